This design comes from an exercise in tuning for small area on the open sky130 flow, not from production work. Where RTL was checked, it was by simulation tests only, not by an equivalence proof against the original. Order is by start time. A run may have started before the one above it ended, and the first run may already hold edits. The series may have gaps, and a smaller design here may also do less where the tests do not look. Function not checked in runs 1, 2, 5, 6 and 10 to 12: the RTL went through the layout flow alone. No activity file was given, so power comes from the tool's default toggle rates.

## flow/config.mk

```make
export PLATFORM = sky130hd
export DESIGN_NAME = hem_core
export DESIGN_NICKNAME = hem_core
export VERILOG_FILES = /design/flow/design.v
export SDC_FILE = /design/flow/constraint.sdc
export NUM_CORES = 4
export LEC_CHECK = 0
export CAP_MARGIN = 20
export CORE_MARGIN = 2
export CORE_UTILIZATION = 40
export PLACE_DENSITY = 0.6
export SLEW_MARGIN = 20
```

## flow/constraint.sdc

```tcl
create_clock -name core_clock -period 15.0 [get_ports {clk}]
set_input_delay 3.0000 -clock core_clock [delete_from_list [all_inputs] [get_ports {clk}]]
set_output_delay 3.0000 -clock core_clock [all_outputs]
set_load 0.01 [all_outputs]
```

## flow/design.v

```verilog
module hem_core (
    input              clk,
    input              rst,
    input              start,
    input      [11:0]  entry,
    input      [19:0]  state_ptr,
    input      [127:0] operands,
    output reg         busy,
    output     [11:0]  imem_addr,
    input      [31:0]  imem_rdata,
    output             dmem_en,
    output             dmem_we,
    output     [3:0]   dmem_be,
    output     [12:0]  dmem_addr,
    output     [31:0]  dmem_wdata,
    input      [31:0]  dmem_rdata,
    output reg         post_valid,
    output reg [1:0]   post_dest,
    output reg [31:0]  post_data,
    output reg         done,
    output reg [3:0]   done_cause,
    output reg [11:0]  done_pc
);
    localparam [5:0] OP_NOP  = 6'h00, OP_LDI  = 6'h01, OP_MOV  = 6'h02,
                     OP_LD   = 6'h03, OP_ST   = 6'h04, OP_LDA  = 6'h05,
                     OP_STAH = 6'h06, OP_MVH  = 6'h07, OP_MVA  = 6'h08,
                     OP_CLR  = 6'h09, OP_LDP  = 6'h0A, OP_SETB = 6'h0B,
                     OP_SETL = 6'h0C, OP_ADDP = 6'h0D, OP_STAW = 6'h0E,
                     OP_MPY  = 6'h10, OP_MAC  = 6'h11, OP_MSU  = 6'h12,
                     OP_MACL = 6'h13, OP_ADDA = 6'h14, OP_ASL  = 6'h15,
                     OP_SATA = 6'h16, OP_ADD  = 6'h18, OP_SUB  = 6'h19,
                     OP_ADDI = 6'h1A, OP_AND  = 6'h1B, OP_OR   = 6'h1C,
                     OP_SHL  = 6'h1D, OP_CMP  = 6'h1E, OP_B    = 6'h20,
                     OP_CALL = 6'h21, OP_RET  = 6'h22, OP_REP  = 6'h23,
                     OP_RDO  = 6'h28, OP_POST = 6'h29, OP_END  = 6'h2A,
                     OP_MFS  = 6'h2B;
    localparam [3:0] C_END = 4'd0, C_ILLEGAL = 4'd1, C_SEQ = 4'd2,
                     C_MISALIGN = 4'd3, C_UNMAPPED = 4'd4, C_STACK = 4'd7,
                     C_CIRC = 4'd8;
    localparam [25:0] M_A    = 26'h2000000, M_DD  = 26'h1C00000,
                      M_DS   = 26'h0380000, M_DT  = 26'h0070000,
                      M_P    = 26'h000C000, M_AM  = 26'h0003000,
                      M_MM   = 26'h0000C00, M_FR  = 26'h0000200,
                      M_X    = 26'h0000100, M_OFF = 26'h0000FFF,
                      M_PA   = 26'h3000000, M_CND = 26'h3C00000,
                      M_I20  = 26'h00FFFFF, M_I16 = 26'h000FFFF,
                      M_N    = 26'h00000FF, M_SH6 = 26'h000003F,
                      M_SH5  = 26'h000001F, M_K   = 26'h0000003;
    reg [15:0] dr  [0:7];
    reg [39:0] acc [0:1];
    reg [19:0] pr  [0:3];
    reg [19:0] br  [0:3];
    reg [15:0] lr  [0:3];
    reg [31:0] orr [0:3];
    reg [3:0]  st;              
    reg [11:0] stk [0:3];
    reg [2:0]  sp;
    reg [11:0] fpc;             
    reg [11:0] xpc;             
    reg        iv;              
    reg        slot;            
    reg        after_rep;       
    reg [7:0]  rcnt;            
    reg        wb_v;
    reg        wb_acc;          
    reg [2:0]  wb_idx;
    reg        wb_hi;           
    assign imem_addr = fpc;
    wire [31:0] ins  = imem_rdata;
    wire [5:0]  op   = ins[31:26];
    wire        fa   = ins[25];
    wire [2:0]  fdd  = ins[24:22];
    wire [2:0]  fds  = ins[21:19];
    wire [2:0]  fdt  = ins[18:16];
    wire [1:0]  fp   = ins[15:14];
    wire [1:0]  fam  = ins[13:12];
    wire [1:0]  fmm  = ins[11:10];
    wire        ffr  = ins[9];
    wire        fx   = ins[8];
    wire [11:0] off  = ins[11:0];
    wire [1:0]  fpa  = ins[25:24];
    wire [3:0]  cond = ins[25:22];
    wire [19:0] imm20 = ins[19:0];
    wire [15:0] imm16 = ins[15:0];
    wire [7:0]  repn = ins[7:0];
    wire [5:0]  sh6  = ins[5:0];
    wire [4:0]  sh5  = ins[4:0];
    wire [1:0]  kj   = ins[1:0];
    reg        known;
    reg [25:0] used;
    always @(*) begin
        known = 1'b1;
        used  = 26'h0;
        case (op)
            OP_NOP:  used = 26'h0;
            OP_LDI:  used = M_DD | M_I16;
            OP_MOV:  used = M_DD | M_DS;
            OP_LD:   used = M_DD | M_P | M_AM | M_OFF;
            OP_ST:   used = M_DS | M_P | M_AM | M_OFF;
            OP_LDA, OP_STAH, OP_STAW:
                     used = M_A | M_P | M_AM | M_OFF;
            OP_MVH:  used = M_A | M_DD;
            OP_MVA:  used = M_A | M_DS;
            OP_CLR, OP_ADDA, OP_SATA:
                     used = M_A;
            OP_LDP, OP_SETB:
                     used = M_PA | M_I20;
            OP_SETL, OP_ADDP:
                     used = M_PA | M_I16;
            OP_MPY, OP_MAC, OP_MSU:
                     used = M_A | M_DS | M_DT | M_MM | M_FR;
            OP_MACL: used = M_A | M_DD | M_DS | M_DT | M_P | M_AM | M_MM | M_FR | M_X;
            OP_ASL:  used = M_A | M_SH6;
            OP_ADD, OP_SUB, OP_AND, OP_OR:
                     used = M_DD | M_DS | M_DT;
            OP_ADDI: used = M_DD | M_I16;
            OP_SHL:  used = M_DD | M_DS | M_SH5;
            OP_CMP:  used = M_DS | M_DT;
            OP_B:    used = M_CND | M_OFF;
            OP_CALL: used = M_OFF;
            OP_RET:  used = 26'h0;
            OP_REP:  used = M_N;
            OP_RDO:  used = (fx ? M_A : M_DD) | M_X | M_K;
            OP_POST: used = (fx ? M_A : M_DS) | M_X | M_K;
            OP_END:  used = 26'h0;
            OP_MFS:  used = M_DD;
            default: known = 1'b0;
        endcase
    end
    wire illegal = !known
                 || ((ins[25:0] & ~used) != 26'h0)
                 || (op == OP_B    && cond > 4'd8)
                 || (op == OP_MACL && (fam == 2'd0 || fam == 2'd3));
    wire is_branch = (op == OP_B) || (op == OP_CALL) || (op == OP_RET);
    wire seq_bad   = (slot && (is_branch || op == OP_REP || op == OP_END))
                  || (after_rep && (is_branch || op == OP_REP || op == OP_END
                                    || op == OP_POST || op == OP_RDO));
    wire [15:0] vds = dr[fds];
    wire [15:0] vdt = dr[fdt];
    wire [15:0] vdd = dr[fdd];
    wire [39:0] va  = acc[fa];
    wire [39:0] vo  = acc[~fa];
    function [16:0] sat16;
        input [16:0] x;
        begin
            if (x[16] != x[15])
                sat16 = {1'b1, x[16] ? 16'h8000 : 16'h7FFF};
            else
                sat16 = {1'b0, x[15:0]};
        end
    endfunction
    function [16:0] store_high;
        input [39:0] a;
        reg   [40:0] r;
        begin
            r = {a[39], a} + 41'h0_0000_8000;
            if (!r[40] && r[39:31] != 9'h000)
                store_high = {1'b1, 16'h7FFF};
            else if (r[40] && r[39:31] != 9'h1FF)
                store_high = {1'b1, 16'h8000};
            else
                store_high = {1'b0, r[31:16]};
        end
    endfunction
    function [32:0] store_word;
        input [39:0] a;
        begin
            if (!a[39] && a[38:31] != 8'h00)
                store_word = {1'b1, 32'h7FFF_FFFF};
            else if (a[39] && a[38:31] != 8'hFF)
                store_word = {1'b1, 32'h8000_0000};
            else
                store_word = {1'b0, a[31:0]};
        end
    endfunction
    function [19:0] cwrap;
        input [19:0] np;
        input [19:0] bb;
        input [15:0] ll;
        reg   [20:0] lim;
        begin
            lim = {1'b0, bb} + {5'b0, ll};
            if (ll == 16'h0)
                cwrap = np;
            else if ({1'b0, np} >= lim)
                cwrap = np - {4'b0, ll};
            else if (np < bb)
                cwrap = np + {4'b0, ll};
            else
                cwrap = np;
        end
    endfunction
    wire        m1_uns = fmm[0];              
    wire        m2_uns = fmm[0] ^ fmm[1];     
    wire signed [16:0] m1 = {m1_uns ? 1'b0 : vds[15], vds};
    wire signed [16:0] m2 = {m2_uns ? 1'b0 : vdt[15], vdt};
    wire signed [33:0] mprod = m1 * m2;
    wire [39:0] prod = ffr ? {{5{mprod[33]}}, mprod, 1'b0}
                           : {{6{mprod[33]}}, mprod};
    wire [40:0] mac_sum  = {va[39], va} + {prod[39], prod};
    wire [40:0] msu_sum  = {va[39], va} - {prod[39], prod};
    wire [40:0] adda_sum = {va[39], va} + {vo[39], vo};
    wire        asl_left = !sh6[5];
    wire [5:0]  asl_rn   = -sh6;
    wire [71:0] asl_ext  = {{32{va[39]}}, va} << sh6[4:0];
    wire signed [39:0] va_s = va;
    wire [39:0] asl_rsh  = va_s >>> asl_rn;
    wire [39:0] asl_res  = asl_left ? asl_ext[39:0] : asl_rsh;
    wire        asl_ovf  = asl_left && (asl_ext[71:39] != {33{asl_ext[71]}});
    wire [16:0] sh_va    = store_high(va);
    wire [32:0] sw_va    = store_word(va);
    wire [16:0] add_x  = {vds[15], vds} + {vdt[15], vdt};
    wire [16:0] sub_x  = {vds[15], vds} - {vdt[15], vdt};
    wire [16:0] addi_x = {vdd[15], vdd} + {imm16[15], imm16};
    wire [16:0] add_s  = sat16(add_x);
    wire [16:0] sub_s  = sat16(sub_x);
    wire [16:0] addi_s = sat16(addi_x);
    wire        shl_left = !sh5[4];
    wire [4:0]  shl_rn   = -sh5;
    wire [31:0] shl_ext  = {{16{vds[15]}}, vds} << sh5[3:0];
    wire        shl_sat  = shl_left && (shl_ext[31:15] != {17{shl_ext[31]}});
    wire signed [15:0] vds_s = vds;
    wire [15:0] shl_rsh  = vds_s >>> shl_rn;
    wire [15:0] shl_res  = !shl_left ? shl_rsh
                         : shl_sat   ? (vds[15] ? 16'h8000 : 16'h7FFF)
                         : shl_ext[15:0];
    wire        pa_op = (op == OP_LDP) || (op == OP_SETB) || (op == OP_SETL) || (op == OP_ADDP);
    wire [1:0]  pi    = pa_op ? fpa : fp;
    wire [19:0] pv    = pr[pi];
    wire [19:0] bv    = br[pi];
    wire [15:0] lv    = lr[pi];
    wire        is_mem  = (op == OP_LD) || (op == OP_ST) || (op == OP_LDA) ||
                          (op == OP_STAH) || (op == OP_STAW) || (op == OP_MACL);
    wire        is_load = (op == OP_LD) || (op == OP_LDA) || (op == OP_MACL);
    wire        size4   = (op == OP_LDA) || (op == OP_STAW);
    wire [19:0] maddr   = (fam == 2'd3) ? pv + {8'h00, off} : pv;
    wire [19:0] mstep   = (fam == 2'd1) ? (size4 ? 20'd4 : 20'd2)
                        : (fam == 2'd2) ? (size4 ? -20'd4 : -20'd2)
                        : 20'd0;
    wire [19:0] p_mem   = cwrap(pv + mstep, bv, lv);
    wire [19:0] p_addp  = cwrap(pv + {{4{imm16[15]}}, imm16}, bv, lv);
    wire        misalign = size4 ? (maddr[1:0] != 2'b00) : maddr[0];
    wire        unmapped = (maddr[19:15] != 5'h0);
    reg taken;
    always @(*) begin
        case (cond)
            4'd0: taken = 1'b1;
            4'd1: taken = st[1];
            4'd2: taken = !st[1];
            4'd3: taken = st[0];
            4'd4: taken = !st[0];
            4'd5: taken = !st[0] && !st[1];
            4'd6: taken = st[0] || st[1];
            4'd7: taken = st[2];
            4'd8: taken = st[3];
            default: taken = 1'b0;
        endcase
    end
    reg       fault;
    reg [3:0] fcause;
    always @(*) begin
        fault  = 1'b1;
        fcause = C_ILLEGAL;
        if (illegal)
            fcause = C_ILLEGAL;
        else if (seq_bad)
            fcause = C_SEQ;
        else if (op == OP_CALL && sp == 3'd4)
            fcause = C_STACK;
        else if (op == OP_RET && sp == 3'd0)
            fcause = C_STACK;
        else if (op == OP_SETL && (imm16[0] || imm16 > 16'h8000))
            fcause = C_CIRC;
        else if (is_mem && misalign)
            fcause = C_MISALIGN;
        else if (is_mem && unmapped)
            fcause = C_UNMAPPED;
        else
            fault = 1'b0;
    end
    wire ex      = iv;                        
    wire abort   = ex && fault;
    wire go      = ex && !fault;              
    wire ending  = abort || (go && op == OP_END);
    wire        st_is_half = (op == OP_ST) || (op == OP_STAH);
    wire [15:0] st_half    = (op == OP_ST) ? vds : sh_va[15:0];
    assign dmem_en    = go && is_mem;
    assign dmem_we    = (op == OP_ST) || (op == OP_STAH) || (op == OP_STAW);
    assign dmem_addr  = maddr[14:2];
    assign dmem_be    = !st_is_half ? 4'b1111 : (maddr[1] ? 4'b1100 : 4'b0011);
    assign dmem_wdata = st_is_half ? {st_half, st_half} : sw_va[31:0];
    reg        d_we;
    reg [15:0] d_val;
    reg        a_we;
    reg [39:0] a_val;
    reg        n_we, z_we;
    reg        n_val, z_val;
    reg        sat_set, ovf_set, st_clr;
    always @(*) begin
        d_we = 1'b0;  d_val = 16'h0;
        a_we = 1'b0;  a_val = 40'h0;
        n_we = 1'b0;  z_we = 1'b0;  n_val = 1'b0;  z_val = 1'b0;
        sat_set = 1'b0;  ovf_set = 1'b0;  st_clr = 1'b0;
        case (op)
            OP_LDI:  begin d_we = 1'b1; d_val = imm16; end
            OP_MOV:  begin d_we = 1'b1; d_val = vds; end
            OP_MVH:  begin d_we = 1'b1; d_val = sh_va[15:0]; sat_set = sh_va[16]; end
            OP_STAH: sat_set = sh_va[16];
            OP_STAW: sat_set = sw_va[32];
            OP_MVA:  begin a_we = 1'b1; a_val = {{8{vds[15]}}, vds, 16'h0000}; end
            OP_CLR:  begin a_we = 1'b1; a_val = 40'h0; end
            OP_MPY:  begin a_we = 1'b1; a_val = prod; end
            OP_MAC:  begin a_we = 1'b1; a_val = mac_sum[39:0];
                           ovf_set = mac_sum[40] != mac_sum[39]; end
            OP_MSU:  begin a_we = 1'b1; a_val = msu_sum[39:0];
                           ovf_set = msu_sum[40] != msu_sum[39]; end
            OP_MACL: begin
                         a_we = 1'b1;
                         if (fx) begin
                             a_val = prod;
                         end else begin
                             a_val = mac_sum[39:0];
                             ovf_set = mac_sum[40] != mac_sum[39];
                         end
                     end
            OP_ADDA: begin a_we = 1'b1; a_val = adda_sum[39:0];
                           ovf_set = adda_sum[40] != adda_sum[39]; end
            OP_ASL:  begin a_we = 1'b1; a_val = asl_res; ovf_set = asl_ovf; end
            OP_SATA: begin a_we = 1'b1; a_val = {{8{sw_va[31]}}, sw_va[31:0]};
                           sat_set = sw_va[32]; end
            OP_ADD:  begin d_we = 1'b1; d_val = add_s[15:0]; sat_set = add_s[16];
                           n_we = 1'b1; z_we = 1'b1;
                           n_val = add_s[15]; z_val = add_s[15:0] == 16'h0; end
            OP_SUB:  begin d_we = 1'b1; d_val = sub_s[15:0]; sat_set = sub_s[16];
                           n_we = 1'b1; z_we = 1'b1;
                           n_val = sub_s[15]; z_val = sub_s[15:0] == 16'h0; end
            OP_ADDI: begin d_we = 1'b1; d_val = addi_s[15:0]; sat_set = addi_s[16];
                           n_we = 1'b1; z_we = 1'b1;
                           n_val = addi_s[15]; z_val = addi_s[15:0] == 16'h0; end
            OP_AND:  begin d_we = 1'b1; d_val = vds & vdt;
                           n_we = 1'b1; z_we = 1'b1;
                           n_val = d_val[15]; z_val = d_val == 16'h0; end
            OP_OR:   begin d_we = 1'b1; d_val = vds | vdt;
                           n_we = 1'b1; z_we = 1'b1;
                           n_val = d_val[15]; z_val = d_val == 16'h0; end
            OP_SHL:  begin d_we = 1'b1; d_val = shl_res; sat_set = shl_sat;
                           n_we = 1'b1; z_we = 1'b1;
                           n_val = shl_res[15]; z_val = shl_res == 16'h0; end
            OP_CMP:  begin n_we = 1'b1; z_we = 1'b1;
                           n_val = sub_x[16]; z_val = sub_x == 17'h0; end
            OP_RDO:  begin
                         if (fx) begin
                             a_we = 1'b1;
                             a_val = {{8{orr[kj][31]}}, orr[kj]};
                         end else begin
                             d_we = 1'b1;
                             d_val = orr[kj][15:0];
                         end
                     end
            OP_POST: if (fx) sat_set = sw_va[32];
            OP_MFS:  begin d_we = 1'b1; d_val = {12'h000, st}; st_clr = 1'b1; end
            default: ;
        endcase
    end
    wire [31:0] post_val = fx ? sw_va[31:0] : {{16{vds[15]}}, vds};
    wire [2:0]  sp_m1   = sp - 3'd1;
    wire [15:0] wb_half = wb_hi ? dmem_rdata[31:16] : dmem_rdata[15:0];
    integer i;
    always @(posedge clk) begin
        if (rst) begin
            busy       <= 1'b0;
            fpc        <= 12'h000;
            iv         <= 1'b0;
            slot       <= 1'b0;
            after_rep  <= 1'b0;
            rcnt       <= 8'd0;
            wb_v       <= 1'b0;
            post_valid <= 1'b0;
            done       <= 1'b0;
        end else begin
            post_valid <= 1'b0;
            done       <= 1'b0;
            xpc        <= fpc;
            if (!busy) begin
                iv <= 1'b0;
                if (start) begin
                    busy      <= 1'b1;
                    fpc       <= entry;
                    slot      <= 1'b0;
                    after_rep <= 1'b0;
                    rcnt      <= 8'd0;
                    st        <= 4'h0;
                    sp        <= 3'd0;
                    for (i = 0; i < 8; i = i + 1) dr[i] <= 16'h0;
                    acc[0] <= 40'h0;
                    acc[1] <= 40'h0;
                    for (i = 0; i < 4; i = i + 1) begin
                        pr[i] <= (i == 0) ? state_ptr : 20'h0;
                        br[i] <= 20'h0;
                        lr[i] <= 16'h0;
                        orr[i] <= operands[32*i +: 32];
                        stk[i] <= 12'h0;
                    end
                end
            end else begin
                iv <= !ending;
                if (ending) begin
                    busy       <= 1'b0;
                    done       <= 1'b1;
                    done_cause <= abort ? fcause : C_END;
                    done_pc    <= xpc;
                end
                if (go && op == OP_B && taken)
                    fpc <= off;
                else if (go && op == OP_CALL)
                    fpc <= off;
                else if (go && op == OP_RET)
                    fpc <= stk[sp_m1[1:0]];
                else if (go && op == OP_REP && repn != 8'd0)
                    fpc <= fpc;
                else if (go && rcnt >= 8'd2)
                    fpc <= fpc;
                else
                    fpc <= fpc + 12'd1;
                if (ex) begin
                    slot      <= go && is_branch;
                    after_rep <= go && op == OP_REP;
                    if (go && op == OP_REP)
                        rcnt <= repn;
                    else if (rcnt != 8'd0)
                        rcnt <= abort ? 8'd0 : rcnt - 8'd1;
                end
                if (go) begin
                    if (d_we) dr[fdd] <= d_val;
                    if (a_we) acc[fa] <= a_val;
                    if (n_we) st[0] <= n_val;
                    if (z_we) st[1] <= z_val;
                    if (st_clr) begin
                        st[2] <= sat_set;
                        st[3] <= ovf_set;
                    end else begin
                        if (sat_set) st[2] <= 1'b1;
                        if (ovf_set) st[3] <= 1'b1;
                    end
                    case (op)
                        OP_LDP:  pr[pi] <= imm20;
                        OP_SETB: br[pi] <= imm20;
                        OP_SETL: lr[pi] <= imm16;
                        OP_ADDP: pr[pi] <= p_addp;
                        default: if (is_mem && (fam == 2'd1 || fam == 2'd2))
                                     pr[pi] <= p_mem;
                    endcase
                    if (op == OP_CALL) begin
                        stk[sp[1:0]] <= xpc + 12'd2;
                        sp <= sp + 3'd1;
                    end
                    if (op == OP_RET)
                        sp <= sp - 3'd1;
                    if (op == OP_POST) begin
                        post_valid <= 1'b1;
                        post_dest  <= kj;
                        post_data  <= post_val;
                    end
                end
            end
            wb_v <= go && is_load;
            if (go && is_load) begin
                wb_acc <= (op == OP_LDA);
                wb_idx <= (op == OP_LDA) ? {2'b00, fa} : fdd;
                wb_hi  <= maddr[1];
            end
            if (wb_v) begin
                if (wb_acc)
                    acc[wb_idx[0]] <= {{8{dmem_rdata[31]}}, dmem_rdata};
                else
                    dr[wb_idx] <= wb_half;
            end
        end
    end
endmodule
```

## flow/run.sh

```bash
#!/bin/bash
# synth_recipe.tcl (not shown) runs the flow's synth.tcl, then flattens the netlist and writes it again
# the make line also repeats each setting of config.mk as NAME=value (left out here)
make -C /OpenROAD-flow-scripts/flow DESIGN_CONFIG=/design/flow/config.mk WORK_HOME=/design/flow/orfs CLKGATE_MAP_FILE= SYNTH_SCRIPT=/design/flow/synth_recipe.tcl finish
```

==> impl_results.md, run 1 <==
* Post-cts gate resize count at 0
* Number of slew-limit violations in the final report at 0
* Path length in cells of the critical path at 39
* Syn Inst Count at 8129
* Number of buffers and inverters on the critical path at 9
* Number of distinct library cells after synthesis at 120
* 1st-iter DRT viols at 10380
* Count of buffers added by post-CTS timing repair for setup at 0
* Cell taking the most area after synthesis: edfxtp_1
* Sequential element share of the synthesized area at 28.32%
* Total clock buffers created by CTS at 82
* Area added between synthesis and finish at 13.34%
* Mean instance size in the synthesized netlist at 9.131 sq um
* Worst-case reg-to-reg path depth at 39
* Critical Path AT at 14.75 ns
* Final cell count without fillers at 10930
* Clock tree root driver cell: clkbuf_16
* Nets at 9383
* Latest clock arrival within the worst-skew pair at 0.80 ns
* Maximum fanout encountered on the critical timing path at 17
* Share of async-settable or async-resettable flops after synthesis at 0%
* Pin slew with the least headroom to its limit at 1.375 ns
* # setup viols final at 0
* Sum of net half-perimeters after detailed placement at 284600 microns
* Clock tree from TritonCTS: done
* Cell with the most instances after synthesis: nand2_1
* Chip Width at 434.8 microns
* Category of the worst setup path capture point: flop
* Global-route wire length before repair at 520800 microns
* Clock Pin Slew Worst Setup and Hold Paths at 0.07 ns
* Max-Slew Margin vs Limit at 7.984%
* Setup repair after global routing missed its margin: false
* Highest Clock Rate at 70.03 MHz
* Critical path launch point type: input pin
* H-tree depth at 3
* Via count at 72240
* Worst Clk Skew at 0.06427 ns
* Post-synth EDFFs at 682
* Slowest stage cell on the critical path: xor2_1
* Depth of the worst hold-timing path at 2
* Gpl congestion at 1.126
* Synth top cells by count: 811 x nand2_1, 742 x nor2_1, 682 x edfxtp_1, 601 x inv_1, 507 x a21oi_1
* Placement row count at 158
* Post-Syn Area at 74220 sq um
* Vias in the first global route at 69410
* Initial antenna violation count at 18
* Proportion of layout cells with a drive suffix above 1 at 11.62%
* Number of buffers between clock root and the deepest sink at 3
* Initial core utilization at 40.16%
* Initial DRT Pass Iterations at 7
* Placed Cells at 10760
* Core Region at 184800 sq um
* Critical path class: in2reg
* Aggregate routed wire length at 372200 microns
* Antenna-violating nets left at 0
* Final worst-path setup slack at 0.7198 ns
* Residual DRC count at 0
* Number of buffers added to fix hold violations after cts at 0
* Via density per instance at 6.612
* Predominant post-synthesis flop cell: edfxtp_1
* Global routing usage summed across all routing layers at 38.14%
* Outcome: timing/DRC/antenna clean
* Die extent in y at 434.8 microns
* Filler cells at 17770
* Cell type group with the largest total delay on the critical path: adder cells
* Total congestion overflow at 0
* Worst slack at placement at 0.3552 ns
* Delay of the slowest cell on the worst path at 0.77 ns
* Top post-synthesis cells by area: edfxtp_1 28%, fa_1 8.3%, ha_1 8.1%
* Post-synth top area share at 27.59%
* Top Ports at 343
* Pin count of the biggest net entering global routing at 90
* Final hold vios at 0
* Number of sinks on the clock net at 709
* Synth warnings at 2
* Die ar. at 189000 sq um
* Most repeated library cell on the critical path: fa_1
* Number of buffers inserted by port buffering at 342
* Flops & latches, synth at 709
* Wirelength per Cell at 34.07 microns
* Endpoint required time on the critical path at 15.47 ns
* Number of maximum-capacitance violations at 0
* Part of the cycle the worst path needs at 95.20%
* Sum of negative setup slack at 0 ns
* Post-route minimum period at 14.28 ns
* HP Class: reg2reg
kinds of logic after synthesis:
| logic type | share of synthesized area, % |
|---|---|
| buffers and inverters | 6.079 |
| adder cells (fa/ha/maj) | 16.43 |
| flip-flops | 28.32 |
| other | 0.005052 |
| AO/OA/AOI/OAI | 19.89 |
| XOR/XNOR | 2.844 |
| multiplexers | 11.00 |
| AND/OR/NAND/NOR | 15.44 |
per-layer routing:
metal	part of all wire [%]	routed length (microns)	track usage (%)
met3	12	43940	10.24
met1	37	136900	47.36
met4	9.2	34060	28.43
met2	42	157100	56.74
met5	0.034	125	0
sequential cells by signal, summed over array words and instances (netlist names), 4 cells and up:
signal	count
dr	128
br	80
done_cause	4
post_data	32
stk	48
st	4
lr	64
done_pc	12
pr	80
acc	80
orr	128
xpc	12
fpc	12
rcnt	8
cells in the final DEF (no fill, tap or decap), types with 103 or more instances in the layout:
cell type        synthesis  layout
edfxtp_1               682     682
o21ai_0                495     484
mux2_2                 127     127
clkdlybuf4s50_1          0     326
nand2_1                811     808
inv_1                  601     598
buf_4                   29     318
o22ai_1                191     191
fa_1                   309     309
ha_1                   480     479
a21o_1                 103     103
nand3_1                151     149
nor2_1                 742     736
mux4_2                 202     202
mux2i_1                212     189
xnor2_1                168     164
a21oi_1                507     507
and2_1                 108     108
nor3_1                 144     139
stage by stage:
stage,cell area (sq um),hold WS [ns],utilization (%)
final,84130,0.4770,45.51
after global routing,84100,0.4995,45.50
after CTS,84020,0.4747,45.46
after detailed placement,81280,0.4672,43.97
after global placement,81230,0.4554,43.95
after floorplan,74230,0.4264,-
layout make-up:
class | count | area (sq um) | share of cell area, %
Clock inverter | 46 | 569.3 | 0.6767
Sequential cell | 709 | 21020 | 24.99
Antenna cell | 11 | 27.53 | 0.03272
Inverter | 633 | 2386 | 2.836
Timing Repair Buffer | 659 | 5787 | 6.879
Tap cell | 2480 | 3103 | 3.688
Clock buffer | 105 | 2168 | 2.577
Multi-Input combinational cell | 6282 | 49070 | 58.32
tightest hold or removal path: cells and delay by family (launching register included):
| kind | cells | cell delay [ns] |
|---|---|---|
| compound gates | 1 | 0.06 |
| flops | 1 | 0.31 |
| simple gates | 1 | 0.06 |
final timing paths:
kind	startpoint	to	slack, ns
worst min register to register	slot	slot	0.48
worst max register to register	dr[6][2]	st[3]	3.25
worst min-delay path	slot	slot	0.48
worst max-delay path	imem_rdata[16]	st[3]	0.72
Power of run 1 is not shown: default switching activity piles up to over one toggle a cycle in this logic, so the estimate is an artifact.
==> run 2: changes to the inputs <==
==> flow/design.v (replaced) <==
module hem_core (
    input              clk,
    input              rst,
    input              start,
    input      [11:0]  entry,
    input      [19:0]  state_ptr,
    input      [127:0] operands,
    output reg         busy,
    output     [11:0]  imem_addr,
    input      [31:0]  imem_rdata,
    output             dmem_en,
    output             dmem_we,
    output     [3:0]   dmem_be,
    output     [12:0]  dmem_addr,
    output     [31:0]  dmem_wdata,
    input      [31:0]  dmem_rdata,
    output             post_valid,
    output     [1:0]   post_dest,
    output     [31:0]  post_data,
    output reg         done,
    output reg [3:0]   done_cause,
    output     [11:0]  done_pc
);
    localparam [5:0] OP_NOP  = 6'h00, OP_LDI  = 6'h01, OP_MOV  = 6'h02,
                     OP_LD   = 6'h03, OP_ST   = 6'h04, OP_LDA  = 6'h05,
                     OP_STAH = 6'h06, OP_MVH  = 6'h07, OP_MVA  = 6'h08,
                     OP_CLR  = 6'h09, OP_LDP  = 6'h0A, OP_SETB = 6'h0B,
                     OP_SETL = 6'h0C, OP_ADDP = 6'h0D, OP_STAW = 6'h0E,
                     OP_MPY  = 6'h10, OP_MAC  = 6'h11, OP_MSU  = 6'h12,
                     OP_MACL = 6'h13, OP_ADDA = 6'h14, OP_ASL  = 6'h15,
                     OP_SATA = 6'h16, OP_ADD  = 6'h18, OP_SUB  = 6'h19,
                     OP_ADDI = 6'h1A, OP_AND  = 6'h1B, OP_OR   = 6'h1C,
                     OP_SHL  = 6'h1D, OP_CMP  = 6'h1E, OP_B    = 6'h20,
                     OP_CALL = 6'h21, OP_RET  = 6'h22, OP_REP  = 6'h23,
                     OP_RDO  = 6'h28, OP_POST = 6'h29, OP_END  = 6'h2A,
                     OP_MFS  = 6'h2B;
    localparam [3:0] C_END = 4'd0, C_ILLEGAL = 4'd1, C_SEQ = 4'd2,
                     C_MISALIGN = 4'd3, C_UNMAPPED = 4'd4, C_STACK = 4'd7,
                     C_CIRC = 4'd8;
    localparam [25:0] M_A    = 26'h2000000, M_DD  = 26'h1C00000,
                      M_DS   = 26'h0380000, M_DT  = 26'h0070000,
                      M_P    = 26'h000C000, M_AM  = 26'h0003000,
                      M_MM   = 26'h0000C00, M_FR  = 26'h0000200,
                      M_X    = 26'h0000100, M_OFF = 26'h0000FFF,
                      M_PA   = 26'h3000000, M_CND = 26'h3C00000,
                      M_I20  = 26'h00FFFFF, M_I16 = 26'h000FFFF,
                      M_N    = 26'h00000FF, M_SH6 = 26'h000003F,
                      M_SH5  = 26'h000001F, M_K   = 26'h0000003;
    reg [15:0] dr  [0:7];
    reg [39:0] acc [0:1];
    reg [19:0] pr  [0:3];
    reg [19:0] br  [0:3];
    reg [15:1] lr  [0:3];       
    reg [31:0] orr [0:3];
    reg [3:0]  st;              
    reg [11:0] stk [0:3];
    reg [2:0]  sp;
    reg [11:0] fpc;             
    reg [11:0] xpc;             
    reg        iv;              
    reg        slot;            
    reg        after_rep;       
    reg [7:0]  rcnt;            
    reg        wb_v;
    reg        wb_acc;
    reg [2:0]  wb_idx;
    reg        wb_hi;
    assign imem_addr = fpc;
    assign done_pc   = xpc;     
    wire [31:0] ins  = imem_rdata;
    wire [5:0]  op   = ins[31:26];
    wire        fa   = ins[25];
    wire [2:0]  fdd  = ins[24:22];
    wire [2:0]  fds  = ins[21:19];
    wire [2:0]  fdt  = ins[18:16];
    wire [1:0]  fp   = ins[15:14];
    wire [1:0]  fam  = ins[13:12];
    wire [1:0]  fmm  = ins[11:10];
    wire        ffr  = ins[9];
    wire        fx   = ins[8];
    wire [11:0] off  = ins[11:0];
    wire [1:0]  fpa  = ins[25:24];
    wire [3:0]  cond = ins[25:22];
    wire [19:0] imm20 = ins[19:0];
    wire [15:0] imm16 = ins[15:0];
    wire [7:0]  repn = ins[7:0];
    wire [5:0]  sh6  = ins[5:0];
    wire [1:0]  kj   = ins[1:0];
    wire i_nop  = op == OP_NOP;
    wire i_ldi  = op == OP_LDI;
    wire i_mov  = op == OP_MOV;
    wire i_ld   = op == OP_LD;
    wire i_st   = op == OP_ST;
    wire i_lda  = op == OP_LDA;
    wire i_stah = op == OP_STAH;
    wire i_mvh  = op == OP_MVH;
    wire i_mva  = op == OP_MVA;
    wire i_clr  = op == OP_CLR;
    wire i_ldp  = op == OP_LDP;
    wire i_setb = op == OP_SETB;
    wire i_setl = op == OP_SETL;
    wire i_addp = op == OP_ADDP;
    wire i_staw = op == OP_STAW;
    wire i_mpy  = op == OP_MPY;
    wire i_mac  = op == OP_MAC;
    wire i_msu  = op == OP_MSU;
    wire i_macl = op == OP_MACL;
    wire i_adda = op == OP_ADDA;
    wire i_asl  = op == OP_ASL;
    wire i_sata = op == OP_SATA;
    wire i_add  = op == OP_ADD;
    wire i_sub  = op == OP_SUB;
    wire i_addi = op == OP_ADDI;
    wire i_and  = op == OP_AND;
    wire i_or   = op == OP_OR;
    wire i_shl  = op == OP_SHL;
    wire i_cmp  = op == OP_CMP;
    wire i_b    = op == OP_B;
    wire i_call = op == OP_CALL;
    wire i_ret  = op == OP_RET;
    wire i_rep  = op == OP_REP;
    wire i_rdo  = op == OP_RDO;
    wire i_post = op == OP_POST;
    wire i_end  = op == OP_END;
    wire i_mfs  = op == OP_MFS;
    reg        known;
    reg [25:0] used;
    always @(*) begin
        known = 1'b1;
        used  = 26'h0;
        case (op)
            OP_NOP:  used = 26'h0;
            OP_LDI:  used = M_DD | M_I16;
            OP_MOV:  used = M_DD | M_DS;
            OP_LD:   used = M_DD | M_P | M_AM | M_OFF;
            OP_ST:   used = M_DS | M_P | M_AM | M_OFF;
            OP_LDA, OP_STAH, OP_STAW:
                     used = M_A | M_P | M_AM | M_OFF;
            OP_MVH:  used = M_A | M_DD;
            OP_MVA:  used = M_A | M_DS;
            OP_CLR, OP_ADDA, OP_SATA:
                     used = M_A;
            OP_LDP, OP_SETB:
                     used = M_PA | M_I20;
            OP_SETL, OP_ADDP:
                     used = M_PA | M_I16;
            OP_MPY, OP_MAC, OP_MSU:
                     used = M_A | M_DS | M_DT | M_MM | M_FR;
            OP_MACL: used = M_A | M_DD | M_DS | M_DT | M_P | M_AM | M_MM | M_FR | M_X;
            OP_ASL:  used = M_A | M_SH6;
            OP_ADD, OP_SUB, OP_AND, OP_OR:
                     used = M_DD | M_DS | M_DT;
            OP_ADDI: used = M_DD | M_I16;
            OP_SHL:  used = M_DD | M_DS | M_SH5;
            OP_CMP:  used = M_DS | M_DT;
            OP_B:    used = M_CND | M_OFF;
            OP_CALL: used = M_OFF;
            OP_RET:  used = 26'h0;
            OP_REP:  used = M_N;
            OP_RDO:  used = (fx ? M_A : M_DD) | M_X | M_K;
            OP_POST: used = (fx ? M_A : M_DS) | M_X | M_K;
            OP_END:  used = 26'h0;
            OP_MFS:  used = M_DD;
            default: known = 1'b0;
        endcase
    end
    wire illegal = !known
                 || ((ins[25:0] & ~used) != 26'h0)
                 || (i_b    && cond > 4'd8)
                 || (i_macl && (fam == 2'd0 || fam == 2'd3));
    wire is_branch = i_b || i_call || i_ret;
    wire seq_bad   = (slot && (is_branch || i_rep || i_end))
                  || (after_rep && (is_branch || i_rep || i_end || i_post || i_rdo));
    wire [2:0]  rs_idx = i_addi ? fdd : fds;       
    wire [15:0] vds = dr[rs_idx];
    wire [15:0] vdt = dr[fdt];
    wire [39:0] va  = acc[fa];
    wire [39:0] vo  = acc[~fa];
    wire [31:0] vok = orr[kj];
    wire        mulop  = i_mpy | i_mac | i_msu | i_macl;
    wire        m1_uns = fmm[0];
    wire        m2_uns = fmm[0] ^ fmm[1];
    wire [16:0] m1 = {~m1_uns & vds[15], vds};
    wire        frs = ffr | i_mva;
    wire [17:0] mA = frs ? {m1, 1'b0} : {m1[16], m1};
    wire [16:0] mB = mulop ? {~m2_uns & vdt[15], vdt} : {1'b0, i_mva, 15'h0};
    wire        selx = i_mac | i_msu | (i_macl & ~fx) | i_adda | i_mvh | i_stah;
    wire [40:0] mX = selx ? {va[39], va} : 41'h0;
    wire [40:0] mZ = i_adda ? {vo[39], vo} : 41'h0;
    wire [40:0] msum;
    hem_core_mac u_mac (
        .A(mA), .B(mB), .negp(i_msu), .X(mX), .Z(mZ),
        .c15(i_mvh | i_stah), .S(msum));
    wire        mac_ovf = msum[40] ^ msum[39];
    wire        shp = !msum[40] && (msum[39:31] != 9'h000);
    wire        shn =  msum[40] && (msum[39:31] != 9'h1FF);
    wire [15:0] sh_val = shp ? 16'h7FFF : shn ? 16'h8000 : msum[31:16];
    wire        sh_sat = shp | shn;
    wire        swp = !va[39] && (va[38:31] != 8'h00);
    wire        swn =  va[39] && (va[38:31] != 8'hFF);
    wire [31:0] sw_val = swp ? 32'h7FFF_FFFF : swn ? 32'h8000_0000 : va[31:0];
    wire        sw_sat = swp | swn;
    wire [31:0] wbus = (i_post & ~fx) ? {{16{vds[15]}}, vds}
                     : i_rdo          ? vok
                     :                  sw_val;
    wire [39:0] shin  = i_asl ? va : {vds, 24'h0};
    wire [5:0]  shamt = i_asl ? sh6 : {sh6[4], sh6[4:0]};
    wire [5:0]  rsh   = {shamt[5], ~shamt[4:0]};         
    wire signed [70:0] shext = {shin, 31'h0};
    wire [70:0] shout = shext >>> rsh;
    wire [39:0] shres = shout[39:0];
    wire [38:8] shdiff = shin[38:8] ^ {31{shin[39]}};
    reg         sh_ovf;
    integer     j;
    always @(*) begin
        sh_ovf = 1'b0;
        for (j = 0; j < 31; j = j + 1)
            if (shamt[4:0] > j && shdiff[38 - j]) sh_ovf = 1'b1;
        sh_ovf = sh_ovf & ~shamt[5];
    end
    wire [15:0] shl_val = sh_ovf ? (vds[15] ? 16'h8000 : 16'h7FFF) : shres[39:24];
    wire        a_sub = i_sub | i_cmp;
    wire [15:0] ax = i_ldi ? 16'h0 : vds;
    wire [15:0] ay = (i_addi | i_ldi) ? imm16 : i_mov ? 16'h0 : vdt;
    wire [16:0] asum = {ax[15], ax} + ({ay[15], ay} ^ {17{a_sub}}) + {16'h0, a_sub};
    wire        a_sat = asum[16] ^ asum[15];
    wire [15:0] add_val = a_sat ? (asum[16] ? 16'h8000 : 16'h7FFF) : asum[15:0];
    wire [15:0] log_val = i_or ? (vds | vdt) : (vds & vdt);
    wire s_add = i_add | i_sub | i_addi | i_cmp | i_mov | i_ldi;
    wire s_log = i_and | i_or;
    wire [15:0] d_val = ({16{s_add}}  & add_val)
                      | ({16{s_log}}  & log_val)
                      | ({16{i_shl}}  & shl_val)
                      | ({16{i_mvh}}  & sh_val)
                      | ({16{i_rdo}}  & wbus[15:0])
                      | ({16{i_mfs}}  & {12'h000, st});
    wire d_we = s_add & ~i_cmp | s_log | i_shl | i_mvh | (i_rdo & ~fx) | i_mfs;
    wire nz_we = i_add | i_sub | i_addi | i_and | i_or | i_shl | i_cmp;
    wire s_w = (i_rdo & fx) | i_sata;
    wire [39:0] a_val = i_asl ? shres : s_w ? {{8{wbus[31]}}, wbus} : msum[39:0];
    wire a_we = mulop | i_mva | i_clr | i_adda | i_asl | s_w;
    wire sat_set = ((i_add | i_sub | i_addi) & a_sat)
                 | (i_shl & sh_ovf)
                 | ((i_mvh | i_stah) & sh_sat)
                 | ((i_staw | i_sata | (i_post & fx)) & sw_sat);
    wire ovf_set = ((i_mac | i_msu | (i_macl & ~fx) | i_adda) & mac_ovf)
                 | (i_asl & sh_ovf);
    wire        pa_op = i_ldp | i_setb | i_setl | i_addp;
    wire [1:0]  pi    = pa_op ? fpa : fp;
    wire [19:0] pv    = pr[pi];
    wire [19:0] bv    = br[pi];
    wire [15:0] lv    = {lr[pi], 1'b0};
    wire        is_mem  = i_ld | i_st | i_lda | i_stah | i_staw | i_macl;
    wire        is_load = i_ld | i_lda | i_macl;
    wire        size4   = i_lda | i_staw;
    wire [19:0] ystep   = (fam == 2'd3) ? {8'h00, off}
                        : (fam == 2'd1) ? (size4 ? 20'd4 : 20'd2)
                        : (fam == 2'd2) ? (size4 ? 20'hFFFFC : 20'hFFFFE)
                        : 20'd0;
    wire [19:0] yaddr   = i_addp ? {{4{imm16[15]}}, imm16} : ystep;
    wire [19:0] asum20  = pv + yaddr;
    wire [19:0] maddr   = (fam == 2'd3) ? asum20 : pv;
    wire [20:0] wd   = {1'b0, asum20} - {1'b0, bv};        
    wire        w_lt = wd[20];
    wire        w_ge = !wd[20] && ((wd[19:16] != 4'h0) || (wd[15:0] >= lv));
    wire        w_on = (lv != 16'h0) && (w_lt || w_ge);
    wire [19:0] wadj = w_ge ? -{4'h0, lv} : {4'h0, lv};
    wire [19:0] pwrap = asum20 + (w_on ? wadj : 20'h0);
    wire        misalign = size4 ? (maddr[1:0] != 2'b00) : maddr[0];
    wire        unmapped = (maddr[19:15] != 5'h0);
    reg taken;
    always @(*) begin
        case (cond)
            4'd0: taken = 1'b1;
            4'd1: taken = st[1];
            4'd2: taken = !st[1];
            4'd3: taken = st[0];
            4'd4: taken = !st[0];
            4'd5: taken = !st[0] && !st[1];
            4'd6: taken = st[0] || st[1];
            4'd7: taken = st[2];
            4'd8: taken = st[3];
            default: taken = 1'b0;
        endcase
    end
    reg       fault;
    reg [3:0] fcause;
    always @(*) begin
        fault  = 1'b1;
        fcause = C_ILLEGAL;
        if (illegal)
            fcause = C_ILLEGAL;
        else if (seq_bad)
            fcause = C_SEQ;
        else if (i_call && sp == 3'd4)
            fcause = C_STACK;
        else if (i_ret && sp == 3'd0)
            fcause = C_STACK;
        else if (i_setl && (imm16[0] || imm16 > 16'h8000))
            fcause = C_CIRC;
        else if (is_mem && misalign)
            fcause = C_MISALIGN;
        else if (is_mem && unmapped)
            fcause = C_UNMAPPED;
        else
            fault = 1'b0;
    end
    wire go     = iv && !fault;
    wire ending = iv && (fault || i_end);
    wire        st_half = i_st | i_stah;
    wire [15:0] hval    = i_st ? vds : sh_val;
    assign dmem_en    = go && is_mem;
    assign dmem_we    = i_st | i_stah | i_staw;
    assign dmem_addr  = maddr[14:2];
    assign dmem_be    = !st_half ? 4'b1111 : (maddr[1] ? 4'b1100 : 4'b0011);
    assign dmem_wdata = st_half ? {hval, hval} : wbus;
    assign post_valid = go && i_post && !rst;
    assign post_dest  = kj;
    assign post_data  = wbus;
    wire [11:0] fpc_inc = fpc + 12'd1;
    wire [2:0]  sp_m1   = sp - 3'd1;
    wire [15:0] wb_half = wb_hi ? dmem_rdata[31:16] : dmem_rdata[15:0];
    wire        ex      = iv;
    integer i;
    always @(posedge clk) begin
        if (rst) begin
            busy <= 1'b0;
            iv   <= 1'b0;
            wb_v <= 1'b0;
            done <= 1'b0;
        end else begin
            done <= ending;
            done_cause <= fault ? fcause : C_END;
            if (!busy) begin
                busy <= start;
                iv   <= 1'b0;
            end else begin
                busy <= !ending;
                iv   <= !ending;
            end
            wb_v <= go && is_load;
        end
        if (!busy)
            fpc <= entry;
        else if (ex && ((i_b && taken) || i_call))
            fpc <= off;
        else if (ex && i_ret)
            fpc <= stk[sp_m1[1:0]];
        else if ((ex && i_rep && repn != 8'd0) || rcnt >= 8'd2)
            fpc <= fpc;
        else
            fpc <= fpc_inc;
        if (busy && !ending)
            xpc <= fpc;
        if (!busy) begin
            slot      <= 1'b0;
            after_rep <= 1'b0;
            rcnt      <= 8'd0;
            sp        <= 3'd0;
            st        <= 4'h0;
        end else begin
            slot      <= ex && is_branch;
            after_rep <= ex && i_rep;
            if (ex && i_rep)
                rcnt <= repn;
            else if (rcnt != 8'd0)
                rcnt <= rcnt - 8'd1;
            if (ex && i_call) begin
                stk[sp[1:0]] <= fpc_inc;
                sp <= sp + 3'd1;
            end
            if (ex && i_ret)
                sp <= sp_m1;
            if (ex) begin
                if (nz_we) begin
                    st[0] <= d_val[15];
                    st[1] <= d_val == 16'h0;
                end
                if (i_mfs) begin
                    st[2] <= 1'b0;
                    st[3] <= 1'b0;
                end else begin
                    if (sat_set) st[2] <= 1'b1;
                    if (ovf_set) st[3] <= 1'b1;
                end
            end
        end
        for (i = 0; i < 8; i = i + 1) begin
            if (!busy)
                dr[i] <= 16'h0;
            else if (wb_v && !wb_acc && wb_idx == i)
                dr[i] <= wb_half;
            else if (ex && d_we && fdd == i)
                dr[i] <= d_val;
        end
        for (i = 0; i < 2; i = i + 1) begin
            if (!busy)
                acc[i] <= 40'h0;
            else if (wb_v && wb_acc && wb_idx[0] == i)
                acc[i] <= {{8{dmem_rdata[31]}}, dmem_rdata};
            else if (ex && a_we && fa == i)
                acc[i] <= a_val;
        end
        for (i = 0; i < 4; i = i + 1) begin
            if (!busy) begin
                pr[i]  <= (i == 0) ? state_ptr : 20'h0;
                br[i]  <= 20'h0;
                lr[i]  <= 15'h0;
                orr[i] <= operands[32*i +: 32];
            end else if (ex && pi == i) begin
                if (i_ldp)
                    pr[i] <= imm20;
                else if (i_addp || (is_mem && (fam == 2'd1 || fam == 2'd2)))
                    pr[i] <= pwrap;
                if (i_setb)
                    br[i] <= imm20;
                if (i_setl)
                    lr[i] <= imm16[15:1];
            end
        end
        if (go && is_load) begin
            wb_acc <= i_lda;
            wb_idx <= i_lda ? {2'b00, fa} : fdd;
            wb_hi  <= maddr[1];
        end
    end
endmodule
module hem_core_mac (
    input  [17:0] A,
    input  [16:0] B,
    input         negp,
    input  [40:0] X,
    input  [40:0] Z,
    input         c15,
    output [40:0] S
);
    wire [18:0] bx = {B[16], B, 1'b0};    
    wire one0 = bx[1] ^ bx[0];
    wire two0 = (bx[2] & ~bx[1] & ~bx[0]) | (~bx[2] & bx[1] & bx[0]);
    wire neg0 = bx[2] ^ negp;
    wire pp0_0 = ((one0 & A[0]) | (two0 & 1'b0)) ^ neg0;
    wire pp0_1 = ((one0 & A[1]) | (two0 & A[0])) ^ neg0;
    wire pp0_2 = ((one0 & A[2]) | (two0 & A[1])) ^ neg0;
    wire pp0_3 = ((one0 & A[3]) | (two0 & A[2])) ^ neg0;
    wire pp0_4 = ((one0 & A[4]) | (two0 & A[3])) ^ neg0;
    wire pp0_5 = ((one0 & A[5]) | (two0 & A[4])) ^ neg0;
    wire pp0_6 = ((one0 & A[6]) | (two0 & A[5])) ^ neg0;
    wire pp0_7 = ((one0 & A[7]) | (two0 & A[6])) ^ neg0;
    wire pp0_8 = ((one0 & A[8]) | (two0 & A[7])) ^ neg0;
    wire pp0_9 = ((one0 & A[9]) | (two0 & A[8])) ^ neg0;
    wire pp0_10 = ((one0 & A[10]) | (two0 & A[9])) ^ neg0;
    wire pp0_11 = ((one0 & A[11]) | (two0 & A[10])) ^ neg0;
    wire pp0_12 = ((one0 & A[12]) | (two0 & A[11])) ^ neg0;
    wire pp0_13 = ((one0 & A[13]) | (two0 & A[12])) ^ neg0;
    wire pp0_14 = ((one0 & A[14]) | (two0 & A[13])) ^ neg0;
    wire pp0_15 = ((one0 & A[15]) | (two0 & A[14])) ^ neg0;
    wire pp0_16 = ((one0 & A[16]) | (two0 & A[15])) ^ neg0;
    wire pp0_17 = ((one0 & A[17]) | (two0 & A[16])) ^ neg0;
    wire pp0_18 = ((one0 & A[17]) | (two0 & A[17])) ^ neg0;
    wire one1 = bx[3] ^ bx[2];
    wire two1 = (bx[4] & ~bx[3] & ~bx[2]) | (~bx[4] & bx[3] & bx[2]);
    wire neg1 = bx[4] ^ negp;
    wire pp1_0 = ((one1 & A[0]) | (two1 & 1'b0)) ^ neg1;
    wire pp1_1 = ((one1 & A[1]) | (two1 & A[0])) ^ neg1;
    wire pp1_2 = ((one1 & A[2]) | (two1 & A[1])) ^ neg1;
    wire pp1_3 = ((one1 & A[3]) | (two1 & A[2])) ^ neg1;
    wire pp1_4 = ((one1 & A[4]) | (two1 & A[3])) ^ neg1;
    wire pp1_5 = ((one1 & A[5]) | (two1 & A[4])) ^ neg1;
    wire pp1_6 = ((one1 & A[6]) | (two1 & A[5])) ^ neg1;
    wire pp1_7 = ((one1 & A[7]) | (two1 & A[6])) ^ neg1;
    wire pp1_8 = ((one1 & A[8]) | (two1 & A[7])) ^ neg1;
    wire pp1_9 = ((one1 & A[9]) | (two1 & A[8])) ^ neg1;
    wire pp1_10 = ((one1 & A[10]) | (two1 & A[9])) ^ neg1;
    wire pp1_11 = ((one1 & A[11]) | (two1 & A[10])) ^ neg1;
    wire pp1_12 = ((one1 & A[12]) | (two1 & A[11])) ^ neg1;
    wire pp1_13 = ((one1 & A[13]) | (two1 & A[12])) ^ neg1;
    wire pp1_14 = ((one1 & A[14]) | (two1 & A[13])) ^ neg1;
    wire pp1_15 = ((one1 & A[15]) | (two1 & A[14])) ^ neg1;
    wire pp1_16 = ((one1 & A[16]) | (two1 & A[15])) ^ neg1;
    wire pp1_17 = ((one1 & A[17]) | (two1 & A[16])) ^ neg1;
    wire pp1_18 = ((one1 & A[17]) | (two1 & A[17])) ^ neg1;
    wire one2 = bx[5] ^ bx[4];
    wire two2 = (bx[6] & ~bx[5] & ~bx[4]) | (~bx[6] & bx[5] & bx[4]);
    wire neg2 = bx[6] ^ negp;
    wire pp2_0 = ((one2 & A[0]) | (two2 & 1'b0)) ^ neg2;
    wire pp2_1 = ((one2 & A[1]) | (two2 & A[0])) ^ neg2;
    wire pp2_2 = ((one2 & A[2]) | (two2 & A[1])) ^ neg2;
    wire pp2_3 = ((one2 & A[3]) | (two2 & A[2])) ^ neg2;
    wire pp2_4 = ((one2 & A[4]) | (two2 & A[3])) ^ neg2;
    wire pp2_5 = ((one2 & A[5]) | (two2 & A[4])) ^ neg2;
    wire pp2_6 = ((one2 & A[6]) | (two2 & A[5])) ^ neg2;
    wire pp2_7 = ((one2 & A[7]) | (two2 & A[6])) ^ neg2;
    wire pp2_8 = ((one2 & A[8]) | (two2 & A[7])) ^ neg2;
    wire pp2_9 = ((one2 & A[9]) | (two2 & A[8])) ^ neg2;
    wire pp2_10 = ((one2 & A[10]) | (two2 & A[9])) ^ neg2;
    wire pp2_11 = ((one2 & A[11]) | (two2 & A[10])) ^ neg2;
    wire pp2_12 = ((one2 & A[12]) | (two2 & A[11])) ^ neg2;
    wire pp2_13 = ((one2 & A[13]) | (two2 & A[12])) ^ neg2;
    wire pp2_14 = ((one2 & A[14]) | (two2 & A[13])) ^ neg2;
    wire pp2_15 = ((one2 & A[15]) | (two2 & A[14])) ^ neg2;
    wire pp2_16 = ((one2 & A[16]) | (two2 & A[15])) ^ neg2;
    wire pp2_17 = ((one2 & A[17]) | (two2 & A[16])) ^ neg2;
    wire pp2_18 = ((one2 & A[17]) | (two2 & A[17])) ^ neg2;
    wire one3 = bx[7] ^ bx[6];
    wire two3 = (bx[8] & ~bx[7] & ~bx[6]) | (~bx[8] & bx[7] & bx[6]);
    wire neg3 = bx[8] ^ negp;
    wire pp3_0 = ((one3 & A[0]) | (two3 & 1'b0)) ^ neg3;
    wire pp3_1 = ((one3 & A[1]) | (two3 & A[0])) ^ neg3;
    wire pp3_2 = ((one3 & A[2]) | (two3 & A[1])) ^ neg3;
    wire pp3_3 = ((one3 & A[3]) | (two3 & A[2])) ^ neg3;
    wire pp3_4 = ((one3 & A[4]) | (two3 & A[3])) ^ neg3;
    wire pp3_5 = ((one3 & A[5]) | (two3 & A[4])) ^ neg3;
    wire pp3_6 = ((one3 & A[6]) | (two3 & A[5])) ^ neg3;
    wire pp3_7 = ((one3 & A[7]) | (two3 & A[6])) ^ neg3;
    wire pp3_8 = ((one3 & A[8]) | (two3 & A[7])) ^ neg3;
    wire pp3_9 = ((one3 & A[9]) | (two3 & A[8])) ^ neg3;
    wire pp3_10 = ((one3 & A[10]) | (two3 & A[9])) ^ neg3;
    wire pp3_11 = ((one3 & A[11]) | (two3 & A[10])) ^ neg3;
    wire pp3_12 = ((one3 & A[12]) | (two3 & A[11])) ^ neg3;
    wire pp3_13 = ((one3 & A[13]) | (two3 & A[12])) ^ neg3;
    wire pp3_14 = ((one3 & A[14]) | (two3 & A[13])) ^ neg3;
    wire pp3_15 = ((one3 & A[15]) | (two3 & A[14])) ^ neg3;
    wire pp3_16 = ((one3 & A[16]) | (two3 & A[15])) ^ neg3;
    wire pp3_17 = ((one3 & A[17]) | (two3 & A[16])) ^ neg3;
    wire pp3_18 = ((one3 & A[17]) | (two3 & A[17])) ^ neg3;
    wire one4 = bx[9] ^ bx[8];
    wire two4 = (bx[10] & ~bx[9] & ~bx[8]) | (~bx[10] & bx[9] & bx[8]);
    wire neg4 = bx[10] ^ negp;
    wire pp4_0 = ((one4 & A[0]) | (two4 & 1'b0)) ^ neg4;
    wire pp4_1 = ((one4 & A[1]) | (two4 & A[0])) ^ neg4;
    wire pp4_2 = ((one4 & A[2]) | (two4 & A[1])) ^ neg4;
    wire pp4_3 = ((one4 & A[3]) | (two4 & A[2])) ^ neg4;
    wire pp4_4 = ((one4 & A[4]) | (two4 & A[3])) ^ neg4;
    wire pp4_5 = ((one4 & A[5]) | (two4 & A[4])) ^ neg4;
    wire pp4_6 = ((one4 & A[6]) | (two4 & A[5])) ^ neg4;
    wire pp4_7 = ((one4 & A[7]) | (two4 & A[6])) ^ neg4;
    wire pp4_8 = ((one4 & A[8]) | (two4 & A[7])) ^ neg4;
    wire pp4_9 = ((one4 & A[9]) | (two4 & A[8])) ^ neg4;
    wire pp4_10 = ((one4 & A[10]) | (two4 & A[9])) ^ neg4;
    wire pp4_11 = ((one4 & A[11]) | (two4 & A[10])) ^ neg4;
    wire pp4_12 = ((one4 & A[12]) | (two4 & A[11])) ^ neg4;
    wire pp4_13 = ((one4 & A[13]) | (two4 & A[12])) ^ neg4;
    wire pp4_14 = ((one4 & A[14]) | (two4 & A[13])) ^ neg4;
    wire pp4_15 = ((one4 & A[15]) | (two4 & A[14])) ^ neg4;
    wire pp4_16 = ((one4 & A[16]) | (two4 & A[15])) ^ neg4;
    wire pp4_17 = ((one4 & A[17]) | (two4 & A[16])) ^ neg4;
    wire pp4_18 = ((one4 & A[17]) | (two4 & A[17])) ^ neg4;
    wire one5 = bx[11] ^ bx[10];
    wire two5 = (bx[12] & ~bx[11] & ~bx[10]) | (~bx[12] & bx[11] & bx[10]);
    wire neg5 = bx[12] ^ negp;
    wire pp5_0 = ((one5 & A[0]) | (two5 & 1'b0)) ^ neg5;
    wire pp5_1 = ((one5 & A[1]) | (two5 & A[0])) ^ neg5;
    wire pp5_2 = ((one5 & A[2]) | (two5 & A[1])) ^ neg5;
    wire pp5_3 = ((one5 & A[3]) | (two5 & A[2])) ^ neg5;
    wire pp5_4 = ((one5 & A[4]) | (two5 & A[3])) ^ neg5;
    wire pp5_5 = ((one5 & A[5]) | (two5 & A[4])) ^ neg5;
    wire pp5_6 = ((one5 & A[6]) | (two5 & A[5])) ^ neg5;
    wire pp5_7 = ((one5 & A[7]) | (two5 & A[6])) ^ neg5;
    wire pp5_8 = ((one5 & A[8]) | (two5 & A[7])) ^ neg5;
    wire pp5_9 = ((one5 & A[9]) | (two5 & A[8])) ^ neg5;
    wire pp5_10 = ((one5 & A[10]) | (two5 & A[9])) ^ neg5;
    wire pp5_11 = ((one5 & A[11]) | (two5 & A[10])) ^ neg5;
    wire pp5_12 = ((one5 & A[12]) | (two5 & A[11])) ^ neg5;
    wire pp5_13 = ((one5 & A[13]) | (two5 & A[12])) ^ neg5;
    wire pp5_14 = ((one5 & A[14]) | (two5 & A[13])) ^ neg5;
    wire pp5_15 = ((one5 & A[15]) | (two5 & A[14])) ^ neg5;
    wire pp5_16 = ((one5 & A[16]) | (two5 & A[15])) ^ neg5;
    wire pp5_17 = ((one5 & A[17]) | (two5 & A[16])) ^ neg5;
    wire pp5_18 = ((one5 & A[17]) | (two5 & A[17])) ^ neg5;
    wire one6 = bx[13] ^ bx[12];
    wire two6 = (bx[14] & ~bx[13] & ~bx[12]) | (~bx[14] & bx[13] & bx[12]);
    wire neg6 = bx[14] ^ negp;
    wire pp6_0 = ((one6 & A[0]) | (two6 & 1'b0)) ^ neg6;
    wire pp6_1 = ((one6 & A[1]) | (two6 & A[0])) ^ neg6;
    wire pp6_2 = ((one6 & A[2]) | (two6 & A[1])) ^ neg6;
    wire pp6_3 = ((one6 & A[3]) | (two6 & A[2])) ^ neg6;
    wire pp6_4 = ((one6 & A[4]) | (two6 & A[3])) ^ neg6;
    wire pp6_5 = ((one6 & A[5]) | (two6 & A[4])) ^ neg6;
    wire pp6_6 = ((one6 & A[6]) | (two6 & A[5])) ^ neg6;
    wire pp6_7 = ((one6 & A[7]) | (two6 & A[6])) ^ neg6;
    wire pp6_8 = ((one6 & A[8]) | (two6 & A[7])) ^ neg6;
    wire pp6_9 = ((one6 & A[9]) | (two6 & A[8])) ^ neg6;
    wire pp6_10 = ((one6 & A[10]) | (two6 & A[9])) ^ neg6;
    wire pp6_11 = ((one6 & A[11]) | (two6 & A[10])) ^ neg6;
    wire pp6_12 = ((one6 & A[12]) | (two6 & A[11])) ^ neg6;
    wire pp6_13 = ((one6 & A[13]) | (two6 & A[12])) ^ neg6;
    wire pp6_14 = ((one6 & A[14]) | (two6 & A[13])) ^ neg6;
    wire pp6_15 = ((one6 & A[15]) | (two6 & A[14])) ^ neg6;
    wire pp6_16 = ((one6 & A[16]) | (two6 & A[15])) ^ neg6;
    wire pp6_17 = ((one6 & A[17]) | (two6 & A[16])) ^ neg6;
    wire pp6_18 = ((one6 & A[17]) | (two6 & A[17])) ^ neg6;
    wire one7 = bx[15] ^ bx[14];
    wire two7 = (bx[16] & ~bx[15] & ~bx[14]) | (~bx[16] & bx[15] & bx[14]);
    wire neg7 = bx[16] ^ negp;
    wire pp7_0 = ((one7 & A[0]) | (two7 & 1'b0)) ^ neg7;
    wire pp7_1 = ((one7 & A[1]) | (two7 & A[0])) ^ neg7;
    wire pp7_2 = ((one7 & A[2]) | (two7 & A[1])) ^ neg7;
    wire pp7_3 = ((one7 & A[3]) | (two7 & A[2])) ^ neg7;
    wire pp7_4 = ((one7 & A[4]) | (two7 & A[3])) ^ neg7;
    wire pp7_5 = ((one7 & A[5]) | (two7 & A[4])) ^ neg7;
    wire pp7_6 = ((one7 & A[6]) | (two7 & A[5])) ^ neg7;
    wire pp7_7 = ((one7 & A[7]) | (two7 & A[6])) ^ neg7;
    wire pp7_8 = ((one7 & A[8]) | (two7 & A[7])) ^ neg7;
    wire pp7_9 = ((one7 & A[9]) | (two7 & A[8])) ^ neg7;
    wire pp7_10 = ((one7 & A[10]) | (two7 & A[9])) ^ neg7;
    wire pp7_11 = ((one7 & A[11]) | (two7 & A[10])) ^ neg7;
    wire pp7_12 = ((one7 & A[12]) | (two7 & A[11])) ^ neg7;
    wire pp7_13 = ((one7 & A[13]) | (two7 & A[12])) ^ neg7;
    wire pp7_14 = ((one7 & A[14]) | (two7 & A[13])) ^ neg7;
    wire pp7_15 = ((one7 & A[15]) | (two7 & A[14])) ^ neg7;
    wire pp7_16 = ((one7 & A[16]) | (two7 & A[15])) ^ neg7;
    wire pp7_17 = ((one7 & A[17]) | (two7 & A[16])) ^ neg7;
    wire pp7_18 = ((one7 & A[17]) | (two7 & A[17])) ^ neg7;
    wire one8 = bx[17] ^ bx[16];
    wire two8 = (bx[18] & ~bx[17] & ~bx[16]) | (~bx[18] & bx[17] & bx[16]);
    wire neg8 = bx[18] ^ negp;
    wire pp8_0 = ((one8 & A[0]) | (two8 & 1'b0)) ^ neg8;
    wire pp8_1 = ((one8 & A[1]) | (two8 & A[0])) ^ neg8;
    wire pp8_2 = ((one8 & A[2]) | (two8 & A[1])) ^ neg8;
    wire pp8_3 = ((one8 & A[3]) | (two8 & A[2])) ^ neg8;
    wire pp8_4 = ((one8 & A[4]) | (two8 & A[3])) ^ neg8;
    wire pp8_5 = ((one8 & A[5]) | (two8 & A[4])) ^ neg8;
    wire pp8_6 = ((one8 & A[6]) | (two8 & A[5])) ^ neg8;
    wire pp8_7 = ((one8 & A[7]) | (two8 & A[6])) ^ neg8;
    wire pp8_8 = ((one8 & A[8]) | (two8 & A[7])) ^ neg8;
    wire pp8_9 = ((one8 & A[9]) | (two8 & A[8])) ^ neg8;
    wire pp8_10 = ((one8 & A[10]) | (two8 & A[9])) ^ neg8;
    wire pp8_11 = ((one8 & A[11]) | (two8 & A[10])) ^ neg8;
    wire pp8_12 = ((one8 & A[12]) | (two8 & A[11])) ^ neg8;
    wire pp8_13 = ((one8 & A[13]) | (two8 & A[12])) ^ neg8;
    wire pp8_14 = ((one8 & A[14]) | (two8 & A[13])) ^ neg8;
    wire pp8_15 = ((one8 & A[15]) | (two8 & A[14])) ^ neg8;
    wire pp8_16 = ((one8 & A[16]) | (two8 & A[15])) ^ neg8;
    wire pp8_17 = ((one8 & A[17]) | (two8 & A[16])) ^ neg8;
    wire pp8_18 = ((one8 & A[17]) | (two8 & A[17])) ^ neg8;
    wire t1 = pp0_12 ^ pp1_10;
    wire t2 = pp0_12 & pp1_10;
    wire t3 = pp0_13 ^ pp1_11;
    wire t4 = pp0_13 & pp1_11;
    wire t5 = pp0_14 ^ pp1_12 ^ pp2_10;
    wire t6 = (pp0_14 & pp1_12) | (pp0_14 & pp2_10) | (pp1_12 & pp2_10);
    wire t7 = pp3_8 ^ pp4_6;
    wire t8 = pp3_8 & pp4_6;
    wire t9 = pp0_15 ^ pp1_13 ^ pp2_11;
    wire t10 = (pp0_15 & pp1_13) | (pp0_15 & pp2_11) | (pp1_13 & pp2_11);
    wire t11 = pp3_9 ^ pp4_7 ^ pp5_5;
    wire t12 = (pp3_9 & pp4_7) | (pp3_9 & pp5_5) | (pp4_7 & pp5_5);
    wire t13 = pp0_16 ^ pp1_14 ^ pp2_12;
    wire t14 = (pp0_16 & pp1_14) | (pp0_16 & pp2_12) | (pp1_14 & pp2_12);
    wire t15 = pp3_10 ^ pp4_8 ^ pp5_6;
    wire t16 = (pp3_10 & pp4_8) | (pp3_10 & pp5_6) | (pp4_8 & pp5_6);
    wire t17 = pp6_4 ^ pp7_2;
    wire t18 = pp6_4 & pp7_2;
    wire t19 = pp0_17 ^ pp1_15 ^ pp2_13;
    wire t20 = (pp0_17 & pp1_15) | (pp0_17 & pp2_13) | (pp1_15 & pp2_13);
    wire t21 = pp3_11 ^ pp4_9 ^ pp5_7;
    wire t22 = (pp3_11 & pp4_9) | (pp3_11 & pp5_7) | (pp4_9 & pp5_7);
    wire t23 = pp6_5 ^ pp7_3;
    wire t24 = pp6_5 & pp7_3;
    wire t25 = ~pp0_18 ^ pp1_16 ^ pp2_14;
    wire t26 = (~pp0_18 & pp1_16) | (~pp0_18 & pp2_14) | (pp1_16 & pp2_14);
    wire t27 = pp3_12 ^ pp4_10 ^ pp5_8;
    wire t28 = (pp3_12 & pp4_10) | (pp3_12 & pp5_8) | (pp4_10 & pp5_8);
    wire t29 = pp6_6 ^ pp7_4 ^ pp8_2;
    wire t30 = (pp6_6 & pp7_4) | (pp6_6 & pp8_2) | (pp7_4 & pp8_2);
    wire t31 = pp1_17 ^ pp2_15 ^ pp3_13;
    wire t32 = (pp1_17 & pp2_15) | (pp1_17 & pp3_13) | (pp2_15 & pp3_13);
    wire t33 = pp4_11 ^ pp5_9 ^ pp6_7;
    wire t34 = (pp4_11 & pp5_9) | (pp4_11 & pp6_7) | (pp5_9 & pp6_7);
    wire t35 = pp7_5 ^ pp8_3;
    wire t36 = pp7_5 & pp8_3;
    wire t37 = ~pp1_18 ^ pp2_16 ^ pp3_14;
    wire t38 = (~pp1_18 & pp2_16) | (~pp1_18 & pp3_14) | (pp2_16 & pp3_14);
    wire t39 = pp4_12 ^ pp5_10 ^ pp6_8;
    wire t40 = (pp4_12 & pp5_10) | (pp4_12 & pp6_8) | (pp5_10 & pp6_8);
    wire t41 = pp2_17 ^ pp3_15 ^ pp4_13;
    wire t42 = (pp2_17 & pp3_15) | (pp2_17 & pp4_13) | (pp3_15 & pp4_13);
    wire t43 = pp5_11 ^ pp6_9;
    wire t44 = pp5_11 & pp6_9;
    wire t45 = ~pp2_18 ^ pp3_16 ^ pp4_14;
    wire t46 = (~pp2_18 & pp3_16) | (~pp2_18 & pp4_14) | (pp3_16 & pp4_14);
    wire t47 = pp3_17 ^ pp4_15;
    wire t48 = pp3_17 & pp4_15;
    wire t49 = pp0_6 ^ pp1_4;
    wire t50 = pp0_6 & pp1_4;
    wire t51 = pp0_7 ^ pp1_5;
    wire t52 = pp0_7 & pp1_5;
    wire t53 = pp0_8 ^ pp1_6 ^ pp2_4;
    wire t54 = (pp0_8 & pp1_6) | (pp0_8 & pp2_4) | (pp1_6 & pp2_4);
    wire t55 = pp3_2 ^ pp4_0;
    wire t56 = pp3_2 & pp4_0;
    wire t57 = pp0_9 ^ pp1_7 ^ pp2_5;
    wire t58 = (pp0_9 & pp1_7) | (pp0_9 & pp2_5) | (pp1_7 & pp2_5);
    wire t59 = pp3_3 ^ pp4_1;
    wire t60 = pp3_3 & pp4_1;
    wire t61 = pp0_10 ^ pp1_8 ^ pp2_6;
    wire t62 = (pp0_10 & pp1_8) | (pp0_10 & pp2_6) | (pp1_8 & pp2_6);
    wire t63 = pp3_4 ^ pp4_2 ^ pp5_0;
    wire t64 = (pp3_4 & pp4_2) | (pp3_4 & pp5_0) | (pp4_2 & pp5_0);
    wire t65 = neg5 ^ X[10];
    wire t66 = neg5 & X[10];
    wire t67 = pp0_11 ^ pp1_9 ^ pp2_7;
    wire t68 = (pp0_11 & pp1_9) | (pp0_11 & pp2_7) | (pp1_9 & pp2_7);
    wire t69 = pp3_5 ^ pp4_3 ^ pp5_1;
    wire t70 = (pp3_5 & pp4_3) | (pp3_5 & pp5_1) | (pp4_3 & pp5_1);
    wire t71 = X[11] ^ Z[11];
    wire t72 = X[11] & Z[11];
    wire t73 = t1 ^ pp2_8 ^ pp3_6;
    wire t74 = (t1 & pp2_8) | (t1 & pp3_6) | (pp2_8 & pp3_6);
    wire t75 = pp4_4 ^ pp5_2 ^ pp6_0;
    wire t76 = (pp4_4 & pp5_2) | (pp4_4 & pp6_0) | (pp5_2 & pp6_0);
    wire t77 = neg6 ^ X[12] ^ Z[12];
    wire t78 = (neg6 & X[12]) | (neg6 & Z[12]) | (X[12] & Z[12]);
    wire t79 = t2 ^ t3 ^ pp2_9;
    wire t80 = (t2 & t3) | (t2 & pp2_9) | (t3 & pp2_9);
    wire t81 = pp3_7 ^ pp4_5 ^ pp5_3;
    wire t82 = (pp3_7 & pp4_5) | (pp3_7 & pp5_3) | (pp4_5 & pp5_3);
    wire t83 = pp6_1 ^ X[13] ^ Z[13];
    wire t84 = (pp6_1 & X[13]) | (pp6_1 & Z[13]) | (X[13] & Z[13]);
    wire t85 = t4 ^ t5 ^ t7;
    wire t86 = (t4 & t5) | (t4 & t7) | (t5 & t7);
    wire t87 = pp5_4 ^ pp6_2 ^ pp7_0;
    wire t88 = (pp5_4 & pp6_2) | (pp5_4 & pp7_0) | (pp6_2 & pp7_0);
    wire t89 = neg7 ^ X[14] ^ Z[14];
    wire t90 = (neg7 & X[14]) | (neg7 & Z[14]) | (X[14] & Z[14]);
    wire t91 = t6 ^ t8 ^ t9;
    wire t92 = (t6 & t8) | (t6 & t9) | (t8 & t9);
    wire t93 = t11 ^ pp6_3 ^ pp7_1;
    wire t94 = (t11 & pp6_3) | (t11 & pp7_1) | (pp6_3 & pp7_1);
    wire t95 = X[15] ^ Z[15] ^ c15;
    wire t96 = (X[15] & Z[15]) | (X[15] & c15) | (Z[15] & c15);
    wire t97 = t10 ^ t12 ^ t13;
    wire t98 = (t10 & t12) | (t10 & t13) | (t12 & t13);
    wire t99 = t15 ^ t17 ^ pp8_0;
    wire t100 = (t15 & t17) | (t15 & pp8_0) | (t17 & pp8_0);
    wire t101 = neg8 ^ X[16] ^ Z[16];
    wire t102 = (neg8 & X[16]) | (neg8 & Z[16]) | (X[16] & Z[16]);
    wire t103 = t14 ^ t16 ^ t18;
    wire t104 = (t14 & t16) | (t14 & t18) | (t16 & t18);
    wire t105 = t19 ^ t21 ^ t23;
    wire t106 = (t19 & t21) | (t19 & t23) | (t21 & t23);
    wire t107 = pp8_1 ^ X[17] ^ Z[17];
    wire t108 = (pp8_1 & X[17]) | (pp8_1 & Z[17]) | (X[17] & Z[17]);
    wire t109 = t20 ^ t22 ^ t24;
    wire t110 = (t20 & t22) | (t20 & t24) | (t22 & t24);
    wire t111 = t25 ^ t27 ^ t29;
    wire t112 = (t25 & t27) | (t25 & t29) | (t27 & t29);
    wire t113 = X[18] ^ Z[18] ^ 1'b1;
    wire t114 = (X[18] & Z[18]) | (X[18] & 1'b1) | (Z[18] & 1'b1);
    wire t115 = t26 ^ t28 ^ t30;
    wire t116 = (t26 & t28) | (t26 & t30) | (t28 & t30);
    wire t117 = t31 ^ t33 ^ t35;
    wire t118 = (t31 & t33) | (t31 & t35) | (t33 & t35);
    wire t119 = X[19] ^ Z[19] ^ 1'b1;
    wire t120 = (X[19] & Z[19]) | (X[19] & 1'b1) | (Z[19] & 1'b1);
    wire t121 = t32 ^ t34 ^ t36;
    wire t122 = (t32 & t34) | (t32 & t36) | (t34 & t36);
    wire t123 = t37 ^ t39 ^ pp7_6;
    wire t124 = (t37 & t39) | (t37 & pp7_6) | (t39 & pp7_6);
    wire t125 = pp8_4 ^ X[20] ^ Z[20];
    wire t126 = (pp8_4 & X[20]) | (pp8_4 & Z[20]) | (X[20] & Z[20]);
    wire t127 = t38 ^ t40 ^ t41;
    wire t128 = (t38 & t40) | (t38 & t41) | (t40 & t41);
    wire t129 = t43 ^ pp7_7 ^ pp8_5;
    wire t130 = (t43 & pp7_7) | (t43 & pp8_5) | (pp7_7 & pp8_5);
    wire t131 = X[21] ^ Z[21] ^ 1'b1;
    wire t132 = (X[21] & Z[21]) | (X[21] & 1'b1) | (Z[21] & 1'b1);
    wire t133 = t42 ^ t44 ^ t45;
    wire t134 = (t42 & t44) | (t42 & t45) | (t44 & t45);
    wire t135 = pp5_12 ^ pp6_10 ^ pp7_8;
    wire t136 = (pp5_12 & pp6_10) | (pp5_12 & pp7_8) | (pp6_10 & pp7_8);
    wire t137 = pp8_6 ^ X[22] ^ Z[22];
    wire t138 = (pp8_6 & X[22]) | (pp8_6 & Z[22]) | (X[22] & Z[22]);
    wire t139 = t46 ^ t47 ^ pp5_13;
    wire t140 = (t46 & t47) | (t46 & pp5_13) | (t47 & pp5_13);
    wire t141 = pp6_11 ^ pp7_9 ^ pp8_7;
    wire t142 = (pp6_11 & pp7_9) | (pp6_11 & pp8_7) | (pp7_9 & pp8_7);
    wire t143 = X[23] ^ Z[23] ^ 1'b1;
    wire t144 = (X[23] & Z[23]) | (X[23] & 1'b1) | (Z[23] & 1'b1);
    wire t145 = t48 ^ ~pp3_18 ^ pp4_16;
    wire t146 = (t48 & ~pp3_18) | (t48 & pp4_16) | (~pp3_18 & pp4_16);
    wire t147 = pp5_14 ^ pp6_12 ^ pp7_10;
    wire t148 = (pp5_14 & pp6_12) | (pp5_14 & pp7_10) | (pp6_12 & pp7_10);
    wire t149 = pp8_8 ^ X[24] ^ Z[24];
    wire t150 = (pp8_8 & X[24]) | (pp8_8 & Z[24]) | (X[24] & Z[24]);
    wire t151 = pp4_17 ^ pp5_15 ^ pp6_13;
    wire t152 = (pp4_17 & pp5_15) | (pp4_17 & pp6_13) | (pp5_15 & pp6_13);
    wire t153 = pp7_11 ^ pp8_9 ^ X[25];
    wire t154 = (pp7_11 & pp8_9) | (pp7_11 & X[25]) | (pp8_9 & X[25]);
    wire t155 = Z[25] ^ 1'b1;
    wire t156 = Z[25] & 1'b1;
    wire t157 = ~pp4_18 ^ pp5_16 ^ pp6_14;
    wire t158 = (~pp4_18 & pp5_16) | (~pp4_18 & pp6_14) | (pp5_16 & pp6_14);
    wire t159 = pp7_12 ^ pp8_10 ^ X[26];
    wire t160 = (pp7_12 & pp8_10) | (pp7_12 & X[26]) | (pp8_10 & X[26]);
    wire t161 = pp5_17 ^ pp6_15 ^ pp7_13;
    wire t162 = (pp5_17 & pp6_15) | (pp5_17 & pp7_13) | (pp6_15 & pp7_13);
    wire t163 = pp8_11 ^ X[27];
    wire t164 = pp8_11 & X[27];
    wire t165 = ~pp5_18 ^ pp6_16 ^ pp7_14;
    wire t166 = (~pp5_18 & pp6_16) | (~pp5_18 & pp7_14) | (pp6_16 & pp7_14);
    wire t167 = pp6_17 ^ pp7_15;
    wire t168 = pp6_17 & pp7_15;
    wire t169 = pp0_2 ^ pp1_0;
    wire t170 = pp0_2 & pp1_0;
    wire t171 = pp0_3 ^ pp1_1;
    wire t172 = pp0_3 & pp1_1;
    wire t173 = pp0_4 ^ pp1_2 ^ pp2_0;
    wire t174 = (pp0_4 & pp1_2) | (pp0_4 & pp2_0) | (pp1_2 & pp2_0);
    wire t175 = neg2 ^ X[4];
    wire t176 = neg2 & X[4];
    wire t177 = pp0_5 ^ pp1_3 ^ pp2_1;
    wire t178 = (pp0_5 & pp1_3) | (pp0_5 & pp2_1) | (pp1_3 & pp2_1);
    wire t179 = X[5] ^ Z[5];
    wire t180 = X[5] & Z[5];
    wire t181 = t49 ^ pp2_2 ^ pp3_0;
    wire t182 = (t49 & pp2_2) | (t49 & pp3_0) | (pp2_2 & pp3_0);
    wire t183 = neg3 ^ X[6] ^ Z[6];
    wire t184 = (neg3 & X[6]) | (neg3 & Z[6]) | (X[6] & Z[6]);
    wire t185 = t50 ^ t51 ^ pp2_3;
    wire t186 = (t50 & t51) | (t50 & pp2_3) | (t51 & pp2_3);
    wire t187 = pp3_1 ^ X[7] ^ Z[7];
    wire t188 = (pp3_1 & X[7]) | (pp3_1 & Z[7]) | (X[7] & Z[7]);
    wire t189 = t52 ^ t53 ^ t55;
    wire t190 = (t52 & t53) | (t52 & t55) | (t53 & t55);
    wire t191 = neg4 ^ X[8] ^ Z[8];
    wire t192 = (neg4 & X[8]) | (neg4 & Z[8]) | (X[8] & Z[8]);
    wire t193 = t54 ^ t56 ^ t57;
    wire t194 = (t54 & t56) | (t54 & t57) | (t56 & t57);
    wire t195 = t59 ^ X[9] ^ Z[9];
    wire t196 = (t59 & X[9]) | (t59 & Z[9]) | (X[9] & Z[9]);
    wire t197 = t58 ^ t60 ^ t61;
    wire t198 = (t58 & t60) | (t58 & t61) | (t60 & t61);
    wire t199 = t63 ^ t65 ^ Z[10];
    wire t200 = (t63 & t65) | (t63 & Z[10]) | (t65 & Z[10]);
    wire t201 = t62 ^ t64 ^ t66;
    wire t202 = (t62 & t64) | (t62 & t66) | (t64 & t66);
    wire t203 = t67 ^ t69 ^ t71;
    wire t204 = (t67 & t69) | (t67 & t71) | (t69 & t71);
    wire t205 = t68 ^ t70 ^ t72;
    wire t206 = (t68 & t70) | (t68 & t72) | (t70 & t72);
    wire t207 = t73 ^ t75 ^ t77;
    wire t208 = (t73 & t75) | (t73 & t77) | (t75 & t77);
    wire t209 = t74 ^ t76 ^ t78;
    wire t210 = (t74 & t76) | (t74 & t78) | (t76 & t78);
    wire t211 = t79 ^ t81 ^ t83;
    wire t212 = (t79 & t81) | (t79 & t83) | (t81 & t83);
    wire t213 = t80 ^ t82 ^ t84;
    wire t214 = (t80 & t82) | (t80 & t84) | (t82 & t84);
    wire t215 = t85 ^ t87 ^ t89;
    wire t216 = (t85 & t87) | (t85 & t89) | (t87 & t89);
    wire t217 = t86 ^ t88 ^ t90;
    wire t218 = (t86 & t88) | (t86 & t90) | (t88 & t90);
    wire t219 = t91 ^ t93 ^ t95;
    wire t220 = (t91 & t93) | (t91 & t95) | (t93 & t95);
    wire t221 = t92 ^ t94 ^ t96;
    wire t222 = (t92 & t94) | (t92 & t96) | (t94 & t96);
    wire t223 = t97 ^ t99 ^ t101;
    wire t224 = (t97 & t99) | (t97 & t101) | (t99 & t101);
    wire t225 = t98 ^ t100 ^ t102;
    wire t226 = (t98 & t100) | (t98 & t102) | (t100 & t102);
    wire t227 = t103 ^ t105 ^ t107;
    wire t228 = (t103 & t105) | (t103 & t107) | (t105 & t107);
    wire t229 = t104 ^ t106 ^ t108;
    wire t230 = (t104 & t106) | (t104 & t108) | (t106 & t108);
    wire t231 = t109 ^ t111 ^ t113;
    wire t232 = (t109 & t111) | (t109 & t113) | (t111 & t113);
    wire t233 = t110 ^ t112 ^ t114;
    wire t234 = (t110 & t112) | (t110 & t114) | (t112 & t114);
    wire t235 = t115 ^ t117 ^ t119;
    wire t236 = (t115 & t117) | (t115 & t119) | (t117 & t119);
    wire t237 = t116 ^ t118 ^ t120;
    wire t238 = (t116 & t118) | (t116 & t120) | (t118 & t120);
    wire t239 = t121 ^ t123 ^ t125;
    wire t240 = (t121 & t123) | (t121 & t125) | (t123 & t125);
    wire t241 = t122 ^ t124 ^ t126;
    wire t242 = (t122 & t124) | (t122 & t126) | (t124 & t126);
    wire t243 = t127 ^ t129 ^ t131;
    wire t244 = (t127 & t129) | (t127 & t131) | (t129 & t131);
    wire t245 = t128 ^ t130 ^ t132;
    wire t246 = (t128 & t130) | (t128 & t132) | (t130 & t132);
    wire t247 = t133 ^ t135 ^ t137;
    wire t248 = (t133 & t135) | (t133 & t137) | (t135 & t137);
    wire t249 = t134 ^ t136 ^ t138;
    wire t250 = (t134 & t136) | (t134 & t138) | (t136 & t138);
    wire t251 = t139 ^ t141 ^ t143;
    wire t252 = (t139 & t141) | (t139 & t143) | (t141 & t143);
    wire t253 = t140 ^ t142 ^ t144;
    wire t254 = (t140 & t142) | (t140 & t144) | (t142 & t144);
    wire t255 = t145 ^ t147 ^ t149;
    wire t256 = (t145 & t147) | (t145 & t149) | (t147 & t149);
    wire t257 = t146 ^ t148 ^ t150;
    wire t258 = (t146 & t148) | (t146 & t150) | (t148 & t150);
    wire t259 = t151 ^ t153 ^ t155;
    wire t260 = (t151 & t153) | (t151 & t155) | (t153 & t155);
    wire t261 = t152 ^ t154 ^ t156;
    wire t262 = (t152 & t154) | (t152 & t156) | (t154 & t156);
    wire t263 = t157 ^ t159 ^ Z[26];
    wire t264 = (t157 & t159) | (t157 & Z[26]) | (t159 & Z[26]);
    wire t265 = t158 ^ t160 ^ t161;
    wire t266 = (t158 & t160) | (t158 & t161) | (t160 & t161);
    wire t267 = t163 ^ Z[27] ^ 1'b1;
    wire t268 = (t163 & Z[27]) | (t163 & 1'b1) | (Z[27] & 1'b1);
    wire t269 = t162 ^ t164 ^ t165;
    wire t270 = (t162 & t164) | (t162 & t165) | (t164 & t165);
    wire t271 = pp8_12 ^ X[28] ^ Z[28];
    wire t272 = (pp8_12 & X[28]) | (pp8_12 & Z[28]) | (X[28] & Z[28]);
    wire t273 = t166 ^ t167 ^ pp8_13;
    wire t274 = (t166 & t167) | (t166 & pp8_13) | (t167 & pp8_13);
    wire t275 = X[29] ^ Z[29] ^ 1'b1;
    wire t276 = (X[29] & Z[29]) | (X[29] & 1'b1) | (Z[29] & 1'b1);
    wire t277 = t168 ^ ~pp6_18 ^ pp7_16;
    wire t278 = (t168 & ~pp6_18) | (t168 & pp7_16) | (~pp6_18 & pp7_16);
    wire t279 = pp8_14 ^ X[30] ^ Z[30];
    wire t280 = (pp8_14 & X[30]) | (pp8_14 & Z[30]) | (X[30] & Z[30]);
    wire t281 = pp7_17 ^ pp8_15 ^ X[31];
    wire t282 = (pp7_17 & pp8_15) | (pp7_17 & X[31]) | (pp8_15 & X[31]);
    wire t283 = Z[31] ^ 1'b1;
    wire t284 = Z[31] & 1'b1;
    wire t285 = ~pp7_18 ^ pp8_16 ^ X[32];
    wire t286 = (~pp7_18 & pp8_16) | (~pp7_18 & X[32]) | (pp8_16 & X[32]);
    wire t287 = pp8_17 ^ X[33];
    wire t288 = pp8_17 & X[33];
    wire t289 = pp0_0 ^ neg0;
    wire t290 = pp0_0 & neg0;
    wire t291 = pp0_1 ^ X[1];
    wire t292 = pp0_1 & X[1];
    wire t293 = t169 ^ neg1 ^ X[2];
    wire t294 = (t169 & neg1) | (t169 & X[2]) | (neg1 & X[2]);
    wire t295 = t170 ^ t171 ^ X[3];
    wire t296 = (t170 & t171) | (t170 & X[3]) | (t171 & X[3]);
    wire t297 = t172 ^ t173 ^ t175;
    wire t298 = (t172 & t173) | (t172 & t175) | (t173 & t175);
    wire t299 = t174 ^ t176 ^ t177;
    wire t300 = (t174 & t176) | (t174 & t177) | (t176 & t177);
    wire t301 = t178 ^ t180 ^ t181;
    wire t302 = (t178 & t180) | (t178 & t181) | (t180 & t181);
    wire t303 = t182 ^ t184 ^ t185;
    wire t304 = (t182 & t184) | (t182 & t185) | (t184 & t185);
    wire t305 = t186 ^ t188 ^ t189;
    wire t306 = (t186 & t188) | (t186 & t189) | (t188 & t189);
    wire t307 = t190 ^ t192 ^ t193;
    wire t308 = (t190 & t192) | (t190 & t193) | (t192 & t193);
    wire t309 = t194 ^ t196 ^ t197;
    wire t310 = (t194 & t196) | (t194 & t197) | (t196 & t197);
    wire t311 = t198 ^ t200 ^ t201;
    wire t312 = (t198 & t200) | (t198 & t201) | (t200 & t201);
    wire t313 = t202 ^ t204 ^ t205;
    wire t314 = (t202 & t204) | (t202 & t205) | (t204 & t205);
    wire t315 = t206 ^ t208 ^ t209;
    wire t316 = (t206 & t208) | (t206 & t209) | (t208 & t209);
    wire t317 = t210 ^ t212 ^ t213;
    wire t318 = (t210 & t212) | (t210 & t213) | (t212 & t213);
    wire t319 = t214 ^ t216 ^ t217;
    wire t320 = (t214 & t216) | (t214 & t217) | (t216 & t217);
    wire t321 = t218 ^ t220 ^ t221;
    wire t322 = (t218 & t220) | (t218 & t221) | (t220 & t221);
    wire t323 = t222 ^ t224 ^ t225;
    wire t324 = (t222 & t224) | (t222 & t225) | (t224 & t225);
    wire t325 = t226 ^ t228 ^ t229;
    wire t326 = (t226 & t228) | (t226 & t229) | (t228 & t229);
    wire t327 = t230 ^ t232 ^ t233;
    wire t328 = (t230 & t232) | (t230 & t233) | (t232 & t233);
    wire t329 = t234 ^ t236 ^ t237;
    wire t330 = (t234 & t236) | (t234 & t237) | (t236 & t237);
    wire t331 = t238 ^ t240 ^ t241;
    wire t332 = (t238 & t240) | (t238 & t241) | (t240 & t241);
    wire t333 = t242 ^ t244 ^ t245;
    wire t334 = (t242 & t244) | (t242 & t245) | (t244 & t245);
    wire t335 = t246 ^ t248 ^ t249;
    wire t336 = (t246 & t248) | (t246 & t249) | (t248 & t249);
    wire t337 = t250 ^ t252 ^ t253;
    wire t338 = (t250 & t252) | (t250 & t253) | (t252 & t253);
    wire t339 = t254 ^ t256 ^ t257;
    wire t340 = (t254 & t256) | (t254 & t257) | (t256 & t257);
    wire t341 = t258 ^ t260 ^ t261;
    wire t342 = (t258 & t260) | (t258 & t261) | (t260 & t261);
    wire t343 = t262 ^ t264 ^ t265;
    wire t344 = (t262 & t264) | (t262 & t265) | (t264 & t265);
    wire t345 = t266 ^ t268 ^ t269;
    wire t346 = (t266 & t268) | (t266 & t269) | (t268 & t269);
    wire t347 = t270 ^ t272 ^ t273;
    wire t348 = (t270 & t272) | (t270 & t273) | (t272 & t273);
    wire t349 = t274 ^ t276 ^ t277;
    wire t350 = (t274 & t276) | (t274 & t277) | (t276 & t277);
    wire t351 = t278 ^ t280 ^ t281;
    wire t352 = (t278 & t280) | (t278 & t281) | (t280 & t281);
    wire t353 = t282 ^ t284 ^ t285;
    wire t354 = (t282 & t284) | (t282 & t285) | (t284 & t285);
    wire t355 = t286 ^ t287 ^ Z[33];
    wire t356 = (t286 & t287) | (t286 & Z[33]) | (t287 & Z[33]);
    wire t357 = t288 ^ ~pp8_18 ^ X[34];
    wire t358 = (t288 & ~pp8_18) | (t288 & X[34]) | (~pp8_18 & X[34]);
    wire t359 = X[35] ^ Z[35];
    wire t360 = X[35] & Z[35];
    wire t361 = X[36] ^ Z[36];
    wire t362 = X[36] & Z[36];
    wire t363 = X[37] ^ Z[37];
    wire t364 = X[37] & Z[37];
    wire t365 = X[38] ^ Z[38];
    wire t366 = X[38] & Z[38];
    wire t367 = X[39] ^ Z[39];
    wire t368 = X[39] & Z[39];
    wire t369 = X[40] ^ Z[40];
    wire t370 = X[40] & Z[40];
    wire t371 = t289 ^ X[0];
    wire t372 = t289 & X[0];
    wire t373 = t290 ^ t291 ^ Z[1];
    wire t374 = (t290 & t291) | (t290 & Z[1]) | (t291 & Z[1]);
    wire t375 = t292 ^ t293 ^ Z[2];
    wire t376 = (t292 & t293) | (t292 & Z[2]) | (t293 & Z[2]);
    wire t377 = t294 ^ t295 ^ Z[3];
    wire t378 = (t294 & t295) | (t294 & Z[3]) | (t295 & Z[3]);
    wire t379 = t296 ^ t297 ^ Z[4];
    wire t380 = (t296 & t297) | (t296 & Z[4]) | (t297 & Z[4]);
    wire t381 = t298 ^ t299 ^ t179;
    wire t382 = (t298 & t299) | (t298 & t179) | (t299 & t179);
    wire t383 = t300 ^ t301 ^ t183;
    wire t384 = (t300 & t301) | (t300 & t183) | (t301 & t183);
    wire t385 = t302 ^ t303 ^ t187;
    wire t386 = (t302 & t303) | (t302 & t187) | (t303 & t187);
    wire t387 = t304 ^ t305 ^ t191;
    wire t388 = (t304 & t305) | (t304 & t191) | (t305 & t191);
    wire t389 = t306 ^ t307 ^ t195;
    wire t390 = (t306 & t307) | (t306 & t195) | (t307 & t195);
    wire t391 = t308 ^ t309 ^ t199;
    wire t392 = (t308 & t309) | (t308 & t199) | (t309 & t199);
    wire t393 = t310 ^ t311 ^ t203;
    wire t394 = (t310 & t311) | (t310 & t203) | (t311 & t203);
    wire t395 = t312 ^ t313 ^ t207;
    wire t396 = (t312 & t313) | (t312 & t207) | (t313 & t207);
    wire t397 = t314 ^ t315 ^ t211;
    wire t398 = (t314 & t315) | (t314 & t211) | (t315 & t211);
    wire t399 = t316 ^ t317 ^ t215;
    wire t400 = (t316 & t317) | (t316 & t215) | (t317 & t215);
    wire t401 = t318 ^ t319 ^ t219;
    wire t402 = (t318 & t319) | (t318 & t219) | (t319 & t219);
    wire t403 = t320 ^ t321 ^ t223;
    wire t404 = (t320 & t321) | (t320 & t223) | (t321 & t223);
    wire t405 = t322 ^ t323 ^ t227;
    wire t406 = (t322 & t323) | (t322 & t227) | (t323 & t227);
    wire t407 = t324 ^ t325 ^ t231;
    wire t408 = (t324 & t325) | (t324 & t231) | (t325 & t231);
    wire t409 = t326 ^ t327 ^ t235;
    wire t410 = (t326 & t327) | (t326 & t235) | (t327 & t235);
    wire t411 = t328 ^ t329 ^ t239;
    wire t412 = (t328 & t329) | (t328 & t239) | (t329 & t239);
    wire t413 = t330 ^ t331 ^ t243;
    wire t414 = (t330 & t331) | (t330 & t243) | (t331 & t243);
    wire t415 = t332 ^ t333 ^ t247;
    wire t416 = (t332 & t333) | (t332 & t247) | (t333 & t247);
    wire t417 = t334 ^ t335 ^ t251;
    wire t418 = (t334 & t335) | (t334 & t251) | (t335 & t251);
    wire t419 = t336 ^ t337 ^ t255;
    wire t420 = (t336 & t337) | (t336 & t255) | (t337 & t255);
    wire t421 = t338 ^ t339 ^ t259;
    wire t422 = (t338 & t339) | (t338 & t259) | (t339 & t259);
    wire t423 = t340 ^ t341 ^ t263;
    wire t424 = (t340 & t341) | (t340 & t263) | (t341 & t263);
    wire t425 = t342 ^ t343 ^ t267;
    wire t426 = (t342 & t343) | (t342 & t267) | (t343 & t267);
    wire t427 = t344 ^ t345 ^ t271;
    wire t428 = (t344 & t345) | (t344 & t271) | (t345 & t271);
    wire t429 = t346 ^ t347 ^ t275;
    wire t430 = (t346 & t347) | (t346 & t275) | (t347 & t275);
    wire t431 = t348 ^ t349 ^ t279;
    wire t432 = (t348 & t349) | (t348 & t279) | (t349 & t279);
    wire t433 = t350 ^ t351 ^ t283;
    wire t434 = (t350 & t351) | (t350 & t283) | (t351 & t283);
    wire t435 = t352 ^ t353 ^ Z[32];
    wire t436 = (t352 & t353) | (t352 & Z[32]) | (t353 & Z[32]);
    wire t437 = t354 ^ t355 ^ 1'b1;
    wire t438 = (t354 & t355) | (t354 & 1'b1) | (t355 & 1'b1);
    wire t439 = t356 ^ t357 ^ Z[34];
    wire t440 = (t356 & t357) | (t356 & Z[34]) | (t357 & Z[34]);
    wire t441 = t358 ^ t359 ^ 1'b1;
    wire t442 = (t358 & t359) | (t358 & 1'b1) | (t359 & 1'b1);
    wire t443 = t360 ^ t361 ^ 1'b1;
    wire t444 = (t360 & t361) | (t360 & 1'b1) | (t361 & 1'b1);
    wire t445 = t362 ^ t363 ^ 1'b1;
    wire t446 = (t362 & t363) | (t362 & 1'b1) | (t363 & 1'b1);
    wire t447 = t364 ^ t365 ^ 1'b1;
    wire t448 = (t364 & t365) | (t364 & 1'b1) | (t365 & 1'b1);
    wire t449 = t366 ^ t367 ^ 1'b1;
    wire t450 = (t366 & t367) | (t366 & 1'b1) | (t367 & 1'b1);
    wire t451 = t368 ^ t369 ^ 1'b1;
    wire t452 = (t368 & t369) | (t368 & 1'b1) | (t369 & 1'b1);
    wire [40:0] ra = {t450 , t448 , t446 , t444 , t442 , t440 , t438 , t436 , t434 , t432 , t430 , t428 , t426 , t424 , t422 , t420 , t418 , t416 , t414 , t412 , t410 , t408 , t406 , t404 , t402 , t400 , t398 , t396 , t394 , t392 , t390 , t388 , t386 , t384 , t382 , t380 , t378 , t376 , t374 , t372 , t371};
    wire [40:0] rb = {t451 , t449 , t447 , t445 , t443 , t441 , t439 , t437 , t435 , t433 , t431 , t429 , t427 , t425 , t423 , t421 , t419 , t417 , t415 , t413 , t411 , t409 , t407 , t405 , t403 , t401 , t399 , t397 , t395 , t393 , t391 , t389 , t387 , t385 , t383 , t381 , t379 , t377 , t375 , t373 , Z[0]};
    assign S = ra + rb;
endmodule
==> impl_results.md, run 2 <==
* Clock Pin Slew Worst Setup and Hold Paths at 0.06 ns (about the same)
* Global-route wire length before repair at 444300 microns (-15%)
* Part of the cycle the worst path needs at 100.9% (+5.7 points)
* Die extent in y at 379.9 microns (-13%)
* End point of the worst hold path: br[1][19]
* Share of async-settable or async-resettable flops after synthesis at 0% (unchanged)
* 1st-iter DRT viols at 8250 (-21%)
* Total congestion overflow at 0 (unchanged)
* Predominant post-synthesis flop cell: dfxtp_1
* Global routing usage summed across all routing layers at 42.92% (+4.8 points)
* Nets at 8535 (-9.0%)
* Delay of the slowest cell on the worst path at 0.62 ns (-0.15 ns)
* Pin slew with the least headroom to its limit at 1.335 ns (-0.03978 ns)
* Highest Clock Rate at 66.06 MHz (-5.7%)
* Top post-synthesis cells by area: dfxtp_1 15%, edfxtp_1 12%, nand2_1 7.4%
* Sum of negative setup slack at -0.5287 ns (-0.5287 ns)
* Clock tree from TritonCTS: done
* Number of sinks on the clock net at 658 (-7.2%)
* Number of distinct library cells after synthesis at 118 (-1.7%)
* Flops & latches, synth at 658 (-7.2%)
* Via density per instance at 6.295 (-4.8%)
* Worst Clk Skew at 0.07447 ns (+0.01020 ns)
* HP Class: reg2reg
* Outcome: failed layout checks
* H-tree depth at 3 (unchanged)
* Worst-case reg-to-reg path depth at 53 (+36%)
* Number of slew-limit violations in the final report at 0 (unchanged)
* Post-synth EDFFs at 229 (-66%)
* # setup viols final at 10 (+10)
* Die ar. at 144300 sq um (-24%)
* Number of buffers between clock root and the deepest sink at 3 (unchanged)
* Via count at 62250 (-14%)
* Slowest stage cell on the critical path: fa_1
* Worst hold slack at 0.4548 ns (-0.02213 ns)
* Final worst-path setup slack at -0.1374 ns (-0.8572 ns)
* Gpl congestion at 1.101 (-2.2%)
* Synth top cells by count: 1112 x nand2_1, 774 x nor2_1, 613 x a21oi_1, 429 x dfxtp_1, 420 x clkbuf_1
* Number of buffers added to fix hold violations after cts at 0 (unchanged)
* Critical path class: in2out
* Placement-stage cell area at 67070 sq um (-17%)
* Total clock buffers created by CTS at 76 (-7.3%)
* Post-synth top area share at 15.19% (-12 points)
* R2R Path End: pr[0][17]
* Core Region at 139900 sq um (-24%)
* Most common cell after layout, fill and taps aside: nand2_1
* Pin count of the biggest net entering global routing at 122 (+36%)
* Peak supply drop at 0.1285 mV
* Cell taking the most area after synthesis: dfxtp_1
* Syn Inst Count at 7175 (-12%)
* Area added between synthesis and finish at 26.04%
* Beginning of the worst hold path: br[1][19]
* Post-Syn Area at 56530 sq um (-24%)
* Number of maximum-capacitance violations at 0 (unchanged)
* Setup repair after global routing missed its margin: true
* Clock tree root driver cell: clkbuf_16
* Initial core utilization at 40.41% (+0.26 points)
* Number of buffers inserted by port buffering at 342 (unchanged)
* Maximum fanout encountered on the critical timing path at 6 (-11)
* Sequential element share of the synthesized area at 27.36% (-0.96 points)
* Registers with the most flip-flops: dr (128), orr (128)
* Static leakage at 27.23 nW
* Latest clock arrival within the worst-skew pair at 0.74 ns (-0.06 ns)
* Post-layout instance area at 71250 sq um (-15%)
* Total chip power at 7.047 mW
* Wirelength per Cell at 32.74 microns (-3.9%)
* Antenna-violating nets left at 0 (unchanged)
* Category of the worst setup path capture point: output pin
* Initial DRT Pass Iterations at 9 (+2)
* Residual DRC count at 0 (unchanged)
* Chip Width at 379.9 microns (-13%)
* Sum of net half-perimeters after detailed placement at 255900 microns (-10%)
* Slack of the worst reg-to-reg path at 4.42 ns (+1.17 ns)
* Endpoint required time on the critical path at 12.00 ns (-3.47 ns)
* Mean instance size in the synthesized netlist at 7.878 sq um (-14%)
* Placement row count at 137 (-13%)
* Max-Slew Margin vs Limit at 9.214% (+1.2 points)
* Cell with the most instances after synthesis: nand2_1
* Post-route minimum period at 15.14 ns (+0.8572 ns)
* Proportion of layout cells with a drive suffix above 1 at 19.49% (+7.9 points)
* Critical path launch point type: input pin
* Ratio of total power to cell area at 98.91 nW/um^2
* Top Ports at 343 (unchanged)
* Commonest cells after routing, fill and taps aside: 1101 x nand2_1, 835 x buf_4, 752 x nor2_1
* Final hold vios at 0 (unchanged)
* Depth of the worst hold-timing path at 2 (unchanged)
* Worst R2R Start: pr[0][0]
* SO Faults: setup timing
* Aggregate routed wire length at 323700 microns (-13%)
* Synth warnings at 7 (+5)
* Final core occ at 50.94% (+5.4 points)
* Initial antenna violation count at 32 (+14)
* Vias in the first global route at 58200 (-16%)
* Critical Path AT at 12.14 ns (-2.61 ns)
## run 2: critical path, delay by kind of cell
family	cells	cell delay, ns
adder cells (fa/ha/maj)	6	2.83
AO/OA/AOI/OAI	13	2.63
buffers and inverters	11	1.78
AND/OR/NAND/NOR	4	1.63
XOR/XNOR	2	0.25
## run 2: logic make-up (layout without fill, tap and decap cells)
| logic type | Yosys count | in the layout | synth area share (%) |
|---|---|---|---|
| other cells | 0 | 12 | 0 |
| mux | 352 | 352 | 8.174 |
| simple gates | 2500 | 2500 | 19.14 |
| xor+xnor | 336 | 336 | 5.206 |
| fa+ha+maj | 372 | 372 | 10.68 |
| flops | 658 | 658 | 27.36 |
| compound gates | 2059 | 2059 | 23.15 |
| buf+inv | 898 | 1723 | 6.282 |
## run 2: final cells by class
type	count	area (sq um)
Sequential cell	658	15470
Clock buffer	108	2125
Inverter	340	1287
Multi-Input combinational cell	5619	38900
Fill cell	13730	68620
Clock inverter	32	415.4
Timing Repair Buffer	1243	10680
Tap cell	1876	2347
Antenna cell	12	30.03
## run 2: repair_timing
action | 4_1_cts | 5_1_grt
setup buffers | 49 | 16
gates cloned | 2 | 1
pin swaps | 79 | 106
resized for setup | 237 | 182
endpoints found under the setup margin | 32 | 45
## run 2: worst max-delay path by stage
stage | start | slack, ns | end
after CTS | imem_rdata[31] | 0.0001 | dmem_wdata[23]
after global routing | imem_rdata[24] | -0.29 | dmem_wdata[23]
after global placement | imem_rdata[28] | -1.28 | dmem_wdata[2]
after floorplan | imem_rdata[18] | 0.0006 | dmem_wdata[10]
final | imem_rdata[22] | -0.14 | dmem_wdata[23]
after detailed placement | imem_rdata[28] | -1.26 | dmem_wdata[7]
## run 2: per-layer routing
metal / part of all wire, % / vias to the layer above / routed length, microns / global-route usage [%]
li1: - / 27010 / - / -
met1: 40 / 30480 / 129300 / 55.83
met2: 41 / 3838 / 133400 / 62.10
met3: 12 / 895 / 40150 / 15.21
met4: 6.4 / 28 / 20630 / 22.75
met5: 0.057 / - / 183 / 0
## run 2: power breakdown
group,switching [mW],internal (mW)
registers,0.0513,1.96
logic,1.90,1.21
clock network,0.839,1.09
total,2.79,4.26
## run 2: per-stage QoR
step	setup slack (ns)	cells
after floorplan	0.0005667	7175
after global placement	-1.276	9669
after detailed placement	-1.264	9670
after CTS	0.0001252	9861
after global routing	-0.2886	9876
final	-0.1374	9888
==> run 3: changes to the inputs <==
--- a/flow/design.v
+++ b/flow/design.v
@@ -176,4 +176,3 @@
     wire [15:0] vdt = dr[fdt];
-    wire [39:0] va  = acc[fa];
-    wire [39:0] vo  = acc[~fa];
+    wire [39:0] va  = acc[fa & ~i_adda];    
     wire [31:0] vok = orr[kj];
@@ -185,6 +184,8 @@
     wire [17:0] mA = frs ? {m1, 1'b0} : {m1[16], m1};
-    wire [16:0] mB = mulop ? {~m2_uns & vdt[15], vdt} : {1'b0, i_mva, 15'h0};
-    wire        selx = i_mac | i_msu | (i_macl & ~fx) | i_adda | i_mvh | i_stah;
+    wire [16:0] mB = mulop ? {~m2_uns & vdt[15], vdt}
+                    : i_shl ? {1'b0, 16'h1 << sh6[3:0]}    
+                    : {1'b0, i_mva, 15'h0};
+    wire        selx = i_mac | i_msu | (i_macl & ~fx) | i_adda;
     wire [40:0] mX = selx ? {va[39], va} : 41'h0;
-    wire [40:0] mZ = i_adda ? {vo[39], vo} : 41'h0;
+    wire [40:0] mZ = i_adda ? {acc[1][39], acc[1]} : 41'h0;
     wire [40:0] msum;
@@ -192,7 +193,8 @@
         .A(mA), .B(mB), .negp(i_msu), .X(mX), .Z(mZ),
-        .c15(i_mvh | i_stah), .S(msum));
+        .c15(1'b0), .S(msum));
     wire        mac_ovf = msum[40] ^ msum[39];
-    wire        shp = !msum[40] && (msum[39:31] != 9'h000);
-    wire        shn =  msum[40] && (msum[39:31] != 9'h1FF);
-    wire [15:0] sh_val = shp ? 16'h7FFF : shn ? 16'h8000 : msum[31:16];
+    wire [25:0] shr = {va[39], va[39:15]} + 26'd1;
+    wire        shp = !shr[25] && (shr[24:16] != 9'h000);
+    wire        shn =  shr[25] && (shr[24:16] != 9'h1FF);
+    wire [15:0] sh_val = shp ? 16'h7FFF : shn ? 16'h8000 : shr[16:1];
     wire        sh_sat = shp | shn;
@@ -205,18 +207,20 @@
                      :                  sw_val;
-    wire [39:0] shin  = i_asl ? va : {vds, 24'h0};
-    wire [5:0]  shamt = i_asl ? sh6 : {sh6[4], sh6[4:0]};
-    wire [5:0]  rsh   = {shamt[5], ~shamt[4:0]};         
-    wire signed [70:0] shext = {shin, 31'h0};
+    wire        shl_r   = sh6[4];
+    wire        shl_sat = !shl_r && !((&msum[30:15]) || !(|msum[30:15]));
+    wire [15:0] shl_val = shl_r   ? msum[31:16]
+                        : shl_sat ? (vds[15] ? 16'h8000 : 16'h7FFF)
+                        :           msum[15:0];
+    wire [5:0]  rsh   = {sh6[5], ~sh6[4:0]};         
+    wire signed [70:0] shext = {va, 31'h0};
     wire [70:0] shout = shext >>> rsh;
     wire [39:0] shres = shout[39:0];
-    wire [38:8] shdiff = shin[38:8] ^ {31{shin[39]}};
-    reg         sh_ovf;
+    wire [38:8] shdiff = va[38:8] ^ {31{va[39]}};
+    reg         asl_ovf;
     integer     j;
     always @(*) begin
-        sh_ovf = 1'b0;
+        asl_ovf = 1'b0;
         for (j = 0; j < 31; j = j + 1)
-            if (shamt[4:0] > j && shdiff[38 - j]) sh_ovf = 1'b1;
-        sh_ovf = sh_ovf & ~shamt[5];
+            if (sh6[4:0] > j && shdiff[38 - j]) asl_ovf = 1'b1;
+        asl_ovf = asl_ovf & ~sh6[5];
     end
-    wire [15:0] shl_val = sh_ovf ? (vds[15] ? 16'h8000 : 16'h7FFF) : shres[39:24];
     wire        a_sub = i_sub | i_cmp;
@@ -242,3 +246,3 @@
     wire sat_set = ((i_add | i_sub | i_addi) & a_sat)
-                 | (i_shl & sh_ovf)
+                 | (i_shl & shl_sat)
                  | ((i_mvh | i_stah) & sh_sat)
@@ -246,3 +250,3 @@
     wire ovf_set = ((i_mac | i_msu | (i_macl & ~fx) | i_adda) & mac_ovf)
-                 | (i_asl & sh_ovf);
+                 | (i_asl & asl_ovf);
     wire        pa_op = i_ldp | i_setb | i_setl | i_addp;
@@ -323,2 +327,10 @@
     wire        ex      = iv;
+    wire [7:0]  dwb_sel = (wb_v && !wb_acc) ? (8'd1 << wb_idx) : 8'd0;
+    wire [1:0]  awb_sel = (wb_v &&  wb_acc) ? (2'd1 << wb_idx[0]) : 2'd0;
+    wire [15:0] dbus = busy ? d_val : 16'h0;
+    wire [39:0] abus = busy ? a_val : 40'h0;
+    wire        p_we = i_ldp || i_addp || (is_mem && (fam == 2'd1 || fam == 2'd2));
+    wire [19:0] pbus = !busy ? 20'h0 : i_ldp ? imm20 : pwrap;
+    wire [19:0] bbus = busy ? imm20 : 20'h0;
+    wire [15:1] lbus = busy ? imm16[15:1] : 15'h0;
     integer i;
@@ -387,34 +399,17 @@
         end
-        for (i = 0; i < 8; i = i + 1) begin
-            if (!busy)
-                dr[i] <= 16'h0;
-            else if (wb_v && !wb_acc && wb_idx == i)
-                dr[i] <= wb_half;
-            else if (ex && d_we && fdd == i)
-                dr[i] <= d_val;
-        end
-        for (i = 0; i < 2; i = i + 1) begin
-            if (!busy)
-                acc[i] <= 40'h0;
-            else if (wb_v && wb_acc && wb_idx[0] == i)
-                acc[i] <= {{8{dmem_rdata[31]}}, dmem_rdata};
-            else if (ex && a_we && fa == i)
-                acc[i] <= a_val;
-        end
+        for (i = 0; i < 8; i = i + 1)
+            if (!busy || dwb_sel[i] || (ex && d_we && fdd == i))
+                dr[i] <= dwb_sel[i] ? wb_half : dbus;
+        for (i = 0; i < 2; i = i + 1)
+            if (!busy || awb_sel[i] || (ex && a_we && fa == i))
+                acc[i] <= awb_sel[i] ? {{8{dmem_rdata[31]}}, dmem_rdata} : abus;
         for (i = 0; i < 4; i = i + 1) begin
-            if (!busy) begin
-                pr[i]  <= (i == 0) ? state_ptr : 20'h0;
-                br[i]  <= 20'h0;
-                lr[i]  <= 15'h0;
+            if (!busy || (ex && p_we && pi == i))
+                pr[i] <= (i == 0 && !busy) ? state_ptr : pbus;
+            if (!busy || (ex && i_setb && pi == i))
+                br[i] <= bbus;
+            if (!busy || (ex && i_setl && pi == i))
+                lr[i] <= lbus;
+            if (!busy)
                 orr[i] <= operands[32*i +: 32];
-            end else if (ex && pi == i) begin
-                if (i_ldp)
-                    pr[i] <= imm20;
-                else if (i_addp || (is_mem && (fam == 2'd1 || fam == 2'd2)))
-                    pr[i] <= pwrap;
-                if (i_setb)
-                    br[i] <= imm20;
-                if (i_setl)
-                    lr[i] <= imm16[15:1];
-            end
         end
==> impl_results.md, run 3 <==
* Clock tree from TritonCTS: done
* Total congestion overflow at 0 (unchanged)
* Worst hold slack at 0.5552 ns (+0.1004 ns)
* Number of distinct library cells after synthesis at 96 (-19%)
* Synth warnings at 7 (unchanged)
* Syn Inst Count at 5859 (-18%)
* Total clock buffers created by CTS at 76 (unchanged)
* Outcome: timing/DRC/antenna clean
* Initial core utilization at 40.23% (-0.18 points)
* Number of slew-limit violations in the final report at 0 (unchanged)
* Via count at 50060 (-20%)
* Post-synth top area share at 35.14% (+20 points)
* Number of maximum-capacitance violations at 0 (unchanged)
* Post-synth EDFFs at 637 (+180%)
* Chip Width at 372.9 microns (-1.9%)
* Placement row count at 135 (-1.5%)
* Max-Slew Margin vs Limit at 8.522% (-0.69 points)
* Number of buffers added to fix hold violations after cts at 0 (unchanged)
* Gpl congestion at 1.092 (-0.89%)
* Maximum fanout encountered on the critical timing path at 9 (+3)
* Ratio of total power to cell area at 162.9 nW/um^2 (+65%)
* Clock Pin Slew Worst Setup and Hold Paths at 0.06 ns (about the same)
* Number of buffers between clock root and the deepest sink at 3 (unchanged)
* Static leakage at 25.27 nW (-7.2%)
* Cell with the most instances after synthesis: nand2_1
* Area added between synthesis and finish at 17.16%
* Critical path class: in2reg
* Die ar. at 139100 sq um (-3.7%)
* Dominant combinational cell family by area after synthesis: compound AO/OA/AOI/OAI gates
* Part of the cycle the worst path needs at 94.21% (-6.7 points)
* Setup repair after global routing missed its margin: false
* Global-route wire length before repair at 348700 microns (-22%)
* Post-Syn Area at 54430 sq um (-3.7%)
* Nets at 6788 (-20%)
* Cell taking the most area after synthesis: edfxtp_1
* Filler cells at 12720 (-7.3%)
* 1st-iter DRT viols at 6752 (-18%)
* Post-route minimum period at 14.13 ns (-1.006 ns)
* Core Region at 135300 sq um (-3.3%)
* Proportion of layout cells with a drive suffix above 1 at 10.20% (-9.3 points)
* Post-synthesis xor/xnor area fraction at 6.034% (+0.83 points)
* Via density per instance at 6.231 (-1.0%)
* Share of synthesized cell area in full adder, half adder and majority cells at 11.22% (+0.54 points)
* Top post-synthesis cells by area: edfxtp_1 35%, fa_1 6.8%, mux2i_1 5.9%
* Critical Path AT at 14.57 ns (+2.43 ns)
* Latest clock arrival within the worst-skew pair at 0.70 ns (-0.04 ns)
* Slowest stage cell on the critical path: clkdlybuf4s50_1
* Registers with the most flip-flops: dr (128), orr (128)
* Highest Clock Rate at 70.76 MHz (+7.1%)
* Vias in the first global route at 48080 (-17%)
* Sequential element share of the synthesized area at 35.91% (+8.6 points)
* Sum of negative setup slack at 0 ns (+0.5287 ns)
* Sum of net half-perimeters after detailed placement at 187300 microns (-27%)
* Flops & latches, synth at 658 (unchanged)
* Category of the worst setup path capture point: flop
* Number of buffers inserted by port buffering at 342 (unchanged)
* Most common cell after layout, fill and taps aside: nand2_1
* Compound-cell area share of the yosys netlist at 16.50% (-6.7 points)
* Final hold vios at 0 (unchanged)
* Post-synthesis share of cell area spent on and, or, nand and nor gates at 15.67% (-3.5 points)
* Commonest cells after routing, fill and taps aside: 776 x nand2_1, 637 x edfxtp_1, 443 x nor2_1
* Pin slew with the least headroom to its limit at 1.372 ns (+0.03680 ns)
* Antenna-violating nets left at 0 (unchanged)
* Residual DRC count at 0 (unchanged)
* Global routing usage summed across all routing layers at 34.37% (-8.6 points)
* Share of async-settable or async-resettable flops after synthesis at 0% (unchanged)
* Aggregate routed wire length at 244300 microns (-25%)
* # setup viols final at 0 (-10)
* Die extent in y at 372.9 microns (-1.9%)
* Area taken by multi-input logic gates at 32350 sq um (-17%)
* Multiplexer area fraction after synthesis at 9.440% (+1.3 points)
* Number of sinks on the clock net at 658 (unchanged)
* Pin count of the biggest net entering global routing at 80 (-34%)
* Synth top cells by count: 779 x nand2_1, 637 x edfxtp_1, 447 x nor2_1, 369 x o21ai_0
* Endpoint required time on the critical path at 15.44 ns (+3.44 ns)
* Mean instance size in the synthesized netlist at 9.291 sq um (+18%)
* Delay of the slowest cell on the worst path at 0.62 ns (about the same)
* Initial DRT Pass Iterations at 8 (-1)
* Initial antenna violation count at 10 (-69%)
* Most repeated library cell on the critical path: o21ai_0
* FF+latch area at 19550 sq um (+26%)
* Worst Clk Skew at 0.03428 ns (-0.04018 ns)
* Clock tree root driver cell: clkbuf_16
* Peak supply drop at 0.1196 mV (-6.9%)
* HP Class: reg2reg
* H-tree depth at 3 (unchanged)
* Top Ports at 343 (unchanged)
* Wirelength per Cell at 30.41 microns (-7.1%)
* Predominant post-synthesis flop cell: edfxtp_1
* Critical path launch point type: input pin
==> run 3: changes by cell type in the layout (fill, tap and decap cells not counted), moves of 309 or more <==
cell and delta:
dfxtp_1 -408, a21oi_1 -333, edfxtp_1 +408, nand2_1 -325, buf_4 -527, nor2_1 -309
==> run 3: cell type report <==
cell class	instances	area share, %
well taps	1781	3.494
repair buffers	654	9.084
clock inverters	48	0.9692
flip-flops and latches	658	30.66
diodes	5	0.01962
multi-input cells	4473	50.72
clock buffers	89	3.123
inverters	326	1.931
==> run 3: metrics by stage <==
stage	power, mW	utilization, %	setup slack, ns	std cells	cell area (sq um)
2_1_floorplan	6.000	-	0.9996	5859	54430
6_report	10.39	47.14	0.8686	8034	63770
4_1_cts	10.23	47.10	0.8464	8029	63730
3_5_place_dp	8.238	45.17	0.1830	7892	61120
5_1_grt	10.84	47.13	0.08279	8029	63760
3_3_place_gp	8.229	45.16	0.1991	7890	61100
==> run 3: timing repair <==
action	CTS	global route
gates resized for setup	0	4
setup endpoints to repair	0	4
setup buffers	0	0
==> run 3: cells by family after synthesis <==
logic type	Yosys count
simple gates	1895
compound gates	1400
buf+inv	728
flops	658
mux	424
fa+ha+maj	379
xor+xnor	375
==> run 3: path summary, 6_finish.rpt <==
| path | startpoint | endpoint | slack, ns | cells past startpoint |
|---|---|---|---|---|
| setup / recovery | imem_rdata[25] | pr[0][19] | 0.87 | 56 |
| hold / removal | fpc[10] | xpc[10] | 0.56 | 0 |
| setup reg to reg | pr[3][0] | pr[0][19] | 4.33 | 52 |
| hold reg to reg | fpc[10] | xpc[10] | 0.56 | 0 |
==> run 3: critical path: cells and delay by family <==
kind,cells,cell delay [ns]
AO/OA/AOI/OAI,22,4.69
AND/OR/NAND/NOR,18,2.85
adder cells (fa/ha/maj),6,1.80
buffers and inverters,6,1.43
XOR/XNOR,4,0.78
==> run 3: where the power goes <==
part	switching (mW)	internal [mW]	total, mW
Clock	0.830	1.14	1.97
Combinational	3.59	2.10	5.69
Sequential	0.252	2.48	2.73
==> run 3: metal layers <==
layer / vias up / global-route usage [%] / wire (microns)
met5: - / 0 / 86
met2: 2975 / 52.07 / 106000
met3: 642 / 7.931 / 25170
met4: 12 / 20.41 / 17090
li1: 21920 / - / -
met1: 24510 / 44.78 / 96010
==> run 4: changes to the inputs <==
--- a/flow/config.mk
+++ b/flow/config.mk
@@ -10,2 +10,4 @@
 export CORE_UTILIZATION = 40
+export CTS_BUF_LIST = sky130_fd_sc_hd__clkbuf_4
+export CTS_CLUSTER_SIZE = 20
 export PLACE_DENSITY = 0.6
==> impl_results.md, run 4 <==
* Number of buffers between clock root and the deepest sink at 3 (unchanged)
* Delay of the slowest cell on the worst path at 0.61 ns (about the same)
* Setup repair after global routing missed its margin: false
* Synth warnings at 7 (unchanged)
* Vias in the first global route at 48910 (+1.7%)
* Initial core utilization at 40.23% (unchanged)
* Final hold vios at 0 (unchanged)
* Critical path launch point type: input pin
* Placed Cells at 7892 (unchanged)
* Clock tree from TritonCTS: done
* Share of async-settable or async-resettable flops after synthesis at 0% (unchanged)
* Static leakage at 25.37 nW (+0.41%)
* Antenna-violating nets left at 0 (unchanged)
* Die ar. at 139100 sq um (unchanged)
* Top post-synthesis cells by area: edfxtp_1 35%, fa_1 6.8%, mux2i_1 5.9%
* Chip Width at 372.9 microns (unchanged)
* Ratio of total power to cell area at 158.6 nW/um^2 (-2.6%)
* Worst Clk Skew at 0.07202 ns (+0.03774 ns)
* Sum of routed wire segments on met1 at 96290 microns (+0.30%)
* Number of buffers and inverters on the critical path at 6 (unchanged)
* Final core occ at 46.91% (-0.23 points)
* Clock Pin Slew Worst Setup and Hold Paths at 0.08 ns (+0.02 ns)
* Pin count of the biggest net entering global routing at 80 (unchanged)
* Placement-stage cell area at 61120 sq um (unchanged)
* Total congestion overflow at 0 (unchanged)
* Mean instance size in the synthesized netlist at 9.291 sq um (unchanged)
* Number of slew-limit violations in the final report at 0 (unchanged)
* Initial antenna violation count at 12 (+2)
* Flops & latches, synth at 658 (unchanged)
* Worst slack at placement at 0.1830 ns (unchanged)
* Die extent in y at 372.9 microns (unchanged)
* Post-synth EDFFs at 637 (unchanged)
* Clock tree root driver cell: clkbuf_4
* Sum of net half-perimeters after detailed placement at 187300 microns (unchanged)
* # setup viols final at 0 (unchanged)
* Pin slew with the least headroom to its limit at 1.246 ns (-0.1260 ns)
* Predominant post-synthesis flop cell: edfxtp_1
* HP Class: reg2reg
* Global-route wire length before repair at 348700 microns (about the same)
* Aggregate routed wire length at 244700 microns (+0.16%)
* Count of buffers added by post-CTS timing repair for setup at 0 (unchanged)
* Cell with the most instances after synthesis: nand2_1
* Peak supply drop at 0.1232 mV (+3.0%)
* Outcome: timing/DRC/antenna clean
* Via count at 50670 (+1.2%)
* Synth top cells by count: 779 x nand2_1, 637 x edfxtp_1, 447 x nor2_1, 369 x o21ai_0
* H-tree depth at 4 (+1)
* Met3 WL post-DR at 24410 microns (-3.0%)
* Core Region at 135300 sq um (unchanged)
* Latest clock arrival within the worst-skew pair at 1.22 ns (+0.52 ns)
* Commonest cells after routing, fill and taps aside: 776 x nand2_1, 637 x edfxtp_1, 443 x nor2_1
* Worst hold slack at 0.5705 ns (+0.01536 ns)
* Critical path class: in2reg
* Slowest stage cell on the critical path: clkdlybuf4s50_1
* Sequential element share of the synthesized area at 35.91% (unchanged)
* Via density per instance at 6.161 (-1.1%)
* Global routing usage summed across all routing layers at 34.37% (about the same)
* Cell taking the most area after synthesis: edfxtp_1
* Total clock buffers created by CTS at 181 (+140%)
* Post-route minimum period at 13.88 ns (-0.2564 ns)
* Post-Syn Area at 54430 sq um (unchanged)
* Most common cell after layout, fill and taps aside: nand2_1
* Area added between synthesis and finish at 16.60%
* Cell type group with the largest total delay on the critical path: compound AO/OA/AOI/OAI gates
* Gpl congestion at 1.092 (unchanged)
* Met2 routed WL at 106700 microns (+0.66%)
* Number of buffers inserted by port buffering at 342 (unchanged)
* Max-Slew Margin vs Limit at 16.92% (+8.4 points)
* Post-layout instance area at 63470 sq um (-0.48%)
* Highest Clock Rate at 72.07 MHz (+1.8%)
* Final worst-path setup slack at 1.125 ns (+0.2564 ns)
* Post-synth top area share at 35.14% (unchanged)
* Top Ports at 343 (unchanged)
* Placement row count at 135 (unchanged)
* Number of buffers added to fix hold violations after cts at 0 (unchanged)
* Top Metal Used: met5
* Proportion of layout cells with a drive suffix above 1 at 12.52% (+2.3 points)
* Wirelength per Cell at 29.75 microns (-2.2%)
* Number of maximum-capacitance violations at 0 (unchanged)
* Most repeated library cell on the critical path: o21ai_0
* 1st-iter DRT viols at 6351 (-5.9%)
* Number of distinct library cells after synthesis at 96 (unchanged)
* Maximum fanout encountered on the critical timing path at 9 (unchanged)
* Critical Path AT at 14.82 ns (+0.25 ns)
* Nets at 6893 (+1.5%)
* Filler cells at 12910 (+1.4%)
* Initial DRT Pass Iterations at 6 (-2)
* Sum of negative setup slack at 0 ns (unchanged)
* Endpoint required time on the critical path at 15.94 ns (+0.50 ns)
* Syn Inst Count at 5859 (unchanged)
* Number of sinks on the clock net at 658 (unchanged)
* Category of the worst setup path capture point: flop
* Final cell count without fillers at 8224 (+2.4%)
* Post-cts gate resize count at 0 (unchanged)
* Residual DRC count at 0 (unchanged)
* Registers with the most flip-flops: dr (128), orr (128)
* Part of the cycle the worst path needs at 92.50% (-1.7 points)
* Total chip power at 10.07 mW (-3.1%)
-- run 4: cell count changes in the layout (fill, tap and decap cells not counted), sizes merged --
cell,before,now
bufinv,10,2
diode,5,12
clkinv,31,52
clkinvlp,4,3
inv,329,326
clkbuf,89,263
-- run 4: final timing paths --
kind	slack [ns]	start	to	cells after the start
worst max-delay path	1.12	imem_rdata[25]	pr[0][19]	56
worst min-delay path	0.57	fpc[11]	xpc[11]	0
worst min register to register	0.57	fpc[11]	xpc[11]	0
worst max register to register	4.27	pr[3][0]	pr[0][19]	52
-- run 4: cell families after synthesis --
kind of cell	after synthesis	share of synthesized area, %
flip-flops	658	35.91
adder cells (fa/ha/maj)	379	11.22
AO/OA/AOI/OAI	1400	16.50
XOR/XNOR	375	6.034
multiplexers	424	9.440
AND/OR/NAND/NOR	1895	15.67
buffers and inverters	728	5.220
-- run 4: cell type report --
type / count / area (sq um) / share of cell area, %
tap: 1781 / 2228 / 3.511
timing repair buffer: 654 / 5789 / 9.122
antenna: 12 / 30.03 / 0.04731
clock buffer: 263 / 1974 / 3.111
clock inverter: 57 / 326.6 / 0.5145
inverter: 326 / 1231 / 1.940
sequential: 658 / 19550 / 30.81
multi-input combinational: 4473 / 32330 / 50.95
-- run 4: where the power goes --
part	internal, mW	total (mW)	switching [mW]
registers	2.48	2.73	0.248
logic	2.10	5.69	3.59
clock network	0.841	1.65	0.807
total	5.42	10.1	4.64
-- run 4: metal layers --
layer | vias up | track usage (%)
li1 | 22230 | -
met2 | 2983 | 51.93
met5 | - | 0
met3 | 646 | 8.677
met1 | 24800 | 44.06
met4 | 12 | 21.38
==> run 5: changes to the inputs <==
==> flow/design.v (replaced) <==
module hem_core (
    input              clk,
    input              rst,
    input              start,
    input      [11:0]  entry,
    input      [19:0]  state_ptr,
    input      [127:0] operands,
    output reg         busy,
    output     [11:0]  imem_addr,
    input      [31:0]  imem_rdata,
    output             dmem_en,
    output             dmem_we,
    output     [3:0]   dmem_be,
    output     [12:0]  dmem_addr,
    output     [31:0]  dmem_wdata,
    input      [31:0]  dmem_rdata,
    output             post_valid,
    output     [1:0]   post_dest,
    output     [31:0]  post_data,
    output reg         done,
    output reg [3:0]   done_cause,
    output     [11:0]  done_pc
);
    localparam [5:0] OP_NOP  = 6'h00, OP_LDI  = 6'h01, OP_MOV  = 6'h02,
                     OP_LD   = 6'h03, OP_ST   = 6'h04, OP_LDA  = 6'h05,
                     OP_STAH = 6'h06, OP_MVH  = 6'h07, OP_MVA  = 6'h08,
                     OP_CLR  = 6'h09, OP_LDP  = 6'h0A, OP_SETB = 6'h0B,
                     OP_SETL = 6'h0C, OP_ADDP = 6'h0D, OP_STAW = 6'h0E,
                     OP_MPY  = 6'h10, OP_MAC  = 6'h11, OP_MSU  = 6'h12,
                     OP_MACL = 6'h13, OP_ADDA = 6'h14, OP_ASL  = 6'h15,
                     OP_SATA = 6'h16, OP_ADD  = 6'h18, OP_SUB  = 6'h19,
                     OP_ADDI = 6'h1A, OP_AND  = 6'h1B, OP_OR   = 6'h1C,
                     OP_SHL  = 6'h1D, OP_CMP  = 6'h1E, OP_B    = 6'h20,
                     OP_CALL = 6'h21, OP_RET  = 6'h22, OP_REP  = 6'h23,
                     OP_RDO  = 6'h28, OP_POST = 6'h29, OP_END  = 6'h2A,
                     OP_MFS  = 6'h2B;
    localparam [3:0] C_END = 4'd0, C_ILLEGAL = 4'd1, C_SEQ = 4'd2,
                     C_MISALIGN = 4'd3, C_UNMAPPED = 4'd4, C_STACK = 4'd7,
                     C_CIRC = 4'd8;
    localparam [25:0] M_A    = 26'h2000000, M_DD  = 26'h1C00000,
                      M_DS   = 26'h0380000, M_DT  = 26'h0070000,
                      M_P    = 26'h000C000, M_AM  = 26'h0003000,
                      M_MM   = 26'h0000C00, M_FR  = 26'h0000200,
                      M_X    = 26'h0000100, M_OFF = 26'h0000FFF,
                      M_PA   = 26'h3000000, M_CND = 26'h3C00000,
                      M_I20  = 26'h00FFFFF, M_I16 = 26'h000FFFF,
                      M_N    = 26'h00000FF, M_SH6 = 26'h000003F,
                      M_SH5  = 26'h000001F, M_K   = 26'h0000003;
    reg [15:0] dr  [0:7];
    reg [39:0] acc [0:1];
    reg [19:0] pr  [0:3];
    reg [19:0] br  [0:3];
    reg [15:1] lr  [0:3];       
    reg [31:0] orr [0:3];
    reg [3:0]  st;              
    reg [11:0] stk [0:3];
    reg [2:0]  sp;
    reg [11:0] fpc;             
    reg [11:0] xpc;             
    reg        iv;              
    reg        slot;            
    reg        after_rep;       
    reg [7:0]  rcnt;            
    reg        wb_v;
    reg        wb_acc;
    reg [2:0]  wb_idx;
    reg        wb_hi;
    assign imem_addr = fpc;
    assign done_pc   = xpc;     
    wire [31:0] ins  = imem_rdata;
    wire [5:0]  op   = ins[31:26];
    wire        fa   = ins[25];
    wire [2:0]  fdd  = ins[24:22];
    wire [2:0]  fds  = ins[21:19];
    wire [2:0]  fdt  = ins[18:16];
    wire [1:0]  fp   = ins[15:14];
    wire [1:0]  fam  = ins[13:12];
    wire [1:0]  fmm  = ins[11:10];
    wire        ffr  = ins[9];
    wire        fx   = ins[8];
    wire [11:0] off  = ins[11:0];
    wire [1:0]  fpa  = ins[25:24];
    wire [3:0]  cond = ins[25:22];
    wire [19:0] imm20 = ins[19:0];
    wire [15:0] imm16 = ins[15:0];
    wire [7:0]  repn = ins[7:0];
    wire [5:0]  sh6  = ins[5:0];
    wire [1:0]  kj   = ins[1:0];
    wire i_nop  = op == OP_NOP;
    wire i_ldi  = op == OP_LDI;
    wire i_mov  = op == OP_MOV;
    wire i_ld   = op == OP_LD;
    wire i_st   = op == OP_ST;
    wire i_lda  = op == OP_LDA;
    wire i_stah = op == OP_STAH;
    wire i_mvh  = op == OP_MVH;
    wire i_mva  = op == OP_MVA;
    wire i_clr  = op == OP_CLR;
    wire i_ldp  = op == OP_LDP;
    wire i_setb = op == OP_SETB;
    wire i_setl = op == OP_SETL;
    wire i_addp = op == OP_ADDP;
    wire i_staw = op == OP_STAW;
    wire i_mpy  = op == OP_MPY;
    wire i_mac  = op == OP_MAC;
    wire i_msu  = op == OP_MSU;
    wire i_macl = op == OP_MACL;
    wire i_adda = op == OP_ADDA;
    wire i_asl  = op == OP_ASL;
    wire i_sata = op == OP_SATA;
    wire i_add  = op == OP_ADD;
    wire i_sub  = op == OP_SUB;
    wire i_addi = op == OP_ADDI;
    wire i_and  = op == OP_AND;
    wire i_or   = op == OP_OR;
    wire i_shl  = op == OP_SHL;
    wire i_cmp  = op == OP_CMP;
    wire i_b    = op == OP_B;
    wire i_call = op == OP_CALL;
    wire i_ret  = op == OP_RET;
    wire i_rep  = op == OP_REP;
    wire i_rdo  = op == OP_RDO;
    wire i_post = op == OP_POST;
    wire i_end  = op == OP_END;
    wire i_mfs  = op == OP_MFS;
    reg        known;
    reg [25:0] used;
    always @(*) begin
        known = 1'b1;
        used  = 26'h0;
        case (op)
            OP_NOP:  used = 26'h0;
            OP_LDI:  used = M_DD | M_I16;
            OP_MOV:  used = M_DD | M_DS;
            OP_LD:   used = M_DD | M_P | M_AM | M_OFF;
            OP_ST:   used = M_DS | M_P | M_AM | M_OFF;
            OP_LDA, OP_STAH, OP_STAW:
                     used = M_A | M_P | M_AM | M_OFF;
            OP_MVH:  used = M_A | M_DD;
            OP_MVA:  used = M_A | M_DS;
            OP_CLR, OP_ADDA, OP_SATA:
                     used = M_A;
            OP_LDP, OP_SETB:
                     used = M_PA | M_I20;
            OP_SETL, OP_ADDP:
                     used = M_PA | M_I16;
            OP_MPY, OP_MAC, OP_MSU:
                     used = M_A | M_DS | M_DT | M_MM | M_FR;
            OP_MACL: used = M_A | M_DD | M_DS | M_DT | M_P | M_AM | M_MM | M_FR | M_X;
            OP_ASL:  used = M_A | M_SH6;
            OP_ADD, OP_SUB, OP_AND, OP_OR:
                     used = M_DD | M_DS | M_DT;
            OP_ADDI: used = M_DD | M_I16;
            OP_SHL:  used = M_DD | M_DS | M_SH5;
            OP_CMP:  used = M_DS | M_DT;
            OP_B:    used = M_CND | M_OFF;
            OP_CALL: used = M_OFF;
            OP_RET:  used = 26'h0;
            OP_REP:  used = M_N;
            OP_RDO:  used = (fx ? M_A : M_DD) | M_X | M_K;
            OP_POST: used = (fx ? M_A : M_DS) | M_X | M_K;
            OP_END:  used = 26'h0;
            OP_MFS:  used = M_DD;
            default: known = 1'b0;
        endcase
    end
    wire illegal = !known
                 || ((ins[25:0] & ~used) != 26'h0)
                 || (i_b    && cond > 4'd8)
                 || (i_macl && (fam == 2'd0 || fam == 2'd3));
    wire is_branch = i_b || i_call || i_ret;
    wire seq_bad   = (slot && (is_branch || i_rep || i_end))
                  || (after_rep && (is_branch || i_rep || i_end || i_post || i_rdo));
    wire [2:0]  rs_idx = i_addi ? fdd : fds;       
    wire [15:0] vds = dr[rs_idx];
    wire [15:0] vdt = dr[fdt];
    wire [39:0] va  = acc[fa & ~i_adda];    
    wire [31:0] vok = orr[kj];
    wire        mulop  = i_mpy | i_mac | i_msu | i_macl;
    wire        m1_uns = fmm[0];
    wire        m2_uns = fmm[0] ^ fmm[1];
    wire [16:0] m1 = {~m1_uns & vds[15], vds};
    wire        frs = ffr | i_mva;
    wire [17:0] mA = frs ? {m1, 1'b0} : {m1[16], m1};
    wire [16:0] mB = mulop ? {~m2_uns & vdt[15], vdt}
                    : i_shl ? {1'b0, 16'h1 << sh6[3:0]}    
                    : {1'b0, i_mva, 15'h0};
    wire        selx = i_mac | i_msu | (i_macl & ~fx) | i_adda;
    wire [40:0] mX = selx ? {va[39], va} : 41'h0;
    wire [40:0] mZ = {acc[1][39], acc[1]};
    wire [40:0] msum;
    hem_core_mac u_mac (
        .A(mA), .B(mB), .negp(i_msu), .X(mX), .Z(mZ), .zen(i_adda),
        .c15(1'b0), .S(msum));
    wire        mac_ovf = msum[40] ^ msum[39];
    wire [25:0] shr = {va[39], va[39:15]} + 26'd1;
    wire        shp = !shr[25] && (shr[24:16] != 9'h000);
    wire        shn =  shr[25] && (shr[24:16] != 9'h1FF);
    wire [15:0] sh_val = shp ? 16'h7FFF : shn ? 16'h8000 : shr[16:1];
    wire        sh_sat = shp | shn;
    wire        swp = !va[39] && (va[38:31] != 8'h00);
    wire        swn =  va[39] && (va[38:31] != 8'hFF);
    wire [31:0] sw_val = swp ? 32'h7FFF_FFFF : swn ? 32'h8000_0000 : va[31:0];
    wire        sw_sat = swp | swn;
    wire [31:0] wbus = (i_post & ~fx) ? {{16{vds[15]}}, vds}
                     : i_rdo          ? vok
                     :                  sw_val;
    wire        shl_r   = sh6[4];
    wire        shl_sat = !shl_r && !((&msum[30:15]) || !(|msum[30:15]));
    wire [15:0] shl_val = shl_r   ? msum[31:16]
                        : shl_sat ? (vds[15] ? 16'h8000 : 16'h7FFF)
                        :           msum[15:0];
    wire [5:0]  rsh   = {sh6[5], ~sh6[4:0]};         
    wire signed [70:0] shext = {va, 31'h0};
    wire [70:0] shout = shext >>> rsh;
    wire [39:0] shres = shout[39:0];
    wire [38:8] shdiff = va[38:8] ^ {31{va[39]}};
    reg  [31:0] shq;
    integer     j;
    always @(*) begin
        shq[0] = 1'b0;
        for (j = 1; j < 32; j = j + 1)
            shq[j] = shq[j-1] | shdiff[39 - j];
    end
    wire        asl_ovf = shq[sh6[4:0]] & ~sh6[5];
    wire        a_sub = i_sub | i_cmp;
    wire [15:0] ax = i_ldi ? 16'h0 : vds;
    wire [15:0] ay = (i_addi | i_ldi) ? imm16 : i_mov ? 16'h0 : vdt;
    wire [17:0] asum_c = {ax[15], ax, a_sub} + {{ay[15], ay} ^ {17{a_sub}}, a_sub};
    wire [16:0] asum = asum_c[17:1];
    wire        a_sat = asum[16] ^ asum[15];
    wire [15:0] add_val = a_sat ? (asum[16] ? 16'h8000 : 16'h7FFF) : asum[15:0];
    wire [15:0] log_val = i_or ? (vds | vdt) : (vds & vdt);
    wire s_add = i_add | i_sub | i_addi | i_cmp | i_mov | i_ldi;
    wire s_log = i_and | i_or;
    wire [15:0] d_val = ({16{s_add}}  & add_val)
                      | ({16{s_log}}  & log_val)
                      | ({16{i_shl}}  & shl_val)
                      | ({16{i_mvh}}  & sh_val)
                      | ({16{i_rdo}}  & wbus[15:0])
                      | ({16{i_mfs}}  & {12'h000, st});
    wire d_we = s_add & ~i_cmp | s_log | i_shl | i_mvh | (i_rdo & ~fx) | i_mfs;
    wire nz_we = i_add | i_sub | i_addi | i_and | i_or | i_shl | i_cmp;
    wire s_w = (i_rdo & fx) | i_sata;
    wire [39:0] a_val = i_asl ? shres : s_w ? {{8{wbus[31]}}, wbus} : msum[39:0];
    wire a_we = mulop | i_mva | i_clr | i_adda | i_asl | s_w;
    wire sat_set = ((i_add | i_sub | i_addi) & a_sat)
                 | (i_shl & shl_sat)
                 | ((i_mvh | i_stah) & sh_sat)
                 | ((i_staw | i_sata | (i_post & fx)) & sw_sat);
    wire ovf_set = ((i_mac | i_msu | (i_macl & ~fx) | i_adda) & mac_ovf)
                 | (i_asl & asl_ovf);
    wire        pa_op = i_ldp | i_setb | i_setl | i_addp;
    wire [1:0]  pi    = pa_op ? fpa : fp;
    wire [19:0] pv    = pr[pi];
    wire [19:0] bv    = br[pi];
    wire [15:0] lv    = {lr[pi], 1'b0};
    wire        is_mem  = i_ld | i_st | i_lda | i_stah | i_staw | i_macl;
    wire        is_load = i_ld | i_lda | i_macl;
    wire        size4   = i_lda | i_staw;
    wire [19:0] ystep   = (fam == 2'd3) ? {8'h00, off}
                        : (fam == 2'd1) ? (size4 ? 20'd4 : 20'd2)
                        : (fam == 2'd2) ? (size4 ? 20'hFFFFC : 20'hFFFFE)
                        : 20'd0;
    wire [19:0] yaddr   = i_addp ? {{4{imm16[15]}}, imm16} : ystep;
    wire [19:0] asum20  = pv + yaddr;
    wire [19:0] maddr   = (fam == 2'd3) ? asum20 : pv;
    wire [20:0] wd   = {1'b0, asum20} - {1'b0, bv};        
    wire        w_lt = wd[20];
    wire        w_ge = !wd[20] && ((wd[19:16] != 4'h0) || (wd[15:0] >= lv));
    wire        w_on = (lv != 16'h0) && (w_lt || w_ge);
    wire        wneg = w_on & w_ge;
    wire [19:0] wadj = w_on ? ({4'h0, lv} ^ {20{w_ge}}) : 20'h0;
    wire [20:0] pwrap_c = {asum20, wneg} + {wadj, wneg};
    wire [19:0] pwrap = pwrap_c[20:1];
    wire        misalign = size4 ? (maddr[1:0] != 2'b00) : maddr[0];
    wire        unmapped = (maddr[19:15] != 5'h0);
    reg taken;
    always @(*) begin
        case (cond)
            4'd0: taken = 1'b1;
            4'd1: taken = st[1];
            4'd2: taken = !st[1];
            4'd3: taken = st[0];
            4'd4: taken = !st[0];
            4'd5: taken = !st[0] && !st[1];
            4'd6: taken = st[0] || st[1];
            4'd7: taken = st[2];
            4'd8: taken = st[3];
            default: taken = 1'b0;
        endcase
    end
    reg       fault;
    reg [3:0] fcause;
    always @(*) begin
        fault  = 1'b1;
        fcause = C_ILLEGAL;
        if (illegal)
            fcause = C_ILLEGAL;
        else if (seq_bad)
            fcause = C_SEQ;
        else if (i_call && sp == 3'd4)
            fcause = C_STACK;
        else if (i_ret && sp == 3'd0)
            fcause = C_STACK;
        else if (i_setl && (imm16[0] || imm16 > 16'h8000))
            fcause = C_CIRC;
        else if (is_mem && misalign)
            fcause = C_MISALIGN;
        else if (is_mem && unmapped)
            fcause = C_UNMAPPED;
        else
            fault = 1'b0;
    end
    wire go     = iv && !fault;
    wire ending = iv && (fault || i_end);
    wire        st_half = i_st | i_stah;
    wire [15:0] hval    = i_st ? vds : sh_val;
    assign dmem_en    = go && is_mem;
    assign dmem_we    = i_st | i_stah | i_staw;
    assign dmem_addr  = maddr[14:2];
    assign dmem_be    = !st_half ? 4'b1111 : (maddr[1] ? 4'b1100 : 4'b0011);
    assign dmem_wdata = st_half ? {hval, hval} : wbus;
    assign post_valid = go && i_post && !rst;
    assign post_dest  = kj;
    assign post_data  = wbus;
    wire [11:0] fpc_inc = fpc + 12'd1;
    wire [2:0]  sp_m1   = sp - 3'd1;
    wire [15:0] wb_half = wb_hi ? dmem_rdata[31:16] : dmem_rdata[15:0];
    wire        ex      = iv;
    wire [7:0]  dwb_sel = (wb_v && !wb_acc) ? (8'd1 << wb_idx) : 8'd0;
    wire [1:0]  awb_sel = (wb_v &&  wb_acc) ? (2'd1 << wb_idx[0]) : 2'd0;
    wire [15:0] dbus = busy ? d_val : 16'h0;
    wire [39:0] abus = busy ? a_val : 40'h0;
    wire        p_we = i_ldp || i_addp || (is_mem && (fam == 2'd1 || fam == 2'd2));
    wire [19:0] pbus = !busy ? 20'h0 : i_ldp ? imm20 : pwrap;
    wire [19:0] bbus = busy ? imm20 : 20'h0;
    wire [15:1] lbus = busy ? imm16[15:1] : 15'h0;
    integer i;
    always @(posedge clk) begin
        if (rst) begin
            busy <= 1'b0;
            iv   <= 1'b0;
            wb_v <= 1'b0;
            done <= 1'b0;
        end else begin
            done <= ending;
            done_cause <= fault ? fcause : C_END;
            if (!busy) begin
                busy <= start;
                iv   <= 1'b0;
            end else begin
                busy <= !ending;
                iv   <= !ending;
            end
            wb_v <= go && is_load;
        end
        if (!busy)
            fpc <= entry;
        else if (ex && ((i_b && taken) || i_call))
            fpc <= off;
        else if (ex && i_ret)
            fpc <= stk[sp_m1[1:0]];
        else if ((ex && i_rep && repn != 8'd0) || rcnt >= 8'd2)
            fpc <= fpc;
        else
            fpc <= fpc_inc;
        if (busy && !ending)
            xpc <= fpc;
        if (!busy) begin
            slot      <= 1'b0;
            after_rep <= 1'b0;
            rcnt      <= 8'd0;
            sp        <= 3'd0;
            st        <= 4'h0;
        end else begin
            slot      <= ex && is_branch;
            after_rep <= ex && i_rep;
            if (ex && i_rep)
                rcnt <= repn;
            else if (rcnt != 8'd0)
                rcnt <= rcnt - 8'd1;
            if (ex && i_call) begin
                stk[sp[1:0]] <= fpc_inc;
                sp <= sp + 3'd1;
            end
            if (ex && i_ret)
                sp <= sp_m1;
            if (ex) begin
                if (nz_we) begin
                    st[0] <= d_val[15];
                    st[1] <= d_val == 16'h0;
                end
                if (i_mfs) begin
                    st[2] <= 1'b0;
                    st[3] <= 1'b0;
                end else begin
                    if (sat_set) st[2] <= 1'b1;
                    if (ovf_set) st[3] <= 1'b1;
                end
            end
        end
        for (i = 0; i < 8; i = i + 1)
            if (!busy || dwb_sel[i] || (ex && d_we && fdd == i))
                dr[i] <= dwb_sel[i] ? wb_half : dbus;
        for (i = 0; i < 2; i = i + 1)
            if (!busy || awb_sel[i] || (ex && a_we && fa == i))
                acc[i] <= awb_sel[i] ? {{8{dmem_rdata[31]}}, dmem_rdata} : abus;
        for (i = 0; i < 4; i = i + 1) begin
            if (!busy || (ex && p_we && pi == i))
                pr[i] <= (i == 0 && !busy) ? state_ptr : pbus;
            if (!busy || (ex && i_setb && pi == i))
                br[i] <= bbus;
            if (!busy || (ex && i_setl && pi == i))
                lr[i] <= lbus;
            if (!busy)
                orr[i] <= operands[32*i +: 32];
        end
        if (go && is_load) begin
            wb_acc <= i_lda;
            wb_idx <= i_lda ? {2'b00, fa} : fdd;
            wb_hi  <= maddr[1];
        end
    end
endmodule
module hem_core_mac (
    input  [17:0] A,
    input  [16:0] B,
    input         negp,
    input  [40:0] X,
    input  [40:0] Z,       
    input         zen,
    input         c15,
    output [40:0] S
);
    wire [18:0] bx = {B[16], B, 1'b0};    
    wire one0 = bx[1] ^ bx[0];
    wire two0 = (bx[2] & ~bx[1] & ~bx[0]) | (~bx[2] & bx[1] & bx[0]);
    wire neg0 = bx[2] ^ negp;
    wire pp0_0 = ((one0 & A[0]) | (two0 & 1'b0) | (zen & Z[0])) ^ neg0;
    wire pp0_1 = ((one0 & A[1]) | (two0 & A[0]) | (zen & Z[1])) ^ neg0;
    wire pp0_2 = ((one0 & A[2]) | (two0 & A[1]) | (zen & Z[2])) ^ neg0;
    wire pp0_3 = ((one0 & A[3]) | (two0 & A[2]) | (zen & Z[3])) ^ neg0;
    wire pp0_4 = ((one0 & A[4]) | (two0 & A[3]) | (zen & Z[4])) ^ neg0;
    wire pp0_5 = ((one0 & A[5]) | (two0 & A[4]) | (zen & Z[5])) ^ neg0;
    wire pp0_6 = ((one0 & A[6]) | (two0 & A[5]) | (zen & Z[6])) ^ neg0;
    wire pp0_7 = ((one0 & A[7]) | (two0 & A[6]) | (zen & Z[7])) ^ neg0;
    wire pp0_8 = ((one0 & A[8]) | (two0 & A[7]) | (zen & Z[8])) ^ neg0;
    wire pp0_9 = ((one0 & A[9]) | (two0 & A[8]) | (zen & Z[9])) ^ neg0;
    wire pp0_10 = ((one0 & A[10]) | (two0 & A[9]) | (zen & Z[10])) ^ neg0;
    wire pp0_11 = ((one0 & A[11]) | (two0 & A[10]) | (zen & Z[11])) ^ neg0;
    wire pp0_12 = ((one0 & A[12]) | (two0 & A[11]) | (zen & Z[12])) ^ neg0;
    wire pp0_13 = ((one0 & A[13]) | (two0 & A[12]) | (zen & Z[13])) ^ neg0;
    wire pp0_14 = ((one0 & A[14]) | (two0 & A[13]) | (zen & Z[14])) ^ neg0;
    wire pp0_15 = ((one0 & A[15]) | (two0 & A[14]) | (zen & Z[15])) ^ neg0;
    wire pp0_16 = ((one0 & A[16]) | (two0 & A[15]) | (zen & Z[16])) ^ neg0;
    wire pp0_17 = ((one0 & A[17]) | (two0 & A[16]) | (zen & Z[17])) ^ neg0;
    wire pp0_18 = ((one0 & A[17]) | (two0 & A[17])) ^ neg0;
    wire one1 = bx[3] ^ bx[2];
    wire two1 = (bx[4] & ~bx[3] & ~bx[2]) | (~bx[4] & bx[3] & bx[2]);
    wire neg1 = bx[4] ^ negp;
    wire pp1_0 = ((one1 & A[0]) | (two1 & 1'b0)) ^ neg1;
    wire pp1_1 = ((one1 & A[1]) | (two1 & A[0])) ^ neg1;
    wire pp1_2 = ((one1 & A[2]) | (two1 & A[1])) ^ neg1;
    wire pp1_3 = ((one1 & A[3]) | (two1 & A[2])) ^ neg1;
    wire pp1_4 = ((one1 & A[4]) | (two1 & A[3])) ^ neg1;
    wire pp1_5 = ((one1 & A[5]) | (two1 & A[4])) ^ neg1;
    wire pp1_6 = ((one1 & A[6]) | (two1 & A[5])) ^ neg1;
    wire pp1_7 = ((one1 & A[7]) | (two1 & A[6])) ^ neg1;
    wire pp1_8 = ((one1 & A[8]) | (two1 & A[7])) ^ neg1;
    wire pp1_9 = ((one1 & A[9]) | (two1 & A[8])) ^ neg1;
    wire pp1_10 = ((one1 & A[10]) | (two1 & A[9])) ^ neg1;
    wire pp1_11 = ((one1 & A[11]) | (two1 & A[10])) ^ neg1;
    wire pp1_12 = ((one1 & A[12]) | (two1 & A[11])) ^ neg1;
    wire pp1_13 = ((one1 & A[13]) | (two1 & A[12])) ^ neg1;
    wire pp1_14 = ((one1 & A[14]) | (two1 & A[13])) ^ neg1;
    wire pp1_15 = ((one1 & A[15]) | (two1 & A[14])) ^ neg1;
    wire pp1_16 = ((one1 & A[16]) | (two1 & A[15]) | (zen & Z[18])) ^ neg1;
    wire pp1_17 = ((one1 & A[17]) | (two1 & A[16]) | (zen & Z[19])) ^ neg1;
    wire pp1_18 = ((one1 & A[17]) | (two1 & A[17])) ^ neg1;
    wire one2 = bx[5] ^ bx[4];
    wire two2 = (bx[6] & ~bx[5] & ~bx[4]) | (~bx[6] & bx[5] & bx[4]);
    wire neg2 = bx[6] ^ negp;
    wire pp2_0 = ((one2 & A[0]) | (two2 & 1'b0)) ^ neg2;
    wire pp2_1 = ((one2 & A[1]) | (two2 & A[0])) ^ neg2;
    wire pp2_2 = ((one2 & A[2]) | (two2 & A[1])) ^ neg2;
    wire pp2_3 = ((one2 & A[3]) | (two2 & A[2])) ^ neg2;
    wire pp2_4 = ((one2 & A[4]) | (two2 & A[3])) ^ neg2;
    wire pp2_5 = ((one2 & A[5]) | (two2 & A[4])) ^ neg2;
    wire pp2_6 = ((one2 & A[6]) | (two2 & A[5])) ^ neg2;
    wire pp2_7 = ((one2 & A[7]) | (two2 & A[6])) ^ neg2;
    wire pp2_8 = ((one2 & A[8]) | (two2 & A[7])) ^ neg2;
    wire pp2_9 = ((one2 & A[9]) | (two2 & A[8])) ^ neg2;
    wire pp2_10 = ((one2 & A[10]) | (two2 & A[9])) ^ neg2;
    wire pp2_11 = ((one2 & A[11]) | (two2 & A[10])) ^ neg2;
    wire pp2_12 = ((one2 & A[12]) | (two2 & A[11])) ^ neg2;
    wire pp2_13 = ((one2 & A[13]) | (two2 & A[12])) ^ neg2;
    wire pp2_14 = ((one2 & A[14]) | (two2 & A[13])) ^ neg2;
    wire pp2_15 = ((one2 & A[15]) | (two2 & A[14])) ^ neg2;
    wire pp2_16 = ((one2 & A[16]) | (two2 & A[15]) | (zen & Z[20])) ^ neg2;
    wire pp2_17 = ((one2 & A[17]) | (two2 & A[16]) | (zen & Z[21])) ^ neg2;
    wire pp2_18 = ((one2 & A[17]) | (two2 & A[17])) ^ neg2;
    wire one3 = bx[7] ^ bx[6];
    wire two3 = (bx[8] & ~bx[7] & ~bx[6]) | (~bx[8] & bx[7] & bx[6]);
    wire neg3 = bx[8] ^ negp;
    wire pp3_0 = ((one3 & A[0]) | (two3 & 1'b0)) ^ neg3;
    wire pp3_1 = ((one3 & A[1]) | (two3 & A[0])) ^ neg3;
    wire pp3_2 = ((one3 & A[2]) | (two3 & A[1])) ^ neg3;
    wire pp3_3 = ((one3 & A[3]) | (two3 & A[2])) ^ neg3;
    wire pp3_4 = ((one3 & A[4]) | (two3 & A[3])) ^ neg3;
    wire pp3_5 = ((one3 & A[5]) | (two3 & A[4])) ^ neg3;
    wire pp3_6 = ((one3 & A[6]) | (two3 & A[5])) ^ neg3;
    wire pp3_7 = ((one3 & A[7]) | (two3 & A[6])) ^ neg3;
    wire pp3_8 = ((one3 & A[8]) | (two3 & A[7])) ^ neg3;
    wire pp3_9 = ((one3 & A[9]) | (two3 & A[8])) ^ neg3;
    wire pp3_10 = ((one3 & A[10]) | (two3 & A[9])) ^ neg3;
    wire pp3_11 = ((one3 & A[11]) | (two3 & A[10])) ^ neg3;
    wire pp3_12 = ((one3 & A[12]) | (two3 & A[11])) ^ neg3;
    wire pp3_13 = ((one3 & A[13]) | (two3 & A[12])) ^ neg3;
    wire pp3_14 = ((one3 & A[14]) | (two3 & A[13])) ^ neg3;
    wire pp3_15 = ((one3 & A[15]) | (two3 & A[14])) ^ neg3;
    wire pp3_16 = ((one3 & A[16]) | (two3 & A[15]) | (zen & Z[22])) ^ neg3;
    wire pp3_17 = ((one3 & A[17]) | (two3 & A[16]) | (zen & Z[23])) ^ neg3;
    wire pp3_18 = ((one3 & A[17]) | (two3 & A[17])) ^ neg3;
    wire one4 = bx[9] ^ bx[8];
    wire two4 = (bx[10] & ~bx[9] & ~bx[8]) | (~bx[10] & bx[9] & bx[8]);
    wire neg4 = bx[10] ^ negp;
    wire pp4_0 = ((one4 & A[0]) | (two4 & 1'b0)) ^ neg4;
    wire pp4_1 = ((one4 & A[1]) | (two4 & A[0])) ^ neg4;
    wire pp4_2 = ((one4 & A[2]) | (two4 & A[1])) ^ neg4;
    wire pp4_3 = ((one4 & A[3]) | (two4 & A[2])) ^ neg4;
    wire pp4_4 = ((one4 & A[4]) | (two4 & A[3])) ^ neg4;
    wire pp4_5 = ((one4 & A[5]) | (two4 & A[4])) ^ neg4;
    wire pp4_6 = ((one4 & A[6]) | (two4 & A[5])) ^ neg4;
    wire pp4_7 = ((one4 & A[7]) | (two4 & A[6])) ^ neg4;
    wire pp4_8 = ((one4 & A[8]) | (two4 & A[7])) ^ neg4;
    wire pp4_9 = ((one4 & A[9]) | (two4 & A[8])) ^ neg4;
    wire pp4_10 = ((one4 & A[10]) | (two4 & A[9])) ^ neg4;
    wire pp4_11 = ((one4 & A[11]) | (two4 & A[10])) ^ neg4;
    wire pp4_12 = ((one4 & A[12]) | (two4 & A[11])) ^ neg4;
    wire pp4_13 = ((one4 & A[13]) | (two4 & A[12])) ^ neg4;
    wire pp4_14 = ((one4 & A[14]) | (two4 & A[13])) ^ neg4;
    wire pp4_15 = ((one4 & A[15]) | (two4 & A[14])) ^ neg4;
    wire pp4_16 = ((one4 & A[16]) | (two4 & A[15]) | (zen & Z[24])) ^ neg4;
    wire pp4_17 = ((one4 & A[17]) | (two4 & A[16]) | (zen & Z[25])) ^ neg4;
    wire pp4_18 = ((one4 & A[17]) | (two4 & A[17])) ^ neg4;
    wire one5 = bx[11] ^ bx[10];
    wire two5 = (bx[12] & ~bx[11] & ~bx[10]) | (~bx[12] & bx[11] & bx[10]);
    wire neg5 = bx[12] ^ negp;
    wire pp5_0 = ((one5 & A[0]) | (two5 & 1'b0)) ^ neg5;
    wire pp5_1 = ((one5 & A[1]) | (two5 & A[0])) ^ neg5;
    wire pp5_2 = ((one5 & A[2]) | (two5 & A[1])) ^ neg5;
    wire pp5_3 = ((one5 & A[3]) | (two5 & A[2])) ^ neg5;
    wire pp5_4 = ((one5 & A[4]) | (two5 & A[3])) ^ neg5;
    wire pp5_5 = ((one5 & A[5]) | (two5 & A[4])) ^ neg5;
    wire pp5_6 = ((one5 & A[6]) | (two5 & A[5])) ^ neg5;
    wire pp5_7 = ((one5 & A[7]) | (two5 & A[6])) ^ neg5;
    wire pp5_8 = ((one5 & A[8]) | (two5 & A[7])) ^ neg5;
    wire pp5_9 = ((one5 & A[9]) | (two5 & A[8])) ^ neg5;
    wire pp5_10 = ((one5 & A[10]) | (two5 & A[9])) ^ neg5;
    wire pp5_11 = ((one5 & A[11]) | (two5 & A[10])) ^ neg5;
    wire pp5_12 = ((one5 & A[12]) | (two5 & A[11])) ^ neg5;
    wire pp5_13 = ((one5 & A[13]) | (two5 & A[12])) ^ neg5;
    wire pp5_14 = ((one5 & A[14]) | (two5 & A[13])) ^ neg5;
    wire pp5_15 = ((one5 & A[15]) | (two5 & A[14])) ^ neg5;
    wire pp5_16 = ((one5 & A[16]) | (two5 & A[15]) | (zen & Z[26])) ^ neg5;
    wire pp5_17 = ((one5 & A[17]) | (two5 & A[16]) | (zen & Z[27])) ^ neg5;
    wire pp5_18 = ((one5 & A[17]) | (two5 & A[17])) ^ neg5;
    wire one6 = bx[13] ^ bx[12];
    wire two6 = (bx[14] & ~bx[13] & ~bx[12]) | (~bx[14] & bx[13] & bx[12]);
    wire neg6 = bx[14] ^ negp;
    wire pp6_0 = ((one6 & A[0]) | (two6 & 1'b0)) ^ neg6;
    wire pp6_1 = ((one6 & A[1]) | (two6 & A[0])) ^ neg6;
    wire pp6_2 = ((one6 & A[2]) | (two6 & A[1])) ^ neg6;
    wire pp6_3 = ((one6 & A[3]) | (two6 & A[2])) ^ neg6;
    wire pp6_4 = ((one6 & A[4]) | (two6 & A[3])) ^ neg6;
    wire pp6_5 = ((one6 & A[5]) | (two6 & A[4])) ^ neg6;
    wire pp6_6 = ((one6 & A[6]) | (two6 & A[5])) ^ neg6;
    wire pp6_7 = ((one6 & A[7]) | (two6 & A[6])) ^ neg6;
    wire pp6_8 = ((one6 & A[8]) | (two6 & A[7])) ^ neg6;
    wire pp6_9 = ((one6 & A[9]) | (two6 & A[8])) ^ neg6;
    wire pp6_10 = ((one6 & A[10]) | (two6 & A[9])) ^ neg6;
    wire pp6_11 = ((one6 & A[11]) | (two6 & A[10])) ^ neg6;
    wire pp6_12 = ((one6 & A[12]) | (two6 & A[11])) ^ neg6;
    wire pp6_13 = ((one6 & A[13]) | (two6 & A[12])) ^ neg6;
    wire pp6_14 = ((one6 & A[14]) | (two6 & A[13])) ^ neg6;
    wire pp6_15 = ((one6 & A[15]) | (two6 & A[14])) ^ neg6;
    wire pp6_16 = ((one6 & A[16]) | (two6 & A[15]) | (zen & Z[28])) ^ neg6;
    wire pp6_17 = ((one6 & A[17]) | (two6 & A[16]) | (zen & Z[29])) ^ neg6;
    wire pp6_18 = ((one6 & A[17]) | (two6 & A[17])) ^ neg6;
    wire one7 = bx[15] ^ bx[14];
    wire two7 = (bx[16] & ~bx[15] & ~bx[14]) | (~bx[16] & bx[15] & bx[14]);
    wire neg7 = bx[16] ^ negp;
    wire pp7_0 = ((one7 & A[0]) | (two7 & 1'b0)) ^ neg7;
    wire pp7_1 = ((one7 & A[1]) | (two7 & A[0])) ^ neg7;
    wire pp7_2 = ((one7 & A[2]) | (two7 & A[1])) ^ neg7;
    wire pp7_3 = ((one7 & A[3]) | (two7 & A[2])) ^ neg7;
    wire pp7_4 = ((one7 & A[4]) | (two7 & A[3])) ^ neg7;
    wire pp7_5 = ((one7 & A[5]) | (two7 & A[4])) ^ neg7;
    wire pp7_6 = ((one7 & A[6]) | (two7 & A[5])) ^ neg7;
    wire pp7_7 = ((one7 & A[7]) | (two7 & A[6])) ^ neg7;
    wire pp7_8 = ((one7 & A[8]) | (two7 & A[7])) ^ neg7;
    wire pp7_9 = ((one7 & A[9]) | (two7 & A[8])) ^ neg7;
    wire pp7_10 = ((one7 & A[10]) | (two7 & A[9])) ^ neg7;
    wire pp7_11 = ((one7 & A[11]) | (two7 & A[10])) ^ neg7;
    wire pp7_12 = ((one7 & A[12]) | (two7 & A[11])) ^ neg7;
    wire pp7_13 = ((one7 & A[13]) | (two7 & A[12])) ^ neg7;
    wire pp7_14 = ((one7 & A[14]) | (two7 & A[13])) ^ neg7;
    wire pp7_15 = ((one7 & A[15]) | (two7 & A[14])) ^ neg7;
    wire pp7_16 = ((one7 & A[16]) | (two7 & A[15]) | (zen & Z[30])) ^ neg7;
    wire pp7_17 = ((one7 & A[17]) | (two7 & A[16]) | (zen & Z[31])) ^ neg7;
    wire pp7_18 = ((one7 & A[17]) | (two7 & A[17])) ^ neg7;
    wire one8 = bx[17] ^ bx[16];
    wire two8 = (bx[18] & ~bx[17] & ~bx[16]) | (~bx[18] & bx[17] & bx[16]);
    wire neg8 = bx[18] ^ negp;
    wire pp8_0 = ((one8 & A[0]) | (two8 & 1'b0)) ^ neg8;
    wire pp8_1 = ((one8 & A[1]) | (two8 & A[0])) ^ neg8;
    wire pp8_2 = ((one8 & A[2]) | (two8 & A[1])) ^ neg8;
    wire pp8_3 = ((one8 & A[3]) | (two8 & A[2])) ^ neg8;
    wire pp8_4 = ((one8 & A[4]) | (two8 & A[3])) ^ neg8;
    wire pp8_5 = ((one8 & A[5]) | (two8 & A[4])) ^ neg8;
    wire pp8_6 = ((one8 & A[6]) | (two8 & A[5])) ^ neg8;
    wire pp8_7 = ((one8 & A[7]) | (two8 & A[6])) ^ neg8;
    wire pp8_8 = ((one8 & A[8]) | (two8 & A[7])) ^ neg8;
    wire pp8_9 = ((one8 & A[9]) | (two8 & A[8])) ^ neg8;
    wire pp8_10 = ((one8 & A[10]) | (two8 & A[9])) ^ neg8;
    wire pp8_11 = ((one8 & A[11]) | (two8 & A[10])) ^ neg8;
    wire pp8_12 = ((one8 & A[12]) | (two8 & A[11])) ^ neg8;
    wire pp8_13 = ((one8 & A[13]) | (two8 & A[12])) ^ neg8;
    wire pp8_14 = ((one8 & A[14]) | (two8 & A[13])) ^ neg8;
    wire pp8_15 = ((one8 & A[15]) | (two8 & A[14])) ^ neg8;
    wire pp8_16 = ((one8 & A[16]) | (two8 & A[15]) | (zen & Z[32])) ^ neg8;
    wire pp8_17 = ((one8 & A[17]) | (two8 & A[16]) | (zen & Z[33])) ^ neg8;
    wire pp8_18 = ((one8 & A[17]) | (two8 & A[17])) ^ neg8;
    wire t1 = pp0_14 ^ pp1_12;
    wire t2 = pp0_14 & pp1_12;
    wire t3 = pp0_15 ^ pp1_13 ^ pp2_11;
    wire t4 = (pp0_15 & pp1_13) | (pp0_15 & pp2_11) | (pp1_13 & pp2_11);
    wire t5 = pp0_16 ^ pp1_14 ^ pp2_12;
    wire t6 = (pp0_16 & pp1_14) | (pp0_16 & pp2_12) | (pp1_14 & pp2_12);
    wire t7 = pp3_10 ^ pp4_8;
    wire t8 = pp3_10 & pp4_8;
    wire t9 = pp0_17 ^ pp1_15 ^ pp2_13;
    wire t10 = (pp0_17 & pp1_15) | (pp0_17 & pp2_13) | (pp1_15 & pp2_13);
    wire t11 = pp3_11 ^ pp4_9;
    wire t12 = pp3_11 & pp4_9;
    wire t13 = ~pp0_18 ^ pp1_16 ^ pp2_14;
    wire t14 = (~pp0_18 & pp1_16) | (~pp0_18 & pp2_14) | (pp1_16 & pp2_14);
    wire t15 = pp3_12 ^ pp4_10 ^ pp5_8;
    wire t16 = (pp3_12 & pp4_10) | (pp3_12 & pp5_8) | (pp4_10 & pp5_8);
    wire t17 = pp1_17 ^ pp2_15 ^ pp3_13;
    wire t18 = (pp1_17 & pp2_15) | (pp1_17 & pp3_13) | (pp2_15 & pp3_13);
    wire t19 = pp4_11 ^ pp5_9;
    wire t20 = pp4_11 & pp5_9;
    wire t21 = ~pp1_18 ^ pp2_16 ^ pp3_14;
    wire t22 = (~pp1_18 & pp2_16) | (~pp1_18 & pp3_14) | (pp2_16 & pp3_14);
    wire t23 = pp2_17 ^ pp3_15;
    wire t24 = pp2_17 & pp3_15;
    wire t25 = pp0_8 ^ pp1_6;
    wire t26 = pp0_8 & pp1_6;
    wire t27 = pp0_9 ^ pp1_7;
    wire t28 = pp0_9 & pp1_7;
    wire t29 = pp0_10 ^ pp1_8 ^ pp2_6;
    wire t30 = (pp0_10 & pp1_8) | (pp0_10 & pp2_6) | (pp1_8 & pp2_6);
    wire t31 = pp3_4 ^ pp4_2;
    wire t32 = pp3_4 & pp4_2;
    wire t33 = pp0_11 ^ pp1_9 ^ pp2_7;
    wire t34 = (pp0_11 & pp1_9) | (pp0_11 & pp2_7) | (pp1_9 & pp2_7);
    wire t35 = pp3_5 ^ pp4_3;
    wire t36 = pp3_5 & pp4_3;
    wire t37 = pp0_12 ^ pp1_10 ^ pp2_8;
    wire t38 = (pp0_12 & pp1_10) | (pp0_12 & pp2_8) | (pp1_10 & pp2_8);
    wire t39 = pp3_6 ^ pp4_4 ^ pp5_2;
    wire t40 = (pp3_6 & pp4_4) | (pp3_6 & pp5_2) | (pp4_4 & pp5_2);
    wire t41 = pp6_0 ^ neg6;
    wire t42 = pp6_0 & neg6;
    wire t43 = pp0_13 ^ pp1_11 ^ pp2_9;
    wire t44 = (pp0_13 & pp1_11) | (pp0_13 & pp2_9) | (pp1_11 & pp2_9);
    wire t45 = pp3_7 ^ pp4_5 ^ pp5_3;
    wire t46 = (pp3_7 & pp4_5) | (pp3_7 & pp5_3) | (pp4_5 & pp5_3);
    wire t47 = pp6_1 ^ X[13];
    wire t48 = pp6_1 & X[13];
    wire t49 = t1 ^ pp2_10 ^ pp3_8;
    wire t50 = (t1 & pp2_10) | (t1 & pp3_8) | (pp2_10 & pp3_8);
    wire t51 = pp4_6 ^ pp5_4 ^ pp6_2;
    wire t52 = (pp4_6 & pp5_4) | (pp4_6 & pp6_2) | (pp5_4 & pp6_2);
    wire t53 = pp7_0 ^ neg7 ^ X[14];
    wire t54 = (pp7_0 & neg7) | (pp7_0 & X[14]) | (neg7 & X[14]);
    wire t55 = t2 ^ t3 ^ pp3_9;
    wire t56 = (t2 & t3) | (t2 & pp3_9) | (t3 & pp3_9);
    wire t57 = pp4_7 ^ pp5_5 ^ pp6_3;
    wire t58 = (pp4_7 & pp5_5) | (pp4_7 & pp6_3) | (pp5_5 & pp6_3);
    wire t59 = pp7_1 ^ X[15] ^ c15;
    wire t60 = (pp7_1 & X[15]) | (pp7_1 & c15) | (X[15] & c15);
    wire t61 = t4 ^ t5 ^ t7;
    wire t62 = (t4 & t5) | (t4 & t7) | (t5 & t7);
    wire t63 = pp5_6 ^ pp6_4 ^ pp7_2;
    wire t64 = (pp5_6 & pp6_4) | (pp5_6 & pp7_2) | (pp6_4 & pp7_2);
    wire t65 = pp8_0 ^ neg8 ^ X[16];
    wire t66 = (pp8_0 & neg8) | (pp8_0 & X[16]) | (neg8 & X[16]);
    wire t67 = t6 ^ t8 ^ t9;
    wire t68 = (t6 & t8) | (t6 & t9) | (t8 & t9);
    wire t69 = t11 ^ pp5_7 ^ pp6_5;
    wire t70 = (t11 & pp5_7) | (t11 & pp6_5) | (pp5_7 & pp6_5);
    wire t71 = pp7_3 ^ pp8_1 ^ X[17];
    wire t72 = (pp7_3 & pp8_1) | (pp7_3 & X[17]) | (pp8_1 & X[17]);
    wire t73 = t10 ^ t12 ^ t13;
    wire t74 = (t10 & t12) | (t10 & t13) | (t12 & t13);
    wire t75 = t15 ^ pp6_6 ^ pp7_4;
    wire t76 = (t15 & pp6_6) | (t15 & pp7_4) | (pp6_6 & pp7_4);
    wire t77 = pp8_2 ^ X[18] ^ 1'b1;
    wire t78 = (pp8_2 & X[18]) | (pp8_2 & 1'b1) | (X[18] & 1'b1);
    wire t79 = t14 ^ t16 ^ t17;
    wire t80 = (t14 & t16) | (t14 & t17) | (t16 & t17);
    wire t81 = t19 ^ pp6_7 ^ pp7_5;
    wire t82 = (t19 & pp6_7) | (t19 & pp7_5) | (pp6_7 & pp7_5);
    wire t83 = pp8_3 ^ X[19] ^ 1'b1;
    wire t84 = (pp8_3 & X[19]) | (pp8_3 & 1'b1) | (X[19] & 1'b1);
    wire t85 = t18 ^ t20 ^ t21;
    wire t86 = (t18 & t20) | (t18 & t21) | (t20 & t21);
    wire t87 = pp4_12 ^ pp5_10 ^ pp6_8;
    wire t88 = (pp4_12 & pp5_10) | (pp4_12 & pp6_8) | (pp5_10 & pp6_8);
    wire t89 = pp7_6 ^ pp8_4 ^ X[20];
    wire t90 = (pp7_6 & pp8_4) | (pp7_6 & X[20]) | (pp8_4 & X[20]);
    wire t91 = t22 ^ t23 ^ pp4_13;
    wire t92 = (t22 & t23) | (t22 & pp4_13) | (t23 & pp4_13);
    wire t93 = pp5_11 ^ pp6_9 ^ pp7_7;
    wire t94 = (pp5_11 & pp6_9) | (pp5_11 & pp7_7) | (pp6_9 & pp7_7);
    wire t95 = pp8_5 ^ X[21] ^ 1'b1;
    wire t96 = (pp8_5 & X[21]) | (pp8_5 & 1'b1) | (X[21] & 1'b1);
    wire t97 = t24 ^ ~pp2_18 ^ pp3_16;
    wire t98 = (t24 & ~pp2_18) | (t24 & pp3_16) | (~pp2_18 & pp3_16);
    wire t99 = pp4_14 ^ pp5_12 ^ pp6_10;
    wire t100 = (pp4_14 & pp5_12) | (pp4_14 & pp6_10) | (pp5_12 & pp6_10);
    wire t101 = pp7_8 ^ pp8_6 ^ X[22];
    wire t102 = (pp7_8 & pp8_6) | (pp7_8 & X[22]) | (pp8_6 & X[22]);
    wire t103 = pp3_17 ^ pp4_15 ^ pp5_13;
    wire t104 = (pp3_17 & pp4_15) | (pp3_17 & pp5_13) | (pp4_15 & pp5_13);
    wire t105 = pp6_11 ^ pp7_9 ^ pp8_7;
    wire t106 = (pp6_11 & pp7_9) | (pp6_11 & pp8_7) | (pp7_9 & pp8_7);
    wire t107 = X[23] ^ 1'b1;
    wire t108 = X[23] & 1'b1;
    wire t109 = ~pp3_18 ^ pp4_16 ^ pp5_14;
    wire t110 = (~pp3_18 & pp4_16) | (~pp3_18 & pp5_14) | (pp4_16 & pp5_14);
    wire t111 = pp6_12 ^ pp7_10 ^ pp8_8;
    wire t112 = (pp6_12 & pp7_10) | (pp6_12 & pp8_8) | (pp7_10 & pp8_8);
    wire t113 = pp4_17 ^ pp5_15 ^ pp6_13;
    wire t114 = (pp4_17 & pp5_15) | (pp4_17 & pp6_13) | (pp5_15 & pp6_13);
    wire t115 = pp7_11 ^ pp8_9;
    wire t116 = pp7_11 & pp8_9;
    wire t117 = ~pp4_18 ^ pp5_16 ^ pp6_14;
    wire t118 = (~pp4_18 & pp5_16) | (~pp4_18 & pp6_14) | (pp5_16 & pp6_14);
    wire t119 = pp5_17 ^ pp6_15;
    wire t120 = pp5_17 & pp6_15;
    wire t121 = pp0_4 ^ pp1_2;
    wire t122 = pp0_4 & pp1_2;
    wire t123 = pp0_5 ^ pp1_3;
    wire t124 = pp0_5 & pp1_3;
    wire t125 = pp0_6 ^ pp1_4 ^ pp2_2;
    wire t126 = (pp0_6 & pp1_4) | (pp0_6 & pp2_2) | (pp1_4 & pp2_2);
    wire t127 = pp3_0 ^ neg3;
    wire t128 = pp3_0 & neg3;
    wire t129 = pp0_7 ^ pp1_5 ^ pp2_3;
    wire t130 = (pp0_7 & pp1_5) | (pp0_7 & pp2_3) | (pp1_5 & pp2_3);
    wire t131 = pp3_1 ^ X[7];
    wire t132 = pp3_1 & X[7];
    wire t133 = t25 ^ pp2_4 ^ pp3_2;
    wire t134 = (t25 & pp2_4) | (t25 & pp3_2) | (pp2_4 & pp3_2);
    wire t135 = pp4_0 ^ neg4 ^ X[8];
    wire t136 = (pp4_0 & neg4) | (pp4_0 & X[8]) | (neg4 & X[8]);
    wire t137 = t26 ^ t27 ^ pp2_5;
    wire t138 = (t26 & t27) | (t26 & pp2_5) | (t27 & pp2_5);
    wire t139 = pp3_3 ^ pp4_1 ^ X[9];
    wire t140 = (pp3_3 & pp4_1) | (pp3_3 & X[9]) | (pp4_1 & X[9]);
    wire t141 = t28 ^ t29 ^ t31;
    wire t142 = (t28 & t29) | (t28 & t31) | (t29 & t31);
    wire t143 = pp5_0 ^ neg5 ^ X[10];
    wire t144 = (pp5_0 & neg5) | (pp5_0 & X[10]) | (neg5 & X[10]);
    wire t145 = t30 ^ t32 ^ t33;
    wire t146 = (t30 & t32) | (t30 & t33) | (t32 & t33);
    wire t147 = t35 ^ pp5_1 ^ X[11];
    wire t148 = (t35 & pp5_1) | (t35 & X[11]) | (pp5_1 & X[11]);
    wire t149 = t34 ^ t36 ^ t37;
    wire t150 = (t34 & t36) | (t34 & t37) | (t36 & t37);
    wire t151 = t39 ^ t41 ^ X[12];
    wire t152 = (t39 & t41) | (t39 & X[12]) | (t41 & X[12]);
    wire t153 = t38 ^ t40 ^ t42;
    wire t154 = (t38 & t40) | (t38 & t42) | (t40 & t42);
    wire t155 = t43 ^ t45 ^ t47;
    wire t156 = (t43 & t45) | (t43 & t47) | (t45 & t47);
    wire t157 = t44 ^ t46 ^ t48;
    wire t158 = (t44 & t46) | (t44 & t48) | (t46 & t48);
    wire t159 = t49 ^ t51 ^ t53;
    wire t160 = (t49 & t51) | (t49 & t53) | (t51 & t53);
    wire t161 = t50 ^ t52 ^ t54;
    wire t162 = (t50 & t52) | (t50 & t54) | (t52 & t54);
    wire t163 = t55 ^ t57 ^ t59;
    wire t164 = (t55 & t57) | (t55 & t59) | (t57 & t59);
    wire t165 = t56 ^ t58 ^ t60;
    wire t166 = (t56 & t58) | (t56 & t60) | (t58 & t60);
    wire t167 = t61 ^ t63 ^ t65;
    wire t168 = (t61 & t63) | (t61 & t65) | (t63 & t65);
    wire t169 = t62 ^ t64 ^ t66;
    wire t170 = (t62 & t64) | (t62 & t66) | (t64 & t66);
    wire t171 = t67 ^ t69 ^ t71;
    wire t172 = (t67 & t69) | (t67 & t71) | (t69 & t71);
    wire t173 = t68 ^ t70 ^ t72;
    wire t174 = (t68 & t70) | (t68 & t72) | (t70 & t72);
    wire t175 = t73 ^ t75 ^ t77;
    wire t176 = (t73 & t75) | (t73 & t77) | (t75 & t77);
    wire t177 = t74 ^ t76 ^ t78;
    wire t178 = (t74 & t76) | (t74 & t78) | (t76 & t78);
    wire t179 = t79 ^ t81 ^ t83;
    wire t180 = (t79 & t81) | (t79 & t83) | (t81 & t83);
    wire t181 = t80 ^ t82 ^ t84;
    wire t182 = (t80 & t82) | (t80 & t84) | (t82 & t84);
    wire t183 = t85 ^ t87 ^ t89;
    wire t184 = (t85 & t87) | (t85 & t89) | (t87 & t89);
    wire t185 = t86 ^ t88 ^ t90;
    wire t186 = (t86 & t88) | (t86 & t90) | (t88 & t90);
    wire t187 = t91 ^ t93 ^ t95;
    wire t188 = (t91 & t93) | (t91 & t95) | (t93 & t95);
    wire t189 = t92 ^ t94 ^ t96;
    wire t190 = (t92 & t94) | (t92 & t96) | (t94 & t96);
    wire t191 = t97 ^ t99 ^ t101;
    wire t192 = (t97 & t99) | (t97 & t101) | (t99 & t101);
    wire t193 = t98 ^ t100 ^ t102;
    wire t194 = (t98 & t100) | (t98 & t102) | (t100 & t102);
    wire t195 = t103 ^ t105 ^ t107;
    wire t196 = (t103 & t105) | (t103 & t107) | (t105 & t107);
    wire t197 = t104 ^ t106 ^ t108;
    wire t198 = (t104 & t106) | (t104 & t108) | (t106 & t108);
    wire t199 = t109 ^ t111 ^ X[24];
    wire t200 = (t109 & t111) | (t109 & X[24]) | (t111 & X[24]);
    wire t201 = t110 ^ t112 ^ t113;
    wire t202 = (t110 & t112) | (t110 & t113) | (t112 & t113);
    wire t203 = t115 ^ X[25] ^ 1'b1;
    wire t204 = (t115 & X[25]) | (t115 & 1'b1) | (X[25] & 1'b1);
    wire t205 = t114 ^ t116 ^ t117;
    wire t206 = (t114 & t116) | (t114 & t117) | (t116 & t117);
    wire t207 = pp7_12 ^ pp8_10 ^ X[26];
    wire t208 = (pp7_12 & pp8_10) | (pp7_12 & X[26]) | (pp8_10 & X[26]);
    wire t209 = t118 ^ t119 ^ pp7_13;
    wire t210 = (t118 & t119) | (t118 & pp7_13) | (t119 & pp7_13);
    wire t211 = pp8_11 ^ X[27] ^ 1'b1;
    wire t212 = (pp8_11 & X[27]) | (pp8_11 & 1'b1) | (X[27] & 1'b1);
    wire t213 = t120 ^ ~pp5_18 ^ pp6_16;
    wire t214 = (t120 & ~pp5_18) | (t120 & pp6_16) | (~pp5_18 & pp6_16);
    wire t215 = pp7_14 ^ pp8_12 ^ X[28];
    wire t216 = (pp7_14 & pp8_12) | (pp7_14 & X[28]) | (pp8_12 & X[28]);
    wire t217 = pp6_17 ^ pp7_15 ^ pp8_13;
    wire t218 = (pp6_17 & pp7_15) | (pp6_17 & pp8_13) | (pp7_15 & pp8_13);
    wire t219 = X[29] ^ 1'b1;
    wire t220 = X[29] & 1'b1;
    wire t221 = ~pp6_18 ^ pp7_16 ^ pp8_14;
    wire t222 = (~pp6_18 & pp7_16) | (~pp6_18 & pp8_14) | (pp7_16 & pp8_14);
    wire t223 = pp7_17 ^ pp8_15;
    wire t224 = pp7_17 & pp8_15;
    wire t225 = pp0_2 ^ pp1_0;
    wire t226 = pp0_2 & pp1_0;
    wire t227 = pp0_3 ^ pp1_1;
    wire t228 = pp0_3 & pp1_1;
    wire t229 = t121 ^ pp2_0 ^ neg2;
    wire t230 = (t121 & pp2_0) | (t121 & neg2) | (pp2_0 & neg2);
    wire t231 = t122 ^ t123 ^ pp2_1;
    wire t232 = (t122 & t123) | (t122 & pp2_1) | (t123 & pp2_1);
    wire t233 = t124 ^ t125 ^ t127;
    wire t234 = (t124 & t125) | (t124 & t127) | (t125 & t127);
    wire t235 = t126 ^ t128 ^ t129;
    wire t236 = (t126 & t128) | (t126 & t129) | (t128 & t129);
    wire t237 = t130 ^ t132 ^ t133;
    wire t238 = (t130 & t132) | (t130 & t133) | (t132 & t133);
    wire t239 = t134 ^ t136 ^ t137;
    wire t240 = (t134 & t136) | (t134 & t137) | (t136 & t137);
    wire t241 = t138 ^ t140 ^ t141;
    wire t242 = (t138 & t140) | (t138 & t141) | (t140 & t141);
    wire t243 = t142 ^ t144 ^ t145;
    wire t244 = (t142 & t144) | (t142 & t145) | (t144 & t145);
    wire t245 = t146 ^ t148 ^ t149;
    wire t246 = (t146 & t148) | (t146 & t149) | (t148 & t149);
    wire t247 = t150 ^ t152 ^ t153;
    wire t248 = (t150 & t152) | (t150 & t153) | (t152 & t153);
    wire t249 = t154 ^ t156 ^ t157;
    wire t250 = (t154 & t156) | (t154 & t157) | (t156 & t157);
    wire t251 = t158 ^ t160 ^ t161;
    wire t252 = (t158 & t160) | (t158 & t161) | (t160 & t161);
    wire t253 = t162 ^ t164 ^ t165;
    wire t254 = (t162 & t164) | (t162 & t165) | (t164 & t165);
    wire t255 = t166 ^ t168 ^ t169;
    wire t256 = (t166 & t168) | (t166 & t169) | (t168 & t169);
    wire t257 = t170 ^ t172 ^ t173;
    wire t258 = (t170 & t172) | (t170 & t173) | (t172 & t173);
    wire t259 = t174 ^ t176 ^ t177;
    wire t260 = (t174 & t176) | (t174 & t177) | (t176 & t177);
    wire t261 = t178 ^ t180 ^ t181;
    wire t262 = (t178 & t180) | (t178 & t181) | (t180 & t181);
    wire t263 = t182 ^ t184 ^ t185;
    wire t264 = (t182 & t184) | (t182 & t185) | (t184 & t185);
    wire t265 = t186 ^ t188 ^ t189;
    wire t266 = (t186 & t188) | (t186 & t189) | (t188 & t189);
    wire t267 = t190 ^ t192 ^ t193;
    wire t268 = (t190 & t192) | (t190 & t193) | (t192 & t193);
    wire t269 = t194 ^ t196 ^ t197;
    wire t270 = (t194 & t196) | (t194 & t197) | (t196 & t197);
    wire t271 = t198 ^ t200 ^ t201;
    wire t272 = (t198 & t200) | (t198 & t201) | (t200 & t201);
    wire t273 = t202 ^ t204 ^ t205;
    wire t274 = (t202 & t204) | (t202 & t205) | (t204 & t205);
    wire t275 = t206 ^ t208 ^ t209;
    wire t276 = (t206 & t208) | (t206 & t209) | (t208 & t209);
    wire t277 = t210 ^ t212 ^ t213;
    wire t278 = (t210 & t212) | (t210 & t213) | (t212 & t213);
    wire t279 = t214 ^ t216 ^ t217;
    wire t280 = (t214 & t216) | (t214 & t217) | (t216 & t217);
    wire t281 = t218 ^ t220 ^ t221;
    wire t282 = (t218 & t220) | (t218 & t221) | (t220 & t221);
    wire t283 = t222 ^ t223 ^ X[31];
    wire t284 = (t222 & t223) | (t222 & X[31]) | (t223 & X[31]);
    wire t285 = t224 ^ ~pp7_18 ^ pp8_16;
    wire t286 = (t224 & ~pp7_18) | (t224 & pp8_16) | (~pp7_18 & pp8_16);
    wire t287 = pp8_17 ^ X[33];
    wire t288 = pp8_17 & X[33];
    wire t289 = ~pp8_18 ^ X[34];
    wire t290 = ~pp8_18 & X[34];
    wire t291 = X[35] ^ (zen & Z[35]);
    wire t292 = X[35] & (zen & Z[35]);
    wire t293 = X[36] ^ (zen & Z[36]);
    wire t294 = X[36] & (zen & Z[36]);
    wire t295 = X[37] ^ (zen & Z[37]);
    wire t296 = X[37] & (zen & Z[37]);
    wire t297 = X[38] ^ (zen & Z[38]);
    wire t298 = X[38] & (zen & Z[38]);
    wire t299 = X[39] ^ (zen & Z[39]);
    wire t300 = X[39] & (zen & Z[39]);
    wire t301 = X[40] ^ (zen & Z[40]);
    wire t302 = X[40] & (zen & Z[40]);
    wire t303 = pp0_0 ^ neg0;
    wire t304 = pp0_0 & neg0;
    wire t305 = pp0_1 ^ X[1];
    wire t306 = pp0_1 & X[1];
    wire t307 = t225 ^ neg1 ^ X[2];
    wire t308 = (t225 & neg1) | (t225 & X[2]) | (neg1 & X[2]);
    wire t309 = t226 ^ t227 ^ X[3];
    wire t310 = (t226 & t227) | (t226 & X[3]) | (t227 & X[3]);
    wire t311 = t228 ^ t229 ^ X[4];
    wire t312 = (t228 & t229) | (t228 & X[4]) | (t229 & X[4]);
    wire t313 = t230 ^ t231 ^ X[5];
    wire t314 = (t230 & t231) | (t230 & X[5]) | (t231 & X[5]);
    wire t315 = t232 ^ t233 ^ X[6];
    wire t316 = (t232 & t233) | (t232 & X[6]) | (t233 & X[6]);
    wire t317 = t234 ^ t235 ^ t131;
    wire t318 = (t234 & t235) | (t234 & t131) | (t235 & t131);
    wire t319 = t236 ^ t237 ^ t135;
    wire t320 = (t236 & t237) | (t236 & t135) | (t237 & t135);
    wire t321 = t238 ^ t239 ^ t139;
    wire t322 = (t238 & t239) | (t238 & t139) | (t239 & t139);
    wire t323 = t240 ^ t241 ^ t143;
    wire t324 = (t240 & t241) | (t240 & t143) | (t241 & t143);
    wire t325 = t242 ^ t243 ^ t147;
    wire t326 = (t242 & t243) | (t242 & t147) | (t243 & t147);
    wire t327 = t244 ^ t245 ^ t151;
    wire t328 = (t244 & t245) | (t244 & t151) | (t245 & t151);
    wire t329 = t246 ^ t247 ^ t155;
    wire t330 = (t246 & t247) | (t246 & t155) | (t247 & t155);
    wire t331 = t248 ^ t249 ^ t159;
    wire t332 = (t248 & t249) | (t248 & t159) | (t249 & t159);
    wire t333 = t250 ^ t251 ^ t163;
    wire t334 = (t250 & t251) | (t250 & t163) | (t251 & t163);
    wire t335 = t252 ^ t253 ^ t167;
    wire t336 = (t252 & t253) | (t252 & t167) | (t253 & t167);
    wire t337 = t254 ^ t255 ^ t171;
    wire t338 = (t254 & t255) | (t254 & t171) | (t255 & t171);
    wire t339 = t256 ^ t257 ^ t175;
    wire t340 = (t256 & t257) | (t256 & t175) | (t257 & t175);
    wire t341 = t258 ^ t259 ^ t179;
    wire t342 = (t258 & t259) | (t258 & t179) | (t259 & t179);
    wire t343 = t260 ^ t261 ^ t183;
    wire t344 = (t260 & t261) | (t260 & t183) | (t261 & t183);
    wire t345 = t262 ^ t263 ^ t187;
    wire t346 = (t262 & t263) | (t262 & t187) | (t263 & t187);
    wire t347 = t264 ^ t265 ^ t191;
    wire t348 = (t264 & t265) | (t264 & t191) | (t265 & t191);
    wire t349 = t266 ^ t267 ^ t195;
    wire t350 = (t266 & t267) | (t266 & t195) | (t267 & t195);
    wire t351 = t268 ^ t269 ^ t199;
    wire t352 = (t268 & t269) | (t268 & t199) | (t269 & t199);
    wire t353 = t270 ^ t271 ^ t203;
    wire t354 = (t270 & t271) | (t270 & t203) | (t271 & t203);
    wire t355 = t272 ^ t273 ^ t207;
    wire t356 = (t272 & t273) | (t272 & t207) | (t273 & t207);
    wire t357 = t274 ^ t275 ^ t211;
    wire t358 = (t274 & t275) | (t274 & t211) | (t275 & t211);
    wire t359 = t276 ^ t277 ^ t215;
    wire t360 = (t276 & t277) | (t276 & t215) | (t277 & t215);
    wire t361 = t278 ^ t279 ^ t219;
    wire t362 = (t278 & t279) | (t278 & t219) | (t279 & t219);
    wire t363 = t280 ^ t281 ^ X[30];
    wire t364 = (t280 & t281) | (t280 & X[30]) | (t281 & X[30]);
    wire t365 = t282 ^ t283 ^ 1'b1;
    wire t366 = (t282 & t283) | (t282 & 1'b1) | (t283 & 1'b1);
    wire t367 = t284 ^ t285 ^ X[32];
    wire t368 = (t284 & t285) | (t284 & X[32]) | (t285 & X[32]);
    wire t369 = t286 ^ t287 ^ 1'b1;
    wire t370 = (t286 & t287) | (t286 & 1'b1) | (t287 & 1'b1);
    wire t371 = t288 ^ t289 ^ (zen & Z[34]);
    wire t372 = (t288 & t289) | (t288 & (zen & Z[34])) | (t289 & (zen & Z[34]));
    wire t373 = t290 ^ t291 ^ 1'b1;
    wire t374 = (t290 & t291) | (t290 & 1'b1) | (t291 & 1'b1);
    wire t375 = t292 ^ t293 ^ 1'b1;
    wire t376 = (t292 & t293) | (t292 & 1'b1) | (t293 & 1'b1);
    wire t377 = t294 ^ t295 ^ 1'b1;
    wire t378 = (t294 & t295) | (t294 & 1'b1) | (t295 & 1'b1);
    wire t379 = t296 ^ t297 ^ 1'b1;
    wire t380 = (t296 & t297) | (t296 & 1'b1) | (t297 & 1'b1);
    wire t381 = t298 ^ t299 ^ 1'b1;
    wire t382 = (t298 & t299) | (t298 & 1'b1) | (t299 & 1'b1);
    wire t383 = t300 ^ t301 ^ 1'b1;
    wire t384 = (t300 & t301) | (t300 & 1'b1) | (t301 & 1'b1);
    wire [40:0] ra = {t382 , t380 , t378 , t376 , t374 , t372 , t370 , t368 , t366 , t364 , t362 , t360 , t358 , t356 , t354 , t352 , t350 , t348 , t346 , t344 , t342 , t340 , t338 , t336 , t334 , t332 , t330 , t328 , t326 , t324 , t322 , t320 , t318 , t316 , t314 , t312 , t310 , t308 , t306 , t304 , t303};
    wire [40:0] rb = {t383 , t381 , t379 , t377 , t375 , t373 , t371 , t369 , t367 , t365 , t363 , t361 , t359 , t357 , t355 , t353 , t351 , t349 , t347 , t345 , t343 , t341 , t339 , t337 , t335 , t333 , t331 , t329 , t327 , t325 , t323 , t321 , t319 , t317 , t315 , t313 , t311 , t309 , t307 , t305 , X[0]};
    assign S = ra + rb;
endmodule
--- a/flow/config.mk
+++ b/flow/config.mk
@@ -10,4 +10,2 @@
 export CORE_UTILIZATION = 40
-export CTS_BUF_LIST = sky130_fd_sc_hd__clkbuf_4
-export CTS_CLUSTER_SIZE = 20
 export PLACE_DENSITY = 0.6
==> impl_results.md, run 5 <==
* Wirelength per Cell at 31.38 microns (+5.4%)
* Mean instance size in the synthesized netlist at 9.388 sq um (+1.1%)
* Number of slew-limit violations in the final report at 0 (unchanged)
* Pin slew with the least headroom to its limit at 1.297 ns (+0.05131 ns)
* Clock tree root driver cell: clkbuf_16
* Proportion of layout cells with a drive suffix above 1 at 11.23% (-1.3 points)
* Via density per instance at 6.371 (+3.4%)
* Peak supply drop at 0.1504 mV (+22%)
* Share of synthesized cell area in full adder, half adder and majority cells at 9.723% (-1.5 points)
* Die extent in y at 371.7 microns (-0.33%)
* Launch point of the worst path: imem_rdata[29]
* Commonest cells after routing, fill and taps aside: 747 x nand2_1, 637 x edfxtp_1, 420 x nor2_1
* Total clock buffers created by CTS at 76 (-58%)
* Number of maximum-capacitance violations at 0 (unchanged)
* Endpoint required time on the critical path at 12.00 ns (-3.94 ns)
* Flops & latches, synth at 658 (unchanged)
* Setup repair after global routing missed its margin: false
* Total congestion overflow at 0 (unchanged)
* Placement row count at 134 (-0.74%)
* # setup viols final at 0 (unchanged)
* Beginning of the worst hold path: fpc[10]
* Sum of negative setup slack at 0 ns (unchanged)
* Sum of net half-perimeters after detailed placement at 188300 microns (+0.55%)
* Number of distinct library cells after synthesis at 107 (+11%)
* Critical Path AT at 10.96 ns (-3.86 ns)
* Initial antenna violation count at 12 (unchanged)
* Vias in the first global route at 47710 (-2.4%)
* Global routing usage summed across all routing layers at 35.16% (+0.79 points)
* Synth warnings at 7 (unchanged)
* Post-synth top area share at 35.37% (+0.23 points)
* Cell taking the most area after synthesis: edfxtp_1
* 1st-iter DRT viols at 7703 (+21%)
* Number of sinks on the clock net at 658 (unchanged)
* Antenna-violating nets left at 0 (unchanged)
* Cell with the most instances after synthesis: nand2_1
* Initial core utilization at 40.42% (+0.19 points)
* Critical path launch point type: input pin
* Die ar. at 138100 sq um (-0.65%)
* Outcome: timing/DRC/antenna clean
* Area added between synthesis and finish at 17.40%
* Aggregate routed wire length at 248300 microns (+1.5%)
* Multiplexer area fraction after synthesis at 10.21% (+0.77 points)
* Synth top cells by count: 751 x nand2_1, 637 x edfxtp_1, 423 x nor2_1, 363 x o21ai_0, 312 x mux2i_1
* Filler cells at 12650 (-2.0%)
* Syn Inst Count at 5760 (-1.7%)
* Depth of the worst hold-timing path at 0 (unchanged)
* Predominant post-synthesis flop cell: edfxtp_1
* Nets at 6645 (-3.6%)
* Gpl congestion at 1.075 (-1.5%)
* Post-synthesis share of cell area spent on and, or, nand and nor gates at 15.02% (-0.66 points)
* Post-route minimum period at 13.96 ns (+0.08156 ns)
* H-tree depth at 3 (-1)
* Number of buffers inserted by port buffering at 342 (unchanged)
* Number of buffers between clock root and the deepest sink at 3 (unchanged)
* Clock tree from TritonCTS: done
* Post-cts gate resize count at 0 (unchanged)
* Worst hold slack at 0.5245 ns (-0.04605 ns)
* Category of the worst setup path capture point: output pin
* HP Class: reg2reg
* Worst Clk Skew at 0.04972 ns (-0.02231 ns)
* Critical path class: in2out
* Clock Pin Slew Worst Setup and Hold Paths at 0.06 ns (-0.02 ns)
* Top post-synthesis cells by area: edfxtp_1 35%, mux2i_1 5.8%, fa_1 5.3%
* Ratio of total power to cell area at 167.1 nW/um^2 (+5.3%)
* Registers with the most flip-flops: dr (128), orr (128)
* Static leakage at 25.11 nW (-1.0%)
* Post-synthesis xor/xnor area fraction at 5.798% (-0.24 points)
* Top Ports at 343 (unchanged)
* Worst-case reg-to-reg path depth at 33 (-37%)
* Global-route wire length before repair at 349100 microns (+0.12%)
* Initial DRT Pass Iterations at 7 (+1)
* Final hold vios at 0 (unchanged)
* Residual DRC count at 0 (unchanged)
* Count of buffers added by post-CTS timing repair for setup at 0 (unchanged)
* Compound-cell area share of the yosys netlist at 18.02% (+1.5 points)
* Worst R2R Start: dr[7][3]
* Share of async-settable or async-resettable flops after synthesis at 0% (unchanged)
* Core Region at 133800 sq um (-1.1%)
* Most common cell after layout, fill and taps aside: nand2_1
* Dominant combinational cell family by area after synthesis: compound AO/OA/AOI/OAI gates
* Highest Clock Rate at 71.65 MHz (-0.58%)
* Post-Syn Area at 54080 sq um (-0.66%)
* Part of the cycle the worst path needs at 93.04% (+0.54 points)
* Via count at 50430 (-0.48%)
* Post-synth EDFFs at 637 (unchanged)
* Pin count of the biggest net entering global routing at 76 (-5.0%)
* Number of buffers added to fix hold violations after cts at 0 (unchanged)
* Sequential element share of the synthesized area at 36.15% (+0.24 points)
* Latest clock arrival within the worst-skew pair at 0.73 ns (-0.49 ns)
* Chip Width at 371.7 microns (-0.33%)
* Max-Slew Margin vs Limit at 12.59% (-4.3 points)
* Maximum fanout encountered on the critical timing path at 36 (+27)
-- run 5: cell families (layout without fill, tap and decap cells) --
| kind of cell | Yosys count | count (layout) |
|---|---|---|
| AO/OA/AOI/OAI | 1488 | 1488 |
| multiplexers | 444 | 444 |
| buffers and inverters | 694 | 1079 |
| adder cells (fa/ha/maj) | 334 | 334 |
| AND/OR/NAND/NOR | 1784 | 1784 |
| flip-flops | 658 | 658 |
| other | 0 | 2 |
| XOR/XNOR | 358 | 358 |
-- run 5: area by class of cell --
class	count	area [sq um]	area share (%)
Inverter	277	1047	1.650
Multi-Input combinational cell	4408	32140	50.62
Sequential cell	658	19550	30.80
Antenna cell	2	5.005	0.007884
Timing Repair Buffer	664	5854	9.222
Tap cell	1768	2212	3.485
Clock buffer	85	1978	3.116
Clock inverter	53	695.7	1.096
-- run 5: critical path, stage by stage --
cell and delay, ns:
clkdlybuf4s50_1 0.62, buf_4 0.41, or3b_1 0.46, o21ai_1 0.29
and2_4 0.50, buf_4 0.37, nand2_1 0.08, and3_1 0.16
a31oi_1 0.19, ha_1 0.31, a21o_1 0.18, a21oi_1 0.23
o21ai_0 0.23, a31oi_1 0.36, a21oi_1 0.16, a211oi_1 0.40
xnor2_1 0.27, or4b_2 0.70, o311ai_0 0.36, buf_4 0.21
nand4_1 0.23, nor3b_1 0.52, clkdlybuf4s50_1 0.67
-- run 5: power breakdown --
group | leakage [nW] | switching [mW] | internal [mW]
clock network | 1.30 | 0.846 | 1.19
logic | 17.0 | 3.76 | 2.19
registers | 6.82 | 0.175 | 2.46
-- run 5: per-stage QoR --
step | power (mW) | cells | area [sq um] | utilization, % | setup slack (ns)
after floorplan | 6.086 | 5760 | 54080 | - | 2.143
after global placement | 8.387 | 7770 | 60740 | 45.40 | 0.7723
after detailed placement | 8.386 | 7771 | 60770 | 45.42 | 0.6677
after CTS | 10.44 | 7909 | 63440 | 47.42 | 1.138
after global routing | 11.04 | 7913 | 63480 | 47.45 | 0.6082
final | 10.61 | 7915 | 63480 | 47.45 | 1.043
-- run 5: final timing paths --
check | to | slack [ns]
worst min register to register | xpc[10] | 0.52
worst max register to register | dr[6][9] | 4.70
worst max-delay path | dmem_en | 1.04
worst min-delay path | xpc[10] | 0.52
-- run 5: routing by layer --
layer,routed length (microns),vias to the layer above,track usage (%)
li1,-,21720,-
met1,97700,24660,46.72
met2,104900,3392,52.01
met3,30240,646,9.991
met4,15440,10,18.06
met5,66,-,0
==> run 6: changes to the inputs <==
==> flow/flow/run.sh (new file) <==
#!/bin/bash
# Standard layout, except that the port buffers are the smallest buffer cell
# (buf_1) instead of the default clkdlybuf4s50_1. Each tool's output goes to
# a log file in this folder.
set -euo pipefail
bash standard.sh synth > synth.log 2>&1
bash standard.sh BUFFER_PORTS_ARGS="-buffer_cell sky130_fd_sc_hd__buf_1" finish > layout.log 2>&1
test -f out/final.def
==> flow/standard.sh (new file) <==
#!/bin/bash
# synth_recipe.tcl (not shown) runs the flow's synth.tcl, then flattens the netlist and writes it again
# the make line also repeats each setting of config.mk as NAME=value (left out here)
make -C /OpenROAD-flow-scripts/flow DESIGN_CONFIG=/design/flow/config.mk WORK_HOME=/design/flow/orfs CLKGATE_MAP_FILE= SYNTH_SCRIPT=/design/flow/synth_recipe.tcl "${@:-finish}"
removed: flow/run.sh
==> impl_results.md, run 6 <==
* Cell Chain, Critical Path: clkbuf_2 -> buf_4 -> or3b_1 -> or3b_1 -> nand2_4 -> nand2_1 -> and3_1 -> a31oi_1 -> ha_1 -> a21o_1 -> a21oi_1 -> o21ai_0 -> a31oi_1 -> a21oi_1 -> a211oi_1 -> xnor2_1 -> or4b_2 -> o311ai_0 -> nand4_1 -> nor4_1 -> buf_1
* Gpl congestion at 1.072 (-0.29%)
* Predominant post-synthesis flop cell: edfxtp_1
* Clock tree root driver cell: clkbuf_16
* Count of buffers added by post-CTS timing repair for setup at 0 (unchanged)
* Chip Width at 371.7 microns (unchanged)
* Latest clock arrival within the worst-skew pair at 0.74 ns (about the same)
* Sum of net half-perimeters after detailed placement at 192400 microns (+2.2%)
* Clock tree from TritonCTS: done
* Die extent in y at 371.7 microns (unchanged)
* Static leakage at 24.02 nW (-4.3%)
* Number of distinct library cells after synthesis at 107 (unchanged)
* Via density per instance at 6.373 (about the same)
* Total clock buffers created by CTS at 77 (+1.3%)
* Registers with the most flip-flops: dr (128), orr (128)
* Global-route wire length before repair at 353900 microns (+1.4%)
* Endpoint required time on the critical path at 12.00 ns (about the same)
* Slowest stage cell on the critical path: o311ai_0
* Number of slew-limit violations in the final report at 0 (unchanged)
* GRT met1 Usage at 46.95% (+0.23 points)
* Number of maximum-capacitance violations at 0 (unchanged)
* Slack of the worst reg-to-reg path at 4.06 ns (-0.64 ns)
* Total congestion overflow at 0 (unchanged)
* End point of the worst hold path: xpc[10]
* Nets at 6616 (-0.44%)
* Top Ports at 343 (unchanged)
* Part of the cycle the worst path needs at 93.27% (+0.23 points)
* Initial core utilization at 40.42% (unchanged)
* H-tree depth at 3 (unchanged)
* Global routing usage summed across all routing layers at 35.80% (+0.64 points)
* Synth top cells by count: 751 x nand2_1, 637 x edfxtp_1, 423 x nor2_1, 363 x o21ai_0, 312 x mux2i_1
* # setup viols final at 0 (unchanged)
* Share of async-settable or async-resettable flops after synthesis at 0% (unchanged)
* Die ar. at 138100 sq um (unchanged)
* Number of buffers added to fix hold violations after cts at 0 (unchanged)
* Cell taking the most area after synthesis: edfxtp_1
* Most common cell after layout, fill and taps aside: nand2_1
* 1st-iter DRT viols at 7017 (-8.9%)
* Delay of the slowest cell on the worst path at 0.90 ns (+0.20 ns)
* Antenna-violating nets left at 0 (unchanged)
* HP Class: reg2reg
* Area added between synthesis and finish at 12.90%
* R2R Path End: dr[4][4]
* Max-Slew Margin vs Limit at 14.15% (+1.6 points)
* Outcome: timing/DRC/antenna clean
* Peak supply drop at 0.1170 mV (-22%)
* Initial antenna violation count at 14 (+2)
* Worst-case reg-to-reg path depth at 33 (unchanged)
* Top post-synthesis cells by area: edfxtp_1 35%, mux2i_1 5.8%, fa_1 5.3%
* Critical Path AT at 10.99 ns (+0.03 ns)
* Flops & latches, synth at 658 (unchanged)
* Fraction of met3 tracks used by global routing at 9.755% (-0.24 points)
* Critical path class: in2out
* Worst R2R Start: dr[5][5]
* Category of the worst setup path capture point: output pin
* Busiest metal layer after global routing: met2
* Highest Clock Rate at 71.48 MHz (-0.24%)
* Clock Pin Slew Worst Setup and Hold Paths at 0.06 ns (about the same)
* Post-Syn Area at 54080 sq um (unchanged)
* Core Region at 133800 sq um (unchanged)
* Proportion of layout cells with a drive suffix above 1 at 10.76% (-0.47 points)
* Placement-stage cell area at 58440 sq um (-3.8%)
* Synth warnings at 7 (unchanged)
* Final hold vios at 0 (unchanged)
* Post-synth top area share at 35.37% (unchanged)
* Post-synth EDFFs at 637 (unchanged)
* Aggregate routed wire length at 252700 microns (+1.8%)
* Beginning of the worst hold path: fpc[10]
* Pin slew with the least headroom to its limit at 1.288 ns (-0.009779 ns)
* Critical path launch point type: input pin
* Setup repair after global routing missed its margin: false
* Maximum fanout encountered on the critical timing path at 53 (+47%)
* Post-route minimum period at 13.99 ns (+0.03387 ns)
* Residual DRC count at 0 (unchanged)
* Number of sinks on the clock net at 658 (unchanged)
* Initial DRT Pass Iterations at 9 (+2)
* Placement row count at 134 (unchanged)
* Number of buffers inserted by port buffering at 342 (unchanged)
* Post-layout instance area at 61050 sq um (-3.8%)
* Depth of the worst hold-timing path at 0 (unchanged)
* Commonest cells after routing, fill and taps aside: 747 x nand2_1, 637 x edfxtp_1, 419 x nor2_1
* Via count at 50260 (-0.32%)
* Pin count of the biggest net entering global routing at 88 (+16%)
* Vias in the first global route at 47010 (-1.5%)
* Worst Clk Skew at 0.06056 ns (+0.01084 ns)
* Sequential element share of the synthesized area at 36.15% (unchanged)
* Mean instance size in the synthesized netlist at 9.388 sq um (unchanged)
* Syn Inst Count at 5760 (unchanged)
* Post-cts gate resize count at 0 (unchanged)
* Ratio of total power to cell area at 168.7 nW/um^2 (+1.0%)
* Sum of negative setup slack at 0 ns (unchanged)
* GR Util met2 at 53.81% (+1.8 points)
* Number of buffers between clock root and the deepest sink at 3 (unchanged)
* Cell with the most instances after synthesis: nand2_1
* Wirelength per Cell at 32.04 microns (+2.1%)
[run 6: cell counts after synthesis]
No cell type changed its count.
[run 6: cell type report]
type	instances	area [sq um]
inverters	277	1047
flip-flops and latches	658	19550
clock inverters	44	585.6
fillers	12860	72740
well taps	1768	2212
repair buffers	634	3490
clock buffers	97	2022
multi-input cells	4408	32140
diodes	1	2.502
[run 6: cells by family after synthesis]
group | count (synthesis) | synth area share, %
simple gates | 1784 | 15.02
compound gates | 1488 | 18.02
buf+inv | 694 | 5.076
flops | 658 | 36.15
mux | 444 | 10.21
xor+xnor | 358 | 5.798
fa+ha+maj | 334 | 9.723
[run 6: where the power goes]
| group | total, mW | internal, mW | switching, mW |
|---|---|---|---|
| sequential | 2.63 | 2.46 | 0.174 |
| combinational | 5.69 | 1.95 | 3.74 |
| clock | 1.98 | 1.13 | 0.852 |
| total | 10.3 | 5.54 | 4.77 |
[run 6: worst max-delay path by stage]
stage              startpoint    endpoint  slack (ns)  depth (start not counted)
2_1_floorplan   imem_rdata[1]   pr[0][19]        2.14                         47
4_1_cts        imem_rdata[29]  post_valid        1.18                         22
6_report       imem_rdata[29]  post_valid        1.01                         21
5_1_grt        imem_rdata[29]   pr[3][17]        0.31                         44
3_5_place_dp   imem_rdata[29]   pr[2][17]        0.61                         40
3_3_place_gp   imem_rdata[29]   pr[3][17]        0.57                         47
[run 6: worst max-delay path, delay by kind of cell]
family	cells	cell delay (ns)
adder cells (fa/ha/maj)	1	0.38
AO/OA/AOI/OAI	8	2.75
XOR/XNOR	1	0.27
AND/OR/NAND/NOR	8	3.72
buffers and inverters	3	0.82
[run 6: metal layers]
layer / vias up / wire (microns)
met5: - / 111
met4: 16 / 16350
met3: 646 / 28860
met2: 3303 / 108200
met1: 24650 / 99230
li1: 21650 / -
[run 6: through the flow]
step,power [mW],cells,hold slack (ns),util [%],setup WS [ns]
floorplan,6.086,5760,0.4586,-,2.143
finish,10.30,7887,0.5393,45.63,1.010
detailed placement,8.153,7745,0.5295,43.68,0.6102
global route,10.72,7886,0.5583,45.63,0.3142
global placement,8.164,7741,0.5247,43.65,0.5733
CTS,10.15,7886,0.5436,45.63,1.181
==> run 7: changes to the inputs <==
--- a/flow/design.v
+++ b/flow/design.v
@@ -204,5 +204,8 @@
     wire        sw_sat = swp | swn;
-    wire [31:0] wbus = (i_post & ~fx) ? {{16{vds[15]}}, vds}
-                     : i_rdo          ? vok
-                     :                  sw_val;
+    wire        w_half = i_st | i_stah | i_mvh;             
+    wire        w_post = i_post & ~fx;                       
+    wire [15:0] hv     = (i_st | w_post) ? vds : sh_val;
+    wire [31:0] wbus;
+    assign wbus[15:0]  = (w_half | w_post) ? hv : i_rdo ? vok[15:0] : sw_val[15:0];
+    assign wbus[31:16] = w_half ? hv : w_post ? {16{vds[15]}} : i_rdo ? vok[31:16] : sw_val[31:16];
     wire        shl_r   = sh6[4];
@@ -238,4 +241,3 @@
                       | ({16{i_shl}}  & shl_val)
-                      | ({16{i_mvh}}  & sh_val)
-                      | ({16{i_rdo}}  & wbus[15:0])
+                      | ({16{i_rdo | i_mvh}} & wbus[15:0])
                       | ({16{i_mfs}}  & {12'h000, st});
@@ -317,3 +319,2 @@
     wire        st_half = i_st | i_stah;
-    wire [15:0] hval    = i_st ? vds : sh_val;
     assign dmem_en    = go && is_mem;
@@ -322,3 +323,3 @@
     assign dmem_be    = !st_half ? 4'b1111 : (maddr[1] ? 4'b1100 : 4'b0011);
-    assign dmem_wdata = st_half ? {hval, hval} : wbus;
+    assign dmem_wdata = wbus;
     assign post_valid = go && i_post && !rst;
--- a/flow/config.mk
+++ b/flow/config.mk
@@ -7,2 +7,3 @@
 export LEC_CHECK = 0
+export ABC_AREA = 1
 export CAP_MARGIN = 20
==> impl_results.md, run 7 <==
* Outcome: timing/DRC/antenna clean
* Sum of negative setup slack at 0 ns (unchanged)
* Number of buffers inserted by port buffering at 342 (unchanged)
* Post-Syn Area at 53050 sq um (-1.9%)
* Power dissipated by switching net loads at 4.756 mW (-0.22%)
* Clock Pin Slew Worst Setup and Hold Paths at 0.06 ns (about the same)
* Depth of the worst hold-timing path at 2 (+2)
* Global-route wire length before repair at 358800 microns (+1.4%)
* Die ar. at 135600 sq um (-1.9%)
* Power Internal at 5.297 mW (-4.3%)
* Final cell count without fillers at 8900 (+13%)
* # setup viols final at 0 (unchanged)
* Critical path launch point type: input pin
* Cell with the most instances after synthesis: nand2_1
* Sum of net half-perimeters after detailed placement at 196200 microns (+2.0%)
* Global routing usage summed across all routing layers at 36.71% (+0.91 points)
* Placement row count at 133 (-0.75%)
* Post-synth top area share at 36.06% (+0.68 points)
* Beginning of the worst hold path: rcnt[5]
* Sequential element share of the synthesized area at 36.85% (+0.70 points)
* Flop pwr share at 27.0% (+1.5 points)
* Die extent in y at 368.2 microns (-0.94%)
* Number of buffers and inverters on the critical path at 8 (+5)
* Proportion of layout cells with a drive suffix above 1 at 7.239% (-3.5 points)
* Share of async-settable or async-resettable flops after synthesis at 0% (unchanged)
* Core Region at 131600 sq um (-1.6%)
* Cell type group with the largest total delay on the critical path: simple AND/OR/NAND/NOR gates
* 1st-iter DRT viols at 7101 (+1.2%)
* Initial DRT Pass Iterations at 7 (-2)
* Placed Cells at 8755 (+13%)
* Clock network fraction of design power at 19.7% (+0.5 points)
* Switching power as a share of total power at 47.31% (+1.0 points)
* FF+latch area at 19550 sq um (unchanged)
* Filler cells at 13310 (+3.5%)
* Syn Inst Count at 6810 (+18%)
* Gpl congestion at 1.010 (-5.7%)
* Latest clock arrival within the worst-skew pair at 0.72 ns (-0.02 ns)
* Total congestion overflow at 0 (unchanged)
* Number of buffers between clock root and the deepest sink at 3 (unchanged)
* Ratio of total power to cell area at 169.4 nW/um^2 (+0.40%)
* Mean instance size in the synthesized netlist at 7.790 sq um (-17%)
* Number of slew-limit violations in the final report at 0 (unchanged)
* Path length in cells of the critical path at 44 (+110%)
* Nets at 7639 (+15%)
* Total clock buffers created by CTS at 77 (unchanged)
* Worst R2R Start: dr[4][4]
* Placement-stage cell area at 56710 sq um (-3.0%)
* Area taken by multi-input logic gates at 28890 sq um (-10%)
* Residual DRC count at 0 (unchanged)
* Antenna-violating nets left at 0 (unchanged)
* Post-layout instance area at 59340 sq um (-2.8%)
* Endpoint required time on the critical path at 15.53 ns (+3.53 ns)
* Static leakage at 25.07 nW (+4.4%)
* H-tree depth at 3 (unchanged)
* Total chip power at 10.05 mW (-2.4%)
* Clock tree root driver cell: clkbuf_16
* End point of the worst hold path: rcnt[5]
* Number of sinks on the clock net at 658 (unchanged)
* Via density per instance at 5.956 (-6.5%)
* Count of buffers added by post-CTS timing repair for setup at 0 (unchanged)
* Post-route minimum period at 14.24 ns (+0.2515 ns)
* Number of maximum-capacitance violations at 0 (unchanged)
* Combinational group share of total power at 53.2% (-2.0 points)
* Commonest cells after routing, fill and taps aside: 1655 x nand2_1, 800 x o21ai_0, 795 x inv_1
* HP Class: reg2reg
* Critical Path AT at 14.78 ns (+3.79 ns)
* Pin slew with the least headroom to its limit at 1.207 ns (-0.08076 ns)
* Initial antenna violation count at 14 (unchanged)
* Category of the worst setup path capture point: flop
* Registers with the most flip-flops: dr (128), orr (128)
* Synth top cells by count: 1656 x nand2_1, 825 x o21ai_0, 797 x inv_1, 637 x edfxtp_1, 455 x nor2_1
* Slowest stage cell on the critical path: nor2_1
* Synth warnings at 7 (unchanged)
* Top Ports at 343 (unchanged)
* Peak supply drop at 0.1443 mV (+23%)
* Most common cell after layout, fill and taps aside: nand2_1
* Flops & latches, synth at 658 (unchanged)
* Aggregate routed wire length at 255500 microns (+1.1%)
* Slack of the worst reg-to-reg path at 4.50 ns (+0.44 ns)
* Chip Width at 368.2 microns (-0.94%)
* Most repeated library cell on the critical path: nand2_1
* Critical path class: in2reg
* Final hold vios at 0 (unchanged)
* Worst slack at placement at 0.4909 ns (-0.1193 ns)
* Wirelength per Cell at 28.70 microns (-10%)
* Clock tree from TritonCTS: done
* Predominant post-synthesis flop cell: edfxtp_1
* Initial core utilization at 40.30% (-0.11 points)
* Vias in the first global route at 49780 (+5.9%)
* Top post-synthesis cells by area: edfxtp_1 36%, nand2_1 12%, o21ai_0 7.8%
* Area added between synthesis and finish at 11.85%
* Delay of the slowest cell on the worst path at 0.87 ns (-0.03 ns)
* Highest Clock Rate at 70.21 MHz (-1.8%)
* Via count at 53010 (+5.5%)
* Worst-case reg-to-reg path depth at 41 (+24%)
* Number of distinct library cells after synthesis at 72 (-33%)
* Cell taking the most area after synthesis: edfxtp_1
* Post-synth EDFFs at 637 (unchanged)
* Maximum fanout encountered on the critical timing path at 16 (-70%)
* Post-cts gate resize count at 0 (unchanged)
* Max-Slew Margin vs Limit at 19.54% (+5.4 points)
* Setup repair after global routing missed its margin: false
* Number of buffers added to fix hold violations after cts at 0 (unchanged)
* Pin count of the biggest net entering global routing at 124 (+41%)
* R2R Path End: dr[7][13]
* Part of the cycle the worst path needs at 94.95% (+1.7 points)
* Worst Clk Skew at 0.05387 ns (-0.006688 ns)
* Final worst-path setup slack at 0.7580 ns (-0.2515 ns)
run 7: cells by family (layout without fill, tap and decap cells):
group | count (synthesis) | count (layout) | share of synthesized area, %
AOI/OAI and AO/OA | 1680 | 1680 | 18.45
xor gates and xnor gates | 297 | 297 | 4.931
adders and majority gates | 333 | 333 | 9.891
buffers and inverters | 1207 | 1539 | 9.165
DFF | 658 | 658 | 36.85
muxes | 21 | 21 | 0.4198
other | 0 | 3 | 0
and+or+nand+nor | 2614 | 2614 | 20.29
run 7: cell type report:
type	instances	share of cell area [%]
multi-input cells	4945	48.68
flip-flops and latches	658	32.95
inverters	839	5.320
repair buffers	558	4.932
well taps	1755	3.701
clock buffers	97	3.477
clock inverters	45	0.9257
diodes	3	0.01265
run 7: metrics by stage:
stage | hold WS [ns] | util [%]
detailed placement | 0.4871 | 43.09
global route | 0.5322 | 45.07
floorplan | 0.4508 | -
CTS | 0.4952 | 45.07
finish | 0.4975 | 45.08
global placement | 0.4749 | 43.08
run 7: worst max-delay path by stage:
| stage | startpoint | endpoint | slack (ns) |
|---|---|---|---|
| 6_report | imem_rdata[26] | dr[7][13] | 0.76 |
| 2_1_floorplan | imem_rdata[26] | pr[1][19] | 3.27 |
| 3_3_place_gp | imem_rdata[26] | dr[7][12] | 0.11 |
| 5_1_grt | imem_rdata[26] | dr[1][12] | 0.21 |
| 3_5_place_dp | imem_rdata[26] | dr[1][12] | 0.49 |
| 4_1_cts | imem_rdata[26] | dr[1][12] | 1.19 |
run 7: power by group through the flow:
stage / sequential [mW] / clock (mW) / combinational, mW
after detailed placement: 2.75 / 0 / 5.17
final: 2.72 / 1.98 / 5.35
after floorplan: 2.68 / 0 / 3.36
after global routing: 2.74 / 2.06 / 5.82
after global placement: 2.74 / 0 / 5.17
after CTS: 2.71 / 2.00 / 5.20
run 7: routing by layer:
metal	up-vias	global-route usage, %	routed length (microns)
met5	-	0	46
met4	8	19.11	15730
met3	626	8.350	27220
met2	3287	55.56	110100
met1	25420	48.94	102300
li1	23670	-	-
run 7: worst min-delay path, cell delays in order (launching register included):
cell and delay [ns]:
dfxtp_1 0.31, nand2_1 0.06, a311oi_1 0.08
==> run 8: changes to the inputs <==
--- a/flow/design.v
+++ b/flow/design.v
@@ -327,3 +327,18 @@
     assign post_data  = wbus;
-    wire [11:0] fpc_inc = fpc + 12'd1;
+    reg  [11:0] fpc_inc;
+    reg  [7:0]  rcnt_dec;
+    reg         icy, dbw;
+    integer     q;
+    always @(*) begin
+        icy = 1'b1;
+        for (q = 0; q < 12; q = q + 1) begin
+            fpc_inc[q] = fpc[q] ^ icy;
+            icy = icy & fpc[q];
+        end
+        dbw = 1'b1;
+        for (q = 0; q < 8; q = q + 1) begin
+            rcnt_dec[q] = rcnt[q] ^ dbw;
+            dbw = dbw & ~rcnt[q];
+        end
+    end
     wire [2:0]  sp_m1   = sp - 3'd1;
@@ -333,4 +348,15 @@
     wire [1:0]  awb_sel = (wb_v &&  wb_acc) ? (2'd1 << wb_idx[0]) : 2'd0;
-    wire [15:0] dbus = busy ? d_val : 16'h0;
-    wire [39:0] abus = busy ? a_val : 40'h0;
+    reg  [7:0]  d_wsel, d_hold;
+    reg  [1:0]  a_wsel, a_hold;
+    integer     r;
+    always @(*) begin
+        for (r = 0; r < 8; r = r + 1) begin
+            d_wsel[r] = busy && !dwb_sel[r] && ex && d_we && fdd == r;
+            d_hold[r] = busy && !dwb_sel[r] && !d_wsel[r];
+        end
+        for (r = 0; r < 2; r = r + 1) begin
+            a_wsel[r] = busy && !awb_sel[r] && ex && a_we && fa == r;
+            a_hold[r] = busy && !awb_sel[r] && !a_wsel[r];
+        end
+    end
     wire        p_we = i_ldp || i_addp || (is_mem && (fam == 2'd1 || fam == 2'd2));
@@ -382,3 +408,3 @@
             else if (rcnt != 8'd0)
-                rcnt <= rcnt - 8'd1;
+                rcnt <= rcnt_dec;
             if (ex && i_call) begin
@@ -404,7 +430,9 @@
         for (i = 0; i < 8; i = i + 1)
-            if (!busy || dwb_sel[i] || (ex && d_we && fdd == i))
-                dr[i] <= dwb_sel[i] ? wb_half : dbus;
+            dr[i] <= ({16{d_hold[i]}} & dr[i])
+                   | ({16{dwb_sel[i]}} & wb_half)
+                   | ({16{d_wsel[i]}} & d_val);
         for (i = 0; i < 2; i = i + 1)
-            if (!busy || awb_sel[i] || (ex && a_we && fa == i))
-                acc[i] <= awb_sel[i] ? {{8{dmem_rdata[31]}}, dmem_rdata} : abus;
+            acc[i] <= ({40{a_hold[i]}} & acc[i])
+                    | ({40{awb_sel[i]}} & {{8{dmem_rdata[31]}}, dmem_rdata})
+                    | ({40{a_wsel[i]}} & a_val);
         for (i = 0; i < 4; i = i + 1) begin
--- a/flow/config.mk
+++ b/flow/config.mk
@@ -8,6 +8,8 @@
 export ABC_AREA = 1
-export CAP_MARGIN = 20
+export CAP_MARGIN = 5
 export CORE_MARGIN = 2
 export CORE_UTILIZATION = 40
+export CTS_CLUSTER_DIAMETER = 100
+export CTS_CLUSTER_SIZE = 24
 export PLACE_DENSITY = 0.6
-export SLEW_MARGIN = 20
+export SLEW_MARGIN = 5
==> impl_results.md, run 8 <==
* Outcome: failed layout checks
* SO Faults: capacitance limit
* Share of async-settable or async-resettable flops after synthesis at 0% (unchanged)
* Core Region at 129600 sq um (-1.5%)
* Total chip power at 7.424 mW (-26%)
* Critical Path AT at 14.84 ns (+0.06 ns)
* Worst slack at placement at 0.7708 ns (+0.2798 ns)
* Critical path launch point type: input pin
* Cell with the most instances after synthesis: nand2_1
* Total congestion overflow at 0 (unchanged)
* GRT met1 Usage at 47.14% (-1.8 points)
* Top Ports at 343 (unchanged)
* Area added between synthesis and finish at 8.953%
* Via count at 54810 (+3.4%)
* Clock Pin Slew Worst Setup and Hold Paths at 0.10 ns (+0.04 ns)
* Critical path class: in2reg
* Post-synth top area share at 24.66% (-11 points)
* H-tree depth at 2 (-1)
* Post-cts gate resize count at 0 (unchanged)
* Capture point of the worst path: dr[3][15]
* Registers with the most flip-flops: dr (128), orr (128)
* Global-route wire length before repair at 359700 microns (+0.26%)
* Nets at 7928 (+3.8%)
* Wirelength per Cell at 27.92 microns (-2.7%)
* Most common cell after layout, fill and taps aside: nand2_1
* Number of maximum-capacitance violations at 1 (+1)
* Commonest cells after routing, fill and taps aside: 1989 x nand2_1, 828 x inv_1, 619 x o21ai_0
* Sequential element share of the synthesized area at 33.43% (-3.4 points)
* Mean instance size in the synthesized netlist at 7.312 sq um (-6.1%)
* Worst hold slack at 0.4691 ns (-0.02839 ns)
* Final worst-path setup slack at 0.7212 ns (-0.03676 ns)
* Delay of the slowest cell on the worst path at 1.02 ns (+0.15 ns)
* Cell taking the most area after synthesis: edfxtp_1
* Worst Clk Skew at 0.06379 ns (+0.009918 ns)
* Endpoint required time on the critical path at 15.56 ns (+0.03 ns)
* Final core occ at 43.91% (-1.2 points)
* Max-Slew Margin vs Limit at 1.363% (-18 points)
* Global routing usage summed across all routing layers at 37.19% (+0.47 points)
* Fraction of met3 tracks used by global routing at 8.678% (+0.33 points)
* Flops & latches, synth at 658 (unchanged)
* HP Class: reg2reg
* Latest clock arrival within the worst-skew pair at 0.71 ns (about the same)
* Post-layout instance area at 56930 sq um (-4.1%)
* Predominant post-synthesis flop cell: edfxtp_1
* Die extent in y at 365.4 microns (-0.75%)
* Ratio of total power to cell area at 130.4 nW/um^2 (-23%)
* Sum of net half-perimeters after detailed placement at 195700 microns (-0.27%)
* Total clock buffers created by CTS at 37 (-52%)
* Die ar. at 133500 sq um (-1.5%)
* Busiest metal layer after global routing: met2
* Final cell count without fillers at 9140 (+2.7%)
* Worst R2R Start: dr[3][3]
* Placement-stage cell area at 55730 sq um (-1.7%)
* Number of sinks on the clock net at 658 (unchanged)
* Synth top cells by count: 1990 x nand2_1, 830 x inv_1, 644 x o21ai_0, 435 x nor2_1, 429 x edfxtp_1
* Number of slew-limit violations in the final report at 0 (unchanged)
* Top post-synthesis cells by area: edfxtp_1 25%, nand2_1 14%, dfxtp_1 8.8%
* Final hold vios at 0 (unchanged)
* Proportion of layout cells with a drive suffix above 1 at 5.409% (-1.8 points)
* Pin count of the biggest net entering global routing at 76 (-39%)
* Via density per instance at 5.996 (+0.68%)
* Most repeated library cell on the critical path: nand2_1
* Launch point of the worst path: imem_rdata[27]
* Clock tree from TritonCTS: done
* R2R Path End: dr[3][15]
* Initial core utilization at 40.30% (about the same)
* Worst-case reg-to-reg path depth at 40 (-2.4%)
* 1st-iter DRT viols at 7860 (+11%)
* Synth warnings at 7 (unchanged)
* Setup repair after global routing missed its margin: false
* GR Util met2 at 56.49% (+0.93 points)
* Residual DRC count at 0 (unchanged)
* Placement row count at 132 (-0.75%)
* Peak supply drop at 0.1316 mV (-8.8%)
* Highest Clock Rate at 70.03 MHz (-0.26%)
* Vias in the first global route at 50650 (+1.7%)
* Syn Inst Count at 7146 (+4.9%)
* Number of buffers between clock root and the deepest sink at 3 (unchanged)
* Sum of negative setup slack at 0 ns (unchanged)
* Antenna-violating nets left at 0 (unchanged)
* # setup viols final at 0 (unchanged)
* Initial DRT Pass Iterations at 8 (+1)
* Post-Syn Area at 52250 sq um (-1.5%)
* Clock tree root driver cell: clkbuf_16
* Chip Width at 365.4 microns (-0.75%)
* Part of the cycle the worst path needs at 95.19% (+0.25 points)
* Gpl congestion at 1.099 (+8.8%)
* Placed Cells at 9055 (+3.4%)
* Count of buffers added by post-CTS timing repair for setup at 0 (unchanged)
* Initial antenna violation count at 31 (+17)
* Slowest stage cell on the critical path: o21ai_0
* Post-synth EDFFs at 429 (-33%)
* Number of distinct library cells after synthesis at 70 (-2.8%)
* Pin slew with the least headroom to its limit at 1.464 ns (+0.2572 ns)
* Static leakage at 24.21 nW (-3.4%)
* Number of buffers inserted by port buffering at 342 (unchanged)
* Slack of the worst reg-to-reg path at 4.50 ns (about the same)
* Aggregate routed wire length at 255200 microns (about the same)
* Category of the worst setup path capture point: flop
* Number of buffers added to fix hold violations after cts at 0 (unchanged)
* Post-route minimum period at 14.28 ns (+0.03676 ns)
* Maximum fanout encountered on the critical timing path at 16 (unchanged)
-- run 8: changes by cell type in the layout (fill, tap and decap cells not counted), moves of 17 or more --
| cell | before | now |
|---|---|---|
| a21oi_1 | 276 | 295 |
| buf_4 | 215 | 194 |
| clkbuf_16 | 78 | 37 |
| clkinv_1 | 33 | 16 |
| dfxtp_1 | 20 | 228 |
| diode_2 | 3 | 21 |
| edfxtp_1 | 637 | 429 |
| inv_1 | 795 | 828 |
| nand2_1 | 1655 | 1989 |
| nand3_1 | 279 | 408 |
| nor2_1 | 438 | 417 |
| o211ai_1 | 62 | 92 |
| o21ai_0 | 800 | 619 |
| o221ai_1 | 39 | 68 |
-- run 8: area by class of cell --
class / count / area [sq um]
Fill cell: 13480 / 72720
Timing Repair Buffer: 537 / 2763
Multi-Input combinational cell: 5249 / 30080
Clock buffer: 49 / 970.9
Inverter: 872 / 3278
Antenna cell: 21 / 52.55
Clock inverter: 12 / 141.4
Tap cell: 1742 / 2180
Sequential cell: 658 / 17470
-- run 8: critical path: cells and delay by family --
family / cells / cell delay [ns]
fa+ha+maj: 5 / 2.50
xor+xnor: 1 / 0.20
compound gates: 9 / 3.26
simple gates: 18 / 3.44
buf+inv: 10 / 2.41
-- run 8: where the power goes --
part / leakage, nW / total, mW / internal [mW] / switching, mW
Combinational: 17.4 / 3.88 / 1.20 / 2.68
Sequential: 6.28 / 2.38 / 2.30 / 0.0853
Clock: 0.534 / 1.16 / 0.477 / 0.685
-- run 8: cell families after synthesis --
logic type | synth area share [%]
simple gates | 24.10
compound gates | 17.71
flops | 33.43
fa+ha+maj | 10.35
buf+inv | 9.442
xor+xnor | 4.873
mux | 0.09579
-- run 8: worst min path at each step --
stage / from / endpoint / slack (ns) / cells after the start
floorplan: acc[0][5] / acc[0][5] / 0.44 / 2
global placement: acc[0][2] / acc[0][2] / 0.45 / 2
detailed placement: acc[0][13] / acc[0][13] / 0.45 / 2
CTS: rcnt[0] / rcnt[0] / 0.47 / 1
global route: rcnt[0] / rcnt[0] / 0.50 / 1
finish: acc[0][10] / acc[0][10] / 0.47 / 2
-- run 8: layer usage --
layer | part of all wire (%) | wire length (microns)
met5 | 0.049 | 126
met4 | 7.9 | 20080
met3 | 12 | 29730
met2 | 43 | 109500
met1 | 38 | 95790
==> run 9: changes to the inputs <==
--- a/flow/config.mk
+++ b/flow/config.mk
@@ -8,3 +8,3 @@
 export ABC_AREA = 1
-export CAP_MARGIN = 5
+export CAP_MARGIN = 20
 export CORE_MARGIN = 2
@@ -14,2 +14,2 @@
 export PLACE_DENSITY = 0.6
-export SLEW_MARGIN = 5
+export SLEW_MARGIN = 20
==> impl_results.md, run 9 <==
* Initial antenna violation count at 26 (-16%)
* Synth top cells by count: 1990 x nand2_1, 830 x inv_1, 644 x o21ai_0, 435 x nor2_1, 429 x edfxtp_1
* Sum of negative setup slack at 0 ns (unchanged)
* Post-cts gate resize count at 0 (unchanged)
* Total chip power at 7.469 mW (+0.62%)
* Pin slew with the least headroom to its limit at 1.351 ns (-0.1132 ns)
* Slowest stage cell on the critical path: nand3_1
* Filler cells at 13530 (+0.38%)
* Outcome: timing/DRC/antenna clean
* Total congestion overflow at 0 (unchanged)
* Busiest metal layer after global routing: met2
* Delay of the slowest cell on the worst path at 0.59 ns (-0.43 ns)
* Peak supply drop at 0.1271 mV (-3.4%)
* Ratio of total power to cell area at 130.9 nW/um^2 (+0.39%)
* Clock Pin Slew Worst Setup and Hold Paths at 0.09 ns (about the same)
* Nets at 7928 (unchanged)
* Category of the worst setup path capture point: flop
* Area added between synthesis and finish at 9.198%
* H-tree depth at 2 (unchanged)
* Top post-synthesis cells by area: edfxtp_1 25%, nand2_1 14%, dfxtp_1 8.8%
* Vias in the first global route at 50730 (+0.15%)
* Number of buffers inserted by port buffering at 342 (unchanged)
* HP Class: reg2reg
* Number of distinct library cells after synthesis at 70 (unchanged)
* Count of buffers added by post-CTS timing repair for setup at 0 (unchanged)
* Total clock buffers created by CTS at 38 (+2.7%)
* Global-route wire length before repair at 360500 microns (+0.23%)
* Die ar. at 133500 sq um (unchanged)
* Pin count of the biggest net entering global routing at 76 (unchanged)
* Latest clock arrival within the worst-skew pair at 0.70 ns (about the same)
* Sum of net half-perimeters after detailed placement at 195600 microns (about the same)
* Global routing usage summed across all routing layers at 37.25% (+0.067 points)
* Clock tree from TritonCTS: done
* Core Region at 129600 sq um (unchanged)
* Synth warnings at 7 (unchanged)
* Number of slew-limit violations in the final report at 0 (unchanged)
* Endpoint required time on the critical path at 15.56 ns (about the same)
* Final hold vios at 0 (unchanged)
* Share of async-settable or async-resettable flops after synthesis at 0% (unchanged)
* Post-layout instance area at 57060 sq um (+0.22%)
* Worst Clk Skew at 0.07057 ns (+0.006785 ns)
* Critical path launch point type: input pin
* Initial core utilization at 40.30% (unchanged)
* Post-route minimum period at 14.01 ns (-0.2720 ns)
* Sequential element share of the synthesized area at 33.43% (unchanged)
* Via density per instance at 6.007 (+0.18%)
* Die extent in y at 365.4 microns (unchanged)
* Predominant post-synthesis flop cell: edfxtp_1
* Post-synth EDFFs at 429 (unchanged)
* Proportion of layout cells with a drive suffix above 1 at 5.543% (+0.13 points)
* Placement row count at 132 (unchanged)
* Static leakage at 24.26 nW (+0.22%)
* Maximum fanout encountered on the critical timing path at 16 (unchanged)
* Mean instance size in the synthesized netlist at 7.312 sq um (unchanged)
* Post-synth top area share at 24.66% (unchanged)
* Initial DRT Pass Iterations at 7 (-1)
* Fraction of met3 tracks used by global routing at 9.000% (+0.32 points)
* Top Ports at 343 (unchanged)
* Cell taking the most area after synthesis: edfxtp_1
* Critical path class: in2reg
* Critical Path AT at 14.56 ns (-0.28 ns)
* Via count at 54870 (+0.13%)
* Chip Width at 365.4 microns (unchanged)
* GR Util met2 at 56.09% (-0.40 points)
* Wirelength per Cell at 27.88 microns (-0.16%)
* 1st-iter DRT viols at 8070 (+2.7%)
* Flops & latches, synth at 658 (unchanged)
* Clock tree root driver cell: clkbuf_16
* Aggregate routed wire length at 254700 microns (-0.21%)
* # setup viols final at 0 (unchanged)
* Number of maximum-capacitance violations at 0 (-1)
* Syn Inst Count at 7146 (unchanged)
* Number of sinks on the clock net at 658 (unchanged)
* Number of buffers added to fix hold violations after cts at 0 (unchanged)
* Part of the cycle the worst path needs at 93.38% (-1.8 points)
* Residual DRC count at 0 (unchanged)
* FF+latch area at 17470 sq um (unchanged)
* Number of buffers between clock root and the deepest sink at 3 (unchanged)
* Gpl congestion at 1.099 (unchanged)
* Cell with the most instances after synthesis: nand2_1
* Commonest cells after routing, fill and taps aside: 1989 x nand2_1, 828 x inv_1, 618 x o21ai_0
* GRT met1 Usage at 47.02% (-0.12 points)
* Max-Slew Margin vs Limit at 9.337% (+8.0 points)
* Placement-stage cell area at 55740 sq um (about the same)
* Area taken by multi-input logic gates at 30120 sq um (+0.14%)
* Registers with the most flip-flops: dr (128), orr (128)
* Antenna-violating nets left at 0 (unchanged)
* Highest Clock Rate at 71.39 MHz (+1.9%)
* Post-Syn Area at 52250 sq um (unchanged)
* Setup repair after global routing missed its margin: false
* Most common cell after layout, fill and taps aside: nand2_1
run 9: cell counts after synthesis:
Identical to the previous run, type by type.
run 9: critical path: cells and delay by family:
kind	cells	cell delay, ns
fa+ha+maj	6	2.81
xor+xnor	1	0.27
compound gates	8	1.67
simple gates	19	4.26
buf+inv	12	2.46
run 9: per-stage QoR:
| step | instances | hold slack [ns] | worst slack, ns | utilization [%] |
|---|---|---|---|---|
| floorplan | 7146 | 0.4355 | 2.981 | - |
| global placement | 9053 | 0.4466 | 0.5230 | 42.97 |
| global route | 9125 | 0.4999 | 0.7491 | 43.99 |
| detailed placement | 9055 | 0.4508 | 1.019 | 42.99 |
| finish | 9135 | 0.4694 | 0.9932 | 44.01 |
| CTS | 9119 | 0.4737 | 1.726 | 43.93 |
run 9: layer usage:
layer	routed length, microns	share of wire [%]
met5	173	0.068
met4	21340	8.4
met3	28890	11
met2	108000	42
met1	96250	38
run 9: worst paths after layout:
check / startpoint / to / slack [ns] / cells past startpoint
min reg2reg: acc[0][10] / acc[0][10] / 0.47 / 2
min: acc[0][10] / acc[0][10] / 0.47 / 2
max: imem_rdata[29] / dr[3][15] / 0.99 / 46
max reg2reg: dr[3][3] / dr[3][15] / 4.84 / 39
run 9: final cells by class:
cell class | instances | share of cell area, %
clock inverter | 13 | 0.3487
clock buffer | 51 | 1.787
tap | 1742 | 3.820
antenna | 14 | 0.06140
timing repair buffer | 536 | 4.838
multi-input combinational | 5249 | 52.78
inverter | 872 | 5.745
sequential | 658 | 30.62
run 9: cells by family (layout without fill, tap and decap cells):
family / count (synthesis) / after routing / share of synthesized area (%)
AO/OA/AOI/OAI: 1558 / 1558 / 17.71
XOR/XNOR: 289 / 289 / 4.873
adder cells (fa/ha/maj): 346 / 346 / 10.35
buffers and inverters: 1239 / 1472 / 9.442
flip-flops: 658 / 658 / 33.43
multiplexers: 5 / 5 / 0.09579
other: 0 / 14 / 0
AND/OR/NAND/NOR: 3051 / 3051 / 24.10
run 9: power breakdown:
| group | switching [mW] | internal (mW) |
|---|---|---|
| Sequential | 0.0855 | 2.30 |
| Combinational | 2.68 | 1.20 |
| Clock | 0.699 | 0.506 |
| Total | 3.47 | 4.00 |
==> run 10: changes to the inputs <==
--- a/flow/design.v
+++ b/flow/design.v
@@ -447,7 +447,5 @@
         end
-        if (go && is_load) begin
-            wb_acc <= i_lda;
-            wb_idx <= i_lda ? {2'b00, fa} : fdd;
-            wb_hi  <= maddr[1];
-        end
+        wb_acc <= i_lda;
+        wb_idx <= i_lda ? {2'b00, fa} : fdd;
+        wb_hi  <= maddr[1];
     end
--- a/flow/config.mk
+++ b/flow/config.mk
@@ -10,6 +10,6 @@
 export CORE_MARGIN = 2
-export CORE_UTILIZATION = 40
+export CORE_UTILIZATION = 50
 export CTS_CLUSTER_DIAMETER = 100
 export CTS_CLUSTER_SIZE = 24
-export PLACE_DENSITY = 0.6
+export PLACE_DENSITY = 0.65
 export SLEW_MARGIN = 20
==> impl_results.md, run 10 <==
* Sequential element share of the synthesized area at 33.17% (-0.26 points)
* Launch point of the worst path: imem_rdata[17]
* Number of buffers between clock root and the deepest sink at 3 (unchanged)
* Chip Width at 328.1 microns (-10%)
* Peak supply drop at 0.1498 mV (+18%)
* Post-route minimum period at 14.25 ns (+0.2452 ns)
* Initial DRT Pass Iterations at 7 (unchanged)
* Via count at 56680 (+3.3%)
* Cell with the most instances after synthesis: nand2_1
* Power dissipated by switching net loads at 3.409 mW (-1.7%)
* Slack of the worst reg-to-reg path at 4.39 ns (-0.45 ns)
* Endpoint required time on the critical path at 15.57 ns (about the same)
* Power Internal at 3.976 mW (-0.60%)
* GRT met1 Usage at 59.81% (+13 points)
* Proportion of layout cells with a drive suffix above 1 at 6.366% (+0.82 points)
* Number of maximum-capacitance violations at 0 (unchanged)
* GR Util met2 at 68.74% (+13 points)
* Most repeated library cell on the critical path: nand2_1
* Count of buffers added by post-CTS timing repair for setup at 0 (unchanged)
* Number of sinks on the clock net at 658 (unchanged)
* Clock network fraction of design power at 15.9% (-0.2 points)
* Static leakage at 24.39 nW (+0.52%)
* Global routing usage summed across all routing layers at 48.32% (+11 points)
* Predominant post-synthesis flop cell: edfxtp_1
* Post-Syn Area at 52510 sq um (+0.50%)
* Maximum fanout encountered on the critical timing path at 15 (-1)
* Vias in the first global route at 51740 (+2.0%)
* Gpl congestion at 1.111 (+1.1%)
* R2R Path End: st[1]
* Aggregate routed wire length at 267100 microns (+4.9%)
* Path length in cells of the critical path at 47 (+2.2%)
* Highest Clock Rate at 70.17 MHz (-1.7%)
* Initial antenna violation count at 32 (+23%)
* Part of the cycle the worst path needs at 95.01% (+1.6 points)
* Total chip power at 7.386 mW (-1.1%)
* Ratio of total power to cell area at 130.0 nW/um^2 (-0.73%)
* Delay of the slowest cell on the worst path at 0.92 ns (+0.33 ns)
* Area added between synthesis and finish at 8.233%
* Pin count of the biggest net entering global routing at 86 (+13%)
* Depth of the worst hold-timing path at 0 (-2)
* H-tree depth at 2 (unchanged)
* Syn Inst Count at 7173 (+0.38%)
* Critical path launch point type: input pin
* Sum of negative setup slack at 0 ns (unchanged)
* Total clock buffers created by CTS at 37 (-2.6%)
* Switching power as a share of total power at 46.16% (-0.28 points)
* Post-synth EDFFs at 424 (-1.2%)
* Top post-synthesis cells by area: edfxtp_1 24%, nand2_1 14%, dfxtp_1 8.9%
* Clock tree root driver cell: clkbuf_16
* Number of distinct library cells after synthesis at 75 (+7.1%)
* Outcome: timing/DRC/antenna clean
* Most common cell after layout, fill and taps aside: nand2_1
* Mean instance size in the synthesized netlist at 7.320 sq um (+0.12%)
* Die extent in y at 328.1 microns (-10%)
* Final hold vios at 0 (unchanged)
* HP Class: reg2reg
* Placement row count at 118 (-11%)
* Registers with the most flip-flops: dr (128), orr (128)
* Worst R2R Start: dr[5][1]
* Total congestion overflow at 0 (unchanged)
* Worst Clk Skew at 0.09196 ns (+0.02139 ns)
* Final cell count without fillers at 8815 (-3.5%)
* # setup viols final at 0 (unchanged)
* Max-Slew Margin vs Limit at 11.88% (+2.5 points)
* Clock tree from TritonCTS: done
* Clock Pin Slew Worst Setup and Hold Paths at 0.10 ns (about the same)
* Initial core utilization at 50.59% (+10 points)
* Antenna-violating nets left at 0 (unchanged)
* Number of buffers inserted by port buffering at 342 (unchanged)
* Die ar. at 107600 sq um (-19%)
* Critical path class: in2reg
* Busiest metal layer after global routing: met2
* Synth top cells by count: 1955 x nand2_1, 838 x inv_1, 612 x o21ai_0, 470 x nor2_1, 424 x edfxtp_1
* Nets at 7962 (+0.43%)
* Commonest cells after routing, fill and taps aside: 1955 x nand2_1, 834 x inv_1, 587 x o21ai_0
* Number of slew-limit violations in the final report at 0 (unchanged)
* Latest clock arrival within the worst-skew pair at 0.70 ns (about the same)
* Combinational group share of total power at 51.8% (-0.2 points)
* Flops & latches, synth at 658 (unchanged)
* Post-synth top area share at 24.25% (-0.41 points)
* Flop pwr share at 32.3% (+0.4 points)
* 1st-iter DRT viols at 8706 (+7.9%)
* Sum of net half-perimeters after detailed placement at 205700 microns (+5.2%)
* Pin slew with the least headroom to its limit at 1.312 ns (-0.03910 ns)
* Core Region at 103800 sq um (-20%)
* Post-cts gate resize count at 0 (unchanged)
* Placed Cells at 8729 (-3.6%)
* Critical Path AT at 14.82 ns (+0.26 ns)
* Synth warnings at 7 (unchanged)
* Capture point of the worst path: st[1]
* Setup repair after global routing missed its margin: false
* Number of buffers and inverters on the critical path at 9 (-3)
* Top Ports at 343 (unchanged)
* Slowest stage cell on the critical path: nor2_1
* Cell taking the most area after synthesis: edfxtp_1
* Beginning of the worst hold path: fpc[2]
* Category of the worst setup path capture point: flop
* Residual DRC count at 0 (unchanged)
* Cell type group with the largest total delay on the critical path: simple AND/OR/NAND/NOR gates
* Wirelength per Cell at 30.30 microns (+8.7%)
* Number of buffers added to fix hold violations after cts at 0 (unchanged)
* Fraction of met3 tracks used by global routing at 15.21% (+6.2 points)
* Share of async-settable or async-resettable flops after synthesis at 0% (unchanged)
* Worst-case reg-to-reg path depth at 47 (+21%)
* Via density per instance at 6.429 (+7.0%)
* Global-route wire length before repair at 370700 microns (+2.8%)
==> run 10: metrics by stage <==
step / instance area (sq um) / util [%] / hold slack [ns] / setup WS [ns]
4_1_cts: 56770 / 54.69 / 0.4810 / 1.301
6_report: 56830 / 54.76 / 0.4739 / 0.7480
3_5_place_dp: 55610 / 53.58 / 0.4630 / 0.7154
2_1_floorplan: 52510 / - / 0.4418 / 3.610
5_1_grt: 56790 / 54.71 / 0.4969 / 0.2935
3_3_place_gp: 55600 / 53.56 / 0.4535 / 0.6819
==> run 10: power groups by stage <==
stage | clock network (mW) | registers [mW] | logic [mW]
2_1_floorplan | 0 | 2.41 | 2.49
3_3_place_gp | 0 | 2.42 | 3.60
3_5_place_dp | 0 | 2.43 | 3.65
4_1_cts | 1.17 | 2.39 | 3.67
5_1_grt | 1.23 | 2.41 | 4.14
6_report | 1.17 | 2.39 | 3.83
==> run 10: how the worst min path moves through the flow <==
stage / endpoint / slack [ns]
after detailed placement: dr[4][1] / 0.46
after global placement: dr[0][0] / 0.45
after global routing: xpc[2] / 0.50
after CTS: xpc[2] / 0.48
after floorplan: dr[0][0] / 0.44
final: xpc[2] / 0.47
==> run 10: cell type report <==
class,instances,area (sq um)
Inverter,887,3336
Timing Repair Buffer,555,2893
Sequential cell,658,17420
Clock inverter,14,160.2
Tap cell,1380,1727
Multi-Input combinational cell,5250,30250
Clock buffer,50,996.0
Fill cell,10150,46960
Antenna cell,21,52.55
==> run 10: kinds of logic after synthesis <==
group / after synthesis / synth area share (%)
buffers and inverters: 1265 / 9.643
AOI/OAI and AO/OA: 1519 / 17.43
adders and majority gates: 346 / 10.30
and+or+nand+nor: 3097 / 24.65
muxes: 1 / 0.01906
xor gates and xnor gates: 287 / 4.787
DFF: 658 / 33.17
==> run 10: routing by layer <==
metal / share of wire, % / vias up
met5: 0.057 / -
met2: 40 / 4418
met1: 36 / 26730
met4: 10 / 14
li1: - / 24460
met3: 13 / 1057
==> run 11: changes to the inputs <==
--- a/flow/design.v
+++ b/flow/design.v
@@ -362,3 +362,6 @@
     wire        p_we = i_ldp || i_addp || (is_mem && (fam == 2'd1 || fam == 2'd2));
-    wire [19:0] pbus = !busy ? 20'h0 : i_ldp ? imm20 : pwrap;
+    wire [19:0] pnew = i_ldp ? imm20 : pwrap;
+    wire [19:0] pbus = busy ? pnew : 20'h0;
+    wire        p0_wsel = busy && ex && p_we && pi == 2'd0;
+    wire        p0_hold = busy && !p0_wsel;
     wire [19:0] bbus = busy ? imm20 : 20'h0;
@@ -438,4 +441,8 @@
         for (i = 0; i < 4; i = i + 1) begin
-            if (!busy || (ex && p_we && pi == i))
-                pr[i] <= (i == 0 && !busy) ? state_ptr : pbus;
+            if (i == 0)
+                pr[0] <= ({20{p0_hold}} & pr[0])
+                       | ({20{!busy}} & state_ptr)
+                       | ({20{p0_wsel}} & pnew);
+            else if (!busy || (ex && p_we && pi == i))
+                pr[i] <= pbus;
             if (!busy || (ex && i_setb && pi == i))
--- a/flow/config.mk
+++ b/flow/config.mk
@@ -10,6 +10,6 @@
 export CORE_MARGIN = 2
-export CORE_UTILIZATION = 50
+export CORE_UTILIZATION = 40
 export CTS_CLUSTER_DIAMETER = 100
 export CTS_CLUSTER_SIZE = 24
-export PLACE_DENSITY = 0.65
+export PLACE_DENSITY = 0.6
 export SLEW_MARGIN = 20
==> impl_results.md, run 11 <==
* Outcome: timing/DRC/antenna clean
* Proportion of layout cells with a drive suffix above 1 at 6.887% (+0.52 points)
* Final core occ at 44.01% (-11 points)
* Post-cts gate resize count at 0 (unchanged)
* Initial DRT Pass Iterations at 7 (unchanged)
* Area added between synthesis and finish at 9.428%
* End point of the worst hold path: pr[0][13]
* R2R Path End: st[1]
* Setup repair after global routing missed its margin: false
* Post-Syn Area at 52810 sq um (+0.56%)
* Slowest stage cell on the critical path: inv_1
* Final hold vios at 0 (unchanged)
* Number of distinct library cells after synthesis at 73 (-2.7%)
* Post-synth top area share at 22.97% (-1.3 points)
* Delay of the slowest cell on the worst path at 0.67 ns (-0.25 ns)
* Most common cell after layout, fill and taps aside: nand2_1
* Via count at 55070 (-2.8%)
* HP Class: reg2reg
* Initial core utilization at 40.22% (-10 points)
* Residual DRC count at 0 (unchanged)
* Category of the worst setup path capture point: flop
* Synth warnings at 7 (unchanged)
* Endpoint required time on the critical path at 15.62 ns (+0.05 ns)
* Sum of negative setup slack at 0 ns (unchanged)
* Die extent in y at 367.3 microns (+12%)
* Number of buffers added to fix hold violations after cts at 0 (unchanged)
* Worst slack at placement at 0.5066 ns (-0.2089 ns)
* Top Ports at 343 (unchanged)
* Launch point of the worst path: imem_rdata[30]
* Vias in the first global route at 51500 (-0.45%)
* Post-route minimum period at 14.24 ns (-0.01522 ns)
* Worst Clk Skew at 0.04980 ns (-0.04217 ns)
* Via density per instance at 5.968 (-7.2%)
* Total chip power at 7.534 mW (+2.0%)
* Pin count of the biggest net entering global routing at 70 (-19%)
* Predominant post-synthesis flop cell: edfxtp_1
* Static leakage at 24.56 nW (+0.69%)
* Cell type group with the largest total delay on the critical path: simple AND/OR/NAND/NOR gates
* Mean instance size in the synthesized netlist at 7.309 sq um (-0.16%)
* Number of buffers inserted by port buffering at 342 (unchanged)
* Nets at 8011 (+0.62%)
* Beginning of the worst hold path: pr[0][13]
* Peak supply drop at 0.1317 mV (-12%)
* Wirelength per Cell at 29.22 microns (-3.6%)
* Sum of net half-perimeters after detailed placement at 209400 microns (+1.8%)
* Filler cells at 13660 (+35%)
* Flops & latches, synth at 658 (unchanged)
* Gpl congestion at 1.074 (-3.4%)
* Global routing usage summed across all routing layers at 38.71% (-9.6 points)
* Clock Pin Slew Worst Setup and Hold Paths at 0.11 ns (about the same)
* Registers with the most flip-flops: dr (128), orr (128)
* Antenna-violating nets left at 0 (unchanged)
* Clock tree from TritonCTS: done
* H-tree depth at 2 (unchanged)
* Highest Clock Rate at 70.24 MHz (+0.11%)
* Critical Path AT at 14.86 ns (+0.04 ns)
* Placement row count at 133 (+13%)
* Cell with the most instances after synthesis: nand2_1
* Aggregate routed wire length at 269600 microns (+0.95%)
* Most repeated library cell on the critical path: nand2_1
* Critical path class: in2reg
* Cell taking the most area after synthesis: edfxtp_1
* Clock tree root driver cell: clkbuf_16
* Core Region at 131300 sq um (+27%)
* Sequential element share of the synthesized area at 32.60% (-0.57 points)
* Critical path launch point type: input pin
* Commonest cells after routing, fill and taps aside: 1981 x nand2_1, 791 x inv_1, 598 x o21ai_0
* 1st-iter DRT viols at 7176 (-18%)
* Share of async-settable or async-resettable flops after synthesis at 0% (unchanged)
* Chip Width at 367.3 microns (+12%)
* Post-synth EDFFs at 404 (-4.7%)
* Die ar. at 134900 sq um (+25%)
* Worst R2R Start: dr[2][15]
* Pin slew with the least headroom to its limit at 1.301 ns (-0.01029 ns)
* Latest clock arrival within the worst-skew pair at 0.68 ns (-0.02 ns)
* Max-Slew Margin vs Limit at 12.65% (+0.78 points)
* Depth of the worst hold-timing path at 2 (+2)
* Slack of the worst reg-to-reg path at 4.79 ns (+0.40 ns)
* # setup viols final at 0 (unchanged)
* Maximum fanout encountered on the critical timing path at 13 (-2)
* Top post-synthesis cells by area: edfxtp_1 23%, nand2_1 14%, dfxtp_1 9.6%
* Syn Inst Count at 7225 (+0.72%)
* Number of buffers and inverters on the critical path at 11 (+2)
* Global-route wire length before repair at 377700 microns (+1.9%)
* Part of the cycle the worst path needs at 94.91% (-0.10 points)
* Initial antenna violation count at 24 (-25%)
* Final worst-path setup slack at 0.7632 ns (+0.01522 ns)
* Number of buffers between clock root and the deepest sink at 3 (unchanged)
* Number of slew-limit violations in the final report at 0 (unchanged)
* Worst-case reg-to-reg path depth at 45 (-4.3%)
* Total congestion overflow at 0 (unchanged)
* Number of sinks on the clock net at 658 (unchanged)
* Synth top cells by count: 1981 x nand2_1, 795 x inv_1, 627 x o21ai_0, 446 x nor2_1, 438 x nand3_1
* Total clock buffers created by CTS at 38 (+2.7%)
* Count of buffers added by post-CTS timing repair for setup at 0 (unchanged)
* Ratio of total power to cell area at 130.4 nW/um^2 (+0.33%)
* Number of maximum-capacitance violations at 0 (unchanged)
-- run 11: report_power, final --
part / internal [mW] / leakage [nW] / total [mW] / switching, mW
logic: 1.22 / 17.7 / 4.02 / 2.80
registers: 2.23 / 6.24 / 2.30 / 0.0709
clock network: 0.526 / 0.602 / 1.22 / 0.695
total: 3.97 / 24.6 / 7.53 / 3.56
-- run 11: worst max-delay path by stage --
stage / end / slack, ns / cells past startpoint
2_1_floorplan: pr[1][17] / 3.22 / 59
3_3_place_gp: st[1] / 0.22 / 51
3_5_place_dp: st[1] / 0.51 / 52
4_1_cts: st[1] / 1.19 / 52
5_1_grt: pr[1][19] / 0.19 / 62
6_report: st[1] / 0.76 / 52
-- run 11: area by class of cell --
| type | count | area, sq um | share of cell area (%) |
|---|---|---|---|
| well taps | 1755 | 2196 | 3.800 |
| repair buffers | 565 | 3007 | 5.203 |
| diodes | 10 | 25.02 | 0.04331 |
| clock inverters | 14 | 231.5 | 0.4006 |
| inverters | 839 | 3157 | 5.463 |
| clock buffers | 51 | 1021 | 1.767 |
| multi-input cells | 5336 | 30930 | 53.53 |
| flip-flops and latches | 658 | 17220 | 29.80 |
-- run 11: metrics by stage --
stage          hold WS (ns)  instances  area [sq um]
6_report             0.4622       9228         57780
5_1_grt              0.4778       9218         57760
4_1_cts              0.4628       9214         57690
3_5_place_dp         0.4454       9149         56440
3_3_place_gp         0.4430       9146         56360
2_1_floorplan        0.4209       7225         52810
-- run 11: kinds of logic after synthesis --
group           share of synthesized area (%)
simple gates                            25.23
compound gates                          17.37
buf+inv                                 9.366
flops                                   32.60
fa+ha+maj                               10.25
xor+xnor                                5.052
mux                                    0.1327
-- run 11: tightest hold or removal path: stages, from the launching register on --
cell and delay, ns:
dfxtp_1 0.32, nand2_1 0.06, nand2_1 0.04
-- run 11: layer usage --
| metal | track usage [%] | routed length (microns) | up-vias |
|---|---|---|---|
| met4 | 27.40 | 23460 | 28 |
| met5 | 0.7479 | 316 | - |
| met2 | 58.62 | 115100 | 3445 |
| li1 | - | - | 24620 |
| met3 | 9.403 | 29130 | 787 |
| met1 | 48.25 | 101600 | 26190 |
==> run 12: changes to the inputs <==
--- a/flow/config.mk
+++ b/flow/config.mk
@@ -11,4 +11,4 @@
 export CORE_UTILIZATION = 40
-export CTS_CLUSTER_DIAMETER = 100
-export CTS_CLUSTER_SIZE = 24
+export CTS_CLUSTER_DIAMETER = 110
+export CTS_CLUSTER_SIZE = 27
 export PLACE_DENSITY = 0.6
==> impl_results.md, run 12 <==
* Outcome: timing/DRC/antenna clean
* Final core occ at 43.84% (-0.17 points)
* Sum of negative setup slack at 0 ns (unchanged)
* Pin slew with the least headroom to its limit at 1.284 ns (-0.01704 ns)
* Core Region at 131300 sq um (unchanged)
* Post-Syn Area at 52810 sq um (unchanged)
* Clock Pin Slew Worst Setup and Hold Paths at 0.12 ns (about the same)
* Post-synth top area share at 22.97% (unchanged)
* Top post-synthesis cells by area: edfxtp_1 23%, nand2_1 14%, dfxtp_1 9.6%
* Residual DRC count at 0 (unchanged)
* Post-cts gate resize count at 0 (unchanged)
* Number of maximum-capacitance violations at 0 (unchanged)
* Initial DRT Pass Iterations at 7 (unchanged)
* Share of async-settable or async-resettable flops after synthesis at 0% (unchanged)
* Post-synthesis xor/xnor area fraction at 5.052% (unchanged)
* Proportion of layout cells with a drive suffix above 1 at 6.709% (-0.18 points)
* Critical Path AT at 14.84 ns (-0.02 ns)
* Clock tree root driver cell: clkbuf_16
* Peak supply drop at 0.1322 mV (+0.40%)
* Met2 routed WL at 116000 microns (+0.82%)
* Maximum fanout encountered on the critical timing path at 13 (unchanged)
* Total congestion overflow at 0 (unchanged)
* Gpl congestion at 1.074 (unchanged)
* Latest clock arrival within the worst-skew pair at 0.73 ns (+0.05 ns)
* Most repeated library cell on the critical path: nand2_1
* Share of synthesized cell area in full adder, half adder and majority cells at 10.25% (unchanged)
* Initial antenna violation count at 24 (unchanged)
* Placement row count at 133 (unchanged)
* Cell with the most instances after synthesis: nand2_1
* Number of buffers inserted by port buffering at 342 (unchanged)
* Count of buffers added by post-CTS timing repair for setup at 0 (unchanged)
* 1st-iter DRT viols at 7239 (+0.88%)
* Nets at 8002 (-0.11%)
* Post-synth EDFFs at 404 (unchanged)
* Antenna-violating nets left at 0 (unchanged)
* Cell taking the most area after synthesis: edfxtp_1
* Initial core utilization at 40.22% (unchanged)
* Number of distinct library cells after synthesis at 73 (unchanged)
* Dominant combinational cell family by area after synthesis: simple AND/OR/NAND/NOR gates
* Post-route minimum period at 14.17 ns (-0.06887 ns)
* Depth of the worst hold-timing path at 2 (unchanged)
* # setup viols final at 0 (unchanged)
* Pin count of the biggest net entering global routing at 70 (unchanged)
* Delay of the slowest cell on the worst path at 0.67 ns (about the same)
* Aggregate routed wire length at 269300 microns (-0.11%)
* Critical path launch point type: input pin
* Sum of net half-perimeters after detailed placement at 209400 microns (unchanged)
* H-tree depth at 1 (-1)
* Static leakage at 24.45 nW (-0.44%)
* Global routing usage summed across all routing layers at 38.59% (-0.13 points)
* Ratio of total power to cell area at 129.2 nW/um^2 (-0.91%)
* Top Ports at 343 (unchanged)
* Worst-case reg-to-reg path depth at 46 (+2.2%)
* Worst Clk Skew at 0.03747 ns (-0.01233 ns)
* Global-route wire length before repair at 377300 microns (-0.12%)
* Clock tree from TritonCTS: done
* Chip Width at 367.3 microns (unchanged)
* Via density per instance at 5.956 (-0.21%)
* Met3 WL post-DR at 27110 microns (-6.9%)
* Commonest cells after routing, fill and taps aside: 1981 x nand2_1, 791 x inv_1, 598 x o21ai_0
* Most common cell after layout, fill and taps aside: nand2_1
* Die ar. at 134900 sq um (unchanged)
* Critical path class: in2reg
* Synth warnings at 7 (unchanged)
* Category of the worst setup path capture point: flop
* HP Class: reg2reg
* Number of sinks on the clock net at 658 (unchanged)
* Compound-cell area share of the yosys netlist at 17.37% (unchanged)
* Endpoint required time on the critical path at 15.67 ns (+0.05 ns)
* Multiplexer area fraction after synthesis at 0.1327% (unchanged)
* Part of the cycle the worst path needs at 94.45% (-0.46 points)
* Predominant post-synthesis flop cell: edfxtp_1
* Number of buffers between clock root and the deepest sink at 3 (unchanged)
* Syn Inst Count at 7225 (unchanged)
* Top Metal Used: met5
* Slowest stage cell on the critical path: inv_1
* Total clock buffers created by CTS at 31 (-18%)
* Max-Slew Margin vs Limit at 13.47% (+0.81 points)
* Via count at 54870 (-0.36%)
* Number of slew-limit violations in the final report at 0 (unchanged)
* Wirelength per Cell at 29.23 microns (about the same)
* Flops & latches, synth at 658 (unchanged)
* Final hold vios at 0 (unchanged)
* Highest Clock Rate at 70.58 MHz (+0.49%)
* Setup repair after global routing missed its margin: false
* Post-synthesis share of cell area spent on and, or, nand and nor gates at 25.23% (unchanged)
* Registers with the most flip-flops: dr (128), orr (128)
* Vias in the first global route at 51430 (-0.14%)
* Area added between synthesis and finish at 9.011%
* Mean instance size in the synthesized netlist at 7.309 sq um (unchanged)
* Die extent in y at 367.3 microns (unchanged)
* Number of buffers added to fix hold violations after cts at 0 (unchanged)
* Sequential element share of the synthesized area at 32.60% (unchanged)
* Sum of routed wire segments on met1 at 103200 microns (+1.5%)
* Synth top cells by count: 1981 x nand2_1, 795 x inv_1, 627 x o21ai_0, 446 x nor2_1, 438 x nand3_1
## run 12: cell counts after synthesis
Identical to the previous run, type by type.
## run 12: final cells by class
| class | instances | area (sq um) |
|---|---|---|
| clock inverter | 10 | 183.9 |
| tap | 1755 | 2196 |
| fill | 13680 | 73730 |
| timing repair buffer | 563 | 2985 |
| clock buffer | 47 | 878.3 |
| multi-input combinational | 5336 | 30930 |
| antenna | 6 | 15.01 |
| sequential | 658 | 17220 |
| inverter | 839 | 3157 |
## run 12: critical path: cells and delay by family
| family | cells | cell delay (ns) |
|---|---|---|
| buf+inv | 11 | 2.21 |
| compound gates | 9 | 1.66 |
| xor+xnor | 1 | 0.11 |
| simple gates | 25 | 4.95 |
| fa+ha+maj | 6 | 2.87 |
## run 12: per-layer routing
metal / track usage, % / vias up
met5: 0 / -
met4: 26.45 / 34
met3: 8.748 / 767
met2: 59.03 / 3200
met1: 48.37 / 26270
li1: - / 24600
## run 12: final timing paths
kind | start | end | slack, ns
min | pr[0][13] | pr[0][13] | 0.47
max | imem_rdata[30] | st[1] | 0.83
max reg2reg | dr[4][5] | st[1] | 4.75
min reg2reg | pr[0][13] | pr[0][13] | 0.47
## run 12: report_power, final
| group | leakage, nW | switching (mW) | internal [mW] | total [mW] |
|---|---|---|---|---|
| combinational | 17.7 | 2.80 | 1.22 | 4.02 |
| sequential | 6.24 | 0.0718 | 2.23 | 2.30 |
| clock | 0.508 | 0.656 | 0.459 | 1.12 |
| total | 24.4 | 3.53 | 3.91 | 7.44 |
## run 12: cell families after synthesis
family	count (synthesis)
flip-flops	658
multiplexers	7
AND/OR/NAND/NOR	3157
adder cells (fa/ha/maj)	346
XOR/XNOR	302
buffers and inverters	1231
AO/OA/AOI/OAI	1524
## run 12: through the flow
stage,cells,hold WS [ns],total power [mW],cell area (sq um),setup WS (ns)
floorplan,7225,0.4209,4.867,52810,3.215
global placement,9146,0.4430,6.221,56360,0.2209
detailed placement,9149,0.4454,6.221,56440,0.5066
CTS,9206,0.4670,7.326,57500,1.254
global route,9209,0.4827,7.855,57550,0.05544
finish,9214,0.4698,7.437,57560,0.8321
==> run 13: changes to the inputs <==
--- a/flow/design.v
+++ b/flow/design.v
@@ -362,6 +362,3 @@
     wire        p_we = i_ldp || i_addp || (is_mem && (fam == 2'd1 || fam == 2'd2));
-    wire [19:0] pnew = i_ldp ? imm20 : pwrap;
-    wire [19:0] pbus = busy ? pnew : 20'h0;
-    wire        p0_wsel = busy && ex && p_we && pi == 2'd0;
-    wire        p0_hold = busy && !p0_wsel;
+    wire [19:0] pbus = !busy ? 20'h0 : i_ldp ? imm20 : pwrap;
     wire [19:0] bbus = busy ? imm20 : 20'h0;
@@ -441,8 +438,4 @@
         for (i = 0; i < 4; i = i + 1) begin
-            if (i == 0)
-                pr[0] <= ({20{p0_hold}} & pr[0])
-                       | ({20{!busy}} & state_ptr)
-                       | ({20{p0_wsel}} & pnew);
-            else if (!busy || (ex && p_we && pi == i))
-                pr[i] <= pbus;
+            if (!busy || (ex && p_we && pi == i))
+                pr[i] <= (i == 0 && !busy) ? state_ptr : pbus;
             if (!busy || (ex && i_setb && pi == i))
@@ -454,5 +447,7 @@
         end
-        wb_acc <= i_lda;
-        wb_idx <= i_lda ? {2'b00, fa} : fdd;
-        wb_hi  <= maddr[1];
+        if (go && is_load) begin
+            wb_acc <= i_lda;
+            wb_idx <= i_lda ? {2'b00, fa} : fdd;
+            wb_hi  <= maddr[1];
+        end
     end
==> flow/flow/run.sh (replaced) <==
#!/bin/bash
# Standard layout, except that the port buffers are the smallest buffer cell
# (buf_1) instead of the default clkdlybuf4s50_1, and clock tree synthesis
# inserts no dummy loads. Each tool's output goes to a log file in this folder.
set -euo pipefail
bash standard.sh synth > synth.log 2>&1
bash standard.sh BUFFER_PORTS_ARGS="-buffer_cell sky130_fd_sc_hd__buf_1" \
    CTS_ARGS="-sink_clustering_enable -repair_clock_nets -dont_use_dummy_load -sink_clustering_size 24 -sink_clustering_max_diameter 100" \
    finish > layout.log 2>&1
test -f out/final.def
--- a/flow/config.mk
+++ b/flow/config.mk
@@ -11,4 +11,4 @@
 export CORE_UTILIZATION = 40
-export CTS_CLUSTER_DIAMETER = 110
-export CTS_CLUSTER_SIZE = 27
+export CTS_CLUSTER_DIAMETER = 100
+export CTS_CLUSTER_SIZE = 24
 export PLACE_DENSITY = 0.6
==> impl_results.md, run 13 <==
* Outcome: timing/DRC/antenna clean
* Pin slew with the least headroom to its limit at 1.256 ns (-0.02882 ns)
* Critical Path AT at 14.51 ns (-0.33 ns)
* Depth of the worst hold-timing path at 2 (unchanged)
* Post-synthesis xor/xnor area fraction at 4.873% (-0.18 points)
* Endpoint required time on the critical path at 15.62 ns (-0.05 ns)
* Most repeated library cell on the critical path: nand2_1
* Critical path class: in2reg
* Number of slew-limit violations in the final report at 0 (unchanged)
* Die ar. at 133500 sq um (-1.0%)
* Die extent in y at 365.4 microns (-0.52%)
* Clock tree root driver cell: clkbuf_16
* Max-Slew Margin vs Limit at 16.20% (+2.7 points)
* Peak supply drop at 0.1284 mV (-2.9%)
* Critical path launch point type: input pin
* Proportion of layout cells with a drive suffix above 1 at 5.371% (-1.3 points)
* Antenna-violating nets left at 0 (unchanged)
* Gpl congestion at 1.099 (+2.4%)
* Latest clock arrival within the worst-skew pair at 0.70 ns (-0.03 ns)
* Pin count of the biggest net entering global routing at 76 (+8.6%)
* Post-synthesis share of cell area spent on and, or, nand and nor gates at 24.10% (-1.1 points)
* Setup repair after global routing missed its margin: false
* H-tree depth at 2 (+1)
* Placed Cells at 9055 (-1.0%)
* Cell taking the most area after synthesis: edfxtp_1
* Initial core utilization at 40.30% (+0.083 points)
* Commonest cells after routing, fill and taps aside: 1989 x nand2_1, 828 x inv_1, 618 x o21ai_0
* Placement row count at 132 (-0.75%)
* Final hold vios at 0 (unchanged)
* Slowest stage cell on the critical path: fa_1
* Registers with the most flip-flops: dr (128), orr (128)
* Initial antenna violation count at 28 (+17%)
* Worst Clk Skew at 0.1036 ns (+0.06611 ns)
* Vias in the first global route at 50590 (-1.6%)
* Aggregate routed wire length at 255100 microns (-5.3%)
* Total clock buffers created by CTS at 38 (+23%)
* Mean instance size in the synthesized netlist at 7.312 sq um (about the same)
* Nets at 7929 (-0.91%)
* Filler cells at 13560 (-0.90%)
* Synth top cells by count: 1990 x nand2_1, 830 x inv_1, 644 x o21ai_0, 435 x nor2_1, 429 x edfxtp_1
* Core Region at 129600 sq um (-1.3%)
* Number of buffers inserted by port buffering at 342 (unchanged)
* Predominant post-synthesis flop cell: edfxtp_1
* Sum of net half-perimeters after detailed placement at 195600 microns (-6.6%)
* Highest Clock Rate at 71.99 MHz (+2.0%)
* Residual DRC count at 0 (unchanged)
* # setup viols final at 0 (unchanged)
* HP Class: reg2reg
* Sum of negative setup slack at 0 ns (unchanged)
* Sequential element share of the synthesized area at 33.43% (+0.83 points)
* Cell type group with the largest total delay on the critical path: simple AND/OR/NAND/NOR gates
* Total chip power at 7.345 mW (-1.2%)
* Number of buffers between clock root and the deepest sink at 3 (unchanged)
* Flops & latches, synth at 658 (unchanged)
* Clock Pin Slew Worst Setup and Hold Paths at 0.08 ns (-0.04 ns)
* Area added between synthesis and finish at 8.702%
* Share of async-settable or async-resettable flops after synthesis at 0% (unchanged)
* 1st-iter DRT viols at 8352 (+15%)
* Via density per instance at 6.019 (+1.1%)
* Dominant combinational cell family by area after synthesis: simple AND/OR/NAND/NOR gates
* Total congestion overflow at 0 (unchanged)
* Number of maximum-capacitance violations at 0 (unchanged)
* Worst-case reg-to-reg path depth at 45 (-2.2%)
* Global routing usage summed across all routing layers at 37.26% (-1.3 points)
* Post-synth EDFFs at 429 (+6.2%)
* Number of sinks on the clock net at 658 (unchanged)
* Part of the cycle the worst path needs at 92.61% (-1.8 points)
* Post-route minimum period at 13.89 ns (-0.2763 ns)
* Clock tree from TritonCTS: done
* Synth warnings at 7 (unchanged)
* Cell with the most instances after synthesis: nand2_1
* Maximum fanout encountered on the critical timing path at 16 (+3)
* Category of the worst setup path capture point: flop
* Top Ports at 343 (unchanged)
* Delay of the slowest cell on the worst path at 0.57 ns (-0.10 ns)
* Final cell count without fillers at 9111 (-1.1%)
* Syn Inst Count at 7146 (-1.1%)
* Ratio of total power to cell area at 129.3 nW/um^2 (about the same)
* Most common cell after layout, fill and taps aside: nand2_1
* Via count at 54840 (-0.058%)
* Global-route wire length before repair at 360400 microns (-4.5%)
* Top post-synthesis cells by area: edfxtp_1 25%, nand2_1 14%, dfxtp_1 8.8%
* Post-synth top area share at 24.66% (+1.7 points)
* Number of buffers and inverters on the critical path at 11 (unchanged)
* Post-cts gate resize count at 0 (unchanged)
* Path length in cells of the critical path at 51 (-1.9%)
* Initial DRT Pass Iterations at 7 (unchanged)
* Wirelength per Cell at 27.99 microns (-4.2%)
* Number of buffers added to fix hold violations after cts at 0 (unchanged)
* Post-Syn Area at 52250 sq um (-1.1%)
* Compound-cell area share of the yosys netlist at 17.71% (+0.34 points)
* Multiplexer area fraction after synthesis at 0.09579% (-0.037 points)
* Share of synthesized cell area in full adder, half adder and majority cells at 10.35% (+0.11 points)
* Chip Width at 365.4 microns (-0.52%)
* Count of buffers added by post-CTS timing repair for setup at 0 (unchanged)
* Static leakage at 24.15 nW (-1.2%)
* Number of distinct library cells after synthesis at 70 (-4.1%)
-- run 13: cell types whose count changed after synthesis, moves of 19 or more --
cell / previous run / this run
a21oi_1: 261 / 296
dfxtp_1: 254 / 229
edfxtp_1: 404 / 429
inv_1: 795 / 830
nand2_2: 67 / 26
nand3_1: 438 / 408
o22ai_1: 145 / 167
xnor2_1: 77 / 58
-- run 13: final timing paths --
check / startpoint / slack (ns) / endpoint
worst max-delay path: imem_rdata[27] / 1.11 / st[1]
worst min-delay path: acc[0][10] / 0.47 / acc[0][10]
worst max register to register: dr[3][3] / 4.95 / st[1]
worst min register to register: acc[0][10] / 0.47 / acc[0][10]
-- run 13: cells by family after synthesis --
group	Yosys count
multiplexers	5
adder cells (fa/ha/maj)	346
flip-flops	658
XOR/XNOR	289
buffers and inverters	1239
AND/OR/NAND/NOR	3051
AO/OA/AOI/OAI	1558
-- run 13: report_power, final --
part	switching (mW)	total, mW	internal [mW]
registers	0.0851	2.38	2.30
logic	2.69	3.89	1.20
clock network	0.622	1.07	0.452
-- run 13: worst min-delay path, delay by kind of cell, from the launching register on --
kind             cells  cell delay, ns
flip-flops           1            0.33
AO/OA/AOI/OAI        1            0.05
AND/OR/NAND/NOR      1            0.05
-- run 13: cell type report --
type	count	area [sq um]	share of cell area [%]
well taps	1742	2180	3.838
clock buffers	38	950.9	1.674
diodes	15	37.54	0.06609
flip-flops and latches	658	17470	30.76
multi-input cells	5249	30110	53.02
repair buffers	537	2771	4.880
inverters	872	3278	5.772
-- run 13: stage by stage --
step | worst slack (ns) | hold WS (ns) | cell area, sq um | util (%)
finish | 1.108 | 0.4671 | 56800 | 43.81
global route | 0.8002 | 0.4966 | 56770 | 43.79
CTS | 1.706 | 0.4705 | 56690 | 43.73
detailed placement | 1.019 | 0.4508 | 55740 | 42.99
global placement | 0.5230 | 0.4466 | 55710 | 42.97
floorplan | 2.981 | 0.4355 | 52250 | -
-- run 13: metal layers --
metal / GRT usage, % / routed length, microns
met1: 47.05 / 95630
met2: 56.35 / 108500
met3: 9.083 / 29990
met4: 25.12 / 20850
met5: 0 / 106
==> run 14: changes to the inputs <==
==> flow/flow/run.sh (replaced) <==
#!/bin/bash
# Standard layout, except that the port buffers are the smallest buffer cell
# (buf_1) instead of the default clkdlybuf4s50_1, and clock tree synthesis
# uses clkbuf_8 with smaller clusters and inserts no dummy loads. Each tool's output goes to a log file in this folder.
set -euo pipefail
bash standard.sh synth > synth.log 2>&1
bash standard.sh BUFFER_PORTS_ARGS="-buffer_cell sky130_fd_sc_hd__buf_1" \
    CTS_ARGS="-sink_clustering_enable -repair_clock_nets -dont_use_dummy_load -sink_clustering_size 16 -sink_clustering_max_diameter 80 -buf_list sky130_fd_sc_hd__clkbuf_8" \
    finish > layout.log 2>&1
test -f out/final.def
==> impl_results.md, run 14 <==
* Outcome: timing/DRC/antenna clean
* Post-layout instance area at 56570 sq um (-0.40%)
* Number of buffers and inverters on the critical path at 10 (-1)
* Antenna-violating nets left at 0 (unchanged)
* Post-synth top area share at 24.66% (unchanged)
* Power dissipated by switching net loads at 3.410 mW (+0.34%)
* Top Ports at 343 (unchanged)
* Number of buffers between clock root and the deepest sink at 3 (unchanged)
* Filler cells at 13610 (+0.35%)
* Predominant post-synthesis flop cell: edfxtp_1
* Top post-synthesis cells by area: edfxtp_1 25%, nand2_1 14%, dfxtp_1 8.8%
* Category of the worst setup path capture point: flop
* Initial core utilization at 40.30% (unchanged)
* Met2 routed WL at 108800 microns (+0.28%)
* Proportion of layout cells with a drive suffix above 1 at 5.551% (+0.18 points)
* Clock tree root driver cell: clkbuf_8
* Post-synthesis share of cell area spent on and, or, nand and nor gates at 24.10% (unchanged)
* Combinational group share of total power at 53.9% (+1.0 points)
* Number of sinks on the clock net at 658 (unchanged)
* Area added between synthesis and finish at 8.266%
* Clock network fraction of design power at 13.1% (-1.5 points)
* Number of buffers inserted by port buffering at 342 (unchanged)
* Slowest stage cell on the critical path: fa_1
* Clock Pin Slew Worst Setup and Hold Paths at 0.09 ns (about the same)
* Flop pwr share at 33.0% (+0.6 points)
* Core Region at 129600 sq um (unchanged)
* Part of the cycle the worst path needs at 91.16% (-1.5 points)
* 1st-iter DRT viols at 8321 (-0.37%)
* Initial antenna violation count at 29 (+3.6%)
* Share of async-settable or async-resettable flops after synthesis at 0% (unchanged)
* Aggregate routed wire length at 255300 microns (about the same)
* Worst hold slack at 0.4689 ns (+0.001749 ns)
* Max-Slew Margin vs Limit at 13.70% (-2.5 points)
* Final hold vios at 0 (unchanged)
* Endpoint required time on the critical path at 15.72 ns (+0.10 ns)
* Via count at 55030 (+0.34%)
* Critical path class: in2reg
* Maximum fanout encountered on the critical timing path at 16 (unchanged)
* Post-Syn Area at 52250 sq um (unchanged)
* Synth top cells by count: 1990 x nand2_1, 830 x inv_1, 644 x o21ai_0, 435 x nor2_1, 429 x edfxtp_1
* Number of buffers added to fix hold violations after cts at 0 (unchanged)
* Share of synthesized cell area in full adder, half adder and majority cells at 10.35% (unchanged)
* Nets at 7943 (+0.18%)
* Count of buffers added by post-CTS timing repair for setup at 0 (unchanged)
* Wirelength per Cell at 27.98 microns (about the same)
* Sum of negative setup slack at 0 ns (unchanged)
* Commonest cells after routing, fill and taps aside: 1989 x nand2_1, 828 x inv_1, 616 x o21ai_0
* Post-cts gate resize count at 0 (unchanged)
* Registers with the most flip-flops: dr (128), orr (128)
* Number of distinct library cells after synthesis at 70 (unchanged)
* Switching power as a share of total power at 47.20% (+0.94 points)
* Latest clock arrival within the worst-skew pair at 0.87 ns (+0.17 ns)
* # setup viols final at 0 (unchanged)
* H-tree depth at 2 (unchanged)
* Setup repair after global routing missed its margin: false
* Residual DRC count at 0 (unchanged)
* Synth warnings at 7 (unchanged)
* Total congestion overflow at 0 (unchanged)
* Via density per instance at 6.031 (+0.20%)
* Number of maximum-capacitance violations at 0 (unchanged)
* Sum of routed wire segments on met1 at 95980 microns (+0.37%)
* Top Metal Used: met5
* Mean instance size in the synthesized netlist at 7.312 sq um (unchanged)
* Cell with the most instances after synthesis: nand2_1
* Post-route minimum period at 13.67 ns (-0.2176 ns)
* Worst-case reg-to-reg path depth at 39 (-13%)
* Pin count of the biggest net entering global routing at 76 (unchanged)
* Ratio of total power to cell area at 127.7 nW/um^2 (-1.3%)
* Number of slew-limit violations in the final report at 0 (unchanged)
* Multiplexer area fraction after synthesis at 0.09579% (unchanged)
* Vias in the first global route at 50840 (+0.50%)
* Syn Inst Count at 7146 (unchanged)
* Dominant combinational cell family by area after synthesis: simple AND/OR/NAND/NOR gates
* Delay of the slowest cell on the worst path at 0.55 ns (-0.02 ns)
* Cell taking the most area after synthesis: edfxtp_1
* Global routing usage summed across all routing layers at 37.34% (+0.082 points)
* Critical Path AT at 14.40 ns (-0.11 ns)
* Post-synthesis xor/xnor area fraction at 4.873% (unchanged)
* HP Class: reg2reg
* Post-synth EDFFs at 429 (unchanged)
* Total clock buffers created by CTS at 54 (+42%)
* Power Internal at 3.814 mW (-3.4%)
* Global-route wire length before repair at 361100 microns (+0.18%)
* Gpl congestion at 1.099 (unchanged)
* Most common cell after layout, fill and taps aside: nand2_1
* Chip Width at 365.4 microns (unchanged)
* Worst Clk Skew at 0.1218 ns (+0.01824 ns)
* Die ar. at 133500 sq um (unchanged)
* Most repeated library cell on the critical path: nand2_1
* Path length in cells of the critical path at 43 (-16%)
* Placement-stage cell area at 55740 sq um (unchanged)
* Placement row count at 132 (unchanged)
* Clock tree from TritonCTS: done
* Sum of net half-perimeters after detailed placement at 195600 microns (unchanged)
* Compound-cell area share of the yosys netlist at 17.71% (unchanged)
* Highest Clock Rate at 73.13 MHz (+1.6%)
* Initial DRT Pass Iterations at 7 (unchanged)
* Sequential element share of the synthesized area at 33.43% (unchanged)
* Flops & latches, synth at 658 (unchanged)
* Met3 WL post-DR at 29320 microns (-2.2%)
* Critical path launch point type: input pin
* Depth of the worst hold-timing path at 2 (unchanged)
* Pin slew with the least headroom to its limit at 1.286 ns (+0.03025 ns)
* Cell type group with the largest total delay on the critical path: simple AND/OR/NAND/NOR gates
* Peak supply drop at 0.1289 mV (+0.35%)
* Die extent in y at 365.4 microns (unchanged)
* Static leakage at 24.06 nW (-0.38%)
==> run 14: cell counts after synthesis <==
Identical to the previous run, type by type.
==> run 14: area by class of cell <==
cell class | instances | area [sq um] | share of cell area (%)
inverters | 872 | 3278 | 5.795
repair buffers | 535 | 2749 | 4.859
clock buffers | 54 | 743.2 | 1.314
multi-input cells | 5249 | 30120 | 53.24
well taps | 1742 | 2180 | 3.853
flip-flops and latches | 658 | 17470 | 30.88
diodes | 14 | 35.03 | 0.06193
==> run 14: final timing paths <==
| path | start | to | slack [ns] |
|---|---|---|---|
| setup / recovery | imem_rdata[18] | dr[3][15] | 1.33 |
| hold / removal | acc[0][10] | acc[0][10] | 0.47 |
| hold reg to reg | acc[0][10] | acc[0][10] | 0.47 |
| setup reg to reg | dr[3][3] | dr[3][15] | 4.87 |
==> run 14: power by group through the flow <==
stage | Clock [mW] | Combinational [mW] | Sequential (mW)
2_1_floorplan | 0 | 2.49 | 2.40
3_3_place_gp | 0 | 3.74 | 2.42
3_5_place_dp | 0 | 3.75 | 2.42
4_1_cts | 0.959 | 3.77 | 2.38
5_1_grt | 1.01 | 4.20 | 2.40
6_report | 0.944 | 3.90 | 2.38
==> run 14: kinds of logic after synthesis <==
| family | after synthesis |
|---|---|
| compound gates | 1558 |
| xor+xnor | 289 |
| fa+ha+maj | 346 |
| buf+inv | 1239 |
| flops | 658 |
| mux | 5 |
| simple gates | 3051 |
==> run 14: worst reg2reg max path: cells and delay by family (launching register included) <==
family	cells	cell delay [ns]
xor+xnor	1	0.24
buf+inv	7	1.42
compound gates	11	2.88
flops	1	0.35
simple gates	15	2.64
fa+ha+maj	5	2.44
==> run 14: per-stage QoR <==
| step | std cells | setup WS, ns | total power [mW] | utilization (%) |
|---|---|---|---|---|
| after global routing | 9116 | 0.9660 | 7.613 | 43.62 |
| after detailed placement | 9055 | 1.019 | 6.169 | 42.99 |
| final | 9124 | 1.326 | 7.224 | 43.63 |
| after CTS | 9109 | 1.881 | 7.109 | 43.57 |
| after floorplan | 7146 | 2.981 | 4.893 | - |
| after global placement | 9053 | 0.5230 | 6.166 | 42.97 |
==> run 14: per-layer routing <==
metal	vias to the layer above	track usage, %
li1	24370	-
met1	26040	47.30
met2	3708	56.15
met3	887	8.737
met4	24	26.02
met5	-	0.2542
==> run 15: changes to the inputs <==
--- a/flow/flow/run.sh
+++ b/flow/flow/run.sh
@@ -7,3 +7,3 @@
 bash standard.sh BUFFER_PORTS_ARGS="-buffer_cell sky130_fd_sc_hd__buf_1" \
-    CTS_ARGS="-sink_clustering_enable -repair_clock_nets -dont_use_dummy_load -sink_clustering_size 16 -sink_clustering_max_diameter 80 -buf_list sky130_fd_sc_hd__clkbuf_8" \
+    CTS_ARGS="-sink_clustering_enable -repair_clock_nets -dont_use_dummy_load -sink_clustering_size 14 -sink_clustering_max_diameter 70 -buf_list sky130_fd_sc_hd__clkbuf_8" \
     finish > layout.log 2>&1
==> impl_results.md, run 15 <==
* Worst Clk Skew at 0.1282 ns (+0.006344 ns)
* Total congestion overflow at 0 (unchanged)
* Most common cell after layout, fill and taps aside: nand2_1
* Final hold vios at 0 (unchanged)
* H-tree depth at 3 (+1)
* Final core occ at 43.80% (+0.16 points)
* Antenna-violating nets left at 0 (unchanged)
* Post-synth top area share at 24.66% (unchanged)
* Max-Slew Margin vs Limit at 12.72% (-0.97 points)
* Number of sinks on the clock net at 658 (unchanged)
* Proportion of layout cells with a drive suffix above 1 at 5.729% (+0.18 points)
* Count of buffers added by post-CTS timing repair for setup at 0 (unchanged)
* Highest Clock Rate at 72.64 MHz (-0.67%)
* Gpl congestion at 1.099 (unchanged)
* Endpoint required time on the critical path at 15.73 ns (about the same)
* Top post-synthesis cells by area: edfxtp_1 25%, nand2_1 14%, dfxtp_1 8.8%
* Number of buffers and inverters on the critical path at 11 (+1)
* Delay of the slowest cell on the worst path at 0.56 ns (about the same)
* Clock tree from TritonCTS: done
* Static leakage at 24.17 nW (+0.47%)
* Via density per instance at 6.025 (-0.10%)
* Part of the cycle the worst path needs at 91.77% (+0.61 points)
* Post-synth EDFFs at 429 (unchanged)
* Initial antenna violation count at 28 (-3.4%)
* Synth top cells by count: 1990 x nand2_1, 830 x inv_1, 644 x o21ai_0, 435 x nor2_1, 429 x edfxtp_1
* Post-Syn Area at 52250 sq um (unchanged)
* Aggregate routed wire length at 255600 microns (+0.11%)
* Maximum fanout encountered on the critical timing path at 16 (unchanged)
* Peak supply drop at 0.1262 mV (-2.1%)
* Top Ports at 343 (unchanged)
* Nets at 7959 (+0.20%)
* Commonest cells after routing, fill and taps aside: 1989 x nand2_1, 828 x inv_1, 619 x o21ai_0
* Clock tree root driver cell: clkbuf_8
* HP Class: reg2reg
* Die extent in y at 365.4 microns (unchanged)
* Flops & latches, synth at 658 (unchanged)
* Final worst-path setup slack at 1.234 ns (-0.09198 ns)
* Pin slew with the least headroom to its limit at 1.300 ns (+0.01453 ns)
* Mean instance size in the synthesized netlist at 7.312 sq um (unchanged)
* Initial DRT Pass Iterations at 7 (unchanged)
* Initial core utilization at 40.30% (unchanged)
* Synth warnings at 7 (unchanged)
* Predominant post-synthesis flop cell: edfxtp_1
* Number of distinct library cells after synthesis at 70 (unchanged)
* Number of buffers inserted by port buffering at 342 (unchanged)
* Worst hold slack at 0.4665 ns (-0.002398 ns)
* Sequential element share of the synthesized area at 33.43% (unchanged)
* Cell type group with the largest total delay on the critical path: simple AND/OR/NAND/NOR gates
* Critical Path AT at 14.49 ns (+0.09 ns)
* Slowest stage cell on the critical path: fa_1
* Via count at 55090 (+0.11%)
* Post-route minimum period at 13.77 ns (+0.09198 ns)
* Sum of net half-perimeters after detailed placement at 195600 microns (unchanged)
* Post-cts gate resize count at 0 (unchanged)
* Sum of negative setup slack at 0 ns (unchanged)
* Residual DRC count at 0 (unchanged)
* Wirelength per Cell at 27.95 microns (-0.11%)
* Placement row count at 132 (unchanged)
* Syn Inst Count at 7146 (unchanged)
* Registers with the most flip-flops: dr (128), orr (128)
* 1st-iter DRT viols at 8057 (-3.2%)
* Setup repair after global routing missed its margin: false
* Area taken by multi-input logic gates at 30110 sq um (about the same)
* Ratio of total power to cell area at 128.9 nW/um^2 (+0.94%)
* Global routing usage summed across all routing layers at 37.35% (about the same)
* Latest clock arrival within the worst-skew pair at 0.85 ns (-0.02 ns)
* Critical path launch point type: input pin
* Total clock buffers created by CTS at 68 (+26%)
* Filler cells at 13580 (-0.18%)
* # setup viols final at 0 (unchanged)
* Number of maximum-capacitance violations at 0 (unchanged)
* Cell with the most instances after synthesis: nand2_1
* Chip Width at 365.4 microns (unchanged)
* Number of buffers between clock root and the deepest sink at 3 (unchanged)
* Number of buffers added to fix hold violations after cts at 0 (unchanged)
* Category of the worst setup path capture point: flop
* FF+latch area at 17470 sq um (unchanged)
* Outcome: timing/DRC/antenna clean
* Die ar. at 133500 sq um (unchanged)
* Core Region at 129600 sq um (unchanged)
* Total chip power at 7.319 mW (+1.3%)
* Cell taking the most area after synthesis: edfxtp_1
* Area added between synthesis and finish at 8.671%
* Global-route wire length before repair at 360700 microns (-0.10%)
* Share of async-settable or async-resettable flops after synthesis at 0% (unchanged)
* Pin count of the biggest net entering global routing at 76 (unchanged)
* Vias in the first global route at 50900 (+0.12%)
* Most repeated library cell on the critical path: nand2_1
* Clock Pin Slew Worst Setup and Hold Paths at 0.07 ns (-0.02 ns)
* Worst slack at placement at 1.019 ns (unchanged)
* Number of slew-limit violations in the final report at 0 (unchanged)
* Critical path class: in2reg
[run 15: per-layer routing]
layer  GRT usage (%)  vias to the layer above  part of all wire [%]
met5               0                        -                 0.050
met4           26.00                       20                   8.3
met3           9.181                      862                    12
met2           56.18                     3758                    42
met1           47.05                    26050                    38
li1                -                    24400                     -
[run 15: where the power goes]
| part | internal, mW | leakage [nW] | switching (mW) |
|---|---|---|---|
| logic | 1.20 | 17.4 | 2.69 |
| registers | 2.30 | 6.28 | 0.0849 |
| clock network | 0.404 | 0.489 | 0.644 |
[run 15: worst min-delay path: stages (launching register included)]
cell,delay [ns]
dfxtp_1,0.33
nand2_1,0.05
o221ai_1,0.05
[run 15: kinds of logic after synthesis]
group           share of synthesized area [%]
buf+inv                                 9.442
fa+ha+maj                               10.35
mux                                   0.09579
xor+xnor                                4.873
simple gates                            24.10
flops                                   33.43
compound gates                          17.71
[run 15: metrics by stage]
step	cell area, sq um	std cells
floorplan	52250	7146
global placement	55710	9053
detailed placement	55740	9055
CTS	56680	9123
global route	56760	9136
finish	56780	9144
[run 15: cell type report]
class,count,share of cell area [%]
Multi-Input combinational cell,5249,53.02
Timing Repair Buffer,537,4.874
Inverter,872,5.773
Clock buffer,68,1.648
Tap cell,1742,3.839
Antenna cell,18,0.07933
Sequential cell,658,30.76
[run 15: final timing paths]
kind,startpoint,end,cells past startpoint,slack [ns]
min reg2reg,acc[0][10],acc[0][10],2,0.47
max,imem_rdata[29],st[1],53,1.23
max reg2reg,dr[3][3],st[1],46,4.92
min,acc[0][10],acc[0][10],2,0.47
==> run 16: changes to the inputs <==
--- a/flow/flow/run.sh
+++ b/flow/flow/run.sh
@@ -7,3 +7,3 @@
 bash standard.sh BUFFER_PORTS_ARGS="-buffer_cell sky130_fd_sc_hd__buf_1" \
-    CTS_ARGS="-sink_clustering_enable -repair_clock_nets -dont_use_dummy_load -sink_clustering_size 14 -sink_clustering_max_diameter 70 -buf_list sky130_fd_sc_hd__clkbuf_8" \
+    CTS_ARGS="-sink_clustering_enable -repair_clock_nets -dont_use_dummy_load -sink_clustering_size 18 -sink_clustering_max_diameter 66 -buf_list sky130_fd_sc_hd__clkbuf_8" \
     finish > layout.log 2>&1
==> impl_results.md, run 16 <==
* Beginning of the worst hold path: acc[0][10]
* Number of slew-limit violations in the final report at 0 (unchanged)
* Most repeated library cell on the critical path: nand2_1
* Slack of the worst reg-to-reg path at 4.84 ns (-0.08 ns)
* Registers with the most flip-flops: dr (128), orr (128)
* Number of distinct library cells after synthesis at 70 (unchanged)
* Number of sinks on the clock net at 658 (unchanged)
* Post-cts gate resize count at 0 (unchanged)
* Sequential element share of the synthesized area at 33.43% (unchanged)
* Pin slew with the least headroom to its limit at 1.231 ns (-0.06951 ns)
* Placed Cells at 9055 (unchanged)
* Worst Clk Skew at 0.1809 ns (+0.05274 ns)
* Area added between synthesis and finish at 8.520%
* Ratio of total power to cell area at 128.0 nW/um^2 (-0.71%)
* Wirelength per Cell at 27.95 microns (about the same)
* Worst R2R Start: dr[3][3]
* End point of the worst hold path: acc[0][10]
* Mean instance size in the synthesized netlist at 7.312 sq um (unchanged)
* Setup repair after global routing missed its margin: false
* Cell taking the most area after synthesis: edfxtp_1
* Depth of the worst hold-timing path at 2 (unchanged)
* Most common cell after layout, fill and taps aside: nand2_1
* Total chip power at 7.257 mW (-0.85%)
* Die extent in y at 365.4 microns (unchanged)
* Die ar. at 133500 sq um (unchanged)
* Endpoint required time on the critical path at 15.78 ns (+0.05 ns)
* Post-Syn Area at 52250 sq um (unchanged)
* Number of buffers inserted by port buffering at 342 (unchanged)
* Critical path class: in2reg
* Clock tree root driver cell: clkbuf_8
* Sum of negative setup slack at 0 ns (unchanged)
* Predominant post-synthesis flop cell: edfxtp_1
* Nets at 7952 (-0.088%)
* Aggregate routed wire length at 255500 microns (about the same)
* Post-route minimum period at 13.74 ns (-0.02645 ns)
* Global routing usage summed across all routing layers at 37.32% (about the same)
* Max-Slew Margin vs Limit at 17.39% (+4.7 points)
* Initial core utilization at 40.30% (unchanged)
* Compound-cell area share of the yosys netlist at 17.71% (unchanged)
* Latest clock arrival within the worst-skew pair at 0.88 ns (+0.03 ns)
* Pin count of the biggest net entering global routing at 76 (unchanged)
* Outcome: timing/DRC/antenna clean
* Initial DRT Pass Iterations at 8 (+1)
* H-tree depth at 2 (-1)
* Sum of net half-perimeters after detailed placement at 195600 microns (unchanged)
* Final cell count without fillers at 9140 (-0.044%)
* Total clock buffers created by CTS at 60 (-12%)
* Dominant combinational cell family by area after synthesis: simple AND/OR/NAND/NOR gates
* Final hold vios at 0 (unchanged)
* Post-synth top area share at 24.66% (unchanged)
* Initial antenna violation count at 28 (unchanged)
* Top post-synthesis cells by area: edfxtp_1 25%, nand2_1 14%, dfxtp_1 8.8%
* Commonest cells after routing, fill and taps aside: 1989 x nand2_1, 828 x inv_1, 616 x o21ai_0
* Cell with the most instances after synthesis: nand2_1
* 1st-iter DRT viols at 7853 (-2.5%)
* Maximum fanout encountered on the critical timing path at 16 (unchanged)
* Global-route wire length before repair at 361000 microns (about the same)
* Share of async-settable or async-resettable flops after synthesis at 0% (unchanged)
* # setup viols final at 0 (unchanged)
* Final worst-path setup slack at 1.260 ns (+0.02645 ns)
* Residual DRC count at 0 (unchanged)
* Syn Inst Count at 7146 (unchanged)
* Critical path launch point type: input pin
* R2R Path End: st[1]
* Share of synthesized cell area in full adder, half adder and majority cells at 10.35% (unchanged)
* Proportion of layout cells with a drive suffix above 1 at 5.680% (-0.049 points)
* Total congestion overflow at 0 (unchanged)
* Worst-case reg-to-reg path depth at 46 (unchanged)
* Top Ports at 343 (unchanged)
* Number of buffers between clock root and the deepest sink at 3 (unchanged)
* Via count at 54970 (-0.23%)
* Multiplexer area fraction after synthesis at 0.09579% (unchanged)
* Number of buffers added to fix hold violations after cts at 0 (unchanged)
* Delay of the slowest cell on the worst path at 0.80 ns (+0.24 ns)
* Post-synthesis share of cell area spent on and, or, nand and nor gates at 24.10% (unchanged)
* Static leakage at 24.12 nW (-0.21%)
* Core Region at 129600 sq um (unchanged)
* Flops & latches, synth at 658 (unchanged)
* Critical Path AT at 14.52 ns (+0.03 ns)
* HP Class: reg2reg
* Placement row count at 132 (unchanged)
* Part of the cycle the worst path needs at 91.60% (-0.18 points)
* Peak supply drop at 0.1280 mV (+1.4%)
* Antenna-violating nets left at 0 (unchanged)
* Post-synthesis xor/xnor area fraction at 4.873% (unchanged)
* Count of buffers added by post-CTS timing repair for setup at 0 (unchanged)
* Synth warnings at 7 (unchanged)
* Number of maximum-capacitance violations at 0 (unchanged)
* Highest Clock Rate at 72.78 MHz (+0.19%)
* Category of the worst setup path capture point: flop
* Clock Pin Slew Worst Setup and Hold Paths at 0.07 ns (about the same)
* Via density per instance at 6.014 (-0.18%)
* Gpl congestion at 1.099 (unchanged)
* Synth top cells by count: 1990 x nand2_1, 830 x inv_1, 644 x o21ai_0, 435 x nor2_1, 429 x edfxtp_1
* Slowest stage cell on the critical path: o21ai_0
* Chip Width at 365.4 microns (unchanged)
* Vias in the first global route at 50890 (-0.022%)
* Post-synth EDFFs at 429 (unchanged)
* Clock tree from TritonCTS: done
* Worst slack at placement at 1.019 ns (unchanged)
## run 16: cell families (layout without fill, tap and decap cells)
logic type / count (synthesis) / after routing
AOI/OAI and AO/OA: 1558 / 1558
xor gates and xnor gates: 289 / 289
adders and majority gates: 346 / 346
buffers and inverters: 1239 / 1470
DFF: 658 / 658
muxes: 5 / 5
other: 0 / 21
and+or+nand+nor: 3051 / 3051
## run 16: cell type report
cell class,instances,area (sq um)
multi-input combinational,5249,30120
antenna,21,52.55
sequential,658,17470
inverter,872,3278
timing repair buffer,538,2783
tap,1742,2180
clock buffer,60,825.8
fill,13580,72950
## run 16: report_power, final
group | internal (mW) | switching [mW] | leakage [nW]
clock network | 0.352 | 0.630 | 0.432
registers | 2.30 | 0.0849 | 6.28
logic | 1.20 | 2.69 | 17.4
## run 16: per-layer routing
layer	vias to the layer above	GRT usage [%]	share of wire (%)
li1	24390	-	-
met5	-	0.2905	0.045
met1	26100	47.21	37
met4	16	25.57	8.0
met2	3648	56.33	43
met3	819	8.805	12
## run 16: worst max-delay path by stage
stage,from,end,slack (ns),depth (start not counted)
finish,imem_rdata[27],st[1],1.26,47
global route,imem_rdata[18],st[1],0.98,50
CTS,imem_rdata[29],st[1],1.88,50
detailed placement,imem_rdata[27],st[1],1.02,50
global placement,imem_rdata[27],st[1],0.52,51
floorplan,imem_rdata[25],pr[1][19],2.98,65
## run 16: through the flow
| step | hold WS [ns] | utilization (%) | instance area [sq um] |
|---|---|---|---|
| floorplan | 0.4355 | - | 52250 |
| global placement | 0.4466 | 42.97 | 55710 |
| detailed placement | 0.4508 | 42.99 | 55740 |
| CTS | 0.4685 | 43.63 | 56570 |
| global route | 0.4928 | 43.70 | 56660 |
| finish | 0.4666 | 43.73 | 56700 |
## run 16: critical path, delay by kind of cell
kind / cells / cell delay (ns)
AO/OA/AOI/OAI: 10 / 3.44
AND/OR/NAND/NOR: 23 / 3.42
adder cells (fa/ha/maj): 5 / 2.38
buffers and inverters: 8 / 2.10
XOR/XNOR: 1 / 0.12
==> run 17: changes to the inputs <==
--- a/flow/flow/run.sh
+++ b/flow/flow/run.sh
@@ -7,3 +7,3 @@
 bash standard.sh BUFFER_PORTS_ARGS="-buffer_cell sky130_fd_sc_hd__buf_1" \
-    CTS_ARGS="-sink_clustering_enable -repair_clock_nets -dont_use_dummy_load -sink_clustering_size 18 -sink_clustering_max_diameter 66 -buf_list sky130_fd_sc_hd__clkbuf_8" \
+    CTS_ARGS="-sink_clustering_enable -repair_clock_nets -dont_use_dummy_load -sink_clustering_size 16 -sink_clustering_max_diameter 72 -buf_list sky130_fd_sc_hd__clkbuf_8" \
     finish > layout.log 2>&1
==> impl_results.md, run 17 <==
* Slack of the worst reg-to-reg path at 4.88 ns (+0.04 ns)
* Number of buffers between clock root and the deepest sink at 3 (unchanged)
* Initial antenna violation count at 25 (-11%)
* Die extent in y at 365.4 microns (unchanged)
* Post-cts gate resize count at 0 (unchanged)
* Latest clock arrival within the worst-skew pair at 0.87 ns (about the same)
* Cell taking the most area after synthesis: edfxtp_1
* Synth top cells by count: 1990 x nand2_1, 830 x inv_1, 644 x o21ai_0, 435 x nor2_1, 429 x edfxtp_1
* Number of buffers inserted by port buffering at 342 (unchanged)
* Static leakage at 24.11 nW (about the same)
* End point of the worst hold path: acc[0][10]
* HP Class: reg2reg
* Pin slew with the least headroom to its limit at 1.337 ns (+0.1064 ns)
* Worst Clk Skew at 0.1505 ns (-0.03038 ns)
* Critical path launch point type: input pin
* Area added between synthesis and finish at 8.468% (about the same)
* Share of async-settable or async-resettable flops after synthesis at 0% (unchanged)
* Most common cell after layout, fill and taps aside: nand2_1
* Top Ports at 343 (unchanged)
* R2R Path End: dr[3][15]
* Count of buffers added by post-CTS timing repair for setup at 0 (unchanged)
* Vias in the first global route at 50900 (+0.016%)
* Residual DRC count at 0 (unchanged)
* Total clock buffers created by CTS at 60 (unchanged)
* Setup repair after global routing missed its margin: false
* Number of sinks on the clock net at 658 (unchanged)
* Sum of negative setup slack at 0 ns (unchanged)
* Ratio of total power to cell area at 127.9 nW/um^2 (about the same)
* Category of the worst setup path capture point: flop
* Worst hold slack at 0.4660 ns (-0.0006020 ns)
* Delay of the slowest cell on the worst path at 0.78 ns (-0.02 ns)
* Synth warnings at 7 (unchanged)
* Predominant post-synthesis flop cell: edfxtp_1
* Max-Slew Margin vs Limit at 10.25% (-7.1 points)
* Nets at 7950 (-0.025%)
* Syn Inst Count at 7146 (unchanged)
* H-tree depth at 2 (unchanged)
* Proportion of layout cells with a drive suffix above 1 at 5.641% (-0.039 points)
* Post-synth EDFFs at 429 (unchanged)
* Outcome: timing/DRC/antenna clean
* Wirelength per Cell at 27.95 microns (about the same)
* Placement row count at 132 (unchanged)
* Most repeated library cell on the critical path: nand2_1
* Clock tree root driver cell: clkbuf_8
* Commonest cells after routing, fill and taps aside: 1989 x nand2_1, 828 x inv_1, 616 x o21ai_0
* Maximum fanout encountered on the critical timing path at 16 (unchanged)
* Antenna-violating nets left at 0 (unchanged)
* Total chip power at 7.249 mW (-0.11%)
* Part of the cycle the worst path needs at 91.55% (about the same)
* Cell with the most instances after synthesis: nand2_1
* Initial DRT Pass Iterations at 11 (+3)
* Clock Pin Slew Worst Setup and Hold Paths at 0.11 ns (+0.04 ns)
* Number of slew-limit violations in the final report at 0 (unchanged)
* Global-route wire length before repair at 360700 microns (about the same)
* Top post-synthesis cells by area: edfxtp_1 25%, nand2_1 14%, dfxtp_1 8.8%
* Pin count of the biggest net entering global routing at 76 (unchanged)
* Critical path class: in2reg
* Flops & latches, synth at 658 (unchanged)
* Beginning of the worst hold path: acc[0][10]
* Core Region at 129600 sq um (unchanged)
* Sequential element share of the synthesized area at 33.43% (unchanged)
* Post-route minimum period at 13.73 ns (-0.006710 ns)
* # setup viols final at 0 (unchanged)
* Die ar. at 133500 sq um (unchanged)
* Post-Syn Area at 52250 sq um (unchanged)
* Clock tree from TritonCTS: done
* Number of distinct library cells after synthesis at 70 (unchanged)
* Chip Width at 365.4 microns (unchanged)
* Registers with the most flip-flops: dr (128), orr (128)
* Highest Clock Rate at 72.82 MHz (about the same)
* Peak supply drop at 0.1265 mV (-1.1%)
* Global routing usage summed across all routing layers at 37.26% (-0.060 points)
* Gpl congestion at 1.099 (unchanged)
* Worst R2R Start: dr[3][3]
* Aggregate routed wire length at 255400 microns (about the same)
* Post-synth top area share at 24.66% (unchanged)
* 1st-iter DRT viols at 7926 (+0.93%)
* Mean instance size in the synthesized netlist at 7.312 sq um (unchanged)
* Via count at 54960 (-0.022%)
* Final hold vios at 0 (unchanged)
* Total congestion overflow at 0 (unchanged)
* Initial core utilization at 40.30% (unchanged)
* Slowest stage cell on the critical path: o21ai_0
* Endpoint required time on the critical path at 15.75 ns (-0.03 ns)
* Number of maximum-capacitance violations at 0 (unchanged)
* Worst-case reg-to-reg path depth at 39 (-15%)
* Number of buffers added to fix hold violations after cts at 0 (unchanged)
* Launch point of the worst path: imem_rdata[27]
* Sum of net half-perimeters after detailed placement at 195600 microns (unchanged)
* Critical Path AT at 14.48 ns (-0.04 ns)
* Via density per instance at 6.015 (about the same)
* Depth of the worst hold-timing path at 2 (unchanged)
## run 17: cells by family (layout without fill, tap and decap cells)
logic type	count (synthesis)	after routing	share of synthesized area (%)
AND/OR/NAND/NOR	3051	3051	24.10
AO/OA/AOI/OAI	1558	1558	17.71
buffers and inverters	1239	1468	9.442
flip-flops	658	658	33.43
adder cells (fa/ha/maj)	346	346	10.35
XOR/XNOR	289	289	4.873
multiplexers	5	5	0.09579
other	0	20	0
## run 17: through the flow
stage	util (%)	cell area, sq um	setup slack, ns	cells
final	43.71	56670	1.267	9137
after global routing	43.68	56640	0.9537	9122
after CTS	43.63	56570	1.872	9115
after detailed placement	42.99	55740	1.019	9055
after global placement	42.97	55710	0.5230	9053
after floorplan	-	52250	2.981	7146
## run 17: where the power goes
part / total [mW] / switching, mW / internal (mW)
clock network: 0.976 / 0.623 / 0.353
logic: 3.89 / 2.69 / 1.20
registers: 2.38 / 0.0856 / 2.30
## run 17: area by class of cell
cell class	count	area [sq um]
Inverter	872	3278
Sequential cell	658	17470
Tap cell	1742	2180
Antenna cell	20	50.05
Fill cell	13600	72980
Clock buffer	60	825.8
Multi-Input combinational cell	5249	30120
Timing Repair Buffer	536	2756
## run 17: worst max-delay path by stage
stage,endpoint,cells past startpoint
after floorplan,pr[1][19],65
after global placement,st[1],51
after detailed placement,st[1],50
after CTS,st[1],50
after global routing,st[1],50
final,dr[3][15],40
## run 17: layer usage
layer | wire length (microns) | vias up | GRT usage (%)
li1 | - | 24400 | -
met1 | 96360 | 26090 | 46.84
met4 | 21410 | 14 | 26.12
met3 | 29130 | 832 | 9.293
met2 | 108400 | 3616 | 55.95
met5 | 131 | - | 0.3268
## run 17: worst max-delay path: cells and delay by family
family / cells / cell delay (ns)
AO/OA/AOI/OAI: 11 / 3.73
AND/OR/NAND/NOR: 14 / 2.85
adder cells (fa/ha/maj): 5 / 2.38
buffers and inverters: 9 / 2.34
XOR/XNOR: 1 / 0.12

==> what the ideal ports hide <==
Ports are ideal in the flow. The routed layouts listed here were re-timed in OpenROAD. Step 1: set_driving_cell puts a clkbuf_16 on clk and a buf_2 on each other input, an assumption about the parent block. Step 2, shift: input delay + t, output delay - t, t = (earliest + latest rising clock arrival at the registers) / 2. This alone moves slack from input paths to output paths. Three values: ideal ports, drivers, drivers and shift; two values: the first two.
run | t (ns) | slack for setup (ns) | worst slew at a driven data input, ns | pins driven straight from the clock port
run 1 | 0.863 | 0.720 / 0.792 / -0.071 | 0.14 | 1
run 2 | 0.791 | -0.137 / -0.164 / -0.164 | 0.09 | 1
run 3 | 0.759 | 0.869 / 0.916 / 0.157 | 0.07 | 1
run 4 | 1.261 | 1.125 / 1.166 / -0.095 | 0.07 | 1
run 5 | 0.786 | 1.043 / 1.018 / 0.410 | 0.23 | 1
run 6 | 0.799 | 1.010 / 0.985 / 0.346 | 0.12 | 1
run 7 | 0.775 | 0.758 / 0.727 / -0.048 | 0.29 | 1
run 8 | 0.758 | 0.721 / 0.693 / -0.065 | 0.16 | 1
run 9 | 0.747 | 0.993 / 0.970 / 0.223 | 0.16 | 1
run 10 | 0.734 | 0.748 / 0.783 / 0.049 | 0.19 | 1
run 11 | 0.738 | 0.763 / 0.818 / 0.081 | 0.12 | 1
run 12 | 0.796 | 0.832 / 0.887 / 0.090 | 0.12 | 1
run 13 | 0.729 | 1.108 / 1.079 / 0.350 | 0.15 | 1
run 14 | 0.871 | 1.326 / 1.334 / 0.462 | 0.16 | 1
run 15 | 0.866 | 1.234 / 1.206 / 0.340 | 0.15 | 1
run 16 | 0.867 | 1.260 / 1.228 / 0.361 | 0.16 | 1
run 17 | 0.881 | 1.267 / 1.235 / 0.354 | 0.16 | 1
The setup slack of run 4, which loses most, moves by +0.041 ns with the drivers and by -1.220 ns with both steps.
